From an optimization exercise on the open Yosys and OpenROAD flow, aimed at small area, a short achievable clock period and few clock cycles; shortcuts taken in it are not production practice.
Only simulation tests tie the RTL to the original design; equivalence was not proved.
Order is by start time. A run may have started before the one above it ended, and the first run may already hold edits.
Some runs may be left out. An edit can pass the tests and still lose a function that they never use.

<file path="flow/run.sh">
#!/bin/bash
# synth_recipe.tcl (not shown) runs the flow's synth.tcl, then flattens the netlist and writes it again
# the make line also repeats each setting of config.mk as NAME=value (left out here)
make -C /OpenROAD-flow-scripts/flow DESIGN_CONFIG=/design/flow/config.mk WORK_HOME=/design/flow/orfs CLKGATE_MAP_FILE= SYNTH_SCRIPT=/design/flow/synth_recipe.tcl finish
</file>
<file path="flow/constraint.sdc">
create_clock -name core_clock -period 30.0 [get_ports {clk}]
set_input_delay 6.0000 -clock core_clock [delete_from_list [all_inputs] [get_ports {clk}]]
set_output_delay 6.0000 -clock core_clock [all_outputs]
set_load 0.01 [all_outputs]
</file>
<file path="flow/design.v">
module lin_engine (
    input  wire         clk,
    input  wire         rst,
    input  wire         start,
    input  wire [23:0]  code,
    input  wire [2:0]   rng,
    input  wire         general,
    input  wire         poly,
    input  wire [3:0]   nx,
    input  wire [1:0]   nt,
    input  wire [31:0]  temp,
    input  wire         temp_old,
    input  wire [767:0] coef,
    input  wire [31:0]  xmin,
    input  wire [31:0]  xmax,
    input  wire [31:0]  tmin,
    input  wire [31:0]  tmax,
    output reg          done,
    output reg  [31:0]  y,
    output reg          extrap,
    output reg          nonfin
);
    localparam [3:0] S_IDLE  = 4'd0,
                     S_CVT   = 4'd1,
                     S_DIV0  = 4'd2,
                     S_DIV   = 4'd3,
                     S_XRND  = 4'd4,
                     S_LOAD  = 4'd5,
                     S_MUL   = 4'd6,
                     S_ADD   = 4'd7,
                     S_STORE = 4'd8,
                     S_TMUL  = 4'd9,
                     S_TADD  = 4'd10,
                     S_FIN   = 4'd11;
    localparam [23:0] DIVISOR = 24'd8388607;    
    reg [3:0]  state;
    reg [31:0] x;         
    reg [31:0] acc;       
    reg [31:0] prod;      
    reg [31:0] p0, p1, p2;
    reg [2:0]  i;
    reg [1:0]  j;
    reg [4:0]  bitn;      
    reg [23:0] rem;
    reg [27:0] quo;
    wire [2:0] nxe = (nx > 4'd5) ? 3'd5 : nx[2:0];
    reg [31:0] fs;
    always @* begin
        if (!general) begin
            case (rng[1:0])
                2'd0:    fs = 32'h4000_0000;    
                2'd1:    fs = 32'h4080_0000;    
                2'd2:    fs = 32'h4100_0000;    
                default: fs = 32'h4180_0000;    
            endcase
        end else begin
            case (rng)
                3'd0:    fs = 32'h3CCC_CCCD;    
                3'd1:    fs = 32'h3DCC_CCCD;    
                3'd2:    fs = 32'h3F80_0000;    
                3'd3:    fs = 32'h4120_0000;    
                3'd4:    fs = 32'h41C8_0000;    
                3'd6:    fs = 32'h43C8_0000;    
                default: fs = 32'h457A_0000;    
            endcase
        end
    end
    wire        code_neg = code[23];
    wire [23:0] code_mag = code_neg ? (~code + 24'd1) : code;
    reg  [4:0]  code_lz;
    reg  [23:0] code_norm;
    reg  [31:0] code_f;
    integer     k;
    always @* begin
        code_lz = 5'd0;
        for (k = 0; k < 24; k = k + 1)
            if (code_mag[k]) code_lz = 5'd23 - k[4:0];
        code_norm = code_mag << code_lz;
        if (code_mag == 24'd0)
            code_f = 32'd0;
        else
            code_f = {code_neg, 8'd150 - {3'd0, code_lz}, code_norm[22:0]};
    end
    wire [31:0] mul_a = (state == S_CVT) ? code_f : acc;
    wire [31:0] mul_b = (state == S_CVT) ? fs : ((state == S_TMUL) ? temp : x);
    wire [31:0] mul_y;
    lin_fmul u_mul (.a(mul_a), .b(mul_b), .y(mul_y));
    reg  [4:0]  cidx;
    always @* begin
        if (state == S_LOAD)
            cidx = {nxe, 2'b00} + {3'd0, j};
        else
            cidx = {i - 3'd1, 2'b00} + {3'd0, j};
    end
    wire [31:0] coef_sel = coef[cidx*32 +: 32];
    reg  [31:0] p_sel;
    always @* begin
        case (j)
            2'd1:    p_sel = p0;
            2'd2:    p_sel = p1;
            default: p_sel = p2;
        endcase
    end
    wire [31:0] add_b = (state == S_ADD) ? coef_sel : p_sel;
    wire [31:0] add_y;
    lin_fadd u_add (.a(prod), .b(add_b), .y(add_y));
    wire [23:0] mp = {1'b1, prod[22:0]};
    wire        nbit = (bitn == 5'd27) ? mp[1] :
                       (bitn == 5'd26) ? mp[0] : 1'b0;
    wire [24:0] rtry = {rem, nbit};
    wire        qbit = (rtry >= {1'b0, DIVISOR});
    wire [24:0] rnext = qbit ? (rtry - {1'b0, DIVISOR}) : rtry;
    reg  [22:0] xq_frac;
    reg  [7:0]  xq_exp;
    reg         xq_g, xq_s;
    reg  [30:0] xq_mag;
    always @* begin
        if (quo[27]) begin
            xq_frac = quo[26:4];
            xq_g    = quo[3];
            xq_s    = (|quo[2:0]) | (rem != 24'd0);
            xq_exp  = prod[30:23] - 8'd22;
        end else begin
            xq_frac = quo[25:3];
            xq_g    = quo[2];
            xq_s    = (|quo[1:0]) | (rem != 24'd0);
            xq_exp  = prod[30:23] - 8'd23;
        end
        xq_mag = {xq_exp, xq_frac} + {30'd0, xq_g & (xq_s | xq_frac[0])};
    end
    wire x_nonfin   = (x[30:23] == 8'hFF);
    wire t_nonfin   = (temp[30:23] == 8'hFF);
    wire acc_nonfin = (acc[30:23] == 8'hFF);
    wire le_xmin, le_xmax, le_tmin, le_tmax;
    lin_fle u_le0 (.a(xmin), .b(x),    .le(le_xmin));
    lin_fle u_le1 (.a(x),    .b(xmax), .le(le_xmax));
    lin_fle u_le2 (.a(tmin), .b(temp), .le(le_tmin));
    lin_fle u_le3 (.a(temp), .b(tmax), .le(le_tmax));
    wire x_out   = !(le_xmin && le_xmax);
    wire t_out   = (nt != 2'd0) && !(le_tmin && le_tmax);
    wire any_nf  = x_nonfin || t_nonfin || acc_nonfin;
    always @(posedge clk) begin
        if (rst) begin
            state  <= S_IDLE;
            done   <= 1'b0;
            y      <= 32'd0;
            extrap <= 1'b0;
            nonfin <= 1'b0;
        end else begin
            done <= 1'b0;
            case (state)
                S_IDLE: begin
                    if (start) state <= S_CVT;
                end
                S_CVT: begin
                    prod  <= mul_y;              
                    state <= S_DIV0;
                end
                S_DIV0: begin
                    rem   <= {2'b00, mp[23:2]};
                    quo   <= 28'd0;
                    bitn  <= 5'd27;
                    state <= S_DIV;
                end
                S_DIV: begin
                    rem  <= rnext[23:0];
                    quo  <= {quo[26:0], qbit};
                    bitn <= bitn - 5'd1;
                    if (bitn == 5'd0) state <= S_XRND;
                end
                S_XRND: begin
                    if (prod[30:0] == 31'd0)
                        x <= {prod[31], 31'd0};
                    else
                        x <= {prod[31], xq_mag};
                    j <= 2'd0;
                    state <= poly ? S_LOAD : S_FIN;
                end
                S_LOAD: begin
                    acc <= coef_sel;             
                    i   <= nxe;
                    state <= (nxe == 3'd0) ? S_STORE : S_MUL;
                end
                S_MUL: begin
                    prod  <= mul_y;              
                    state <= S_ADD;
                end
                S_ADD: begin
                    acc <= add_y;                
                    i   <= i - 3'd1;
                    state <= (i == 3'd1) ? S_STORE : S_MUL;
                end
                S_STORE: begin
                    case (j)
                        2'd0: p0 <= acc;
                        2'd1: p1 <= acc;
                        2'd2: p2 <= acc;
                        default: ;
                    endcase
                    if (j == nt) begin
                        state <= (nt == 2'd0) ? S_FIN : S_TMUL;
                    end else begin
                        j <= j + 2'd1;
                        state <= S_LOAD;
                    end
                end
                S_TMUL: begin
                    prod  <= mul_y;              
                    state <= S_TADD;
                end
                S_TADD: begin
                    acc <= add_y;                
                    j   <= j - 2'd1;
                    state <= (j == 2'd1) ? S_FIN : S_TMUL;
                end
                S_FIN: begin
                    if (!poly) begin
                        y      <= x;
                        extrap <= 1'b0;
                        nonfin <= 1'b0;
                    end else begin
                        y      <= any_nf ? 32'h7FC0_0000 : acc;
                        extrap <= any_nf || temp_old || x_out || t_out;
                        nonfin <= any_nf;
                    end
                    done  <= 1'b1;
                    state <= S_IDLE;
                end
                default: state <= S_IDLE;
            endcase
        end
    end
endmodule
module lin_fle (
    input  wire [31:0] a,
    input  wire [31:0] b,
    output wire        le
);
    wire a_nan = (a[30:23] == 8'hFF) && (a[22:0] != 23'd0);
    wire b_nan = (b[30:23] == 8'hFF) && (b[22:0] != 23'd0);
    wire both_zero = (a[30:0] == 31'd0) && (b[30:0] == 31'd0);
    assign le = (a_nan || b_nan) ? 1'b0 :
                both_zero        ? 1'b1 :
                (a[31] != b[31]) ? a[31] :
                a[31]            ? (a[30:0] >= b[30:0]) :
                                   (a[30:0] <= b[30:0]);
endmodule
module lin_fmul (
    input  wire [31:0] a,
    input  wire [31:0] b,
    output reg  [31:0] y
);
    wire        sa = a[31];
    wire        sb = b[31];
    wire [7:0]  ea = a[30:23];
    wire [7:0]  eb = b[30:23];
    wire [22:0] fa = a[22:0];
    wire [22:0] fb = b[22:0];
    wire a_nan  = (ea == 8'hFF) && (fa != 23'd0);
    wire b_nan  = (eb == 8'hFF) && (fb != 23'd0);
    wire a_inf  = (ea == 8'hFF) && (fa == 23'd0);
    wire b_inf  = (eb == 8'hFF) && (fb == 23'd0);
    wire a_zero = (a[30:0] == 31'd0);
    wire b_zero = (b[30:0] == 31'd0);
    wire sy     = sa ^ sb;
    wire [23:0] ma = {ea != 8'd0, fa};
    wire [23:0] mb = {eb != 8'd0, fb};
    wire [7:0]  ea_eff = (ea == 8'd0) ? 8'd1 : ea;
    wire [7:0]  eb_eff = (eb == 8'd0) ? 8'd1 : eb;
    wire [47:0] prod = ma * mb;
    reg  [5:0]         lz;
    reg  [47:0]        norm;
    reg  signed [10:0] er;
    reg  [10:0]        shamt;
    reg  [95:0]        wide;
    reg  [7:0]         exp_f;
    reg  [22:0]        frac;
    reg                g, s, rup;
    reg  [30:0]        mag;
    integer            k;
    always @* begin
        lz = 6'd0;
        for (k = 0; k < 48; k = k + 1)
            if (prod[k]) lz = 6'd47 - k[5:0];
        norm = prod << lz;
        er = $signed({3'b000, ea_eff}) + $signed({3'b000, eb_eff})
           - 11'sd126 - $signed({5'b00000, lz});
        exp_f = 8'd0;
        frac  = 23'd0;
        g     = 1'b0;
        s     = 1'b0;
        shamt = 11'd0;
        wide  = 96'd0;
        if (er >= 11'sd1) begin
            exp_f = er[7:0];
            frac  = norm[46:24];
            g     = norm[23];
            s     = |norm[22:0];
        end else begin
            shamt = 11'd1 - er;
            if (shamt > 11'd60) shamt = 11'd60;
            wide  = {norm, 48'd0} >> shamt;
            frac  = wide[94:72];
            g     = wide[71];
            s     = |wide[70:0];
        end
        rup = g & (s | frac[0]);
        mag = {exp_f, frac} + {30'd0, rup};
        if (a_nan || b_nan || (a_inf && b_zero) || (b_inf && a_zero))
            y = 32'h7FC0_0000;
        else if (a_inf || b_inf)
            y = {sy, 8'hFF, 23'd0};
        else if (a_zero || b_zero)
            y = {sy, 31'd0};
        else if (er >= 11'sd255)
            y = {sy, 8'hFF, 23'd0};
        else
            y = {sy, mag};
    end
endmodule
module lin_fadd (
    input  wire [31:0] a,
    input  wire [31:0] b,
    output reg  [31:0] y
);
    wire a_nan = (a[30:23] == 8'hFF) && (a[22:0] != 23'd0);
    wire b_nan = (b[30:23] == 8'hFF) && (b[22:0] != 23'd0);
    wire a_inf = (a[30:23] == 8'hFF) && (a[22:0] == 23'd0);
    wire b_inf = (b[30:23] == 8'hFF) && (b[22:0] == 23'd0);
    wire        swap = (a[30:0] < b[30:0]);
    wire [31:0] x = swap ? b : a;
    wire [31:0] z = swap ? a : b;
    wire [7:0]  ex = (x[30:23] == 8'd0) ? 8'd1 : x[30:23];
    wire [7:0]  ez = (z[30:23] == 8'd0) ? 8'd1 : z[30:23];
    wire [23:0] mx = {x[30:23] != 8'd0, x[22:0]};
    wire [23:0] mz = {z[30:23] != 8'd0, z[22:0]};
    wire        sub = x[31] ^ z[31];
    reg  [7:0]  d;
    reg  [53:0] zal;
    reg  [26:0] zsh;
    reg  [27:0] sum;
    reg  [4:0]  lz;
    reg  [26:0] n;
    reg  [8:0]  e;
    reg  [22:0] frac;
    reg         g, s, rup;
    reg  [31:0] mag;
    integer     k;
    always @* begin
        d   = ex - ez;
        if (d > 8'd31) d = 8'd31;
        zal = {mz, 3'b000, 27'd0} >> d;
        zsh = zal[53:27] | {26'd0, |zal[26:0]};
        sum = sub ? ({1'b0, mx, 3'b000} - {1'b0, zsh})
                  : ({1'b0, mx, 3'b000} + {1'b0, zsh});
        lz = 5'd0;
        for (k = 0; k < 27; k = k + 1)
            if (sum[k]) lz = 5'd26 - k[4:0];
        if (sum[27]) begin
            n = sum[27:1] | {26'd0, sum[0]};
            e = {1'b0, ex} + 9'd1;
        end else if ({4'd0, lz} < {1'b0, ex}) begin
            n = sum[26:0] << lz;
            e = {1'b0, ex} - {4'd0, lz};
        end else begin
            n = sum[26:0] << (ex - 8'd1);
            e = 9'd0;
        end
        frac = n[25:3];
        g    = n[2];
        s    = n[1] | n[0];
        rup  = g & (s | frac[0]);
        mag  = {e, frac} + {31'd0, rup};
        if (a_nan || b_nan || (a_inf && b_inf && (a[31] != b[31])))
            y = 32'h7FC0_0000;
        else if (a_inf)
            y = a;
        else if (b_inf)
            y = b;
        else if (sum == 28'd0)
            y = {a[31] & b[31], 31'd0};
        else if (e >= 9'd255 || mag[31:23] >= 9'd255)
            y = {x[31], 8'hFF, 23'd0};
        else
            y = {x[31], mag[30:0]};
    end
endmodule
</file>
<file path="flow/config.mk">
export PLATFORM = sky130hd
export DESIGN_NAME = lin_engine
export DESIGN_NICKNAME = lin_engine
export VERILOG_FILES = /design/flow/design.v
export SDC_FILE = /design/flow/constraint.sdc
export NUM_CORES = 4
export LEC_CHECK = 0
export CAP_MARGIN = 20
export CORE_MARGIN = 2
export CORE_UTILIZATION = 40
export SLEW_MARGIN = 20
</file>
==> results of run 1 <==
-- final cells by class --
class                   count  area (um^2)
diodes                     70          175
clock buffers              38          866
clock inverters            24          350
fillers                 16900        86400
inverters                 858         3220
multi-input cells        7355        55600
flip-flops and latches    293         8410
well taps                2310         2890
repair buffers           1462        13600
-- how the worst max path moves through the flow --
stage,start,end,cells past startpoint
6_report,nx[1],acc[19]$_DFFE_PP_,79
3_5_place_dp,nx[1],acc[19]$_DFFE_PP_,79
4_1_cts,nx[1],acc[19]$_DFFE_PP_,79
2_1_floorplan,code[2],prod[26]$_SDFFCE_PP1P_,87
5_1_grt,nx[1],acc[16]$_DFFE_PP_,80
3_3_place_gp,nx[1],acc[18]$_DFFE_PP_,80
-- sequential cells by signal, indices dropped and copies added, names as in the netlist, 2 cells and up --
signal  flops
prod       32
rem        24
state       4
x          32
y          32
j           2
p2         32
quo        28
bitn        5
acc        32
i           3
p0         32
p1         32
-- per-layer routing --
metal | global-route usage | vias up | share of wire
met4 | 0.455 | 52 | 0.11
li1 | - | 34600 | -
met2 | 0.728 | 5765 | 0.43
met5 | 0 | - | 0.00077
met3 | 0.148 | 1621 | 0.11
met1 | 0.542 | 40000 | 0.35
-- Yosys cell counts (all sizes together) (27+ instances only) --
library cell	count	share of area
dfxtp	39	0.011
o32ai	30	0.0038
o2111ai	27	0.0035
a21o	108	0.012
a2111oi	31	0.0042
nand4	150	0.014
o221ai	40	0.0051
o22ai	99	0.0090
nand2	1379	0.075
and2	131	0.012
a31oi	164	0.015
a221oi	69	0.0092
a22oi	83	0.0090
nand2b	93	0.0084
o31ai	69	0.0078
nor2	661	0.036
o21ai	427	0.031
nor3	255	0.019
o211ai	113	0.012
a21oi	488	0.036
and3	60	0.0054
nor4	139	0.013
mux4	117	0.038
xor2	80	0.010
nor2b	87	0.0079
clkbuf	445	0.024
a211oi	121	0.013
mux2i	259	0.038
o21bai	34	0.0037
a211o	33	0.0042
ha	435	0.079
fa	487	0.14
or2	41	0.0037
mux2	62	0.010
buf	129	0.0096
xnor2	142	0.018
inv	853	0.046
edfxtp	254	0.11
o21a	42	0.0046
nand3	303	0.022
or3	56	0.0051
-- worst max-delay path: cells and delay by family --
family | cells | cell delay (ps)
multiplexers | 6 | 1840
AO/OA/AOI/OAI | 31 | 10050
adder cells (fa/ha/maj) | 5 | 1270
AND/OR/NAND/NOR | 26 | 7150
XOR/XNOR | 2 | 850
buffers and inverters | 9 | 1920
-- kinds of logic after synthesis --
family	after synthesis
and+or+nand+nor	3493
AOI/OAI and AO/OA	2280
buffers and inverters	1432
adders and majority gates	922
muxes	438
DFF	293
xor gates and xnor gates	222
-- through the flow --
stage / hold WS [ps] / instances
floorplan: 475 / 9080
global route: 481 / 12400
detailed placement: 449 / 12300
global placement: 444 / 12300
CTS: 460 / 12300
finish: 458 / 12400
-- cells in the final DEF, fill, tap and decap left out, types with 142 or more instances in the layout --
cell | Yosys | layout
mux2i_1 | 255 | 253
xnor2_1 | 142 | 142
fa_1 | 487 | 487
inv_1 | 851 | 850
nand4_1 | 149 | 149
a21oi_1 | 484 | 475
a31oi_1 | 163 | 162
nand3_1 | 302 | 302
o21ai_0 | 407 | 403
buf_4 | 10 | 448
clkdlybuf4s50_1 | 0 | 1000
ha_1 | 435 | 433
nor2_1 | 656 | 646
nand2_1 | 1377 | 1376
nor3_1 | 254 | 246
edfxtp_1 | 254 | 254
==> reports/metrics.cfg, run 1 <==
[layout]
nNetsFinal=11900
drive_gt1_frac=0.0870
finalInstanceArea_um2=85100
final_util=0.496
syn_to_final_growth_pct=23.3

[logic_synthesis]
synthMuxAreaShare=0.0863
synth-simple-area-share=0.239
ys_ff_latch=293
synth_enable_flop_cells=254
synth_warnings=3
netlist_area_um2=69000
synth_compound_area_frac=0.225
ys_seq_area_frac=0.122
async_reset_ff_frac=0
synth_comb_area_leader=simple AND/OR/NAND/NOR gates
synth.distinct_cells=131
synth_ff_type=edfxtp_1
syn-instance-count=9080
synthAdderAreaFrac=0.220
synth_xor_area_frac=0.0282
postSynthAreaPerCell_um2=7.60

[detailed_routing]
avgRoutedWirePerCell_um=35.3
via_count=82100
first_iter_violations=10700
antenna_left=0
routed_wl_um=439000
drc_errors=0
avgViaCountPerCell=6.62
dr.pass1.iters=7

[critical_path]
critPathLaunchType=primary input
crit_path_max_incr_delay_ps=820
r2r_end=acc[19]$_DFFE_PP_
required_ps=30320
crit_top_cell=a31oi_1
r2r_setup_slack_ps=5860
cp_max_fo=24
cpMaxStageDelayCell=a31oi_1
r2r_cells=79
worstPathArrival_ps=29190
critPathCaptureType=flop
path_class=in -> reg
r2r-start=state[2]$_SDFFE_PP0P_

[grt]
grt.total_usage=0.483
grt.overflow.total=0
grt_max_degree=103
grt_pass1_vias=78400
grt_pass1_wl_um=605000
grt_antenna_before_repair=74

[die]
io-pin-count=1002
die-area_um2=176000
coreArea_um2=172000
die_x_um=419
die_h_um=419
initial_utilization=0.402
rows=152

[clocking]
clock-sinks=293
root_buffer=clkbuf_16
htreeDepth=2
numCtsBuffers=34
cts_buffer_depth=3
cts_setup_buffers=0
clkTransAtPathRegs_ps=70
cts_resized=0
ctsHoldBuffers=0
cts_tree=built
clk_latency_ps=620

[sta]
rsz0062_at_grt=no
worstMarginPinSlew_ps=1300
slew_headroom=0.123
clock.fmax_mhz=34.6
setup_tns_ps=0
final-hold-violation-count=0
fin_ws_ps=1130
finalSetupViolations=0
final.min_clock_period_ps=28870
drv_slew=0
post-route-period-util=0.962
fin_skew_ps=69.7

[worst_hold_path]
min-delay-start=extrap$_SDFFE_PP0P_
hp-class=reg -> reg
hold_depth=2
min_to=extrap$_SDFFE_PP0P_

[outcome]
status=timing/DRC/antenna clean

[job]
maxCapViolations=0

[place]
place.gp.congestion=1.11
dpl_cell_area_um2=83700
io_buffers=1001
dpl.hpwl_um=355000
place_ws_ps=1290

Testbench counts, summed over its fixed seeds: cycles 27,440.
Power of run 1 is left out: the tool's default activity adds up to more than one toggle a clock period on the data nets, which glitch-free logic cannot reach.
==> inputs of run 2 (changes only) <==
--- a/flow/design.v
+++ b/flow/design.v
@@ -16,33 +16,27 @@
     input  wire [31:0]  tmin,
     input  wire [31:0]  tmax,
     output reg          done,
-    output reg  [31:0]  y,
-    output reg          extrap,
-    output reg          nonfin
+    output wire [31:0]  y,
+    output wire         extrap,
+    output wire         nonfin
 );
-    localparam [3:0] S_IDLE  = 4'd0,
-                     S_CVT   = 4'd1,
-                     S_DIV0  = 4'd2,
-                     S_DIV   = 4'd3,
-                     S_XRND  = 4'd4,
-                     S_LOAD  = 4'd5,
-                     S_MUL   = 4'd6,
-                     S_ADD   = 4'd7,
-                     S_STORE = 4'd8,
-                     S_TMUL  = 4'd9,
-                     S_TADD  = 4'd10,
-                     S_FIN   = 4'd11;
-    localparam [23:0] DIVISOR = 24'd8388607;    
-    reg [3:0]  state;
-    reg [31:0] x;         
-    reg [31:0] acc;       
-    reg [31:0] prod;      
-    reg [31:0] p0, p1, p2;
-    reg [2:0]  i;
-    reg [1:0]  j;
-    reg [4:0]  bitn;      
-    reg [23:0] rem;
-    reg [27:0] quo;
+    reg        busy;
+    reg [1:0]  t;           
+    reg        ph;          
+    reg        poly_r;
+    reg [2:0]  nxe_r;
+    reg [1:0]  nt_r;
+    reg [2:0]  ci0, ci1;    
+    reg [2:0]  si0, si1;    
+    reg [31:0] ma, mb;      
+    reg [31:0] pr;          
+    reg [31:0] ad;          
+    reg [31:0] x_r;
+    reg [31:0] r0, r1;      
+    reg [31:0] y_r;
+    reg        ext_r, tnf_r;
+    reg        a_init, a_last, a_final;
+    reg [1:0]  a_j;
     wire [2:0] nxe = (nx > 4'd5) ? 3'd5 : nx[2:0];
     reg [31:0] fs;
     always @* begin
@@ -81,153 +75,143 @@
         else
             code_f = {code_neg, 8'd150 - {3'd0, code_lz}, code_norm[22:0]};
     end
-    wire [31:0] mul_a = (state == S_CVT) ? code_f : acc;
-    wire [31:0] mul_b = (state == S_CVT) ? fs : ((state == S_TMUL) ? temp : x);
-    wire [31:0] mul_y;
-    lin_fmul u_mul (.a(mul_a), .b(mul_b), .y(mul_y));
-    reg  [4:0]  cidx;
-    always @* begin
-        if (state == S_LOAD)
-            cidx = {nxe, 2'b00} + {3'd0, j};
-        else
-            cidx = {i - 3'd1, 2'b00} + {3'd0, j};
-    end
-    wire [31:0] coef_sel = coef[cidx*32 +: 32];
-    reg  [31:0] p_sel;
-    always @* begin
-        case (j)
-            2'd1:    p_sel = p0;
-            2'd2:    p_sel = p1;
-            default: p_sel = p2;
-        endcase
-    end
-    wire [31:0] add_b = (state == S_ADD) ? coef_sel : p_sel;
-    wire [31:0] add_y;
-    lin_fadd u_add (.a(prod), .b(add_b), .y(add_y));
-    wire [23:0] mp = {1'b1, prod[22:0]};
-    wire        nbit = (bitn == 5'd27) ? mp[1] :
-                       (bitn == 5'd26) ? mp[0] : 1'b0;
-    wire [24:0] rtry = {rem, nbit};
-    wire        qbit = (rtry >= {1'b0, DIVISOR});
-    wire [24:0] rnext = qbit ? (rtry - {1'b0, DIVISOR}) : rtry;
-    reg  [22:0] xq_frac;
-    reg  [7:0]  xq_exp;
-    reg         xq_g, xq_s;
-    reg  [30:0] xq_mag;
-    always @* begin
-        if (quo[27]) begin
-            xq_frac = quo[26:4];
-            xq_g    = quo[3];
-            xq_s    = (|quo[2:0]) | (rem != 24'd0);
-            xq_exp  = prod[30:23] - 8'd22;
-        end else begin
-            xq_frac = quo[25:3];
-            xq_g    = quo[2];
-            xq_s    = (|quo[1:0]) | (rem != 24'd0);
-            xq_exp  = prod[30:23] - 8'd23;
+    wire [22:0] dr   = pr[22:0] + 23'd1;             
+    wire        da2  = (pr[22:1] == 22'h3F_FFFF);    
+    wire [30:0] dmag = da2 ? {pr[30:23] - 8'd22, 22'd0, pr[0]}
+                           : ({pr[30:23] - 8'd23, dr} + {30'd0, dr[22]});
+    wire [31:0] div_out = (pr[30:0] == 31'd0) ? {pr[31], 31'd0}
+                                              : {pr[31], dmag};
+    wire [31:0] mul_y, add_y;
+    lin_fmul u_mul (.a(ma), .b(mb), .y(mul_y));
+    lin_fadd u_add (.a(pr), .b(ad), .y(add_y));
+    wire [31:0] res = a_init ? ad : add_y;
+    function [3:0] prog(input [1:0] n, input ln, input [2:0] c);
+        begin
+            prog = 4'b0000;
+            if (!ln) begin
+                case (n)
+                    2'd0: case (c)
+                        3'd0: prog = 4'b1000;           
+                        default: ;
+                    endcase
+                    2'd1: case (c)
+                        3'd0: prog = 4'b1001;           
+                        3'd1: prog = 4'b1100;           
+                        default: ;
+                    endcase
+                    2'd2: case (c)
+                        3'd0: prog = 4'b1000;           
+                        3'd1: prog = 4'b1010;           
+                        3'd2: prog = 4'b1101;           
+                        3'd3: prog = 4'b1100;           
+                        default: ;
+                    endcase
+                    default: case (c)
+                        3'd0: prog = 4'b1001;           
+                        3'd1: prog = 4'b1011;           
+                        3'd2: prog = 4'b1110;           
+                        3'd3: prog = 4'b1101;           
+                        3'd4: prog = 4'b1100;           
+                        default: ;
+                    endcase
+                endcase
+            end else begin
+                case (n)
+                    2'd1: if (c == 3'd0) prog = 4'b1000;            
+                    2'd2: if (c == 3'd0) prog = 4'b1001;            
+                    2'd3: if (c == 3'd0) prog = 4'b1000;            
+                          else if (c == 3'd1) prog = 4'b1010;       
+                    default: ;
+                endcase
+            end
         end
-        xq_mag = {xq_exp, xq_frac} + {30'd0, xq_g & (xq_s | xq_frac[0])};
-    end
-    wire x_nonfin   = (x[30:23] == 8'hFF);
-    wire t_nonfin   = (temp[30:23] == 8'hFF);
-    wire acc_nonfin = (acc[30:23] == 8'hFF);
+    endfunction
+    wire [2:0] m_ci = ph ? ci1 : ci0;
+    wire [2:0] m_si = ph ? si1 : si0;
+    wire [3:0] m_op = prog(nt_r, ph, m_ci);
+    wire       m_v  = m_op[3] & poly_r;
+    wire       m_t  = m_op[2];
+    wire [1:0] m_j  = m_op[1:0];
+    wire       m_last = (m_si == nxe_r);
+    wire [3:0] n_op = prog(nt_r, ~ph, ph ? ci0 : ci1);
+    wire       n_t  = n_op[3] & n_op[2];
+    wire [2:0] cblk = nxe_r - m_si;
+    wire [4:0] cidx = {cblk, m_j};
+    wire [31:0] coef_sel = coef[cidx*32 +: 32];
+    wire       m_byp = m_t && (nt_r[0] && m_j == nt_r - 2'd1);
     wire le_xmin, le_xmax, le_tmin, le_tmax;
-    lin_fle u_le0 (.a(xmin), .b(x),    .le(le_xmin));
-    lin_fle u_le1 (.a(x),    .b(xmax), .le(le_xmax));
-    lin_fle u_le2 (.a(tmin), .b(temp), .le(le_tmin));
-    lin_fle u_le3 (.a(temp), .b(tmax), .le(le_tmax));
-    wire x_out   = !(le_xmin && le_xmax);
-    wire t_out   = (nt != 2'd0) && !(le_tmin && le_tmax);
-    wire any_nf  = x_nonfin || t_nonfin || acc_nonfin;
+    lin_fle u_le0 (.a(xmin),    .b(div_out), .le(le_xmin));
+    lin_fle u_le1 (.a(div_out), .b(xmax),    .le(le_xmax));
+    lin_fle u_le2 (.a(tmin),    .b(temp),    .le(le_tmin));
+    lin_fle u_le3 (.a(temp),    .b(tmax),    .le(le_tmax));
+    wire x_out = !(le_xmin && le_xmax);
+    wire t_out = (nt_r != 2'd0) && !(le_tmin && le_tmax);
+    wire y_nf = (y_r[30:23] == 8'hFF);
+    assign nonfin = poly_r & (tnf_r | y_nf);
+    assign extrap = poly_r & (nonfin | ext_r);
+    assign y      = (poly_r & (tnf_r | y_nf)) ? 32'h7FC0_0000 : y_r;
     always @(posedge clk) begin
         if (rst) begin
-            state  <= S_IDLE;
-            done   <= 1'b0;
-            y      <= 32'd0;
-            extrap <= 1'b0;
-            nonfin <= 1'b0;
+            busy <= 1'b0;
+            done <= 1'b0;
         end else begin
             done <= 1'b0;
-            case (state)
-                S_IDLE: begin
-                    if (start) state <= S_CVT;
-                end
-                S_CVT: begin
-                    prod  <= mul_y;              
-                    state <= S_DIV0;
-                end
-                S_DIV0: begin
-                    rem   <= {2'b00, mp[23:2]};
-                    quo   <= 28'd0;
-                    bitn  <= 5'd27;
-                    state <= S_DIV;
-                end
-                S_DIV: begin
-                    rem  <= rnext[23:0];
-                    quo  <= {quo[26:0], qbit};
-                    bitn <= bitn - 5'd1;
-                    if (bitn == 5'd0) state <= S_XRND;
-                end
-                S_XRND: begin
-                    if (prod[30:0] == 31'd0)
-                        x <= {prod[31], 31'd0};
-                    else
-                        x <= {prod[31], xq_mag};
-                    j <= 2'd0;
-                    state <= poly ? S_LOAD : S_FIN;
-                end
-                S_LOAD: begin
-                    acc <= coef_sel;             
-                    i   <= nxe;
-                    state <= (nxe == 3'd0) ? S_STORE : S_MUL;
-                end
-                S_MUL: begin
-                    prod  <= mul_y;              
-                    state <= S_ADD;
-                end
-                S_ADD: begin
-                    acc <= add_y;                
-                    i   <= i - 3'd1;
-                    state <= (i == 3'd1) ? S_STORE : S_MUL;
-                end
-                S_STORE: begin
-                    case (j)
-                        2'd0: p0 <= acc;
-                        2'd1: p1 <= acc;
-                        2'd2: p2 <= acc;
-                        default: ;
-                    endcase
-                    if (j == nt) begin
-                        state <= (nt == 2'd0) ? S_FIN : S_TMUL;
-                    end else begin
-                        j <= j + 2'd1;
-                        state <= S_LOAD;
+            if (!busy) begin
+                if (start) begin
+                    busy   <= 1'b1;
+                    t      <= 2'd1;
+                    ph     <= 1'b0;
+                    poly_r <= poly;
+                    nxe_r  <= nxe;
+                    nt_r   <= nt;
+                    ci0 <= 3'd0; si0 <= 3'd0;
+                    ci1 <= 3'd0; si1 <= 3'd0;
+                    a_init <= 1'b0; a_last <= 1'b0; a_final <= 1'b0;
+                    ma <= code_f;
+                    mb <= fs;
+                end
+            end else begin
+                if (t != 2'd3) t <= t + 2'd1;
+                ph <= ~ph;
+                pr <= mul_y;
+                ma <= res;
+                mb <= n_t ? temp : ((t == 2'd2) ? div_out : x_r);
+                if (t == 2'd2) begin
+                    x_r   <= div_out;
+                    ext_r <= temp_old | x_out | t_out;
+                    tnf_r <= (temp[30:23] == 8'hFF);
+                    if (!poly_r) begin
+                        y_r  <= div_out;
+                        done <= 1'b1;
+                        busy <= 1'b0;
                     end
                 end
-                S_TMUL: begin
-                    prod  <= mul_y;              
-                    state <= S_TADD;
-                end
-                S_TADD: begin
-                    acc <= add_y;                
-                    j   <= j - 2'd1;
-                    state <= (j == 2'd1) ? S_FIN : S_TMUL;
-                end
-                S_FIN: begin
-                    if (!poly) begin
-                        y      <= x;
-                        extrap <= 1'b0;
-                        nonfin <= 1'b0;
+                if (a_last && a_j == 2'd0) r0 <= res;
+                if (a_last && a_j == 2'd1) r1 <= res;
+                if (a_final) begin
+                    y_r  <= res;
+                    done <= 1'b1;
+                    busy <= 1'b0;
+                end
+                a_init  <= m_v && !m_t && (m_si == 3'd0);
+                a_last  <= m_v && !m_t && m_last;
+                a_j     <= m_j;
+                a_final <= m_v && (m_t ? (m_j == 2'd0)
+                                       : (m_last && nt_r == 2'd0));
+                if (m_t)
+                    ad <= m_byp ? res : (m_j[0] ? r1 : r0);
+                else
+                    ad <= coef_sel;
+                if (m_v) begin
+                    if (m_t || m_last) begin
+                        if (ph) begin ci1 <= ci1 + 3'd1; si1 <= 3'd0; end
+                        else    begin ci0 <= ci0 + 3'd1; si0 <= 3'd0; end
                     end else begin
-                        y      <= any_nf ? 32'h7FC0_0000 : acc;
-                        extrap <= any_nf || temp_old || x_out || t_out;
-                        nonfin <= any_nf;
+                        if (ph) si1 <= si1 + 3'd1;
+                        else    si0 <= si0 + 3'd1;
                     end
-                    done  <= 1'b1;
-                    state <= S_IDLE;
                 end
-                default: state <= S_IDLE;
-            endcase
+            end
         end
     end
 endmodule
==> run 2 against run 1 <==
Synthesized cell count increased by 4.2%. First-iteration DRC count increased by 12%. Clock-buffer cell count up 1. Die area is 0.72% lower. Clock skew down 34 ps. Critical path type is now reg -> reg. Highest routed layer unchanged. Global-route usage fell by 1.9 points. Final area down 3.5%.
==> reports/metrics.cfg, run 2 <==
[logic_synthesis]
ys_ff_latch=286  ; -2.4%
synthTopCellsByArea=fa_1 14%, edfxtp_1 12%, nand2_1 9.6%, ha_1 8.1%, inv_1 4.5%
synth_enable_flop_cells=284  ; +12%
netlist_area_um2=68500  ; -0.72%
synth_common_cells=1754 x nand2_1, 829 x inv_1, 583 x nor2_1, 533 x clkbuf_1, 488 x fa_1
yosysMostFrequentCell=nand2_1
syn-instance-count=9462  ; +4.2%
synth_warnings=3  ; unchanged
yosys.area.top_type=fa_1
synth.top_cell.area_share=0.143  ; +0.00132
async_reset_ff_frac=0  ; unchanged
postSynthAreaPerCell_um2=7.24  ; -4.7%
ys_seq_area_frac=0.125  ; +0.00323
synth_ff_type=edfxtp_1
synth.distinct_cells=120  ; -8.4%

[grt]
grt.overflow.total=0  ; unchanged
grt_pass1_wl_um=583000  ; -3.6%
grt_antenna_before_repair=68  ; -8.1%
grt_max_degree=151  ; +47%
grt_pass1_vias=76200  ; -2.7%
grt.total_usage=0.464  ; -0.0187

[clocking]
clkTransAtPathRegs_ps=60  ; about the same
ctsHoldBuffers=0  ; unchanged
cts_setup_buffers=0  ; unchanged
root_buffer=clkbuf_16
htreeDepth=2  ; unchanged
numCtsBuffers=35  ; +2.9%
clk_latency_ps=600  ; -20 ps
cts_tree=built
clock-sinks=286  ; -2.4%
cts_buffer_depth=3  ; unchanged
cts_resized=0  ; unchanged

[critical_path]
crit_path_max_incr_delay_ps=800  ; -20 ps
critPathLaunch=pr[26]$_SDFFCE_PP1P_
critPathLaunchType=flop
path_class=reg -> reg
r2r-start=pr[26]$_SDFFCE_PP1P_
required_ps=30480  ; +160 ps
worstPathArrival_ps=20970  ; -8220 ps
cp_max_fo=39  ; +63%
cpMaxStageDelayCell=nor4_1
critPathCaptureType=flop

[sta]
clock.fmax_mhz=48.8  ; +41%
fin_skew_ps=36.1  ; -33.6 ps
final.min_clock_period_ps=20500  ; -8380 ps
worstMarginPinSlew_ps=1300  ; +3.35 ps
slew_headroom=0.124  ; +0.00104
post-route-period-util=0.683  ; -0.279
holdWs_ps=571  ; +113 ps
rsz0062_at_grt=no
drv_slew=0  ; unchanged
final-hold-violation-count=0  ; unchanged
setup_tns_ps=0  ; unchanged
finalSetupViolations=0  ; unchanged

[detailed_routing]
routed_wl_um=418000  ; -4.7%
antenna_left=0  ; unchanged
avgRoutedWirePerCell_um=33.8  ; -4.4%
avgViaCountPerCell=6.59  ; -0.36%
dr.pass1.iters=6  ; -1
drc_errors=0  ; unchanged
via_count=81500  ; -0.70%
first_iter_violations=12000  ; +12%

[place]
dpl.hpwl_um=341000  ; -3.9%
dp_cells=12200  ; -0.23%
io_buffers=1001  ; unchanged
place.gp.congestion=1.12  ; +1.2%

[die]
initial_utilization=0.404  ; +0.00107
io-pin-count=1002  ; unchanged
rows=151  ; -0.66%
die_h_um=418  ; -0.36%
die_x_um=418  ; -0.36%
die-area_um2=175000  ; -0.72%
coreArea_um2=170000  ; -0.99%

[layout]
nNetsFinal=12000  ; +0.63%
layout_common_cells=1747 x nand2_1, 1001 x clkdlybuf4s50_1, 824 x inv_1
fin_cells=12400  ; -0.35%
syn_to_final_growth_pct=19.8
fill_cells=17000  ; +0.64%
drive_gt1_frac=0.0563  ; -0.0308
final_common_cell=nand2_1

[outcome]
status=timing/DRC/antenna clean

[worst_hold_path]
min-delay-start=x_r[31]$_DFFE_PP_
hp-class=reg -> reg

[job]
maxCapViolations=0  ; unchanged

[run 2: worst paths after layout]
path	to	slack (ps)	cells after the start
max reg2reg	ma[28]$_DFFE_PP_	9500	68
max	ma[28]$_DFFE_PP_	9500	68
min	x_r[31]$_DFFE_PP_	570	1
min reg2reg	x_r[31]$_DFFE_PP_	570	1
[run 2: logic make-up after synthesis]
group,synth area share
AOI/OAI and AO/OA,0.228
xor gates and xnor gates,0.0259
DFF,0.125
muxes,0.0394
adders and majority gates,0.223
and+or+nand+nor,0.275
buffers and inverters,0.0838
[run 2: through the flow]
step                      setup WS (ps)  instance area [um^2]  utilization
final                              9500                 82100        0.483
after floorplan                   14650                 68500            -
after CTS                         10170                 81900        0.482
after detailed placement          10280                 80700        0.475
after global placement            10530                 80600        0.475
after global routing               8070                 82100        0.483
[run 2: layout make-up]
cell class | count | area (um^2) | share of cell area
Inverter | 837 | 3160 | 0.0384
Multi-Input combinational cell | 7686 | 54500 | 0.664
Clock inverter | 22 | 285 | 0.00347
Antenna cell | 53 | 133 | 0.00162
Timing Repair Buffer | 1226 | 11800 | 0.143
Clock buffer | 39 | 911 | 0.0111
Sequential cell | 286 | 8570 | 0.104
Tap cell | 2218 | 2780 | 0.0338
[run 2: worst max-delay path: cells and delay by family, from the launching register on]
kind,cells,cell delay [ps]
xor+xnor,1,140
fa+ha+maj,6,2260
flops,1,590
mux,2,500
compound gates,30,7770
simple gates,24,7860
buf+inv,5,1160
[run 2: routing by layer]
| layer | vias to the layer above | track usage | wire (um) |
|---|---|---|---|
| li1 | 34700 | - | - |
| met1 | 39900 | 0.587 | 159000 |
| met2 | 5620 | 0.665 | 171000 |
| met3 | 1197 | 0.133 | 47500 |
| met4 | 42 | 0.357 | 40200 |
| met5 | - | 0.00194 | 299 |
Testbench counts for the RTL of run 2, summed over its fixed seeds: cycles 7,728.
Power of run 2 is left out for the same reason.
==> inputs of run 3 (changes only) <==
--- a/flow/design.v
+++ b/flow/design.v
@@ -82,7 +82,9 @@
     wire [31:0] div_out = (pr[30:0] == 31'd0) ? {pr[31], 31'd0}
                                               : {pr[31], dmag};
     wire [31:0] mul_y, add_y;
-    lin_fmul u_mul (.a(ma), .b(mb), .y(mul_y));
+    wire        m_need, stall;
+    lin_fmul u_mul (.clk(clk), .rst(rst), .need(m_need), .a(ma), .b(mb),
+                    .y(mul_y), .stall(stall));
     lin_fadd u_add (.a(pr), .b(ad), .y(add_y));
     wire [31:0] res = a_init ? ad : add_y;
     function [3:0] prog(input [1:0] n, input ln, input [2:0] c);
@@ -133,6 +135,7 @@
     wire       m_t  = m_op[2];
     wire [1:0] m_j  = m_op[1:0];
     wire       m_last = (m_si == nxe_r);
+    assign m_need = busy && ((t == 2'd1) || (m_v && (m_t || m_si != 3'd0)));
     wire [3:0] n_op = prog(nt_r, ~ph, ph ? ci0 : ci1);
     wire       n_t  = n_op[3] & n_op[2];
     wire [2:0] cblk = nxe_r - m_si;
@@ -170,7 +173,7 @@
                     ma <= code_f;
                     mb <= fs;
                 end
-            end else begin
+            end else if (!stall) begin
                 if (t != 2'd3) t <= t + 2'd1;
                 ph <= ~ph;
                 pr <= mul_y;
@@ -230,9 +233,13 @@
                                    (a[30:0] <= b[30:0]);
 endmodule
 module lin_fmul (
+    input  wire        clk,
+    input  wire        rst,
+    input  wire        need,     
     input  wire [31:0] a,
     input  wire [31:0] b,
-    output reg  [31:0] y
+    output wire [31:0] y,
+    output wire        stall
 );
     wire        sa = a[31];
     wire        sb = b[31];
@@ -247,114 +254,1147 @@
     wire a_zero = (a[30:0] == 31'd0);
     wire b_zero = (b[30:0] == 31'd0);
     wire sy     = sa ^ sb;
+    wire special = (ea == 8'hFF) || (eb == 8'hFF) || a_zero || b_zero;
+    wire [8:0] esum = {1'b0, ea} + {1'b0, eb};
+    wire slow = !special && ((ea == 8'd0) || (eb == 8'd0) || (esum < 9'd128));
     wire [23:0] ma = {ea != 8'd0, fa};
     wire [23:0] mb = {eb != 8'd0, fb};
-    wire [7:0]  ea_eff = (ea == 8'd0) ? 8'd1 : ea;
-    wire [7:0]  eb_eff = (eb == 8'd0) ? 8'd1 : eb;
-    wire [47:0] prod = ma * mb;
-    reg  [5:0]         lz;
-    reg  [47:0]        norm;
-    reg  signed [10:0] er;
-    reg  [10:0]        shamt;
-    reg  [95:0]        wide;
-    reg  [7:0]         exp_f;
-    reg  [22:0]        frac;
-    reg                g, s, rup;
-    reg  [30:0]        mag;
-    integer            k;
+    wire [47:0] prod;
+    lin_mul24 u_m (.a(ma), .b(mb), .p(prod));
+    wire        top  = prod[47];
+    wire [22:0] frac = top ? prod[46:24] : prod[45:23];
+    wire        g    = top ? prod[23] : prod[22];
+    wire        s    = top ? (|prod[22:0]) : (|prod[21:0]);
+    wire        rup  = g & (s | frac[0]);
+    wire [9:0]  e    = {1'b0, esum} - 10'd127 + {9'd0, top};
+    wire [32:0] mag  = {e, frac} + {32'd0, rup};
+    wire        ovf  = (mag[32:23] >= 10'd255);
+    reg  [31:0] fast_y;
     always @* begin
-        lz = 6'd0;
-        for (k = 0; k < 48; k = k + 1)
-            if (prod[k]) lz = 6'd47 - k[5:0];
-        norm = prod << lz;
-        er = $signed({3'b000, ea_eff}) + $signed({3'b000, eb_eff})
-           - 11'sd126 - $signed({5'b00000, lz});
-        exp_f = 8'd0;
-        frac  = 23'd0;
-        g     = 1'b0;
-        s     = 1'b0;
-        shamt = 11'd0;
-        wide  = 96'd0;
-        if (er >= 11'sd1) begin
-            exp_f = er[7:0];
-            frac  = norm[46:24];
-            g     = norm[23];
-            s     = |norm[22:0];
-        end else begin
-            shamt = 11'd1 - er;
-            if (shamt > 11'd60) shamt = 11'd60;
-            wide  = {norm, 48'd0} >> shamt;
-            frac  = wide[94:72];
-            g     = wide[71];
-            s     = |wide[70:0];
-        end
-        rup = g & (s | frac[0]);
-        mag = {exp_f, frac} + {30'd0, rup};
         if (a_nan || b_nan || (a_inf && b_zero) || (b_inf && a_zero))
-            y = 32'h7FC0_0000;
+            fast_y = 32'h7FC0_0000;
         else if (a_inf || b_inf)
-            y = {sy, 8'hFF, 23'd0};
+            fast_y = {sy, 8'hFF, 23'd0};
         else if (a_zero || b_zero)
-            y = {sy, 31'd0};
-        else if (er >= 11'sd255)
-            y = {sy, 8'hFF, 23'd0};
+            fast_y = {sy, 31'd0};
+        else if (ovf)
+            fast_y = {sy, 8'hFF, 23'd0};
         else
-            y = {sy, mag};
+            fast_y = {sy, mag[30:0]};
+    end
+    reg               fbusy;
+    reg        [47:0] F;
+    reg signed [10:0] FE;
+    wire f_left  = !F[47] && (FE > 11'sd1);
+    wire f_right = (FE < 11'sd1);
+    wire f_rdy   = fbusy && !f_left && !f_right;
+    wire [7:0]  f_exp  = F[47] ? FE[7:0] : 8'd0;
+    wire [22:0] f_frac = F[46:24];
+    wire        f_g    = F[23];
+    wire        f_s    = |F[22:0];
+    wire        f_rup  = f_g & (f_s | f_frac[0]);
+    wire [30:0] f_mag  = {f_exp, f_frac} + {30'd0, f_rup};
+    assign stall = need && slow && !f_rdy;
+    assign y     = f_rdy ? {sy, f_mag} : fast_y;
+    always @(posedge clk) begin
+        if (rst || !stall) begin
+            fbusy <= 1'b0;
+        end else if (!fbusy) begin
+            fbusy <= 1'b1;
+            F     <= prod;
+            FE    <= $signed({3'b000, (ea == 8'd0) ? 8'd1 : ea})
+                   + $signed({3'b000, (eb == 8'd0) ? 8'd1 : eb}) - 11'sd126;
+        end else if (f_left) begin
+            if (F[47:40] == 8'd0 && FE > 11'sd8) begin
+                F  <= {F[39:0], 8'd0};
+                FE <= FE - 11'sd8;
+            end else begin
+                F  <= {F[46:0], 1'b0};
+                FE <= FE - 11'sd1;
+            end
+        end else if (f_right) begin
+            if (FE < -11'sd48) begin
+                F  <= {47'd0, |F};
+                FE <= 11'sd1;
+            end else if (FE < -11'sd6) begin
+                F  <= {8'd0, F[47:9], |F[8:0]};
+                FE <= FE + 11'sd8;
+            end else begin
+                F  <= {1'b0, F[47:2], |F[1:0]};
+                FE <= FE + 11'sd1;
+            end
+        end
     end
 endmodule
+module lin_mul24 (
+    input  wire [23:0] a,
+    input  wire [23:0] b,
+    output wire [47:0] p
+);
+    wire [23:0] pp [0:23];
+    genvar gi;
+    generate for (gi = 0; gi < 24; gi = gi + 1) begin : g_pp
+        assign pp[gi] = b & {24{a[gi]}};
+    end endgenerate
+    wire t1, t2, t3, t4, t5, t6, t7, t8, t9, t10, t11, t12, t13, t14, t15, t16, t17, t18, t19, t20, t21, t22, t23, t24, t25, t26, t27, t28, t29, t30, t31, t32, t33, t34, t35, t36, t37, t38, t39, t40, t41, t42, t43, t44, t45, t46, t47, t48, t49, t50, t51, t52, t53, t54, t55, t56, t57, t58, t59, t60, t61, t62, t63, t64, t65, t66, t67, t68, t69, t70, t71, t72, t73, t74, t75, t76, t77, t78, t79, t80, t81, t82, t83, t84, t85, t86, t87, t88, t89, t90, t91, t92, t93, t94, t95, t96, t97, t98, t99, t100, t101, t102, t103, t104, t105, t106, t107, t108, t109, t110, t111, t112, t113, t114, t115, t116, t117, t118, t119, t120, t121, t122, t123, t124, t125, t126, t127, t128, t129, t130, t131, t132, t133, t134, t135, t136, t137, t138, t139, t140, t141, t142, t143, t144, t145, t146, t147, t148, t149, t150, t151, t152, t153, t154, t155, t156, t157, t158, t159, t160, t161, t162, t163, t164, t165, t166, t167, t168, t169, t170, t171, t172, t173, t174, t175, t176, t177, t178, t179, t180, t181, t182, t183, t184, t185, t186, t187, t188, t189, t190, t191, t192, t193, t194, t195, t196, t197, t198, t199, t200, t201, t202, t203, t204, t205, t206, t207, t208, t209, t210, t211, t212, t213, t214, t215, t216, t217, t218, t219, t220, t221, t222, t223, t224, t225, t226, t227, t228, t229, t230, t231, t232, t233, t234, t235, t236, t237, t238, t239, t240, t241, t242, t243, t244, t245, t246, t247, t248, t249, t250, t251, t252, t253, t254, t255, t256, t257, t258, t259, t260, t261, t262, t263, t264, t265, t266, t267, t268, t269, t270, t271, t272, t273, t274, t275, t276, t277, t278, t279, t280, t281, t282, t283, t284, t285, t286, t287, t288, t289, t290, t291, t292, t293, t294, t295, t296, t297, t298, t299, t300, t301, t302, t303, t304, t305, t306, t307, t308, t309, t310, t311, t312, t313, t314, t315, t316, t317, t318, t319, t320, t321, t322, t323, t324, t325, t326, t327, t328, t329, t330, t331, t332, t333, t334, t335, t336, t337, t338, t339, t340, t341, t342, t343, t344, t345, t346, t347, t348, t349, t350, t351, t352, t353, t354, t355, t356, t357, t358, t359, t360, t361, t362, t363, t364, t365, t366, t367, t368, t369, t370, t371, t372, t373, t374, t375, t376, t377, t378, t379, t380, t381, t382, t383, t384, t385, t386, t387, t388, t389, t390, t391, t392, t393, t394, t395, t396, t397, t398, t399, t400, t401, t402, t403, t404, t405, t406, t407, t408, t409, t410, t411, t412, t413, t414, t415, t416, t417, t418, t419, t420, t421, t422, t423, t424, t425, t426, t427, t428, t429, t430, t431, t432, t433, t434, t435, t436, t437, t438, t439, t440, t441, t442, t443, t444, t445, t446, t447, t448, t449, t450, t451, t452, t453, t454, t455, t456, t457, t458, t459, t460, t461, t462, t463, t464, t465, t466, t467, t468, t469, t470, t471, t472, t473, t474, t475, t476, t477, t478, t479, t480, t481, t482, t483, t484, t485, t486, t487, t488, t489, t490, t491, t492, t493, t494, t495, t496, t497, t498, t499, t500, t501, t502, t503, t504, t505, t506, t507, t508, t509, t510, t511, t512, t513, t514, t515, t516, t517, t518, t519, t520, t521, t522, t523, t524, t525, t526, t527, t528, t529, t530, t531, t532, t533, t534, t535, t536, t537, t538, t539, t540, t541, t542, t543, t544, t545, t546, t547, t548, t549, t550, t551, t552, t553, t554, t555, t556, t557, t558, t559, t560, t561, t562, t563, t564, t565, t566, t567, t568, t569, t570, t571, t572, t573, t574, t575, t576, t577, t578, t579, t580, t581, t582, t583, t584, t585, t586, t587, t588, t589, t590, t591, t592, t593, t594, t595, t596, t597, t598, t599, t600, t601, t602, t603, t604, t605, t606, t607, t608, t609, t610, t611, t612, t613, t614, t615, t616, t617, t618, t619, t620, t621, t622, t623, t624, t625, t626, t627, t628, t629, t630, t631, t632, t633, t634, t635, t636, t637, t638, t639, t640, t641, t642, t643, t644, t645, t646, t647, t648, t649, t650, t651, t652, t653, t654, t655, t656, t657, t658, t659, t660, t661, t662, t663, t664, t665, t666, t667, t668, t669, t670, t671, t672, t673, t674, t675, t676, t677, t678, t679, t680, t681, t682, t683, t684, t685, t686, t687, t688, t689, t690, t691, t692, t693, t694, t695, t696, t697, t698, t699, t700, t701, t702, t703, t704, t705, t706, t707, t708, t709, t710, t711, t712, t713, t714, t715, t716, t717, t718, t719, t720, t721, t722, t723, t724, t725, t726, t727, t728, t729, t730, t731, t732, t733, t734, t735, t736, t737, t738, t739, t740, t741, t742, t743, t744, t745, t746, t747, t748, t749, t750, t751, t752, t753, t754, t755, t756, t757, t758, t759, t760, t761, t762, t763, t764, t765, t766, t767, t768, t769, t770, t771, t772, t773, t774, t775, t776, t777, t778, t779, t780, t781, t782, t783, t784, t785, t786, t787, t788, t789, t790, t791, t792, t793, t794, t795, t796, t797, t798, t799, t800, t801, t802, t803, t804, t805, t806, t807, t808, t809, t810, t811, t812, t813, t814, t815, t816, t817, t818, t819, t820, t821, t822, t823, t824, t825, t826, t827, t828, t829, t830, t831, t832, t833, t834, t835, t836, t837, t838, t839, t840, t841, t842, t843, t844, t845, t846, t847, t848, t849, t850, t851, t852, t853, t854, t855, t856, t857, t858, t859, t860, t861, t862, t863, t864, t865, t866, t867, t868, t869, t870, t871, t872, t873, t874, t875, t876, t877, t878, t879, t880, t881, t882, t883, t884, t885, t886, t887, t888, t889, t890, t891, t892, t893, t894, t895, t896, t897, t898, t899, t900, t901, t902, t903, t904, t905, t906, t907, t908, t909, t910, t911, t912, t913, t914, t915, t916, t917, t918, t919, t920, t921, t922, t923, t924, t925, t926, t927, t928, t929, t930, t931, t932, t933, t934, t935, t936, t937, t938, t939, t940, t941, t942, t943, t944, t945, t946, t947, t948, t949, t950, t951, t952, t953, t954, t955, t956, t957, t958, t959, t960, t961, t962, t963, t964, t965, t966, t967, t968, t969, t970, t971, t972, t973, t974, t975, t976, t977, t978, t979, t980, t981, t982, t983, t984, t985, t986, t987, t988, t989, t990, t991, t992, t993, t994, t995, t996, t997, t998, t999, t1000, t1001, t1002, t1003, t1004, t1005, t1006, t1007, t1008, t1009, t1010, t1011, t1012;
+    assign t1 = pp[0][19] ^ pp[1][18];
+    assign t2 = pp[0][19] & pp[1][18];
+    assign t3 = pp[0][20] ^ pp[1][19] ^ pp[2][18];
+    assign t4 = (pp[0][20] & pp[1][19]) | (pp[0][20] & pp[2][18]) | (pp[1][19] & pp[2][18]);
+    assign t5 = pp[3][17] ^ pp[4][16];
+    assign t6 = pp[3][17] & pp[4][16];
+    assign t7 = pp[0][21] ^ pp[1][20] ^ pp[2][19];
+    assign t8 = (pp[0][21] & pp[1][20]) | (pp[0][21] & pp[2][19]) | (pp[1][20] & pp[2][19]);
+    assign t9 = pp[3][18] ^ pp[4][17] ^ pp[5][16];
+    assign t10 = (pp[3][18] & pp[4][17]) | (pp[3][18] & pp[5][16]) | (pp[4][17] & pp[5][16]);
+    assign t11 = pp[6][15] ^ pp[7][14];
+    assign t12 = pp[6][15] & pp[7][14];
+    assign t13 = pp[0][22] ^ pp[1][21] ^ pp[2][20];
+    assign t14 = (pp[0][22] & pp[1][21]) | (pp[0][22] & pp[2][20]) | (pp[1][21] & pp[2][20]);
+    assign t15 = pp[3][19] ^ pp[4][18] ^ pp[5][17];
+    assign t16 = (pp[3][19] & pp[4][18]) | (pp[3][19] & pp[5][17]) | (pp[4][18] & pp[5][17]);
+    assign t17 = pp[6][16] ^ pp[7][15] ^ pp[8][14];
+    assign t18 = (pp[6][16] & pp[7][15]) | (pp[6][16] & pp[8][14]) | (pp[7][15] & pp[8][14]);
+    assign t19 = pp[9][13] ^ pp[10][12];
+    assign t20 = pp[9][13] & pp[10][12];
+    assign t21 = pp[0][23] ^ pp[1][22] ^ pp[2][21];
+    assign t22 = (pp[0][23] & pp[1][22]) | (pp[0][23] & pp[2][21]) | (pp[1][22] & pp[2][21]);
+    assign t23 = pp[3][20] ^ pp[4][19] ^ pp[5][18];
+    assign t24 = (pp[3][20] & pp[4][19]) | (pp[3][20] & pp[5][18]) | (pp[4][19] & pp[5][18]);
+    assign t25 = pp[6][17] ^ pp[7][16] ^ pp[8][15];
+    assign t26 = (pp[6][17] & pp[7][16]) | (pp[6][17] & pp[8][15]) | (pp[7][16] & pp[8][15]);
+    assign t27 = pp[9][14] ^ pp[10][13] ^ pp[11][12];
+    assign t28 = (pp[9][14] & pp[10][13]) | (pp[9][14] & pp[11][12]) | (pp[10][13] & pp[11][12]);
+    assign t29 = pp[12][11] ^ pp[13][10];
+    assign t30 = pp[12][11] & pp[13][10];
+    assign t31 = pp[1][23] ^ pp[2][22] ^ pp[3][21];
+    assign t32 = (pp[1][23] & pp[2][22]) | (pp[1][23] & pp[3][21]) | (pp[2][22] & pp[3][21]);
+    assign t33 = pp[4][20] ^ pp[5][19] ^ pp[6][18];
+    assign t34 = (pp[4][20] & pp[5][19]) | (pp[4][20] & pp[6][18]) | (pp[5][19] & pp[6][18]);
+    assign t35 = pp[7][17] ^ pp[8][16] ^ pp[9][15];
+    assign t36 = (pp[7][17] & pp[8][16]) | (pp[7][17] & pp[9][15]) | (pp[8][16] & pp[9][15]);
+    assign t37 = pp[10][14] ^ pp[11][13] ^ pp[12][12];
+    assign t38 = (pp[10][14] & pp[11][13]) | (pp[10][14] & pp[12][12]) | (pp[11][13] & pp[12][12]);
+    assign t39 = pp[13][11] ^ pp[14][10];
+    assign t40 = pp[13][11] & pp[14][10];
+    assign t41 = pp[2][23] ^ pp[3][22] ^ pp[4][21];
+    assign t42 = (pp[2][23] & pp[3][22]) | (pp[2][23] & pp[4][21]) | (pp[3][22] & pp[4][21]);
+    assign t43 = pp[5][20] ^ pp[6][19] ^ pp[7][18];
+    assign t44 = (pp[5][20] & pp[6][19]) | (pp[5][20] & pp[7][18]) | (pp[6][19] & pp[7][18]);
+    assign t45 = pp[8][17] ^ pp[9][16] ^ pp[10][15];
+    assign t46 = (pp[8][17] & pp[9][16]) | (pp[8][17] & pp[10][15]) | (pp[9][16] & pp[10][15]);
+    assign t47 = pp[11][14] ^ pp[12][13] ^ pp[13][12];
+    assign t48 = (pp[11][14] & pp[12][13]) | (pp[11][14] & pp[13][12]) | (pp[12][13] & pp[13][12]);
+    assign t49 = pp[3][23] ^ pp[4][22] ^ pp[5][21];
+    assign t50 = (pp[3][23] & pp[4][22]) | (pp[3][23] & pp[5][21]) | (pp[4][22] & pp[5][21]);
+    assign t51 = pp[6][20] ^ pp[7][19] ^ pp[8][18];
+    assign t52 = (pp[6][20] & pp[7][19]) | (pp[6][20] & pp[8][18]) | (pp[7][19] & pp[8][18]);
+    assign t53 = pp[9][17] ^ pp[10][16] ^ pp[11][15];
+    assign t54 = (pp[9][17] & pp[10][16]) | (pp[9][17] & pp[11][15]) | (pp[10][16] & pp[11][15]);
+    assign t55 = pp[4][23] ^ pp[5][22] ^ pp[6][21];
+    assign t56 = (pp[4][23] & pp[5][22]) | (pp[4][23] & pp[6][21]) | (pp[5][22] & pp[6][21]);
+    assign t57 = pp[7][20] ^ pp[8][19] ^ pp[9][18];
+    assign t58 = (pp[7][20] & pp[8][19]) | (pp[7][20] & pp[9][18]) | (pp[8][19] & pp[9][18]);
+    assign t59 = pp[5][23] ^ pp[6][22] ^ pp[7][21];
+    assign t60 = (pp[5][23] & pp[6][22]) | (pp[5][23] & pp[7][21]) | (pp[6][22] & pp[7][21]);
+    assign t61 = pp[0][13] ^ pp[1][12];
+    assign t62 = pp[0][13] & pp[1][12];
+    assign t63 = pp[0][14] ^ pp[1][13] ^ pp[2][12];
+    assign t64 = (pp[0][14] & pp[1][13]) | (pp[0][14] & pp[2][12]) | (pp[1][13] & pp[2][12]);
+    assign t65 = pp[3][11] ^ pp[4][10];
+    assign t66 = pp[3][11] & pp[4][10];
+    assign t67 = pp[0][15] ^ pp[1][14] ^ pp[2][13];
+    assign t68 = (pp[0][15] & pp[1][14]) | (pp[0][15] & pp[2][13]) | (pp[1][14] & pp[2][13]);
+    assign t69 = pp[3][12] ^ pp[4][11] ^ pp[5][10];
+    assign t70 = (pp[3][12] & pp[4][11]) | (pp[3][12] & pp[5][10]) | (pp[4][11] & pp[5][10]);
+    assign t71 = pp[6][9] ^ pp[7][8];
+    assign t72 = pp[6][9] & pp[7][8];
+    assign t73 = pp[0][16] ^ pp[1][15] ^ pp[2][14];
+    assign t74 = (pp[0][16] & pp[1][15]) | (pp[0][16] & pp[2][14]) | (pp[1][15] & pp[2][14]);
+    assign t75 = pp[3][13] ^ pp[4][12] ^ pp[5][11];
+    assign t76 = (pp[3][13] & pp[4][12]) | (pp[3][13] & pp[5][11]) | (pp[4][12] & pp[5][11]);
+    assign t77 = pp[6][10] ^ pp[7][9] ^ pp[8][8];
+    assign t78 = (pp[6][10] & pp[7][9]) | (pp[6][10] & pp[8][8]) | (pp[7][9] & pp[8][8]);
+    assign t79 = pp[9][7] ^ pp[10][6];
+    assign t80 = pp[9][7] & pp[10][6];
+    assign t81 = pp[0][17] ^ pp[1][16] ^ pp[2][15];
+    assign t82 = (pp[0][17] & pp[1][16]) | (pp[0][17] & pp[2][15]) | (pp[1][16] & pp[2][15]);
+    assign t83 = pp[3][14] ^ pp[4][13] ^ pp[5][12];
+    assign t84 = (pp[3][14] & pp[4][13]) | (pp[3][14] & pp[5][12]) | (pp[4][13] & pp[5][12]);
+    assign t85 = pp[6][11] ^ pp[7][10] ^ pp[8][9];
+    assign t86 = (pp[6][11] & pp[7][10]) | (pp[6][11] & pp[8][9]) | (pp[7][10] & pp[8][9]);
+    assign t87 = pp[9][8] ^ pp[10][7] ^ pp[11][6];
+    assign t88 = (pp[9][8] & pp[10][7]) | (pp[9][8] & pp[11][6]) | (pp[10][7] & pp[11][6]);
+    assign t89 = pp[12][5] ^ pp[13][4];
+    assign t90 = pp[12][5] & pp[13][4];
+    assign t91 = pp[0][18] ^ pp[1][17] ^ pp[2][16];
+    assign t92 = (pp[0][18] & pp[1][17]) | (pp[0][18] & pp[2][16]) | (pp[1][17] & pp[2][16]);
+    assign t93 = pp[3][15] ^ pp[4][14] ^ pp[5][13];
+    assign t94 = (pp[3][15] & pp[4][14]) | (pp[3][15] & pp[5][13]) | (pp[4][14] & pp[5][13]);
+    assign t95 = pp[6][12] ^ pp[7][11] ^ pp[8][10];
+    assign t96 = (pp[6][12] & pp[7][11]) | (pp[6][12] & pp[8][10]) | (pp[7][11] & pp[8][10]);
+    assign t97 = pp[9][9] ^ pp[10][8] ^ pp[11][7];
+    assign t98 = (pp[9][9] & pp[10][8]) | (pp[9][9] & pp[11][7]) | (pp[10][8] & pp[11][7]);
+    assign t99 = pp[12][6] ^ pp[13][5] ^ pp[14][4];
+    assign t100 = (pp[12][6] & pp[13][5]) | (pp[12][6] & pp[14][4]) | (pp[13][5] & pp[14][4]);
+    assign t101 = pp[15][3] ^ pp[16][2];
+    assign t102 = pp[15][3] & pp[16][2];
+    assign t103 = pp[2][17] ^ pp[3][16] ^ pp[4][15];
+    assign t104 = (pp[2][17] & pp[3][16]) | (pp[2][17] & pp[4][15]) | (pp[3][16] & pp[4][15]);
+    assign t105 = pp[5][14] ^ pp[6][13] ^ pp[7][12];
+    assign t106 = (pp[5][14] & pp[6][13]) | (pp[5][14] & pp[7][12]) | (pp[6][13] & pp[7][12]);
+    assign t107 = pp[8][11] ^ pp[9][10] ^ pp[10][9];
+    assign t108 = (pp[8][11] & pp[9][10]) | (pp[8][11] & pp[10][9]) | (pp[9][10] & pp[10][9]);
+    assign t109 = pp[11][8] ^ pp[12][7] ^ pp[13][6];
+    assign t110 = (pp[11][8] & pp[12][7]) | (pp[11][8] & pp[13][6]) | (pp[12][7] & pp[13][6]);
+    assign t111 = pp[14][5] ^ pp[15][4] ^ pp[16][3];
+    assign t112 = (pp[14][5] & pp[15][4]) | (pp[14][5] & pp[16][3]) | (pp[15][4] & pp[16][3]);
+    assign t113 = pp[17][2] ^ pp[18][1] ^ pp[19][0];
+    assign t114 = (pp[17][2] & pp[18][1]) | (pp[17][2] & pp[19][0]) | (pp[18][1] & pp[19][0]);
+    assign t115 = pp[5][15] ^ pp[6][14] ^ pp[7][13];
+    assign t116 = (pp[5][15] & pp[6][14]) | (pp[5][15] & pp[7][13]) | (pp[6][14] & pp[7][13]);
+    assign t117 = pp[8][12] ^ pp[9][11] ^ pp[10][10];
+    assign t118 = (pp[8][12] & pp[9][11]) | (pp[8][12] & pp[10][10]) | (pp[9][11] & pp[10][10]);
+    assign t119 = pp[11][9] ^ pp[12][8] ^ pp[13][7];
+    assign t120 = (pp[11][9] & pp[12][8]) | (pp[11][9] & pp[13][7]) | (pp[12][8] & pp[13][7]);
+    assign t121 = pp[14][6] ^ pp[15][5] ^ pp[16][4];
+    assign t122 = (pp[14][6] & pp[15][5]) | (pp[14][6] & pp[16][4]) | (pp[15][5] & pp[16][4]);
+    assign t123 = pp[17][3] ^ pp[18][2] ^ pp[19][1];
+    assign t124 = (pp[17][3] & pp[18][2]) | (pp[17][3] & pp[19][1]) | (pp[18][2] & pp[19][1]);
+    assign t125 = pp[20][0] ^ t3 ^ t5;
+    assign t126 = (pp[20][0] & t3) | (pp[20][0] & t5) | (t3 & t5);
+    assign t127 = pp[8][13] ^ pp[9][12] ^ pp[10][11];
+    assign t128 = (pp[8][13] & pp[9][12]) | (pp[8][13] & pp[10][11]) | (pp[9][12] & pp[10][11]);
+    assign t129 = pp[11][10] ^ pp[12][9] ^ pp[13][8];
+    assign t130 = (pp[11][10] & pp[12][9]) | (pp[11][10] & pp[13][8]) | (pp[12][9] & pp[13][8]);
+    assign t131 = pp[14][7] ^ pp[15][6] ^ pp[16][5];
+    assign t132 = (pp[14][7] & pp[15][6]) | (pp[14][7] & pp[16][5]) | (pp[15][6] & pp[16][5]);
+    assign t133 = pp[17][4] ^ pp[18][3] ^ pp[19][2];
+    assign t134 = (pp[17][4] & pp[18][3]) | (pp[17][4] & pp[19][2]) | (pp[18][3] & pp[19][2]);
+    assign t135 = pp[20][1] ^ pp[21][0] ^ t7;
+    assign t136 = (pp[20][1] & pp[21][0]) | (pp[20][1] & t7) | (pp[21][0] & t7);
+    assign t137 = t9 ^ t11 ^ t4;
+    assign t138 = (t9 & t11) | (t9 & t4) | (t11 & t4);
+    assign t139 = pp[11][11] ^ pp[12][10] ^ pp[13][9];
+    assign t140 = (pp[11][11] & pp[12][10]) | (pp[11][11] & pp[13][9]) | (pp[12][10] & pp[13][9]);
+    assign t141 = pp[14][8] ^ pp[15][7] ^ pp[16][6];
+    assign t142 = (pp[14][8] & pp[15][7]) | (pp[14][8] & pp[16][6]) | (pp[15][7] & pp[16][6]);
+    assign t143 = pp[17][5] ^ pp[18][4] ^ pp[19][3];
+    assign t144 = (pp[17][5] & pp[18][4]) | (pp[17][5] & pp[19][3]) | (pp[18][4] & pp[19][3]);
+    assign t145 = pp[20][2] ^ pp[21][1] ^ pp[22][0];
+    assign t146 = (pp[20][2] & pp[21][1]) | (pp[20][2] & pp[22][0]) | (pp[21][1] & pp[22][0]);
+    assign t147 = t13 ^ t15 ^ t17;
+    assign t148 = (t13 & t15) | (t13 & t17) | (t15 & t17);
+    assign t149 = t19 ^ t8 ^ t10;
+    assign t150 = (t19 & t8) | (t19 & t10) | (t8 & t10);
+    assign t151 = pp[14][9] ^ pp[15][8] ^ pp[16][7];
+    assign t152 = (pp[14][9] & pp[15][8]) | (pp[14][9] & pp[16][7]) | (pp[15][8] & pp[16][7]);
+    assign t153 = pp[17][6] ^ pp[18][5] ^ pp[19][4];
+    assign t154 = (pp[17][6] & pp[18][5]) | (pp[17][6] & pp[19][4]) | (pp[18][5] & pp[19][4]);
+    assign t155 = pp[20][3] ^ pp[21][2] ^ pp[22][1];
+    assign t156 = (pp[20][3] & pp[21][2]) | (pp[20][3] & pp[22][1]) | (pp[21][2] & pp[22][1]);
+    assign t157 = pp[23][0] ^ t21 ^ t23;
+    assign t158 = (pp[23][0] & t21) | (pp[23][0] & t23) | (t21 & t23);
+    assign t159 = t25 ^ t27 ^ t29;
+    assign t160 = (t25 & t27) | (t25 & t29) | (t27 & t29);
+    assign t161 = t14 ^ t16 ^ t18;
+    assign t162 = (t14 & t16) | (t14 & t18) | (t16 & t18);
+    assign t163 = pp[15][9] ^ pp[16][8] ^ pp[17][7];
+    assign t164 = (pp[15][9] & pp[16][8]) | (pp[15][9] & pp[17][7]) | (pp[16][8] & pp[17][7]);
+    assign t165 = pp[18][6] ^ pp[19][5] ^ pp[20][4];
+    assign t166 = (pp[18][6] & pp[19][5]) | (pp[18][6] & pp[20][4]) | (pp[19][5] & pp[20][4]);
+    assign t167 = pp[21][3] ^ pp[22][2] ^ pp[23][1];
+    assign t168 = (pp[21][3] & pp[22][2]) | (pp[21][3] & pp[23][1]) | (pp[22][2] & pp[23][1]);
+    assign t169 = t31 ^ t33 ^ t35;
+    assign t170 = (t31 & t33) | (t31 & t35) | (t33 & t35);
+    assign t171 = t37 ^ t39 ^ t22;
+    assign t172 = (t37 & t39) | (t37 & t22) | (t39 & t22);
+    assign t173 = t24 ^ t26 ^ t28;
+    assign t174 = (t24 & t26) | (t24 & t28) | (t26 & t28);
+    assign t175 = pp[14][11] ^ pp[15][10] ^ pp[16][9];
+    assign t176 = (pp[14][11] & pp[15][10]) | (pp[14][11] & pp[16][9]) | (pp[15][10] & pp[16][9]);
+    assign t177 = pp[17][8] ^ pp[18][7] ^ pp[19][6];
+    assign t178 = (pp[17][8] & pp[18][7]) | (pp[17][8] & pp[19][6]) | (pp[18][7] & pp[19][6]);
+    assign t179 = pp[20][5] ^ pp[21][4] ^ pp[22][3];
+    assign t180 = (pp[20][5] & pp[21][4]) | (pp[20][5] & pp[22][3]) | (pp[21][4] & pp[22][3]);
+    assign t181 = pp[23][2] ^ t41 ^ t43;
+    assign t182 = (pp[23][2] & t41) | (pp[23][2] & t43) | (t41 & t43);
+    assign t183 = t45 ^ t47 ^ t32;
+    assign t184 = (t45 & t47) | (t45 & t32) | (t47 & t32);
+    assign t185 = t34 ^ t36 ^ t38;
+    assign t186 = (t34 & t36) | (t34 & t38) | (t36 & t38);
+    assign t187 = pp[12][14] ^ pp[13][13] ^ pp[14][12];
+    assign t188 = (pp[12][14] & pp[13][13]) | (pp[12][14] & pp[14][12]) | (pp[13][13] & pp[14][12]);
+    assign t189 = pp[15][11] ^ pp[16][10] ^ pp[17][9];
+    assign t190 = (pp[15][11] & pp[16][10]) | (pp[15][11] & pp[17][9]) | (pp[16][10] & pp[17][9]);
+    assign t191 = pp[18][8] ^ pp[19][7] ^ pp[20][6];
+    assign t192 = (pp[18][8] & pp[19][7]) | (pp[18][8] & pp[20][6]) | (pp[19][7] & pp[20][6]);
+    assign t193 = pp[21][5] ^ pp[22][4] ^ pp[23][3];
+    assign t194 = (pp[21][5] & pp[22][4]) | (pp[21][5] & pp[23][3]) | (pp[22][4] & pp[23][3]);
+    assign t195 = t49 ^ t51 ^ t53;
+    assign t196 = (t49 & t51) | (t49 & t53) | (t51 & t53);
+    assign t197 = t42 ^ t44 ^ t46;
+    assign t198 = (t42 & t44) | (t42 & t46) | (t44 & t46);
+    assign t199 = pp[10][17] ^ pp[11][16] ^ pp[12][15];
+    assign t200 = (pp[10][17] & pp[11][16]) | (pp[10][17] & pp[12][15]) | (pp[11][16] & pp[12][15]);
+    assign t201 = pp[13][14] ^ pp[14][13] ^ pp[15][12];
+    assign t202 = (pp[13][14] & pp[14][13]) | (pp[13][14] & pp[15][12]) | (pp[14][13] & pp[15][12]);
+    assign t203 = pp[16][11] ^ pp[17][10] ^ pp[18][9];
+    assign t204 = (pp[16][11] & pp[17][10]) | (pp[16][11] & pp[18][9]) | (pp[17][10] & pp[18][9]);
+    assign t205 = pp[19][8] ^ pp[20][7] ^ pp[21][6];
+    assign t206 = (pp[19][8] & pp[20][7]) | (pp[19][8] & pp[21][6]) | (pp[20][7] & pp[21][6]);
+    assign t207 = pp[22][5] ^ pp[23][4] ^ t55;
+    assign t208 = (pp[22][5] & pp[23][4]) | (pp[22][5] & t55) | (pp[23][4] & t55);
+    assign t209 = t57 ^ t50 ^ t52;
+    assign t210 = (t57 & t50) | (t57 & t52) | (t50 & t52);
+    assign t211 = pp[8][20] ^ pp[9][19] ^ pp[10][18];
+    assign t212 = (pp[8][20] & pp[9][19]) | (pp[8][20] & pp[10][18]) | (pp[9][19] & pp[10][18]);
+    assign t213 = pp[11][17] ^ pp[12][16] ^ pp[13][15];
+    assign t214 = (pp[11][17] & pp[12][16]) | (pp[11][17] & pp[13][15]) | (pp[12][16] & pp[13][15]);
+    assign t215 = pp[14][14] ^ pp[15][13] ^ pp[16][12];
+    assign t216 = (pp[14][14] & pp[15][13]) | (pp[14][14] & pp[16][12]) | (pp[15][13] & pp[16][12]);
+    assign t217 = pp[17][11] ^ pp[18][10] ^ pp[19][9];
+    assign t218 = (pp[17][11] & pp[18][10]) | (pp[17][11] & pp[19][9]) | (pp[18][10] & pp[19][9]);
+    assign t219 = pp[20][8] ^ pp[21][7] ^ pp[22][6];
+    assign t220 = (pp[20][8] & pp[21][7]) | (pp[20][8] & pp[22][6]) | (pp[21][7] & pp[22][6]);
+    assign t221 = pp[23][5] ^ t59 ^ t56;
+    assign t222 = (pp[23][5] & t59) | (pp[23][5] & t56) | (t59 & t56);
+    assign t223 = pp[6][23] ^ pp[7][22] ^ pp[8][21];
+    assign t224 = (pp[6][23] & pp[7][22]) | (pp[6][23] & pp[8][21]) | (pp[7][22] & pp[8][21]);
+    assign t225 = pp[9][20] ^ pp[10][19] ^ pp[11][18];
+    assign t226 = (pp[9][20] & pp[10][19]) | (pp[9][20] & pp[11][18]) | (pp[10][19] & pp[11][18]);
+    assign t227 = pp[12][17] ^ pp[13][16] ^ pp[14][15];
+    assign t228 = (pp[12][17] & pp[13][16]) | (pp[12][17] & pp[14][15]) | (pp[13][16] & pp[14][15]);
+    assign t229 = pp[15][14] ^ pp[16][13] ^ pp[17][12];
+    assign t230 = (pp[15][14] & pp[16][13]) | (pp[15][14] & pp[17][12]) | (pp[16][13] & pp[17][12]);
+    assign t231 = pp[18][11] ^ pp[19][10] ^ pp[20][9];
+    assign t232 = (pp[18][11] & pp[19][10]) | (pp[18][11] & pp[20][9]) | (pp[19][10] & pp[20][9]);
+    assign t233 = pp[21][8] ^ pp[22][7] ^ pp[23][6];
+    assign t234 = (pp[21][8] & pp[22][7]) | (pp[21][8] & pp[23][6]) | (pp[22][7] & pp[23][6]);
+    assign t235 = pp[7][23] ^ pp[8][22] ^ pp[9][21];
+    assign t236 = (pp[7][23] & pp[8][22]) | (pp[7][23] & pp[9][21]) | (pp[8][22] & pp[9][21]);
+    assign t237 = pp[10][20] ^ pp[11][19] ^ pp[12][18];
+    assign t238 = (pp[10][20] & pp[11][19]) | (pp[10][20] & pp[12][18]) | (pp[11][19] & pp[12][18]);
+    assign t239 = pp[13][17] ^ pp[14][16] ^ pp[15][15];
+    assign t240 = (pp[13][17] & pp[14][16]) | (pp[13][17] & pp[15][15]) | (pp[14][16] & pp[15][15]);
+    assign t241 = pp[16][14] ^ pp[17][13] ^ pp[18][12];
+    assign t242 = (pp[16][14] & pp[17][13]) | (pp[16][14] & pp[18][12]) | (pp[17][13] & pp[18][12]);
+    assign t243 = pp[19][11] ^ pp[20][10] ^ pp[21][9];
+    assign t244 = (pp[19][11] & pp[20][10]) | (pp[19][11] & pp[21][9]) | (pp[20][10] & pp[21][9]);
+    assign t245 = pp[8][23] ^ pp[9][22] ^ pp[10][21];
+    assign t246 = (pp[8][23] & pp[9][22]) | (pp[8][23] & pp[10][21]) | (pp[9][22] & pp[10][21]);
+    assign t247 = pp[11][20] ^ pp[12][19] ^ pp[13][18];
+    assign t248 = (pp[11][20] & pp[12][19]) | (pp[11][20] & pp[13][18]) | (pp[12][19] & pp[13][18]);
+    assign t249 = pp[14][17] ^ pp[15][16] ^ pp[16][15];
+    assign t250 = (pp[14][17] & pp[15][16]) | (pp[14][17] & pp[16][15]) | (pp[15][16] & pp[16][15]);
+    assign t251 = pp[17][14] ^ pp[18][13] ^ pp[19][12];
+    assign t252 = (pp[17][14] & pp[18][13]) | (pp[17][14] & pp[19][12]) | (pp[18][13] & pp[19][12]);
+    assign t253 = pp[9][23] ^ pp[10][22] ^ pp[11][21];
+    assign t254 = (pp[9][23] & pp[10][22]) | (pp[9][23] & pp[11][21]) | (pp[10][22] & pp[11][21]);
+    assign t255 = pp[12][20] ^ pp[13][19] ^ pp[14][18];
+    assign t256 = (pp[12][20] & pp[13][19]) | (pp[12][20] & pp[14][18]) | (pp[13][19] & pp[14][18]);
+    assign t257 = pp[15][17] ^ pp[16][16] ^ pp[17][15];
+    assign t258 = (pp[15][17] & pp[16][16]) | (pp[15][17] & pp[17][15]) | (pp[16][16] & pp[17][15]);
+    assign t259 = pp[10][23] ^ pp[11][22] ^ pp[12][21];
+    assign t260 = (pp[10][23] & pp[11][22]) | (pp[10][23] & pp[12][21]) | (pp[11][22] & pp[12][21]);
+    assign t261 = pp[13][20] ^ pp[14][19] ^ pp[15][18];
+    assign t262 = (pp[13][20] & pp[14][19]) | (pp[13][20] & pp[15][18]) | (pp[14][19] & pp[15][18]);
+    assign t263 = pp[11][23] ^ pp[12][22] ^ pp[13][21];
+    assign t264 = (pp[11][23] & pp[12][22]) | (pp[11][23] & pp[13][21]) | (pp[12][22] & pp[13][21]);
+    assign t265 = pp[0][9] ^ pp[1][8];
+    assign t266 = pp[0][9] & pp[1][8];
+    assign t267 = pp[0][10] ^ pp[1][9] ^ pp[2][8];
+    assign t268 = (pp[0][10] & pp[1][9]) | (pp[0][10] & pp[2][8]) | (pp[1][9] & pp[2][8]);
+    assign t269 = pp[3][7] ^ pp[4][6];
+    assign t270 = pp[3][7] & pp[4][6];
+    assign t271 = pp[0][11] ^ pp[1][10] ^ pp[2][9];
+    assign t272 = (pp[0][11] & pp[1][10]) | (pp[0][11] & pp[2][9]) | (pp[1][10] & pp[2][9]);
+    assign t273 = pp[3][8] ^ pp[4][7] ^ pp[5][6];
+    assign t274 = (pp[3][8] & pp[4][7]) | (pp[3][8] & pp[5][6]) | (pp[4][7] & pp[5][6]);
+    assign t275 = pp[6][5] ^ pp[7][4];
+    assign t276 = pp[6][5] & pp[7][4];
+    assign t277 = pp[0][12] ^ pp[1][11] ^ pp[2][10];
+    assign t278 = (pp[0][12] & pp[1][11]) | (pp[0][12] & pp[2][10]) | (pp[1][11] & pp[2][10]);
+    assign t279 = pp[3][9] ^ pp[4][8] ^ pp[5][7];
+    assign t280 = (pp[3][9] & pp[4][8]) | (pp[3][9] & pp[5][7]) | (pp[4][8] & pp[5][7]);
+    assign t281 = pp[6][6] ^ pp[7][5] ^ pp[8][4];
+    assign t282 = (pp[6][6] & pp[7][5]) | (pp[6][6] & pp[8][4]) | (pp[7][5] & pp[8][4]);
+    assign t283 = pp[9][3] ^ pp[10][2];
+    assign t284 = pp[9][3] & pp[10][2];
+    assign t285 = pp[2][11] ^ pp[3][10] ^ pp[4][9];
+    assign t286 = (pp[2][11] & pp[3][10]) | (pp[2][11] & pp[4][9]) | (pp[3][10] & pp[4][9]);
+    assign t287 = pp[5][8] ^ pp[6][7] ^ pp[7][6];
+    assign t288 = (pp[5][8] & pp[6][7]) | (pp[5][8] & pp[7][6]) | (pp[6][7] & pp[7][6]);
+    assign t289 = pp[8][5] ^ pp[9][4] ^ pp[10][3];
+    assign t290 = (pp[8][5] & pp[9][4]) | (pp[8][5] & pp[10][3]) | (pp[9][4] & pp[10][3]);
+    assign t291 = pp[11][2] ^ pp[12][1] ^ pp[13][0];
+    assign t292 = (pp[11][2] & pp[12][1]) | (pp[11][2] & pp[13][0]) | (pp[12][1] & pp[13][0]);
+    assign t293 = pp[5][9] ^ pp[6][8] ^ pp[7][7];
+    assign t294 = (pp[5][9] & pp[6][8]) | (pp[5][9] & pp[7][7]) | (pp[6][8] & pp[7][7]);
+    assign t295 = pp[8][6] ^ pp[9][5] ^ pp[10][4];
+    assign t296 = (pp[8][6] & pp[9][5]) | (pp[8][6] & pp[10][4]) | (pp[9][5] & pp[10][4]);
+    assign t297 = pp[11][3] ^ pp[12][2] ^ pp[13][1];
+    assign t298 = (pp[11][3] & pp[12][2]) | (pp[11][3] & pp[13][1]) | (pp[12][2] & pp[13][1]);
+    assign t299 = pp[14][0] ^ t63 ^ t65;
+    assign t300 = (pp[14][0] & t63) | (pp[14][0] & t65) | (t63 & t65);
+    assign t301 = pp[8][7] ^ pp[9][6] ^ pp[10][5];
+    assign t302 = (pp[8][7] & pp[9][6]) | (pp[8][7] & pp[10][5]) | (pp[9][6] & pp[10][5]);
+    assign t303 = pp[11][4] ^ pp[12][3] ^ pp[13][2];
+    assign t304 = (pp[11][4] & pp[12][3]) | (pp[11][4] & pp[13][2]) | (pp[12][3] & pp[13][2]);
+    assign t305 = pp[14][1] ^ pp[15][0] ^ t67;
+    assign t306 = (pp[14][1] & pp[15][0]) | (pp[14][1] & t67) | (pp[15][0] & t67);
+    assign t307 = t69 ^ t71 ^ t64;
+    assign t308 = (t69 & t71) | (t69 & t64) | (t71 & t64);
+    assign t309 = pp[11][5] ^ pp[12][4] ^ pp[13][3];
+    assign t310 = (pp[11][5] & pp[12][4]) | (pp[11][5] & pp[13][3]) | (pp[12][4] & pp[13][3]);
+    assign t311 = pp[14][2] ^ pp[15][1] ^ pp[16][0];
+    assign t312 = (pp[14][2] & pp[15][1]) | (pp[14][2] & pp[16][0]) | (pp[15][1] & pp[16][0]);
+    assign t313 = t73 ^ t75 ^ t77;
+    assign t314 = (t73 & t75) | (t73 & t77) | (t75 & t77);
+    assign t315 = t79 ^ t68 ^ t70;
+    assign t316 = (t79 & t68) | (t79 & t70) | (t68 & t70);
+    assign t317 = pp[14][3] ^ pp[15][2] ^ pp[16][1];
+    assign t318 = (pp[14][3] & pp[15][2]) | (pp[14][3] & pp[16][1]) | (pp[15][2] & pp[16][1]);
+    assign t319 = pp[17][0] ^ t81 ^ t83;
+    assign t320 = (pp[17][0] & t81) | (pp[17][0] & t83) | (t81 & t83);
+    assign t321 = t85 ^ t87 ^ t89;
+    assign t322 = (t85 & t87) | (t85 & t89) | (t87 & t89);
+    assign t323 = t74 ^ t76 ^ t78;
+    assign t324 = (t74 & t76) | (t74 & t78) | (t76 & t78);
+    assign t325 = pp[17][1] ^ pp[18][0] ^ t91;
+    assign t326 = (pp[17][1] & pp[18][0]) | (pp[17][1] & t91) | (pp[18][0] & t91);
+    assign t327 = t93 ^ t95 ^ t97;
+    assign t328 = (t93 & t95) | (t93 & t97) | (t95 & t97);
+    assign t329 = t99 ^ t101 ^ t82;
+    assign t330 = (t99 & t101) | (t99 & t82) | (t101 & t82);
+    assign t331 = t84 ^ t86 ^ t88;
+    assign t332 = (t84 & t86) | (t84 & t88) | (t86 & t88);
+    assign t333 = t1 ^ t103 ^ t105;
+    assign t334 = (t1 & t103) | (t1 & t105) | (t103 & t105);
+    assign t335 = t107 ^ t109 ^ t111;
+    assign t336 = (t107 & t109) | (t107 & t111) | (t109 & t111);
+    assign t337 = t113 ^ t92 ^ t94;
+    assign t338 = (t113 & t92) | (t113 & t94) | (t92 & t94);
+    assign t339 = t96 ^ t98 ^ t100;
+    assign t340 = (t96 & t98) | (t96 & t100) | (t98 & t100);
+    assign t341 = t2 ^ t115 ^ t117;
+    assign t342 = (t2 & t115) | (t2 & t117) | (t115 & t117);
+    assign t343 = t119 ^ t121 ^ t123;
+    assign t344 = (t119 & t121) | (t119 & t123) | (t121 & t123);
+    assign t345 = t125 ^ t104 ^ t106;
+    assign t346 = (t125 & t104) | (t125 & t106) | (t104 & t106);
+    assign t347 = t108 ^ t110 ^ t112;
+    assign t348 = (t108 & t110) | (t108 & t112) | (t110 & t112);
+    assign t349 = t6 ^ t127 ^ t129;
+    assign t350 = (t6 & t127) | (t6 & t129) | (t127 & t129);
+    assign t351 = t131 ^ t133 ^ t135;
+    assign t352 = (t131 & t133) | (t131 & t135) | (t133 & t135);
+    assign t353 = t137 ^ t116 ^ t118;
+    assign t354 = (t137 & t116) | (t137 & t118) | (t116 & t118);
+    assign t355 = t120 ^ t122 ^ t124;
+    assign t356 = (t120 & t122) | (t120 & t124) | (t122 & t124);
+    assign t357 = t12 ^ t139 ^ t141;
+    assign t358 = (t12 & t139) | (t12 & t141) | (t139 & t141);
+    assign t359 = t143 ^ t145 ^ t147;
+    assign t360 = (t143 & t145) | (t143 & t147) | (t145 & t147);
+    assign t361 = t149 ^ t128 ^ t130;
+    assign t362 = (t149 & t128) | (t149 & t130) | (t128 & t130);
+    assign t363 = t132 ^ t134 ^ t136;
+    assign t364 = (t132 & t134) | (t132 & t136) | (t134 & t136);
+    assign t365 = t20 ^ t151 ^ t153;
+    assign t366 = (t20 & t151) | (t20 & t153) | (t151 & t153);
+    assign t367 = t155 ^ t157 ^ t159;
+    assign t368 = (t155 & t157) | (t155 & t159) | (t157 & t159);
+    assign t369 = t161 ^ t140 ^ t142;
+    assign t370 = (t161 & t140) | (t161 & t142) | (t140 & t142);
+    assign t371 = t144 ^ t146 ^ t148;
+    assign t372 = (t144 & t146) | (t144 & t148) | (t146 & t148);
+    assign t373 = t30 ^ t163 ^ t165;
+    assign t374 = (t30 & t163) | (t30 & t165) | (t163 & t165);
+    assign t375 = t167 ^ t169 ^ t171;
+    assign t376 = (t167 & t169) | (t167 & t171) | (t169 & t171);
+    assign t377 = t173 ^ t152 ^ t154;
+    assign t378 = (t173 & t152) | (t173 & t154) | (t152 & t154);
+    assign t379 = t156 ^ t158 ^ t160;
+    assign t380 = (t156 & t158) | (t156 & t160) | (t158 & t160);
+    assign t381 = t40 ^ t175 ^ t177;
+    assign t382 = (t40 & t175) | (t40 & t177) | (t175 & t177);
+    assign t383 = t179 ^ t181 ^ t183;
+    assign t384 = (t179 & t181) | (t179 & t183) | (t181 & t183);
+    assign t385 = t185 ^ t164 ^ t166;
+    assign t386 = (t185 & t164) | (t185 & t166) | (t164 & t166);
+    assign t387 = t168 ^ t170 ^ t172;
+    assign t388 = (t168 & t170) | (t168 & t172) | (t170 & t172);
+    assign t389 = t48 ^ t187 ^ t189;
+    assign t390 = (t48 & t187) | (t48 & t189) | (t187 & t189);
+    assign t391 = t191 ^ t193 ^ t195;
+    assign t392 = (t191 & t193) | (t191 & t195) | (t193 & t195);
+    assign t393 = t197 ^ t176 ^ t178;
+    assign t394 = (t197 & t176) | (t197 & t178) | (t176 & t178);
+    assign t395 = t180 ^ t182 ^ t184;
+    assign t396 = (t180 & t182) | (t180 & t184) | (t182 & t184);
+    assign t397 = t54 ^ t199 ^ t201;
+    assign t398 = (t54 & t199) | (t54 & t201) | (t199 & t201);
+    assign t399 = t203 ^ t205 ^ t207;
+    assign t400 = (t203 & t205) | (t203 & t207) | (t205 & t207);
+    assign t401 = t209 ^ t188 ^ t190;
+    assign t402 = (t209 & t188) | (t209 & t190) | (t188 & t190);
+    assign t403 = t192 ^ t194 ^ t196;
+    assign t404 = (t192 & t194) | (t192 & t196) | (t194 & t196);
+    assign t405 = t58 ^ t211 ^ t213;
+    assign t406 = (t58 & t211) | (t58 & t213) | (t211 & t213);
+    assign t407 = t215 ^ t217 ^ t219;
+    assign t408 = (t215 & t217) | (t215 & t219) | (t217 & t219);
+    assign t409 = t221 ^ t200 ^ t202;
+    assign t410 = (t221 & t200) | (t221 & t202) | (t200 & t202);
+    assign t411 = t204 ^ t206 ^ t208;
+    assign t412 = (t204 & t206) | (t204 & t208) | (t206 & t208);
+    assign t413 = t60 ^ t223 ^ t225;
+    assign t414 = (t60 & t223) | (t60 & t225) | (t223 & t225);
+    assign t415 = t227 ^ t229 ^ t231;
+    assign t416 = (t227 & t229) | (t227 & t231) | (t229 & t231);
+    assign t417 = t233 ^ t212 ^ t214;
+    assign t418 = (t233 & t212) | (t233 & t214) | (t212 & t214);
+    assign t419 = t216 ^ t218 ^ t220;
+    assign t420 = (t216 & t218) | (t216 & t220) | (t218 & t220);
+    assign t421 = pp[22][8] ^ pp[23][7] ^ t235;
+    assign t422 = (pp[22][8] & pp[23][7]) | (pp[22][8] & t235) | (pp[23][7] & t235);
+    assign t423 = t237 ^ t239 ^ t241;
+    assign t424 = (t237 & t239) | (t237 & t241) | (t239 & t241);
+    assign t425 = t243 ^ t224 ^ t226;
+    assign t426 = (t243 & t224) | (t243 & t226) | (t224 & t226);
+    assign t427 = t228 ^ t230 ^ t232;
+    assign t428 = (t228 & t230) | (t228 & t232) | (t230 & t232);
+    assign t429 = pp[20][11] ^ pp[21][10] ^ pp[22][9];
+    assign t430 = (pp[20][11] & pp[21][10]) | (pp[20][11] & pp[22][9]) | (pp[21][10] & pp[22][9]);
+    assign t431 = pp[23][8] ^ t245 ^ t247;
+    assign t432 = (pp[23][8] & t245) | (pp[23][8] & t247) | (t245 & t247);
+    assign t433 = t249 ^ t251 ^ t236;
+    assign t434 = (t249 & t251) | (t249 & t236) | (t251 & t236);
+    assign t435 = t238 ^ t240 ^ t242;
+    assign t436 = (t238 & t240) | (t238 & t242) | (t240 & t242);
+    assign t437 = pp[18][14] ^ pp[19][13] ^ pp[20][12];
+    assign t438 = (pp[18][14] & pp[19][13]) | (pp[18][14] & pp[20][12]) | (pp[19][13] & pp[20][12]);
+    assign t439 = pp[21][11] ^ pp[22][10] ^ pp[23][9];
+    assign t440 = (pp[21][11] & pp[22][10]) | (pp[21][11] & pp[23][9]) | (pp[22][10] & pp[23][9]);
+    assign t441 = t253 ^ t255 ^ t257;
+    assign t442 = (t253 & t255) | (t253 & t257) | (t255 & t257);
+    assign t443 = t246 ^ t248 ^ t250;
+    assign t444 = (t246 & t248) | (t246 & t250) | (t248 & t250);
+    assign t445 = pp[16][17] ^ pp[17][16] ^ pp[18][15];
+    assign t446 = (pp[16][17] & pp[17][16]) | (pp[16][17] & pp[18][15]) | (pp[17][16] & pp[18][15]);
+    assign t447 = pp[19][14] ^ pp[20][13] ^ pp[21][12];
+    assign t448 = (pp[19][14] & pp[20][13]) | (pp[19][14] & pp[21][12]) | (pp[20][13] & pp[21][12]);
+    assign t449 = pp[22][11] ^ pp[23][10] ^ t259;
+    assign t450 = (pp[22][11] & pp[23][10]) | (pp[22][11] & t259) | (pp[23][10] & t259);
+    assign t451 = t261 ^ t254 ^ t256;
+    assign t452 = (t261 & t254) | (t261 & t256) | (t254 & t256);
+    assign t453 = pp[14][20] ^ pp[15][19] ^ pp[16][18];
+    assign t454 = (pp[14][20] & pp[15][19]) | (pp[14][20] & pp[16][18]) | (pp[15][19] & pp[16][18]);
+    assign t455 = pp[17][17] ^ pp[18][16] ^ pp[19][15];
+    assign t456 = (pp[17][17] & pp[18][16]) | (pp[17][17] & pp[19][15]) | (pp[18][16] & pp[19][15]);
+    assign t457 = pp[20][14] ^ pp[21][13] ^ pp[22][12];
+    assign t458 = (pp[20][14] & pp[21][13]) | (pp[20][14] & pp[22][12]) | (pp[21][13] & pp[22][12]);
+    assign t459 = pp[23][11] ^ t263 ^ t260;
+    assign t460 = (pp[23][11] & t263) | (pp[23][11] & t260) | (t263 & t260);
+    assign t461 = pp[12][23] ^ pp[13][22] ^ pp[14][21];
+    assign t462 = (pp[12][23] & pp[13][22]) | (pp[12][23] & pp[14][21]) | (pp[13][22] & pp[14][21]);
+    assign t463 = pp[15][20] ^ pp[16][19] ^ pp[17][18];
+    assign t464 = (pp[15][20] & pp[16][19]) | (pp[15][20] & pp[17][18]) | (pp[16][19] & pp[17][18]);
+    assign t465 = pp[18][17] ^ pp[19][16] ^ pp[20][15];
+    assign t466 = (pp[18][17] & pp[19][16]) | (pp[18][17] & pp[20][15]) | (pp[19][16] & pp[20][15]);
+    assign t467 = pp[21][14] ^ pp[22][13] ^ pp[23][12];
+    assign t468 = (pp[21][14] & pp[22][13]) | (pp[21][14] & pp[23][12]) | (pp[22][13] & pp[23][12]);
+    assign t469 = pp[13][23] ^ pp[14][22] ^ pp[15][21];
+    assign t470 = (pp[13][23] & pp[14][22]) | (pp[13][23] & pp[15][21]) | (pp[14][22] & pp[15][21]);
+    assign t471 = pp[16][20] ^ pp[17][19] ^ pp[18][18];
+    assign t472 = (pp[16][20] & pp[17][19]) | (pp[16][20] & pp[18][18]) | (pp[17][19] & pp[18][18]);
+    assign t473 = pp[19][17] ^ pp[20][16] ^ pp[21][15];
+    assign t474 = (pp[19][17] & pp[20][16]) | (pp[19][17] & pp[21][15]) | (pp[20][16] & pp[21][15]);
+    assign t475 = pp[14][23] ^ pp[15][22] ^ pp[16][21];
+    assign t476 = (pp[14][23] & pp[15][22]) | (pp[14][23] & pp[16][21]) | (pp[15][22] & pp[16][21]);
+    assign t477 = pp[17][20] ^ pp[18][19] ^ pp[19][18];
+    assign t478 = (pp[17][20] & pp[18][19]) | (pp[17][20] & pp[19][18]) | (pp[18][19] & pp[19][18]);
+    assign t479 = pp[15][23] ^ pp[16][22] ^ pp[17][21];
+    assign t480 = (pp[15][23] & pp[16][22]) | (pp[15][23] & pp[17][21]) | (pp[16][22] & pp[17][21]);
+    assign t481 = pp[0][6] ^ pp[1][5];
+    assign t482 = pp[0][6] & pp[1][5];
+    assign t483 = pp[0][7] ^ pp[1][6] ^ pp[2][5];
+    assign t484 = (pp[0][7] & pp[1][6]) | (pp[0][7] & pp[2][5]) | (pp[1][6] & pp[2][5]);
+    assign t485 = pp[3][4] ^ pp[4][3];
+    assign t486 = pp[3][4] & pp[4][3];
+    assign t487 = pp[0][8] ^ pp[1][7] ^ pp[2][6];
+    assign t488 = (pp[0][8] & pp[1][7]) | (pp[0][8] & pp[2][6]) | (pp[1][7] & pp[2][6]);
+    assign t489 = pp[3][5] ^ pp[4][4] ^ pp[5][3];
+    assign t490 = (pp[3][5] & pp[4][4]) | (pp[3][5] & pp[5][3]) | (pp[4][4] & pp[5][3]);
+    assign t491 = pp[6][2] ^ pp[7][1];
+    assign t492 = pp[6][2] & pp[7][1];
+    assign t493 = pp[2][7] ^ pp[3][6] ^ pp[4][5];
+    assign t494 = (pp[2][7] & pp[3][6]) | (pp[2][7] & pp[4][5]) | (pp[3][6] & pp[4][5]);
+    assign t495 = pp[5][4] ^ pp[6][3] ^ pp[7][2];
+    assign t496 = (pp[5][4] & pp[6][3]) | (pp[5][4] & pp[7][2]) | (pp[6][3] & pp[7][2]);
+    assign t497 = pp[8][1] ^ pp[9][0] ^ t265;
+    assign t498 = (pp[8][1] & pp[9][0]) | (pp[8][1] & t265) | (pp[9][0] & t265);
+    assign t499 = pp[5][5] ^ pp[6][4] ^ pp[7][3];
+    assign t500 = (pp[5][5] & pp[6][4]) | (pp[5][5] & pp[7][3]) | (pp[6][4] & pp[7][3]);
+    assign t501 = pp[8][2] ^ pp[9][1] ^ pp[10][0];
+    assign t502 = (pp[8][2] & pp[9][1]) | (pp[8][2] & pp[10][0]) | (pp[9][1] & pp[10][0]);
+    assign t503 = t267 ^ t269 ^ t266;
+    assign t504 = (t267 & t269) | (t267 & t266) | (t269 & t266);
+    assign t505 = pp[8][3] ^ pp[9][2] ^ pp[10][1];
+    assign t506 = (pp[8][3] & pp[9][2]) | (pp[8][3] & pp[10][1]) | (pp[9][2] & pp[10][1]);
+    assign t507 = pp[11][0] ^ t271 ^ t273;
+    assign t508 = (pp[11][0] & t271) | (pp[11][0] & t273) | (t271 & t273);
+    assign t509 = t275 ^ t268 ^ t270;
+    assign t510 = (t275 & t268) | (t275 & t270) | (t268 & t270);
+    assign t511 = pp[11][1] ^ pp[12][0] ^ t277;
+    assign t512 = (pp[11][1] & pp[12][0]) | (pp[11][1] & t277) | (pp[12][0] & t277);
+    assign t513 = t279 ^ t281 ^ t283;
+    assign t514 = (t279 & t281) | (t279 & t283) | (t281 & t283);
+    assign t515 = t272 ^ t274 ^ t276;
+    assign t516 = (t272 & t274) | (t272 & t276) | (t274 & t276);
+    assign t517 = t61 ^ t285 ^ t287;
+    assign t518 = (t61 & t285) | (t61 & t287) | (t285 & t287);
+    assign t519 = t289 ^ t291 ^ t278;
+    assign t520 = (t289 & t291) | (t289 & t278) | (t291 & t278);
+    assign t521 = t280 ^ t282 ^ t284;
+    assign t522 = (t280 & t282) | (t280 & t284) | (t282 & t284);
+    assign t523 = t62 ^ t293 ^ t295;
+    assign t524 = (t62 & t293) | (t62 & t295) | (t293 & t295);
+    assign t525 = t297 ^ t299 ^ t286;
+    assign t526 = (t297 & t299) | (t297 & t286) | (t299 & t286);
+    assign t527 = t288 ^ t290 ^ t292;
+    assign t528 = (t288 & t290) | (t288 & t292) | (t290 & t292);
+    assign t529 = t66 ^ t301 ^ t303;
+    assign t530 = (t66 & t301) | (t66 & t303) | (t301 & t303);
+    assign t531 = t305 ^ t307 ^ t294;
+    assign t532 = (t305 & t307) | (t305 & t294) | (t307 & t294);
+    assign t533 = t296 ^ t298 ^ t300;
+    assign t534 = (t296 & t298) | (t296 & t300) | (t298 & t300);
+    assign t535 = t72 ^ t309 ^ t311;
+    assign t536 = (t72 & t309) | (t72 & t311) | (t309 & t311);
+    assign t537 = t313 ^ t315 ^ t302;
+    assign t538 = (t313 & t315) | (t313 & t302) | (t315 & t302);
+    assign t539 = t304 ^ t306 ^ t308;
+    assign t540 = (t304 & t306) | (t304 & t308) | (t306 & t308);
+    assign t541 = t80 ^ t317 ^ t319;
+    assign t542 = (t80 & t317) | (t80 & t319) | (t317 & t319);
+    assign t543 = t321 ^ t323 ^ t310;
+    assign t544 = (t321 & t323) | (t321 & t310) | (t323 & t310);
+    assign t545 = t312 ^ t314 ^ t316;
+    assign t546 = (t312 & t314) | (t312 & t316) | (t314 & t316);
+    assign t547 = t90 ^ t325 ^ t327;
+    assign t548 = (t90 & t325) | (t90 & t327) | (t325 & t327);
+    assign t549 = t329 ^ t331 ^ t318;
+    assign t550 = (t329 & t331) | (t329 & t318) | (t331 & t318);
+    assign t551 = t320 ^ t322 ^ t324;
+    assign t552 = (t320 & t322) | (t320 & t324) | (t322 & t324);
+    assign t553 = t102 ^ t333 ^ t335;
+    assign t554 = (t102 & t333) | (t102 & t335) | (t333 & t335);
+    assign t555 = t337 ^ t339 ^ t326;
+    assign t556 = (t337 & t339) | (t337 & t326) | (t339 & t326);
+    assign t557 = t328 ^ t330 ^ t332;
+    assign t558 = (t328 & t330) | (t328 & t332) | (t330 & t332);
+    assign t559 = t114 ^ t341 ^ t343;
+    assign t560 = (t114 & t341) | (t114 & t343) | (t341 & t343);
+    assign t561 = t345 ^ t347 ^ t334;
+    assign t562 = (t345 & t347) | (t345 & t334) | (t347 & t334);
+    assign t563 = t336 ^ t338 ^ t340;
+    assign t564 = (t336 & t338) | (t336 & t340) | (t338 & t340);
+    assign t565 = t126 ^ t349 ^ t351;
+    assign t566 = (t126 & t349) | (t126 & t351) | (t349 & t351);
+    assign t567 = t353 ^ t355 ^ t342;
+    assign t568 = (t353 & t355) | (t353 & t342) | (t355 & t342);
+    assign t569 = t344 ^ t346 ^ t348;
+    assign t570 = (t344 & t346) | (t344 & t348) | (t346 & t348);
+    assign t571 = t138 ^ t357 ^ t359;
+    assign t572 = (t138 & t357) | (t138 & t359) | (t357 & t359);
+    assign t573 = t361 ^ t363 ^ t350;
+    assign t574 = (t361 & t363) | (t361 & t350) | (t363 & t350);
+    assign t575 = t352 ^ t354 ^ t356;
+    assign t576 = (t352 & t354) | (t352 & t356) | (t354 & t356);
+    assign t577 = t150 ^ t365 ^ t367;
+    assign t578 = (t150 & t365) | (t150 & t367) | (t365 & t367);
+    assign t579 = t369 ^ t371 ^ t358;
+    assign t580 = (t369 & t371) | (t369 & t358) | (t371 & t358);
+    assign t581 = t360 ^ t362 ^ t364;
+    assign t582 = (t360 & t362) | (t360 & t364) | (t362 & t364);
+    assign t583 = t162 ^ t373 ^ t375;
+    assign t584 = (t162 & t373) | (t162 & t375) | (t373 & t375);
+    assign t585 = t377 ^ t379 ^ t366;
+    assign t586 = (t377 & t379) | (t377 & t366) | (t379 & t366);
+    assign t587 = t368 ^ t370 ^ t372;
+    assign t588 = (t368 & t370) | (t368 & t372) | (t370 & t372);
+    assign t589 = t174 ^ t381 ^ t383;
+    assign t590 = (t174 & t381) | (t174 & t383) | (t381 & t383);
+    assign t591 = t385 ^ t387 ^ t374;
+    assign t592 = (t385 & t387) | (t385 & t374) | (t387 & t374);
+    assign t593 = t376 ^ t378 ^ t380;
+    assign t594 = (t376 & t378) | (t376 & t380) | (t378 & t380);
+    assign t595 = t186 ^ t389 ^ t391;
+    assign t596 = (t186 & t389) | (t186 & t391) | (t389 & t391);
+    assign t597 = t393 ^ t395 ^ t382;
+    assign t598 = (t393 & t395) | (t393 & t382) | (t395 & t382);
+    assign t599 = t384 ^ t386 ^ t388;
+    assign t600 = (t384 & t386) | (t384 & t388) | (t386 & t388);
+    assign t601 = t198 ^ t397 ^ t399;
+    assign t602 = (t198 & t397) | (t198 & t399) | (t397 & t399);
+    assign t603 = t401 ^ t403 ^ t390;
+    assign t604 = (t401 & t403) | (t401 & t390) | (t403 & t390);
+    assign t605 = t392 ^ t394 ^ t396;
+    assign t606 = (t392 & t394) | (t392 & t396) | (t394 & t396);
+    assign t607 = t210 ^ t405 ^ t407;
+    assign t608 = (t210 & t405) | (t210 & t407) | (t405 & t407);
+    assign t609 = t409 ^ t411 ^ t398;
+    assign t610 = (t409 & t411) | (t409 & t398) | (t411 & t398);
+    assign t611 = t400 ^ t402 ^ t404;
+    assign t612 = (t400 & t402) | (t400 & t404) | (t402 & t404);
+    assign t613 = t222 ^ t413 ^ t415;
+    assign t614 = (t222 & t413) | (t222 & t415) | (t413 & t415);
+    assign t615 = t417 ^ t419 ^ t406;
+    assign t616 = (t417 & t419) | (t417 & t406) | (t419 & t406);
+    assign t617 = t408 ^ t410 ^ t412;
+    assign t618 = (t408 & t410) | (t408 & t412) | (t410 & t412);
+    assign t619 = t234 ^ t421 ^ t423;
+    assign t620 = (t234 & t421) | (t234 & t423) | (t421 & t423);
+    assign t621 = t425 ^ t427 ^ t414;
+    assign t622 = (t425 & t427) | (t425 & t414) | (t427 & t414);
+    assign t623 = t416 ^ t418 ^ t420;
+    assign t624 = (t416 & t418) | (t416 & t420) | (t418 & t420);
+    assign t625 = t244 ^ t429 ^ t431;
+    assign t626 = (t244 & t429) | (t244 & t431) | (t429 & t431);
+    assign t627 = t433 ^ t435 ^ t422;
+    assign t628 = (t433 & t435) | (t433 & t422) | (t435 & t422);
+    assign t629 = t424 ^ t426 ^ t428;
+    assign t630 = (t424 & t426) | (t424 & t428) | (t426 & t428);
+    assign t631 = t252 ^ t437 ^ t439;
+    assign t632 = (t252 & t437) | (t252 & t439) | (t437 & t439);
+    assign t633 = t441 ^ t443 ^ t430;
+    assign t634 = (t441 & t443) | (t441 & t430) | (t443 & t430);
+    assign t635 = t432 ^ t434 ^ t436;
+    assign t636 = (t432 & t434) | (t432 & t436) | (t434 & t436);
+    assign t637 = t258 ^ t445 ^ t447;
+    assign t638 = (t258 & t445) | (t258 & t447) | (t445 & t447);
+    assign t639 = t449 ^ t451 ^ t438;
+    assign t640 = (t449 & t451) | (t449 & t438) | (t451 & t438);
+    assign t641 = t440 ^ t442 ^ t444;
+    assign t642 = (t440 & t442) | (t440 & t444) | (t442 & t444);
+    assign t643 = t262 ^ t453 ^ t455;
+    assign t644 = (t262 & t453) | (t262 & t455) | (t453 & t455);
+    assign t645 = t457 ^ t459 ^ t446;
+    assign t646 = (t457 & t459) | (t457 & t446) | (t459 & t446);
+    assign t647 = t448 ^ t450 ^ t452;
+    assign t648 = (t448 & t450) | (t448 & t452) | (t450 & t452);
+    assign t649 = t264 ^ t461 ^ t463;
+    assign t650 = (t264 & t461) | (t264 & t463) | (t461 & t463);
+    assign t651 = t465 ^ t467 ^ t454;
+    assign t652 = (t465 & t467) | (t465 & t454) | (t467 & t454);
+    assign t653 = t456 ^ t458 ^ t460;
+    assign t654 = (t456 & t458) | (t456 & t460) | (t458 & t460);
+    assign t655 = pp[22][14] ^ pp[23][13] ^ t469;
+    assign t656 = (pp[22][14] & pp[23][13]) | (pp[22][14] & t469) | (pp[23][13] & t469);
+    assign t657 = t471 ^ t473 ^ t462;
+    assign t658 = (t471 & t473) | (t471 & t462) | (t473 & t462);
+    assign t659 = t464 ^ t466 ^ t468;
+    assign t660 = (t464 & t466) | (t464 & t468) | (t466 & t468);
+    assign t661 = pp[20][17] ^ pp[21][16] ^ pp[22][15];
+    assign t662 = (pp[20][17] & pp[21][16]) | (pp[20][17] & pp[22][15]) | (pp[21][16] & pp[22][15]);
+    assign t663 = pp[23][14] ^ t475 ^ t477;
+    assign t664 = (pp[23][14] & t475) | (pp[23][14] & t477) | (t475 & t477);
+    assign t665 = t470 ^ t472 ^ t474;
+    assign t666 = (t470 & t472) | (t470 & t474) | (t472 & t474);
+    assign t667 = pp[18][20] ^ pp[19][19] ^ pp[20][18];
+    assign t668 = (pp[18][20] & pp[19][19]) | (pp[18][20] & pp[20][18]) | (pp[19][19] & pp[20][18]);
+    assign t669 = pp[21][17] ^ pp[22][16] ^ pp[23][15];
+    assign t670 = (pp[21][17] & pp[22][16]) | (pp[21][17] & pp[23][15]) | (pp[22][16] & pp[23][15]);
+    assign t671 = t479 ^ t476 ^ t478;
+    assign t672 = (t479 & t476) | (t479 & t478) | (t476 & t478);
+    assign t673 = pp[16][23] ^ pp[17][22] ^ pp[18][21];
+    assign t674 = (pp[16][23] & pp[17][22]) | (pp[16][23] & pp[18][21]) | (pp[17][22] & pp[18][21]);
+    assign t675 = pp[19][20] ^ pp[20][19] ^ pp[21][18];
+    assign t676 = (pp[19][20] & pp[20][19]) | (pp[19][20] & pp[21][18]) | (pp[20][19] & pp[21][18]);
+    assign t677 = pp[22][17] ^ pp[23][16] ^ t480;
+    assign t678 = (pp[22][17] & pp[23][16]) | (pp[22][17] & t480) | (pp[23][16] & t480);
+    assign t679 = pp[17][23] ^ pp[18][22] ^ pp[19][21];
+    assign t680 = (pp[17][23] & pp[18][22]) | (pp[17][23] & pp[19][21]) | (pp[18][22] & pp[19][21]);
+    assign t681 = pp[20][20] ^ pp[21][19] ^ pp[22][18];
+    assign t682 = (pp[20][20] & pp[21][19]) | (pp[20][20] & pp[22][18]) | (pp[21][19] & pp[22][18]);
+    assign t683 = pp[18][23] ^ pp[19][22] ^ pp[20][21];
+    assign t684 = (pp[18][23] & pp[19][22]) | (pp[18][23] & pp[20][21]) | (pp[19][22] & pp[20][21]);
+    assign t685 = pp[0][4] ^ pp[1][3];
+    assign t686 = pp[0][4] & pp[1][3];
+    assign t687 = pp[0][5] ^ pp[1][4] ^ pp[2][3];
+    assign t688 = (pp[0][5] & pp[1][4]) | (pp[0][5] & pp[2][3]) | (pp[1][4] & pp[2][3]);
+    assign t689 = pp[3][2] ^ pp[4][1];
+    assign t690 = pp[3][2] & pp[4][1];
+    assign t691 = pp[2][4] ^ pp[3][3] ^ pp[4][2];
+    assign t692 = (pp[2][4] & pp[3][3]) | (pp[2][4] & pp[4][2]) | (pp[3][3] & pp[4][2]);
+    assign t693 = pp[5][1] ^ pp[6][0] ^ t481;
+    assign t694 = (pp[5][1] & pp[6][0]) | (pp[5][1] & t481) | (pp[6][0] & t481);
+    assign t695 = pp[5][2] ^ pp[6][1] ^ pp[7][0];
+    assign t696 = (pp[5][2] & pp[6][1]) | (pp[5][2] & pp[7][0]) | (pp[6][1] & pp[7][0]);
+    assign t697 = t483 ^ t485 ^ t482;
+    assign t698 = (t483 & t485) | (t483 & t482) | (t485 & t482);
+    assign t699 = pp[8][0] ^ t487 ^ t489;
+    assign t700 = (pp[8][0] & t487) | (pp[8][0] & t489) | (t487 & t489);
+    assign t701 = t491 ^ t484 ^ t486;
+    assign t702 = (t491 & t484) | (t491 & t486) | (t484 & t486);
+    assign t703 = t493 ^ t495 ^ t497;
+    assign t704 = (t493 & t495) | (t493 & t497) | (t495 & t497);
+    assign t705 = t488 ^ t490 ^ t492;
+    assign t706 = (t488 & t490) | (t488 & t492) | (t490 & t492);
+    assign t707 = t499 ^ t501 ^ t503;
+    assign t708 = (t499 & t501) | (t499 & t503) | (t501 & t503);
+    assign t709 = t494 ^ t496 ^ t498;
+    assign t710 = (t494 & t496) | (t494 & t498) | (t496 & t498);
+    assign t711 = t505 ^ t507 ^ t509;
+    assign t712 = (t505 & t507) | (t505 & t509) | (t507 & t509);
+    assign t713 = t500 ^ t502 ^ t504;
+    assign t714 = (t500 & t502) | (t500 & t504) | (t502 & t504);
+    assign t715 = t511 ^ t513 ^ t515;
+    assign t716 = (t511 & t513) | (t511 & t515) | (t513 & t515);
+    assign t717 = t506 ^ t508 ^ t510;
+    assign t718 = (t506 & t508) | (t506 & t510) | (t508 & t510);
+    assign t719 = t517 ^ t519 ^ t521;
+    assign t720 = (t517 & t519) | (t517 & t521) | (t519 & t521);
+    assign t721 = t512 ^ t514 ^ t516;
+    assign t722 = (t512 & t514) | (t512 & t516) | (t514 & t516);
+    assign t723 = t523 ^ t525 ^ t527;
+    assign t724 = (t523 & t525) | (t523 & t527) | (t525 & t527);
+    assign t725 = t518 ^ t520 ^ t522;
+    assign t726 = (t518 & t520) | (t518 & t522) | (t520 & t522);
+    assign t727 = t529 ^ t531 ^ t533;
+    assign t728 = (t529 & t531) | (t529 & t533) | (t531 & t533);
+    assign t729 = t524 ^ t526 ^ t528;
+    assign t730 = (t524 & t526) | (t524 & t528) | (t526 & t528);
+    assign t731 = t535 ^ t537 ^ t539;
+    assign t732 = (t535 & t537) | (t535 & t539) | (t537 & t539);
+    assign t733 = t530 ^ t532 ^ t534;
+    assign t734 = (t530 & t532) | (t530 & t534) | (t532 & t534);
+    assign t735 = t541 ^ t543 ^ t545;
+    assign t736 = (t541 & t543) | (t541 & t545) | (t543 & t545);
+    assign t737 = t536 ^ t538 ^ t540;
+    assign t738 = (t536 & t538) | (t536 & t540) | (t538 & t540);
+    assign t739 = t547 ^ t549 ^ t551;
+    assign t740 = (t547 & t549) | (t547 & t551) | (t549 & t551);
+    assign t741 = t542 ^ t544 ^ t546;
+    assign t742 = (t542 & t544) | (t542 & t546) | (t544 & t546);
+    assign t743 = t553 ^ t555 ^ t557;
+    assign t744 = (t553 & t555) | (t553 & t557) | (t555 & t557);
+    assign t745 = t548 ^ t550 ^ t552;
+    assign t746 = (t548 & t550) | (t548 & t552) | (t550 & t552);
+    assign t747 = t559 ^ t561 ^ t563;
+    assign t748 = (t559 & t561) | (t559 & t563) | (t561 & t563);
+    assign t749 = t554 ^ t556 ^ t558;
+    assign t750 = (t554 & t556) | (t554 & t558) | (t556 & t558);
+    assign t751 = t565 ^ t567 ^ t569;
+    assign t752 = (t565 & t567) | (t565 & t569) | (t567 & t569);
+    assign t753 = t560 ^ t562 ^ t564;
+    assign t754 = (t560 & t562) | (t560 & t564) | (t562 & t564);
+    assign t755 = t571 ^ t573 ^ t575;
+    assign t756 = (t571 & t573) | (t571 & t575) | (t573 & t575);
+    assign t757 = t566 ^ t568 ^ t570;
+    assign t758 = (t566 & t568) | (t566 & t570) | (t568 & t570);
+    assign t759 = t577 ^ t579 ^ t581;
+    assign t760 = (t577 & t579) | (t577 & t581) | (t579 & t581);
+    assign t761 = t572 ^ t574 ^ t576;
+    assign t762 = (t572 & t574) | (t572 & t576) | (t574 & t576);
+    assign t763 = t583 ^ t585 ^ t587;
+    assign t764 = (t583 & t585) | (t583 & t587) | (t585 & t587);
+    assign t765 = t578 ^ t580 ^ t582;
+    assign t766 = (t578 & t580) | (t578 & t582) | (t580 & t582);
+    assign t767 = t589 ^ t591 ^ t593;
+    assign t768 = (t589 & t591) | (t589 & t593) | (t591 & t593);
+    assign t769 = t584 ^ t586 ^ t588;
+    assign t770 = (t584 & t586) | (t584 & t588) | (t586 & t588);
+    assign t771 = t595 ^ t597 ^ t599;
+    assign t772 = (t595 & t597) | (t595 & t599) | (t597 & t599);
+    assign t773 = t590 ^ t592 ^ t594;
+    assign t774 = (t590 & t592) | (t590 & t594) | (t592 & t594);
+    assign t775 = t601 ^ t603 ^ t605;
+    assign t776 = (t601 & t603) | (t601 & t605) | (t603 & t605);
+    assign t777 = t596 ^ t598 ^ t600;
+    assign t778 = (t596 & t598) | (t596 & t600) | (t598 & t600);
+    assign t779 = t607 ^ t609 ^ t611;
+    assign t780 = (t607 & t609) | (t607 & t611) | (t609 & t611);
+    assign t781 = t602 ^ t604 ^ t606;
+    assign t782 = (t602 & t604) | (t602 & t606) | (t604 & t606);
+    assign t783 = t613 ^ t615 ^ t617;
+    assign t784 = (t613 & t615) | (t613 & t617) | (t615 & t617);
+    assign t785 = t608 ^ t610 ^ t612;
+    assign t786 = (t608 & t610) | (t608 & t612) | (t610 & t612);
+    assign t787 = t619 ^ t621 ^ t623;
+    assign t788 = (t619 & t621) | (t619 & t623) | (t621 & t623);
+    assign t789 = t614 ^ t616 ^ t618;
+    assign t790 = (t614 & t616) | (t614 & t618) | (t616 & t618);
+    assign t791 = t625 ^ t627 ^ t629;
+    assign t792 = (t625 & t627) | (t625 & t629) | (t627 & t629);
+    assign t793 = t620 ^ t622 ^ t624;
+    assign t794 = (t620 & t622) | (t620 & t624) | (t622 & t624);
+    assign t795 = t631 ^ t633 ^ t635;
+    assign t796 = (t631 & t633) | (t631 & t635) | (t633 & t635);
+    assign t797 = t626 ^ t628 ^ t630;
+    assign t798 = (t626 & t628) | (t626 & t630) | (t628 & t630);
+    assign t799 = t637 ^ t639 ^ t641;
+    assign t800 = (t637 & t639) | (t637 & t641) | (t639 & t641);
+    assign t801 = t632 ^ t634 ^ t636;
+    assign t802 = (t632 & t634) | (t632 & t636) | (t634 & t636);
+    assign t803 = t643 ^ t645 ^ t647;
+    assign t804 = (t643 & t645) | (t643 & t647) | (t645 & t647);
+    assign t805 = t638 ^ t640 ^ t642;
+    assign t806 = (t638 & t640) | (t638 & t642) | (t640 & t642);
+    assign t807 = t649 ^ t651 ^ t653;
+    assign t808 = (t649 & t651) | (t649 & t653) | (t651 & t653);
+    assign t809 = t644 ^ t646 ^ t648;
+    assign t810 = (t644 & t646) | (t644 & t648) | (t646 & t648);
+    assign t811 = t655 ^ t657 ^ t659;
+    assign t812 = (t655 & t657) | (t655 & t659) | (t657 & t659);
+    assign t813 = t650 ^ t652 ^ t654;
+    assign t814 = (t650 & t652) | (t650 & t654) | (t652 & t654);
+    assign t815 = t661 ^ t663 ^ t665;
+    assign t816 = (t661 & t663) | (t661 & t665) | (t663 & t665);
+    assign t817 = t656 ^ t658 ^ t660;
+    assign t818 = (t656 & t658) | (t656 & t660) | (t658 & t660);
+    assign t819 = t667 ^ t669 ^ t671;
+    assign t820 = (t667 & t669) | (t667 & t671) | (t669 & t671);
+    assign t821 = t662 ^ t664 ^ t666;
+    assign t822 = (t662 & t664) | (t662 & t666) | (t664 & t666);
+    assign t823 = t673 ^ t675 ^ t677;
+    assign t824 = (t673 & t675) | (t673 & t677) | (t675 & t677);
+    assign t825 = t668 ^ t670 ^ t672;
+    assign t826 = (t668 & t670) | (t668 & t672) | (t670 & t672);
+    assign t827 = pp[23][17] ^ t679 ^ t681;
+    assign t828 = (pp[23][17] & t679) | (pp[23][17] & t681) | (t679 & t681);
+    assign t829 = t674 ^ t676 ^ t678;
+    assign t830 = (t674 & t676) | (t674 & t678) | (t676 & t678);
+    assign t831 = pp[21][20] ^ pp[22][19] ^ pp[23][18];
+    assign t832 = (pp[21][20] & pp[22][19]) | (pp[21][20] & pp[23][18]) | (pp[22][19] & pp[23][18]);
+    assign t833 = t683 ^ t680 ^ t682;
+    assign t834 = (t683 & t680) | (t683 & t682) | (t680 & t682);
+    assign t835 = pp[19][23] ^ pp[20][22] ^ pp[21][21];
+    assign t836 = (pp[19][23] & pp[20][22]) | (pp[19][23] & pp[21][21]) | (pp[20][22] & pp[21][21]);
+    assign t837 = pp[22][20] ^ pp[23][19] ^ t684;
+    assign t838 = (pp[22][20] & pp[23][19]) | (pp[22][20] & t684) | (pp[23][19] & t684);
+    assign t839 = pp[20][23] ^ pp[21][22] ^ pp[22][21];
+    assign t840 = (pp[20][23] & pp[21][22]) | (pp[20][23] & pp[22][21]) | (pp[21][22] & pp[22][21]);
+    assign t841 = pp[0][3] ^ pp[1][2];
+    assign t842 = pp[0][3] & pp[1][2];
+    assign t843 = pp[2][2] ^ pp[3][1] ^ pp[4][0];
+    assign t844 = (pp[2][2] & pp[3][1]) | (pp[2][2] & pp[4][0]) | (pp[3][1] & pp[4][0]);
+    assign t845 = pp[5][0] ^ t687 ^ t689;
+    assign t846 = (pp[5][0] & t687) | (pp[5][0] & t689) | (t687 & t689);
+    assign t847 = t691 ^ t693 ^ t688;
+    assign t848 = (t691 & t693) | (t691 & t688) | (t693 & t688);
+    assign t849 = t695 ^ t697 ^ t692;
+    assign t850 = (t695 & t697) | (t695 & t692) | (t697 & t692);
+    assign t851 = t699 ^ t701 ^ t696;
+    assign t852 = (t699 & t701) | (t699 & t696) | (t701 & t696);
+    assign t853 = t703 ^ t705 ^ t700;
+    assign t854 = (t703 & t705) | (t703 & t700) | (t705 & t700);
+    assign t855 = t707 ^ t709 ^ t704;
+    assign t856 = (t707 & t709) | (t707 & t704) | (t709 & t704);
+    assign t857 = t711 ^ t713 ^ t708;
+    assign t858 = (t711 & t713) | (t711 & t708) | (t713 & t708);
+    assign t859 = t715 ^ t717 ^ t712;
+    assign t860 = (t715 & t717) | (t715 & t712) | (t717 & t712);
+    assign t861 = t719 ^ t721 ^ t716;
+    assign t862 = (t719 & t721) | (t719 & t716) | (t721 & t716);
+    assign t863 = t723 ^ t725 ^ t720;
+    assign t864 = (t723 & t725) | (t723 & t720) | (t725 & t720);
+    assign t865 = t727 ^ t729 ^ t724;
+    assign t866 = (t727 & t729) | (t727 & t724) | (t729 & t724);
+    assign t867 = t731 ^ t733 ^ t728;
+    assign t868 = (t731 & t733) | (t731 & t728) | (t733 & t728);
+    assign t869 = t735 ^ t737 ^ t732;
+    assign t870 = (t735 & t737) | (t735 & t732) | (t737 & t732);
+    assign t871 = t739 ^ t741 ^ t736;
+    assign t872 = (t739 & t741) | (t739 & t736) | (t741 & t736);
+    assign t873 = t743 ^ t745 ^ t740;
+    assign t874 = (t743 & t745) | (t743 & t740) | (t745 & t740);
+    assign t875 = t747 ^ t749 ^ t744;
+    assign t876 = (t747 & t749) | (t747 & t744) | (t749 & t744);
+    assign t877 = t751 ^ t753 ^ t748;
+    assign t878 = (t751 & t753) | (t751 & t748) | (t753 & t748);
+    assign t879 = t755 ^ t757 ^ t752;
+    assign t880 = (t755 & t757) | (t755 & t752) | (t757 & t752);
+    assign t881 = t759 ^ t761 ^ t756;
+    assign t882 = (t759 & t761) | (t759 & t756) | (t761 & t756);
+    assign t883 = t763 ^ t765 ^ t760;
+    assign t884 = (t763 & t765) | (t763 & t760) | (t765 & t760);
+    assign t885 = t767 ^ t769 ^ t764;
+    assign t886 = (t767 & t769) | (t767 & t764) | (t769 & t764);
+    assign t887 = t771 ^ t773 ^ t768;
+    assign t888 = (t771 & t773) | (t771 & t768) | (t773 & t768);
+    assign t889 = t775 ^ t777 ^ t772;
+    assign t890 = (t775 & t777) | (t775 & t772) | (t777 & t772);
+    assign t891 = t779 ^ t781 ^ t776;
+    assign t892 = (t779 & t781) | (t779 & t776) | (t781 & t776);
+    assign t893 = t783 ^ t785 ^ t780;
+    assign t894 = (t783 & t785) | (t783 & t780) | (t785 & t780);
+    assign t895 = t787 ^ t789 ^ t784;
+    assign t896 = (t787 & t789) | (t787 & t784) | (t789 & t784);
+    assign t897 = t791 ^ t793 ^ t788;
+    assign t898 = (t791 & t793) | (t791 & t788) | (t793 & t788);
+    assign t899 = t795 ^ t797 ^ t792;
+    assign t900 = (t795 & t797) | (t795 & t792) | (t797 & t792);
+    assign t901 = t799 ^ t801 ^ t796;
+    assign t902 = (t799 & t801) | (t799 & t796) | (t801 & t796);
+    assign t903 = t803 ^ t805 ^ t800;
+    assign t904 = (t803 & t805) | (t803 & t800) | (t805 & t800);
+    assign t905 = t807 ^ t809 ^ t804;
+    assign t906 = (t807 & t809) | (t807 & t804) | (t809 & t804);
+    assign t907 = t811 ^ t813 ^ t808;
+    assign t908 = (t811 & t813) | (t811 & t808) | (t813 & t808);
+    assign t909 = t815 ^ t817 ^ t812;
+    assign t910 = (t815 & t817) | (t815 & t812) | (t817 & t812);
+    assign t911 = t819 ^ t821 ^ t816;
+    assign t912 = (t819 & t821) | (t819 & t816) | (t821 & t816);
+    assign t913 = t823 ^ t825 ^ t820;
+    assign t914 = (t823 & t825) | (t823 & t820) | (t825 & t820);
+    assign t915 = t827 ^ t829 ^ t824;
+    assign t916 = (t827 & t829) | (t827 & t824) | (t829 & t824);
+    assign t917 = t831 ^ t833 ^ t828;
+    assign t918 = (t831 & t833) | (t831 & t828) | (t833 & t828);
+    assign t919 = t835 ^ t837 ^ t832;
+    assign t920 = (t835 & t837) | (t835 & t832) | (t837 & t832);
+    assign t921 = pp[23][20] ^ t839 ^ t836;
+    assign t922 = (pp[23][20] & t839) | (pp[23][20] & t836) | (t839 & t836);
+    assign t923 = pp[21][23] ^ pp[22][22] ^ pp[23][21];
+    assign t924 = (pp[21][23] & pp[22][22]) | (pp[21][23] & pp[23][21]) | (pp[22][22] & pp[23][21]);
+    assign t925 = pp[0][2] ^ pp[1][1];
+    assign t926 = pp[0][2] & pp[1][1];
+    assign t927 = pp[2][1] ^ pp[3][0] ^ t841;
+    assign t928 = (pp[2][1] & pp[3][0]) | (pp[2][1] & t841) | (pp[3][0] & t841);
+    assign t929 = t685 ^ t843 ^ t842;
+    assign t930 = (t685 & t843) | (t685 & t842) | (t843 & t842);
+    assign t931 = t686 ^ t845 ^ t844;
+    assign t932 = (t686 & t845) | (t686 & t844) | (t845 & t844);
+    assign t933 = t690 ^ t847 ^ t846;
+    assign t934 = (t690 & t847) | (t690 & t846) | (t847 & t846);
+    assign t935 = t694 ^ t849 ^ t848;
+    assign t936 = (t694 & t849) | (t694 & t848) | (t849 & t848);
+    assign t937 = t698 ^ t851 ^ t850;
+    assign t938 = (t698 & t851) | (t698 & t850) | (t851 & t850);
+    assign t939 = t702 ^ t853 ^ t852;
+    assign t940 = (t702 & t853) | (t702 & t852) | (t853 & t852);
+    assign t941 = t706 ^ t855 ^ t854;
+    assign t942 = (t706 & t855) | (t706 & t854) | (t855 & t854);
+    assign t943 = t710 ^ t857 ^ t856;
+    assign t944 = (t710 & t857) | (t710 & t856) | (t857 & t856);
+    assign t945 = t714 ^ t859 ^ t858;
+    assign t946 = (t714 & t859) | (t714 & t858) | (t859 & t858);
+    assign t947 = t718 ^ t861 ^ t860;
+    assign t948 = (t718 & t861) | (t718 & t860) | (t861 & t860);
+    assign t949 = t722 ^ t863 ^ t862;
+    assign t950 = (t722 & t863) | (t722 & t862) | (t863 & t862);
+    assign t951 = t726 ^ t865 ^ t864;
+    assign t952 = (t726 & t865) | (t726 & t864) | (t865 & t864);
+    assign t953 = t730 ^ t867 ^ t866;
+    assign t954 = (t730 & t867) | (t730 & t866) | (t867 & t866);
+    assign t955 = t734 ^ t869 ^ t868;
+    assign t956 = (t734 & t869) | (t734 & t868) | (t869 & t868);
+    assign t957 = t738 ^ t871 ^ t870;
+    assign t958 = (t738 & t871) | (t738 & t870) | (t871 & t870);
+    assign t959 = t742 ^ t873 ^ t872;
+    assign t960 = (t742 & t873) | (t742 & t872) | (t873 & t872);
+    assign t961 = t746 ^ t875 ^ t874;
+    assign t962 = (t746 & t875) | (t746 & t874) | (t875 & t874);
+    assign t963 = t750 ^ t877 ^ t876;
+    assign t964 = (t750 & t877) | (t750 & t876) | (t877 & t876);
+    assign t965 = t754 ^ t879 ^ t878;
+    assign t966 = (t754 & t879) | (t754 & t878) | (t879 & t878);
+    assign t967 = t758 ^ t881 ^ t880;
+    assign t968 = (t758 & t881) | (t758 & t880) | (t881 & t880);
+    assign t969 = t762 ^ t883 ^ t882;
+    assign t970 = (t762 & t883) | (t762 & t882) | (t883 & t882);
+    assign t971 = t766 ^ t885 ^ t884;
+    assign t972 = (t766 & t885) | (t766 & t884) | (t885 & t884);
+    assign t973 = t770 ^ t887 ^ t886;
+    assign t974 = (t770 & t887) | (t770 & t886) | (t887 & t886);
+    assign t975 = t774 ^ t889 ^ t888;
+    assign t976 = (t774 & t889) | (t774 & t888) | (t889 & t888);
+    assign t977 = t778 ^ t891 ^ t890;
+    assign t978 = (t778 & t891) | (t778 & t890) | (t891 & t890);
+    assign t979 = t782 ^ t893 ^ t892;
+    assign t980 = (t782 & t893) | (t782 & t892) | (t893 & t892);
+    assign t981 = t786 ^ t895 ^ t894;
+    assign t982 = (t786 & t895) | (t786 & t894) | (t895 & t894);
+    assign t983 = t790 ^ t897 ^ t896;
+    assign t984 = (t790 & t897) | (t790 & t896) | (t897 & t896);
+    assign t985 = t794 ^ t899 ^ t898;
+    assign t986 = (t794 & t899) | (t794 & t898) | (t899 & t898);
+    assign t987 = t798 ^ t901 ^ t900;
+    assign t988 = (t798 & t901) | (t798 & t900) | (t901 & t900);
+    assign t989 = t802 ^ t903 ^ t902;
+    assign t990 = (t802 & t903) | (t802 & t902) | (t903 & t902);
+    assign t991 = t806 ^ t905 ^ t904;
+    assign t992 = (t806 & t905) | (t806 & t904) | (t905 & t904);
+    assign t993 = t810 ^ t907 ^ t906;
+    assign t994 = (t810 & t907) | (t810 & t906) | (t907 & t906);
+    assign t995 = t814 ^ t909 ^ t908;
+    assign t996 = (t814 & t909) | (t814 & t908) | (t909 & t908);
+    assign t997 = t818 ^ t911 ^ t910;
+    assign t998 = (t818 & t911) | (t818 & t910) | (t911 & t910);
+    assign t999 = t822 ^ t913 ^ t912;
+    assign t1000 = (t822 & t913) | (t822 & t912) | (t913 & t912);
+    assign t1001 = t826 ^ t915 ^ t914;
+    assign t1002 = (t826 & t915) | (t826 & t914) | (t915 & t914);
+    assign t1003 = t830 ^ t917 ^ t916;
+    assign t1004 = (t830 & t917) | (t830 & t916) | (t917 & t916);
+    assign t1005 = t834 ^ t919 ^ t918;
+    assign t1006 = (t834 & t919) | (t834 & t918) | (t919 & t918);
+    assign t1007 = t838 ^ t921 ^ t920;
+    assign t1008 = (t838 & t921) | (t838 & t920) | (t921 & t920);
+    assign t1009 = t840 ^ t923 ^ t922;
+    assign t1010 = (t840 & t923) | (t840 & t922) | (t923 & t922);
+    assign t1011 = pp[22][23] ^ pp[23][22] ^ t924;
+    assign t1012 = (pp[22][23] & pp[23][22]) | (pp[22][23] & t924) | (pp[23][22] & t924);
+    wire [47:0] r0 = {1'b0, pp[23][23], t1011, t1009, t1007, t1005, t1003, t1001, t999, t997, t995, t993, t991, t989, t987, t985, t983, t981, t979, t977, t975, t973, t971, t969, t967, t965, t963, t961, t959, t957, t955, t953, t951, t949, t947, t945, t943, t941, t939, t937, t935, t933, t931, t929, t927, pp[2][0], pp[0][1], pp[0][0]};
+    wire [47:0] r1 = {1'b0, t1012, t1010, t1008, t1006, t1004, t1002, t1000, t998, t996, t994, t992, t990, t988, t986, t984, t982, t980, t978, t976, t974, t972, t970, t968, t966, t964, t962, t960, t958, t956, t954, t952, t950, t948, t946, t944, t942, t940, t938, t936, t934, t932, t930, t928, t926, t925, pp[1][0], 1'b0};
+    assign p = r0 + r1;
+endmodule
 module lin_fadd (
     input  wire [31:0] a,
     input  wire [31:0] b,
     output reg  [31:0] y
 );
-    wire a_nan = (a[30:23] == 8'hFF) && (a[22:0] != 23'd0);
-    wire b_nan = (b[30:23] == 8'hFF) && (b[22:0] != 23'd0);
-    wire a_inf = (a[30:23] == 8'hFF) && (a[22:0] == 23'd0);
-    wire b_inf = (b[30:23] == 8'hFF) && (b[22:0] == 23'd0);
+    wire [7:0] ea = a[30:23];
+    wire [7:0] eb = b[30:23];
+    wire a_nan = (ea == 8'hFF) && (a[22:0] != 23'd0);
+    wire b_nan = (eb == 8'hFF) && (b[22:0] != 23'd0);
+    wire a_inf = (ea == 8'hFF) && (a[22:0] == 23'd0);
+    wire b_inf = (eb == 8'hFF) && (b[22:0] == 23'd0);
+    wire [7:0] ea1 = (ea == 8'd0) ? 8'd1 : ea;
+    wire [7:0] eb1 = (eb == 8'd0) ? 8'd1 : eb;
+    wire [7:0] dab = ea1 - eb1;
+    wire [7:0] dba = eb1 - ea1;
     wire        swap = (a[30:0] < b[30:0]);
-    wire [31:0] x = swap ? b : a;
-    wire [31:0] z = swap ? a : b;
-    wire [7:0]  ex = (x[30:23] == 8'd0) ? 8'd1 : x[30:23];
-    wire [7:0]  ez = (z[30:23] == 8'd0) ? 8'd1 : z[30:23];
+    wire [31:0] x  = swap ? b : a;
+    wire [31:0] z  = swap ? a : b;
+    wire [7:0]  ex = swap ? eb1 : ea1;
+    wire [7:0]  dd = swap ? dba : dab;
     wire [23:0] mx = {x[30:23] != 8'd0, x[22:0]};
     wire [23:0] mz = {z[30:23] != 8'd0, z[22:0]};
     wire        sub = x[31] ^ z[31];
-    reg  [7:0]  d;
-    reg  [53:0] zal;
-    reg  [26:0] zsh;
-    reg  [27:0] sum;
-    reg  [4:0]  lz;
-    reg  [26:0] n;
-    reg  [8:0]  e;
-    reg  [22:0] frac;
-    reg         g, s, rup;
-    reg  [31:0] mag;
-    integer     k;
+    wire [4:0]  d  = (dd > 8'd27) ? 5'd27 : dd[4:0];
+    wire [26:0] zf = {mz, 3'b000};
+    wire [26:0] zr = zf >> d;
+    wire [26:0] dmask = ~(27'h7FF_FFFF << d);
+    wire        zst = |(zf & dmask);
+    wire [26:0] zs = {zr[26:1], zr[0] | zst};
+    wire [27:0] xw  = {1'b0, mx, 3'b000};
+    wire [27:0] sum = sub ? (xw - {1'b0, zs}) : (xw + {1'b0, zs});
+    wire [27:0] lim = (ex > 8'd27) ? 28'd0 : (28'h800_0000 >> ex[4:0]);
+    wire [4:0]  lz;
+    lin_lzc28 u_lzc (.x(sum | lim), .z(lz));
+    wire [27:0] nrm = sum << lz;
+    wire [8:0]  e   = nrm[27] ? ({1'b0, ex} + 9'd1 - {4'd0, lz}) : 9'd0;
+    wire [22:0] frac = nrm[26:4];
+    wire        g    = nrm[3];
+    wire        s    = |nrm[2:0];
+    wire        rup  = g & (s | frac[0]);
+    wire [31:0] mag  = {e, frac} + {31'd0, rup};
     always @* begin
-        d   = ex - ez;
-        if (d > 8'd31) d = 8'd31;
-        zal = {mz, 3'b000, 27'd0} >> d;
-        zsh = zal[53:27] | {26'd0, |zal[26:0]};
-        sum = sub ? ({1'b0, mx, 3'b000} - {1'b0, zsh})
-                  : ({1'b0, mx, 3'b000} + {1'b0, zsh});
-        lz = 5'd0;
-        for (k = 0; k < 27; k = k + 1)
-            if (sum[k]) lz = 5'd26 - k[4:0];
-        if (sum[27]) begin
-            n = sum[27:1] | {26'd0, sum[0]};
-            e = {1'b0, ex} + 9'd1;
-        end else if ({4'd0, lz} < {1'b0, ex}) begin
-            n = sum[26:0] << lz;
-            e = {1'b0, ex} - {4'd0, lz};
-        end else begin
-            n = sum[26:0] << (ex - 8'd1);
-            e = 9'd0;
-        end
-        frac = n[25:3];
-        g    = n[2];
-        s    = n[1] | n[0];
-        rup  = g & (s | frac[0]);
-        mag  = {e, frac} + {31'd0, rup};
         if (a_nan || b_nan || (a_inf && b_inf && (a[31] != b[31])))
             y = 32'h7FC0_0000;
         else if (a_inf)
@@ -363,9 +1403,45 @@
             y = b;
         else if (sum == 28'd0)
             y = {a[31] & b[31], 31'd0};
-        else if (e >= 9'd255 || mag[31:23] >= 9'd255)
+        else if (mag[31:23] >= 9'd255)
             y = {x[31], 8'hFF, 23'd0};
         else
             y = {x[31], mag[30:0]};
     end
 endmodule
+module lin_lzc28 (
+    input  wire [27:0] x,
+    output wire [4:0]  z
+);
+    wire [31:0] w = {x, 4'b1111};
+    wire [15:0] v1;
+    wire [15:0] z1;
+    genvar i;
+    generate
+        for (i = 0; i < 16; i = i + 1) begin : g1
+            assign v1[i] = w[2*i+1] | w[2*i];
+            assign z1[i] = ~w[2*i+1];
+        end
+        wire [7:0] v2;
+        wire [15:0] z2;
+        for (i = 0; i < 8; i = i + 1) begin : g2
+            assign v2[i] = v1[2*i+1] | v1[2*i];
+            assign z2[2*i+1:2*i] = v1[2*i+1] ? {1'b0, z1[2*i+1]} : {1'b1, z1[2*i]};
+        end
+        wire [3:0] v3;
+        wire [11:0] z3;
+        for (i = 0; i < 4; i = i + 1) begin : g3
+            assign v3[i] = v2[2*i+1] | v2[2*i];
+            assign z3[3*i+2:3*i] = v2[2*i+1] ? {1'b0, z2[4*i+3:4*i+2]}
+                                             : {1'b1, z2[4*i+1:4*i]};
+        end
+        wire [1:0] v4;
+        wire [7:0] z4;
+        for (i = 0; i < 2; i = i + 1) begin : g4
+            assign v4[i] = v3[2*i+1] | v3[2*i];
+            assign z4[4*i+3:4*i] = v3[2*i+1] ? {1'b0, z3[6*i+5:6*i+3]}
+                                             : {1'b1, z3[6*i+2:6*i]};
+        end
+    endgenerate
+    assign z = v4[1] ? {1'b0, z4[7:4]} : {1'b1, z4[3:0]};
+endmodule
==> run 3 against run 2 <==
Register-to-register slack better by 3000 ps. Hold slack better by 3.1 ps. Final cell count is 7.7% lower. Clock skew is 5.1 ps higher. Routed wire length is 9.2% lower. Final area is 5.0% lower. Die area is 6.1% lower. Flip-flop and latch count is 60 higher. Global-route usage is 1.6 points lower. Largest cell class unchanged. Critical path depth is 14 lower. First-iteration DRC count is 11% lower. Maximum frequency is 17% higher.
==> reports/metrics.cfg, run 3 <==
[logic_synthesis]
synth_warnings=4  ; +1
synth_common_cells=1479 x nand2_1, 811 x inv_1, 498 x nor2_1, 489 x fa_1, 484 x a21oi_1
yosysMostFrequentCell=nand2_1
yosys.area.top_type=edfxtp_1
async_reset_ff_frac=0  ; unchanged
synth_ff_type=edfxtp_1
ys_seq_area_frac=0.161  ; +0.0361
synth.distinct_cells=135  ; +13%
netlist_area_um2=64300  ; -6.2%
ys_ff_latch=346  ; +21%
synthTopCellsByArea=edfxtp_1 16%, fa_1 15%, nand2_1 8.6%, ha_1 6.8%, inv_1 4.7%
syn-instance-count=8460  ; -11%
synth.top_cell.area_share=0.160  ; +0.0176
synth_enable_flop_cells=343  ; +21%
postSynthAreaPerCell_um2=7.60  ; +5.0%

[sta]
post-route-period-util=0.582  ; -0.101
final.min_clock_period_ps=17460  ; -3040 ps
rsz0062_at_grt=no
fin_skew_ps=41.2  ; +5.14 ps
finalSetupViolations=0  ; unchanged
final-hold-violation-count=0  ; unchanged
worstMarginPinSlew_ps=1340  ; +39.3 ps
clock.fmax_mhz=57.3  ; +17%
slew_headroom=0.100  ; -0.0245
drv_slew=0  ; unchanged
setup_tns_ps=0  ; unchanged
fin_ws_ps=12540  ; +3040 ps

[critical_path]
worst_path_dominant_cell_family=compound AO/OA/AOI/OAI gates
cpMaxStageDelayCell=o41a_4
cp_num_cells=54  ; -21%
cp_max_fo=36  ; -7.7%
crit_path_max_incr_delay_ps=730  ; -70 ps
required_ps=30330  ; -150 ps
path_class=reg -> reg
worstPathArrival_ps=17790  ; -3180 ps
cp_num_buf_inv=3  ; -2
critPathCaptureType=flop
r2r_cells=54  ; -21%
critPathLaunchType=flop

[layout]
final_common_cell=nand2_1
largest_reg_flops=48
syn_to_final_growth_pct=21.3
fin_cells=11400  ; -7.7%
drive_gt1_frac=0.0525  ; -0.00380
nNetsFinal=10900  ; -8.5%
layout_common_cells=1477 x nand2_1, 1001 x clkdlybuf4s50_1, 808 x inv_1
max_flop_register=u_mul.F

[detailed_routing]
via_count=71600  ; -12%
first_iter_violations=10700  ; -11%
antenna_left=0  ; unchanged
routed_wl_um=380000  ; -9.2%
drc_errors=0  ; unchanged
avgViaCountPerCell=6.27  ; -4.9%
dr.pass1.iters=7  ; +1
avgRoutedWirePerCell_um=33.3  ; -1.6%

[die]
die_x_um=405  ; -3.1%
die-area_um2=164000  ; -6.1%
coreArea_um2=160000  ; -5.7%
die_h_um=405  ; -3.1%
io-pin-count=1002  ; unchanged
rows=147  ; -2.6%
initial_utilization=0.401  ; -0.00205

[worst_hold_path]
hp-class=reg -> reg
hold_depth=1  ; unchanged

[place]
io_buffers=1001  ; unchanged
place.gp.congestion=1.16  ; +3.0%
dpl.hpwl_um=310000  ; -9.1%
dp_cells=11300  ; -8.1%
place_ws_ps=13060  ; +2780 ps

[grt]
grt_pass1_vias=67000  ; -12%
grt_antenna_before_repair=94  ; +38%
grt_pass1_wl_um=520000  ; -11%
grt_max_degree=162  ; +7.3%
grt.total_usage=0.448  ; -0.0160
grt.overflow.total=0  ; unchanged

[clocking]
ctsHoldBuffers=0  ; unchanged
cts_setup_buffers=0  ; unchanged
clock-sinks=346  ; +21%
clkTransAtPathRegs_ps=70  ; about the same
root_buffer=clkbuf_16
cts_tree=built
cts_resized=0  ; unchanged
htreeDepth=2  ; unchanged
clk_latency_ps=640  ; +40 ps
cts_buffer_depth=3  ; unchanged
numCtsBuffers=39  ; +11%

[outcome]
status=timing/DRC/antenna clean

[job]
maxCapViolations=0  ; unchanged

==> run 3: cell types whose count changed after synthesis, moves of 85 or more <==
cell      previous run  this run
nand2_1           1754      1479
and2_1             278       478
nand3_1            451       335
ha_1               441       352
clkbuf_1           533       445
nor2_1             583       498
==> run 3: path summary, 6_finish.rpt <==
path	startpoint	end	slack, ps
max	pr[24]$_DFFE_PP_	ad[9]$_DFFE_PP_	12540
min	x_r[20]$_DFFE_PP_	x_r[20]$_DFFE_PP_	570
max reg2reg	pr[24]$_DFFE_PP_	ad[9]$_DFFE_PP_	12540
min reg2reg	x_r[20]$_DFFE_PP_	x_r[20]$_DFFE_PP_	570
==> run 3: through the flow <==
step            util  instance area [um^2]  hold slack [ps]
5_1_grt        0.486                 77900              589
4_1_cts        0.485                 77700              572
3_3_place_gp   0.477                 76500              552
2_1_floorplan      -                 64300              539
3_5_place_dp   0.477                 76500              558
6_report       0.487                 78000              574
==> run 3: cells by family after synthesis <==
kind of cell | Yosys count | synth area share
xor gates and xnor gates | 274 | 0.0379
muxes | 234 | 0.0376
DFF | 346 | 0.161
buffers and inverters | 1384 | 0.0837
adders and majority gates | 841 | 0.221
AOI/OAI and AO/OA | 1820 | 0.193
and+or+nand+nor | 3561 | 0.266
==> run 3: cell type report <==
cell class,count,area (um^2)
diodes,83,208
clock buffers,44,995
clock inverters,26,275
fillers,15900,82200
inverters,831,3140
multi-input cells,6730,48800
flip-flops and latches,346,10400
well taps,2160,2700
repair buffers,1192,11500
==> run 3: routing by layer <==
metal	vias up	share of wire	global-route usage
li1	30800	-	-
met1	35100	0.38	0.572
met2	4844	0.40	0.622
met3	811	0.13	0.163
met4	54	0.086	0.320
met5	-	0.00091	0
Testbench counts for the RTL of run 3, summed over its fixed seeds: cycles 7,728.
Power of run 3 is left out for the same reason.
==> inputs of run 4 (changes only) <==
--- a/flow/design.v
+++ b/flow/design.v
@@ -85,8 +85,8 @@
     wire        m_need, stall;
     lin_fmul u_mul (.clk(clk), .rst(rst), .need(m_need), .a(ma), .b(mb),
                     .y(mul_y), .stall(stall));
-    lin_fadd u_add (.a(pr), .b(ad), .y(add_y));
-    wire [31:0] res = a_init ? ad : add_y;
+    lin_fadd u_add (.a(pr), .b(ad), .pass_b(a_init), .y(add_y));
+    wire [31:0] res = add_y;
     function [3:0] prog(input [1:0] n, input ln, input [2:0] c);
         begin
             prog = 4'b0000;
@@ -1356,6 +1356,7 @@
 module lin_fadd (
     input  wire [31:0] a,
     input  wire [31:0] b,
+    input  wire        pass_b,   
     output reg  [31:0] y
 );
     wire [7:0] ea = a[30:23];
@@ -1364,26 +1365,34 @@
     wire b_nan = (eb == 8'hFF) && (b[22:0] != 23'd0);
     wire a_inf = (ea == 8'hFF) && (a[22:0] == 23'd0);
     wire b_inf = (eb == 8'hFF) && (b[22:0] == 23'd0);
-    wire [7:0] ea1 = (ea == 8'd0) ? 8'd1 : ea;
-    wire [7:0] eb1 = (eb == 8'd0) ? 8'd1 : eb;
-    wire [7:0] dab = ea1 - eb1;
-    wire [7:0] dba = eb1 - ea1;
-    wire        swap = (a[30:0] < b[30:0]);
-    wire [31:0] x  = swap ? b : a;
-    wire [31:0] z  = swap ? a : b;
+    wire [7:0]  ea1 = (ea == 8'd0) ? 8'd1 : ea;
+    wire [7:0]  eb1 = (eb == 8'd0) ? 8'd1 : eb;
+    wire [23:0] ma  = {ea != 8'd0, a[22:0]};
+    wire [23:0] mb  = {eb != 8'd0, b[22:0]};
+    wire [8:0]  dab = {1'b0, ea1} - {1'b0, eb1};
+    wire [7:0]  dba = eb1 - ea1;
+    wire        sub = a[31] ^ b[31];
+    wire        swap = dab[8];
     wire [7:0]  ex = swap ? eb1 : ea1;
-    wire [7:0]  dd = swap ? dba : dab;
-    wire [23:0] mx = {x[30:23] != 8'd0, x[22:0]};
-    wire [23:0] mz = {z[30:23] != 8'd0, z[22:0]};
-    wire        sub = x[31] ^ z[31];
+    wire [7:0]  dd = swap ? dba : dab[7:0];
+    wire [23:0] mx = swap ? mb : ma;
+    wire [23:0] mz = swap ? ma : mb;
+    wire        sx = swap ? b[31] : a[31];
+    wire        near = sub && (dab == 9'd0);
+    wire [24:0] nab  = {1'b0, ma} - {1'b0, mb};
+    wire [23:0] nba  = mb - ma;
+    wire        nneg = nab[24];
+    wire [23:0] ndif = nneg ? nba : nab[23:0];
     wire [4:0]  d  = (dd > 8'd27) ? 5'd27 : dd[4:0];
     wire [26:0] zf = {mz, 3'b000};
     wire [26:0] zr = zf >> d;
     wire [26:0] dmask = ~(27'h7FF_FFFF << d);
     wire        zst = |(zf & dmask);
     wire [26:0] zs = {zr[26:1], zr[0] | zst};
-    wire [27:0] xw  = {1'b0, mx, 3'b000};
-    wire [27:0] sum = sub ? (xw - {1'b0, zs}) : (xw + {1'b0, zs});
+    wire [27:0] xw   = {1'b0, mx, 3'b000};
+    wire [27:0] fsum = sub ? (xw - {1'b0, zs}) : (xw + {1'b0, zs});
+    wire [27:0] sum  = near ? {1'b0, ndif, 3'b000} : fsum;
+    wire        sgn  = near ? (nneg ? b[31] : a[31]) : sx;
     wire [27:0] lim = (ex > 8'd27) ? 28'd0 : (28'h800_0000 >> ex[4:0]);
     wire [4:0]  lz;
     lin_lzc28 u_lzc (.x(sum | lim), .z(lz));
@@ -1395,7 +1404,9 @@
     wire        rup  = g & (s | frac[0]);
     wire [31:0] mag  = {e, frac} + {31'd0, rup};
     always @* begin
-        if (a_nan || b_nan || (a_inf && b_inf && (a[31] != b[31])))
+        if (pass_b)
+            y = b;
+        else if (a_nan || b_nan || (a_inf && b_inf && sub))
             y = 32'h7FC0_0000;
         else if (a_inf)
             y = a;
@@ -1404,9 +1415,9 @@
         else if (sum == 28'd0)
             y = {a[31] & b[31], 31'd0};
         else if (mag[31:23] >= 9'd255)
-            y = {x[31], 8'hFF, 23'd0};
+            y = {sgn, 8'hFF, 23'd0};
         else
-            y = {x[31], mag[30:0]};
+            y = {sgn, mag[30:0]};
     end
 endmodule
 module lin_lzc28 (
==> run 4 against run 3 <==
Die area up 3.0%. Sequential share of layout area fell by 0.35 points. Critical path depth is 5 lower. Global-route usage increased by 0.20 points. Utilization is 0.084 points lower. Clock skew decreased by 11 ps. Synthesized area up 3.0%. Non-clock buffer count up 9. First-iteration DRC count up 1.8%. Critical endpoint is now y_r[15]$_DFFE_PP_. Highest routed layer unchanged. Hold slack worse by 1.9 ps. Still clean on timing, DRC and antenna.
==> reports/metrics.cfg, run 4 <==
[outcome]
status=timing/DRC/antenna clean

[detailed_routing]
dr.pass1.iters=9  ; +2
first_iter_violations=10900  ; +1.8%
avgViaCountPerCell=6.37  ; +1.5%
avgRoutedWirePerCell_um=33.8  ; +1.8%
via_count=74400  ; +4.0%
antenna_left=0  ; unchanged
drc_errors=0  ; unchanged
routed_wl_um=396000  ; +4.3%

[grt]
grt.total_usage=0.450  ; +0.00205
grt_antenna_before_repair=120  ; +28%
grtUsageMet1=0.577  ; +0.00505
busiest_layer=met2
use_met2=0.628  ; +0.00631
grt.overflow.total=0  ; unchanged
grt_pass1_vias=69600  ; +4.0%
use_met3=0.161  ; -0.00223
grt_max_degree=126  ; -22%
grt_pass1_wl_um=542000  ; +4.2%

[sta]
holdWs_ps=572  ; -1.94 ps
slew_headroom=0.137  ; +0.0373
final.min_clock_period_ps=17080  ; -380 ps
setup_tns_ps=0  ; unchanged
fin_ws_ps=12920  ; +380 ps
drv_slew=0  ; unchanged
worstMarginPinSlew_ps=1290  ; -58.4 ps
post-route-period-util=0.569  ; -0.0127
final-hold-violation-count=0  ; unchanged
clock.fmax_mhz=58.6  ; +2.2%
finalSetupViolations=0  ; unchanged
fin_skew_ps=30.5  ; -10.7 ps
rsz0062_at_grt=no

[critical_path]
cp_max_fo=64  ; +78%
worstPathArrival_ps=17520  ; -270 ps
cp_num_cells=49  ; -9.3%
cp_num_buf_inv=4  ; +1
path_class=reg -> reg
crit_path_max_incr_delay_ps=950  ; +220 ps
worst_path_dominant_cell_family=compound AO/OA/AOI/OAI gates
critPathCaptureType=flop
cpMaxStageDelayCell=a211oi_4
r2r_cells=49  ; -9.3%
crit_top_cell=nand2_1
critPathLaunch=pr[28]$_DFFE_PP_
r2r-start=pr[28]$_DFFE_PP_
critPathLaunchType=flop
required_ps=30440  ; +110 ps

[logic_synthesis]
syn-instance-count=8723  ; +3.1%
synth.distinct_cells=135  ; unchanged
synthTopCellsByArea=edfxtp_1 16%, fa_1 15%, nand2_1 8.4%, ha_1 6.9%, inv_1 4.6%
ys_seq_area_frac=0.156  ; -0.00470
ys_ff_latch=346  ; unchanged
synth_enable_flop_cells=343  ; unchanged
postSynthAreaPerCell_um2=7.59  ; about the same
synth_warnings=4  ; unchanged
netlist_area_um2=66200  ; +3.0%
yosys.area.top_type=edfxtp_1
synth_ff_type=edfxtp_1
synth_common_cells=1475 x nand2_1, 816 x inv_1, 495 x nor2_1, 493 x fa_1, 468 x and2_1
synth.top_cell.area_share=0.155  ; -0.00467
yosysMostFrequentCell=nand2_1
async_reset_ff_frac=0  ; unchanged

[die]
die-area_um2=169000  ; +3.0%
coreArea_um2=165000  ; +2.9%
rows=149  ; +1.4%
initial_utilization=0.402  ; +0.000516
io-pin-count=1002  ; unchanged
die_x_um=411  ; +1.5%
die_h_um=411  ; +1.5%

[layout]
final_common_cell=nand2_1
layout_common_cells=1475 x nand2_1, 1001 x clkdlybuf4s50_1, 812 x inv_1
nNetsFinal=11200  ; +2.5%
drive_gt1_frac=0.0563  ; +0.00380
fill_cells=16600  ; +4.4%
syn_to_final_growth_pct=20.9
max_flop_register=u_mul.F
largest_reg_flops=48  ; unchanged

[worst_hold_path]
min-delay-start=x_r[3]$_DFFE_PP_
hp-class=reg -> reg
hold_depth=1  ; unchanged

[clocking]
cts_setup_buffers=0  ; unchanged
clkTransAtPathRegs_ps=70  ; about the same
ctsHoldBuffers=0  ; unchanged
clk_latency_ps=620  ; -20 ps
clock-sinks=346  ; unchanged
root_buffer=clkbuf_16
cts_resized=0  ; unchanged
numCtsBuffers=39  ; unchanged
cts_tree=built
cts_buffer_depth=3  ; unchanged
htreeDepth=2  ; unchanged

[job]
maxCapViolations=0  ; unchanged

[place]
place_ws_ps=13580  ; +517 ps
io_buffers=1001  ; unchanged
place.gp.congestion=1.11  ; -3.8%
dpl.hpwl_um=322000  ; +4.1%

==> run 4: changes by cell type after synthesis, sizes merged, moves of 23 or more <==
cell	change
o21ai	+24
or2	+26
nand4	+23
nand2b	+23
and3	-25
mux2	+32
a21oi	-44
a21o	+30
o21a	+34
a211oi	+33
==> run 4: logic make-up after synthesis <==
logic type / count (synthesis) / synth area share
flops: 346 / 0.156
xor+xnor: 277 / 0.0368
simple gates: 3626 / 0.264
buf+inv: 1402 / 0.0818
mux: 278 / 0.0444
fa+ha+maj: 859 / 0.218
compound gates: 1935 / 0.199
==> run 4: final timing paths <==
path | endpoint | slack (ps)
worst max-delay path | y_r[15]$_DFFE_PP_ | 12920
worst max register to register | y_r[15]$_DFFE_PP_ | 12920
worst min-delay path | x_r[3]$_DFFE_PP_ | 570
worst min register to register | x_r[3]$_DFFE_PP_ | 570
==> run 4: metrics by stage <==
stage | cell area [um^2] | cells | utilization
2_1_floorplan | 66200 | 8723 | -
3_3_place_gp | 78400 | 11500 | 0.476
3_5_place_dp | 78500 | 11500 | 0.476
4_1_cts | 79800 | 11600 | 0.484
5_1_grt | 80000 | 11700 | 0.485
6_report | 80100 | 11700 | 0.486
==> run 4: area by class of cell <==
| cell class | instances | area [um^2] | share of cell area |
|---|---|---|---|
| Timing Repair Buffer | 1201 | 11600 | 0.145 |
| Inverter | 828 | 3130 | 0.0391 |
| Tap cell | 2189 | 2740 | 0.0342 |
| Clock buffer | 47 | 1010 | 0.0126 |
| Multi-Input combinational cell | 6975 | 50800 | 0.634 |
| Sequential cell | 346 | 10400 | 0.129 |
| Clock inverter | 23 | 285 | 0.00356 |
| Antenna cell | 84 | 210 | 0.00262 |
==> run 4: metal layers <==
metal / part of all wire / wire, um
met5: 0.0012 / 494
met4: 0.085 / 33400
met3: 0.13 / 51800
met2: 0.40 / 159000
met1: 0.38 / 151000
Testbench counts for the RTL of run 4, summed over its fixed seeds: cycles 7,728.
Power of run 4 is left out for the same reason.
==> inputs of run 5 (changes only) <==
--- a/flow/design.v
+++ b/flow/design.v
@@ -20,6 +20,7 @@
     output wire         extrap,
     output wire         nonfin
 );
+    localparam [1:0] OP_P = 2'd0, OP_T = 2'd1, OP_W = 2'd2;
     reg        busy;
     reg [1:0]  t;           
     reg        ph;          
@@ -32,8 +33,8 @@
     reg [31:0] pr;          
     reg [31:0] ad;          
     reg [31:0] x_r;
-    reg [31:0] r0, r1;      
-    reg [31:0] y_r;
+    reg [31:0] r1;          
+    reg [31:0] y_r;         
     reg        ext_r, tnf_r;
     reg        a_init, a_last, a_final;
     reg [1:0]  a_j;
@@ -59,22 +60,25 @@
             endcase
         end
     end
+    wire       pow2 = !general || (rng == 3'd2);
+    wire [2:0] fsk  = general ? 3'd0 : ({1'b0, rng[1:0]} + 3'd1);
     wire        code_neg = code[23];
     wire [23:0] code_mag = code_neg ? (~code + 24'd1) : code;
     reg  [4:0]  code_lz;
     reg  [23:0] code_norm;
-    reg  [31:0] code_f;
     integer     k;
     always @* begin
         code_lz = 5'd0;
         for (k = 0; k < 24; k = k + 1)
             if (code_mag[k]) code_lz = 5'd23 - k[4:0];
         code_norm = code_mag << code_lz;
-        if (code_mag == 24'd0)
-            code_f = 32'd0;
-        else
-            code_f = {code_neg, 8'd150 - {3'd0, code_lz}, code_norm[22:0]};
     end
+    wire        code_z = (code_mag == 24'd0);
+    wire [31:0] code_f = code_z ? 32'd0
+                       : {code_neg, 8'd150 - {3'd0, code_lz}, code_norm[22:0]};
+    wire [31:0] code_p = code_z ? 32'd0
+                       : {code_neg, (8'd150 + {5'd0, fsk}) - {3'd0, code_lz},
+                          code_norm[22:0]};
     wire [22:0] dr   = pr[22:0] + 23'd1;             
     wire        da2  = (pr[22:1] == 22'h3F_FFFF);    
     wire [30:0] dmag = da2 ? {pr[30:23] - 8'd22, 22'd0, pr[0]}
@@ -87,42 +91,43 @@
                     .y(mul_y), .stall(stall));
     lin_fadd u_add (.a(pr), .b(ad), .pass_b(a_init), .y(add_y));
     wire [31:0] res = add_y;
-    function [3:0] prog(input [1:0] n, input ln, input [2:0] c);
+    function [4:0] prog(input [1:0] n, input ln, input [2:0] c);
         begin
-            prog = 4'b0000;
+            prog = 5'b00000;
             if (!ln) begin
                 case (n)
                     2'd0: case (c)
-                        3'd0: prog = 4'b1000;           
+                        3'd0: prog = {1'b1, OP_P, 2'd0};
                         default: ;
                     endcase
                     2'd1: case (c)
-                        3'd0: prog = 4'b1001;           
-                        3'd1: prog = 4'b1100;           
+                        3'd0: prog = {1'b1, OP_P, 2'd1};
+                        3'd1: prog = {1'b1, OP_T, 2'd0};
                         default: ;
                     endcase
                     2'd2: case (c)
-                        3'd0: prog = 4'b1000;           
-                        3'd1: prog = 4'b1010;           
-                        3'd2: prog = 4'b1101;           
-                        3'd3: prog = 4'b1100;           
+                        3'd0: prog = {1'b1, OP_P, 2'd2};
+                        3'd1: prog = {1'b1, OP_T, 2'd1};
+                        3'd2: prog = {1'b1, OP_W, 2'd0};
+                        3'd3: prog = {1'b1, OP_T, 2'd0};
                         default: ;
                     endcase
                     default: case (c)
-                        3'd0: prog = 4'b1001;           
-                        3'd1: prog = 4'b1011;           
-                        3'd2: prog = 4'b1110;           
-                        3'd3: prog = 4'b1101;           
-                        3'd4: prog = 4'b1100;           
+                        3'd0: prog = {1'b1, OP_P, 2'd1};
+                        3'd1: prog = {1'b1, OP_P, 2'd3};
+                        3'd2: prog = {1'b1, OP_T, 2'd2};
+                        3'd3: prog = {1'b1, OP_T, 2'd1};
+                        3'd4: prog = {1'b1, OP_T, 2'd0};
                         default: ;
                     endcase
                 endcase
             end else begin
                 case (n)
-                    2'd1: if (c == 3'd0) prog = 4'b1000;            
-                    2'd2: if (c == 3'd0) prog = 4'b1001;            
-                    2'd3: if (c == 3'd0) prog = 4'b1000;            
-                          else if (c == 3'd1) prog = 4'b1010;       
+                    2'd1: if (c == 3'd0) prog = {1'b1, OP_P, 2'd0};
+                    2'd2: if (c == 3'd0) prog = {1'b1, OP_P, 2'd1};
+                          else if (c == 3'd1) prog = {1'b1, OP_P, 2'd0};
+                    2'd3: if (c == 3'd0) prog = {1'b1, OP_P, 2'd0};
+                          else if (c == 3'd1) prog = {1'b1, OP_P, 2'd2};
                     default: ;
                 endcase
             end
@@ -130,18 +135,25 @@
     endfunction
     wire [2:0] m_ci = ph ? ci1 : ci0;
     wire [2:0] m_si = ph ? si1 : si0;
-    wire [3:0] m_op = prog(nt_r, ph, m_ci);
-    wire       m_v  = m_op[3] & poly_r;
-    wire       m_t  = m_op[2];
+    wire [4:0] m_op = prog(nt_r, ph, m_ci);
+    wire       m_v  = m_op[4] & poly_r;
+    wire [1:0] m_ty = m_op[3:2];
     wire [1:0] m_j  = m_op[1:0];
-    wire       m_last = (m_si == nxe_r);
-    assign m_need = busy && ((t == 2'd1) || (m_v && (m_t || m_si != 3'd0)));
-    wire [3:0] n_op = prog(nt_r, ~ph, ph ? ci0 : ci1);
-    wire       n_t  = n_op[3] & n_op[2];
+    wire       m_p  = (m_ty == OP_P);
+    wire       m_t  = (m_ty == OP_T);
+    wire       m_w  = (m_ty == OP_W);
+    wire       m_last = m_t || (m_p ? (m_si == nxe_r) : (m_si == nxe_r - 3'd1));
+    wire       m_skip = (nt_r == 2'd2) && !ph && (m_ci == 3'd1) && (nxe_r == 3'd0);
+    assign m_need = busy && ((t == 2'd1) || (m_v && !(m_p && m_si == 3'd0)));
+    wire [4:0] n_op = prog(nt_r, ~ph, ph ? ci0 : ci1);
+    wire       n_t  = n_op[4] && (n_op[3:2] == OP_T);
+    wire       n_w  = n_op[4] && (n_op[3:2] == OP_W);
+    wire [1:0] j0   = (nt == 2'd2) ? 2'd2 : {1'b0, nt[0]};
     wire [2:0] cblk = nxe_r - m_si;
-    wire [4:0] cidx = {cblk, m_j};
+    wire [4:0] cidx = busy ? {cblk, m_j}
+                           : {nxe, j0};             
     wire [31:0] coef_sel = coef[cidx*32 +: 32];
-    wire       m_byp = m_t && (nt_r[0] && m_j == nt_r - 2'd1);
+    wire       m_byp = (nt_r != 2'd3) || (m_j == 2'd2);
     wire le_xmin, le_xmax, le_tmin, le_tmax;
     lin_fle u_le0 (.a(xmin),    .b(div_out), .le(le_xmin));
     lin_fle u_le1 (.a(div_out), .b(xmax),    .le(le_xmax));
@@ -162,23 +174,38 @@
             if (!busy) begin
                 if (start) begin
                     busy   <= 1'b1;
-                    t      <= 2'd1;
-                    ph     <= 1'b0;
                     poly_r <= poly;
                     nxe_r  <= nxe;
                     nt_r   <= nt;
-                    ci0 <= 3'd0; si0 <= 3'd0;
                     ci1 <= 3'd0; si1 <= 3'd0;
-                    a_init <= 1'b0; a_last <= 1'b0; a_final <= 1'b0;
+                    a_j     <= j0;
+                    a_last  <= poly && (nxe == 3'd0) && pow2;
+                    a_final <= 1'b0;
                     ma <= code_f;
                     mb <= fs;
+                    if (pow2) begin
+                        t  <= 2'd2;
+                        ph <= 1'b1;
+                        pr <= code_p;
+                        ad <= coef_sel;
+                        a_init  <= poly;
+                        a_final <= poly && (nxe == 3'd0) && (nt == 2'd0);
+                        if (nxe == 3'd0) begin ci0 <= 3'd1; si0 <= 3'd0; end
+                        else             begin ci0 <= 3'd0; si0 <= 3'd1; end
+                    end else begin
+                        t  <= 2'd1;
+                        ph <= 1'b0;
+                        a_init <= 1'b0;
+                        ci0 <= 3'd0; si0 <= 3'd0;
+                    end
                 end
             end else if (!stall) begin
                 if (t != 2'd3) t <= t + 2'd1;
                 ph <= ~ph;
                 pr <= mul_y;
                 ma <= res;
-                mb <= n_t ? temp : ((t == 2'd2) ? div_out : x_r);
+                mb <= n_w ? 32'h3F80_0000 :
+                      n_t ? temp : ((t == 2'd2) ? div_out : x_r);
                 if (t == 2'd2) begin
                     x_r   <= div_out;
                     ext_r <= temp_old | x_out | t_out;
@@ -189,26 +216,29 @@
                         busy <= 1'b0;
                     end
                 end
-                if (a_last && a_j == 2'd0) r0 <= res;
+                if (a_last && a_j == 2'd0) y_r <= res;
                 if (a_last && a_j == 2'd1) r1 <= res;
                 if (a_final) begin
                     y_r  <= res;
                     done <= 1'b1;
                     busy <= 1'b0;
                 end
-                a_init  <= m_v && !m_t && (m_si == 3'd0);
-                a_last  <= m_v && !m_t && m_last;
+                a_init  <= m_v && m_p && (m_si == 3'd0);
+                a_last  <= m_v && m_p && m_last;
                 a_j     <= m_j;
                 a_final <= m_v && (m_t ? (m_j == 2'd0)
-                                       : (m_last && nt_r == 2'd0));
+                                       : (m_p && m_last && nt_r == 2'd0));
                 if (m_t)
-                    ad <= m_byp ? res : (m_j[0] ? r1 : r0);
+                    ad <= m_byp ? res : (m_j[0] ? r1 : y_r);
+                else if (m_w)
+                    ad <= 32'h8000_0000;
                 else
                     ad <= coef_sel;
                 if (m_v) begin
-                    if (m_t || m_last) begin
+                    if (m_last) begin
                         if (ph) begin ci1 <= ci1 + 3'd1; si1 <= 3'd0; end
-                        else    begin ci0 <= ci0 + 3'd1; si0 <= 3'd0; end
+                        else    begin ci0 <= ci0 + (m_skip ? 3'd2 : 3'd1);
+                                      si0 <= 3'd0; end
                     end else begin
                         if (ph) si1 <= si1 + 3'd1;
                         else    si0 <= si0 + 3'd1;
@@ -226,11 +256,13 @@
     wire a_nan = (a[30:23] == 8'hFF) && (a[22:0] != 23'd0);
     wire b_nan = (b[30:23] == 8'hFF) && (b[22:0] != 23'd0);
     wire both_zero = (a[30:0] == 31'd0) && (b[30:0] == 31'd0);
+    wire [31:0] dm = {1'b0, a[30:0]} - {1'b0, b[30:0]};
+    wire lt = dm[31];                   
+    wire eq = (a[30:0] == b[30:0]);
     assign le = (a_nan || b_nan) ? 1'b0 :
                 both_zero        ? 1'b1 :
                 (a[31] != b[31]) ? a[31] :
-                a[31]            ? (a[30:0] >= b[30:0]) :
-                                   (a[30:0] <= b[30:0]);
+                a[31]            ? !lt : (lt || eq);
 endmodule
 module lin_fmul (
     input  wire        clk,
@@ -267,7 +299,8 @@
     wire        s    = top ? (|prod[22:0]) : (|prod[21:0]);
     wire        rup  = g & (s | frac[0]);
     wire [9:0]  e    = {1'b0, esum} - 10'd127 + {9'd0, top};
-    wire [32:0] mag  = {e, frac} + {32'd0, rup};
+    wire [32:0] mag;
+    lin_ksadd #(.W(33)) u_rnd (.a({e, frac}), .b(33'd0), .cin(rup), .s(mag));
     wire        ovf  = (mag[32:23] >= 10'd255);
     reg  [31:0] fast_y;
     always @* begin
@@ -1351,7 +1384,7 @@
     assign t1012 = (pp[22][23] & pp[23][22]) | (pp[22][23] & t924) | (pp[23][22] & t924);
     wire [47:0] r0 = {1'b0, pp[23][23], t1011, t1009, t1007, t1005, t1003, t1001, t999, t997, t995, t993, t991, t989, t987, t985, t983, t981, t979, t977, t975, t973, t971, t969, t967, t965, t963, t961, t959, t957, t955, t953, t951, t949, t947, t945, t943, t941, t939, t937, t935, t933, t931, t929, t927, pp[2][0], pp[0][1], pp[0][0]};
     wire [47:0] r1 = {1'b0, t1012, t1010, t1008, t1006, t1004, t1002, t1000, t998, t996, t994, t992, t990, t988, t986, t984, t982, t980, t978, t976, t974, t972, t970, t968, t966, t964, t962, t960, t958, t956, t954, t952, t950, t948, t946, t944, t942, t940, t938, t936, t934, t932, t930, t928, t926, t925, pp[1][0], 1'b0};
-    assign p = r0 + r1;
+    lin_ksadd #(.W(48)) u_fin (.a(r0), .b(r1), .cin(1'b0), .s(p));
 endmodule
 module lin_fadd (
     input  wire [31:0] a,
@@ -1365,44 +1398,77 @@
     wire b_nan = (eb == 8'hFF) && (b[22:0] != 23'd0);
     wire a_inf = (ea == 8'hFF) && (a[22:0] == 23'd0);
     wire b_inf = (eb == 8'hFF) && (b[22:0] == 23'd0);
-    wire [7:0]  ea1 = (ea == 8'd0) ? 8'd1 : ea;
-    wire [7:0]  eb1 = (eb == 8'd0) ? 8'd1 : eb;
-    wire [23:0] ma  = {ea != 8'd0, a[22:0]};
-    wire [23:0] mb  = {eb != 8'd0, b[22:0]};
-    wire [8:0]  dab = {1'b0, ea1} - {1'b0, eb1};
-    wire [7:0]  dba = eb1 - ea1;
-    wire        sub = a[31] ^ b[31];
-    wire        swap = dab[8];
+    wire a_zero = (a[30:0] == 31'd0);
+    wire b_zero = (b[30:0] == 31'd0);
+    wire sub = a[31] ^ b[31];
+    wire        na  = (ea != 8'd0);
+    wire        nb  = (eb != 8'd0);
+    wire [7:0]  ea1 = {ea[7:1], ea[0] | !na};
+    wire [7:0]  eb1 = {eb[7:1], eb[0] | !nb};
+    wire [23:0] ma  = {na, a[22:0]};
+    wire [23:0] mb  = {nb, b[22:0]};
+    wire [8:0]  dab;
+    wire [7:0]  dba;
+    lin_ksadd #(.W(9)) u_dab (.a({1'b0, ea1}), .b({1'b1, ~eb1}), .cin(1'b1), .s(dab));
+    lin_ksadd #(.W(8)) u_dba (.a(eb1), .b(~ea1), .cin(1'b1), .s(dba));
+    wire        swap = (eb > ea) && (eb[7:1] != 7'd0);
     wire [7:0]  ex = swap ? eb1 : ea1;
     wire [7:0]  dd = swap ? dba : dab[7:0];
     wire [23:0] mx = swap ? mb : ma;
-    wire [23:0] mz = swap ? ma : mb;
     wire        sx = swap ? b[31] : a[31];
-    wire        near = sub && (dab == 9'd0);
-    wire [24:0] nab  = {1'b0, ma} - {1'b0, mb};
-    wire [23:0] nba  = mb - ma;
-    wire        nneg = nab[24];
-    wire [23:0] ndif = nneg ? nba : nab[23:0];
-    wire [4:0]  d  = (dd > 8'd27) ? 5'd27 : dd[4:0];
-    wire [26:0] zf = {mz, 3'b000};
-    wire [26:0] zr = zf >> d;
-    wire [26:0] dmask = ~(27'h7FF_FFFF << d);
-    wire        zst = |(zf & dmask);
-    wire [26:0] zs = {zr[26:1], zr[0] | zst};
-    wire [27:0] xw   = {1'b0, mx, 3'b000};
-    wire [27:0] fsum = sub ? (xw - {1'b0, zs}) : (xw + {1'b0, zs});
-    wire [27:0] sum  = near ? {1'b0, ndif, 3'b000} : fsum;
-    wire        sgn  = near ? (nneg ? b[31] : a[31]) : sx;
-    wire [27:0] lim = (ex > 8'd27) ? 28'd0 : (28'h800_0000 >> ex[4:0]);
+    wire        d0   = (ea1 == eb1);
+    wire        d1   = (dd == 8'd1);
+    wire        near = sub && (d0 || d1);
+    wire [26:0] za, zb;
+    lin_align u_ala (.m(mb), .d(dab[7:0]), .z(za));     
+    lin_align u_alb (.m(ma), .d(dba),      .z(zb));     
+    wire [26:0] zs  = swap ? zb : za;
+    wire [27:0] xw  = {1'b0, mx, 3'b000};
+    wire [27:0] sum;
+    lin_ksadd #(.W(28)) u_fs (.a(xw), .b({1'b0, zs} ^ {28{sub}}), .cin(sub), .s(sum));
+    reg  [22:0] f_frac;
+    reg         f_g, f_s;
+    reg  [8:0]  f_e;
+    always @* begin
+        if (sum[27]) begin
+            f_frac = sum[26:4]; f_g = sum[3]; f_s = |sum[2:0];
+            f_e    = {1'b0, ex} + 9'd1;
+        end else if (sum[26]) begin
+            f_frac = sum[25:3]; f_g = sum[2]; f_s = |sum[1:0];
+            f_e    = {1'b0, ex};
+        end else if (ex != 8'd1) begin
+            f_frac = sum[24:2]; f_g = sum[1]; f_s = sum[0];
+            f_e    = {1'b0, ex} - 9'd1;
+        end else begin
+            f_frac = sum[25:3]; f_g = 1'b0; f_s = 1'b0;
+            f_e    = 9'd0;
+        end
+    end
+    wire        f_rup = f_g & (f_s | f_frac[0]);
+    wire [31:0] f_mag;
+    lin_ksadd #(.W(32)) u_fr (.a({f_e, f_frac}), .b(32'd0), .cin(f_rup), .s(f_mag));
+    wire        f_ovf = (f_e >= 9'd255) || ((f_e == 9'd254) && (&f_frac) && f_rup);
+    wire [24:0] s0ab = {1'b0, ma} - {1'b0, mb};
+    wire [23:0] s0ba = mb - ma;
+    wire [24:0] s1ab = {ma, 1'b0} - {1'b0, mb};
+    wire [24:0] s1ba = {mb, 1'b0} - {1'b0, ma};
+    wire        n_neg = d0 && s0ab[24];
+    wire [24:0] dn = d0   ? {(s0ab[24] ? s0ba : s0ab[23:0]), 1'b0} :
+                     swap ? s1ba : s1ab;
+    wire        n_sgn = d0 ? (n_neg ? b[31] : a[31]) : sx;
+    wire [24:0] lim = (ex > 8'd25) ? 25'd0 : (25'h100_0000 >> (ex[4:0] - 5'd1));
     wire [4:0]  lz;
-    lin_lzc28 u_lzc (.x(sum | lim), .z(lz));
-    wire [27:0] nrm = sum << lz;
-    wire [8:0]  e   = nrm[27] ? ({1'b0, ex} + 9'd1 - {4'd0, lz}) : 9'd0;
-    wire [22:0] frac = nrm[26:4];
-    wire        g    = nrm[3];
-    wire        s    = |nrm[2:0];
-    wire        rup  = g & (s | frac[0]);
-    wire [31:0] mag  = {e, frac} + {31'd0, rup};
+    lin_lzc28 u_lzc (.x({dn | lim, 3'b000}), .z(lz));
+    wire [24:0] nn  = dn << lz;
+    wire [7:0]  n_e = nn[24] ? (ex - {3'd0, lz}) : 8'd0;
+    wire        n_rup = dn[0] & dn[1];
+    wire [31:0] n_rnd;
+    lin_ksadd #(.W(32)) u_nr (.a({1'b0, ex, dn[23:1]}), .b(32'd0), .cin(n_rup), .s(n_rnd));
+    wire [31:0] n_mag = dn[24] ? n_rnd : {1'b0, n_e, nn[23:1]};
+    wire        n_ovf = dn[24] && (ex == 8'd254) && (&dn[23:1]) && n_rup;
+    wire [31:0] mag  = near ? n_mag : f_mag;
+    wire        sgn  = near ? n_sgn : sx;
+    wire        zero = (a_zero && b_zero) || (sub && d0 && (ma == mb));
     always @* begin
         if (pass_b)
             y = b;
@@ -1412,14 +1478,26 @@
             y = a;
         else if (b_inf)
             y = b;
-        else if (sum == 28'd0)
+        else if (zero)
             y = {a[31] & b[31], 31'd0};
-        else if (mag[31:23] >= 9'd255)
+        else if (near ? n_ovf : f_ovf)
             y = {sgn, 8'hFF, 23'd0};
         else
             y = {sgn, mag[30:0]};
     end
 endmodule
+module lin_align (
+    input  wire [23:0] m,
+    input  wire [7:0]  d,
+    output wire [26:0] z
+);
+    wire [4:0]  dc = (d > 8'd27) ? 5'd27 : d[4:0];
+    wire [26:0] f  = {m, 3'b000};
+    wire [26:0] r  = f >> dc;
+    wire [26:0] msk = ~(27'h7FF_FFFF << dc);
+    wire        st = |(f & msk);
+    assign z = {r[26:1], r[0] | st};
+endmodule
 module lin_lzc28 (
     input  wire [27:0] x,
     output wire [4:0]  z
@@ -1456,3 +1534,35 @@
     endgenerate
     assign z = v4[1] ? {1'b0, z4[7:4]} : {1'b1, z4[3:0]};
 endmodule
+module lin_ksadd #(
+    parameter W = 28
+) (
+    input  wire [W-1:0] a,
+    input  wire [W-1:0] b,
+    input  wire         cin,
+    output wire [W-1:0] s
+);
+    localparam L = (W <= 2) ? 1 : (W <= 4) ? 2 : (W <= 8) ? 3 :
+                   (W <= 16) ? 4 : (W <= 32) ? 5 : 6;
+    wire [W-1:0] p0 = a ^ b;
+    wire [W-1:0] g0 = (a & b) | {{(W-1){1'b0}}, p0[0] & cin};
+    wire [W-1:0] gg [0:L];
+    wire [W-1:0] pp [0:L];
+    assign gg[0] = g0;
+    assign pp[0] = p0;
+    genvar l, i;
+    generate
+        for (l = 0; l < L; l = l + 1) begin : g_lvl
+            for (i = 0; i < W; i = i + 1) begin : g_bit
+                if (i >= (1 << l)) begin : g_op
+                    assign gg[l+1][i] = gg[l][i] | (pp[l][i] & gg[l][i-(1<<l)]);
+                    assign pp[l+1][i] = pp[l][i] & pp[l][i-(1<<l)];
+                end else begin : g_pass
+                    assign gg[l+1][i] = gg[l][i];
+                    assign pp[l+1][i] = pp[l][i];
+                end
+            end
+        end
+    endgenerate
+    assign s = p0 ^ {gg[L][W-2:0], cin};
+endmodule
==> flow/flow/run.sh (new file) <==
#!/bin/bash
# The standard layout, except that the port buffers are the smallest
# buffer cell (sky130_fd_sc_hd__buf_1) instead of the delay buffer that
# buffer_ports picks by default. Every port still gets its own buffer.
set -euo pipefail
bash standard.sh "BUFFER_PORTS_ARGS=-buffer_cell sky130_fd_sc_hd__buf_1" finish \
    > standard_flow.log 2>&1
==> flow/standard.sh (new file) <==
#!/bin/bash
# synth_recipe.tcl (not shown) runs the flow's synth.tcl, then flattens the netlist and writes it again
# the make line also repeats each setting of config.mk as NAME=value (left out here)
make -C /OpenROAD-flow-scripts/flow DESIGN_CONFIG=/design/flow/config.mk WORK_HOME=/design/flow/orfs CLKGATE_MAP_FILE= SYNTH_SCRIPT=/design/flow/synth_recipe.tcl "${@:-finish}"
--- a/flow/config.mk
+++ b/flow/config.mk
@@ -7,5 +7,6 @@
 export LEC_CHECK = 0
 export CAP_MARGIN = 20
 export CORE_MARGIN = 2
-export CORE_UTILIZATION = 40
+export CORE_UTILIZATION = 60
+export PLACE_DENSITY = 0.72
 export SLEW_MARGIN = 20
removed: flow/run.sh
==> run 5 against run 4 <==
The flow now stops in 5_1_grt. Synthesized cell count increased by 1.7%. Synthesized area rose by 7.1%.
==> reports/metrics.cfg, run 5 <==
[clocking]
numCtsBuffers=34  ; -13%
clock-sinks=314  ; -9.2%
htreeDepth=2  ; unchanged
cts_resized=0  ; unchanged
cts_setup_buffers=0  ; unchanged
root_buffer=clkbuf_16
ctsHoldBuffers=0  ; unchanged
cts_buffer_depth=3  ; unchanged

[logic_synthesis]
yosys.area.top_type=fa_1
netlist_area_um2=70900  ; +7.1%
synth_enable_flop_cells=311  ; -9.3%
synth_ff_type=edfxtp_1
postSynthAreaPerCell_um2=8.00  ; +5.3%
async_reset_ff_frac=0  ; unchanged
synth_warnings=10  ; +6
synth.top_cell.area_share=0.140  ; -0.0155
synth.distinct_cells=108  ; -20%
synthTopCellsByArea=fa_1 14%, edfxtp_1 13%, ha_1 7.2%, mux4_2 6.2%, nand2_1 5.3%
yosysMostFrequentCell=nand2_1
ys_seq_area_frac=0.132  ; -0.0239
synth_common_cells=1001 x nand2_1, 799 x inv_1, 554 x a21oi_1, 554 x nor2_1, 497 x clkbuf_1
syn-instance-count=8867  ; +1.7%
ys_ff_latch=314  ; -9.2%

[die]
initial_utilization=0.603  ; +0.201
die_h_um=348  ; -15%
die_x_um=348  ; -15%
io-pin-count=1002  ; unchanged
rows=126  ; -15%

[place]
io_buffers=1001  ; unchanged
dp_cells=11000  ; -4.3%
dpl_cell_area_um2=76200  ; -2.9%
dpl.hpwl_um=336000  ; +4.4%
place.gp.congestion=1.26  ; +13%

[grt]
grt_pass1_vias=84500
grt.total_usage=0.713
grt_max_degree=86
grt_pass1_wl_um=614000
grt.overflow.total=5

[outcome]
lastStage=5_1_grt
status=aborted with a tool error
stop_error=[ERROR GRT-0116] Global routing finished with congestion. Check the congestion regions in the DRC Viewer.

-- run 5: cell count changes after synthesis, sizes merged, moves of 41 or more --
cell,delta
mux4,+193
xor2,+54
mux2i,+80
ha,+41
xnor2,+42
nor2,+54
nor3,+44
o21ai,+119
a21oi,+109
nand3,-127
a31oi,-58
a311oi,-114
nand2,-474
-- run 5: worst max-delay path by stage --
stage	start	end	slack, ps	cells past startpoint
after CTS	pr[28]$_DFFE_PP_	ad[6]$_DFFE_PP_	16630	40
after detailed placement	pr[28]$_DFFE_PP_	ad[6]$_DFFE_PP_	16710	40
after global placement	pr[24]$_DFFE_PP_	ad[6]$_DFFE_PP_	17100	41
after floorplan	mb[24]$_DFFE_PP_	pr[10]$_DFFE_PP_	18380	42
-- run 5: stage by stage --
step,hold WS (ps),setup WS [ps]
after CTS,579,16630
after detailed placement,565,16710
after global placement,554,17100
after floorplan,536,18380
-- run 5: cell families after synthesis --
group	count (synthesis)	share of synthesized area
and+or+nand+nor	3139	0.219
AOI/OAI and AO/OA	2200	0.203
buffers and inverters	1384	0.0739
adders and majority gates	903	0.212
muxes	554	0.114
xor gates and xnor gates	373	0.0461
DFF	314	0.132
-- run 5: layer usage --
layer,GRT usage,overflow
met3,0.584,0
met5,0.252,0
met2,0.837,3
met4,0.632,2
met1,0.763,0
Testbench counts for the RTL of run 5, summed over its fixed seeds: cycles 7,309.
==> inputs of run 6 (changes only) <==
--- a/flow/design.v
+++ b/flow/design.v
@@ -37,6 +37,9 @@
     reg [31:0] y_r;         
     reg        ext_r, tnf_r;
     reg        a_init, a_last, a_final;
+    reg        a_ld;        
+    reg [1:0]  a_ldj;
+    reg        s2_r;        
     reg [1:0]  a_j;
     wire [2:0] nxe = (nx > 4'd5) ? 3'd5 : nx[2:0];
     reg [31:0] fs;
@@ -63,16 +66,12 @@
     wire       pow2 = !general || (rng == 3'd2);
     wire [2:0] fsk  = general ? 3'd0 : ({1'b0, rng[1:0]} + 3'd1);
     wire        code_neg = code[23];
-    wire [23:0] code_mag = code_neg ? (~code + 24'd1) : code;
-    reg  [4:0]  code_lz;
-    reg  [23:0] code_norm;
-    integer     k;
-    always @* begin
-        code_lz = 5'd0;
-        for (k = 0; k < 24; k = k + 1)
-            if (code_mag[k]) code_lz = 5'd23 - k[4:0];
-        code_norm = code_mag << code_lz;
-    end
+    wire [23:0] code_inv;
+    lin_ksadd #(.W(24)) u_cneg (.a(~code), .b(24'd0), .cin(1'b1), .s(code_inv));
+    wire [23:0] code_mag = code_neg ? code_inv : code;
+    wire [4:0]  code_lz;
+    lin_lzc28 u_clz (.x({code_mag, 4'b1111}), .z(code_lz));
+    wire [23:0] code_norm = code_mag << code_lz;
     wire        code_z = (code_mag == 24'd0);
     wire [31:0] code_f = code_z ? 32'd0
                        : {code_neg, 8'd150 - {3'd0, code_lz}, code_norm[22:0]};
@@ -91,10 +90,29 @@
                     .y(mul_y), .stall(stall));
     lin_fadd u_add (.a(pr), .b(ad), .pass_b(a_init), .y(add_y));
     wire [31:0] res = add_y;
-    function [4:0] prog(input [1:0] n, input ln, input [2:0] c);
+    function [4:0] prog(input [1:0] n, input s2, input ln, input [2:0] c);
         begin
             prog = 5'b00000;
-            if (!ln) begin
+            if (s2) begin
+                if (!ln) begin
+                    case (c)
+                        3'd0: prog = {1'b1, OP_P, 2'd3};
+                        3'd1: prog = {1'b1, OP_T, 2'd2};
+                        3'd2: prog = {1'b1, OP_W, 2'd0};
+                        3'd3: prog = {1'b1, OP_T, 2'd1};
+                        3'd4: prog = {1'b1, OP_W, 2'd0};
+                        3'd5: prog = {1'b1, OP_T, 2'd0};
+                        default: ;
+                    endcase
+                end else begin
+                    case (c)
+                        3'd0: prog = {1'b1, OP_P, 2'd2};
+                        3'd1: prog = {1'b1, OP_P, 2'd1};
+                        3'd2: prog = {1'b1, OP_P, 2'd0};
+                        default: ;
+                    endcase
+                end
+            end else if (!ln) begin
                 case (n)
                     2'd0: case (c)
                         3'd0: prog = {1'b1, OP_P, 2'd0};
@@ -135,25 +153,31 @@
     endfunction
     wire [2:0] m_ci = ph ? ci1 : ci0;
     wire [2:0] m_si = ph ? si1 : si0;
-    wire [4:0] m_op = prog(nt_r, ph, m_ci);
+    wire [4:0] m_op = prog(nt_r, s2_r, ph, m_ci);
     wire       m_v  = m_op[4] & poly_r;
     wire [1:0] m_ty = m_op[3:2];
     wire [1:0] m_j  = m_op[1:0];
     wire       m_p  = (m_ty == OP_P);
     wire       m_t  = (m_ty == OP_T);
     wire       m_w  = (m_ty == OP_W);
-    wire       m_last = m_t || (m_p ? (m_si == nxe_r) : (m_si == nxe_r - 3'd1));
-    wire       m_skip = (nt_r == 2'd2) && !ph && (m_ci == 3'd1) && (nxe_r == 3'd0);
+    wire       m_last = m_t || (m_p ? (m_si == nxe_r) : (m_si == nxe_r - 3'd2));
+    wire       m_ld   = ph && (((nt_r == 2'd2) && (m_ci == 3'd0) && (nxe_r != 3'd0)) ||
+                               (s2_r && (m_ci != 3'd2)));
+    wire [1:0] m_ldj  = (s2_r && (m_ci == 3'd0)) ? 2'd1 : 2'd0;
+    wire       m_skip = !ph && (nxe_r[2:1] == 2'd0) &&
+                        (((nt_r == 2'd2) && (m_ci == 3'd1)) ||
+                         (s2_r && ((m_ci == 3'd1) || (m_ci == 3'd3))));
     assign m_need = busy && ((t == 2'd1) || (m_v && !(m_p && m_si == 3'd0)));
-    wire [4:0] n_op = prog(nt_r, ~ph, ph ? ci0 : ci1);
+    wire [4:0] n_op = prog(nt_r, s2_r, ~ph, ph ? ci0 : ci1);
     wire       n_t  = n_op[4] && (n_op[3:2] == OP_T);
     wire       n_w  = n_op[4] && (n_op[3:2] == OP_W);
-    wire [1:0] j0   = (nt == 2'd2) ? 2'd2 : {1'b0, nt[0]};
+    wire       s2   = (nt == 2'd3) && ((nxe == 3'd1) || (nxe == 3'd2));
+    wire [1:0] j0   = s2 ? 2'd3 : (nt == 2'd2) ? 2'd2 : {1'b0, nt[0]};
     wire [2:0] cblk = nxe_r - m_si;
-    wire [4:0] cidx = busy ? {cblk, m_j}
-                           : {nxe, j0};             
+    wire [4:0] cidx = !busy ? {nxe, j0} :                
+                      a_ld  ? {nxe_r, a_ldj} : {cblk, m_j};
     wire [31:0] coef_sel = coef[cidx*32 +: 32];
-    wire       m_byp = (nt_r != 2'd3) || (m_j == 2'd2);
+    wire       m_byp = (nt_r != 2'd3) || (m_j == 2'd2) || s2_r;
     wire le_xmin, le_xmax, le_tmin, le_tmax;
     lin_fle u_le0 (.a(xmin),    .b(div_out), .le(le_xmin));
     lin_fle u_le1 (.a(div_out), .b(xmax),    .le(le_xmax));
@@ -177,10 +201,12 @@
                     poly_r <= poly;
                     nxe_r  <= nxe;
                     nt_r   <= nt;
+                    s2_r   <= s2;
                     ci1 <= 3'd0; si1 <= 3'd0;
                     a_j     <= j0;
                     a_last  <= poly && (nxe == 3'd0) && pow2;
                     a_final <= 1'b0;
+                    a_ld    <= 1'b0;
                     ma <= code_f;
                     mb <= fs;
                     if (pow2) begin
@@ -203,7 +229,7 @@
                 if (t != 2'd3) t <= t + 2'd1;
                 ph <= ~ph;
                 pr <= mul_y;
-                ma <= res;
+                ma <= a_ld ? coef_sel : res;
                 mb <= n_w ? 32'h3F80_0000 :
                       n_t ? temp : ((t == 2'd2) ? div_out : x_r);
                 if (t == 2'd2) begin
@@ -225,6 +251,8 @@
                 end
                 a_init  <= m_v && m_p && (m_si == 3'd0);
                 a_last  <= m_v && m_p && m_last;
+                a_ld    <= m_v && m_p && m_last && m_ld;
+                a_ldj   <= m_ldj;
                 a_j     <= m_j;
                 a_final <= m_v && (m_t ? (m_j == 2'd0)
                                        : (m_p && m_last && nt_r == 2'd0));
@@ -236,7 +264,8 @@
                     ad <= coef_sel;
                 if (m_v) begin
                     if (m_last) begin
-                        if (ph) begin ci1 <= ci1 + 3'd1; si1 <= 3'd0; end
+                        if (ph) begin ci1 <= ci1 + 3'd1;
+                                      si1 <= m_ld ? 3'd1 : 3'd0; end
                         else    begin ci0 <= ci0 + (m_skip ? 3'd2 : 3'd1);
                                       si0 <= 3'd0; end
                     end else begin
@@ -294,14 +323,21 @@
     wire [47:0] prod;
     lin_mul24 u_m (.a(ma), .b(mb), .p(prod));
     wire        top  = prod[47];
-    wire [22:0] frac = top ? prod[46:24] : prod[45:23];
-    wire        g    = top ? prod[23] : prod[22];
-    wire        s    = top ? (|prod[22:0]) : (|prod[21:0]);
-    wire        rup  = g & (s | frac[0]);
-    wire [9:0]  e    = {1'b0, esum} - 10'd127 + {9'd0, top};
-    wire [32:0] mag;
-    lin_ksadd #(.W(33)) u_rnd (.a({e, frac}), .b(33'd0), .cin(rup), .s(mag));
-    wire        ovf  = (mag[32:23] >= 10'd255);
+    wire [22:0] b1 = prod[46:24];
+    wire        r1 = prod[23] & ((|prod[22:0]) | prod[24]);
+    wire [22:0] b0 = prod[45:23];
+    wire        r0 = prod[22] & ((|prod[21:0]) | prod[23]);
+    wire [22:0] i1, i0;
+    wire        c1, c0;
+    lin_inc23 u_i1 (.x(b1), .y(i1), .all1(c1));
+    lin_inc23 u_i0 (.x(b0), .y(i0), .all1(c0));
+    wire [9:0]  e0  = {1'b0, esum} - 10'd127;
+    wire [9:0]  e1  = {1'b0, esum} - 10'd126;
+    wire [9:0]  e2  = {1'b0, esum} - 10'd125;
+    wire [22:0] frac = top ? (r1 ? i1 : b1) : (r0 ? i0 : b0);
+    wire [9:0]  e    = top ? ((r1 & c1) ? e2 : e1) : ((r0 & c0) ? e1 : e0);
+    wire [32:0] mag  = {e, frac};
+    wire        ovf  = (e >= 10'd255);
     reg  [31:0] fast_y;
     always @* begin
         if (a_nan || b_nan || (a_inf && b_zero) || (b_inf && a_zero))
@@ -390,46 +426,46 @@
     assign t18 = (pp[6][16] & pp[7][15]) | (pp[6][16] & pp[8][14]) | (pp[7][15] & pp[8][14]);
     assign t19 = pp[9][13] ^ pp[10][12];
     assign t20 = pp[9][13] & pp[10][12];
-    assign t21 = pp[0][23] ^ pp[1][22] ^ pp[2][21];
-    assign t22 = (pp[0][23] & pp[1][22]) | (pp[0][23] & pp[2][21]) | (pp[1][22] & pp[2][21]);
-    assign t23 = pp[3][20] ^ pp[4][19] ^ pp[5][18];
-    assign t24 = (pp[3][20] & pp[4][19]) | (pp[3][20] & pp[5][18]) | (pp[4][19] & pp[5][18]);
-    assign t25 = pp[6][17] ^ pp[7][16] ^ pp[8][15];
-    assign t26 = (pp[6][17] & pp[7][16]) | (pp[6][17] & pp[8][15]) | (pp[7][16] & pp[8][15]);
-    assign t27 = pp[9][14] ^ pp[10][13] ^ pp[11][12];
-    assign t28 = (pp[9][14] & pp[10][13]) | (pp[9][14] & pp[11][12]) | (pp[10][13] & pp[11][12]);
-    assign t29 = pp[12][11] ^ pp[13][10];
-    assign t30 = pp[12][11] & pp[13][10];
-    assign t31 = pp[1][23] ^ pp[2][22] ^ pp[3][21];
-    assign t32 = (pp[1][23] & pp[2][22]) | (pp[1][23] & pp[3][21]) | (pp[2][22] & pp[3][21]);
-    assign t33 = pp[4][20] ^ pp[5][19] ^ pp[6][18];
-    assign t34 = (pp[4][20] & pp[5][19]) | (pp[4][20] & pp[6][18]) | (pp[5][19] & pp[6][18]);
-    assign t35 = pp[7][17] ^ pp[8][16] ^ pp[9][15];
-    assign t36 = (pp[7][17] & pp[8][16]) | (pp[7][17] & pp[9][15]) | (pp[8][16] & pp[9][15]);
-    assign t37 = pp[10][14] ^ pp[11][13] ^ pp[12][12];
-    assign t38 = (pp[10][14] & pp[11][13]) | (pp[10][14] & pp[12][12]) | (pp[11][13] & pp[12][12]);
-    assign t39 = pp[13][11] ^ pp[14][10];
-    assign t40 = pp[13][11] & pp[14][10];
-    assign t41 = pp[2][23] ^ pp[3][22] ^ pp[4][21];
-    assign t42 = (pp[2][23] & pp[3][22]) | (pp[2][23] & pp[4][21]) | (pp[3][22] & pp[4][21]);
-    assign t43 = pp[5][20] ^ pp[6][19] ^ pp[7][18];
-    assign t44 = (pp[5][20] & pp[6][19]) | (pp[5][20] & pp[7][18]) | (pp[6][19] & pp[7][18]);
-    assign t45 = pp[8][17] ^ pp[9][16] ^ pp[10][15];
-    assign t46 = (pp[8][17] & pp[9][16]) | (pp[8][17] & pp[10][15]) | (pp[9][16] & pp[10][15]);
-    assign t47 = pp[11][14] ^ pp[12][13] ^ pp[13][12];
-    assign t48 = (pp[11][14] & pp[12][13]) | (pp[11][14] & pp[13][12]) | (pp[12][13] & pp[13][12]);
-    assign t49 = pp[3][23] ^ pp[4][22] ^ pp[5][21];
-    assign t50 = (pp[3][23] & pp[4][22]) | (pp[3][23] & pp[5][21]) | (pp[4][22] & pp[5][21]);
-    assign t51 = pp[6][20] ^ pp[7][19] ^ pp[8][18];
-    assign t52 = (pp[6][20] & pp[7][19]) | (pp[6][20] & pp[8][18]) | (pp[7][19] & pp[8][18]);
-    assign t53 = pp[9][17] ^ pp[10][16] ^ pp[11][15];
-    assign t54 = (pp[9][17] & pp[10][16]) | (pp[9][17] & pp[11][15]) | (pp[10][16] & pp[11][15]);
-    assign t55 = pp[4][23] ^ pp[5][22] ^ pp[6][21];
-    assign t56 = (pp[4][23] & pp[5][22]) | (pp[4][23] & pp[6][21]) | (pp[5][22] & pp[6][21]);
-    assign t57 = pp[7][20] ^ pp[8][19] ^ pp[9][18];
-    assign t58 = (pp[7][20] & pp[8][19]) | (pp[7][20] & pp[9][18]) | (pp[8][19] & pp[9][18]);
-    assign t59 = pp[5][23] ^ pp[6][22] ^ pp[7][21];
-    assign t60 = (pp[5][23] & pp[6][22]) | (pp[5][23] & pp[7][21]) | (pp[6][22] & pp[7][21]);
+    assign t21 = pp[1][22] ^ pp[2][21] ^ pp[3][20];
+    assign t22 = (pp[1][22] & pp[2][21]) | (pp[1][22] & pp[3][20]) | (pp[2][21] & pp[3][20]);
+    assign t23 = pp[4][19] ^ pp[5][18] ^ pp[6][17];
+    assign t24 = (pp[4][19] & pp[5][18]) | (pp[4][19] & pp[6][17]) | (pp[5][18] & pp[6][17]);
+    assign t25 = pp[7][16] ^ pp[8][15] ^ pp[9][14];
+    assign t26 = (pp[7][16] & pp[8][15]) | (pp[7][16] & pp[9][14]) | (pp[8][15] & pp[9][14]);
+    assign t27 = pp[10][13] ^ pp[11][12] ^ pp[12][11];
+    assign t28 = (pp[10][13] & pp[11][12]) | (pp[10][13] & pp[12][11]) | (pp[11][12] & pp[12][11]);
+    assign t29 = pp[13][10] ^ pp[14][9];
+    assign t30 = pp[13][10] & pp[14][9];
+    assign t31 = pp[2][22] ^ pp[3][21] ^ pp[4][20];
+    assign t32 = (pp[2][22] & pp[3][21]) | (pp[2][22] & pp[4][20]) | (pp[3][21] & pp[4][20]);
+    assign t33 = pp[5][19] ^ pp[6][18] ^ pp[7][17];
+    assign t34 = (pp[5][19] & pp[6][18]) | (pp[5][19] & pp[7][17]) | (pp[6][18] & pp[7][17]);
+    assign t35 = pp[8][16] ^ pp[9][15] ^ pp[10][14];
+    assign t36 = (pp[8][16] & pp[9][15]) | (pp[8][16] & pp[10][14]) | (pp[9][15] & pp[10][14]);
+    assign t37 = pp[11][13] ^ pp[12][12] ^ pp[13][11];
+    assign t38 = (pp[11][13] & pp[12][12]) | (pp[11][13] & pp[13][11]) | (pp[12][12] & pp[13][11]);
+    assign t39 = pp[14][10] ^ pp[15][9];
+    assign t40 = pp[14][10] & pp[15][9];
+    assign t41 = pp[3][22] ^ pp[4][21] ^ pp[5][20];
+    assign t42 = (pp[3][22] & pp[4][21]) | (pp[3][22] & pp[5][20]) | (pp[4][21] & pp[5][20]);
+    assign t43 = pp[6][19] ^ pp[7][18] ^ pp[8][17];
+    assign t44 = (pp[6][19] & pp[7][18]) | (pp[6][19] & pp[8][17]) | (pp[7][18] & pp[8][17]);
+    assign t45 = pp[9][16] ^ pp[10][15] ^ pp[11][14];
+    assign t46 = (pp[9][16] & pp[10][15]) | (pp[9][16] & pp[11][14]) | (pp[10][15] & pp[11][14]);
+    assign t47 = pp[12][13] ^ pp[13][12] ^ pp[14][11];
+    assign t48 = (pp[12][13] & pp[13][12]) | (pp[12][13] & pp[14][11]) | (pp[13][12] & pp[14][11]);
+    assign t49 = pp[4][22] ^ pp[5][21] ^ pp[6][20];
+    assign t50 = (pp[4][22] & pp[5][21]) | (pp[4][22] & pp[6][20]) | (pp[5][21] & pp[6][20]);
+    assign t51 = pp[7][19] ^ pp[8][18] ^ pp[9][17];
+    assign t52 = (pp[7][19] & pp[8][18]) | (pp[7][19] & pp[9][17]) | (pp[8][18] & pp[9][17]);
+    assign t53 = pp[10][16] ^ pp[11][15] ^ pp[12][14];
+    assign t54 = (pp[10][16] & pp[11][15]) | (pp[10][16] & pp[12][14]) | (pp[11][15] & pp[12][14]);
+    assign t55 = pp[5][22] ^ pp[6][21] ^ pp[7][20];
+    assign t56 = (pp[5][22] & pp[6][21]) | (pp[5][22] & pp[7][20]) | (pp[6][21] & pp[7][20]);
+    assign t57 = pp[8][19] ^ pp[9][18] ^ pp[10][17];
+    assign t58 = (pp[8][19] & pp[9][18]) | (pp[8][19] & pp[10][17]) | (pp[9][18] & pp[10][17]);
+    assign t59 = pp[6][22] ^ pp[7][21] ^ pp[8][20];
+    assign t60 = (pp[6][22] & pp[7][21]) | (pp[6][22] & pp[8][20]) | (pp[7][21] & pp[8][20]);
     assign t61 = pp[0][13] ^ pp[1][12];
     assign t62 = pp[0][13] & pp[1][12];
     assign t63 = pp[0][14] ^ pp[1][13] ^ pp[2][12];
@@ -520,120 +556,120 @@
     assign t148 = (t13 & t15) | (t13 & t17) | (t15 & t17);
     assign t149 = t19 ^ t8 ^ t10;
     assign t150 = (t19 & t8) | (t19 & t10) | (t8 & t10);
-    assign t151 = pp[14][9] ^ pp[15][8] ^ pp[16][7];
-    assign t152 = (pp[14][9] & pp[15][8]) | (pp[14][9] & pp[16][7]) | (pp[15][8] & pp[16][7]);
-    assign t153 = pp[17][6] ^ pp[18][5] ^ pp[19][4];
-    assign t154 = (pp[17][6] & pp[18][5]) | (pp[17][6] & pp[19][4]) | (pp[18][5] & pp[19][4]);
-    assign t155 = pp[20][3] ^ pp[21][2] ^ pp[22][1];
-    assign t156 = (pp[20][3] & pp[21][2]) | (pp[20][3] & pp[22][1]) | (pp[21][2] & pp[22][1]);
+    assign t151 = pp[15][8] ^ pp[16][7] ^ pp[17][6];
+    assign t152 = (pp[15][8] & pp[16][7]) | (pp[15][8] & pp[17][6]) | (pp[16][7] & pp[17][6]);
+    assign t153 = pp[18][5] ^ pp[19][4] ^ pp[20][3];
+    assign t154 = (pp[18][5] & pp[19][4]) | (pp[18][5] & pp[20][3]) | (pp[19][4] & pp[20][3]);
+    assign t155 = pp[21][2] ^ pp[22][1] ^ pp[0][23];
+    assign t156 = (pp[21][2] & pp[22][1]) | (pp[21][2] & pp[0][23]) | (pp[22][1] & pp[0][23]);
     assign t157 = pp[23][0] ^ t21 ^ t23;
     assign t158 = (pp[23][0] & t21) | (pp[23][0] & t23) | (t21 & t23);
     assign t159 = t25 ^ t27 ^ t29;
     assign t160 = (t25 & t27) | (t25 & t29) | (t27 & t29);
     assign t161 = t14 ^ t16 ^ t18;
     assign t162 = (t14 & t16) | (t14 & t18) | (t16 & t18);
-    assign t163 = pp[15][9] ^ pp[16][8] ^ pp[17][7];
-    assign t164 = (pp[15][9] & pp[16][8]) | (pp[15][9] & pp[17][7]) | (pp[16][8] & pp[17][7]);
-    assign t165 = pp[18][6] ^ pp[19][5] ^ pp[20][4];
-    assign t166 = (pp[18][6] & pp[19][5]) | (pp[18][6] & pp[20][4]) | (pp[19][5] & pp[20][4]);
-    assign t167 = pp[21][3] ^ pp[22][2] ^ pp[23][1];
-    assign t168 = (pp[21][3] & pp[22][2]) | (pp[21][3] & pp[23][1]) | (pp[22][2] & pp[23][1]);
+    assign t163 = pp[16][8] ^ pp[17][7] ^ pp[18][6];
+    assign t164 = (pp[16][8] & pp[17][7]) | (pp[16][8] & pp[18][6]) | (pp[17][7] & pp[18][6]);
+    assign t165 = pp[19][5] ^ pp[20][4] ^ pp[21][3];
+    assign t166 = (pp[19][5] & pp[20][4]) | (pp[19][5] & pp[21][3]) | (pp[20][4] & pp[21][3]);
+    assign t167 = pp[22][2] ^ pp[1][23] ^ pp[23][1];
+    assign t168 = (pp[22][2] & pp[1][23]) | (pp[22][2] & pp[23][1]) | (pp[1][23] & pp[23][1]);
     assign t169 = t31 ^ t33 ^ t35;
     assign t170 = (t31 & t33) | (t31 & t35) | (t33 & t35);
     assign t171 = t37 ^ t39 ^ t22;
     assign t172 = (t37 & t39) | (t37 & t22) | (t39 & t22);
     assign t173 = t24 ^ t26 ^ t28;
     assign t174 = (t24 & t26) | (t24 & t28) | (t26 & t28);
-    assign t175 = pp[14][11] ^ pp[15][10] ^ pp[16][9];
-    assign t176 = (pp[14][11] & pp[15][10]) | (pp[14][11] & pp[16][9]) | (pp[15][10] & pp[16][9]);
-    assign t177 = pp[17][8] ^ pp[18][7] ^ pp[19][6];
-    assign t178 = (pp[17][8] & pp[18][7]) | (pp[17][8] & pp[19][6]) | (pp[18][7] & pp[19][6]);
-    assign t179 = pp[20][5] ^ pp[21][4] ^ pp[22][3];
-    assign t180 = (pp[20][5] & pp[21][4]) | (pp[20][5] & pp[22][3]) | (pp[21][4] & pp[22][3]);
+    assign t175 = pp[15][10] ^ pp[16][9] ^ pp[17][8];
+    assign t176 = (pp[15][10] & pp[16][9]) | (pp[15][10] & pp[17][8]) | (pp[16][9] & pp[17][8]);
+    assign t177 = pp[18][7] ^ pp[19][6] ^ pp[20][5];
+    assign t178 = (pp[18][7] & pp[19][6]) | (pp[18][7] & pp[20][5]) | (pp[19][6] & pp[20][5]);
+    assign t179 = pp[21][4] ^ pp[22][3] ^ pp[2][23];
+    assign t180 = (pp[21][4] & pp[22][3]) | (pp[21][4] & pp[2][23]) | (pp[22][3] & pp[2][23]);
     assign t181 = pp[23][2] ^ t41 ^ t43;
     assign t182 = (pp[23][2] & t41) | (pp[23][2] & t43) | (t41 & t43);
     assign t183 = t45 ^ t47 ^ t32;
     assign t184 = (t45 & t47) | (t45 & t32) | (t47 & t32);
     assign t185 = t34 ^ t36 ^ t38;
     assign t186 = (t34 & t36) | (t34 & t38) | (t36 & t38);
-    assign t187 = pp[12][14] ^ pp[13][13] ^ pp[14][12];
-    assign t188 = (pp[12][14] & pp[13][13]) | (pp[12][14] & pp[14][12]) | (pp[13][13] & pp[14][12]);
-    assign t189 = pp[15][11] ^ pp[16][10] ^ pp[17][9];
-    assign t190 = (pp[15][11] & pp[16][10]) | (pp[15][11] & pp[17][9]) | (pp[16][10] & pp[17][9]);
-    assign t191 = pp[18][8] ^ pp[19][7] ^ pp[20][6];
-    assign t192 = (pp[18][8] & pp[19][7]) | (pp[18][8] & pp[20][6]) | (pp[19][7] & pp[20][6]);
-    assign t193 = pp[21][5] ^ pp[22][4] ^ pp[23][3];
-    assign t194 = (pp[21][5] & pp[22][4]) | (pp[21][5] & pp[23][3]) | (pp[22][4] & pp[23][3]);
+    assign t187 = pp[13][13] ^ pp[14][12] ^ pp[15][11];
+    assign t188 = (pp[13][13] & pp[14][12]) | (pp[13][13] & pp[15][11]) | (pp[14][12] & pp[15][11]);
+    assign t189 = pp[16][10] ^ pp[17][9] ^ pp[18][8];
+    assign t190 = (pp[16][10] & pp[17][9]) | (pp[16][10] & pp[18][8]) | (pp[17][9] & pp[18][8]);
+    assign t191 = pp[19][7] ^ pp[20][6] ^ pp[21][5];
+    assign t192 = (pp[19][7] & pp[20][6]) | (pp[19][7] & pp[21][5]) | (pp[20][6] & pp[21][5]);
+    assign t193 = pp[22][4] ^ pp[3][23] ^ pp[23][3];
+    assign t194 = (pp[22][4] & pp[3][23]) | (pp[22][4] & pp[23][3]) | (pp[3][23] & pp[23][3]);
     assign t195 = t49 ^ t51 ^ t53;
     assign t196 = (t49 & t51) | (t49 & t53) | (t51 & t53);
     assign t197 = t42 ^ t44 ^ t46;
     assign t198 = (t42 & t44) | (t42 & t46) | (t44 & t46);
-    assign t199 = pp[10][17] ^ pp[11][16] ^ pp[12][15];
-    assign t200 = (pp[10][17] & pp[11][16]) | (pp[10][17] & pp[12][15]) | (pp[11][16] & pp[12][15]);
-    assign t201 = pp[13][14] ^ pp[14][13] ^ pp[15][12];
-    assign t202 = (pp[13][14] & pp[14][13]) | (pp[13][14] & pp[15][12]) | (pp[14][13] & pp[15][12]);
-    assign t203 = pp[16][11] ^ pp[17][10] ^ pp[18][9];
-    assign t204 = (pp[16][11] & pp[17][10]) | (pp[16][11] & pp[18][9]) | (pp[17][10] & pp[18][9]);
-    assign t205 = pp[19][8] ^ pp[20][7] ^ pp[21][6];
-    assign t206 = (pp[19][8] & pp[20][7]) | (pp[19][8] & pp[21][6]) | (pp[20][7] & pp[21][6]);
-    assign t207 = pp[22][5] ^ pp[23][4] ^ t55;
-    assign t208 = (pp[22][5] & pp[23][4]) | (pp[22][5] & t55) | (pp[23][4] & t55);
+    assign t199 = pp[11][16] ^ pp[12][15] ^ pp[13][14];
+    assign t200 = (pp[11][16] & pp[12][15]) | (pp[11][16] & pp[13][14]) | (pp[12][15] & pp[13][14]);
+    assign t201 = pp[14][13] ^ pp[15][12] ^ pp[16][11];
+    assign t202 = (pp[14][13] & pp[15][12]) | (pp[14][13] & pp[16][11]) | (pp[15][12] & pp[16][11]);
+    assign t203 = pp[17][10] ^ pp[18][9] ^ pp[19][8];
+    assign t204 = (pp[17][10] & pp[18][9]) | (pp[17][10] & pp[19][8]) | (pp[18][9] & pp[19][8]);
+    assign t205 = pp[20][7] ^ pp[21][6] ^ pp[22][5];
+    assign t206 = (pp[20][7] & pp[21][6]) | (pp[20][7] & pp[22][5]) | (pp[21][6] & pp[22][5]);
+    assign t207 = pp[4][23] ^ pp[23][4] ^ t55;
+    assign t208 = (pp[4][23] & pp[23][4]) | (pp[4][23] & t55) | (pp[23][4] & t55);
     assign t209 = t57 ^ t50 ^ t52;
     assign t210 = (t57 & t50) | (t57 & t52) | (t50 & t52);
-    assign t211 = pp[8][20] ^ pp[9][19] ^ pp[10][18];
-    assign t212 = (pp[8][20] & pp[9][19]) | (pp[8][20] & pp[10][18]) | (pp[9][19] & pp[10][18]);
-    assign t213 = pp[11][17] ^ pp[12][16] ^ pp[13][15];
-    assign t214 = (pp[11][17] & pp[12][16]) | (pp[11][17] & pp[13][15]) | (pp[12][16] & pp[13][15]);
-    assign t215 = pp[14][14] ^ pp[15][13] ^ pp[16][12];
-    assign t216 = (pp[14][14] & pp[15][13]) | (pp[14][14] & pp[16][12]) | (pp[15][13] & pp[16][12]);
-    assign t217 = pp[17][11] ^ pp[18][10] ^ pp[19][9];
-    assign t218 = (pp[17][11] & pp[18][10]) | (pp[17][11] & pp[19][9]) | (pp[18][10] & pp[19][9]);
-    assign t219 = pp[20][8] ^ pp[21][7] ^ pp[22][6];
-    assign t220 = (pp[20][8] & pp[21][7]) | (pp[20][8] & pp[22][6]) | (pp[21][7] & pp[22][6]);
+    assign t211 = pp[9][19] ^ pp[10][18] ^ pp[11][17];
+    assign t212 = (pp[9][19] & pp[10][18]) | (pp[9][19] & pp[11][17]) | (pp[10][18] & pp[11][17]);
+    assign t213 = pp[12][16] ^ pp[13][15] ^ pp[14][14];
+    assign t214 = (pp[12][16] & pp[13][15]) | (pp[12][16] & pp[14][14]) | (pp[13][15] & pp[14][14]);
+    assign t215 = pp[15][13] ^ pp[16][12] ^ pp[17][11];
+    assign t216 = (pp[15][13] & pp[16][12]) | (pp[15][13] & pp[17][11]) | (pp[16][12] & pp[17][11]);
+    assign t217 = pp[18][10] ^ pp[19][9] ^ pp[20][8];
+    assign t218 = (pp[18][10] & pp[19][9]) | (pp[18][10] & pp[20][8]) | (pp[19][9] & pp[20][8]);
+    assign t219 = pp[21][7] ^ pp[22][6] ^ pp[5][23];
+    assign t220 = (pp[21][7] & pp[22][6]) | (pp[21][7] & pp[5][23]) | (pp[22][6] & pp[5][23]);
     assign t221 = pp[23][5] ^ t59 ^ t56;
     assign t222 = (pp[23][5] & t59) | (pp[23][5] & t56) | (t59 & t56);
-    assign t223 = pp[6][23] ^ pp[7][22] ^ pp[8][21];
-    assign t224 = (pp[6][23] & pp[7][22]) | (pp[6][23] & pp[8][21]) | (pp[7][22] & pp[8][21]);
-    assign t225 = pp[9][20] ^ pp[10][19] ^ pp[11][18];
-    assign t226 = (pp[9][20] & pp[10][19]) | (pp[9][20] & pp[11][18]) | (pp[10][19] & pp[11][18]);
-    assign t227 = pp[12][17] ^ pp[13][16] ^ pp[14][15];
-    assign t228 = (pp[12][17] & pp[13][16]) | (pp[12][17] & pp[14][15]) | (pp[13][16] & pp[14][15]);
-    assign t229 = pp[15][14] ^ pp[16][13] ^ pp[17][12];
-    assign t230 = (pp[15][14] & pp[16][13]) | (pp[15][14] & pp[17][12]) | (pp[16][13] & pp[17][12]);
-    assign t231 = pp[18][11] ^ pp[19][10] ^ pp[20][9];
-    assign t232 = (pp[18][11] & pp[19][10]) | (pp[18][11] & pp[20][9]) | (pp[19][10] & pp[20][9]);
-    assign t233 = pp[21][8] ^ pp[22][7] ^ pp[23][6];
-    assign t234 = (pp[21][8] & pp[22][7]) | (pp[21][8] & pp[23][6]) | (pp[22][7] & pp[23][6]);
-    assign t235 = pp[7][23] ^ pp[8][22] ^ pp[9][21];
-    assign t236 = (pp[7][23] & pp[8][22]) | (pp[7][23] & pp[9][21]) | (pp[8][22] & pp[9][21]);
-    assign t237 = pp[10][20] ^ pp[11][19] ^ pp[12][18];
-    assign t238 = (pp[10][20] & pp[11][19]) | (pp[10][20] & pp[12][18]) | (pp[11][19] & pp[12][18]);
-    assign t239 = pp[13][17] ^ pp[14][16] ^ pp[15][15];
-    assign t240 = (pp[13][17] & pp[14][16]) | (pp[13][17] & pp[15][15]) | (pp[14][16] & pp[15][15]);
-    assign t241 = pp[16][14] ^ pp[17][13] ^ pp[18][12];
-    assign t242 = (pp[16][14] & pp[17][13]) | (pp[16][14] & pp[18][12]) | (pp[17][13] & pp[18][12]);
-    assign t243 = pp[19][11] ^ pp[20][10] ^ pp[21][9];
-    assign t244 = (pp[19][11] & pp[20][10]) | (pp[19][11] & pp[21][9]) | (pp[20][10] & pp[21][9]);
-    assign t245 = pp[8][23] ^ pp[9][22] ^ pp[10][21];
-    assign t246 = (pp[8][23] & pp[9][22]) | (pp[8][23] & pp[10][21]) | (pp[9][22] & pp[10][21]);
-    assign t247 = pp[11][20] ^ pp[12][19] ^ pp[13][18];
-    assign t248 = (pp[11][20] & pp[12][19]) | (pp[11][20] & pp[13][18]) | (pp[12][19] & pp[13][18]);
-    assign t249 = pp[14][17] ^ pp[15][16] ^ pp[16][15];
-    assign t250 = (pp[14][17] & pp[15][16]) | (pp[14][17] & pp[16][15]) | (pp[15][16] & pp[16][15]);
-    assign t251 = pp[17][14] ^ pp[18][13] ^ pp[19][12];
-    assign t252 = (pp[17][14] & pp[18][13]) | (pp[17][14] & pp[19][12]) | (pp[18][13] & pp[19][12]);
-    assign t253 = pp[9][23] ^ pp[10][22] ^ pp[11][21];
-    assign t254 = (pp[9][23] & pp[10][22]) | (pp[9][23] & pp[11][21]) | (pp[10][22] & pp[11][21]);
-    assign t255 = pp[12][20] ^ pp[13][19] ^ pp[14][18];
-    assign t256 = (pp[12][20] & pp[13][19]) | (pp[12][20] & pp[14][18]) | (pp[13][19] & pp[14][18]);
-    assign t257 = pp[15][17] ^ pp[16][16] ^ pp[17][15];
-    assign t258 = (pp[15][17] & pp[16][16]) | (pp[15][17] & pp[17][15]) | (pp[16][16] & pp[17][15]);
-    assign t259 = pp[10][23] ^ pp[11][22] ^ pp[12][21];
-    assign t260 = (pp[10][23] & pp[11][22]) | (pp[10][23] & pp[12][21]) | (pp[11][22] & pp[12][21]);
-    assign t261 = pp[13][20] ^ pp[14][19] ^ pp[15][18];
-    assign t262 = (pp[13][20] & pp[14][19]) | (pp[13][20] & pp[15][18]) | (pp[14][19] & pp[15][18]);
-    assign t263 = pp[11][23] ^ pp[12][22] ^ pp[13][21];
-    assign t264 = (pp[11][23] & pp[12][22]) | (pp[11][23] & pp[13][21]) | (pp[12][22] & pp[13][21]);
+    assign t223 = pp[7][22] ^ pp[8][21] ^ pp[9][20];
+    assign t224 = (pp[7][22] & pp[8][21]) | (pp[7][22] & pp[9][20]) | (pp[8][21] & pp[9][20]);
+    assign t225 = pp[10][19] ^ pp[11][18] ^ pp[12][17];
+    assign t226 = (pp[10][19] & pp[11][18]) | (pp[10][19] & pp[12][17]) | (pp[11][18] & pp[12][17]);
+    assign t227 = pp[13][16] ^ pp[14][15] ^ pp[15][14];
+    assign t228 = (pp[13][16] & pp[14][15]) | (pp[13][16] & pp[15][14]) | (pp[14][15] & pp[15][14]);
+    assign t229 = pp[16][13] ^ pp[17][12] ^ pp[18][11];
+    assign t230 = (pp[16][13] & pp[17][12]) | (pp[16][13] & pp[18][11]) | (pp[17][12] & pp[18][11]);
+    assign t231 = pp[19][10] ^ pp[20][9] ^ pp[21][8];
+    assign t232 = (pp[19][10] & pp[20][9]) | (pp[19][10] & pp[21][8]) | (pp[20][9] & pp[21][8]);
+    assign t233 = pp[22][7] ^ pp[6][23] ^ pp[23][6];
+    assign t234 = (pp[22][7] & pp[6][23]) | (pp[22][7] & pp[23][6]) | (pp[6][23] & pp[23][6]);
+    assign t235 = pp[8][22] ^ pp[9][21] ^ pp[10][20];
+    assign t236 = (pp[8][22] & pp[9][21]) | (pp[8][22] & pp[10][20]) | (pp[9][21] & pp[10][20]);
+    assign t237 = pp[11][19] ^ pp[12][18] ^ pp[13][17];
+    assign t238 = (pp[11][19] & pp[12][18]) | (pp[11][19] & pp[13][17]) | (pp[12][18] & pp[13][17]);
+    assign t239 = pp[14][16] ^ pp[15][15] ^ pp[16][14];
+    assign t240 = (pp[14][16] & pp[15][15]) | (pp[14][16] & pp[16][14]) | (pp[15][15] & pp[16][14]);
+    assign t241 = pp[17][13] ^ pp[18][12] ^ pp[19][11];
+    assign t242 = (pp[17][13] & pp[18][12]) | (pp[17][13] & pp[19][11]) | (pp[18][12] & pp[19][11]);
+    assign t243 = pp[20][10] ^ pp[21][9] ^ pp[22][8];
+    assign t244 = (pp[20][10] & pp[21][9]) | (pp[20][10] & pp[22][8]) | (pp[21][9] & pp[22][8]);
+    assign t245 = pp[9][22] ^ pp[10][21] ^ pp[11][20];
+    assign t246 = (pp[9][22] & pp[10][21]) | (pp[9][22] & pp[11][20]) | (pp[10][21] & pp[11][20]);
+    assign t247 = pp[12][19] ^ pp[13][18] ^ pp[14][17];
+    assign t248 = (pp[12][19] & pp[13][18]) | (pp[12][19] & pp[14][17]) | (pp[13][18] & pp[14][17]);
+    assign t249 = pp[15][16] ^ pp[16][15] ^ pp[17][14];
+    assign t250 = (pp[15][16] & pp[16][15]) | (pp[15][16] & pp[17][14]) | (pp[16][15] & pp[17][14]);
+    assign t251 = pp[18][13] ^ pp[19][12] ^ pp[20][11];
+    assign t252 = (pp[18][13] & pp[19][12]) | (pp[18][13] & pp[20][11]) | (pp[19][12] & pp[20][11]);
+    assign t253 = pp[10][22] ^ pp[11][21] ^ pp[12][20];
+    assign t254 = (pp[10][22] & pp[11][21]) | (pp[10][22] & pp[12][20]) | (pp[11][21] & pp[12][20]);
+    assign t255 = pp[13][19] ^ pp[14][18] ^ pp[15][17];
+    assign t256 = (pp[13][19] & pp[14][18]) | (pp[13][19] & pp[15][17]) | (pp[14][18] & pp[15][17]);
+    assign t257 = pp[16][16] ^ pp[17][15] ^ pp[18][14];
+    assign t258 = (pp[16][16] & pp[17][15]) | (pp[16][16] & pp[18][14]) | (pp[17][15] & pp[18][14]);
+    assign t259 = pp[11][22] ^ pp[12][21] ^ pp[13][20];
+    assign t260 = (pp[11][22] & pp[12][21]) | (pp[11][22] & pp[13][20]) | (pp[12][21] & pp[13][20]);
+    assign t261 = pp[14][19] ^ pp[15][18] ^ pp[16][17];
+    assign t262 = (pp[14][19] & pp[15][18]) | (pp[14][19] & pp[16][17]) | (pp[15][18] & pp[16][17]);
+    assign t263 = pp[12][22] ^ pp[13][21] ^ pp[14][20];
+    assign t264 = (pp[12][22] & pp[13][21]) | (pp[12][22] & pp[14][20]) | (pp[13][21] & pp[14][20]);
     assign t265 = pp[0][9] ^ pp[1][8];
     assign t266 = pp[0][9] & pp[1][8];
     assign t267 = pp[0][10] ^ pp[1][9] ^ pp[2][8];
@@ -790,66 +826,66 @@
     assign t418 = (t233 & t212) | (t233 & t214) | (t212 & t214);
     assign t419 = t216 ^ t218 ^ t220;
     assign t420 = (t216 & t218) | (t216 & t220) | (t218 & t220);
-    assign t421 = pp[22][8] ^ pp[23][7] ^ t235;
-    assign t422 = (pp[22][8] & pp[23][7]) | (pp[22][8] & t235) | (pp[23][7] & t235);
+    assign t421 = pp[7][23] ^ pp[23][7] ^ t235;
+    assign t422 = (pp[7][23] & pp[23][7]) | (pp[7][23] & t235) | (pp[23][7] & t235);
     assign t423 = t237 ^ t239 ^ t241;
     assign t424 = (t237 & t239) | (t237 & t241) | (t239 & t241);
     assign t425 = t243 ^ t224 ^ t226;
     assign t426 = (t243 & t224) | (t243 & t226) | (t224 & t226);
     assign t427 = t228 ^ t230 ^ t232;
     assign t428 = (t228 & t230) | (t228 & t232) | (t230 & t232);
-    assign t429 = pp[20][11] ^ pp[21][10] ^ pp[22][9];
-    assign t430 = (pp[20][11] & pp[21][10]) | (pp[20][11] & pp[22][9]) | (pp[21][10] & pp[22][9]);
+    assign t429 = pp[21][10] ^ pp[22][9] ^ pp[8][23];
+    assign t430 = (pp[21][10] & pp[22][9]) | (pp[21][10] & pp[8][23]) | (pp[22][9] & pp[8][23]);
     assign t431 = pp[23][8] ^ t245 ^ t247;
     assign t432 = (pp[23][8] & t245) | (pp[23][8] & t247) | (t245 & t247);
     assign t433 = t249 ^ t251 ^ t236;
     assign t434 = (t249 & t251) | (t249 & t236) | (t251 & t236);
     assign t435 = t238 ^ t240 ^ t242;
     assign t436 = (t238 & t240) | (t238 & t242) | (t240 & t242);
-    assign t437 = pp[18][14] ^ pp[19][13] ^ pp[20][12];
-    assign t438 = (pp[18][14] & pp[19][13]) | (pp[18][14] & pp[20][12]) | (pp[19][13] & pp[20][12]);
-    assign t439 = pp[21][11] ^ pp[22][10] ^ pp[23][9];
-    assign t440 = (pp[21][11] & pp[22][10]) | (pp[21][11] & pp[23][9]) | (pp[22][10] & pp[23][9]);
+    assign t437 = pp[19][13] ^ pp[20][12] ^ pp[21][11];
+    assign t438 = (pp[19][13] & pp[20][12]) | (pp[19][13] & pp[21][11]) | (pp[20][12] & pp[21][11]);
+    assign t439 = pp[22][10] ^ pp[9][23] ^ pp[23][9];
+    assign t440 = (pp[22][10] & pp[9][23]) | (pp[22][10] & pp[23][9]) | (pp[9][23] & pp[23][9]);
     assign t441 = t253 ^ t255 ^ t257;
     assign t442 = (t253 & t255) | (t253 & t257) | (t255 & t257);
     assign t443 = t246 ^ t248 ^ t250;
     assign t444 = (t246 & t248) | (t246 & t250) | (t248 & t250);
-    assign t445 = pp[16][17] ^ pp[17][16] ^ pp[18][15];
-    assign t446 = (pp[16][17] & pp[17][16]) | (pp[16][17] & pp[18][15]) | (pp[17][16] & pp[18][15]);
-    assign t447 = pp[19][14] ^ pp[20][13] ^ pp[21][12];
-    assign t448 = (pp[19][14] & pp[20][13]) | (pp[19][14] & pp[21][12]) | (pp[20][13] & pp[21][12]);
-    assign t449 = pp[22][11] ^ pp[23][10] ^ t259;
-    assign t450 = (pp[22][11] & pp[23][10]) | (pp[22][11] & t259) | (pp[23][10] & t259);
+    assign t445 = pp[17][16] ^ pp[18][15] ^ pp[19][14];
+    assign t446 = (pp[17][16] & pp[18][15]) | (pp[17][16] & pp[19][14]) | (pp[18][15] & pp[19][14]);
+    assign t447 = pp[20][13] ^ pp[21][12] ^ pp[22][11];
+    assign t448 = (pp[20][13] & pp[21][12]) | (pp[20][13] & pp[22][11]) | (pp[21][12] & pp[22][11]);
+    assign t449 = pp[10][23] ^ pp[23][10] ^ t259;
+    assign t450 = (pp[10][23] & pp[23][10]) | (pp[10][23] & t259) | (pp[23][10] & t259);
     assign t451 = t261 ^ t254 ^ t256;
     assign t452 = (t261 & t254) | (t261 & t256) | (t254 & t256);
-    assign t453 = pp[14][20] ^ pp[15][19] ^ pp[16][18];
-    assign t454 = (pp[14][20] & pp[15][19]) | (pp[14][20] & pp[16][18]) | (pp[15][19] & pp[16][18]);
-    assign t455 = pp[17][17] ^ pp[18][16] ^ pp[19][15];
-    assign t456 = (pp[17][17] & pp[18][16]) | (pp[17][17] & pp[19][15]) | (pp[18][16] & pp[19][15]);
-    assign t457 = pp[20][14] ^ pp[21][13] ^ pp[22][12];
-    assign t458 = (pp[20][14] & pp[21][13]) | (pp[20][14] & pp[22][12]) | (pp[21][13] & pp[22][12]);
+    assign t453 = pp[15][19] ^ pp[16][18] ^ pp[17][17];
+    assign t454 = (pp[15][19] & pp[16][18]) | (pp[15][19] & pp[17][17]) | (pp[16][18] & pp[17][17]);
+    assign t455 = pp[18][16] ^ pp[19][15] ^ pp[20][14];
+    assign t456 = (pp[18][16] & pp[19][15]) | (pp[18][16] & pp[20][14]) | (pp[19][15] & pp[20][14]);
+    assign t457 = pp[21][13] ^ pp[22][12] ^ pp[11][23];
+    assign t458 = (pp[21][13] & pp[22][12]) | (pp[21][13] & pp[11][23]) | (pp[22][12] & pp[11][23]);
     assign t459 = pp[23][11] ^ t263 ^ t260;
     assign t460 = (pp[23][11] & t263) | (pp[23][11] & t260) | (t263 & t260);
-    assign t461 = pp[12][23] ^ pp[13][22] ^ pp[14][21];
-    assign t462 = (pp[12][23] & pp[13][22]) | (pp[12][23] & pp[14][21]) | (pp[13][22] & pp[14][21]);
-    assign t463 = pp[15][20] ^ pp[16][19] ^ pp[17][18];
-    assign t464 = (pp[15][20] & pp[16][19]) | (pp[15][20] & pp[17][18]) | (pp[16][19] & pp[17][18]);
-    assign t465 = pp[18][17] ^ pp[19][16] ^ pp[20][15];
-    assign t466 = (pp[18][17] & pp[19][16]) | (pp[18][17] & pp[20][15]) | (pp[19][16] & pp[20][15]);
-    assign t467 = pp[21][14] ^ pp[22][13] ^ pp[23][12];
-    assign t468 = (pp[21][14] & pp[22][13]) | (pp[21][14] & pp[23][12]) | (pp[22][13] & pp[23][12]);
-    assign t469 = pp[13][23] ^ pp[14][22] ^ pp[15][21];
-    assign t470 = (pp[13][23] & pp[14][22]) | (pp[13][23] & pp[15][21]) | (pp[14][22] & pp[15][21]);
-    assign t471 = pp[16][20] ^ pp[17][19] ^ pp[18][18];
-    assign t472 = (pp[16][20] & pp[17][19]) | (pp[16][20] & pp[18][18]) | (pp[17][19] & pp[18][18]);
-    assign t473 = pp[19][17] ^ pp[20][16] ^ pp[21][15];
-    assign t474 = (pp[19][17] & pp[20][16]) | (pp[19][17] & pp[21][15]) | (pp[20][16] & pp[21][15]);
-    assign t475 = pp[14][23] ^ pp[15][22] ^ pp[16][21];
-    assign t476 = (pp[14][23] & pp[15][22]) | (pp[14][23] & pp[16][21]) | (pp[15][22] & pp[16][21]);
-    assign t477 = pp[17][20] ^ pp[18][19] ^ pp[19][18];
-    assign t478 = (pp[17][20] & pp[18][19]) | (pp[17][20] & pp[19][18]) | (pp[18][19] & pp[19][18]);
-    assign t479 = pp[15][23] ^ pp[16][22] ^ pp[17][21];
-    assign t480 = (pp[15][23] & pp[16][22]) | (pp[15][23] & pp[17][21]) | (pp[16][22] & pp[17][21]);
+    assign t461 = pp[13][22] ^ pp[14][21] ^ pp[15][20];
+    assign t462 = (pp[13][22] & pp[14][21]) | (pp[13][22] & pp[15][20]) | (pp[14][21] & pp[15][20]);
+    assign t463 = pp[16][19] ^ pp[17][18] ^ pp[18][17];
+    assign t464 = (pp[16][19] & pp[17][18]) | (pp[16][19] & pp[18][17]) | (pp[17][18] & pp[18][17]);
+    assign t465 = pp[19][16] ^ pp[20][15] ^ pp[21][14];
+    assign t466 = (pp[19][16] & pp[20][15]) | (pp[19][16] & pp[21][14]) | (pp[20][15] & pp[21][14]);
+    assign t467 = pp[22][13] ^ pp[12][23] ^ pp[23][12];
+    assign t468 = (pp[22][13] & pp[12][23]) | (pp[22][13] & pp[23][12]) | (pp[12][23] & pp[23][12]);
+    assign t469 = pp[14][22] ^ pp[15][21] ^ pp[16][20];
+    assign t470 = (pp[14][22] & pp[15][21]) | (pp[14][22] & pp[16][20]) | (pp[15][21] & pp[16][20]);
+    assign t471 = pp[17][19] ^ pp[18][18] ^ pp[19][17];
+    assign t472 = (pp[17][19] & pp[18][18]) | (pp[17][19] & pp[19][17]) | (pp[18][18] & pp[19][17]);
+    assign t473 = pp[20][16] ^ pp[21][15] ^ pp[22][14];
+    assign t474 = (pp[20][16] & pp[21][15]) | (pp[20][16] & pp[22][14]) | (pp[21][15] & pp[22][14]);
+    assign t475 = pp[15][22] ^ pp[16][21] ^ pp[17][20];
+    assign t476 = (pp[15][22] & pp[16][21]) | (pp[15][22] & pp[17][20]) | (pp[16][21] & pp[17][20]);
+    assign t477 = pp[18][19] ^ pp[19][18] ^ pp[20][17];
+    assign t478 = (pp[18][19] & pp[19][18]) | (pp[18][19] & pp[20][17]) | (pp[19][18] & pp[20][17]);
+    assign t479 = pp[16][22] ^ pp[17][21] ^ pp[18][20];
+    assign t480 = (pp[16][22] & pp[17][21]) | (pp[16][22] & pp[18][20]) | (pp[17][21] & pp[18][20]);
     assign t481 = pp[0][6] ^ pp[1][5];
     assign t482 = pp[0][6] & pp[1][5];
     assign t483 = pp[0][7] ^ pp[1][6] ^ pp[2][5];
@@ -1024,36 +1060,36 @@
     assign t652 = (t465 & t467) | (t465 & t454) | (t467 & t454);
     assign t653 = t456 ^ t458 ^ t460;
     assign t654 = (t456 & t458) | (t456 & t460) | (t458 & t460);
-    assign t655 = pp[22][14] ^ pp[23][13] ^ t469;
-    assign t656 = (pp[22][14] & pp[23][13]) | (pp[22][14] & t469) | (pp[23][13] & t469);
+    assign t655 = pp[13][23] ^ pp[23][13] ^ t469;
+    assign t656 = (pp[13][23] & pp[23][13]) | (pp[13][23] & t469) | (pp[23][13] & t469);
     assign t657 = t471 ^ t473 ^ t462;
     assign t658 = (t471 & t473) | (t471 & t462) | (t473 & t462);
     assign t659 = t464 ^ t466 ^ t468;
     assign t660 = (t464 & t466) | (t464 & t468) | (t466 & t468);
-    assign t661 = pp[20][17] ^ pp[21][16] ^ pp[22][15];
-    assign t662 = (pp[20][17] & pp[21][16]) | (pp[20][17] & pp[22][15]) | (pp[21][16] & pp[22][15]);
+    assign t661 = pp[21][16] ^ pp[22][15] ^ pp[14][23];
+    assign t662 = (pp[21][16] & pp[22][15]) | (pp[21][16] & pp[14][23]) | (pp[22][15] & pp[14][23]);
     assign t663 = pp[23][14] ^ t475 ^ t477;
     assign t664 = (pp[23][14] & t475) | (pp[23][14] & t477) | (t475 & t477);
     assign t665 = t470 ^ t472 ^ t474;
     assign t666 = (t470 & t472) | (t470 & t474) | (t472 & t474);
-    assign t667 = pp[18][20] ^ pp[19][19] ^ pp[20][18];
-    assign t668 = (pp[18][20] & pp[19][19]) | (pp[18][20] & pp[20][18]) | (pp[19][19] & pp[20][18]);
-    assign t669 = pp[21][17] ^ pp[22][16] ^ pp[23][15];
-    assign t670 = (pp[21][17] & pp[22][16]) | (pp[21][17] & pp[23][15]) | (pp[22][16] & pp[23][15]);
+    assign t667 = pp[19][19] ^ pp[20][18] ^ pp[21][17];
+    assign t668 = (pp[19][19] & pp[20][18]) | (pp[19][19] & pp[21][17]) | (pp[20][18] & pp[21][17]);
+    assign t669 = pp[22][16] ^ pp[15][23] ^ pp[23][15];
+    assign t670 = (pp[22][16] & pp[15][23]) | (pp[22][16] & pp[23][15]) | (pp[15][23] & pp[23][15]);
     assign t671 = t479 ^ t476 ^ t478;
     assign t672 = (t479 & t476) | (t479 & t478) | (t476 & t478);
-    assign t673 = pp[16][23] ^ pp[17][22] ^ pp[18][21];
-    assign t674 = (pp[16][23] & pp[17][22]) | (pp[16][23] & pp[18][21]) | (pp[17][22] & pp[18][21]);
-    assign t675 = pp[19][20] ^ pp[20][19] ^ pp[21][18];
-    assign t676 = (pp[19][20] & pp[20][19]) | (pp[19][20] & pp[21][18]) | (pp[20][19] & pp[21][18]);
-    assign t677 = pp[22][17] ^ pp[23][16] ^ t480;
-    assign t678 = (pp[22][17] & pp[23][16]) | (pp[22][17] & t480) | (pp[23][16] & t480);
-    assign t679 = pp[17][23] ^ pp[18][22] ^ pp[19][21];
-    assign t680 = (pp[17][23] & pp[18][22]) | (pp[17][23] & pp[19][21]) | (pp[18][22] & pp[19][21]);
-    assign t681 = pp[20][20] ^ pp[21][19] ^ pp[22][18];
-    assign t682 = (pp[20][20] & pp[21][19]) | (pp[20][20] & pp[22][18]) | (pp[21][19] & pp[22][18]);
-    assign t683 = pp[18][23] ^ pp[19][22] ^ pp[20][21];
-    assign t684 = (pp[18][23] & pp[19][22]) | (pp[18][23] & pp[20][21]) | (pp[19][22] & pp[20][21]);
+    assign t673 = pp[17][22] ^ pp[18][21] ^ pp[19][20];
+    assign t674 = (pp[17][22] & pp[18][21]) | (pp[17][22] & pp[19][20]) | (pp[18][21] & pp[19][20]);
+    assign t675 = pp[20][19] ^ pp[21][18] ^ pp[22][17];
+    assign t676 = (pp[20][19] & pp[21][18]) | (pp[20][19] & pp[22][17]) | (pp[21][18] & pp[22][17]);
+    assign t677 = pp[16][23] ^ pp[23][16] ^ t480;
+    assign t678 = (pp[16][23] & pp[23][16]) | (pp[16][23] & t480) | (pp[23][16] & t480);
+    assign t679 = pp[18][22] ^ pp[19][21] ^ pp[20][20];
+    assign t680 = (pp[18][22] & pp[19][21]) | (pp[18][22] & pp[20][20]) | (pp[19][21] & pp[20][20]);
+    assign t681 = pp[21][19] ^ pp[22][18] ^ pp[17][23];
+    assign t682 = (pp[21][19] & pp[22][18]) | (pp[21][19] & pp[17][23]) | (pp[22][18] & pp[17][23]);
+    assign t683 = pp[19][22] ^ pp[20][21] ^ pp[21][20];
+    assign t684 = (pp[19][22] & pp[20][21]) | (pp[19][22] & pp[21][20]) | (pp[20][21] & pp[21][20]);
     assign t685 = pp[0][4] ^ pp[1][3];
     assign t686 = pp[0][4] & pp[1][3];
     assign t687 = pp[0][5] ^ pp[1][4] ^ pp[2][3];
@@ -1200,16 +1236,16 @@
     assign t828 = (pp[23][17] & t679) | (pp[23][17] & t681) | (t679 & t681);
     assign t829 = t674 ^ t676 ^ t678;
     assign t830 = (t674 & t676) | (t674 & t678) | (t676 & t678);
-    assign t831 = pp[21][20] ^ pp[22][19] ^ pp[23][18];
-    assign t832 = (pp[21][20] & pp[22][19]) | (pp[21][20] & pp[23][18]) | (pp[22][19] & pp[23][18]);
+    assign t831 = pp[22][19] ^ pp[18][23] ^ pp[23][18];
+    assign t832 = (pp[22][19] & pp[18][23]) | (pp[22][19] & pp[23][18]) | (pp[18][23] & pp[23][18]);
     assign t833 = t683 ^ t680 ^ t682;
     assign t834 = (t683 & t680) | (t683 & t682) | (t680 & t682);
-    assign t835 = pp[19][23] ^ pp[20][22] ^ pp[21][21];
-    assign t836 = (pp[19][23] & pp[20][22]) | (pp[19][23] & pp[21][21]) | (pp[20][22] & pp[21][21]);
-    assign t837 = pp[22][20] ^ pp[23][19] ^ t684;
-    assign t838 = (pp[22][20] & pp[23][19]) | (pp[22][20] & t684) | (pp[23][19] & t684);
-    assign t839 = pp[20][23] ^ pp[21][22] ^ pp[22][21];
-    assign t840 = (pp[20][23] & pp[21][22]) | (pp[20][23] & pp[22][21]) | (pp[21][22] & pp[22][21]);
+    assign t835 = pp[20][22] ^ pp[21][21] ^ pp[22][20];
+    assign t836 = (pp[20][22] & pp[21][21]) | (pp[20][22] & pp[22][20]) | (pp[21][21] & pp[22][20]);
+    assign t837 = pp[19][23] ^ pp[23][19] ^ t684;
+    assign t838 = (pp[19][23] & pp[23][19]) | (pp[19][23] & t684) | (pp[23][19] & t684);
+    assign t839 = pp[21][22] ^ pp[22][21] ^ pp[20][23];
+    assign t840 = (pp[21][22] & pp[22][21]) | (pp[21][22] & pp[20][23]) | (pp[22][21] & pp[20][23]);
     assign t841 = pp[0][3] ^ pp[1][2];
     assign t842 = pp[0][3] & pp[1][2];
     assign t843 = pp[2][2] ^ pp[3][1] ^ pp[4][0];
@@ -1292,8 +1328,8 @@
     assign t920 = (t835 & t837) | (t835 & t832) | (t837 & t832);
     assign t921 = pp[23][20] ^ t839 ^ t836;
     assign t922 = (pp[23][20] & t839) | (pp[23][20] & t836) | (t839 & t836);
-    assign t923 = pp[21][23] ^ pp[22][22] ^ pp[23][21];
-    assign t924 = (pp[21][23] & pp[22][22]) | (pp[21][23] & pp[23][21]) | (pp[22][22] & pp[23][21]);
+    assign t923 = pp[22][22] ^ pp[21][23] ^ pp[23][21];
+    assign t924 = (pp[22][22] & pp[21][23]) | (pp[22][22] & pp[23][21]) | (pp[21][23] & pp[23][21]);
     assign t925 = pp[0][2] ^ pp[1][1];
     assign t926 = pp[0][2] & pp[1][1];
     assign t927 = pp[2][1] ^ pp[3][0] ^ t841;
@@ -1486,16 +1522,33 @@
             y = {sgn, mag[30:0]};
     end
 endmodule
+module lin_inc23 (
+    input  wire [22:0] x,
+    output wire [22:0] y,
+    output wire        all1
+);
+    wire [22:0] s;
+    lin_ksadd #(.W(23)) u_k (.a(x), .b(23'd0), .cin(1'b1), .s(s));
+    assign y    = s;
+    assign all1 = &x;
+endmodule
 module lin_align (
     input  wire [23:0] m,
     input  wire [7:0]  d,
     output wire [26:0] z
 );
     wire [4:0]  dc = (d > 8'd27) ? 5'd27 : d[4:0];
-    wire [26:0] f  = {m, 3'b000};
-    wire [26:0] r  = f >> dc;
-    wire [26:0] msk = ~(27'h7FF_FFFF << dc);
-    wire        st = |(f & msk);
+    wire [26:0] r  = {m, 3'b000} >> dc;
+    wire [23:0] mr;
+    genvar i;
+    generate
+        for (i = 0; i < 24; i = i + 1) begin : g_rev
+            assign mr[i] = m[23 - i];
+        end
+    endgenerate
+    wire [4:0]  tz;                      
+    lin_lzc28 u_tz (.x({mr, 4'b1111}), .z(tz));
+    wire        st = (m != 24'd0) && ({3'd0, tz} + 8'd3 < d);
     assign z = {r[26:1], r[0] | st};
 endmodule
 module lin_lzc28 (
--- a/flow/config.mk
+++ b/flow/config.mk
@@ -5,8 +5,8 @@
 export SDC_FILE = /design/flow/constraint.sdc
 export NUM_CORES = 4
 export LEC_CHECK = 0
+export ABC_AREA = 1
 export CAP_MARGIN = 20
 export CORE_MARGIN = 2
-export CORE_UTILIZATION = 60
-export PLACE_DENSITY = 0.72
+export CORE_UTILIZATION = 40
 export SLEW_MARGIN = 20
==> run 6 against run 5 <==
Now clean on timing, DRC and antenna. Synthesized cell count increased by 29%. Synthesized area increased by 2.1%.
==> reports/metrics.cfg, run 6 <==
[outcome]
status=timing/DRC/antenna clean

[layout]
drive_gt1_frac=0.0411
layout_common_cells=2630 x nand2_1, 1888 x inv_1, 1161 x nor2_1
max_flop_register=u_mul.F
syn_to_final_growth_pct=10.2
final_common_cell=nand2_1
nNetsFinal=14000
largest_reg_flops=48

[grt]
grt_pass1_wl_um=607000
grt.total_usage=0.454
grt_max_degree=149
grt.overflow.total=0
grt_pass1_vias=84000
grt_antenna_before_repair=62

[sta]
post-route-period-util=0.405
fin_skew_ps=33.4
final-hold-violation-count=0
finalSetupViolations=0
setup_tns_ps=0
fin_ws_ps=17850
rsz0062_at_grt=no
final.min_clock_period_ps=12150
worstMarginPinSlew_ps=1350
clock.fmax_mhz=82.3
slew_headroom=0.101
drv_slew=0

[logic_synthesis]
synth_common_cells=2632 x nand2_1, 1892 x inv_1, 1166 x nor2_1, 987 x o21ai_0, 554 x nand3_1
synth_enable_flop_cells=314  ; +0.96%
netlist_area_um2=72400  ; +2.1%
postSynthAreaPerCell_um2=6.32  ; -21%
yosys.area.top_type=fa_1
ys_ff_latch=317  ; +0.96%
async_reset_ff_frac=0  ; unchanged
ys_seq_area_frac=0.131  ; -0.00147
synthTopCellsByArea=fa_1 14%, nand2_1 14%, edfxtp_1 13%, inv_1 9.8%, ha_1 7.3%
synth.top_cell.area_share=0.137  ; -0.00286
synth.distinct_cells=84  ; -22%
syn-instance-count=11500  ; +29%
yosysMostFrequentCell=nand2_1
synth_ff_type=edfxtp_1
synth_warnings=11  ; +1

[die]
rows=156  ; +24%
die-area_um2=184000
die_x_um=429  ; +23%
io-pin-count=1002  ; unchanged
die_h_um=429  ; +23%
initial_utilization=0.402  ; -0.202
coreArea_um2=180000

[place]
io_buffers=1001  ; unchanged
place.gp.congestion=1.10  ; -13%
place_ws_ps=17590  ; +877 ps
dpl.hpwl_um=351000  ; +4.2%

[clocking]
ctsHoldBuffers=0  ; unchanged
numCtsBuffers=40  ; +18%
clock-sinks=317  ; +0.96%
clk_latency_ps=640
clkTransAtPathRegs_ps=70
cts_buffer_depth=3  ; unchanged
htreeDepth=2  ; unchanged
cts_tree=built
cts_setup_buffers=0  ; unchanged
cts_resized=0  ; unchanged
root_buffer=clkbuf_16

[worst_hold_path]
min_to=done$_SDFF_PP0_
hp-class=reg -> reg
hold_depth=2
min-delay-start=a_final$_DFFE_PP_

[critical_path]
critPathLaunchType=flop
required_ps=30490
cpMaxStageDelayCell=clkinv_1
path_class=reg -> reg
cp_max_fo=20
r2r_setup_slack_ps=17850
r2r-start=ma[24]$_DFFE_PP_
crit_path_max_incr_delay_ps=770
r2r_cells=37
crit_top_cell=nand2_1
worstPathArrival_ps=12640
r2r_end=pr[14]$_DFFE_PP_
critPathCaptureType=flop

[detailed_routing]
via_count=88600
avgViaCountPerCell=6.07
routed_wl_um=437000
drc_errors=0
dr.pass1.iters=7
first_iter_violations=11700
avgRoutedWirePerCell_um=29.9
antenna_left=0

[job]
maxCapViolations=0

## run 6: how the worst max path moves through the flow
stage / start / end / slack (ps) / depth (start not counted)
finish: ma[24]$_DFFE_PP_ / pr[14]$_DFFE_PP_ / 17850 / 37
CTS: code[0] / pr[30]$_DFFE_PP_ / 18200 / 33
global placement: code[0] / pr[30]$_DFFE_PP_ / 17590 / 33
global route: ma[24]$_DFFE_PP_ / pr[14]$_DFFE_PP_ / 17540 / 37
floorplan: code[0] / pr[30]$_DFFE_PP_ / 19510 / 32
detailed placement: code[0] / pr[30]$_DFFE_PP_ / 17590 / 33
## run 6: cells by family after synthesis
| family | count (synthesis) | share of synthesized area |
|---|---|---|
| simple gates | 4982 | 0.291 |
| buf+inv | 2522 | 0.134 |
| compound gates | 2446 | 0.199 |
| fa+ha+maj | 918 | 0.210 |
| flops | 317 | 0.131 |
| xor+xnor | 274 | 0.0332 |
| mux | 6 | 0.000829 |
| other cells | 1 | 0.0000518 |
## run 6: stage by stage
stage | utilization | std cells | hold slack [ps] | area, um^2
after floorplan | - | 11500 | 483 | 72400
after global placement | 0.434 | 14400 | 537 | 78200
after detailed placement | 0.434 | 14400 | 559 | 78200
after CTS | 0.441 | 14500 | 577 | 79600
after global routing | 0.442 | 14600 | 606 | 79800
final | 0.443 | 14600 | 570 | 79800
## run 6: worst max-delay path: cells and delay by family, from the launching register on
family	cells	cell delay, ps
AO/OA/AOI/OAI	2	940
XOR/XNOR	1	570
AND/OR/NAND/NOR	21	4930
buffers and inverters	6	1360
adder cells (fa/ha/maj)	7	3630
flip-flops	1	540
## run 6: routing by layer
layer | vias to the layer above | track usage | share of wire
met2 | 5858 | 0.679 | 0.42
met3 | 1551 | 0.141 | 0.12
met4 | 24 | 0.377 | 0.10
met5 | - | 0 | 0.00038
li1 | 38900 | - | -
met1 | 42200 | 0.531 | 0.36
## run 6: area by class of cell
| class | count | area (um^2) |
|---|---|---|
| clock inverters | 27 | 338 |
| fillers | 19500 | 101000 |
| flip-flops and latches | 317 | 9490 |
| multi-input cells | 8628 | 53300 |
| well taps | 2370 | 2970 |
| inverters | 1939 | 7300 |
| repair buffers | 1190 | 5190 |
| clock buffers | 44 | 1020 |
| diodes | 85 | 213 |
Testbench counts for the RTL of run 6, summed over its fixed seeds: cycles 7,007.
Power of run 6 is left out for the same reason.
==> inputs of run 7 (changes only) <==
==> flow/run.sh (new file) <==
#!/bin/bash
# synth_recipe.tcl (not shown) runs the flow's synth.tcl, then flattens the netlist and writes it again
# the make line also repeats each setting of config.mk as NAME=value (left out here)
make -C /OpenROAD-flow-scripts/flow DESIGN_CONFIG=/design/flow/config.mk WORK_HOME=/design/flow/orfs CLKGATE_MAP_FILE= SYNTH_SCRIPT=/design/flow/synth_recipe.tcl finish
removed: flow/flow/run.sh
removed: flow/standard.sh
==> run 7 against run 6 <==
Non-clock buffer count shrank 6. Synthesized cell count is the same. Critical path depth shrank 4. Routed wire length shrank 0.90%. Utilization grew 3.3 points.
==> reports/metrics.cfg, run 7 <==
[outcome]
status=timing/DRC/antenna clean

[clocking]
htreeDepth=2  ; unchanged
clock-sinks=317  ; unchanged
clkTransAtPathRegs_ps=70  ; about the same
cts_setup_buffers=0  ; unchanged
cts_buffer_depth=3  ; unchanged
ctsHoldBuffers=0  ; unchanged
numCtsBuffers=36  ; -10%
clk_latency_ps=620  ; -20 ps
cts_resized=0  ; unchanged
root_buffer=clkbuf_16
cts_tree=built

[sta]
setup_tns_ps=0  ; unchanged
rsz0062_at_grt=no
final.min_clock_period_ps=12520  ; +371 ps
worstMarginPinSlew_ps=1240  ; -108 ps
drv_slew=0  ; unchanged
finalSetupViolations=0  ; unchanged
post-route-period-util=0.417  ; +0.0124
clock.fmax_mhz=79.8  ; -3.0%
fin_ws_ps=17480  ; -371 ps
slew_headroom=0.167  ; +0.0663
final-hold-violation-count=0  ; unchanged
fin_skew_ps=27.1  ; -6.27 ps

[critical_path]
required_ps=30340  ; -150 ps
r2r_setup_slack_ps=18100  ; +250 ps
crit_path_max_incr_delay_ps=760  ; about the same
critPathLaunchType=primary input
worstPathArrival_ps=12870  ; +230 ps
path_class=in -> reg
cp_max_fo=37  ; +85%
critPathCaptureType=flop
cpMaxStageDelayCell=nand2_1
crit_top_cell=inv_1

[grt]
grt_pass1_vias=84900  ; +1.1%
grt.overflow.total=0  ; unchanged
grt_pass1_wl_um=604000  ; -0.40%
grt.total_usage=0.451  ; -0.00290
grt_antenna_before_repair=53  ; -15%
grt_max_degree=164  ; +10%

[logic_synthesis]
synthAdderAreaFrac=0.210  ; unchanged
synth_comb_area_leader=simple AND/OR/NAND/NOR gates
synth-simple-area-share=0.291  ; unchanged
yosys.area.top_type=fa_1
synthTopCellsByArea=fa_1 14%, nand2_1 14%, edfxtp_1 13%, inv_1 9.8%, ha_1 7.3%
synth.distinct_cells=84  ; unchanged
ys_ff_latch=317  ; unchanged
synth_warnings=11  ; unchanged
synth.top_cell.area_share=0.137  ; unchanged
ys_seq_area_frac=0.131  ; unchanged
synth_xor_area_frac=0.0332  ; unchanged
async_reset_ff_frac=0  ; unchanged
postSynthAreaPerCell_um2=6.32  ; unchanged
synthMuxAreaShare=0.000829  ; unchanged
synth_common_cells=2632 x nand2_1, 1892 x inv_1, 1166 x nor2_1, 987 x o21ai_0, 554 x nand3_1
synth_enable_flop_cells=314  ; unchanged
syn-instance-count=11500  ; unchanged
yosysMostFrequentCell=nand2_1
synth_ff_type=edfxtp_1
netlist_area_um2=72400  ; unchanged
synth_compound_area_frac=0.199  ; unchanged

[place]
dpl.hpwl_um=351000  ; +0.25%
io_buffers=1001  ; unchanged
place_ws_ps=17000  ; -592 ps
place.gp.congestion=1.12  ; +1.9%
dp_cells=14400  ; -0.035%

[die]
die_h_um=429  ; unchanged
initial_utilization=0.402  ; unchanged
die_x_um=429  ; unchanged
coreArea_um2=180000  ; unchanged
rows=156  ; unchanged
io-pin-count=1002  ; unchanged
die-area_um2=184000  ; unchanged

[job]
maxCapViolations=0  ; unchanged

[detailed_routing]
drc_errors=0  ; unchanged
routed_wl_um=433000  ; -0.90%
via_count=88600  ; +0.040%
antenna_left=0  ; unchanged
dr.pass1.iters=20  ; +13
avgRoutedWirePerCell_um=29.7  ; -0.72%
avgViaCountPerCell=6.08  ; +0.22%
first_iter_violations=12200  ; +4.1%

[layout]
fin_cells=14600  ; -0.18%
fill_cells=18600  ; -4.7%
layout_common_cells=2631 x nand2_1, 1888 x inv_1, 1162 x nor2_1
final_common_cell=nand2_1
nNetsFinal=14000  ; -0.071%
seq_area_um2=9490  ; unchanged
multiInputGateArea_um2=53300  ; about the same
max_flop_register=u_mul.F
drive_gt1_frac=0.0398  ; -0.00128
largest_reg_flops=48  ; unchanged
syn_to_final_growth_pct=18.4

[worst_hold_path]
hp-class=reg -> reg

## run 7: cell types whose count changed in the layout (fill, tap and decap cells not counted), moves of 2 or more
cell             delta
clkdlybuf4s50_1  +1001
o21ai_1             +2
clkinv_2            +2
o221ai_2            +2
buf_1            -1001
diode_2            -14
bufinv_16           -3
clkinvlp_4          +4
buf_4               -7
inv_8               -2
inv_6               -4
o221ai_1            -2
clkbuf_16           -4
## run 7: through the flow
step                      cell area, um^2  hold WS, ps   util
after detailed placement            84500          562  0.468
after CTS                           85600          577  0.475
after floorplan                     72400          483      -
after global routing                85700          590  0.475
after global placement              84500          547  0.468
final                               85800          584  0.476
## run 7: final timing paths
| kind | startpoint | end | cells past startpoint |
|---|---|---|---|
| max | code[0] | pr[13]$_DFFE_PP_ | 33 |
| min | x_r[9]$_DFFE_PP_ | x_r[9]$_DFFE_PP_ | 2 |
| max reg2reg | pr[25]$_DFFE_PP_ | ma[24]$_DFFE_PP_ | 52 |
| min reg2reg | x_r[9]$_DFFE_PP_ | x_r[9]$_DFFE_PP_ | 2 |
## run 7: final cells by class
class                           instances  area share
Sequential cell                       317       0.111
Clock buffer                           41      0.0107
Antenna cell                           71     0.00207
Timing Repair Buffer                 1184       0.133
Inverter                             1939      0.0851
Multi-Input combinational cell       8628       0.621
Clock inverter                         24     0.00228
Tap cell                             2370      0.0346
## run 7: cells by family (layout without fill, tap and decap cells)
logic type,count (synthesis),in the layout
AOI/OAI and AO/OA,2446,2446
adders and majority gates,918,918
xor gates and xnor gates,274,274
and+or+nand+nor,4982,4982
muxes,6,6
buffers and inverters,2522,3188
other,1,73
DFF,317,317
## run 7: critical path: cells and delay by family
family	cells	cell delay, ps
simple gates	15	3350
buf+inv	10	2180
compound gates	6	870
xor+xnor	1	250
fa+ha+maj	1	170
## run 7: metal layers
metal | routed length [um] | GRT usage | vias up
met5 | 284 | 0.00520 | -
met4 | 43400 | 0.367 | 24
met3 | 52800 | 0.150 | 1647
met2 | 185000 | 0.682 | 6291
met1 | 151000 | 0.518 | 41700
li1 | - | - | 38900
Power of run 7 is left out for the same reason.
==> inputs of run 8 (changes only) <==
--- a/flow/design.v
+++ b/flow/design.v
@@ -40,6 +40,9 @@
     reg        a_ld;        
     reg [1:0]  a_ldj;
     reg        s2_r;        
+    reg        s3_r;        
+    reg        a_park;      
+    reg        a_ldr;       
     reg [1:0]  a_j;
     wire [2:0] nxe = (nx > 4'd5) ? 3'd5 : nx[2:0];
     reg [31:0] fs;
@@ -69,15 +72,18 @@
     wire [23:0] code_inv;
     lin_ksadd #(.W(24)) u_cneg (.a(~code), .b(24'd0), .cin(1'b1), .s(code_inv));
     wire [23:0] code_mag = code_neg ? code_inv : code;
+    wire [23:0] code_oc = code ^ {24{code_neg}};
     wire [4:0]  code_lz;
-    lin_lzc28 u_clz (.x({code_mag, 4'b1111}), .z(code_lz));
-    wire [23:0] code_norm = code_mag << code_lz;
-    wire        code_z = (code_mag == 24'd0);
+    lin_lzc28 u_clz (.x({code_oc, 4'b1111}), .z(code_lz));
+    wire        code_p2 = code_neg && ((~code[23:1] & code[22:0]) == 23'd0);
+    wire [23:0] code_norm = code_p2 ? 24'h80_0000 : (code_mag << code_lz);
+    wire [7:0]  code_e  = (code_p2 ? 8'd151 : 8'd150) - {3'd0, code_lz};
+    wire        code_z = (code == 24'd0);
     wire [31:0] code_f = code_z ? 32'd0
-                       : {code_neg, 8'd150 - {3'd0, code_lz}, code_norm[22:0]};
+                       : {code_neg, code_e, code_norm[22:0]};
     wire [31:0] code_p = code_z ? 32'd0
-                       : {code_neg, (8'd150 + {5'd0, fsk}) - {3'd0, code_lz},
-                          code_norm[22:0]};
+                       : {code_neg, ((code_p2 ? 8'd151 : 8'd150) + {5'd0, fsk})
+                                    - {3'd0, code_lz}, code_norm[22:0]};
     wire [22:0] dr   = pr[22:0] + 23'd1;             
     wire        da2  = (pr[22:1] == 22'h3F_FFFF);    
     wire [30:0] dmag = da2 ? {pr[30:23] - 8'd22, 22'd0, pr[0]}
@@ -90,10 +96,28 @@
                     .y(mul_y), .stall(stall));
     lin_fadd u_add (.a(pr), .b(ad), .pass_b(a_init), .y(add_y));
     wire [31:0] res = add_y;
-    function [4:0] prog(input [1:0] n, input s2, input ln, input [2:0] c);
+    function [4:0] prog(input [1:0] n, input s2, input s3, input ln,
+                        input [2:0] c);
         begin
             prog = 5'b00000;
-            if (s2) begin
+            if (s3) begin
+                if (!ln) begin
+                    case (c)
+                        3'd0: prog = {1'b1, OP_P, 2'd3};
+                        3'd1: prog = {1'b1, OP_T, 2'd2};
+                        3'd2: prog = {1'b1, OP_P, 2'd0};
+                        default: ;
+                    endcase
+                end else begin
+                    case (c)
+                        3'd0: prog = {1'b1, OP_P, 2'd2};
+                        3'd1: prog = {1'b1, OP_P, 2'd1};
+                        3'd2: prog = {1'b1, OP_T, 2'd1};
+                        3'd3: prog = {1'b1, OP_T, 2'd0};
+                        default: ;
+                    endcase
+                end
+            end else if (s2) begin
                 if (!ln) begin
                     case (c)
                         3'd0: prog = {1'b1, OP_P, 2'd3};
@@ -153,7 +177,7 @@
     endfunction
     wire [2:0] m_ci = ph ? ci1 : ci0;
     wire [2:0] m_si = ph ? si1 : si0;
-    wire [4:0] m_op = prog(nt_r, s2_r, ph, m_ci);
+    wire [4:0] m_op = prog(nt_r, s2_r, s3_r, ph, m_ci);
     wire       m_v  = m_op[4] & poly_r;
     wire [1:0] m_ty = m_op[3:2];
     wire [1:0] m_j  = m_op[1:0];
@@ -162,22 +186,25 @@
     wire       m_w  = (m_ty == OP_W);
     wire       m_last = m_t || (m_p ? (m_si == nxe_r) : (m_si == nxe_r - 3'd2));
     wire       m_ld   = ph && (((nt_r == 2'd2) && (m_ci == 3'd0) && (nxe_r != 3'd0)) ||
-                               (s2_r && (m_ci != 3'd2)));
-    wire [1:0] m_ldj  = (s2_r && (m_ci == 3'd0)) ? 2'd1 : 2'd0;
+                               (s2_r && (m_ci != 3'd2)) || (s3_r && (m_ci == 3'd0)));
+    wire [1:0] m_ldj  = ((s2_r || s3_r) && (m_ci == 3'd0)) ? 2'd1 : 2'd0;
+    wire       m_ldr  = s3_r && ph && (m_ci == 3'd1);
     wire       m_skip = !ph && (nxe_r[2:1] == 2'd0) &&
                         (((nt_r == 2'd2) && (m_ci == 3'd1)) ||
                          (s2_r && ((m_ci == 3'd1) || (m_ci == 3'd3))));
     assign m_need = busy && ((t == 2'd1) || (m_v && !(m_p && m_si == 3'd0)));
-    wire [4:0] n_op = prog(nt_r, s2_r, ~ph, ph ? ci0 : ci1);
+    wire [4:0] n_op = prog(nt_r, s2_r, s3_r, ~ph, ph ? ci0 : ci1);
     wire       n_t  = n_op[4] && (n_op[3:2] == OP_T);
     wire       n_w  = n_op[4] && (n_op[3:2] == OP_W);
-    wire       s2   = (nt == 2'd3) && ((nxe == 3'd1) || (nxe == 3'd2));
-    wire [1:0] j0   = s2 ? 2'd3 : (nt == 2'd2) ? 2'd2 : {1'b0, nt[0]};
+    wire       s2   = (nt == 2'd3) && (nxe == 3'd1);
+    wire       s3   = (nt == 2'd3) && (nxe[2:1] != 2'd0);
+    wire [1:0] j0   = (s2 || s3) ? 2'd3 : (nt == 2'd2) ? 2'd2 : {1'b0, nt[0]};
     wire [2:0] cblk = nxe_r - m_si;
     wire [4:0] cidx = !busy ? {nxe, j0} :                
                       a_ld  ? {nxe_r, a_ldj} : {cblk, m_j};
     wire [31:0] coef_sel = coef[cidx*32 +: 32];
-    wire       m_byp = (nt_r != 2'd3) || (m_j == 2'd2) || s2_r;
+    wire       m_byp = (nt_r != 2'd3) || (m_j == 2'd2) || s2_r || (s3_r && m_j == 2'd0);
+    wire       m_yr  = !m_j[0] || s3_r;
     wire le_xmin, le_xmax, le_tmin, le_tmax;
     lin_fle u_le0 (.a(xmin),    .b(div_out), .le(le_xmin));
     lin_fle u_le1 (.a(div_out), .b(xmax),    .le(le_xmax));
@@ -202,6 +229,9 @@
                     nxe_r  <= nxe;
                     nt_r   <= nt;
                     s2_r   <= s2;
+                    s3_r   <= s3;
+                    a_park <= 1'b0;
+                    a_ldr  <= 1'b0;
                     ci1 <= 3'd0; si1 <= 3'd0;
                     a_j     <= j0;
                     a_last  <= poly && (nxe == 3'd0) && pow2;
@@ -229,7 +259,7 @@
                 if (t != 2'd3) t <= t + 2'd1;
                 ph <= ~ph;
                 pr <= mul_y;
-                ma <= a_ld ? coef_sel : res;
+                ma <= a_ld ? coef_sel : a_ldr ? r1 : res;
                 mb <= n_w ? 32'h3F80_0000 :
                       n_t ? temp : ((t == 2'd2) ? div_out : x_r);
                 if (t == 2'd2) begin
@@ -242,8 +272,8 @@
                         busy <= 1'b0;
                     end
                 end
-                if (a_last && a_j == 2'd0) y_r <= res;
-                if (a_last && a_j == 2'd1) r1 <= res;
+                if (a_last && (a_j == 2'd0 || (a_j == 2'd1 && s3_r))) y_r <= res;
+                if ((a_last && a_j == 2'd1 && !s3_r) || a_park) r1 <= res;
                 if (a_final) begin
                     y_r  <= res;
                     done <= 1'b1;
@@ -253,11 +283,13 @@
                 a_last  <= m_v && m_p && m_last;
                 a_ld    <= m_v && m_p && m_last && m_ld;
                 a_ldj   <= m_ldj;
+                a_ldr   <= m_v && m_p && m_last && m_ldr;
+                a_park  <= m_v && m_t && s3_r && (m_j == 2'd2);
                 a_j     <= m_j;
                 a_final <= m_v && (m_t ? (m_j == 2'd0)
                                        : (m_p && m_last && nt_r == 2'd0));
                 if (m_t)
-                    ad <= m_byp ? res : (m_j[0] ? r1 : y_r);
+                    ad <= m_byp ? res : (m_yr ? y_r : r1);
                 else if (m_w)
                     ad <= 32'h8000_0000;
                 else
==> flow/flow/run.sh (new file) <==
#!/bin/bash
# The standard layout, except that the port buffers are the smallest
# buffer cell (sky130_fd_sc_hd__buf_1) instead of the delay buffer that
# buffer_ports picks by default. Every port still gets its own buffer.
set -euo pipefail
bash standard.sh "BUFFER_PORTS_ARGS=-buffer_cell sky130_fd_sc_hd__buf_1" finish \
    > standard_flow.log 2>&1
==> flow/standard.sh (new file) <==
#!/bin/bash
# synth_recipe.tcl (not shown) runs the flow's synth.tcl, then flattens the netlist and writes it again
# the make line also repeats each setting of config.mk as NAME=value (left out here)
make -C /OpenROAD-flow-scripts/flow DESIGN_CONFIG=/design/flow/config.mk WORK_HOME=/design/flow/orfs CLKGATE_MAP_FILE= SYNTH_SCRIPT=/design/flow/synth_recipe.tcl "${@:-finish}"
removed: flow/run.sh
==> run 8 against run 7 <==
Setup slack improved by 13 ps. Still clean. Via count is 2.1% higher. Highest routed layer unchanged. Clock-buffer cell count rose by 7. Synthesized area is 1.1% higher. Largest cell class unchanged. Routed wire length grew 3.2%. Final cell count rose by 1.8%.
==> reports/metrics.cfg, run 8 <==
[critical_path]
cp_num_buf_inv=5  ; -5
crit_top_cell=nand2_1
critPathLaunchType=flop
critPathCaptureType=flop
cpMaxStageDelayCell=o21ai_0
path_class=reg -> reg
required_ps=30490  ; +150 ps
crit_path_max_incr_delay_ps=780  ; +20 ps
worst_path_dominant_cell_family=simple AND/OR/NAND/NOR gates
worstPathArrival_ps=13000  ; +130 ps
cp_max_fo=20  ; -46%

[layout]
max_flop_register=u_mul.F
multiInputGateArea_um2=53900  ; +1.1%
finalInstanceArea_um2=80900  ; -5.7%
layout_common_cells=2661 x nand2_1, 1932 x inv_1, 1150 x nor2_1
nNetsFinal=14200  ; +1.4%
largest_reg_flops=48  ; unchanged
final_common_cell=nand2_1
drive_gt1_frac=0.0418  ; +0.00195
seq_area_um2=9580  ; +0.95%
final_util=0.443  ; -0.0322
fill_cells=19700  ; +6.0%
syn_to_final_growth_pct=10.6

[place]
dpl_cell_area_um2=79200  ; -6.3%
io_buffers=1001  ; unchanged
place.gp.congestion=1.17  ; +4.6%
dpl.hpwl_um=363000  ; +3.2%

[logic_synthesis]
synth_ff_type=edfxtp_1
synth_enable_flop_cells=317  ; +0.96%
synth.top_cell.area_share=0.137  ; -0.000550
synthTopCellsByArea=nand2_1 14%, fa_1 14%, edfxtp_1 13%, inv_1 9.9%, ha_1 7.2%
ys_ff_latch=320  ; +0.95%
netlist_area_um2=73200  ; +1.1%
yosys.area.top_type=nand2_1
syn-instance-count=11600  ; +1.5%
ys_seq_area_frac=0.131  ; -0.000160
synth_warnings=11  ; unchanged
async_reset_ff_frac=0  ; unchanged
synth_common_cells=2663 x nand2_1, 1938 x inv_1, 1159 x nor2_1, 1048 x o21ai_0, 608 x nand3_1
yosysMostFrequentCell=nand2_1
synth.distinct_cells=83  ; -1.2%
postSynthAreaPerCell_um2=6.29  ; -0.43%

[job]
maxCapViolations=0  ; unchanged

[sta]
setup_tns_ps=0  ; unchanged
worstMarginPinSlew_ps=1380  ; +143 ps
final-hold-violation-count=0  ; unchanged
clock.fmax_mhz=79.9  ; +0.10%
holdWs_ps=575  ; -8.66 ps
slew_headroom=0.0739  ; -0.0933
finalSetupViolations=0  ; unchanged
drv_slew=0  ; unchanged
fin_skew_ps=32.1  ; +4.96 ps
final.min_clock_period_ps=12510  ; -13.1 ps
rsz0062_at_grt=no
post-route-period-util=0.417  ; -0.000437

[clocking]
cts_setup_buffers=0  ; unchanged
clk_latency_ps=640  ; +20 ps
cts_resized=0  ; unchanged
root_buffer=clkbuf_16
htreeDepth=2  ; unchanged
clkTransAtPathRegs_ps=60  ; about the same
numCtsBuffers=42  ; +17%
cts_tree=built
clock-sinks=320  ; +0.95%
ctsHoldBuffers=0  ; unchanged
cts_buffer_depth=3  ; unchanged

[die]
coreArea_um2=182000  ; +1.2%
io-pin-count=1002  ; unchanged
die-area_um2=186000  ; +1.1%
rows=157  ; +0.64%
initial_utilization=0.401  ; -0.000447
die_x_um=432  ; +0.53%
die_h_um=432  ; +0.53%

[grt]
grt_antenna_before_repair=90  ; +70%
grt_pass1_vias=83500  ; -1.7%
grt_pass1_wl_um=615000  ; +1.8%
use_met2=0.657  ; -0.0257
busiest_layer=met2
use_met3=0.143  ; -0.00632
grt_max_degree=165  ; +0.61%
grt.total_usage=0.460  ; +0.00869
grtUsageMet1=0.585  ; +0.0673
grt.overflow.total=0  ; unchanged

[detailed_routing]
first_iter_violations=12900  ; +6.0%
antenna_left=0  ; unchanged
avgRoutedWirePerCell_um=30.1  ; +1.4%
via_count=90500  ; +2.1%
routed_wl_um=446000  ; +3.2%
avgViaCountPerCell=6.10  ; +0.34%
drc_errors=0  ; unchanged
dr.pass1.iters=10  ; -50%

[worst_hold_path]
hp-class=reg -> reg

[outcome]
status=timing/DRC/antenna clean

run 8: per-stage QoR:
stage               setup WS (ps)  instances
floorplan                   19320      11600
finish                      17490      14800
CTS                         17760      14700
global route                16980      14800
global placement            17030      14600
detailed placement          17120      14600
run 8: kinds of logic after synthesis:
kind of cell,count (synthesis),synth area share
muxes,8,0.00109
xor gates and xnor gates,276,0.0335
buffers and inverters,2569,0.135
adders and majority gates,920,0.208
DFF,320,0.131
other,1,0.0000512
AOI/OAI and AO/OA,2492,0.200
and+or+nand+nor,5053,0.291
run 8: cell type report:
cell class / instances / share of cell area
Antenna cell: 113 / 0.00349
Clock buffer: 48 / 0.0135
Inverter: 1986 / 0.0924
Timing Repair Buffer: 1201 / 0.0656
Multi-Input combinational cell: 8751 / 0.666
Sequential cell: 320 / 0.118
Tap cell: 2385 / 0.0369
Clock inverter: 28 / 0.00376
run 8: metal layers:
metal  up-vias  part of all wire
met2      6510              0.41
met4        24             0.082
met1     43200              0.38
met3      1190              0.13
met5         -           0.00036
li1      39500                 -
run 8: path summary, 6_finish.rpt:
kind | startpoint | end | slack (ps) | depth (start not counted)
max reg2reg | ma[26]$_DFFE_PP_ | pr[6]$_DFFE_PP_ | 17490 | 40
min | x_r[5]$_DFFE_PP_ | x_r[5]$_DFFE_PP_ | 580 | 2
max | ma[26]$_DFFE_PP_ | pr[6]$_DFFE_PP_ | 17490 | 40
min reg2reg | x_r[5]$_DFFE_PP_ | x_r[5]$_DFFE_PP_ | 580 | 2
run 8: worst register-to-register path, delay by kind of cell (launching register included):
family,cells,cell delay [ps]
adders and majority gates,7,3510
AOI/OAI and AO/OA,6,1820
and+or+nand+nor,21,4530
DFF,1,600
xor gates and xnor gates,1,550
buffers and inverters,5,1360
Testbench counts for the RTL of run 8, summed over its fixed seeds: cycles 6,783.
Power of run 8 is left out for the same reason.
==> inputs of run 9 (changes only) <==
--- a/flow/design.v
+++ b/flow/design.v
@@ -30,6 +30,7 @@
     reg [2:0]  ci0, ci1;    
     reg [2:0]  si0, si1;    
     reg [31:0] ma, mb;      
+    reg        ma_h, mb_h;  
     reg [31:0] pr;          
     reg [31:0] ad;          
     reg [31:0] x_r;
@@ -93,6 +94,7 @@
     wire [31:0] mul_y, add_y;
     wire        m_need, stall;
     lin_fmul u_mul (.clk(clk), .rst(rst), .need(m_need), .a(ma), .b(mb),
+                    .ha(ma_h), .hb(mb_h),
                     .y(mul_y), .stall(stall));
     lin_fadd u_add (.a(pr), .b(ad), .pass_b(a_init), .y(add_y));
     wire [31:0] res = add_y;
@@ -238,7 +240,9 @@
                     a_final <= 1'b0;
                     a_ld    <= 1'b0;
                     ma <= code_f;
+                    ma_h <= !code_z;
                     mb <= fs;
+                    mb_h <= 1'b1;
                     if (pow2) begin
                         t  <= 2'd2;
                         ph <= 1'b1;
@@ -260,6 +264,10 @@
                 ph <= ~ph;
                 pr <= mul_y;
                 ma <= a_ld ? coef_sel : a_ldr ? r1 : res;
+                ma_h <= a_ld ? (coef_sel[30:23] != 8'd0) :
+                        a_ldr ? (r1[30:23] != 8'd0) : (res[30:23] != 8'd0);
+                mb_h <= n_w ? 1'b1 : n_t ? (temp[30:23] != 8'd0) :
+                        (t == 2'd2) ? (div_out[30:23] != 8'd0) : (x_r[30:23] != 8'd0);
                 mb <= n_w ? 32'h3F80_0000 :
                       n_t ? temp : ((t == 2'd2) ? div_out : x_r);
                 if (t == 2'd2) begin
@@ -331,6 +339,8 @@
     input  wire        need,     
     input  wire [31:0] a,
     input  wire [31:0] b,
+    input  wire        ha,       
+    input  wire        hb,       
     output wire [31:0] y,
     output wire        stall
 );
@@ -349,9 +359,9 @@
     wire sy     = sa ^ sb;
     wire special = (ea == 8'hFF) || (eb == 8'hFF) || a_zero || b_zero;
     wire [8:0] esum = {1'b0, ea} + {1'b0, eb};
-    wire slow = !special && ((ea == 8'd0) || (eb == 8'd0) || (esum < 9'd128));
-    wire [23:0] ma = {ea != 8'd0, fa};
-    wire [23:0] mb = {eb != 8'd0, fb};
+    wire slow = !special && (!ha || !hb || (esum < 9'd128));
+    wire [23:0] ma = {ha, fa};
+    wire [23:0] mb = {hb, fb};
     wire [47:0] prod;
     lin_mul24 u_m (.a(ma), .b(mb), .p(prod));
     wire        top  = prod[47];
@@ -403,8 +413,8 @@
         end else if (!fbusy) begin
             fbusy <= 1'b1;
             F     <= prod;
-            FE    <= $signed({3'b000, (ea == 8'd0) ? 8'd1 : ea})
-                   + $signed({3'b000, (eb == 8'd0) ? 8'd1 : eb}) - 11'sd126;
+            FE    <= $signed({3'b000, ha ? ea : 8'd1})
+                   + $signed({3'b000, hb ? eb : 8'd1}) - 11'sd126;
         end else if (f_left) begin
             if (F[47:40] == 8'd0 && FE > 11'sd8) begin
                 F  <= {F[39:0], 8'd0};
==> run 9 against run 8 <==
Still clean on timing, DRC and antenna. Die area down 0.29%. Final cell count down 1.4%. Clock-buffer cell count down 1. Global-route usage up 0.12 points. Synthesized area down 0.29%. Utilization up 0.084 points. Synthesized cell count down 1.1%.
==> reports/metrics.cfg, run 9 <==
[die]
io-pin-count=1002  ; unchanged
die_x_um=431  ; -0.15%
initial_utilization=0.403  ; +0.00225
die_h_um=431  ; -0.15%
rows=156  ; -0.64%
die-area_um2=186000  ; -0.29%
coreArea_um2=181000  ; -0.85%

[logic_synthesis]
synth.distinct_cells=93  ; +12%
ys_seq_area_frac=0.132  ; +0.00121
ys_ff_latch=322  ; +0.63%
synth_ff_type=edfxtp_1
netlist_area_um2=73000  ; -0.29%
synthTopCellsByArea=fa_1 14%, nand2_1 14%, edfxtp_1 13%, inv_1 9.8%, ha_1 7.3%
synth_warnings=11  ; unchanged
synth_common_cells=2629 x nand2_1, 1899 x inv_1, 1154 x nor2_1, 1059 x o21ai_0, 557 x a21oi_1
yosysMostFrequentCell=nand2_1
async_reset_ff_frac=0  ; unchanged
syn-instance-count=11500  ; -1.1%
synth.top_cell.area_share=0.136  ; -0.000506
yosys.area.top_type=fa_1
synth_enable_flop_cells=319  ; +0.63%
postSynthAreaPerCell_um2=6.34  ; +0.81%

[layout]
fin_cells=14600  ; -1.4%
max_flop_register=u_mul.F
syn_to_final_growth_pct=10.1
final_util=0.444  ; +0.000839
drive_gt1_frac=0.0420  ; +0.000257
largest_reg_flops=48  ; unchanged
final_common_cell=nand2_1
layout_common_cells=2627 x nand2_1, 1893 x inv_1, 1146 x nor2_1
nNetsFinal=14000  ; -1.0%

[critical_path]
cp_max_fo=32  ; +60%
r2r_end=ma[24]$_DFFE_PP_
critPathCaptureType=flop
required_ps=30430  ; -60 ps
r2r_cells=52  ; +30%
r2r_setup_slack_ps=17820  ; +330 ps
worstPathArrival_ps=12610  ; -390 ps
cpMaxStageDelayCell=edfxtp_1
crit_top_cell=nand2_1
crit_path_max_incr_delay_ps=660  ; -120 ps
path_class=reg -> reg
critPathLaunchType=flop
r2r-start=pr[24]$_DFFE_PP_

[sta]
worstMarginPinSlew_ps=1390  ; +10.7 ps
drv_slew=0  ; unchanged
fin_ws_ps=17820  ; +334 ps
clock.fmax_mhz=82.1  ; +2.7%
finalSetupViolations=0  ; unchanged
final-hold-violation-count=0  ; unchanged
slew_headroom=0.0640  ; -0.00997
rsz0062_at_grt=no
setup_tns_ps=0  ; unchanged
post-route-period-util=0.406  ; -0.0111
final.min_clock_period_ps=12180  ; -334 ps
fin_skew_ps=35.3  ; +3.24 ps

[place]
dp_cells=14500  ; -1.1%
place.gp.congestion=1.17  ; about the same
dpl.hpwl_um=365000  ; +0.49%
io_buffers=1001  ; unchanged
place_ws_ps=17400  ; +286 ps

[outcome]
status=timing/DRC/antenna clean

[clocking]
cts_buffer_depth=3  ; unchanged
cts_tree=built
root_buffer=clkbuf_16
cts_resized=0  ; unchanged
cts_setup_buffers=0  ; unchanged
clock-sinks=322  ; +0.63%
htreeDepth=2  ; unchanged
ctsHoldBuffers=0  ; unchanged
clkTransAtPathRegs_ps=70  ; about the same
numCtsBuffers=40  ; -4.8%
clk_latency_ps=610  ; -30 ps

[grt]
grt_pass1_vias=83000  ; -0.53%
grt_max_degree=100  ; -39%
grt_antenna_before_repair=104  ; +16%
grt.total_usage=0.461  ; +0.00116
grt_pass1_wl_um=617000  ; +0.41%
grt.overflow.total=0  ; unchanged

[detailed_routing]
antenna_left=0  ; unchanged
via_count=89600  ; -0.95%
dr.pass1.iters=8  ; -2
avgRoutedWirePerCell_um=30.5  ; +1.4%
first_iter_violations=12600  ; -2.1%
drc_errors=0  ; unchanged
avgViaCountPerCell=6.13  ; +0.44%
routed_wl_um=447000  ; about the same

[worst_hold_path]
hp-class=reg -> reg
min_to=x_r[15]$_DFFE_PP_
min-delay-start=x_r[15]$_DFFE_PP_
hold_depth=2  ; unchanged

[job]
maxCapViolations=0  ; unchanged

## run 9: cell count changes in the layout (fill, tap and decap cells not counted), sizes merged, moves of 15 or more
| cell | previous run | this run |
|---|---|---|
| o221ai | 133 | 162 |
| buf | 1201 | 1183 |
| or2 | 74 | 32 |
| nand2 | 2697 | 2682 |
| o21ai | 1144 | 1162 |
| nand3 | 617 | 586 |
| o22ai | 125 | 150 |
| diode | 113 | 70 |
| a32oi | 7 | 22 |
| nor3 | 165 | 147 |
| o211ai | 199 | 152 |
| inv | 1971 | 1935 |
## run 9: how the worst max path moves through the flow
stage                                start                to  cells past startpoint
final                     pr[24]$_DFFE_PP_  ma[24]$_DFFE_PP_                     52
after global routing              code[23]  pr[27]$_DFFE_PP_                     23
after CTS                         code[23]  pr[27]$_DFFE_PP_                     23
after detailed placement          code[23]  pr[27]$_DFFE_PP_                     23
after global placement            code[23]  pr[27]$_DFFE_PP_                     23
after floorplan                   code[23]  pr[27]$_DFFE_PP_                     25
## run 9: critical path: cells and delay by family (launching register included)
kind,cells,cell delay [ps]
AOI/OAI and AO/OA,9,2280
DFF,1,660
buffers and inverters,9,2120
xor gates and xnor gates,2,620
adders and majority gates,5,1420
and+or+nand+nor,27,4890
## run 9: per-layer routing
| metal | share of wire | vias to the layer above | track usage |
|---|---|---|---|
| met5 | 0.00092 | - | 0 |
| met4 | 0.087 | 50 | 0.331 |
| met3 | 0.13 | 1297 | 0.139 |
| met2 | 0.41 | 6279 | 0.669 |
| met1 | 0.37 | 42900 | 0.578 |
| li1 | - | 39100 | - |
## run 9: cell families after synthesis
| family | after synthesis | synth area share |
|---|---|---|
| simple gates | 4928 | 0.286 |
| compound gates | 2537 | 0.206 |
| buf+inv | 2530 | 0.134 |
| fa+ha+maj | 920 | 0.209 |
| flops | 322 | 0.132 |
| xor+xnor | 267 | 0.0324 |
| mux | 6 | 0.000823 |
| other cells | 1 | 0.0000514 |
## run 9: cell type report
class	count	area [um^2]
Fill cell	19400	101000
Multi-Input combinational cell	8660	53700
Sequential cell	322	9640
Inverter	1949	7340
Timing Repair Buffer	1183	5150
Tap cell	2370	2970
Clock buffer	47	1050
Clock inverter	26	330
Antenna cell	70	175
## run 9: through the flow
stage,hold WS (ps),cell area (um^2)
after floorplan,526,73000
after global placement,548,78700
after detailed placement,555,78800
after CTS,571,80200
after global routing,582,80300
final,571,80400
Testbench counts for the RTL of run 9, summed over its fixed seeds: cycles 6,783.
Power of run 9 is left out for the same reason.
==> inputs of run 10 (changes only) <==
--- a/flow/design.v
+++ b/flow/design.v
@@ -73,9 +73,10 @@
     wire [23:0] code_inv;
     lin_ksadd #(.W(24)) u_cneg (.a(~code), .b(24'd0), .cin(1'b1), .s(code_inv));
     wire [23:0] code_mag = code_neg ? code_inv : code;
-    wire [23:0] code_oc = code ^ {24{code_neg}};
-    wire [4:0]  code_lz;
-    lin_lzc28 u_clz (.x({code_oc, 4'b1111}), .z(code_lz));
+    wire [4:0]  code_lzp, code_lzn;
+    lin_lzc28 u_clzp (.x({code, 4'b1111}), .z(code_lzp));
+    lin_lzc28 u_clzn (.x({~code, 4'b1111}), .z(code_lzn));
+    wire [4:0]  code_lz = code_neg ? code_lzn : code_lzp;
     wire        code_p2 = code_neg && ((~code[23:1] & code[22:0]) == 23'd0);
     wire [23:0] code_norm = code_p2 ? 24'h80_0000 : (code_mag << code_lz);
     wire [7:0]  code_e  = (code_p2 ? 8'd151 : 8'd150) - {3'd0, code_lz};
@@ -1579,8 +1580,8 @@
     input  wire [7:0]  d,
     output wire [26:0] z
 );
-    wire [4:0]  dc = (d > 8'd27) ? 5'd27 : d[4:0];
-    wire [26:0] r  = {m, 3'b000} >> dc;
+    wire        big = (d[7:5] != 3'd0);
+    wire [26:0] r  = ({m, 3'b000} >> d[4:0]) & {27{~big}};
     wire [23:0] mr;
     genvar i;
     generate
==> run 10 against run 9 <==
Global-route usage rose by 0.25 points. Clock-buffer cell count fell by 2. Hold slack improved by 3.1 ps. Clock skew fell by 3.6 ps. Still clean on timing, DRC and antenna.
==> reports/metrics.cfg, run 10 <==
[detailed_routing]
dr.pass1.iters=9  ; +1
antenna_left=0  ; unchanged
via_count=90900  ; +1.5%
routed_wl_um=450000  ; +0.78%
avgViaCountPerCell=6.03  ; -1.6%
first_iter_violations=11400  ; -10%
drc_errors=0  ; unchanged
avgRoutedWirePerCell_um=29.8  ; -2.2%

[sta]
rsz0062_at_grt=no
setup_tns_ps=0  ; unchanged
final.min_clock_period_ps=11380  ; -796 ps
post-route-period-util=0.379  ; -0.0265
slew_headroom=0.121  ; +0.0570
final-hold-violation-count=0  ; unchanged
fin_skew_ps=31.8  ; -3.56 ps
drv_slew=0  ; unchanged
worstMarginPinSlew_ps=1310  ; -87.0 ps
clock.fmax_mhz=87.9  ; +7.0%
finalSetupViolations=0  ; unchanged

[logic_synthesis]
async_reset_ff_frac=0  ; unchanged
ys_seq_area_frac=0.131  ; -0.00138
synth_warnings=11  ; unchanged
yosys.area.top_type=nand2_1
postSynthAreaPerCell_um2=6.22  ; -1.9%
netlist_area_um2=73800  ; +1.1%
synth_enable_flop_cells=319  ; unchanged
synth.distinct_cells=87  ; -6.5%
synth_ff_type=edfxtp_1
synthTopCellsByArea=nand2_1 15%, fa_1 13%, edfxtp_1 13%, inv_1 10%, ha_1 7.2%
ys_ff_latch=322  ; unchanged
syn-instance-count=11900  ; +3.0%
yosysMostFrequentCell=nand2_1
synth.top_cell.area_share=0.150  ; +0.0143
synth_common_cells=2954 x nand2_1, 1984 x inv_1, 1146 x nor2_1, 1045 x o21ai_0, 635 x nand3_1

[clocking]
clock-sinks=322  ; unchanged
cts_tree=built
numCtsBuffers=38  ; -5.0%
root_buffer=clkbuf_16
cts_setup_buffers=0  ; unchanged
clk_latency_ps=600  ; about the same
htreeDepth=2  ; unchanged
ctsHoldBuffers=0  ; unchanged
clkTransAtPathRegs_ps=70  ; about the same
cts_resized=0  ; unchanged
cts_buffer_depth=3  ; unchanged

[outcome]
status=timing/DRC/antenna clean

[critical_path]
cp_cell_sequence=buf_1 -> nor2_1 -> inv_1 -> nor2_1 -> inv_1 -> nor2_1 -> nand2_1 -> nand3_1 -> o21ai_0 -> nand2_4 -> buf_4 -> buf_4 -> o21ai_0 -> o22ai_1 -> o211ai_1 -> nand2_1 -> a32o_1 -> inv_1 -> a221oi_1
cp_num_buf_inv=6  ; -3
crit_path_max_incr_delay_ps=770  ; +110 ps
required_ps=30410  ; -20 ps
critPathLaunchType=primary input
worst_path_dominant_cell_family=compound AO/OA/AOI/OAI gates
path_class=in -> reg
critPathCaptureType=flop
worstPathArrival_ps=11790  ; -820 ps
cp_max_fo=107  ; +230%
cpMaxStageDelayCell=buf_4

[worst_hold_path]
hp-class=reg -> reg

[layout]
fill_cells=20000  ; +2.9%
largest_reg_flops=48  ; unchanged
final_common_cell=nand2_1
nNetsFinal=14400  ; +2.5%
seq_area_um2=9640  ; unchanged
layout_common_cells=2951 x nand2_1, 1982 x inv_1, 1140 x nor2_1
syn_to_final_growth_pct=10.1  ; about the same
final_util=0.444  ; -0.000626
multiInputGateArea_um2=54400  ; +1.2%
drive_gt1_frac=0.0355  ; -0.00653
max_flop_register=u_mul.F

[place]
place.gp.congestion=1.16  ; -0.92%
dpl.hpwl_um=359000  ; -1.6%
io_buffers=1001  ; unchanged

[die]
rows=157  ; +0.64%
die-area_um2=188000  ; +1.0%
die_x_um=433  ; +0.52%
coreArea_um2=183000  ; +1.2%
io-pin-count=1002  ; unchanged
initial_utilization=0.403  ; -0.000509
die_h_um=433  ; +0.52%

[grt]
grt_antenna_before_repair=106  ; +1.9%
grt.overflow.total=0  ; unchanged
grt_pass1_vias=86300  ; +3.9%
grt.total_usage=0.463  ; +0.00253
grt_pass1_wl_um=625000  ; +1.2%
grt_max_degree=154  ; +54%

[job]
maxCapViolations=0  ; unchanged

run 10: changes by cell type after synthesis, moves of 14 or more:
cell / previous run / this run
nand2_1: 2629 / 2954
inv_1: 1899 / 1984
nand3_1: 555 / 635
o211ai_1: 152 / 209
or2_2: 30 / 66
o21ai_1: 87 / 54
o221ai_1: 162 / 136
buf_2: 31 / 50
nand3_2: 26 / 7
nor3_1: 143 / 124
o22ai_1: 144 / 129
nand2_2: 46 / 32
o21ai_0: 1059 / 1045
run 10: cell type report:
| cell class | instances | share of cell area |
|---|---|---|
| multi-input cells | 8943 | 0.669 |
| flip-flops and latches | 322 | 0.119 |
| inverters | 2022 | 0.0937 |
| repair buffers | 1188 | 0.0639 |
| well taps | 2464 | 0.0380 |
| clock buffers | 45 | 0.0123 |
| diodes | 72 | 0.00222 |
| clock inverters | 22 | 0.00186 |
run 10: through the flow:
stage	hold WS [ps]	worst slack (ps)	instance area (um^2)	std cells
floorplan	526	19970	73800	11900
global placement	544	18240	79800	14900
detailed placement	552	18280	79800	14900
CTS	570	18870	81000	15000
global route	587	17900	81100	15000
finish	574	18620	81200	15100
run 10: logic make-up after synthesis:
logic type                 count (synthesis)  share of synthesized area
DFF                                      322                      0.131
other                                      1                  0.0000508
adders and majority gates                918                      0.206
xor gates and xnor gates                 256                     0.0306
AOI/OAI and AO/OA                       2464                      0.197
muxes                                      9                    0.00122
and+or+nand+nor                         5294                      0.300
buffers and inverters                   2592                      0.134
run 10: worst paths after layout:
kind                       end               from  slack [ps]  cells past startpoint
min          x_r[18]$_DFFE_PP_  x_r[18]$_DFFE_PP_         570                      2
max            ma[0]$_DFFE_PP_              nx[2]       18620                     19
max reg2reg    ad[8]$_DFFE_PP_   pr[24]$_DFFE_PP_       18670                     46
min reg2reg  x_r[18]$_DFFE_PP_  x_r[18]$_DFFE_PP_         570                      2
run 10: metal layers:
layer  vias up  track usage  wire length (um)
met5         -       0.0180               628
met4        56        0.410             47300
met3      1648        0.156             53800
met2      6004        0.685            188000
met1     43200        0.530            160000
li1      40100            -                 -
run 10: worst min-delay path: cells and delay by family, from the launching register on:
kind	cells	cell delay, ps
compound gates	1	80
simple gates	1	50
flops	1	320
Testbench counts for the RTL of run 10, summed over its fixed seeds: cycles 6,783.
Power of run 10 is left out for the same reason.
==> inputs of run 11 (changes only) <==
--- a/flow/design.v
+++ b/flow/design.v
@@ -1580,8 +1580,8 @@
     input  wire [7:0]  d,
     output wire [26:0] z
 );
-    wire        big = (d[7:5] != 3'd0);
-    wire [26:0] r  = ({m, 3'b000} >> d[4:0]) & {27{~big}};
+    wire [4:0]  dc = (d > 8'd27) ? 5'd27 : d[4:0];
+    wire [26:0] r  = {m, 3'b000} >> dc;
     wire [23:0] mr;
     genvar i;
     generate
==> run 11 against run 10 <==
Register-to-register slack worse by 320 ps. Synthesized cell count decreased by 2.2%. Flip-flop and latch count stayed put. Synthesized area shrank 0.25%. Final area down 0.33%. Clock skew increased by 7.2 ps. First-iteration DRC count grew 0.88%. Hold slack gained 78 ps. Maximum frequency fell by 2.3%. Sequential share of layout area is essentially flat. Clock-buffer cell count decreased by 1. Utilization fell by 0.097 points. Critical path type is now reg -> reg. Critical endpoint is now pr[0]$_DFFE_PP_.
==> reports/metrics.cfg, run 11 <==
[grt]
grt.total_usage=0.468  ; +0.00493
grt_max_degree=166  ; +7.8%
grt_pass1_vias=85100  ; -1.3%
grt.overflow.total=0  ; unchanged
grt_antenna_before_repair=101  ; -4.7%
grt_pass1_wl_um=627000  ; +0.40%

[detailed_routing]
drc_errors=0  ; unchanged
avgRoutedWirePerCell_um=30.6  ; +2.6%
dr.pass1.iters=9  ; unchanged
first_iter_violations=11500  ; +0.88%
avgViaCountPerCell=6.07  ; +0.64%
via_count=90100  ; -0.93%
routed_wl_um=455000  ; +1.0%
antenna_left=0  ; unchanged

[clocking]
cts_setup_buffers=0  ; unchanged
root_buffer=clkbuf_16
clock-sinks=322  ; unchanged
htreeDepth=2  ; unchanged
cts_tree=built
clkTransAtPathRegs_ps=60  ; about the same
cts_buffer_depth=3  ; unchanged
ctsHoldBuffers=0  ; unchanged
cts_resized=0  ; unchanged
clk_latency_ps=610  ; about the same
numCtsBuffers=36  ; -5.3%

[die]
coreArea_um2=183000  ; -0.11%
initial_utilization=0.402  ; -0.000594
die_x_um=433  ; -0.13%
die_h_um=433  ; -0.13%
io-pin-count=1002  ; unchanged
die-area_um2=187000  ; -0.25%
rows=157  ; unchanged

[sta]
post-route-period-util=0.388  ; +0.00886
worstMarginPinSlew_ps=1380  ; +73.6 ps
drv_slew=0  ; unchanged
finalSetupViolations=0  ; unchanged
rsz0062_at_grt=no
setup_tns_ps=0  ; unchanged
fin_skew_ps=39.0  ; +7.22 ps
final-hold-violation-count=0  ; unchanged
clock.fmax_mhz=85.9  ; -2.3%
slew_headroom=0.0694  ; -0.0516
final.min_clock_period_ps=11650  ; +266 ps

[critical_path]
cp_max_fo=25  ; -77%
cpMaxStageDelayCell=nor3_1
critPathLaunchType=flop
path_class=reg -> reg
worstPathArrival_ps=11970  ; +180 ps
critPathCaptureType=flop
crit_path_max_incr_delay_ps=1010  ; +240 ps
crit_top_cell=nand2_1
required_ps=30330  ; -80 ps

[outcome]
status=timing/DRC/antenna clean

[logic_synthesis]
synth_enable_flop_cells=319  ; unchanged
synth_xor_area_frac=0.0321  ; +0.00151
yosys.area.top_type=nand2_1
synthAdderAreaFrac=0.207  ; +0.000866
synth-simple-area-share=0.289  ; -0.0104
async_reset_ff_frac=0  ; unchanged
synth_warnings=11  ; unchanged
netlist_area_um2=73600  ; -0.25%
synthMuxAreaShare=0.000680  ; -0.000541
synthTopCellsByArea=nand2_1 14%, fa_1 13%, edfxtp_1 13%, inv_1 9.6%, ha_1 7.2%
postSynthAreaPerCell_um2=6.35  ; +2.0%
synth_comb_area_leader=simple AND/OR/NAND/NOR gates
ys_ff_latch=322  ; unchanged
syn-instance-count=11600  ; -2.2%
ys_seq_area_frac=0.131  ; +0.000333
synth_common_cells=2688 x nand2_1, 1886 x inv_1, 1119 x nor2_1, 993 x o21ai_0, 587 x a21oi_1
yosysMostFrequentCell=nand2_1
synth.distinct_cells=95  ; +9.2%
synth_ff_type=edfxtp_1
synth.top_cell.area_share=0.137  ; -0.0132
synth_compound_area_frac=0.206  ; +0.00938

[worst_hold_path]
hp-class=reg -> reg

[place]
io_buffers=1001  ; unchanged
dpl.hpwl_um=370000  ; +3.2%
place.gp.congestion=1.13  ; -1.9%
dpl_cell_area_um2=79500  ; -0.42%
dp_cells=14700  ; -1.8%

[layout]
fill_cells=19800  ; -0.95%
nNetsFinal=14100  ; -1.9%
largest_reg_flops=48  ; unchanged
layout_common_cells=2685 x nand2_1, 1883 x inv_1, 1111 x nor2_1
fin_cells=14800  ; -1.6%
max_flop_register=u_mul.F
syn_to_final_growth_pct=10.0  ; about the same
finalInstanceArea_um2=81000  ; -0.33%
final_common_cell=nand2_1
drive_gt1_frac=0.0472  ; +0.0117

[job]
maxCapViolations=0  ; unchanged

[run 11: kinds of logic (layout without fill, tap and decap cells)]
logic type / Yosys count / count (layout)
AND/OR/NAND/NOR: 4989 / 4989
AO/OA/AOI/OAI: 2551 / 2551
buffers and inverters: 2535 / 3202
adder cells (fa/ha/maj): 920 / 920
flip-flops: 322 / 322
XOR/XNOR: 268 / 268
multiplexers: 5 / 5
other: 1 / 122
[run 11: final timing paths]
| path | startpoint | endpoint | slack (ps) | cells after the start |
|---|---|---|---|---|
| max reg2reg | ma[1]$_DFFE_PP_ | pr[0]$_DFFE_PP_ | 18350 | 40 |
| max | ma[1]$_DFFE_PP_ | pr[0]$_DFFE_PP_ | 18350 | 40 |
| min reg2reg | ci1[0]$_SDFFCE_PN0P_ | ci1[0]$_SDFFCE_PN0P_ | 650 | 1 |
| min | ci1[0]$_SDFFCE_PN0P_ | ci1[0]$_SDFFCE_PN0P_ | 650 | 1 |
[run 11: layout make-up]
class | instances | area, um^2 | area share
inverter | 1958 | 7380 | 0.0911
clock inverter | 19 | 221 | 0.00274
multi-input combinational | 8735 | 54200 | 0.670
tap | 2464 | 3080 | 0.0381
antenna | 120 | 300 | 0.00371
clock buffer | 44 | 931 | 0.0115
sequential | 322 | 9640 | 0.119
timing repair buffer | 1181 | 5170 | 0.0638
[run 11: per-layer routing]
layer  part of all wire  vias to the layer above  GRT usage
met4               0.13                       40      0.496
li1                   -                    39400          -
met5            0.00058                        -          0
met1               0.34                    42900      0.517
met3               0.10                     1684      0.119
met2               0.43                     6024      0.709
[run 11: worst max-delay path, delay by kind of cell (launching register included)]
family                     cells  cell delay, ps
DFF                            1             320
buffers and inverters          7            1300
and+or+nand+nor               15            3430
adders and majority gates      7            3400
xor gates and xnor gates       1             470
AOI/OAI and AO/OA             10            2360
[run 11: through the flow]
step / setup WS (ps) / hold WS (ps) / util
6_report: 18350 / 652 / 0.443
3_3_place_gp: 18120 / 617 / 0.434
2_1_floorplan: 19910 / 486 / -
3_5_place_dp: 18180 / 623 / 0.435
5_1_grt: 17610 / 674 / 0.442
4_1_cts: 18600 / 642 / 0.441
Testbench counts for the RTL of run 11, summed over its fixed seeds: cycles 6,783.
Power of run 11 is left out for the same reason.

## afterwards: timing with drivers on the ports
In the flow no input, the clock included, has a driving cell. The finished layouts below were timed again as built, in two steps. Step 1 (the two cells are an assumption about what drives the block):
set clk [get_ports {clk}]
set_driving_cell -lib_cell sky130_fd_sc_hd__clkbuf_16 $clk
set_driving_cell -lib_cell sky130_fd_sc_hd__buf_2 [delete_from_list [all_inputs] $clk]
Step 2 moves the port delays by t, midway between the first and last clock arrival at a register: inputs arrive t later, outputs are due t later. That takes back most of the time a late clock gives input paths. Slacks: ideal ports / drivers / drivers and shift; pairs: ideal ports / drivers.
| run | t, ns | setup WS [ns] | worst setup path after step 2 | clock arrival spread, ns |
|---|---|---|---|---|
| run 1 | 0.665 | 1.127 / 1.186 / 0.521 | input to register | 0.070 / 0.070 |
| run 2 | 0.681 | 9.504 / 9.504 / 9.504 | register to register | 0.038 / 0.038 |
| run 3 | 0.705 | 12.541 / 12.541 / 12.541 | register to register | 0.043 / 0.043 |
| run 4 | 0.688 | 12.921 / 12.921 / 12.921 | register to register | 0.030 / 0.031 |
| run 6 | 0.700 | 17.847 / 17.847 / 17.445 | input to register | 0.034 / 0.034 |
| run 7 | 0.689 | 17.476 / 17.535 / 16.847 | input to register | 0.027 / 0.027 |
| run 8 | 0.699 | 17.489 / 17.489 / 16.987 | input to register | 0.032 / 0.032 |
| run 9 | 0.663 | 17.824 / 17.824 / 17.242 | input to register | 0.035 / 0.035 |
| run 10 | 0.653 | 18.620 / 18.662 / 18.008 | input to register | 0.032 / 0.031 |
| run 11 | 0.663 | 18.354 / 18.354 / 17.847 | input to register | 0.039 / 0.040 |
After both steps every run listed still meets setup and hold. For run 7, which loses most, drivers alone change the setup slack by +0.059 ns; drivers and shift together by -0.629 ns.
